What follows belongs to an exercise in optimizing a design on an open flow for small area, a short achievable clock period and few clock cycles per item; a production flow would make more cautious choices.
At most, simulation tests tie the RTL to the original design; equivalence was not proved.
Runs are listed by start time; runs that overlapped did not see each other's results, and the first one shown may already differ from the original design.
Not every run is shown, and edits may drop behaviour that the tests do not exercise.
Only the layout flow was run in runs 3 to 6 and 10; the RTL was not checked for function there.
No activity file was given, so power comes from the tool's default toggle rates.

===== flow/design.v =====
module pol_charge_unit (
    input  wire         clk,
    input  wire         rst,           
    input  wire         in_valid,
    output wire         in_ready,
    input  wire [114:0] in_cfg,        
    input  wire [39:0]  in_tc,         
    input  wire [39:0]  in_tp,         
    input  wire [51:0]  in_last,       
    input  wire [15:0]  in_bytes,      
    input  wire [63:0]  in_ts,         
    output wire         out_valid,
    input  wire         out_ready,
    output wire [1:0]   out_colour,    
    output wire         out_drop,      
    output wire [39:0]  out_tc,
    output wire [39:0]  out_tp,
    output wire [51:0]  out_last
);
    localparam [1:0] MODE_2698 = 2'b01,
                     MODE_4115 = 2'b10;
    localparam [1:0] GREEN  = 2'd0,
                     YELLOW = 2'd1,
                     RED    = 2'd2;
    localparam [2:0] S_IDLE = 3'd0,
                     S_DIV  = 3'd1,
                     S_MUL  = 3'd2,
                     S_FIN  = 3'd3,
                     S_OUT  = 3'd4;
    reg  [2:0]   state;
    reg  [5:0]   cnt;
    reg  [31:0]  c_inc, p_inc;
    reg  [23:0]  cbs, pbs;
    reg  [1:0]   mode;
    reg          red_drop;
    reg  [39:0]  tc, tp;
    reg  [51:0]  last;
    reg  [15:0]  nbytes;
    reg  [53:0]  dq;               
    reg  [2:0]   drem;
    reg  [31:0]  mn;               
    reg  [63:0]  cprod, pprod;
    reg  [63:0]  cadd, padd;       
    reg          nbig;             
    reg          refill;           
    reg  [1:0]   colour;
    reg  [39:0]  r_tc, r_tp;
    reg  [51:0]  r_last;
    reg          r_drop;
    wire [3:0]  dr_try = {drem, dq[53]};
    wire        dr_ge  = (dr_try >= 4'd5);
    wire [3:0]  dr_new = dr_ge ? (dr_try - 4'd5) : dr_try;    
    wire [51:0] b_val  = dq[51:0];
    wire [51:0] n_val  = b_val - last;
    wire [31:0] ccap = {cbs, 8'd0};
    wire [31:0] pcap = {pbs, 8'd0};
    wire [23:0] bsc  = {nbytes, 8'd0};
    function [39:0] fill(input [39:0] lvl, input [63:0] prod, input big, input [31:0] inc,
                         input [31:0] cap);
        reg [64:0] sum;
        begin
            sum = {25'd0, lvl} + {1'b0, prod};
            if ((big && inc != 32'd0) || sum > {33'd0, cap})
                fill = {8'd0, cap};
            else
                fill = sum[39:0];
        end
    endfunction
    wire [39:0] f_tc = refill ? fill(tc, cprod, nbig, c_inc, ccap) : tc;
    wire [39:0] f_tp = refill ? fill(tp, pprod, nbig, p_inc, pcap) : tp;
    always @(posedge clk) begin
        if (rst) begin
            state <= S_IDLE;
            cnt   <= 6'd0;
        end else begin
            case (state)
                S_IDLE: begin
                    if (in_valid) begin
                        c_inc    <= in_cfg[31:0];
                        p_inc    <= in_cfg[63:32];
                        cbs      <= in_cfg[87:64];
                        pbs      <= in_cfg[111:88];
                        mode     <= in_cfg[113:112];
                        red_drop <= in_cfg[114];
                        tc       <= in_tc;
                        tp       <= in_tp;
                        last     <= in_last;
                        nbytes   <= in_bytes;
                        dq       <= in_ts[63:10];
                        drem     <= 3'd0;
                        cnt      <= 6'd0;
                        state    <= S_DIV;
                    end
                end
                S_DIV: begin
                    drem <= dr_new[2:0];
                    dq   <= {dq[52:0], dr_ge};
                    cnt  <= cnt + 6'd1;
                    if (cnt == 6'd53) begin
                        cnt   <= 6'd0;
                        state <= S_MUL;
                    end
                end
                S_MUL: begin
                    if (cnt == 6'd0) begin
                        refill <= (b_val > last);
                        nbig   <= (n_val[51:32] != 20'd0);
                        mn     <= n_val[31:0] >> 1;
                        cprod  <= n_val[0] ? {32'd0, c_inc} : 64'd0;
                        pprod  <= n_val[0] ? {32'd0, p_inc} : 64'd0;
                        cadd   <= {31'd0, c_inc, 1'b0};
                        padd   <= {31'd0, p_inc, 1'b0};
                    end else begin
                        mn <= mn >> 1;
                        if (mn[0]) begin
                            cprod <= cprod + cadd;
                            pprod <= pprod + padd;
                        end
                        cadd <= cadd << 1;
                        padd <= padd << 1;
                    end
                    cnt <= cnt + 6'd1;
                    if (cnt == 6'd31) begin
                        cnt   <= 6'd0;
                        state <= S_FIN;
                    end
                end
                S_FIN: begin
                    r_drop <= 1'b0;
                    if (mode == MODE_2698) begin
                        r_last <= refill ? b_val : last;
                        if (f_tp < {16'd0, bsc}) begin
                            colour <= RED;
                            r_drop <= red_drop;
                            r_tc   <= f_tc;
                            r_tp   <= f_tp;
                        end else if (f_tc < {16'd0, bsc}) begin
                            colour <= YELLOW;
                            r_tc   <= f_tc;
                            r_tp   <= f_tp - {16'd0, bsc};
                        end else begin
                            colour <= GREEN;
                            r_tc   <= f_tc - {16'd0, bsc};
                            r_tp   <= f_tp - {16'd0, bsc};
                        end
                    end else if (mode == MODE_4115) begin
                        r_last <= refill ? b_val : last;
                        if (f_tc >= {16'd0, bsc}) begin
                            colour <= GREEN;
                            r_tc   <= f_tc - {16'd0, bsc};
                            r_tp   <= f_tp;
                        end else if (f_tp >= {16'd0, bsc}) begin
                            colour <= YELLOW;
                            r_tc   <= f_tc;
                            r_tp   <= f_tp - {16'd0, bsc};
                        end else begin
                            colour <= RED;
                            r_drop <= red_drop;
                            r_tc   <= f_tc;
                            r_tp   <= f_tp;
                        end
                    end else begin
                        colour <= GREEN;
                        r_tc   <= tc;
                        r_tp   <= tp;
                        r_last <= last;
                    end
                    state <= S_OUT;
                end
                S_OUT: begin
                    if (out_ready) state <= S_IDLE;
                end
                default: state <= S_IDLE;
            endcase
        end
    end
    assign in_ready   = (state == S_IDLE);
    assign out_valid  = (state == S_OUT);
    assign out_colour = colour;
    assign out_drop   = r_drop;
    assign out_tc     = r_tc;
    assign out_tp     = r_tp;
    assign out_last   = r_last;
endmodule

===== flow/run.sh =====
#!/bin/bash
# synth_recipe.tcl (not shown) runs the flow's synth.tcl, then flattens the netlist and writes it again
# the make line also repeats each setting of config.mk as NAME=value (left out here)
make -C /OpenROAD-flow-scripts/flow DESIGN_CONFIG=/design/flow/config.mk WORK_HOME=/design/flow/orfs CLKGATE_MAP_FILE= SYNTH_SCRIPT=/design/flow/synth_recipe.tcl finish

===== flow/config.mk =====
export PLATFORM = sky130hd
export DESIGN_NAME = pol_charge_unit
export DESIGN_NICKNAME = pol_charge_unit
export VERILOG_FILES = /design/flow/design.v
export SDC_FILE = /design/flow/constraint.sdc
export NUM_CORES = 4
export LEC_CHECK = 0
export CAP_MARGIN = 20
export CORE_MARGIN = 2
export CORE_UTILIZATION = 40
export SLEW_MARGIN = 20

===== flow/constraint.sdc =====
create_clock -name core_clock -period 11.0 [get_ports {clk}]
set_input_delay 2.2000 -clock core_clock [delete_from_list [all_inputs] [get_ports {clk}]]
set_output_delay 2.2000 -clock core_clock [all_outputs]
set_load 0.01 [all_outputs]

==> impl_metrics.xml, run 1 <==
<?xml version="1.0" encoding="UTF-8"?>
<metrics>
  <group name="status">
    <metric name="status" unit="">no timing/DRC/antenna violations</metric>
  </group>
  <group name="hold_path">
    <metric name="source_of_the_worst_hold_timing_path" unit="">dq[52]$_DFFE_PP_</metric>
    <metric name="hold_path_class" unit="">reg2reg</metric>
    <metric name="worst_hold_path.num_cells" unit="">2</metric>
    <metric name="whs_endpoint" unit="">dq[53]$_DFFE_PP_</metric>
  </group>
  <group name="power">
    <metric name="power_switching_share" unit="">0.368</metric>
    <metric name="comb_power_share" unit="">0.367</metric>
    <metric name="ir_drop" unit="V">0.000200</metric>
    <metric name="clockPowerShare" unit="">0.271</metric>
    <metric name="total_switching_power" unit="mW">4.20</metric>
    <metric name="leakage_power_figure" unit="nW">22.4</metric>
    <metric name="power.density" unit="nW/um2">194</metric>
    <metric name="cellInternalPower" unit="mW">7.23</metric>
    <metric name="power.share.sequential" unit="">0.362</metric>
    <metric name="finalPower" unit="mW">11.4</metric>
  </group>
  <group name="setup_path">
    <metric name="criticalPathCategory" unit="">reg2reg</metric>
    <metric name="cp_data_arrival_time" unit="ps">10970</metric>
    <metric name="critical_path_required" unit="ps">11510</metric>
    <metric name="critical-path-slowest-cell" unit="">sky130_fd_sc_hd__or4_1</metric>
    <metric name="timing.critical_path.from_type" unit="">flop</metric>
    <metric name="worst_setup_path_end_kind" unit="">flop</metric>
    <metric name="ff2ff_setup_slack" unit="ps">540</metric>
    <metric name="timing.critical_path.slowest_cell_delay" unit="ps">570</metric>
    <metric name="kind_of_cell_with_the_highest_combined_delay_on_the_critical_path" unit="">compound AO/OA/AOI/OAI gates</metric>
    <metric name="r2r_cells" unit="">42</metric>
    <metric name="r2r-end" unit="">r_tc[35]$_DFFE_PP_</metric>
    <metric name="path_max_fanout" unit="">6</metric>
    <metric name="timing.rr.start" unit="">tc[0]$_DFFE_PP_</metric>
    <metric name="crit_buf_inv" unit="">5</metric>
  </group>
  <group name="timing">
    <metric name="fin_crit" unit="ps">10460</metric>
    <metric name="max_freq" unit="MHz">95.6</metric>
    <metric name="grt_setup_unrepaired" unit="">no</metric>
    <metric name="min_period_over_period" unit="">0.951</metric>
    <metric name="setup_tns" unit="ps">0</metric>
    <metric name="fin_skew" unit="ps">25.0</metric>
    <metric name="worstMarginPinSlew" unit="ps">1230</metric>
    <metric name="number_of_pins_with_negative_max_slew_slack_in_the_final_report" unit="">0</metric>
    <metric name="setup_violation_total_in_the_final_timing_report" unit="">0</metric>
    <metric name="slew_headroom" unit="">0.167</metric>
    <metric name="timing_hold_violations_final" unit="">0</metric>
  </group>
  <group name="placement">
    <metric name="post_dp_cell_area" unit="um2">55700</metric>
    <metric name="buffer_ports.inserted" unit="">457</metric>
    <metric name="place_hpwl" unit="um">123000</metric>
    <metric name="gp_congestion" unit="">0.971</metric>
    <metric name="dp_cells" unit="">6985</metric>
  </group>
  <group name="logic_synthesis">
    <metric name="synth_largest_area_cell" unit="">sky130_fd_sc_hd__edfxtp_1</metric>
    <metric name="part_of_the_yosys_area_used_for_sequential_elements" unit="">0.457</metric>
    <metric name="ys_types" unit="">97</metric>
    <metric name="synth.ff_latch_count" unit="">751</metric>
    <metric name="synth-warning-count" unit="">1</metric>
    <metric name="synth_largest_type_area_fraction" unit="">0.453</metric>
    <metric name="synthTopCellsByArea" unit="">sky130_fd_sc_hd__edfxtp_1 (45%), sky130_fd_sc_hd__ha_1 (8.7%), sky130_fd_sc_hd__nand2_1 (5.3%)</metric>
    <metric name="syn_nets" unit="">5698</metric>
    <metric name="synth_edf_count" unit="">742</metric>
    <metric name="syn_avg_cell_area" unit="um2">9.80</metric>
    <metric name="mappedNetlistArea" unit="um2">49200</metric>
    <metric name="netlist_instances" unit="">5019</metric>
    <metric name="postSynth.asyncResetShare" unit="">0</metric>
    <metric name="synth_ff_type" unit="">sky130_fd_sc_hd__edfxtp_1</metric>
  </group>
  <group name="grt">
    <metric name="grt_start_max_net_pins" unit="">149</metric>
    <metric name="grt_util_all_layers" unit="">0.251</metric>
    <metric name="grt_pass1_vias" unit="">39202</metric>
    <metric name="antenna_found_initial" unit="">17</metric>
    <metric name="grt_first_pass_wirelength" unit="um">242000</metric>
    <metric name="grt_overflow" unit="">0</metric>
  </group>
  <group name="clocking">
    <metric name="clock_tree.root_cell" unit="">sky130_fd_sc_hd__clkbuf_16</metric>
    <metric name="insertion_delay" unit="ps">720</metric>
    <metric name="cts_tree" unit="">done</metric>
    <metric name="clk_pin_slew_worst_paths" unit="ps">60</metric>
    <metric name="deepest_level_of_the_cts_h_tree" unit="">3</metric>
    <metric name="postCtsHoldBufs" unit="">0</metric>
    <metric name="bufs_on_longest_clock_path" unit="">3</metric>
    <metric name="numClockSinks" unit="">751</metric>
    <metric name="cts_inserted_buffers" unit="">88</metric>
  </group>
  <group name="detailed_routing">
    <metric name="drt.antenna.violating_nets" unit="">0</metric>
    <metric name="drtIter0Drc" unit="">3327</metric>
    <metric name="drt_wl_cell" unit="um">22.8</metric>
    <metric name="detail_route.vias_per_cell" unit="">5.73</metric>
    <metric name="drt_wl_total" unit="um">163000</metric>
    <metric name="drc" unit="">0</metric>
    <metric name="routed-via-count" unit="">40949</metric>
    <metric name="detail_route.first_pass.iterations" unit="">6</metric>
  </group>
  <group name="job">
    <metric name="cap_viol_max_count" unit="">0</metric>
  </group>
  <group name="cells_and_area">
    <metric name="layout.cell_area.non_filler" unit="um2">58900</metric>
    <metric name="final_cells" unit="">7147</metric>
    <metric name="syn2layout_area_growth" unit="%">19.8</metric>
    <metric name="utilization" unit="">0.483</metric>
    <metric name="finish.net_count" unit="">6134</metric>
    <metric name="share_of_final_layout_standard_cells_stronger_than_drive_strength_1" unit="">0.0612</metric>
  </group>
  <group name="die">
    <metric name="io-pin-count" unit="">468</metric>
    <metric name="start_util" unit="">0.403</metric>
    <metric name="die_y" unit="um">355</metric>
    <metric name="die-area" unit="um2">126000</metric>
    <metric name="dieWidth" unit="um">355</metric>
    <metric name="core.rowCount" unit="">128</metric>
    <metric name="coreArea" unit="um2">122000</metric>
  </group>
</metrics>
[per-stage QoR]
| step | setup WS, ps | hold slack, ps |
|---|---|---|
| final | 539 | 508 |
| after global routing | 24.3 | 542 |
| after CTS | 59.8 | 512 |
| after global placement | 340 | 495 |
| after detailed placement | 154 | 495 |
| after floorplan | 280 | 484 |
[layout by cell type, fill, tap and decap left out, types with 54 or more instances in the layout]
| cell | count |
|---|---|
| sky130_fd_sc_hd__edfxtp_1 | 742 |
| sky130_fd_sc_hd__nand2_1 | 691 |
| sky130_fd_sc_hd__clkdlybuf4s50_1 | 457 |
| sky130_fd_sc_hd__a21oi_1 | 366 |
| sky130_fd_sc_hd__ha_1 | 340 |
| sky130_fd_sc_hd__nor2_1 | 322 |
| sky130_fd_sc_hd__o21ai_0 | 308 |
| sky130_fd_sc_hd__inv_1 | 231 |
| sky130_fd_sc_hd__a21o_1 | 155 |
| sky130_fd_sc_hd__xnor2_1 | 133 |
| sky130_fd_sc_hd__xor2_1 | 102 |
| sky130_fd_sc_hd__nand4_1 | 100 |
| sky130_fd_sc_hd__and2_1 | 93 |
| sky130_fd_sc_hd__nor3_1 | 90 |
| sky130_fd_sc_hd__nand3_1 | 90 |
| sky130_fd_sc_hd__clkbuf_16 | 89 |
| sky130_fd_sc_hd__nand3b_1 | 72 |
| sky130_fd_sc_hd__buf_4 | 72 |
| sky130_fd_sc_hd__nand2b_1 | 56 |
| sky130_fd_sc_hd__mux2_2 | 55 |
| sky130_fd_sc_hd__nor4_1 | 54 |
[state kept, by name, summed over array words and instances, names as in the netlist, 24 cells and up]
name and cells:
cprod 64, pprod 64, cadd 63, padd 63
dq 54, last 52, r_last 52, r_tc 40
r_tp 40, tc 40, tp 40, c_inc 32
p_inc 32, mn 31, cbs 24, pbs 24
[worst max-delay path by stage]
stage | cells after the start | startpoint | endpoint
2_1_floorplan | 3 | in_valid | dq[0]$_DFFE_PP_
3_3_place_gp | 39 | tc[8]$_DFFE_PP_ | r_tc[38]$_DFFE_PP_
3_5_place_dp | 39 | tc[8]$_DFFE_PP_ | r_tc[38]$_DFFE_PP_
4_1_cts | 39 | tc[8]$_DFFE_PP_ | r_tc[38]$_DFFE_PP_
5_1_grt | 44 | tc[0]$_DFFE_PP_ | r_tc[35]$_DFFE_PP_
6_report | 42 | tc[0]$_DFFE_PP_ | r_tc[35]$_DFFE_PP_
[Yosys cell counts, types with 46 or more instances]
cell	instances
sky130_fd_sc_hd__edfxtp_1	742
sky130_fd_sc_hd__nand2_1	693
sky130_fd_sc_hd__a21oi_1	370
sky130_fd_sc_hd__ha_1	341
sky130_fd_sc_hd__nor2_1	327
sky130_fd_sc_hd__o21ai_0	312
sky130_fd_sc_hd__inv_1	231
sky130_fd_sc_hd__clkbuf_1	161
sky130_fd_sc_hd__a21o_1	155
sky130_fd_sc_hd__xnor2_1	134
sky130_fd_sc_hd__xor2_1	102
sky130_fd_sc_hd__nand4_1	100
sky130_fd_sc_hd__and2_1	94
sky130_fd_sc_hd__nor3_1	93
sky130_fd_sc_hd__nand3_1	90
sky130_fd_sc_hd__nand3b_1	72
sky130_fd_sc_hd__nand2b_1	56
sky130_fd_sc_hd__mux2_2	55
sky130_fd_sc_hd__nor4_1	54
sky130_fd_sc_hd__o21a_1	52
sky130_fd_sc_hd__and3_1	51
sky130_fd_sc_hd__nor2b_1	51
sky130_fd_sc_hd__mux2i_1	47
sky130_fd_sc_hd__o21bai_1	46
sky130_fd_sc_hd__o31ai_1	46
[cell families (layout without fill, tap and decap cells)]
kind of cell / count (synthesis) / in the layout / share of synthesized area
flip-flops: 751 / 751 / 0.457
buffers and inverters: 421 / 923 / 0.0326
AO/OA/AOI/OAI: 1363 / 1363 / 0.179
multiplexers: 103 / 103 / 0.0224
AND/OR/NAND/NOR: 1797 / 1797 / 0.177
adder cells (fa/ha/maj): 348 / 348 / 0.0896
XOR/XNOR: 236 / 236 / 0.0420
other: 0 / 1 / 0
[final cells by class]
type                    instances  area [um2]
inverters                     231         867
multi-input cells            3847       25300
repair buffers                536        5250
clock buffers                 103        2280
fillers                     11346       63000
clock inverters                53         727
flip-flops and latches        751       22500
well taps                    1625        2030
diodes                          1        2.50
[worst min-delay path, stage by stage, from the launching register on]
cell	delay (ps)
sky130_fd_sc_hd__edfxtp_1	320
sky130_fd_sc_hd__nand2_1	40
sky130_fd_sc_hd__nand2_1	40
[what timing repair did]
action	4_1_cts	5_1_grt
setup buffers	0	5
gates resized for setup	0	23
hold endpoints to repair	0	0
setup endpoints to repair	0	65
[power groups by stage]
stage | clock network [mW] | registers [mW] | logic, mW
2_1_floorplan | 0 | 4.05 | 3.02
3_5_place_dp | 0 | 4.18 | 4.16
4_1_cts | 3.18 | 4.13 | 4.18
5_1_grt | 3.28 | 4.16 | 4.70
6_report | 3.10 | 4.13 | 4.20
3_3_place_gp | 0 | 4.18 | 4.12
[layer usage]
metal  GRT usage  up-vias  routed length, um
li1            -    19639                  -
met1       0.344    19593              72800
met5           0        -                195
met3      0.0481      269              11400
met2       0.398     1418              72500
met4      0.0875       30               5930
Testbench counts, summed over its fixed seeds: cycles 136,704, items 1,536.
==> run 2, diff against run 1 <==
==> flow/design.v (replaced) <==
module pol_charge_unit (
    input  wire         clk,
    input  wire         rst,           
    input  wire         in_valid,
    output wire         in_ready,
    input  wire [114:0] in_cfg,        
    input  wire [39:0]  in_tc,         
    input  wire [39:0]  in_tp,         
    input  wire [51:0]  in_last,       
    input  wire [15:0]  in_bytes,      
    input  wire [63:0]  in_ts,         
    output wire         out_valid,
    input  wire         out_ready,
    output wire [1:0]   out_colour,    
    output wire         out_drop,      
    output wire [39:0]  out_tc,
    output wire [39:0]  out_tp,
    output wire [51:0]  out_last
);
    localparam [1:0] MODE_2698 = 2'b01,
                     MODE_4115 = 2'b10;
    localparam [1:0] P_DIV = 2'd0,
                     P_SUB = 2'd1,
                     P_MUL = 2'd2,
                     P_FIN = 2'd3;
    wire [55:0] xa  = {2'b00, in_ts[63:10]};
    wire [55:0] la  = ~{4'd0, in_last};
    wire [55:0] lb  = ~{2'd0, in_last, 2'b00};
    wire [55:0] cs_s = xa ^ la ^ lb;
    wire [55:0] cs_c = {(xa[54:0] & la[54:0]) | (xa[54:0] & lb[54:0]) | (la[54:0] & lb[54:0]), 1'b0};
    wire [11:0] dlo  = {1'b0, cs_s[10:0]} + {1'b0, cs_c[10:0]} + 12'd2;
    wire [10:0] dl   = dlo[10:0];
    wire [44:0] hs   = cs_s[55:11];
    wire [44:0] hc   = cs_c[55:11];
    wire [44:0] hk   = {hs[43:0] | hc[43:0], dlo[11]};
    wire        dhz  = ~|(hs ^ hc ^ hk);
    wire        on_in   = (in_cfg[113:112] == MODE_2698) || (in_cfg[113:112] == MODE_4115);
    wire        fast_in = !on_in || (dhz && (dl < 11'd1280));
    wire [7:0]  nf_in   = dl / 11'd5;
    wire        ref_in  = on_in && (dl >= 11'd5);    
    reg          a_valid;
    reg          a_fast;
    reg  [1:0]   a_ph;
    reg  [2:0]   a_cnt;
    reg  [2:0]   a_rem;
    reg  [55:0]  a_x;              
    reg  [7:0]   a_n;              
    reg          a_refill;         
    reg  [31:0]  a_cinc, a_pinc;
    reg          a_covf, a_povf;   
    reg  [23:0]  a_cbs, a_pbs;
    reg  [1:0]   a_mode;
    reg          a_rd;
    reg  [39:0]  a_tc, a_tp;
    reg  [51:0]  a_last;
    reg  [15:0]  a_bytes;
    wire        slow     = !a_fast;
    wire        mul_step = slow && (a_ph == P_MUL);
    wire        fin      = a_fast || (a_ph == P_FIN);
    wire [7:0]  q      = mul_step ? a_x[55:48] : a_n;
    wire        refill = mul_step || (a_fast && a_refill);
    wire [31:0] ccap = {a_cbs, 8'd0};
    wire [31:0] pcap = {a_pbs, 8'd0};
    wire [39:0] cprod = q * a_cinc;
    wire [39:0] pprod = q * a_pinc;
    wire [40:0] csum  = {1'b0, a_tc} + {1'b0, cprod};
    wire [40:0] psum  = {1'b0, a_tp} + {1'b0, pprod};
    wire        csat  = (a_covf && q != 8'd0) || (csum > {9'd0, ccap});
    wire        psat  = (a_povf && q != 8'd0) || (psum > {9'd0, pcap});
    wire [39:0] f_tc  = !refill ? a_tc : (csat ? {8'd0, ccap} : csum[39:0]);
    wire [39:0] f_tp  = !refill ? a_tp : (psat ? {8'd0, pcap} : psum[39:0]);
    wire [51:0] f_last = a_last + {44'd0, (a_fast && a_refill) ? a_n : 8'd0};
    wire [10:0] dv_t  = {a_rem, a_x[55:48]};
    wire [7:0]  dv_q  = dv_t / 11'd5;
    wire [2:0]  dv_r  = dv_t % 11'd5;
    wire [52:0] sb_n  = {1'b0, a_x[51:0]} - {1'b0, a_last};
    wire        sb_rf = !sb_n[52] && (sb_n[51:0] != 52'd0);
    wire [55:0] n_rev = {sb_n[7:0], sb_n[15:8], sb_n[23:16], sb_n[31:24],
                         sb_n[39:32], sb_n[47:40], 4'd0, sb_n[51:48]};
    reg          b_valid;
    reg  [39:0]  b_tc, b_tp;
    reg  [51:0]  b_last;
    reg  [15:0]  b_bytes;
    reg  [1:0]   b_mode;
    reg          b_rd;
    wire b_free = !b_valid || out_ready;
    wire a_go   = a_valid && fin && b_free;
    assign in_ready = !a_valid || a_go;
    wire [39:0] bsc  = {16'd0, b_bytes, 8'd0};
    wire [40:0] dc   = {1'b0, b_tc} - {1'b0, bsc};
    wire [40:0] dp   = {1'b0, b_tp} - {1'b0, bsc};
    wire        lt_c = dc[40];
    wire        lt_p = dp[40];
    reg  [1:0]  colour;
    reg         sub_c, sub_p;
    always @(*) begin
        colour = 2'd0;
        sub_c  = 1'b0;
        sub_p  = 1'b0;
        if (b_mode == MODE_2698) begin
            if (lt_p)      colour = 2'd2;
            else if (lt_c) begin colour = 2'd1; sub_p = 1'b1; end
            else           begin sub_c = 1'b1; sub_p = 1'b1; end
        end else if (b_mode == MODE_4115) begin
            if (!lt_c)     sub_c = 1'b1;
            else if (!lt_p) begin colour = 2'd1; sub_p = 1'b1; end
            else           colour = 2'd2;
        end
    end
    always @(posedge clk) begin
        if (rst) begin
            a_valid <= 1'b0;
            b_valid <= 1'b0;
        end else begin
            if (in_ready) a_valid <= in_valid;
            if (a_go) b_valid <= 1'b1;
            else if (out_ready) b_valid <= 1'b0;
        end
        if (a_go) begin
            b_tc    <= f_tc;
            b_tp    <= f_tp;
            b_last  <= f_last;
            b_bytes <= a_bytes;
            b_mode  <= a_mode;
            b_rd    <= a_rd;
        end
        if (in_ready) begin
            a_fast   <= fast_in;
            a_ph     <= P_DIV;
            a_cnt    <= 3'd0;
            a_rem    <= 3'd0;
            a_x      <= xa;
            a_n      <= nf_in;
            a_refill <= ref_in;
            a_cinc   <= in_cfg[31:0];
            a_pinc   <= in_cfg[63:32];
            a_covf   <= 1'b0;
            a_povf   <= 1'b0;
            a_cbs    <= in_cfg[87:64];
            a_pbs    <= in_cfg[111:88];
            a_mode   <= in_cfg[113:112];
            a_rd     <= in_cfg[114];
            a_tc     <= in_tc;
            a_tp     <= in_tp;
            a_last   <= in_last;
            a_bytes  <= in_bytes;
        end else if (slow) begin
            case (a_ph)
                P_DIV: begin
                    a_rem <= dv_r;
                    a_x   <= {a_x[47:0], dv_q};
                    a_cnt <= a_cnt + 3'd1;
                    if (a_cnt == 3'd6) a_ph <= P_SUB;
                end
                P_SUB: begin
                    a_x   <= n_rev;
                    a_cnt <= 3'd0;
                    if (sb_rf) begin
                        a_last <= a_x[51:0];
                        a_ph   <= P_MUL;
                    end else
                        a_ph   <= P_FIN;
                end
                P_MUL: begin
                    a_tc   <= f_tc;
                    a_tp   <= f_tp;
                    a_x    <= {a_x[47:0], 8'd0};
                    a_cinc <= {a_cinc[23:0], 8'd0};
                    a_pinc <= {a_pinc[23:0], 8'd0};
                    a_covf <= a_covf || (a_cinc[31:24] != 8'd0);
                    a_povf <= a_povf || (a_pinc[31:24] != 8'd0);
                    a_cnt  <= a_cnt + 3'd1;
                    if (a_cnt == 3'd6) a_ph <= P_FIN;
                end
                default: ;
            endcase
        end
    end
    assign out_valid  = b_valid;
    assign out_colour = colour;
    assign out_drop   = (colour == 2'd2) && b_rd;
    assign out_tc     = sub_c ? dc[39:0] : b_tc;
    assign out_tp     = sub_p ? dp[39:0] : b_tp;
    assign out_last   = b_last;
endmodule
==> run 2 against run 1 <==
Against the previous run: via count is 0.41% higher; cell area is 0.40% higher; maximum frequency is 1.3% higher; synthesized area is 3.3% higher; flip-flop and latch count is 259 lower; largest cell class unchanged.
==> impl_metrics.xml, run 2 <==
<?xml version="1.0" encoding="UTF-8"?>
<metrics>
  <group name="status">
    <metric name="status" unit="">no timing/DRC/antenna violations</metric>
  </group>
  <group name="logic_synthesis">
    <metric name="synth-warning-count" unit="">1</metric>
    <metric name="post-synth-top-count-cell" unit="">sky130_fd_sc_hd__inv_1</metric>
    <metric name="synth_ff_type" unit="">sky130_fd_sc_hd__edfxtp_1</metric>
    <metric name="netlist_instances" unit="">5438</metric>
    <metric name="synth_edf_count" unit="">478</metric>
    <metric name="syn_nets" unit="">6598</metric>
    <metric name="synth_largest_type_area_fraction" unit="">0.283</metric>
    <metric name="ys_types" unit="">103</metric>
    <metric name="synth.ff_latch_count" unit="">492</metric>
    <metric name="postSynth.asyncResetShare" unit="">0</metric>
    <metric name="syn_avg_cell_area" unit="um2">9.34</metric>
    <metric name="synth_common_cells" unit="">sky130_fd_sc_hd__inv_1 (734), sky130_fd_sc_hd__nand2_1 (725), sky130_fd_sc_hd__fa_1 (494)</metric>
    <metric name="synthTopCellsByArea" unit="">sky130_fd_sc_hd__edfxtp_1 (28%), sky130_fd_sc_hd__fa_1 (19%), sky130_fd_sc_hd__ha_1 (8.3%)</metric>
    <metric name="part_of_the_yosys_area_used_for_sequential_elements" unit="">0.288</metric>
    <metric name="synth_largest_area_cell" unit="">sky130_fd_sc_hd__edfxtp_1</metric>
    <metric name="mappedNetlistArea" unit="um2">50800</metric>
  </group>
  <group name="setup_path">
    <metric name="criticalPathCategory" unit="">reg2reg</metric>
    <metric name="cp_data_arrival_time" unit="ps">10870</metric>
    <metric name="critical-path-slowest-cell" unit="">sky130_fd_sc_hd__or4_2</metric>
    <metric name="cpMostUsedCell" unit="">sky130_fd_sc_hd__ha_1</metric>
    <metric name="timing.rr.start" unit="">a_ph[0]$_SDFFE_PN0P_</metric>
    <metric name="path_max_fanout" unit="">28</metric>
    <metric name="crit_buf_inv" unit="">4</metric>
    <metric name="kind_of_cell_with_the_highest_combined_delay_on_the_critical_path" unit="">compound AO/OA/AOI/OAI gates</metric>
    <metric name="worst_setup_path_end_kind" unit="">flop</metric>
    <metric name="ff2ff_setup_slack" unit="ps">670</metric>
    <metric name="critical_path_required" unit="ps">11540</metric>
    <metric name="r2r-end" unit="">a_tc[7]$_DFFE_PP_</metric>
    <metric name="r2r_cells" unit="">36</metric>
    <metric name="timing.critical_path.slowest_cell_delay" unit="ps">590</metric>
    <metric name="timing.critical_path.from_type" unit="">flop</metric>
  </group>
  <group name="hold_path">
    <metric name="whs_endpoint" unit="">b_bytes[14]$_DFFE_PP_</metric>
    <metric name="source_of_the_worst_hold_timing_path" unit="">a_bytes[14]$_DFFE_PN_</metric>
    <metric name="hold_path_class" unit="">reg2reg</metric>
    <metric name="worst_hold_path.num_cells" unit="">0</metric>
  </group>
  <group name="grt">
    <metric name="antenna_found_initial" unit="">7</metric>
    <metric name="grt_first_pass_wirelength" unit="um">255000</metric>
    <metric name="grt_start_max_net_pins" unit="">174</metric>
    <metric name="grt_pass1_vias" unit="">41111</metric>
    <metric name="grt_util_all_layers" unit="">0.257</metric>
    <metric name="grt_overflow" unit="">0</metric>
  </group>
  <group name="cells_and_area">
    <metric name="max_flop_register" unit="">a_x</metric>
    <metric name="multi_input_comb_area" unit="um2">32400</metric>
    <metric name="layout_top_registers" unit="">a_x x56, a_last x52, b_last x52</metric>
    <metric name="largest_register_ffs" unit="">56</metric>
    <metric name="finish.net_count" unit="">6920</metric>
    <metric name="num-fill-cells" unit="">11977</metric>
    <metric name="layout_commonest_cell" unit="">sky130_fd_sc_hd__inv_1</metric>
    <metric name="final_cell_mix" unit="">sky130_fd_sc_hd__inv_1 (733), sky130_fd_sc_hd__nand2_1 (723), sky130_fd_sc_hd__fa_1 (494)</metric>
    <metric name="share_of_final_layout_standard_cells_stronger_than_drive_strength_1" unit="">0.0525</metric>
    <metric name="ff_latch_area" unit="um2">14600</metric>
    <metric name="syn2layout_area_growth" unit="%">16.4</metric>
  </group>
  <group name="placement">
    <metric name="gp_congestion" unit="">0.938</metric>
    <metric name="buffer_ports.inserted" unit="">457</metric>
    <metric name="pre_cts_slack" unit="ps">535</metric>
    <metric name="place_hpwl" unit="um">133000</metric>
  </group>
  <group name="clocking">
    <metric name="clock_tree.root_cell" unit="">sky130_fd_sc_hd__clkbuf_16</metric>
    <metric name="numClockSinks" unit="">492</metric>
    <metric name="postCtsHoldBufs" unit="">0</metric>
    <metric name="cts_inserted_buffers" unit="">60</metric>
    <metric name="clk_pin_slew_worst_paths" unit="ps">60</metric>
    <metric name="insertion_delay" unit="ps">700</metric>
    <metric name="deepest_level_of_the_cts_h_tree" unit="">2</metric>
    <metric name="cts_tree" unit="">done</metric>
    <metric name="bufs_on_longest_clock_path" unit="">3</metric>
  </group>
  <group name="timing">
    <metric name="slew_headroom" unit="">0.0723</metric>
    <metric name="worstMarginPinSlew" unit="ps">1390</metric>
    <metric name="fin_skew" unit="ps">47.2</metric>
    <metric name="number_of_pins_with_negative_max_slew_slack_in_the_final_report" unit="">0</metric>
    <metric name="min_period_over_period" unit="">0.939</metric>
    <metric name="setup_violation_total_in_the_final_timing_report" unit="">0</metric>
    <metric name="timing_hold_violations_final" unit="">0</metric>
    <metric name="max_freq" unit="MHz">96.8</metric>
    <metric name="fin_crit" unit="ps">10330</metric>
    <metric name="postLayoutSetupSlackWorst" unit="ps">670</metric>
  </group>
  <group name="die">
    <metric name="start_util" unit="">0.404</metric>
    <metric name="coreArea" unit="um2">126000</metric>
    <metric name="die_y" unit="um">360</metric>
    <metric name="io-pin-count" unit="">468</metric>
    <metric name="die-area" unit="um2">130000</metric>
    <metric name="dieWidth" unit="um">360</metric>
    <metric name="core.rowCount" unit="">130</metric>
  </group>
  <group name="detailed_routing">
    <metric name="detail_route.vias_per_cell" unit="">5.51</metric>
    <metric name="drt.antenna.violating_nets" unit="">0</metric>
    <metric name="drt_wl_total" unit="um">169000</metric>
    <metric name="routed-via-count" unit="">41117</metric>
    <metric name="detail_route.first_pass.iterations" unit="">7</metric>
    <metric name="drtIter0Drc" unit="">3396</metric>
    <metric name="drc" unit="">0</metric>
    <metric name="drt_wl_cell" unit="um">22.6</metric>
  </group>
  <group name="job">
    <metric name="cap_viol_max_count" unit="">0</metric>
  </group>
</metrics>
-- run 2: cell families after synthesis --
kind of cell	after synthesis	share of synthesized area
muxes	108	0.0229
DFF	492	0.288
adders and majority gates	832	0.278
AOI/OAI and AO/OA	973	0.125
and+or+nand+nor	1772	0.166
buffers and inverters	1010	0.0766
xor gates and xnor gates	251	0.0433
-- run 2: what timing repair did --
item                                    in CTS  in global routing
setup buffers                                0                  8
endpoints found under the setup margin       0                 73
gates resized for setup                      0                  3
-- run 2: per-layer routing --
metal | part of all wire | GRT usage | up-vias
met1 | 0.45 | 0.367 | 20518
met5 | 0.00016 | 0 | -
met3 | 0.075 | 0.0422 | 207
li1 | - | - | 18952
met4 | 0.029 | 0.0709 | 4
met2 | 0.45 | 0.403 | 1436
-- run 2: layout make-up --
cell class	instances	share of cell area
diodes	2	0.0000847
clock buffers	66	0.0258
clock inverters	48	0.00656
inverters	734	0.0467
multi-input cells	3936	0.548
flip-flops and latches	492	0.248
well taps	1650	0.0349
repair buffers	536	0.0901
-- run 2: stage by stage --
| stage | util | instances | area [um2] | hold WS (ps) | setup TNS [ps] |
|---|---|---|---|---|---|
| final | 0.470 | 7464 | 59100 | 419 | 0 |
| after global routing | 0.470 | 7462 | 59100 | 426 | -29.7 |
| after detailed placement | 0.454 | 7339 | 57100 | 405 | 0 |
| after floorplan | - | 5438 | 50800 | 400 | 0 |
| after CTS | 0.469 | 7453 | 59000 | 419 | 0 |
| after global placement | 0.454 | 7339 | 57100 | 402 | 0 |
-- run 2: worst max-delay path by stage --
stage	start	to	slack [ps]	cells past startpoint
3_3_place_gp	a_ph[0]$_SDFFE_PN0P_	a_tc[7]$_DFFE_PP_	600	32
4_1_cts	a_ph[0]$_SDFFE_PN0P_	a_tc[7]$_DFFE_PP_	450	32
6_report	a_ph[0]$_SDFFE_PN0P_	a_tc[7]$_DFFE_PP_	670	36
5_1_grt	a_ph[0]$_SDFFE_PN0P_	a_tc[7]$_DFFE_PP_	-20	36
3_5_place_dp	a_ph[0]$_SDFFE_PN0P_	a_tc[7]$_DFFE_PP_	530	32
2_1_floorplan	out_ready	in_ready	1020	8
Testbench counts for the RTL of run 2, summed over its fixed seeds: cycles 1,600, items 1,536.
Power of run 2 is left out: the tool's default activity adds up to more than one toggle a clock period on the data nets, which glitch-free logic cannot reach.
==> run 3, diff against run 2 <==
--- a/flow/design.v
+++ b/flow/design.v
@@ -37,5 +37,5 @@
     wire        on_in   = (in_cfg[113:112] == MODE_2698) || (in_cfg[113:112] == MODE_4115);
     wire        fast_in = !on_in || (dhz && (dl < 11'd1280));
-    wire [7:0]  nf_in   = dl / 11'd5;
+    wire [7:0]  nf_in   = on_in ? dl / 11'd5 : 8'd0;
     wire        ref_in  = on_in && (dl >= 11'd5);    
     reg          a_valid;
@@ -56,26 +56,30 @@
     reg  [15:0]  a_bytes;
     wire        slow     = !a_fast;
-    wire        mul_step = slow && (a_ph == P_MUL);
+    wire        sub_step = slow && (a_ph == P_SUB);
     wire        fin      = a_fast || (a_ph == P_FIN);
-    wire [7:0]  q      = mul_step ? a_x[55:48] : a_n;
-    wire        refill = mul_step || (a_fast && a_refill);
     wire [31:0] ccap = {a_cbs, 8'd0};
     wire [31:0] pcap = {a_pbs, 8'd0};
-    wire [39:0] cprod = q * a_cinc;
-    wire [39:0] pprod = q * a_pinc;
-    wire [40:0] csum  = {1'b0, a_tc} + {1'b0, cprod};
-    wire [40:0] psum  = {1'b0, a_tp} + {1'b0, pprod};
-    wire        csat  = (a_covf && q != 8'd0) || (csum > {9'd0, ccap});
-    wire        psat  = (a_povf && q != 8'd0) || (psum > {9'd0, pcap});
-    wire [39:0] f_tc  = !refill ? a_tc : (csat ? {8'd0, ccap} : csum[39:0]);
-    wire [39:0] f_tp  = !refill ? a_tp : (psat ? {8'd0, pcap} : psum[39:0]);
-    wire [51:0] f_last = a_last + {44'd0, (a_fast && a_refill) ? a_n : 8'd0};
+    wire        nz   = |a_n;
+    wire [40:0] c_s, c_c, p_s, p_c;
+    pol_mac mac_c (.q(a_n), .inc(a_cinc), .lvl(a_tc), .s(c_s), .c(c_c));
+    pol_mac mac_p (.q(a_n), .inc(a_pinc), .lvl(a_tp), .s(p_s), .c(p_c));
+    wire [40:0] csum  = c_s + c_c;
+    wire [40:0] psum  = p_s + p_c;
+    wire [42:0] ccmp  = {2'b0, c_s} + {2'b0, c_c} + {1'b0, 10'h3ff, ~ccap};
+    wire [42:0] pcmp  = {2'b0, p_s} + {2'b0, p_c} + {1'b0, 10'h3ff, ~pcap};
+    wire        csat  = a_refill && ((a_covf && nz) || ccmp[42]);
+    wire        psat  = a_refill && ((a_povf && nz) || pcmp[42]);
+    wire [39:0] f_tc  = csat ? {8'd0, ccap} : csum[39:0];
+    wire [39:0] f_tp  = psat ? {8'd0, pcap} : psum[39:0];
+    wire [51:0] l_b    = sub_step ? ~a_x[51:0] : {44'd0, a_n};
+    wire [52:0] l_sum  = {1'b0, a_last} + {1'b0, l_b};
+    wire [51:0] f_last = l_sum[51:0];
+    wire [51:0] sb_n   = ~l_sum[51:0];
+    wire        sb_rf  = !l_sum[52] && (sb_n != 52'd0);
+    wire [55:0] n_rev  = {sb_n[7:0], sb_n[15:8], sb_n[23:16], sb_n[31:24],
+                          sb_n[39:32], sb_n[47:40], 4'd0, sb_n[51:48]};
     wire [10:0] dv_t  = {a_rem, a_x[55:48]};
     wire [7:0]  dv_q  = dv_t / 11'd5;
     wire [2:0]  dv_r  = dv_t % 11'd5;
-    wire [52:0] sb_n  = {1'b0, a_x[51:0]} - {1'b0, a_last};
-    wire        sb_rf = !sb_n[52] && (sb_n[51:0] != 52'd0);
-    wire [55:0] n_rev = {sb_n[7:0], sb_n[15:8], sb_n[23:16], sb_n[31:24],
-                         sb_n[39:32], sb_n[47:40], 4'd0, sb_n[51:48]};
     reg          b_valid;
     reg  [39:0]  b_tc, b_tp;
@@ -154,6 +158,8 @@
                 end
                 P_SUB: begin
-                    a_x   <= n_rev;
-                    a_cnt <= 3'd0;
+                    a_x      <= n_rev;
+                    a_n      <= sb_rf ? sb_n[7:0] : 8'd0;
+                    a_refill <= sb_rf;
+                    a_cnt    <= 3'd0;
                     if (sb_rf) begin
                         a_last <= a_x[51:0];
@@ -165,4 +171,5 @@
                     a_tc   <= f_tc;
                     a_tp   <= f_tp;
+                    a_n    <= a_x[47:40];
                     a_x    <= {a_x[47:0], 8'd0};
                     a_cinc <= {a_cinc[23:0], 8'd0};
@@ -171,5 +178,8 @@
                     a_povf <= a_povf || (a_pinc[31:24] != 8'd0);
                     a_cnt  <= a_cnt + 3'd1;
-                    if (a_cnt == 3'd6) a_ph <= P_FIN;
+                    if (a_cnt == 3'd6) begin
+                        a_refill <= 1'b0;
+                        a_ph     <= P_FIN;
+                    end
                 end
                 default: ;
@@ -184,2 +194,33 @@
     assign out_last   = b_last;
 endmodule
+module pol_mac (
+    input  wire [7:0]  q,
+    input  wire [31:0] inc,
+    input  wire [39:0] lvl,
+    output wire [40:0] s,
+    output wire [40:0] c
+);
+    wire [40:0] r0 = {9'd0,  q[0] ? inc : 32'd0};
+    wire [40:0] r1 = {8'd0,  q[1] ? inc : 32'd0, 1'd0};
+    wire [40:0] r2 = {7'd0,  q[2] ? inc : 32'd0, 2'd0};
+    wire [40:0] r3 = {6'd0,  q[3] ? inc : 32'd0, 3'd0};
+    wire [40:0] r4 = {5'd0,  q[4] ? inc : 32'd0, 4'd0};
+    wire [40:0] r5 = {4'd0,  q[5] ? inc : 32'd0, 5'd0};
+    wire [40:0] r6 = {3'd0,  q[6] ? inc : 32'd0, 6'd0};
+    wire [40:0] r7 = {2'd0,  q[7] ? inc : 32'd0, 7'd0};
+    wire [40:0] r8 = {1'd0,  lvl};
+    wire [40:0] a0 = r0 ^ r1 ^ r2;
+    wire [40:0] a1 = {((r0 & r1) | (r0 & r2) | (r1 & r2)), 1'b0};
+    wire [40:0] a2 = r3 ^ r4 ^ r5;
+    wire [40:0] a3 = {((r3 & r4) | (r3 & r5) | (r4 & r5)), 1'b0};
+    wire [40:0] a4 = r6 ^ r7 ^ r8;
+    wire [40:0] a5 = {((r6 & r7) | (r6 & r8) | (r7 & r8)), 1'b0};
+    wire [40:0] b0 = a0 ^ a1 ^ a2;
+    wire [40:0] b1 = {((a0 & a1) | (a0 & a2) | (a1 & a2)), 1'b0};
+    wire [40:0] b2 = a3 ^ a4 ^ a5;
+    wire [40:0] b3 = {((a3 & a4) | (a3 & a5) | (a4 & a5)), 1'b0};
+    wire [40:0] d0 = b0 ^ b1 ^ b2;
+    wire [40:0] d1 = {((b0 & b1) | (b0 & b2) | (b1 & b2)), 1'b0};
+    assign s = d0 ^ d1 ^ b3;
+    assign c = {((d0 & d1) | (d0 & b3) | (d1 & b3)), 1'b0};
+endmodule
==> run 3 against run 2 <==
Against the previous run: via count decreased by 3.9%; routed wire length shrank 4.2%; flip-flop and latch count stayed put; maximum frequency increased by 16%; still clean on timing, DRC and antenna; largest cell class unchanged; hold slack hardly changed.
==> impl_metrics.xml, run 3 <==
<?xml version="1.0" encoding="UTF-8"?>
<metrics>
  <group name="detailed_routing">
    <metric name="drtIter0Drc" unit="">2830</metric>
    <metric name="drt_wl_cell" unit="um">21.5</metric>
    <metric name="drt.antenna.violating_nets" unit="">0</metric>
    <metric name="detail_route.vias_per_cell" unit="">5.27</metric>
    <metric name="route.top_layer_used" unit="">met5</metric>
    <metric name="routed_length_on_met2" unit="um">76400</metric>
    <metric name="routedLengthMet1" unit="um">68800</metric>
    <metric name="drt_wl_total" unit="um">162000</metric>
    <metric name="drc" unit="">0</metric>
    <metric name="routed-via-count" unit="">39519</metric>
    <metric name="met3_wirelength" unit="um">11100</metric>
    <metric name="detail_route.first_pass.iterations" unit="">5</metric>
  </group>
  <group name="clocking">
    <metric name="clock_tree.root_cell" unit="">sky130_fd_sc_hd__clkbuf_16</metric>
    <metric name="cts_inserted_buffers" unit="">67</metric>
    <metric name="cts_setup_buffers" unit="">0</metric>
    <metric name="numClockSinks" unit="">492</metric>
    <metric name="clk_pin_slew_worst_paths" unit="ps">60</metric>
    <metric name="deepest_level_of_the_cts_h_tree" unit="">3</metric>
    <metric name="bufs_on_longest_clock_path" unit="">3</metric>
    <metric name="cts_tree" unit="">done</metric>
    <metric name="postCtsHoldBufs" unit="">0</metric>
    <metric name="insertion_delay" unit="ps">670</metric>
    <metric name="cts_resized" unit="">0</metric>
  </group>
  <group name="grt">
    <metric name="grt_first_pass_wirelength" unit="um">245000</metric>
    <metric name="grt_pass1_vias" unit="">39820</metric>
    <metric name="antenna_found_initial" unit="">10</metric>
    <metric name="grt_util_all_layers" unit="">0.247</metric>
    <metric name="grt_overflow" unit="">0</metric>
    <metric name="grt_start_max_net_pins" unit="">169</metric>
  </group>
  <group name="setup_path">
    <metric name="cp_data_arrival_time" unit="ps">6720</metric>
    <metric name="crit_buf_inv" unit="">2</metric>
    <metric name="kind_of_cell_with_the_highest_combined_delay_on_the_critical_path" unit="">simple AND/OR/NAND/NOR gates</metric>
    <metric name="worst_setup_path_end_kind" unit="">output pin</metric>
    <metric name="critical_path_required" unit="ps">8800</metric>
    <metric name="worst_setup_path_startpoint" unit="">b_tc[23]$_DFFE_PP_</metric>
    <metric name="r2r-end" unit="">a_tp[14]$_DFFE_PP_</metric>
    <metric name="r2r_cells" unit="">27</metric>
    <metric name="worst-path-stages" unit="">15</metric>
    <metric name="ff2ff_setup_slack" unit="ps">2130</metric>
    <metric name="critical_path.endpoint" unit="">out_tp[25]</metric>
    <metric name="timing.critical_path.from_type" unit="">flop</metric>
    <metric name="path_max_fanout" unit="">33</metric>
    <metric name="timing.critical_path.slowest_cell_delay" unit="ps">650</metric>
    <metric name="criticalPathCategory" unit="">reg2out</metric>
    <metric name="timing.rr.start" unit="">a_n[3]$_DFFE_PP_</metric>
    <metric name="cp_cell_sequence" unit="">ha_1 -&gt; nor4_2 -&gt; nand3b_1 -&gt; or4_1 -&gt; or2_1 -&gt; or3_1 -&gt; nor3_2 -&gt; nand3_1 -&gt; o32a_1 -&gt; or2_1 -&gt; buf_4 -&gt; o21bai_1 -&gt; or3_1 -&gt; xnor2_1 -&gt; clkdlybuf4s50_1</metric>
    <metric name="critical-path-slowest-cell" unit="">sky130_fd_sc_hd__nor4_2</metric>
  </group>
  <group name="cells_and_area">
    <metric name="finish.net_count" unit="">7037</metric>
    <metric name="syn2layout_area_growth" unit="%">16.2</metric>
    <metric name="share_of_final_layout_standard_cells_stronger_than_drive_strength_1" unit="">0.0538</metric>
    <metric name="num-fill-cells" unit="">12120</metric>
    <metric name="layout_top_registers" unit="">a_x x56, a_last x52, b_last x52</metric>
    <metric name="layout_commonest_cell" unit="">sky130_fd_sc_hd__inv_1</metric>
    <metric name="final_cell_mix" unit="">sky130_fd_sc_hd__inv_1 (1092), sky130_fd_sc_hd__nand2_1 (688), sky130_fd_sc_hd__fa_1 (539)</metric>
    <metric name="final_cells" unit="">7505</metric>
    <metric name="layout.cell_area.non_filler" unit="um2">59700</metric>
    <metric name="max_flop_register" unit="">a_x</metric>
    <metric name="largest_register_ffs" unit="">56</metric>
  </group>
  <group name="die">
    <metric name="io-pin-count" unit="">468</metric>
    <metric name="start_util" unit="">0.403</metric>
    <metric name="die-area" unit="um2">131000</metric>
    <metric name="coreArea" unit="um2">128000</metric>
    <metric name="dieWidth" unit="um">362</metric>
    <metric name="die_y" unit="um">362</metric>
    <metric name="core.rowCount" unit="">131</metric>
  </group>
  <group name="timing">
    <metric name="number_of_pins_with_negative_max_slew_slack_in_the_final_report" unit="">0</metric>
    <metric name="max_freq" unit="MHz">112</metric>
    <metric name="slew_headroom" unit="">0.295</metric>
    <metric name="setup_tns" unit="ps">0</metric>
    <metric name="hold_slack" unit="ps">419</metric>
    <metric name="timing_hold_violations_final" unit="">0</metric>
    <metric name="setup_violation_total_in_the_final_timing_report" unit="">0</metric>
    <metric name="fin_skew" unit="ps">33.2</metric>
    <metric name="worstMarginPinSlew" unit="ps">1060</metric>
    <metric name="min_period_over_period" unit="">0.810</metric>
    <metric name="grt_setup_unrepaired" unit="">no</metric>
    <metric name="fin_crit" unit="ps">8920</metric>
  </group>
  <group name="hold_path">
    <metric name="hold_path_class" unit="">reg2reg</metric>
    <metric name="worst_hold_path.num_cells" unit="">0</metric>
  </group>
  <group name="logic_synthesis">
    <metric name="mappedNetlistArea" unit="um2">51300</metric>
    <metric name="syn_nets" unit="">6718</metric>
    <metric name="synthTopCellsByArea" unit="">sky130_fd_sc_hd__edfxtp_1 (28%), sky130_fd_sc_hd__fa_1 (21%), sky130_fd_sc_hd__ha_1 (9.3%)</metric>
    <metric name="part_of_the_yosys_area_used_for_sequential_elements" unit="">0.285</metric>
    <metric name="compound_gate_fraction_of_synth_area" unit="">0.104</metric>
    <metric name="post-synth-top-count-cell" unit="">sky130_fd_sc_hd__inv_1</metric>
    <metric name="synth-simple-area-share" unit="">0.143</metric>
    <metric name="postSynth.asyncResetShare" unit="">0</metric>
    <metric name="synth_comb_area_leader" unit="">adder cells</metric>
    <metric name="post_synth_fa_ha_maj_area_fraction" unit="">0.304</metric>
    <metric name="syn_avg_cell_area" unit="um2">9.39</metric>
    <metric name="synth_edf_count" unit="">478</metric>
    <metric name="netlist_instances" unit="">5465</metric>
    <metric name="synthMuxAreaShare" unit="">0.0274</metric>
    <metric name="synth_common_cells" unit="">sky130_fd_sc_hd__inv_1 (1092), sky130_fd_sc_hd__nand2_1 (689), sky130_fd_sc_hd__fa_1 (539)</metric>
    <metric name="synth_xor_xnor_area_share" unit="">0.0361</metric>
    <metric name="synth_ff_type" unit="">sky130_fd_sc_hd__edfxtp_1</metric>
    <metric name="synth_largest_area_cell" unit="">sky130_fd_sc_hd__edfxtp_1</metric>
    <metric name="synth_largest_type_area_fraction" unit="">0.280</metric>
    <metric name="synth-warning-count" unit="">1</metric>
    <metric name="ys_types" unit="">97</metric>
    <metric name="synth.ff_latch_count" unit="">492</metric>
  </group>
  <group name="job">
    <metric name="cap_viol_max_count" unit="">0</metric>
  </group>
  <group name="placement">
    <metric name="buffer_ports.inserted" unit="">457</metric>
    <metric name="place_hpwl" unit="um">127000</metric>
    <metric name="post_dp_cell_area" unit="um2">57400</metric>
    <metric name="gp_congestion" unit="">0.971</metric>
    <metric name="dp_cells" unit="">7377</metric>
  </group>
  <group name="status">
    <metric name="status" unit="">no timing/DRC/antenna violations</metric>
  </group>
</metrics>
==> run 3: changes by cell type after synthesis, moves of 52 or more <==
cell and change:
sky130_fd_sc_hd__inv_1 +358, sky130_fd_sc_hd__and2_1 +213, sky130_fd_sc_hd__nor2b_1 -204, sky130_fd_sc_hd__nor2_1 -93, sky130_fd_sc_hd__a21oi_1 -72, sky130_fd_sc_hd__mux2_2 +55, sky130_fd_sc_hd__xnor2_1 -52
==> run 3: area by class of cell <==
| class | instances | area [um2] | share of cell area |
|---|---|---|---|
| Multi-Input combinational cell | 3630 | 31600 | 0.530 |
| Sequential cell | 492 | 14600 | 0.245 |
| Timing Repair Buffer | 499 | 4940 | 0.0828 |
| Inverter | 1094 | 4110 | 0.0690 |
| Tap cell | 1662 | 2080 | 0.0349 |
| Clock buffer | 76 | 1770 | 0.0297 |
| Clock inverter | 45 | 455 | 0.00763 |
| Antenna cell | 7 | 17.5 | 0.000294 |
==> run 3: worst min-delay path by stage <==
stage / endpoint / slack [ps] / startpoint
after CTS: b_bytes[15]$_DFFE_PP_ / 420 / a_bytes[15]$_DFFE_PN_
after global placement: b_bytes[2]$_DFFE_PP_ / 400 / a_bytes[2]$_DFFE_PN_
after detailed placement: b_bytes[15]$_DFFE_PP_ / 400 / a_bytes[15]$_DFFE_PN_
after global routing: b_bytes[7]$_DFFE_PP_ / 430 / a_bytes[7]$_DFFE_PN_
final: b_bytes[1]$_DFFE_PP_ / 420 / a_bytes[1]$_DFFE_PN_
after floorplan: b_bytes[0]$_DFFE_PP_ / 400 / a_bytes[0]$_DFFE_PN_
==> run 3: cells by family after synthesis <==
| group | Yosys count |
|---|---|
| compound gates | 823 |
| xor+xnor | 210 |
| fa+ha+maj | 924 |
| buf+inv | 1343 |
| flops | 492 |
| mux | 126 |
| simple gates | 1547 |
==> run 3: stage by stage <==
| step | util | setup WS, ps |
|---|---|---|
| 6_report | 0.468 | 2080 |
| 2_1_floorplan | - | 1370 |
| 4_1_cts | 0.468 | 2040 |
| 3_3_place_gp | 0.450 | 2180 |
| 3_5_place_dp | 0.450 | 2160 |
| 5_1_grt | 0.468 | 1720 |
==> run 3: layer usage <==
metal,vias to the layer above,track usage
met1,19662,0.330
met5,-,0
li1,18321,-
met3,215,0.0426
met2,1307,0.407
met4,14,0.0788
Power of run 3 is left out for the same reason.
==> run 4, diff against run 3 <==
--- a/flow/design.v
+++ b/flow/design.v
@@ -20,8 +20,9 @@
     localparam [1:0] MODE_2698 = 2'b01,
                      MODE_4115 = 2'b10;
-    localparam [1:0] P_DIV = 2'd0,
-                     P_SUB = 2'd1,
-                     P_MUL = 2'd2,
-                     P_FIN = 2'd3;
+    localparam [2:0] P_DIV = 3'd0,      
+                     P_CMP = 3'd1,      
+                     P_PRE = 3'd2,      
+                     P_MUL = 3'd3,      
+                     P_FIN = 3'd4;
     wire [55:0] xa  = {2'b00, in_ts[63:10]};
     wire [55:0] la  = ~{4'd0, in_last};
@@ -41,8 +42,10 @@
     reg          a_valid;
     reg          a_fast;
-    reg  [1:0]   a_ph;
+    reg  [2:0]   a_ph;
     reg  [2:0]   a_cnt;
     reg  [2:0]   a_rem;
     reg  [55:0]  a_x;              
+    reg          a_bor;            
+    reg          a_nz;             
     reg  [7:0]   a_n;              
     reg          a_refill;         
@@ -53,33 +56,29 @@
     reg          a_rd;
     reg  [39:0]  a_tc, a_tp;
-    reg  [51:0]  a_last;
+    reg  [55:0]  a_last;           
     reg  [15:0]  a_bytes;
     wire        slow     = !a_fast;
-    wire        sub_step = slow && (a_ph == P_SUB);
     wire        fin      = a_fast || (a_ph == P_FIN);
     wire [31:0] ccap = {a_cbs, 8'd0};
     wire [31:0] pcap = {a_pbs, 8'd0};
     wire        nz   = |a_n;
-    wire [40:0] c_s, c_c, p_s, p_c;
-    pol_mac mac_c (.q(a_n), .inc(a_cinc), .lvl(a_tc), .s(c_s), .c(c_c));
-    pol_mac mac_p (.q(a_n), .inc(a_pinc), .lvl(a_tp), .s(p_s), .c(p_c));
-    wire [40:0] csum  = c_s + c_c;
-    wire [40:0] psum  = p_s + p_c;
-    wire [42:0] ccmp  = {2'b0, c_s} + {2'b0, c_c} + {1'b0, 10'h3ff, ~ccap};
-    wire [42:0] pcmp  = {2'b0, p_s} + {2'b0, p_c} + {1'b0, 10'h3ff, ~pcap};
-    wire        csat  = a_refill && ((a_covf && nz) || ccmp[42]);
-    wire        psat  = a_refill && ((a_povf && nz) || pcmp[42]);
-    wire [39:0] f_tc  = csat ? {8'd0, ccap} : csum[39:0];
-    wire [39:0] f_tp  = psat ? {8'd0, pcap} : psum[39:0];
-    wire [51:0] l_b    = sub_step ? ~a_x[51:0] : {44'd0, a_n};
-    wire [52:0] l_sum  = {1'b0, a_last} + {1'b0, l_b};
-    wire [51:0] f_last = l_sum[51:0];
-    wire [51:0] sb_n   = ~l_sum[51:0];
-    wire        sb_rf  = !l_sum[52] && (sb_n != 52'd0);
-    wire [55:0] n_rev  = {sb_n[7:0], sb_n[15:8], sb_n[23:16], sb_n[31:24],
-                          sb_n[39:32], sb_n[47:40], 4'd0, sb_n[51:48]};
-    wire [10:0] dv_t  = {a_rem, a_x[55:48]};
+    wire [34:0] c_s, c_c, p_s, p_c;
+    wire        c_big, p_big;
+    pol_mac mac_c (.q(a_n), .inc(a_cinc), .lvl(a_tc[33:0]), .s(c_s), .c(c_c), .big(c_big));
+    pol_mac mac_p (.q(a_n), .inc(a_pinc), .lvl(a_tp[33:0]), .s(p_s), .c(p_c), .big(p_big));
+    wire [34:0] csum  = c_s + c_c;
+    wire [34:0] psum  = p_s + p_c;
+    wire [35:0] ccmp  = {1'b0, c_s} + {1'b0, c_c} + {1'b0, 3'h7, ~ccap};
+    wire [35:0] pcmp  = {1'b0, p_s} + {1'b0, p_c} + {1'b0, 3'h7, ~pcap};
+    wire        csat  = a_refill && ((a_covf && nz) || c_big || (|a_tc[39:34]) || ccmp[35]);
+    wire        psat  = a_refill && ((a_povf && nz) || p_big || (|a_tp[39:34]) || pcmp[35]);
+    wire [39:0] f_tc  = csat ? {8'd0, ccap} : {a_tc[39:34], csum[33:0]};
+    wire [39:0] f_tp  = psat ? {8'd0, pcap} : {a_tp[39:34], psum[33:0]};
+    wire [51:0] f_last = a_last[51:0] + {44'd0, a_n};
+    wire [10:0] dv_t  = {a_rem, a_x[7:0]};
     wire [7:0]  dv_q  = dv_t / 11'd5;
     wire [2:0]  dv_r  = dv_t % 11'd5;
+    wire [8:0]  sb_d  = {1'b0, a_x[55:48]} - {1'b0, a_last[7:0]} - {8'd0, a_bor};
+    wire        sb_nz = a_nz || (sb_d[7:0] != 8'd0);
     reg          b_valid;
     reg  [39:0]  b_tc, b_tp;
@@ -134,5 +133,8 @@
             a_cnt    <= 3'd0;
             a_rem    <= 3'd0;
-            a_x      <= xa;
+            a_x      <= {xa[7:0], xa[15:8], xa[23:16], xa[31:24],
+                         xa[39:32], xa[47:40], xa[55:48]};
+            a_bor    <= 1'b0;
+            a_nz     <= 1'b0;
             a_n      <= nf_in;
             a_refill <= ref_in;
@@ -147,5 +149,5 @@
             a_tc     <= in_tc;
             a_tp     <= in_tp;
-            a_last   <= in_last;
+            a_last   <= {4'd0, in_last};
             a_bytes  <= in_bytes;
         end else if (slow) begin
@@ -153,24 +155,36 @@
                 P_DIV: begin
                     a_rem <= dv_r;
-                    a_x   <= {a_x[47:0], dv_q};
+                    a_x   <= {dv_q, a_x[55:8]};
                     a_cnt <= a_cnt + 3'd1;
-                    if (a_cnt == 3'd6) a_ph <= P_SUB;
-                end
-                P_SUB: begin
-                    a_x      <= n_rev;
-                    a_n      <= sb_rf ? sb_n[7:0] : 8'd0;
-                    a_refill <= sb_rf;
-                    a_cnt    <= 3'd0;
-                    if (sb_rf) begin
-                        a_last <= a_x[51:0];
-                        a_ph   <= P_MUL;
-                    end else
-                        a_ph   <= P_FIN;
+                    if (a_cnt == 3'd6) begin
+                        a_cnt <= 3'd0;
+                        a_ph  <= P_CMP;
+                    end
+                end
+                P_CMP: begin
+                    a_bor  <= sb_d[8];
+                    a_nz   <= sb_nz;
+                    a_x    <= {a_x[47:0], a_x[55:48]};
+                    a_last <= {a_last[7:0], a_last[55:8]};
+                    a_cnt  <= a_cnt + 3'd1;
+                    if (a_cnt == 3'd6) begin
+                        a_cnt <= 3'd0;
+                        a_bor    <= 1'b0;
+                        a_n      <= 8'd0;
+                        a_refill <= 1'b0;
+                        a_ph     <= (!sb_d[8] && sb_nz) ? P_PRE : P_FIN;
+                    end
+                end
+                P_PRE: begin
+                    a_bor    <= sb_d[8];
+                    a_n      <= sb_d[7:0];
+                    a_refill <= 1'b1;
+                    a_x      <= {a_x[47:0], a_x[55:48]};
+                    a_last   <= {a_x[55:48], a_last[55:8]};
+                    a_ph     <= P_MUL;
                 end
                 P_MUL: begin
                     a_tc   <= f_tc;
                     a_tp   <= f_tp;
-                    a_n    <= a_x[47:40];
-                    a_x    <= {a_x[47:0], 8'd0};
                     a_cinc <= {a_cinc[23:0], 8'd0};
                     a_pinc <= {a_pinc[23:0], 8'd0};
@@ -179,6 +193,12 @@
                     a_cnt  <= a_cnt + 3'd1;
                     if (a_cnt == 3'd6) begin
+                        a_n      <= 8'd0;
                         a_refill <= 1'b0;
                         a_ph     <= P_FIN;
+                    end else begin
+                        a_bor  <= sb_d[8];
+                        a_n    <= sb_d[7:0];
+                        a_x    <= {a_x[47:0], a_x[55:48]};
+                        a_last <= {a_x[55:48], a_last[55:8]};
                     end
                 end
@@ -197,29 +217,33 @@
     input  wire [7:0]  q,
     input  wire [31:0] inc,
-    input  wire [39:0] lvl,
-    output wire [40:0] s,
-    output wire [40:0] c
+    input  wire [33:0] lvl,
+    output wire [34:0] s,
+    output wire [34:0] c,
+    output wire        big
 );
-    wire [40:0] r0 = {9'd0,  q[0] ? inc : 32'd0};
-    wire [40:0] r1 = {8'd0,  q[1] ? inc : 32'd0, 1'd0};
-    wire [40:0] r2 = {7'd0,  q[2] ? inc : 32'd0, 2'd0};
-    wire [40:0] r3 = {6'd0,  q[3] ? inc : 32'd0, 3'd0};
-    wire [40:0] r4 = {5'd0,  q[4] ? inc : 32'd0, 4'd0};
-    wire [40:0] r5 = {4'd0,  q[5] ? inc : 32'd0, 5'd0};
-    wire [40:0] r6 = {3'd0,  q[6] ? inc : 32'd0, 6'd0};
-    wire [40:0] r7 = {2'd0,  q[7] ? inc : 32'd0, 7'd0};
-    wire [40:0] r8 = {1'd0,  lvl};
-    wire [40:0] a0 = r0 ^ r1 ^ r2;
-    wire [40:0] a1 = {((r0 & r1) | (r0 & r2) | (r1 & r2)), 1'b0};
-    wire [40:0] a2 = r3 ^ r4 ^ r5;
-    wire [40:0] a3 = {((r3 & r4) | (r3 & r5) | (r4 & r5)), 1'b0};
-    wire [40:0] a4 = r6 ^ r7 ^ r8;
-    wire [40:0] a5 = {((r6 & r7) | (r6 & r8) | (r7 & r8)), 1'b0};
-    wire [40:0] b0 = a0 ^ a1 ^ a2;
-    wire [40:0] b1 = {((a0 & a1) | (a0 & a2) | (a1 & a2)), 1'b0};
-    wire [40:0] b2 = a3 ^ a4 ^ a5;
-    wire [40:0] b3 = {((a3 & a4) | (a3 & a5) | (a4 & a5)), 1'b0};
-    wire [40:0] d0 = b0 ^ b1 ^ b2;
-    wire [40:0] d1 = {((b0 & b1) | (b0 & b2) | (b1 & b2)), 1'b0};
+    wire [34:0] r0 = {3'd0, q[0] ? inc        : 32'd0};
+    wire [34:0] r1 = {3'd0, q[1] ? inc[30:0]  : 31'd0, 1'd0};
+    wire [34:0] r2 = {3'd0, q[2] ? inc[29:0]  : 30'd0, 2'd0};
+    wire [34:0] r3 = {3'd0, q[3] ? inc[28:0]  : 29'd0, 3'd0};
+    wire [34:0] r4 = {3'd0, q[4] ? inc[27:0]  : 28'd0, 4'd0};
+    wire [34:0] r5 = {3'd0, q[5] ? inc[26:0]  : 27'd0, 5'd0};
+    wire [34:0] r6 = {3'd0, q[6] ? inc[25:0]  : 26'd0, 6'd0};
+    wire [34:0] r7 = {3'd0, q[7] ? inc[24:0]  : 25'd0, 7'd0};
+    wire [34:0] r8 = {1'd0, lvl};
+    assign big = (q[1] && inc[31]) || (q[2] && |inc[31:30]) || (q[3] && |inc[31:29]) ||
+                 (q[4] && |inc[31:28]) || (q[5] && |inc[31:27]) || (q[6] && |inc[31:26]) ||
+                 (q[7] && |inc[31:25]);
+    wire [34:0] a0 = r0 ^ r1 ^ r2;
+    wire [34:0] a1 = {((r0 & r1) | (r0 & r2) | (r1 & r2)), 1'b0};
+    wire [34:0] a2 = r3 ^ r4 ^ r5;
+    wire [34:0] a3 = {((r3 & r4) | (r3 & r5) | (r4 & r5)), 1'b0};
+    wire [34:0] a4 = r6 ^ r7 ^ r8;
+    wire [34:0] a5 = {((r6 & r7) | (r6 & r8) | (r7 & r8)), 1'b0};
+    wire [34:0] b0 = a0 ^ a1 ^ a2;
+    wire [34:0] b1 = {((a0 & a1) | (a0 & a2) | (a1 & a2)), 1'b0};
+    wire [34:0] b2 = a3 ^ a4 ^ a5;
+    wire [34:0] b3 = {((a3 & a4) | (a3 & a5) | (a4 & a5)), 1'b0};
+    wire [34:0] d0 = b0 ^ b1 ^ b2;
+    wire [34:0] d1 = {((b0 & b1) | (b0 & b2) | (b1 & b2)), 1'b0};
     assign s = d0 ^ d1 ^ b3;
     assign c = {((d0 & d1) | (d0 & b3) | (d1 & b3)), 1'b0};
--- a/flow/config.mk
+++ b/flow/config.mk
@@ -6,6 +6,9 @@
 export NUM_CORES = 4
 export LEC_CHECK = 0
+export ABC_CLOCK_PERIOD_IN_PS = 5000
 export CAP_MARGIN = 20
 export CORE_MARGIN = 2
-export CORE_UTILIZATION = 40
+export CORE_UTILIZATION = 60
+export PLACE_DENSITY = 0.7
+export SETUP_SLACK_MARGIN = 4
 export SLEW_MARGIN = 20
==> run 4 against run 3 <==
Against the previous run: global-route usage rose by 12 points; synthesized cell count fell by 9.0%; first-iteration DRC count rose by 15%; highest routed layer unchanged; final cell count fell by 11%; core utilization rose by 30 points; register-to-register slack improved by 1600 ps; die area fell by 38%; flip-flop and latch count rose by 7; via count fell by 3.1%; sequential share of layout area barely moved.
==> impl_metrics.xml, run 4 <==
<?xml version="1.0" encoding="UTF-8"?>
<metrics>
  <group name="timing">
    <metric name="slew_headroom" unit="">0.181</metric>
    <metric name="timing_hold_violations_final" unit="">0</metric>
    <metric name="grt_setup_unrepaired" unit="">yes</metric>
    <metric name="setup_violation_total_in_the_final_timing_report" unit="">0</metric>
    <metric name="setup_tns" unit="ps">0</metric>
    <metric name="fin_skew" unit="ps">13.2</metric>
    <metric name="worstMarginPinSlew" unit="ps">1230</metric>
    <metric name="number_of_pins_with_negative_max_slew_slack_in_the_final_report" unit="">0</metric>
    <metric name="max_freq" unit="MHz">128</metric>
    <metric name="fin_crit" unit="ps">7820</metric>
    <metric name="min_period_over_period" unit="">0.711</metric>
  </group>
  <group name="logic_synthesis">
    <metric name="synth-warning-count" unit="">1</metric>
    <metric name="synth_edf_count" unit="">478</metric>
    <metric name="syn_nets" unit="">6097</metric>
    <metric name="netlist_instances" unit="">4972</metric>
    <metric name="synth_common_cells" unit="">sky130_fd_sc_hd__inv_1 (1016), sky130_fd_sc_hd__nand2_1 (711), sky130_fd_sc_hd__fa_1 (497)</metric>
    <metric name="mappedNetlistArea" unit="um2">47700</metric>
    <metric name="syn_avg_cell_area" unit="um2">9.60</metric>
    <metric name="synthTopCellsByArea" unit="">sky130_fd_sc_hd__edfxtp_1 (30%), sky130_fd_sc_hd__fa_1 (21%), sky130_fd_sc_hd__inv_1 (8.0%)</metric>
    <metric name="synth_largest_area_cell" unit="">sky130_fd_sc_hd__edfxtp_1</metric>
    <metric name="synth_largest_type_area_fraction" unit="">0.301</metric>
    <metric name="part_of_the_yosys_area_used_for_sequential_elements" unit="">0.310</metric>
    <metric name="postSynth.asyncResetShare" unit="">0</metric>
    <metric name="synth_ff_type" unit="">sky130_fd_sc_hd__edfxtp_1</metric>
    <metric name="synth.ff_latch_count" unit="">499</metric>
    <metric name="ys_types" unit="">91</metric>
    <metric name="post-synth-top-count-cell" unit="">sky130_fd_sc_hd__inv_1</metric>
  </group>
  <group name="die">
    <metric name="die-area" unit="um2">81800</metric>
    <metric name="io-pin-count" unit="">468</metric>
    <metric name="die_y" unit="um">286</metric>
    <metric name="start_util" unit="">0.605</metric>
    <metric name="dieWidth" unit="um">286</metric>
    <metric name="core.rowCount" unit="">103</metric>
    <metric name="coreArea" unit="um2">78900</metric>
  </group>
  <group name="placement">
    <metric name="gp_congestion" unit="">0.952</metric>
    <metric name="buffer_ports.inserted" unit="">457</metric>
    <metric name="dp_cells" unit="">6290</metric>
    <metric name="place_hpwl" unit="um">108000</metric>
    <metric name="post_dp_cell_area" unit="um2">53100</metric>
  </group>
  <group name="grt">
    <metric name="grt_pass1_vias" unit="">38557</metric>
    <metric name="grt_first_pass_wirelength" unit="um">227000</metric>
    <metric name="grt_util_all_layers" unit="">0.369</metric>
    <metric name="antenna_found_initial" unit="">12</metric>
    <metric name="grt_overflow" unit="">0</metric>
    <metric name="grt_start_max_net_pins" unit="">105</metric>
  </group>
  <group name="setup_path">
    <metric name="cp_data_arrival_time" unit="ps">5620</metric>
    <metric name="worst_setup_path_end_kind" unit="">output pin</metric>
    <metric name="cpMostUsedCell" unit="">sky130_fd_sc_hd__or3_4</metric>
    <metric name="timing.critical_path.from_type" unit="">flop</metric>
    <metric name="critical_path_required" unit="ps">8800</metric>
    <metric name="cp_cell_sequence" unit="">ha_2 -&gt; or3_4 -&gt; or3_4 -&gt; or3_4 -&gt; or3_4 -&gt; or3_4 -&gt; or3_4 -&gt; or3_4 -&gt; or3_4 -&gt; o41ai_4 -&gt; nand3b_1 -&gt; buf_6 -&gt; buf_8 -&gt; buf_6 -&gt; nor3_4 -&gt; xor2_1 -&gt; buf_2</metric>
    <metric name="worst-path-stages" unit="">17</metric>
    <metric name="crit_buf_inv" unit="">4</metric>
    <metric name="criticalPathCategory" unit="">reg2out</metric>
    <metric name="path_max_fanout" unit="">4</metric>
    <metric name="timing.critical_path.slowest_cell_delay" unit="ps">400</metric>
    <metric name="r2r_cells" unit="">28</metric>
    <metric name="critical-path-slowest-cell" unit="">sky130_fd_sc_hd__edfxtp_1</metric>
    <metric name="kind_of_cell_with_the_highest_combined_delay_on_the_critical_path" unit="">simple AND/OR/NAND/NOR gates</metric>
  </group>
  <group name="cells_and_area">
    <metric name="final_cell_mix" unit="">sky130_fd_sc_hd__inv_1 (997), sky130_fd_sc_hd__nand2_1 (669), sky130_fd_sc_hd__fa_1 (492)</metric>
    <metric name="utilization" unit="">0.764</metric>
    <metric name="layout_top_registers" unit="">a_last x56, a_x x56, b_last x52</metric>
    <metric name="layout_commonest_cell" unit="">sky130_fd_sc_hd__inv_1</metric>
    <metric name="layout.cell_area.non_filler" unit="um2">60200</metric>
    <metric name="finish.net_count" unit="">6692</metric>
    <metric name="share_of_final_layout_standard_cells_stronger_than_drive_strength_1" unit="">0.157</metric>
    <metric name="syn2layout_area_growth" unit="%">26.2</metric>
    <metric name="final_cells" unit="">6671</metric>
  </group>
  <group name="detailed_routing">
    <metric name="drt_wl_total" unit="um">154000</metric>
    <metric name="met3_wirelength" unit="um">14900</metric>
    <metric name="routed-via-count" unit="">38283</metric>
    <metric name="drt.antenna.violating_nets" unit="">0</metric>
    <metric name="drt_wl_cell" unit="um">23.0</metric>
    <metric name="detail_route.vias_per_cell" unit="">5.74</metric>
    <metric name="routedLengthMet1" unit="um">57400</metric>
    <metric name="drc" unit="">0</metric>
    <metric name="drtIter0Drc" unit="">3250</metric>
    <metric name="route.top_layer_used" unit="">met5</metric>
    <metric name="detail_route.first_pass.iterations" unit="">7</metric>
    <metric name="routed_length_on_met2" unit="um">72300</metric>
  </group>
  <group name="job">
    <metric name="cap_viol_max_count" unit="">0</metric>
  </group>
  <group name="status">
    <metric name="status" unit="">no timing/DRC/antenna violations</metric>
  </group>
  <group name="clocking">
    <metric name="postCtsHoldBufs" unit="">0</metric>
    <metric name="bufs_on_longest_clock_path" unit="">3</metric>
    <metric name="cts_inserted_buffers" unit="">60</metric>
    <metric name="numClockSinks" unit="">499</metric>
    <metric name="clock_tree.root_cell" unit="">sky130_fd_sc_hd__clkbuf_16</metric>
    <metric name="clk_pin_slew_worst_paths" unit="ps">70</metric>
    <metric name="cts_tree" unit="">done</metric>
    <metric name="insertion_delay" unit="ps">660</metric>
    <metric name="deepest_level_of_the_cts_h_tree" unit="">2</metric>
  </group>
  <group name="hold_path">
    <metric name="hold_path_class" unit="">reg2reg</metric>
    <metric name="worst_hold_path.num_cells" unit="">0</metric>
  </group>
</metrics>
## run 4: changes by cell type after synthesis, moves of 45 or more
cell	before	now
sky130_fd_sc_hd__a21oi_1	213	129
sky130_fd_sc_hd__buf_1	13	61
sky130_fd_sc_hd__ha_1	383	297
sky130_fd_sc_hd__clkbuf_1	205	141
sky130_fd_sc_hd__o22ai_1	60	12
sky130_fd_sc_hd__nor2_1	242	147
sky130_fd_sc_hd__o31ai_1	36	81
sky130_fd_sc_hd__inv_1	1092	1016
sky130_fd_sc_hd__mux2i_1	8	56
## run 4: metal layers
| metal | global-route usage | up-vias |
|---|---|---|
| met5 | 0 | - |
| met4 | 0.180 | 18 |
| met3 | 0.0837 | 416 |
| met2 | 0.600 | 1792 |
| met1 | 0.469 | 18856 |
| li1 | - | 17201 |
## run 4: stage by stage
stage / setup slack (ps) / hold slack [ps]
floorplan: 3850 / 400
global placement: 2590 / 402
detailed placement: 2490 / 405
CTS: 3260 / 415
global route: 3070 / 425
finish: 3180 / 416
## run 4: final cells by class
class | instances | area [um2]
fill | 5487 | 18600
sequential | 499 | 14800
inverter | 1017 | 3830
clock buffer | 73 | 1590
timing repair buffer | 757 | 7810
tap | 1050 | 1310
multi-input combinational | 3232 | 30500
antenna | 5 | 12.5
clock inverter | 38 | 398
## run 4: path summary, 6_finish.rpt
| path | start | slack [ps] | end |
|---|---|---|---|
| setup / recovery | b_tc[23]$_DFFE_PP_ | 3180 | out_tp[38] |
| hold / removal | a_bytes[8]$_DFFE_PN_ | 420 | b_bytes[8]$_DFFE_PP_ |
| setup reg to reg | a_n[2]$_DFFE_PP_ | 3750 | a_tp[25]$_DFFE_PP_ |
| hold reg to reg | a_bytes[8]$_DFFE_PN_ | 420 | b_bytes[8]$_DFFE_PP_ |
## run 4: logic make-up after synthesis
family	Yosys count	share of synthesized area
AOI/OAI and AO/OA	645	0.0892
xor gates and xnor gates	218	0.0400
adders and majority gates	800	0.288
buffers and inverters	1243	0.0994
DFF	499	0.310
muxes	148	0.0335
and+or+nand+nor	1419	0.141
## run 4: worst reg2reg max path: cells and delay by family (launching register included)
| family | cells | cell delay, ps |
|---|---|---|
| adders and majority gates | 6 | 2410 |
| and+or+nand+nor | 2 | 390 |
| DFF | 1 | 400 |
| AOI/OAI and AO/OA | 9 | 1970 |
| muxes | 2 | 610 |
| buffers and inverters | 8 | 1010 |
| xor gates and xnor gates | 1 | 200 |
## run 4: timing repair
item                                    4_1_cts  5_1_grt
cloned                                       21        3
pin swaps                                   125      105
resized for setup                           683      352
endpoints found under the setup margin      230      223
setup buffers                               154       85
Power of run 4 is left out for the same reason.
==> run 5, diff against run 4 <==
--- a/flow/config.mk
+++ b/flow/config.mk
@@ -6,9 +6,7 @@
 export NUM_CORES = 4
 export LEC_CHECK = 0
-export ABC_CLOCK_PERIOD_IN_PS = 5000
 export CAP_MARGIN = 20
 export CORE_MARGIN = 2
 export CORE_UTILIZATION = 60
 export PLACE_DENSITY = 0.7
-export SETUP_SLACK_MARGIN = 4
 export SLEW_MARGIN = 20
==> run 5 against run 4 <==
Against the previous run: largest cell class unchanged; global-route usage shrank 3.1 points; final cell count decreased by 4.1%; flip-flop and latch count is the same; worst setup slack got worse by 1200 ps; first-iteration DRC count decreased by 13%; critical endpoint unchanged; die area stayed put; clock skew rose by 11 ps; synthesized cell count unchanged.
==> impl_metrics.xml, run 5 <==
<?xml version="1.0" encoding="UTF-8"?>
<metrics>
  <group name="status">
    <metric name="status" unit="">no timing/DRC/antenna violations</metric>
  </group>
  <group name="timing">
    <metric name="setup_violation_total_in_the_final_timing_report" unit="">0</metric>
    <metric name="timing_hold_violations_final" unit="">0</metric>
    <metric name="setup_tns" unit="ps">0</metric>
    <metric name="min_period_over_period" unit="">0.822</metric>
    <metric name="grt_setup_unrepaired" unit="">no</metric>
    <metric name="fin_crit" unit="ps">9040</metric>
    <metric name="max_freq" unit="MHz">111</metric>
    <metric name="fin_skew" unit="ps">23.9</metric>
    <metric name="number_of_pins_with_negative_max_slew_slack_in_the_final_report" unit="">0</metric>
    <metric name="worstMarginPinSlew" unit="ps">1130</metric>
    <metric name="slew_headroom" unit="">0.237</metric>
  </group>
  <group name="cells_and_area">
    <metric name="finish.net_count" unit="">6421</metric>
    <metric name="num-fill-cells" unit="">6240</metric>
    <metric name="layout_top_registers" unit="">a_last x56, a_x x56, b_last x52</metric>
    <metric name="utilization" unit="">0.698</metric>
    <metric name="layout_commonest_cell" unit="">sky130_fd_sc_hd__inv_1</metric>
    <metric name="syn2layout_area_growth" unit="%">15.4</metric>
    <metric name="share_of_final_layout_standard_cells_stronger_than_drive_strength_1" unit="">0.0498</metric>
    <metric name="final_cell_mix" unit="">sky130_fd_sc_hd__inv_1 (1015), sky130_fd_sc_hd__nand2_1 (710), sky130_fd_sc_hd__fa_1 (497)</metric>
  </group>
  <group name="logic_synthesis">
    <metric name="synth_edf_count" unit="">478</metric>
    <metric name="synth_largest_area_cell" unit="">sky130_fd_sc_hd__edfxtp_1</metric>
    <metric name="synth_common_cells" unit="">sky130_fd_sc_hd__inv_1 (1016), sky130_fd_sc_hd__nand2_1 (711), sky130_fd_sc_hd__fa_1 (497)</metric>
    <metric name="post-synth-top-count-cell" unit="">sky130_fd_sc_hd__inv_1</metric>
    <metric name="synth_largest_type_area_fraction" unit="">0.301</metric>
    <metric name="postSynth.asyncResetShare" unit="">0</metric>
    <metric name="synth-warning-count" unit="">1</metric>
    <metric name="synth.ff_latch_count" unit="">499</metric>
    <metric name="netlist_instances" unit="">4972</metric>
    <metric name="syn_avg_cell_area" unit="um2">9.60</metric>
    <metric name="part_of_the_yosys_area_used_for_sequential_elements" unit="">0.310</metric>
    <metric name="mappedNetlistArea" unit="um2">47700</metric>
    <metric name="synth_ff_type" unit="">sky130_fd_sc_hd__edfxtp_1</metric>
    <metric name="syn_nets" unit="">6097</metric>
    <metric name="ys_types" unit="">91</metric>
    <metric name="synthTopCellsByArea" unit="">sky130_fd_sc_hd__edfxtp_1 (30%), sky130_fd_sc_hd__fa_1 (21%), sky130_fd_sc_hd__inv_1 (8.0%)</metric>
  </group>
  <group name="detailed_routing">
    <metric name="drt.antenna.violating_nets" unit="">0</metric>
    <metric name="drtIter0Drc" unit="">2835</metric>
    <metric name="drc" unit="">0</metric>
    <metric name="routed-via-count" unit="">35905</metric>
    <metric name="drt_wl_total" unit="um">137000</metric>
    <metric name="drt_wl_cell" unit="um">21.5</metric>
    <metric name="detail_route.first_pass.iterations" unit="">5</metric>
    <metric name="detail_route.vias_per_cell" unit="">5.61</metric>
  </group>
  <group name="die">
    <metric name="start_util" unit="">0.605</metric>
    <metric name="die_y" unit="um">286</metric>
    <metric name="dieWidth" unit="um">286</metric>
    <metric name="io-pin-count" unit="">468</metric>
    <metric name="core.rowCount" unit="">103</metric>
    <metric name="die-area" unit="um2">81800</metric>
    <metric name="coreArea" unit="um2">78900</metric>
  </group>
  <group name="hold_path">
    <metric name="source_of_the_worst_hold_timing_path" unit="">a_bytes[9]$_DFFE_PN_</metric>
    <metric name="whs_endpoint" unit="">b_bytes[9]$_DFFE_PP_</metric>
    <metric name="worst_hold_path.num_cells" unit="">0</metric>
    <metric name="hold_path_class" unit="">reg2reg</metric>
  </group>
  <group name="setup_path">
    <metric name="critical-path-slowest-cell" unit="">sky130_fd_sc_hd__clkdlybuf4s50_1</metric>
    <metric name="ff2ff_setup_slack" unit="ps">2190</metric>
    <metric name="timing.rr.start" unit="">a_n[4]$_DFFE_PP_</metric>
    <metric name="r2r-end" unit="">a_tp[9]$_DFFE_PP_</metric>
    <metric name="cp_data_arrival_time" unit="ps">6840</metric>
    <metric name="path_max_fanout" unit="">8</metric>
    <metric name="worst_setup_path_end_kind" unit="">output pin</metric>
    <metric name="timing.critical_path.slowest_cell_delay" unit="ps">650</metric>
    <metric name="r2r_cells" unit="">24</metric>
    <metric name="criticalPathCategory" unit="">reg2out</metric>
    <metric name="cp_cell_sequence" unit="">ha_1 -&gt; or3_1 -&gt; or3_1 -&gt; or3_1 -&gt; or3_1 -&gt; or3_1 -&gt; or3_1 -&gt; or3_1 -&gt; or3_4 -&gt; o41ai_4 -&gt; nand3b_1 -&gt; nor3_1 -&gt; xor2_1 -&gt; clkdlybuf4s50_1</metric>
    <metric name="critical_path_required" unit="ps">8800</metric>
    <metric name="worst_setup_path_startpoint" unit="">b_tc[23]$_DFFE_PP_</metric>
    <metric name="cpMostUsedCell" unit="">sky130_fd_sc_hd__or3_1</metric>
    <metric name="timing.critical_path.from_type" unit="">flop</metric>
  </group>
  <group name="grt">
    <metric name="grt_pass1_vias" unit="">36266</metric>
    <metric name="grt_first_pass_wirelength" unit="um">209000</metric>
    <metric name="grt_start_max_net_pins" unit="">99</metric>
    <metric name="global_route.usage.met2" unit="">0.535</metric>
    <metric name="gr-usage-met1" unit="">0.431</metric>
    <metric name="grt.met3_usage" unit="">0.0915</metric>
    <metric name="antenna_found_initial" unit="">14</metric>
    <metric name="grt_overflow" unit="">0</metric>
    <metric name="busiest_layer" unit="">met2</metric>
    <metric name="grt_util_all_layers" unit="">0.339</metric>
  </group>
  <group name="clocking">
    <metric name="bufs_on_longest_clock_path" unit="">3</metric>
    <metric name="cts_resized" unit="">0</metric>
    <metric name="postCtsHoldBufs" unit="">0</metric>
    <metric name="insertion_delay" unit="ps">660</metric>
    <metric name="cts_tree" unit="">done</metric>
    <metric name="cts_inserted_buffers" unit="">58</metric>
    <metric name="cts_setup_buffers" unit="">0</metric>
    <metric name="numClockSinks" unit="">499</metric>
    <metric name="deepest_level_of_the_cts_h_tree" unit="">2</metric>
    <metric name="clock_tree.root_cell" unit="">sky130_fd_sc_hd__clkbuf_16</metric>
    <metric name="clk_pin_slew_worst_paths" unit="ps">60</metric>
  </group>
  <group name="placement">
    <metric name="place_hpwl" unit="um">107000</metric>
    <metric name="buffer_ports.inserted" unit="">457</metric>
    <metric name="gp_congestion" unit="">0.960</metric>
  </group>
  <group name="job">
    <metric name="cap_viol_max_count" unit="">0</metric>
  </group>
</metrics>
-- run 5: worst max-delay path: cells and delay by family, from the launching register on --
kind,cells,cell delay (ps)
xor+xnor,1,490
buf+inv,1,650
simple gates,10,3990
flops,1,390
fa+ha+maj,1,250
compound gates,1,420
-- run 5: how the worst max path moves through the flow --
stage,endpoint,cells past startpoint
final,out_tp[38],14
after global routing,out_tp[38],14
after CTS,out_tp[38],14
after detailed placement,a_tp[9]$_DFFE_PP_,24
after global placement,a_tp[12]$_DFFE_PP_,24
after floorplan,a_cinc[0]$_SDFFCE_PP0P_,7
-- run 5: per-layer routing --
| layer | up-vias | routed length [um] | part of all wire |
|---|---|---|---|
| li1 | 16635 | - | - |
| met1 | 17484 | 53200 | 0.39 |
| met2 | 1395 | 62900 | 0.46 |
| met3 | 367 | 13200 | 0.096 |
| met4 | 24 | 7990 | 0.058 |
| met5 | - | 148 | 0.0011 |
-- run 5: area by class of cell --
class | instances | area [um2] | share of cell area
multi-input cells | 3230 | 28300 | 0.513
flip-flops and latches | 499 | 14800 | 0.268
repair buffers | 490 | 4820 | 0.0876
inverters | 1017 | 3830 | 0.0696
clock buffers | 65 | 1480 | 0.0268
well taps | 1050 | 1310 | 0.0239
clock inverters | 43 | 587 | 0.0107
diodes | 2 | 5.00 | 0.0000909
-- run 5: through the flow --
step                      setup slack [ps]  instance area [um2]  hold WS (ps)  cells
after floorplan                       2760                47700           400   4972
after global placement                2330                53000           401   6286
after detailed placement              2260                53000           405   6286
after CTS                             1990                55100           412   6394
after global routing                  1680                55100           428   6394
final                                 1960                55100           409   6396
-- run 5: logic make-up (layout without fill, tap and decap cells) --
kind of cell | after synthesis | after routing | synth area share
simple gates | 1419 | 1419 | 0.141
compound gates | 645 | 645 | 0.0892
mux | 148 | 148 | 0.0335
xor+xnor | 218 | 218 | 0.0400
flops | 499 | 499 | 0.310
other cells | 0 | 2 | 0
buf+inv | 1243 | 1615 | 0.0994
fa+ha+maj | 800 | 800 | 0.288
Power of run 5 is left out for the same reason.
==> run 6, diff against run 5 <==
==> flow/flow/run.sh (new file) <==
#!/bin/bash
# The standard layout, with the port buffers made of plain buffer cells
# (buf_2) instead of the default delay cell that buffer_ports picks.
set -euo pipefail
export BUFFER_PORTS_ARGS="-buffer_cell sky130_fd_sc_hd__buf_2"
bash standard.sh > standard.log 2>&1
==> flow/standard.sh (new file) <==
#!/bin/bash
# synth_recipe.tcl (not shown) runs the flow's synth.tcl, then flattens the netlist and writes it again
# the make line also repeats each setting of config.mk as NAME=value (left out here)
make -C /OpenROAD-flow-scripts/flow DESIGN_CONFIG=/design/flow/config.mk WORK_HOME=/design/flow/orfs CLKGATE_MAP_FILE= SYNTH_SCRIPT=/design/flow/synth_recipe.tcl "${@:-finish}"
removed: flow/run.sh
==> run 6 against run 5 <==
Against the previous run: core utilization shrank 2.9 points; first-iteration DRC count is 9.9% lower; sequential share of layout area increased by 1.2 points; die area unchanged; final cell count barely moved; highest routed layer unchanged; critical path type unchanged; cell area shrank 4.1%; flip-flop and latch count did not move.
==> impl_metrics.xml, run 6 <==
<?xml version="1.0" encoding="UTF-8"?>
<metrics>
  <group name="logic_synthesis">
    <metric name="synthTopCellsByArea" unit="">sky130_fd_sc_hd__edfxtp_1 (30%), sky130_fd_sc_hd__fa_1 (21%), sky130_fd_sc_hd__inv_1 (8.0%)</metric>
    <metric name="mappedNetlistArea" unit="um2">47700</metric>
    <metric name="synth.ff_latch_count" unit="">499</metric>
    <metric name="synth_largest_area_cell" unit="">sky130_fd_sc_hd__edfxtp_1</metric>
    <metric name="synth_largest_type_area_fraction" unit="">0.301</metric>
    <metric name="part_of_the_yosys_area_used_for_sequential_elements" unit="">0.310</metric>
    <metric name="synth_edf_count" unit="">478</metric>
    <metric name="synth_ff_type" unit="">sky130_fd_sc_hd__edfxtp_1</metric>
    <metric name="post-synth-top-count-cell" unit="">sky130_fd_sc_hd__inv_1</metric>
    <metric name="ys_types" unit="">91</metric>
    <metric name="postSynth.asyncResetShare" unit="">0</metric>
    <metric name="synth-warning-count" unit="">1</metric>
    <metric name="syn_avg_cell_area" unit="um2">9.60</metric>
    <metric name="netlist_instances" unit="">4972</metric>
    <metric name="syn_nets" unit="">6097</metric>
    <metric name="synth_common_cells" unit="">sky130_fd_sc_hd__inv_1 (1016), sky130_fd_sc_hd__nand2_1 (711), sky130_fd_sc_hd__fa_1 (497)</metric>
  </group>
  <group name="timing">
    <metric name="setup_tns" unit="ps">0</metric>
    <metric name="min_period_over_period" unit="">0.803</metric>
    <metric name="fin_skew" unit="ps">24.7</metric>
    <metric name="fin_crit" unit="ps">8830</metric>
    <metric name="grt_setup_unrepaired" unit="">no</metric>
    <metric name="max_freq" unit="MHz">113</metric>
    <metric name="setup_violation_total_in_the_final_timing_report" unit="">0</metric>
    <metric name="slew_headroom" unit="">0.283</metric>
    <metric name="number_of_pins_with_negative_max_slew_slack_in_the_final_report" unit="">0</metric>
    <metric name="timing_hold_violations_final" unit="">0</metric>
    <metric name="worstMarginPinSlew" unit="ps">1080</metric>
  </group>
  <group name="die">
    <metric name="core.rowCount" unit="">103</metric>
    <metric name="die_y" unit="um">286</metric>
    <metric name="coreArea" unit="um2">78900</metric>
    <metric name="io-pin-count" unit="">468</metric>
    <metric name="start_util" unit="">0.605</metric>
    <metric name="dieWidth" unit="um">286</metric>
    <metric name="die-area" unit="um2">81800</metric>
  </group>
  <group name="setup_path">
    <metric name="worst_setup_path_end_kind" unit="">output pin</metric>
    <metric name="ff2ff_setup_slack" unit="ps">2280</metric>
    <metric name="timing.critical_path.from_type" unit="">flop</metric>
    <metric name="path_max_fanout" unit="">8</metric>
    <metric name="r2r_cells" unit="">28</metric>
    <metric name="cp_data_arrival_time" unit="ps">6630</metric>
    <metric name="worst_setup_path_startpoint" unit="">b_tc[23]$_DFFE_PP_</metric>
    <metric name="r2r-end" unit="">a_tp[39]$_DFFE_PP_</metric>
    <metric name="criticalPathCategory" unit="">reg2out</metric>
    <metric name="critical_path.endpoint" unit="">out_tp[38]</metric>
    <metric name="timing.rr.start" unit="">a_n[6]$_DFFE_PP_</metric>
    <metric name="critical_path_required" unit="ps">8800</metric>
  </group>
  <group name="clocking">
    <metric name="cts_tree" unit="">done</metric>
    <metric name="cts_resized" unit="">0</metric>
    <metric name="numClockSinks" unit="">499</metric>
    <metric name="cts_inserted_buffers" unit="">59</metric>
    <metric name="cts_setup_buffers" unit="">0</metric>
    <metric name="clk_pin_slew_worst_paths" unit="ps">60</metric>
    <metric name="postCtsHoldBufs" unit="">0</metric>
    <metric name="deepest_level_of_the_cts_h_tree" unit="">2</metric>
    <metric name="bufs_on_longest_clock_path" unit="">3</metric>
    <metric name="insertion_delay" unit="ps">660</metric>
    <metric name="clock_tree.root_cell" unit="">sky130_fd_sc_hd__clkbuf_16</metric>
  </group>
  <group name="detailed_routing">
    <metric name="drt_wl_cell" unit="um">21.2</metric>
    <metric name="drtIter0Drc" unit="">2554</metric>
    <metric name="drt_wl_total" unit="um">136000</metric>
    <metric name="detail_route.vias_per_cell" unit="">5.65</metric>
    <metric name="drt.antenna.violating_nets" unit="">0</metric>
    <metric name="routed-via-count" unit="">36136</metric>
    <metric name="drc" unit="">0</metric>
    <metric name="detail_route.first_pass.iterations" unit="">6</metric>
  </group>
  <group name="grt">
    <metric name="grt_first_pass_wirelength" unit="um">209000</metric>
    <metric name="grt_overflow" unit="">0</metric>
    <metric name="grt_pass1_vias" unit="">36076</metric>
    <metric name="grt_start_max_net_pins" unit="">174</metric>
    <metric name="grt_util_all_layers" unit="">0.336</metric>
    <metric name="antenna_found_initial" unit="">11</metric>
  </group>
  <group name="cells_and_area">
    <metric name="layout_commonest_cell" unit="">sky130_fd_sc_hd__inv_1</metric>
    <metric name="final_cell_mix" unit="">sky130_fd_sc_hd__inv_1 (1015), sky130_fd_sc_hd__nand2_1 (710), sky130_fd_sc_hd__fa_1 (497)</metric>
    <metric name="layout_top_registers" unit="">a_last x56, a_x x56, b_last x52</metric>
    <metric name="share_of_final_layout_standard_cells_stronger_than_drive_strength_1" unit="">0.134</metric>
    <metric name="syn2layout_area_growth" unit="%">10.6</metric>
    <metric name="finish.net_count" unit="">6419</metric>
  </group>
  <group name="job">
    <metric name="cap_viol_max_count" unit="">0</metric>
  </group>
  <group name="placement">
    <metric name="gp_congestion" unit="">0.950</metric>
    <metric name="place_hpwl" unit="um">105000</metric>
    <metric name="buffer_ports.inserted" unit="">457</metric>
  </group>
  <group name="status">
    <metric name="status" unit="">no timing/DRC/antenna violations</metric>
  </group>
  <group name="hold_path">
    <metric name="hold_path_class" unit="">reg2reg</metric>
  </group>
</metrics>
==> run 6: cell counts after synthesis <==
No cell type changed its count.
==> run 6: metrics by stage <==
| step | setup WS (ps) | hold slack (ps) | utilization | instance area [um2] | instances |
|---|---|---|---|---|---|
| global placement | 2530 | 401 | 0.643 | 50700 | 6283 |
| floorplan | 2760 | 400 | - | 47700 | 4972 |
| global route | 1860 | 423 | 0.669 | 52800 | 6394 |
| detailed placement | 2420 | 405 | 0.643 | 50700 | 6283 |
| CTS | 2180 | 418 | 0.669 | 52800 | 6392 |
| finish | 2170 | 409 | 0.669 | 52800 | 6397 |
==> run 6: final cells by class <==
cell class,instances,area (um2)
clock buffers,69,1530
flip-flops and latches,499,14800
fillers,6470,26100
diodes,5,12.5
repair buffers,487,2550
clock inverters,40,510
multi-input cells,3230,28300
inverters,1017,3830
well taps,1050,1310
==> run 6: worst min path at each step <==
stage	start	endpoint	slack, ps	cells past startpoint
floorplan	a_bytes[0]$_DFFE_PN_	b_bytes[0]$_DFFE_PP_	400	0
global placement	a_bytes[9]$_DFFE_PN_	b_bytes[9]$_DFFE_PP_	400	0
detailed placement	a_bytes[4]$_DFFE_PN_	b_bytes[4]$_DFFE_PP_	400	0
CTS	a_bytes[7]$_DFFE_PN_	b_bytes[7]$_DFFE_PP_	420	0
global route	a_bytes[9]$_DFFE_PN_	b_bytes[9]$_DFFE_PP_	420	0
finish	a_bytes[13]$_DFFE_PN_	b_bytes[13]$_DFFE_PP_	410	0
==> run 6: critical path, stage by stage, from the launching register on <==
cell	delay (ps)
sky130_fd_sc_hd__edfxtp_1	400
sky130_fd_sc_hd__ha_1	250
sky130_fd_sc_hd__or3_1	480
sky130_fd_sc_hd__or3_1	420
sky130_fd_sc_hd__or3_1	380
sky130_fd_sc_hd__or3_1	430
sky130_fd_sc_hd__or3_1	390
sky130_fd_sc_hd__or3_1	380
sky130_fd_sc_hd__or3_1	370
sky130_fd_sc_hd__or3_4	370
sky130_fd_sc_hd__o41ai_4	420
sky130_fd_sc_hd__nand3b_1	570
sky130_fd_sc_hd__nor3_1	370
sky130_fd_sc_hd__xor2_1	520
sky130_fd_sc_hd__buf_2	240
==> run 6: layer usage <==
layer | global-route usage | wire [um]
met2 | 0.535 | 62600
met3 | 0.0689 | 12600
met4 | 0.154 | 6950
met1 | 0.446 | 53400
met5 | 0 | 77
==> run 6: logic make-up (layout without fill, tap and decap cells) <==
family / after synthesis / in the layout / share of synthesized area
other cells: 0 / 5 / 0
simple gates: 1419 / 1419 / 0.141
flops: 499 / 499 / 0.310
mux: 148 / 148 / 0.0335
fa+ha+maj: 800 / 800 / 0.288
compound gates: 645 / 645 / 0.0892
buf+inv: 1243 / 1613 / 0.0994
xor+xnor: 218 / 218 / 0.0400
Power of run 6 is left out for the same reason.
==> run 7, diff against run 6 <==
--- a/flow/design.v
+++ b/flow/design.v
@@ -90,9 +90,12 @@
     wire a_go   = a_valid && fin && b_free;
     assign in_ready = !a_valid || a_go;
-    wire [39:0] bsc  = {16'd0, b_bytes, 8'd0};
-    wire [40:0] dc   = {1'b0, b_tc} - {1'b0, bsc};
-    wire [40:0] dp   = {1'b0, b_tp} - {1'b0, bsc};
-    wire        lt_c = dc[40];
-    wire        lt_p = dp[40];
+    wire [16:0] lo_c = {1'b0, b_tc[23:8]} - {1'b0, b_bytes};
+    wire [16:0] lo_p = {1'b0, b_tp[23:8]} - {1'b0, b_bytes};
+    wire [15:0] hm_c = b_tc[39:24] - 16'd1;
+    wire [15:0] hm_p = b_tp[39:24] - 16'd1;
+    wire [39:0] dc   = {lo_c[16] ? hm_c : b_tc[39:24], lo_c[15:0], b_tc[7:0]};
+    wire [39:0] dp   = {lo_p[16] ? hm_p : b_tp[39:24], lo_p[15:0], b_tp[7:0]};
+    wire        lt_c = lo_c[16] && (b_tc[39:24] == 16'd0);
+    wire        lt_p = lo_p[16] && (b_tp[39:24] == 16'd0);
     reg  [1:0]  colour;
     reg         sub_c, sub_p;
@@ -210,6 +213,6 @@
     assign out_colour = colour;
     assign out_drop   = (colour == 2'd2) && b_rd;
-    assign out_tc     = sub_c ? dc[39:0] : b_tc;
-    assign out_tp     = sub_p ? dp[39:0] : b_tp;
+    assign out_tc     = sub_c ? dc : b_tc;
+    assign out_tp     = sub_p ? dp : b_tp;
     assign out_last   = b_last;
 endmodule
--- a/flow/config.mk
+++ b/flow/config.mk
@@ -6,7 +6,9 @@
 export NUM_CORES = 4
 export LEC_CHECK = 0
+export ABC_CLOCK_PERIOD_IN_PS = 2500
 export CAP_MARGIN = 20
 export CORE_MARGIN = 2
 export CORE_UTILIZATION = 60
 export PLACE_DENSITY = 0.7
+export SETUP_SLACK_MARGIN = 5
 export SLEW_MARGIN = 20
==> run 7 against run 6 <==
Against the previous run: worst setup slack better by 1400 ps; hold slack gained 12 ps; clock skew is 18 ps higher; via count rose by 8.2%; still clean on timing, DRC and antenna; synthesized cell count up 0.56%; cell area up 11%; flip-flop and latch count unchanged; routed wire length is 15% higher.
==> impl_metrics.xml, run 7 <==
<?xml version="1.0" encoding="UTF-8"?>
<metrics>
  <group name="setup_path">
    <metric name="crit_buf_inv" unit="">4</metric>
    <metric name="critical-path-slowest-cell" unit="">sky130_fd_sc_hd__nor3_1</metric>
    <metric name="cp_cell_sequence" unit="">nor4_1 -&gt; nand2b_1 -&gt; or3_1 -&gt; or3_1 -&gt; nor3_1 -&gt; o211a_4 -&gt; buf_6 -&gt; buf_6 -&gt; a21o_4 -&gt; buf_8 -&gt; nand2_1 -&gt; o31ai_4 -&gt; buf_2</metric>
    <metric name="r2r_cells" unit="">28</metric>
    <metric name="kind_of_cell_with_the_highest_combined_delay_on_the_critical_path" unit="">simple AND/OR/NAND/NOR gates</metric>
    <metric name="criticalPathCategory" unit="">reg2out</metric>
    <metric name="timing.rr.start" unit="">a_n[2]$_DFFE_PP_</metric>
    <metric name="timing.critical_path.slowest_cell_delay" unit="ps">920</metric>
    <metric name="r2r-end" unit="">a_tc[22]$_DFFE_PP_</metric>
    <metric name="timing.critical_path.from_type" unit="">flop</metric>
    <metric name="worst_setup_path_end_kind" unit="">output pin</metric>
    <metric name="critical_path_required" unit="ps">8800</metric>
    <metric name="ff2ff_setup_slack" unit="ps">3920</metric>
    <metric name="path_max_fanout" unit="">6</metric>
    <metric name="cp_data_arrival_time" unit="ps">5270</metric>
  </group>
  <group name="timing">
    <metric name="max_freq" unit="MHz">134</metric>
    <metric name="min_period_over_period" unit="">0.679</metric>
    <metric name="fin_skew" unit="ps">42.4</metric>
    <metric name="setup_tns" unit="ps">0</metric>
    <metric name="grt_setup_unrepaired" unit="">yes</metric>
    <metric name="setup_violation_total_in_the_final_timing_report" unit="">0</metric>
    <metric name="worstMarginPinSlew" unit="ps">1150</metric>
    <metric name="fin_crit" unit="ps">7470</metric>
    <metric name="timing_hold_violations_final" unit="">0</metric>
    <metric name="number_of_pins_with_negative_max_slew_slack_in_the_final_report" unit="">0</metric>
    <metric name="slew_headroom" unit="">0.231</metric>
  </group>
  <group name="cells_and_area">
    <metric name="layout_top_registers" unit="">a_last x56, a_x x56, b_last x52</metric>
    <metric name="layout_commonest_cell" unit="">sky130_fd_sc_hd__inv_1</metric>
    <metric name="final_cell_mix" unit="">sky130_fd_sc_hd__inv_1 (991), sky130_fd_sc_hd__nand2_1 (704), sky130_fd_sc_hd__fa_1 (486)</metric>
    <metric name="share_of_final_layout_standard_cells_stronger_than_drive_strength_1" unit="">0.230</metric>
    <metric name="finish.net_count" unit="">6717</metric>
    <metric name="num-fill-cells" unit="">5570</metric>
    <metric name="syn2layout_area_growth" unit="%">22.5</metric>
  </group>
  <group name="grt">
    <metric name="grt_start_max_net_pins" unit="">149</metric>
    <metric name="grt_util_all_layers" unit="">0.365</metric>
    <metric name="grt_overflow" unit="">0</metric>
    <metric name="antenna_found_initial" unit="">15</metric>
    <metric name="grt_first_pass_wirelength" unit="um">225000</metric>
    <metric name="grt_pass1_vias" unit="">38776</metric>
  </group>
  <group name="logic_synthesis">
    <metric name="synth-warning-count" unit="">1</metric>
    <metric name="synth_edf_count" unit="">478</metric>
    <metric name="synth_largest_area_cell" unit="">sky130_fd_sc_hd__edfxtp_1</metric>
    <metric name="post-synth-top-count-cell" unit="">sky130_fd_sc_hd__inv_1</metric>
    <metric name="synthTopCellsByArea" unit="">sky130_fd_sc_hd__edfxtp_1 (30%), sky130_fd_sc_hd__fa_1 (21%), sky130_fd_sc_hd__inv_1 (8.0%)</metric>
    <metric name="synth_ff_type" unit="">sky130_fd_sc_hd__edfxtp_1</metric>
    <metric name="syn_avg_cell_area" unit="um2">9.57</metric>
    <metric name="synth_common_cells" unit="">sky130_fd_sc_hd__inv_1 (1020), sky130_fd_sc_hd__nand2_1 (738), sky130_fd_sc_hd__fa_1 (497)</metric>
    <metric name="part_of_the_yosys_area_used_for_sequential_elements" unit="">0.309</metric>
    <metric name="mappedNetlistArea" unit="um2">47800</metric>
    <metric name="netlist_instances" unit="">5000</metric>
    <metric name="synth_largest_type_area_fraction" unit="">0.300</metric>
    <metric name="synth.ff_latch_count" unit="">499</metric>
    <metric name="postSynth.asyncResetShare" unit="">0</metric>
    <metric name="ys_types" unit="">109</metric>
    <metric name="syn_nets" unit="">6127</metric>
  </group>
  <group name="clocking">
    <metric name="insertion_delay" unit="ps">670</metric>
    <metric name="cts_inserted_buffers" unit="">57</metric>
    <metric name="numClockSinks" unit="">499</metric>
    <metric name="cts_tree" unit="">done</metric>
    <metric name="clk_pin_slew_worst_paths" unit="ps">70</metric>
    <metric name="postCtsHoldBufs" unit="">0</metric>
    <metric name="bufs_on_longest_clock_path" unit="">3</metric>
    <metric name="clock_tree.root_cell" unit="">sky130_fd_sc_hd__clkbuf_16</metric>
    <metric name="deepest_level_of_the_cts_h_tree" unit="">2</metric>
  </group>
  <group name="placement">
    <metric name="gp_congestion" unit="">0.914</metric>
    <metric name="place_hpwl" unit="um">103000</metric>
    <metric name="buffer_ports.inserted" unit="">457</metric>
  </group>
  <group name="detailed_routing">
    <metric name="routed-via-count" unit="">39099</metric>
    <metric name="drtIter0Drc" unit="">3687</metric>
    <metric name="drt_wl_cell" unit="um">23.2</metric>
    <metric name="detail_route.vias_per_cell" unit="">5.84</metric>
    <metric name="drc" unit="">0</metric>
    <metric name="drt_wl_total" unit="um">156000</metric>
    <metric name="drt.antenna.violating_nets" unit="">0</metric>
    <metric name="detail_route.first_pass.iterations" unit="">6</metric>
  </group>
  <group name="hold_path">
    <metric name="whs_endpoint" unit="">b_bytes[11]$_DFFE_PP_</metric>
    <metric name="hold_path_class" unit="">reg2reg</metric>
    <metric name="source_of_the_worst_hold_timing_path" unit="">a_bytes[11]$_DFFE_PN_</metric>
    <metric name="worst_hold_path.num_cells" unit="">0</metric>
  </group>
  <group name="die">
    <metric name="core.rowCount" unit="">103</metric>
    <metric name="coreArea" unit="um2">79000</metric>
    <metric name="die-area" unit="um2">82000</metric>
    <metric name="start_util" unit="">0.606</metric>
    <metric name="dieWidth" unit="um">286</metric>
    <metric name="io-pin-count" unit="">468</metric>
    <metric name="die_y" unit="um">286</metric>
  </group>
  <group name="status">
    <metric name="status" unit="">no timing/DRC/antenna violations</metric>
  </group>
  <group name="job">
    <metric name="cap_viol_max_count" unit="">0</metric>
  </group>
</metrics>
## run 7: cell count changes in the layout (fill, tap and decap cells not counted), sizes merged, moves of 22 or more
cell and delta:
buf +242, xor2 -42, xnor2 +32, nand2 +30, nor2 +23, and2 +22
## run 7: cell type report
| cell class | count | area (um2) | share of cell area |
|---|---|---|---|
| clock buffers | 63 | 1450 | 0.0247 |
| flip-flops and latches | 499 | 14800 | 0.252 |
| repair buffers | 738 | 5730 | 0.0977 |
| well taps | 1050 | 1310 | 0.0224 |
| clock inverters | 43 | 490 | 0.00837 |
| diodes | 12 | 30.0 | 0.000513 |
| multi-input cells | 3274 | 30900 | 0.528 |
| inverters | 1020 | 3860 | 0.0658 |
## run 7: layer usage
layer  vias to the layer above  part of all wire  track usage
met1                     19266              0.37        0.464
met4                        10             0.064        0.200
met5                         -           0.00040            0
met2                      2050              0.47        0.588
met3                       477             0.099       0.0771
li1                      17296                 -            -
## run 7: metrics by stage
stage | hold slack (ps) | instance area [um2] | util | setup slack (ps) | instances
finish | 421 | 58600 | 0.742 | 3530 | 6699
global route | 424 | 58600 | 0.741 | 3560 | 6693
CTS | 420 | 56900 | 0.721 | 4000 | 6605
detailed placement | 405 | 51300 | 0.649 | 2930 | 6307
global placement | 401 | 51300 | 0.649 | 3040 | 6307
floorplan | 400 | 48700 | - | 3850 | 5000
## run 7: what timing repair did
item	in CTS	in global routing
resized for setup	417	212
setup endpoints to repair	234	232
endpoints found under the hold margin	0	0
pin swaps	124	112
setup buffers	166	75
gates cloned	26	7
## run 7: kinds of logic (layout without fill, tap and decap cells)
kind of cell / Yosys count / count (layout) / share of synthesized area
adders and majority gates: 801 / 801 / 0.287
xor gates and xnor gates: 209 / 209 / 0.0391
muxes: 142 / 142 / 0.0321
AOI/OAI and AO/OA: 628 / 631 / 0.0874
DFF: 499 / 499 / 0.309
buffers and inverters: 1243 / 1864 / 0.0993
and+or+nand+nor: 1478 / 1491 / 0.146
other: 0 / 12 / 0
## run 7: worst max path at each step
stage / slack [ps] / startpoint / depth (start not counted) / to
floorplan: 3850 / in_last[0] / 21 / a_n[0]$_DFFE_PP_
global placement: 3040 / in_ts[13] / 21 / a_n[0]$_DFFE_PP_
detailed placement: 2930 / in_last[2] / 19 / a_n[0]$_DFFE_PP_
CTS: 4000 / b_tp[8]$_DFFE_PP_ / 20 / out_tc[35]
global route: 3560 / b_tp[30]$_DFFE_PP_ / 13 / out_tp[14]
finish: 3530 / b_tp[30]$_DFFE_PP_ / 13 / out_tp[14]
Testbench counts for the RTL of run 7, summed over its fixed seeds: cycles 1,600, items 1,536.
Power of run 7 is left out for the same reason.
==> run 8, diff against run 7 <==
--- a/flow/config.mk
+++ b/flow/config.mk
@@ -6,9 +6,7 @@
 export NUM_CORES = 4
 export LEC_CHECK = 0
-export ABC_CLOCK_PERIOD_IN_PS = 2500
 export CAP_MARGIN = 20
 export CORE_MARGIN = 2
 export CORE_UTILIZATION = 60
 export PLACE_DENSITY = 0.7
-export SETUP_SLACK_MARGIN = 5
 export SLEW_MARGIN = 20
==> run 8 against run 7 <==
Against the previous run: still clean on timing, DRC and antenna; core utilization shrank 7.0 points; clock skew shrank 9.1 ps; worst setup slack lost 1400 ps; global-route usage shrank 3.1 points; register-to-register slack lost 1800 ps; non-clock buffer count shrank 242; hold slack gained 0.50 ps; count of clock-buffer cells in the layout grew 2; die area is the same; final cell count shrank 3.8%.
==> impl_metrics.xml, run 8 <==
<?xml version="1.0" encoding="UTF-8"?>
<metrics>
  <group name="status">
    <metric name="status" unit="">no timing/DRC/antenna violations</metric>
  </group>
  <group name="logic_synthesis">
    <metric name="ys_types" unit="">109</metric>
    <metric name="synth.ff_latch_count" unit="">499</metric>
    <metric name="syn_nets" unit="">6127</metric>
    <metric name="synth_xor_xnor_area_share" unit="">0.0391</metric>
    <metric name="synth_largest_area_cell" unit="">sky130_fd_sc_hd__edfxtp_1</metric>
    <metric name="synthTopCellsByArea" unit="">sky130_fd_sc_hd__edfxtp_1 (30%), sky130_fd_sc_hd__fa_1 (21%), sky130_fd_sc_hd__inv_1 (8.0%)</metric>
    <metric name="synth_comb_area_leader" unit="">adder cells</metric>
    <metric name="postSynth.asyncResetShare" unit="">0</metric>
    <metric name="synthMuxAreaShare" unit="">0.0321</metric>
    <metric name="synth-warning-count" unit="">1</metric>
    <metric name="part_of_the_yosys_area_used_for_sequential_elements" unit="">0.309</metric>
    <metric name="synth_ff_type" unit="">sky130_fd_sc_hd__edfxtp_1</metric>
    <metric name="compound_gate_fraction_of_synth_area" unit="">0.0874</metric>
    <metric name="netlist_instances" unit="">5000</metric>
    <metric name="syn_avg_cell_area" unit="um2">9.57</metric>
    <metric name="synth_largest_type_area_fraction" unit="">0.300</metric>
    <metric name="post-synth-top-count-cell" unit="">sky130_fd_sc_hd__inv_1</metric>
    <metric name="post_synth_fa_ha_maj_area_fraction" unit="">0.287</metric>
    <metric name="synth_edf_count" unit="">478</metric>
    <metric name="synth_common_cells" unit="">sky130_fd_sc_hd__inv_1 (1020), sky130_fd_sc_hd__nand2_1 (738), sky130_fd_sc_hd__fa_1 (497)</metric>
    <metric name="mappedNetlistArea" unit="um2">47800</metric>
    <metric name="synth-simple-area-share" unit="">0.146</metric>
  </group>
  <group name="clocking">
    <metric name="postCtsHoldBufs" unit="">0</metric>
    <metric name="deepest_level_of_the_cts_h_tree" unit="">2</metric>
    <metric name="clock_tree.root_cell" unit="">sky130_fd_sc_hd__clkbuf_16</metric>
    <metric name="insertion_delay" unit="ps">660</metric>
    <metric name="numClockSinks" unit="">499</metric>
    <metric name="cts_inserted_buffers" unit="">59</metric>
    <metric name="cts_tree" unit="">done</metric>
    <metric name="bufs_on_longest_clock_path" unit="">3</metric>
    <metric name="cts_resized" unit="">0</metric>
    <metric name="clk_pin_slew_worst_paths" unit="ps">60</metric>
    <metric name="cts_setup_buffers" unit="">0</metric>
  </group>
  <group name="grt">
    <metric name="grt_first_pass_wirelength" unit="um">209000</metric>
    <metric name="grt_overflow" unit="">0</metric>
    <metric name="grt_util_all_layers" unit="">0.335</metric>
    <metric name="antenna_found_initial" unit="">18</metric>
    <metric name="grt_pass1_vias" unit="">36759</metric>
    <metric name="grt_start_max_net_pins" unit="">172</metric>
  </group>
  <group name="detailed_routing">
    <metric name="drt_wl_cell" unit="um">21.0</metric>
    <metric name="drc" unit="">0</metric>
    <metric name="detail_route.first_pass.iterations" unit="">6</metric>
    <metric name="detail_route.vias_per_cell" unit="">5.64</metric>
    <metric name="routed-via-count" unit="">36353</metric>
    <metric name="drtIter0Drc" unit="">2921</metric>
    <metric name="drt.antenna.violating_nets" unit="">0</metric>
    <metric name="drt_wl_total" unit="um">135000</metric>
  </group>
  <group name="timing">
    <metric name="grt_setup_unrepaired" unit="">no</metric>
    <metric name="fin_crit" unit="ps">8840</metric>
    <metric name="number_of_pins_with_negative_max_slew_slack_in_the_final_report" unit="">0</metric>
    <metric name="setup_tns" unit="ps">0</metric>
    <metric name="slew_headroom" unit="">0.322</metric>
    <metric name="fin_skew" unit="ps">33.3</metric>
    <metric name="min_period_over_period" unit="">0.804</metric>
    <metric name="timing_hold_violations_final" unit="">0</metric>
    <metric name="setup_violation_total_in_the_final_timing_report" unit="">0</metric>
    <metric name="max_freq" unit="MHz">113</metric>
    <metric name="worstMarginPinSlew" unit="ps">1020</metric>
  </group>
  <group name="die">
    <metric name="die_y" unit="um">286</metric>
    <metric name="dieWidth" unit="um">286</metric>
    <metric name="die-area" unit="um2">82000</metric>
    <metric name="core.rowCount" unit="">103</metric>
    <metric name="start_util" unit="">0.606</metric>
    <metric name="coreArea" unit="um2">79000</metric>
    <metric name="io-pin-count" unit="">468</metric>
  </group>
  <group name="cells_and_area">
    <metric name="layout_commonest_cell" unit="">sky130_fd_sc_hd__inv_1</metric>
    <metric name="finish.net_count" unit="">6461</metric>
    <metric name="final_cell_mix" unit="">sky130_fd_sc_hd__inv_1 (1018), sky130_fd_sc_hd__nand2_1 (738), sky130_fd_sc_hd__fa_1 (497)</metric>
    <metric name="syn2layout_area_growth" unit="%">10.9</metric>
    <metric name="share_of_final_layout_standard_cells_stronger_than_drive_strength_1" unit="">0.139</metric>
    <metric name="layout_top_registers" unit="">a_last x56, a_x x56, b_last x52</metric>
  </group>
  <group name="placement">
    <metric name="place_hpwl" unit="um">106000</metric>
    <metric name="gp_congestion" unit="">0.925</metric>
    <metric name="buffer_ports.inserted" unit="">457</metric>
  </group>
  <group name="setup_path">
    <metric name="worst_setup_path_end_kind" unit="">flop</metric>
    <metric name="cpMostUsedCell" unit="">sky130_fd_sc_hd__a21o_1</metric>
    <metric name="criticalPathCategory" unit="">reg2reg</metric>
    <metric name="critical_path_required" unit="ps">11410</metric>
    <metric name="crit_buf_inv" unit="">5</metric>
    <metric name="timing.critical_path.slowest_cell_delay" unit="ps">970</metric>
    <metric name="timing.critical_path.from_type" unit="">flop</metric>
    <metric name="critical-path-slowest-cell" unit="">sky130_fd_sc_hd__edfxtp_1</metric>
    <metric name="cp_data_arrival_time" unit="ps">9250</metric>
    <metric name="kind_of_cell_with_the_highest_combined_delay_on_the_critical_path" unit="">adder cells</metric>
    <metric name="path_max_fanout" unit="">27</metric>
  </group>
  <group name="job">
    <metric name="cap_viol_max_count" unit="">0</metric>
  </group>
  <group name="hold_path">
    <metric name="hold_path_class" unit="">reg2reg</metric>
  </group>
</metrics>
## run 8: final cells by class
class,count,area [um2]
multi-input cells,3258,28300
fillers,6432,26000
flip-flops and latches,499,14800
inverters,1020,3840
repair buffers,496,2630
clock buffers,65,1530
well taps,1050,1310
clock inverters,46,583
diodes,10,25.0
## run 8: final timing paths
| path | end | slack (ps) | cells past startpoint | from |
|---|---|---|---|---|
| worst min register to register | b_bytes[2]$_DFFE_PP_ | 420 | 0 | a_bytes[2]$_DFFE_PN_ |
| worst max register to register | a_tc[16]$_DFFE_PP_ | 2160 | 25 | a_n[3]$_DFFE_PP_ |
| worst min-delay path | b_bytes[2]$_DFFE_PP_ | 420 | 0 | a_bytes[2]$_DFFE_PN_ |
| worst max-delay path | a_tc[16]$_DFFE_PP_ | 2160 | 25 | a_n[3]$_DFFE_PP_ |
## run 8: per-stage QoR
stage	utilization	area (um2)	hold slack (ps)	cells	setup WS [ps]
floorplan	-	47800	400	5000	2800
global placement	0.644	50900	401	6322	2240
detailed placement	0.644	50900	406	6322	2180
CTS	0.671	53000	422	6433	2170
global route	0.671	53000	425	6442	1800
finish	0.671	53000	421	6444	2160
## run 8: cell families after synthesis
group / Yosys count
AND/OR/NAND/NOR: 1478
adder cells (fa/ha/maj): 801
multiplexers: 142
buffers and inverters: 1243
flip-flops: 499
XOR/XNOR: 209
AO/OA/AOI/OAI: 628
## run 8: routing by layer
metal  global-route usage  up-vias  share of wire
met1                0.449    18017           0.41
met5                    0        -        0.00059
met2                0.544     1310           0.47
met4                0.136       12          0.044
li1                     -    16727              -
met3               0.0558      287          0.078
Power of run 8 is left out for the same reason.
==> run 9, diff against run 8 <==
--- a/flow/config.mk
+++ b/flow/config.mk
@@ -6,7 +6,9 @@
 export NUM_CORES = 4
 export LEC_CHECK = 0
+export ABC_CLOCK_PERIOD_IN_PS = 4000
 export CAP_MARGIN = 20
 export CORE_MARGIN = 2
 export CORE_UTILIZATION = 60
 export PLACE_DENSITY = 0.7
+export SETUP_SLACK_MARGIN = 4.5
 export SLEW_MARGIN = 20
==> run 9 against run 8 <==
Against the previous run: maximum frequency increased by 24%; core utilization increased by 7.0 points; register-to-register slack improved by 1700 ps; final cell count increased by 4.3%; critical endpoint is now a_tc[22]$_DFFE_PP_; cell area increased by 10%; synthesized area unchanged; count of clock-buffer cells in the layout increased by 4.
==> impl_metrics.xml, run 9 <==
<?xml version="1.0" encoding="UTF-8"?>
<metrics>
  <group name="status">
    <metric name="status" unit="">no timing/DRC/antenna violations</metric>
  </group>
  <group name="setup_path">
    <metric name="criticalPathCategory" unit="">reg2reg</metric>
    <metric name="crit_buf_inv" unit="">7</metric>
    <metric name="timing.critical_path.slowest_cell_delay" unit="ps">560</metric>
    <metric name="critical-path-slowest-cell" unit="">sky130_fd_sc_hd__fa_1</metric>
    <metric name="timing.critical_path.from_type" unit="">flop</metric>
    <metric name="cpMostUsedCell" unit="">sky130_fd_sc_hd__a21o_1</metric>
    <metric name="worst_setup_path_end_kind" unit="">flop</metric>
    <metric name="critical_path_required" unit="ps">11410</metric>
    <metric name="cp_data_arrival_time" unit="ps">7560</metric>
    <metric name="kind_of_cell_with_the_highest_combined_delay_on_the_critical_path" unit="">adder cells</metric>
    <metric name="path_max_fanout" unit="">27</metric>
  </group>
  <group name="die">
    <metric name="io-pin-count" unit="">468</metric>
    <metric name="core.rowCount" unit="">103</metric>
    <metric name="die-area" unit="um2">82000</metric>
    <metric name="coreArea" unit="um2">79000</metric>
    <metric name="start_util" unit="">0.606</metric>
    <metric name="die_y" unit="um">286</metric>
    <metric name="dieWidth" unit="um">286</metric>
  </group>
  <group name="clocking">
    <metric name="deepest_level_of_the_cts_h_tree" unit="">2</metric>
    <metric name="clock_tree.root_cell" unit="">sky130_fd_sc_hd__clkbuf_16</metric>
    <metric name="cts_inserted_buffers" unit="">57</metric>
    <metric name="postCtsHoldBufs" unit="">0</metric>
    <metric name="numClockSinks" unit="">499</metric>
    <metric name="insertion_delay" unit="ps">680</metric>
    <metric name="bufs_on_longest_clock_path" unit="">3</metric>
    <metric name="clk_pin_slew_worst_paths" unit="ps">70</metric>
    <metric name="cts_tree" unit="">done</metric>
  </group>
  <group name="detailed_routing">
    <metric name="detail_route.first_pass.iterations" unit="">8</metric>
    <metric name="drtIter0Drc" unit="">4115</metric>
    <metric name="drt_wl_total" unit="um">153000</metric>
    <metric name="routed-via-count" unit="">38963</metric>
    <metric name="detail_route.vias_per_cell" unit="">5.80</metric>
    <metric name="drc" unit="">0</metric>
    <metric name="drt.antenna.violating_nets" unit="">0</metric>
    <metric name="drt_wl_cell" unit="um">22.8</metric>
  </group>
  <group name="logic_synthesis">
    <metric name="synth_ff_type" unit="">sky130_fd_sc_hd__edfxtp_1</metric>
    <metric name="syn_avg_cell_area" unit="um2">9.57</metric>
    <metric name="synth_common_cells" unit="">sky130_fd_sc_hd__inv_1 (1020), sky130_fd_sc_hd__nand2_1 (738), sky130_fd_sc_hd__fa_1 (497)</metric>
    <metric name="synth_edf_count" unit="">478</metric>
    <metric name="synth_largest_area_cell" unit="">sky130_fd_sc_hd__edfxtp_1</metric>
    <metric name="synthTopCellsByArea" unit="">sky130_fd_sc_hd__edfxtp_1 (30%), sky130_fd_sc_hd__fa_1 (21%), sky130_fd_sc_hd__inv_1 (8.0%)</metric>
    <metric name="synth_largest_type_area_fraction" unit="">0.300</metric>
    <metric name="synth-warning-count" unit="">1</metric>
    <metric name="postSynth.asyncResetShare" unit="">0</metric>
    <metric name="netlist_instances" unit="">5000</metric>
    <metric name="part_of_the_yosys_area_used_for_sequential_elements" unit="">0.309</metric>
    <metric name="post-synth-top-count-cell" unit="">sky130_fd_sc_hd__inv_1</metric>
    <metric name="syn_nets" unit="">6127</metric>
    <metric name="ys_types" unit="">109</metric>
    <metric name="synth.ff_latch_count" unit="">499</metric>
    <metric name="mappedNetlistArea" unit="um2">47800</metric>
  </group>
  <group name="timing">
    <metric name="setup_tns" unit="ps">0</metric>
    <metric name="min_period_over_period" unit="">0.650</metric>
    <metric name="grt_setup_unrepaired" unit="">yes</metric>
    <metric name="setup_violation_total_in_the_final_timing_report" unit="">0</metric>
    <metric name="hold_slack" unit="ps">414</metric>
    <metric name="max_freq" unit="MHz">140</metric>
    <metric name="slew_headroom" unit="">0.299</metric>
    <metric name="fin_crit" unit="ps">7150</metric>
    <metric name="fin_skew" unit="ps">42.4</metric>
    <metric name="timing_hold_violations_final" unit="">0</metric>
    <metric name="postLayoutSetupSlackWorst" unit="ps">3850</metric>
    <metric name="worstMarginPinSlew" unit="ps">1050</metric>
    <metric name="number_of_pins_with_negative_max_slew_slack_in_the_final_report" unit="">0</metric>
  </group>
  <group name="grt">
    <metric name="grt_pass1_vias" unit="">38298</metric>
    <metric name="grt_util_all_layers" unit="">0.354</metric>
    <metric name="grt_first_pass_wirelength" unit="um">221000</metric>
    <metric name="antenna_found_initial" unit="">19</metric>
    <metric name="grt_overflow" unit="">0</metric>
    <metric name="grt_start_max_net_pins" unit="">172</metric>
  </group>
  <group name="cells_and_area">
    <metric name="num-fill-cells" unit="">5563</metric>
    <metric name="layout_top_registers" unit="">a_last x56, a_x x56, b_last x52</metric>
    <metric name="finish.net_count" unit="">6741</metric>
    <metric name="syn2layout_area_growth" unit="%">22.5</metric>
    <metric name="final_cells" unit="">6719</metric>
    <metric name="share_of_final_layout_standard_cells_stronger_than_drive_strength_1" unit="">0.231</metric>
    <metric name="final_cell_mix" unit="">sky130_fd_sc_hd__inv_1 (994), sky130_fd_sc_hd__nand2_1 (691), sky130_fd_sc_hd__fa_1 (491)</metric>
    <metric name="layout_commonest_cell" unit="">sky130_fd_sc_hd__inv_1</metric>
  </group>
  <group name="job">
    <metric name="cap_viol_max_count" unit="">0</metric>
  </group>
  <group name="placement">
    <metric name="dp_cells" unit="">6319</metric>
    <metric name="gp_congestion" unit="">0.946</metric>
    <metric name="place_hpwl" unit="um">105000</metric>
    <metric name="pre_cts_slack" unit="ps">2820</metric>
    <metric name="buffer_ports.inserted" unit="">457</metric>
  </group>
  <group name="hold_path">
    <metric name="hold_path_class" unit="">reg2reg</metric>
  </group>
</metrics>
-- run 9: cells by family after synthesis --
logic type | after synthesis | synth area share
DFF | 499 | 0.309
buffers and inverters | 1243 | 0.0993
muxes | 142 | 0.0321
xor gates and xnor gates | 209 | 0.0391
adders and majority gates | 801 | 0.287
AOI/OAI and AO/OA | 628 | 0.0874
and+or+nand+nor | 1478 | 0.146
-- run 9: area by class of cell --
cell class	instances	area (um2)	share of cell area
clock inverters	36	418	0.00713
repair buffers	760	5820	0.0993
diodes	9	22.5	0.000384
inverters	1020	3840	0.0656
flip-flops and latches	499	14800	0.252
well taps	1050	1310	0.0224
clock buffers	69	1520	0.0260
multi-input cells	3276	30900	0.527
-- run 9: worst register-to-register path, delay by kind of cell, from the launching register on --
kind | cells | cell delay [ps]
buffers and inverters | 7 | 650
flip-flops | 1 | 430
AND/OR/NAND/NOR | 3 | 570
multiplexers | 2 | 530
AO/OA/AOI/OAI | 10 | 1920
adder cells (fa/ha/maj) | 6 | 2800
-- run 9: routing by layer --
layer | vias up | track usage | share of wire
met5 | - | 0 | 0.00070
met3 | 445 | 0.0705 | 0.10
met4 | 16 | 0.133 | 0.051
met2 | 1986 | 0.582 | 0.47
met1 | 19205 | 0.467 | 0.37
li1 | 17311 | - | -
-- run 9: repair_timing --
action	4_1_cts	5_1_grt
resized for setup	327	408
pin swaps	113	173
gates cloned	18	14
setup buffers	148	106
endpoints found under the setup margin	229	231
-- run 9: stage by stage --
stage | cell area [um2] | utilization
after floorplan | 48100 | -
after global placement | 51000 | 0.645
after global routing | 58600 | 0.741
after CTS | 55800 | 0.706
final | 58600 | 0.742
after detailed placement | 51000 | 0.645
-- run 9: path summary, 6_finish.rpt --
| path | startpoint | endpoint | slack [ps] | cells past startpoint |
|---|---|---|---|---|
| max | a_n[7]$_DFFE_PP_ | a_tc[22]$_DFFE_PP_ | 3850 | 28 |
| min reg2reg | a_bytes[8]$_DFFE_PN_ | b_bytes[8]$_DFFE_PP_ | 410 | 0 |
| min | a_bytes[8]$_DFFE_PN_ | b_bytes[8]$_DFFE_PP_ | 410 | 0 |
| max reg2reg | a_n[7]$_DFFE_PP_ | a_tc[22]$_DFFE_PP_ | 3850 | 28 |
Power of run 9 is left out for the same reason.
==> run 10, diff against run 9 <==
--- a/flow/design.v
+++ b/flow/design.v
@@ -43,7 +43,6 @@
     reg          a_fast;
     reg  [2:0]   a_ph;
-    reg  [2:0]   a_cnt;
+    reg  [5:0]   a_cnt;
     reg  [2:0]   a_rem;
-    reg  [55:0]  a_x;              
     reg          a_bor;            
     reg          a_nz;             
@@ -58,4 +57,20 @@
     reg  [55:0]  a_last;           
     reg  [15:0]  a_bytes;
+    reg          b_valid;
+    reg  [39:0]  b_tc, b_tp;
+    reg  [51:0]  b_last;
+    reg  [15:0]  b_bytes;
+    reg  [1:0]   b_mode;
+    reg          b_rd;
+    wire [55:0] xa_rev;
+    genvar gi;
+    generate for (gi = 0; gi < 56; gi = gi + 1) begin : g_rev
+        assign xa_rev[gi] = xa[55 - gi];
+    end endgenerate
+    wire [55:0] a_x = {b_bytes[3:0], b_last};
+    wire b_free = !b_valid || out_ready;
+    wire a_go   = a_valid && fin && b_free;
+    wire a_ld   = !a_valid || a_go;
+    assign in_ready = fast_in ? a_ld : (!a_valid && b_free);
     wire        slow     = !a_fast;
     wire        fin      = a_fast || (a_ph == P_FIN);
@@ -76,18 +91,10 @@
     wire [39:0] f_tp  = psat ? {8'd0, pcap} : {a_tp[39:34], psum[33:0]};
     wire [51:0] f_last = a_last[51:0] + {44'd0, a_n};
-    wire [10:0] dv_t  = {a_rem, a_x[7:0]};
-    wire [7:0]  dv_q  = dv_t / 11'd5;
-    wire [2:0]  dv_r  = dv_t % 11'd5;
-    wire [8:0]  sb_d  = {1'b0, a_x[55:48]} - {1'b0, a_last[7:0]} - {8'd0, a_bor};
-    wire        sb_nz = a_nz || (sb_d[7:0] != 8'd0);
-    reg          b_valid;
-    reg  [39:0]  b_tc, b_tp;
-    reg  [51:0]  b_last;
-    reg  [15:0]  b_bytes;
-    reg  [1:0]   b_mode;
-    reg          b_rd;
-    wire b_free = !b_valid || out_ready;
-    wire a_go   = a_valid && fin && b_free;
-    assign in_ready = !a_valid || a_go;
+    wire [3:0]  dv_t  = {a_rem, a_x[0]};
+    wire        dv_q  = (dv_t >= 4'd5);
+    wire [2:0]  dv_r  = dv_q ? dv_t[2:0] - 3'd5 : dv_t[2:0];
+    wire        sb_d  = a_x[55] ^ a_last[0] ^ a_bor;
+    wire        sb_b  = (!a_x[55] && (a_last[0] || a_bor)) || (a_last[0] && a_bor);
+    wire        sb_nz = a_nz || sb_d;
     wire [16:0] lo_c = {1'b0, b_tc[23:8]} - {1'b0, b_bytes};
     wire [16:0] lo_p = {1'b0, b_tp[23:8]} - {1'b0, b_bytes};
@@ -119,8 +126,10 @@
             b_valid <= 1'b0;
         end else begin
-            if (in_ready) a_valid <= in_valid;
+            if (a_ld) a_valid <= in_valid && in_ready;
             if (a_go) b_valid <= 1'b1;
             else if (out_ready) b_valid <= 1'b0;
         end
+        if (in_valid && in_ready && !fast_in)
+            {b_bytes[3:0], b_last} <= xa_rev;
         if (a_go) begin
             b_tc    <= f_tc;
@@ -131,11 +140,9 @@
             b_rd    <= a_rd;
         end
-        if (in_ready) begin
+        if (a_ld) begin
             a_fast   <= fast_in;
             a_ph     <= P_DIV;
-            a_cnt    <= 3'd0;
+            a_cnt    <= 6'd0;
             a_rem    <= 3'd0;
-            a_x      <= {xa[7:0], xa[15:8], xa[23:16], xa[31:24],
-                         xa[39:32], xa[47:40], xa[55:48]};
             a_bor    <= 1'b0;
             a_nz     <= 1'b0;
@@ -158,31 +165,31 @@
                 P_DIV: begin
                     a_rem <= dv_r;
-                    a_x   <= {dv_q, a_x[55:8]};
-                    a_cnt <= a_cnt + 3'd1;
-                    if (a_cnt == 3'd6) begin
-                        a_cnt <= 3'd0;
+                    {b_bytes[3:0], b_last} <= {dv_q, a_x[55:1]};
+                    a_cnt <= a_cnt + 6'd1;
+                    if (a_cnt == 6'd55) begin
+                        a_cnt <= 6'd0;
                         a_ph  <= P_CMP;
                     end
                 end
                 P_CMP: begin
-                    a_bor  <= sb_d[8];
+                    a_bor  <= sb_b;
                     a_nz   <= sb_nz;
-                    a_x    <= {a_x[47:0], a_x[55:48]};
-                    a_last <= {a_last[7:0], a_last[55:8]};
-                    a_cnt  <= a_cnt + 3'd1;
-                    if (a_cnt == 3'd6) begin
-                        a_cnt <= 3'd0;
+                    {b_bytes[3:0], b_last} <= {a_x[54:0], a_x[55]};
+                    a_last <= {a_last[0], a_last[55:1]};
+                    a_cnt  <= a_cnt + 6'd1;
+                    if (a_cnt == 6'd55) begin
+                        a_cnt    <= 6'd0;
                         a_bor    <= 1'b0;
                         a_n      <= 8'd0;
                         a_refill <= 1'b0;
-                        a_ph     <= (!sb_d[8] && sb_nz) ? P_PRE : P_FIN;
+                        a_ph     <= (!sb_b && sb_nz) ? P_PRE : P_FIN;
                     end
                 end
                 P_PRE: begin
-                    a_bor    <= sb_d[8];
-                    a_n      <= sb_d[7:0];
+                    a_bor    <= sb_b;
+                    a_n      <= {7'd0, sb_d};
                     a_refill <= 1'b1;
-                    a_x      <= {a_x[47:0], a_x[55:48]};
-                    a_last   <= {a_x[55:48], a_last[55:8]};
+                    {b_bytes[3:0], b_last} <= {a_x[54:0], a_x[55]};
+                    a_last   <= {a_x[55], a_last[55:1]};
                     a_ph     <= P_MUL;
                 end
@@ -190,18 +197,18 @@
                     a_tc   <= f_tc;
                     a_tp   <= f_tp;
-                    a_cinc <= {a_cinc[23:0], 8'd0};
-                    a_pinc <= {a_pinc[23:0], 8'd0};
-                    a_covf <= a_covf || (a_cinc[31:24] != 8'd0);
-                    a_povf <= a_povf || (a_pinc[31:24] != 8'd0);
-                    a_cnt  <= a_cnt + 3'd1;
-                    if (a_cnt == 3'd6) begin
+                    a_cinc <= {a_cinc[30:0], 1'b0};
+                    a_pinc <= {a_pinc[30:0], 1'b0};
+                    a_covf <= a_covf || a_cinc[31];
+                    a_povf <= a_povf || a_pinc[31];
+                    a_cnt  <= a_cnt + 6'd1;
+                    if (a_cnt == 6'd55) begin
                         a_n      <= 8'd0;
                         a_refill <= 1'b0;
                         a_ph     <= P_FIN;
                     end else begin
-                        a_bor  <= sb_d[8];
-                        a_n    <= sb_d[7:0];
-                        a_x    <= {a_x[47:0], a_x[55:48]};
-                        a_last <= {a_x[55:48], a_last[55:8]};
+                        a_bor  <= sb_b;
+                        a_n    <= {7'd0, sb_d};
+                        {b_bytes[3:0], b_last} <= {a_x[54:0], a_x[55]};
+                        a_last <= {a_x[55], a_last[55:1]};
                     end
                 end
==> run 10 against run 9 <==
Against the previous run: critical path type is now in2out; largest cell class unchanged; count of clock-buffer cells in the layout rose by 4; flip-flop and latch count fell by 53; still clean; first-iteration DRC count fell by 28%; global-route usage rose by 0.38 points; core utilization fell by 0.18 points; critical path depth fell by 13; hold slack improved by 7.8 ps; clock skew fell by 17 ps; sequential share of layout area fell by 2.3 points; worst setup slack got worse by 440 ps.
==> impl_metrics.xml, run 10 <==
<?xml version="1.0" encoding="UTF-8"?>
<metrics>
  <group name="die">
    <metric name="io-pin-count" unit="">468</metric>
    <metric name="core.rowCount" unit="">100</metric>
    <metric name="die-area" unit="um2">77800</metric>
    <metric name="start_util" unit="">0.608</metric>
    <metric name="dieWidth" unit="um">279</metric>
    <metric name="coreArea" unit="um2">74600</metric>
    <metric name="die_y" unit="um">279</metric>
  </group>
  <group name="clocking">
    <metric name="insertion_delay" unit="ps">650</metric>
    <metric name="deepest_level_of_the_cts_h_tree" unit="">2</metric>
    <metric name="cts_tree" unit="">done</metric>
    <metric name="clk_pin_slew_worst_paths" unit="ps">60</metric>
    <metric name="postCtsHoldBufs" unit="">0</metric>
    <metric name="bufs_on_longest_clock_path" unit="">3</metric>
    <metric name="cts_inserted_buffers" unit="">54</metric>
    <metric name="clock_tree.root_cell" unit="">sky130_fd_sc_hd__clkbuf_16</metric>
    <metric name="numClockSinks" unit="">446</metric>
  </group>
  <group name="placement">
    <metric name="pre_cts_slack" unit="ps">2400</metric>
    <metric name="gp_congestion" unit="">0.933</metric>
    <metric name="buffer_ports.inserted" unit="">457</metric>
    <metric name="place_hpwl" unit="um">96100</metric>
  </group>
  <group name="timing">
    <metric name="min_period_over_period" unit="">0.690</metric>
    <metric name="worstMarginPinSlew" unit="ps">1100</metric>
    <metric name="fin_skew" unit="ps">25.0</metric>
    <metric name="setup_tns" unit="ps">0</metric>
    <metric name="max_freq" unit="MHz">132</metric>
    <metric name="postLayoutSetupSlackWorst" unit="ps">3410</metric>
    <metric name="slew_headroom" unit="">0.265</metric>
    <metric name="fin_crit" unit="ps">7590</metric>
    <metric name="number_of_pins_with_negative_max_slew_slack_in_the_final_report" unit="">0</metric>
    <metric name="timing_hold_violations_final" unit="">0</metric>
    <metric name="grt_setup_unrepaired" unit="">yes</metric>
    <metric name="setup_violation_total_in_the_final_timing_report" unit="">0</metric>
  </group>
  <group name="logic_synthesis">
    <metric name="netlist_instances" unit="">4914</metric>
    <metric name="synth_largest_area_cell" unit="">sky130_fd_sc_hd__edfxtp_1</metric>
    <metric name="mappedNetlistArea" unit="um2">45300</metric>
    <metric name="synth.ff_latch_count" unit="">446</metric>
    <metric name="postSynth.asyncResetShare" unit="">0</metric>
    <metric name="synth_ff_type" unit="">sky130_fd_sc_hd__edfxtp_1</metric>
    <metric name="synth_largest_type_area_fraction" unit="">0.244</metric>
    <metric name="synth_common_cells" unit="">sky130_fd_sc_hd__inv_1 (973), sky130_fd_sc_hd__nand2_1 (711), sky130_fd_sc_hd__fa_1 (496)</metric>
    <metric name="part_of_the_yosys_area_used_for_sequential_elements" unit="">0.278</metric>
    <metric name="synth_edf_count" unit="">368</metric>
    <metric name="synthTopCellsByArea" unit="">sky130_fd_sc_hd__edfxtp_1 (24%), sky130_fd_sc_hd__fa_1 (22%), sky130_fd_sc_hd__inv_1 (8.1%)</metric>
    <metric name="ys_types" unit="">91</metric>
    <metric name="syn_nets" unit="">6023</metric>
    <metric name="post-synth-top-count-cell" unit="">sky130_fd_sc_hd__inv_1</metric>
    <metric name="syn_avg_cell_area" unit="um2">9.23</metric>
    <metric name="synth-warning-count" unit="">1</metric>
  </group>
  <group name="hold_path">
    <metric name="hold_path_class" unit="">reg2reg</metric>
  </group>
  <group name="setup_path">
    <metric name="timing.critical_path.slowest_cell_delay" unit="ps">590</metric>
    <metric name="worst_setup_path_end_kind" unit="">output pin</metric>
    <metric name="timing.critical_path.from_type" unit="">primary input</metric>
    <metric name="cp_cell_sequence" unit="">buf_8 -&gt; fa_1 -&gt; ha_4 -&gt; ha_4 -&gt; fa_2 -&gt; a211oi_4 -&gt; o21ai_4 -&gt; a21o_1 -&gt; a21oi_2 -&gt; xor2_1 -&gt; a21oi_2 -&gt; o31ai_4 -&gt; nor2_1 -&gt; o21ai_2 -&gt; buf_2</metric>
    <metric name="criticalPathCategory" unit="">in2out</metric>
    <metric name="critical-path-slowest-cell" unit="">sky130_fd_sc_hd__fa_1</metric>
    <metric name="cp_data_arrival_time" unit="ps">5390</metric>
    <metric name="path_max_fanout" unit="">4</metric>
    <metric name="crit_buf_inv" unit="">2</metric>
    <metric name="kind_of_cell_with_the_highest_combined_delay_on_the_critical_path" unit="">adder cells</metric>
    <metric name="critical_path_required" unit="ps">8800</metric>
  </group>
  <group name="detailed_routing">
    <metric name="drc" unit="">0</metric>
    <metric name="detail_route.first_pass.iterations" unit="">8</metric>
    <metric name="drt_wl_total" unit="um">142000</metric>
    <metric name="detail_route.vias_per_cell" unit="">5.79</metric>
    <metric name="drt.antenna.violating_nets" unit="">0</metric>
    <metric name="drt_wl_cell" unit="um">22.1</metric>
    <metric name="routed-via-count" unit="">37263</metric>
    <metric name="drtIter0Drc" unit="">2978</metric>
  </group>
  <group name="cells_and_area">
    <metric name="final_cell_mix" unit="">sky130_fd_sc_hd__inv_1 (957), sky130_fd_sc_hd__nand2_1 (671), sky130_fd_sc_hd__fa_1 (486)</metric>
    <metric name="finish.net_count" unit="">6525</metric>
    <metric name="share_of_final_layout_standard_cells_stronger_than_drive_strength_1" unit="">0.230</metric>
    <metric name="largest_register_ffs" unit="">56</metric>
    <metric name="syn2layout_area_growth" unit="%">21.7</metric>
    <metric name="layout_commonest_cell" unit="">sky130_fd_sc_hd__inv_1</metric>
    <metric name="max_flop_register" unit="">a_last</metric>
    <metric name="layout_top_registers" unit="">a_last x56, b_last x52</metric>
  </group>
  <group name="status">
    <metric name="status" unit="">no timing/DRC/antenna violations</metric>
  </group>
  <group name="grt">
    <metric name="grt_first_pass_wirelength" unit="um">214000</metric>
    <metric name="grt_start_max_net_pins" unit="">123</metric>
    <metric name="grt_util_all_layers" unit="">0.358</metric>
    <metric name="grt_overflow" unit="">0</metric>
    <metric name="grt_pass1_vias" unit="">37217</metric>
    <metric name="antenna_found_initial" unit="">11</metric>
  </group>
  <group name="job">
    <metric name="cap_viol_max_count" unit="">0</metric>
  </group>
</metrics>
## run 10: cell types whose count changed in the layout (fill, tap and decap cells not counted), moves of 26 or more
cell                       previous run  this run
sky130_fd_sc_hd__dfxtp_1             21        74
sky130_fd_sc_hd__edfxtp_1           478       368
sky130_fd_sc_hd__o31ai_1             55         9
sky130_fd_sc_hd__a22oi_1              2        57
sky130_fd_sc_hd__and2_1             222       196
sky130_fd_sc_hd__inv_1              994       957
sky130_fd_sc_hd__buf_4              152       100
sky130_fd_sc_hd__a21oi_1             99       137
sky130_fd_sc_hd__o22ai_1              8        57
## run 10: final cells by class
cell class,instances,area [um2]
Fill cell,5365,19400
Clock inverter,28,332
Multi-Input combinational cell,3221,30200
Tap cell,969,1210
Sequential cell,446,12600
Timing Repair Buffer,718,5570
Clock buffer,73,1550
Antenna cell,6,15.0
Inverter,975,3670
## run 10: stage by stage
stage | util | cell area [um2] | std cells | hold WS [ps]
floorplan | - | 45500 | 4914 | 400
global placement | 0.643 | 47900 | 6091 | 401
detailed placement | 0.643 | 47900 | 6091 | 406
CTS | 0.717 | 53400 | 6359 | 424
global route | 0.740 | 55200 | 6432 | 428
finish | 0.740 | 55200 | 6436 | 422
## run 10: cell families (layout without fill, tap and decap cells)
group,count (synthesis),count (layout),share of synthesized area
adder cells (fa/ha/maj),779,779,0.297
AO/OA/AOI/OAI,665,667,0.0939
flip-flops,446,446,0.278
multiplexers,150,150,0.0354
other,0,6,0
XOR/XNOR,213,213,0.0419
AND/OR/NAND/NOR,1402,1412,0.143
buffers and inverters,1259,1794,0.111
## run 10: what timing repair did
item                       4_1_cts  5_1_grt
cloned                          24        3
resized for setup              452      267
setup buffers                  143       67
pin swaps                      129      123
setup endpoints to repair      230      251
## run 10: per-layer routing
metal / vias to the layer above / wire length [um] / track usage
met4: 14 / 6180 / 0.129
met5: - / 84 / 0
met1: 18307 / 55300 / 0.487
li1: 16678 / - / -
met3: 389 / 13900 / 0.0664
met2: 1875 / 66500 / 0.577
## run 10: worst paths after layout
check | startpoint | endpoint | slack [ps] | cells past startpoint
setup / recovery | in_ts[12] | in_ready | 3410 | 15
setup reg to reg | a_n[0]$_DFFE_PP_ | a_tc[19]$_DFFE_PP_ | 3780 | 30
hold reg to reg | a_mode[1]$_DFFE_PN_ | b_mode[1]$_DFFE_PP_ | 420 | 0
hold / removal | a_mode[1]$_DFFE_PN_ | b_mode[1]$_DFFE_PP_ | 420 | 0
Power of run 10 is left out for the same reason.
==> run 11, diff against run 10 <==
--- a/flow/design.v
+++ b/flow/design.v
@@ -38,4 +38,9 @@
     wire        on_in   = (in_cfg[113:112] == MODE_2698) || (in_cfg[113:112] == MODE_4115);
     wire        fast_in = !on_in || (dhz && (dl < 11'd1280));
+    wire [10:0] dlo10 = {1'b0, cs_s[9:0]} + {1'b0, cs_c[9:0]} + 11'd2;
+    wire [45:0] hs10  = cs_s[55:10];
+    wire [45:0] hc10  = cs_c[55:10];
+    wire [45:0] hk10  = {hs10[44:0] | hc10[44:0], dlo10[10]};
+    wire        fast_q = !on_in || ~|(hs10 ^ hc10 ^ hk10);
     wire [7:0]  nf_in   = on_in ? dl / 11'd5 : 8'd0;
     wire        ref_in  = on_in && (dl >= 11'd5);    
@@ -72,5 +77,5 @@
     wire a_go   = a_valid && fin && b_free;
     wire a_ld   = !a_valid || a_go;
-    assign in_ready = fast_in ? a_ld : (!a_valid && b_free);
+    assign in_ready = a_ld && (fast_q || (!a_valid && b_free));
     wire        slow     = !a_fast;
     wire        fin      = a_fast || (a_ph == P_FIN);
==> run 11 against run 10 <==
Against the previous run: synthesized area fell by 0.51%; critical path depth decreased by 2; largest cell class unchanged; worst setup slack better by 560 ps.
==> impl_metrics.xml, run 11 <==
<?xml version="1.0" encoding="UTF-8"?>
<metrics>
  <group name="status">
    <metric name="status" unit="">no timing/DRC/antenna violations</metric>
  </group>
  <group name="detailed_routing">
    <metric name="routed_length_on_met2" unit="um">64600</metric>
    <metric name="drtIter0Drc" unit="">3203</metric>
    <metric name="detail_route.first_pass.iterations" unit="">5</metric>
    <metric name="routed-via-count" unit="">36710</metric>
    <metric name="routedLengthMet1" unit="um">55900</metric>
    <metric name="drc" unit="">0</metric>
    <metric name="route.top_layer_used" unit="">met5</metric>
    <metric name="detail_route.vias_per_cell" unit="">5.72</metric>
    <metric name="drt_wl_cell" unit="um">22.0</metric>
    <metric name="drt_wl_total" unit="um">141000</metric>
    <metric name="drt.antenna.violating_nets" unit="">0</metric>
    <metric name="met3_wirelength" unit="um">12900</metric>
  </group>
  <group name="timing">
    <metric name="fin_skew" unit="ps">24.3</metric>
    <metric name="timing_hold_violations_final" unit="">0</metric>
    <metric name="postLayoutSetupSlackWorst" unit="ps">3970</metric>
    <metric name="setup_violation_total_in_the_final_timing_report" unit="">0</metric>
    <metric name="slew_headroom" unit="">0.193</metric>
    <metric name="fin_crit" unit="ps">7030</metric>
    <metric name="number_of_pins_with_negative_max_slew_slack_in_the_final_report" unit="">0</metric>
    <metric name="setup_tns" unit="ps">0</metric>
    <metric name="grt_setup_unrepaired" unit="">yes</metric>
    <metric name="min_period_over_period" unit="">0.639</metric>
    <metric name="max_freq" unit="MHz">142</metric>
    <metric name="worstMarginPinSlew" unit="ps">1210</metric>
  </group>
  <group name="setup_path">
    <metric name="path_max_fanout" unit="">3</metric>
    <metric name="timing.critical_path.from_type" unit="">primary input</metric>
    <metric name="worst_setup_path_end_kind" unit="">output pin</metric>
    <metric name="critical_path_required" unit="ps">8800</metric>
    <metric name="criticalPathCategory" unit="">in2out</metric>
    <metric name="cp_data_arrival_time" unit="ps">4830</metric>
  </group>
  <group name="cells_and_area">
    <metric name="layout_top_registers" unit="">a_last x56, b_last x52</metric>
    <metric name="final_cell_mix" unit="">sky130_fd_sc_hd__inv_1 (929), sky130_fd_sc_hd__nand2_1 (634), sky130_fd_sc_hd__fa_1 (475)</metric>
    <metric name="layout_commonest_cell" unit="">sky130_fd_sc_hd__inv_1</metric>
    <metric name="largest_register_ffs" unit="">56</metric>
    <metric name="syn2layout_area_growth" unit="%">23.2</metric>
    <metric name="max_flop_register" unit="">a_last</metric>
    <metric name="finish.net_count" unit="">6505</metric>
    <metric name="share_of_final_layout_standard_cells_stronger_than_drive_strength_1" unit="">0.251</metric>
  </group>
  <group name="clocking">
    <metric name="insertion_delay" unit="ps">640</metric>
    <metric name="postCtsHoldBufs" unit="">0</metric>
    <metric name="numClockSinks" unit="">446</metric>
    <metric name="cts_inserted_buffers" unit="">53</metric>
    <metric name="bufs_on_longest_clock_path" unit="">3</metric>
    <metric name="clk_pin_slew_worst_paths" unit="ps">60</metric>
    <metric name="deepest_level_of_the_cts_h_tree" unit="">2</metric>
    <metric name="cts_tree" unit="">done</metric>
    <metric name="clock_tree.root_cell" unit="">sky130_fd_sc_hd__clkbuf_16</metric>
  </group>
  <group name="grt">
    <metric name="grt_util_all_layers" unit="">0.358</metric>
    <metric name="grt_pass1_vias" unit="">36574</metric>
    <metric name="antenna_found_initial" unit="">14</metric>
    <metric name="grt_overflow" unit="">0</metric>
    <metric name="grt_first_pass_wirelength" unit="um">212000</metric>
    <metric name="grt_start_max_net_pins" unit="">131</metric>
  </group>
  <group name="die">
    <metric name="coreArea" unit="um2">74400</metric>
    <metric name="dieWidth" unit="um">278</metric>
    <metric name="die_y" unit="um">278</metric>
    <metric name="io-pin-count" unit="">468</metric>
    <metric name="die-area" unit="um2">77400</metric>
    <metric name="start_util" unit="">0.606</metric>
    <metric name="core.rowCount" unit="">100</metric>
  </group>
  <group name="logic_synthesis">
    <metric name="synth_ff_type" unit="">sky130_fd_sc_hd__edfxtp_1</metric>
    <metric name="netlist_instances" unit="">4873</metric>
    <metric name="synth-warning-count" unit="">1</metric>
    <metric name="ys_types" unit="">83</metric>
    <metric name="syn_nets" unit="">5983</metric>
    <metric name="synth_common_cells" unit="">sky130_fd_sc_hd__inv_1 (970), sky130_fd_sc_hd__nand2_1 (662), sky130_fd_sc_hd__fa_1 (496)</metric>
    <metric name="synth.ff_latch_count" unit="">446</metric>
    <metric name="postSynth.asyncResetShare" unit="">0</metric>
    <metric name="part_of_the_yosys_area_used_for_sequential_elements" unit="">0.280</metric>
    <metric name="mappedNetlistArea" unit="um2">45100</metric>
    <metric name="syn_avg_cell_area" unit="um2">9.26</metric>
    <metric name="synth_largest_type_area_fraction" unit="">0.245</metric>
    <metric name="synth_edf_count" unit="">368</metric>
    <metric name="post-synth-top-count-cell" unit="">sky130_fd_sc_hd__inv_1</metric>
    <metric name="synthTopCellsByArea" unit="">sky130_fd_sc_hd__edfxtp_1 (25%), sky130_fd_sc_hd__fa_1 (22%), sky130_fd_sc_hd__inv_1 (8.1%)</metric>
    <metric name="synth_largest_area_cell" unit="">sky130_fd_sc_hd__edfxtp_1</metric>
  </group>
  <group name="placement">
    <metric name="pre_cts_slack" unit="ps">2650</metric>
    <metric name="buffer_ports.inserted" unit="">457</metric>
    <metric name="place_hpwl" unit="um">95000</metric>
    <metric name="gp_congestion" unit="">0.924</metric>
  </group>
  <group name="job">
    <metric name="cap_viol_max_count" unit="">0</metric>
  </group>
  <group name="hold_path">
    <metric name="hold_path_class" unit="">reg2reg</metric>
  </group>
</metrics>
run 11: changes by cell type after synthesis, moves of 14 or more:
cell and change:
sky130_fd_sc_hd__nand2_1 -49, sky130_fd_sc_hd__xor2_1 -20, sky130_fd_sc_hd__a21oi_1 -19, sky130_fd_sc_hd__buf_1 -21, sky130_fd_sc_hd__nand3_1 -16, sky130_fd_sc_hd__clkbuf_1 +18
sky130_fd_sc_hd__o21ai_0 -14, sky130_fd_sc_hd__xnor2_1 +27, sky130_fd_sc_hd__nor2_1 +74
run 11: kinds of logic after synthesis:
| kind of cell | after synthesis | share of synthesized area |
|---|---|---|
| simple gates | 1407 | 0.143 |
| buf+inv | 1250 | 0.110 |
| fa+ha+maj | 781 | 0.299 |
| compound gates | 610 | 0.0868 |
| flops | 446 | 0.280 |
| xor+xnor | 218 | 0.0425 |
| mux | 161 | 0.0385 |
run 11: layout make-up:
class | instances | area, um2
Tap cell | 969 | 1210
Inverter | 973 | 3680
Fill cell | 5248 | 18900
Sequential cell | 446 | 12600
Antenna cell | 8 | 20.0
Timing Repair Buffer | 739 | 5830
Clock inverter | 28 | 258
Multi-Input combinational cell | 3182 | 30400
Clock buffer | 70 | 1510
run 11: routing by layer:
layer	track usage	up-vias
met5	0	-
met4	0.152	16
li1	-	16520
met2	0.574	1770
met1	0.479	18060
met3	0.0667	344
run 11: path summary, 6_finish.rpt:
| kind | start | end | slack [ps] | cells after the start |
|---|---|---|---|---|
| worst min-delay path | a_bytes[5]$_DFFE_PN_ | b_bytes[5]$_DFFE_PP_ | 420 | 0 |
| worst min register to register | a_bytes[5]$_DFFE_PN_ | b_bytes[5]$_DFFE_PP_ | 420 | 0 |
| worst max-delay path | in_last[19] | in_ready | 3970 | 13 |
| worst max register to register | a_n[1]$_SDFFCE_PN0P_ | a_tp[25]$_DFFE_PP_ | 4040 | 28 |
run 11: worst max-delay path: stages:
cell	delay [ps]
sky130_fd_sc_hd__buf_2	100
sky130_fd_sc_hd__clkinvlp_4	130
sky130_fd_sc_hd__fa_1	540
sky130_fd_sc_hd__inv_1	90
sky130_fd_sc_hd__ha_4	250
sky130_fd_sc_hd__xnor2_2	140
sky130_fd_sc_hd__nor4_2	270
sky130_fd_sc_hd__nand4_1	180
sky130_fd_sc_hd__nor4_4	320
sky130_fd_sc_hd__buf_4	190
sky130_fd_sc_hd__a31oi_1	90
sky130_fd_sc_hd__nor2_2	170
sky130_fd_sc_hd__buf_2	160
run 11: timing repair:
| item | in CTS | in global routing |
|---|---|---|
| hold endpoints to repair | 0 | 0 |
| gates cloned | 29 | 3 |
| pin swaps | 188 | 119 |
| resized for setup | 525 | 258 |
| setup buffers | 152 | 69 |
| setup endpoints to repair | 259 | 258 |
run 11: through the flow:
stage,cells,hold slack (ps),utilization,area [um2]
2_1_floorplan,4873,400,-,45500
5_1_grt,6411,424,0.746,55600
3_5_place_dp,6056,405,0.644,47900
4_1_cts,6335,419,0.723,53800
6_report,6415,420,0.746,55600
3_3_place_gp,6056,402,0.644,47900
Testbench counts for the RTL of run 11, summed over its fixed seeds: cycles 1,600, items 1,536.
Power of run 11 is left out for the same reason.
==> run 12, diff against run 11 <==
==> flow/flow/run.sh (replaced) <==
#!/bin/bash
# The standard layout, with plain buffer cells (buf_1) as port buffers
# instead of the delay cell that buffer_ports picks by default, and a clock
# tree of smaller clock buffers without dummy loads.
set -euo pipefail
export BUFFER_PORTS_ARGS="-buffer_cell sky130_fd_sc_hd__buf_1"
export CTS_ARGS="-sink_clustering_enable -repair_clock_nets -dont_use_dummy_load -buf_list {sky130_fd_sc_hd__clkbuf_4 sky130_fd_sc_hd__clkbuf_8}"
bash standard.sh > standard.log 2>&1
==> run 12 against run 11 <==
Against the previous run: core utilization is 1.5 points lower; still clean; global-route usage fell by 0.44 points; die area stayed put; count of clock-buffer cells in the layout grew 14; flip-flop and latch count did not move; clock skew up 33 ps; highest routed layer unchanged.
==> impl_metrics.xml, run 12 <==
<?xml version="1.0" encoding="UTF-8"?>
<metrics>
  <group name="clocking">
    <metric name="insertion_delay" unit="ps">720</metric>
    <metric name="clock_tree.root_cell" unit="">sky130_fd_sc_hd__clkbuf_8</metric>
    <metric name="bufs_on_longest_clock_path" unit="">3</metric>
    <metric name="numClockSinks" unit="">446</metric>
    <metric name="clk_pin_slew_worst_paths" unit="ps">50</metric>
    <metric name="cts_inserted_buffers" unit="">84</metric>
    <metric name="deepest_level_of_the_cts_h_tree" unit="">3</metric>
    <metric name="cts_tree" unit="">done</metric>
  </group>
  <group name="logic_synthesis">
    <metric name="synth-warning-count" unit="">1</metric>
    <metric name="synthTopCellsByArea" unit="">sky130_fd_sc_hd__edfxtp_1 (25%), sky130_fd_sc_hd__fa_1 (22%), sky130_fd_sc_hd__inv_1 (8.1%)</metric>
    <metric name="postSynth.asyncResetShare" unit="">0</metric>
    <metric name="synth_edf_count" unit="">368</metric>
    <metric name="synth_common_cells" unit="">sky130_fd_sc_hd__inv_1 (970), sky130_fd_sc_hd__nand2_1 (662), sky130_fd_sc_hd__fa_1 (496)</metric>
    <metric name="synth_largest_type_area_fraction" unit="">0.245</metric>
    <metric name="syn_avg_cell_area" unit="um2">9.26</metric>
    <metric name="netlist_instances" unit="">4873</metric>
    <metric name="syn_nets" unit="">5983</metric>
    <metric name="post-synth-top-count-cell" unit="">sky130_fd_sc_hd__inv_1</metric>
    <metric name="synth_largest_area_cell" unit="">sky130_fd_sc_hd__edfxtp_1</metric>
    <metric name="mappedNetlistArea" unit="um2">45100</metric>
    <metric name="part_of_the_yosys_area_used_for_sequential_elements" unit="">0.280</metric>
    <metric name="synth_ff_type" unit="">sky130_fd_sc_hd__edfxtp_1</metric>
    <metric name="synth.ff_latch_count" unit="">446</metric>
    <metric name="ys_types" unit="">83</metric>
  </group>
  <group name="cells_and_area">
    <metric name="finish.net_count" unit="">6541</metric>
    <metric name="layout_commonest_cell" unit="">sky130_fd_sc_hd__inv_1</metric>
    <metric name="largest_register_ffs" unit="">56</metric>
    <metric name="share_of_final_layout_standard_cells_stronger_than_drive_strength_1" unit="">0.178</metric>
    <metric name="max_flop_register" unit="">a_last</metric>
    <metric name="final_cell_mix" unit="">sky130_fd_sc_hd__inv_1 (917), sky130_fd_sc_hd__nand2_1 (635), sky130_fd_sc_hd__fa_1 (483)</metric>
    <metric name="layout_top_registers" unit="">a_last x56, b_last x52</metric>
    <metric name="utilization" unit="">0.732</metric>
    <metric name="syn2layout_area_growth" unit="%">20.8</metric>
    <metric name="layout.cell_area.non_filler" unit="um2">54500</metric>
  </group>
  <group name="die">
    <metric name="start_util" unit="">0.606</metric>
    <metric name="die-area" unit="um2">77400</metric>
    <metric name="die_y" unit="um">278</metric>
    <metric name="io-pin-count" unit="">468</metric>
    <metric name="dieWidth" unit="um">278</metric>
    <metric name="core.rowCount" unit="">100</metric>
    <metric name="coreArea" unit="um2">74400</metric>
  </group>
  <group name="timing">
    <metric name="hold_slack" unit="ps">408</metric>
    <metric name="slew_headroom" unit="">0.304</metric>
    <metric name="setup_violation_total_in_the_final_timing_report" unit="">0</metric>
    <metric name="number_of_pins_with_negative_max_slew_slack_in_the_final_report" unit="">0</metric>
    <metric name="fin_crit" unit="ps">7050</metric>
    <metric name="fin_skew" unit="ps">57.2</metric>
    <metric name="setup_tns" unit="ps">0</metric>
    <metric name="timing_hold_violations_final" unit="">0</metric>
    <metric name="max_freq" unit="MHz">142</metric>
    <metric name="min_period_over_period" unit="">0.641</metric>
    <metric name="worstMarginPinSlew" unit="ps">1040</metric>
    <metric name="grt_setup_unrepaired" unit="">yes</metric>
  </group>
  <group name="grt">
    <metric name="antenna_found_initial" unit="">12</metric>
    <metric name="grt_start_max_net_pins" unit="">146</metric>
    <metric name="grt_overflow" unit="">0</metric>
    <metric name="grt_first_pass_wirelength" unit="um">209000</metric>
    <metric name="grt_util_all_layers" unit="">0.354</metric>
    <metric name="grt_pass1_vias" unit="">36367</metric>
  </group>
  <group name="setup_path">
    <metric name="worst_setup_path_end_kind" unit="">output pin</metric>
    <metric name="critical-path-slowest-cell" unit="">sky130_fd_sc_hd__fa_1</metric>
    <metric name="criticalPathCategory" unit="">in2out</metric>
    <metric name="timing.critical_path.from_type" unit="">primary input</metric>
    <metric name="timing.critical_path.slowest_cell_delay" unit="ps">550</metric>
    <metric name="cp_cell_sequence" unit="">buf_6 -&gt; inv_4 -&gt; fa_1 -&gt; ha_4 -&gt; ha_4 -&gt; fa_2 -&gt; a21oi_4 -&gt; o211ai_1 -&gt; a31oi_2 -&gt; xnor2_2 -&gt; a31oi_4 -&gt; nor2_4 -&gt; buf_6</metric>
    <metric name="r2r-end" unit="">a_tc[29]$_DFFE_PP_</metric>
    <metric name="path_max_fanout" unit="">2</metric>
    <metric name="timing.rr.start" unit="">a_n[0]$_DFFE_PP_</metric>
    <metric name="critical_path_required" unit="ps">8800</metric>
    <metric name="r2r_cells" unit="">24</metric>
    <metric name="cp_data_arrival_time" unit="ps">4850</metric>
    <metric name="ff2ff_setup_slack" unit="ps">3970</metric>
  </group>
  <group name="hold_path">
    <metric name="source_of_the_worst_hold_timing_path" unit="">a_bytes[4]$_DFFE_PN_</metric>
    <metric name="hold_path_class" unit="">reg2reg</metric>
    <metric name="worst_hold_path.num_cells" unit="">0</metric>
    <metric name="whs_endpoint" unit="">b_bytes[4]$_DFFE_PP_</metric>
  </group>
  <group name="detailed_routing">
    <metric name="detail_route.vias_per_cell" unit="">5.74</metric>
    <metric name="drt_wl_total" unit="um">141000</metric>
    <metric name="detail_route.first_pass.iterations" unit="">6</metric>
    <metric name="routed-via-count" unit="">36722</metric>
    <metric name="drt.antenna.violating_nets" unit="">0</metric>
    <metric name="drc" unit="">0</metric>
    <metric name="drtIter0Drc" unit="">3105</metric>
    <metric name="drt_wl_cell" unit="um">22.0</metric>
  </group>
  <group name="status">
    <metric name="status" unit="">no timing/DRC/antenna violations</metric>
  </group>
  <group name="placement">
    <metric name="gp_congestion" unit="">0.928</metric>
    <metric name="buffer_ports.inserted" unit="">457</metric>
    <metric name="place_hpwl" unit="um">93900</metric>
    <metric name="post_dp_cell_area" unit="um2">47400</metric>
  </group>
  <group name="job">
    <metric name="cap_viol_max_count" unit="">0</metric>
  </group>
</metrics>
## run 12: cell counts after synthesis
No cell type changed its count.
## run 12: kinds of logic (layout without fill, tap and decap cells)
logic type      count (synthesis)  after routing  share of synthesized area
xor+xnor                      218            218                     0.0425
flops                         446            446                      0.280
mux                           161            161                     0.0385
buf+inv                      1250           1802                      0.110
other cells                     0              5                          0
compound gates                610            610                     0.0868
fa+ha+maj                     781            781                      0.299
simple gates                 1407           1411                      0.143
## run 12: cell type report
class                      count  area [um2]
antenna                        5        12.5
fill                        5370       20000
clock buffer                  84        1160
tap                          969        1210
inverter                     973        3680
sequential                   446       12600
multi-input combinational   3181       30400
timing repair buffer         745        5440
## run 12: worst max path at each step
stage	startpoint	to
after global placement	a_n[7]$_SDFFCE_PN0P_	a_tp[25]$_DFFE_PP_
after CTS	in_ts[12]	in_ready
final	in_last[0]	in_ready
after global routing	a_n[0]$_DFFE_PP_	a_tc[29]$_DFFE_PP_
after floorplan	in_ts[12]	a_n[0]$_DFFE_PP_
after detailed placement	a_n[7]$_SDFFCE_PN0P_	a_tp[25]$_DFFE_PP_
## run 12: stage by stage
stage / worst slack [ps] / std cells
6_report: 3950 / 6403
3_3_place_gp: 2790 / 6055
5_1_grt: 3840 / 6400
3_5_place_dp: 2700 / 6055
2_1_floorplan: 4280 / 4873
4_1_cts: 4060 / 6319
## run 12: per-layer routing
metal / vias up / part of all wire / GRT usage
met5: - / 0.00077 / 0
met4: 16 / 0.054 / 0.152
met3: 368 / 0.091 / 0.0730
met2: 1718 / 0.47 / 0.564
met1: 18094 / 0.39 / 0.471
li1: 16526 / - / -
## run 12: what timing repair did
| item | CTS | global route |
|---|---|---|
| resized for setup | 531 | 313 |
| cloned | 30 | 4 |
| pin swaps | 158 | 132 |
| setup buffers | 150 | 75 |
| setup endpoints to repair | 261 | 257 |
| hold buffers | 0 | 0 |
## run 12: critical path, delay by kind of cell
| kind | cells | cell delay, ps |
|---|---|---|
| AOI/OAI and AO/OA | 4 | 750 |
| buffers and inverters | 3 | 260 |
| and+or+nand+nor | 1 | 150 |
| adders and majority gates | 4 | 1290 |
| xor gates and xnor gates | 1 | 170 |
Power of run 12 is left out for the same reason.
==> run 13, diff against run 12 <==
--- a/flow/config.mk
+++ b/flow/config.mk
@@ -13,2 +13,3 @@
 export SETUP_SLACK_MARGIN = 4.5
 export SLEW_MARGIN = 20
+export TNS_END_PERCENT = 10
==> run 13 against run 12 <==
Against the previous run: first-iteration DRC count shrank 5.4%; final cell count decreased by 1.7%; critical path depth unchanged; global-route usage decreased by 1.3 points; count of clock-buffer cells in the layout rose by 1; cell area down 5.5%; critical path type unchanged.
==> impl_metrics.xml, run 13 <==
<?xml version="1.0" encoding="UTF-8"?>
<metrics>
  <group name="detailed_routing">
    <metric name="detail_route.vias_per_cell" unit="">5.69</metric>
    <metric name="detail_route.first_pass.iterations" unit="">6</metric>
    <metric name="drc" unit="">0</metric>
    <metric name="drtIter0Drc" unit="">2938</metric>
    <metric name="routed-via-count" unit="">35808</metric>
    <metric name="drt.antenna.violating_nets" unit="">0</metric>
    <metric name="drt_wl_cell" unit="um">21.2</metric>
    <metric name="drt_wl_total" unit="um">133000</metric>
  </group>
  <group name="timing">
    <metric name="postLayoutSetupSlackWorst" unit="ps">3940</metric>
    <metric name="fin_crit" unit="ps">7060</metric>
    <metric name="max_freq" unit="MHz">142</metric>
    <metric name="grt_setup_unrepaired" unit="">yes</metric>
    <metric name="worstMarginPinSlew" unit="ps">1060</metric>
    <metric name="fin_skew" unit="ps">70.9</metric>
    <metric name="setup_violation_total_in_the_final_timing_report" unit="">0</metric>
    <metric name="slew_headroom" unit="">0.294</metric>
    <metric name="timing_hold_violations_final" unit="">0</metric>
    <metric name="setup_tns" unit="ps">0</metric>
    <metric name="number_of_pins_with_negative_max_slew_slack_in_the_final_report" unit="">0</metric>
    <metric name="min_period_over_period" unit="">0.642</metric>
  </group>
  <group name="setup_path">
    <metric name="critical-path-slowest-cell" unit="">sky130_fd_sc_hd__fa_1</metric>
    <metric name="critical_path_required" unit="ps">8800</metric>
    <metric name="cpMostUsedCell" unit="">sky130_fd_sc_hd__inv_1</metric>
    <metric name="cp_cell_sequence" unit="">buf_1 -&gt; inv_1 -&gt; fa_1 -&gt; inv_1 -&gt; ha_1 -&gt; xnor2_1 -&gt; nor4_1 -&gt; nand4_1 -&gt; nor4_4 -&gt; buf_4 -&gt; a31oi_1 -&gt; nor2_1 -&gt; buf_2</metric>
    <metric name="kind_of_cell_with_the_highest_combined_delay_on_the_critical_path" unit="">simple AND/OR/NAND/NOR gates</metric>
    <metric name="timing.critical_path.slowest_cell_delay" unit="ps">540</metric>
    <metric name="crit_buf_inv" unit="">5</metric>
    <metric name="worst_setup_path_end_kind" unit="">output pin</metric>
    <metric name="path_max_fanout" unit="">3</metric>
    <metric name="criticalPathCategory" unit="">in2out</metric>
    <metric name="timing.critical_path.from_type" unit="">primary input</metric>
    <metric name="cp_data_arrival_time" unit="ps">4860</metric>
  </group>
  <group name="logic_synthesis">
    <metric name="mappedNetlistArea" unit="um2">45100</metric>
    <metric name="post-synth-top-count-cell" unit="">sky130_fd_sc_hd__inv_1</metric>
    <metric name="synth-warning-count" unit="">1</metric>
    <metric name="synth.ff_latch_count" unit="">446</metric>
    <metric name="ys_types" unit="">83</metric>
    <metric name="synth-simple-area-share" unit="">0.143</metric>
    <metric name="synth_ff_type" unit="">sky130_fd_sc_hd__edfxtp_1</metric>
    <metric name="synth_largest_area_cell" unit="">sky130_fd_sc_hd__edfxtp_1</metric>
    <metric name="post_synth_fa_ha_maj_area_fraction" unit="">0.299</metric>
    <metric name="synth_common_cells" unit="">sky130_fd_sc_hd__inv_1 (970), sky130_fd_sc_hd__nand2_1 (662), sky130_fd_sc_hd__fa_1 (496)</metric>
    <metric name="syn_nets" unit="">5983</metric>
    <metric name="synthTopCellsByArea" unit="">sky130_fd_sc_hd__edfxtp_1 (25%), sky130_fd_sc_hd__fa_1 (22%), sky130_fd_sc_hd__inv_1 (8.1%)</metric>
    <metric name="synth_edf_count" unit="">368</metric>
    <metric name="synth_comb_area_leader" unit="">adder cells</metric>
    <metric name="syn_avg_cell_area" unit="um2">9.26</metric>
    <metric name="synth_largest_type_area_fraction" unit="">0.245</metric>
    <metric name="synthMuxAreaShare" unit="">0.0385</metric>
    <metric name="netlist_instances" unit="">4873</metric>
    <metric name="part_of_the_yosys_area_used_for_sequential_elements" unit="">0.280</metric>
    <metric name="compound_gate_fraction_of_synth_area" unit="">0.0868</metric>
    <metric name="postSynth.asyncResetShare" unit="">0</metric>
    <metric name="synth_xor_xnor_area_share" unit="">0.0425</metric>
  </group>
  <group name="cells_and_area">
    <metric name="max_flop_register" unit="">a_last</metric>
    <metric name="share_of_final_layout_standard_cells_stronger_than_drive_strength_1" unit="">0.117</metric>
    <metric name="syn2layout_area_growth" unit="%">14.2</metric>
    <metric name="layout_commonest_cell" unit="">sky130_fd_sc_hd__inv_1</metric>
    <metric name="layout_top_registers" unit="">a_last x56, b_last x52</metric>
    <metric name="finish.net_count" unit="">6431</metric>
    <metric name="final_cell_mix" unit="">sky130_fd_sc_hd__inv_1 (936), sky130_fd_sc_hd__nand2_1 (652), sky130_fd_sc_hd__fa_1 (481)</metric>
    <metric name="largest_register_ffs" unit="">56</metric>
  </group>
  <group name="grt">
    <metric name="antenna_found_initial" unit="">13</metric>
    <metric name="grt_start_max_net_pins" unit="">142</metric>
    <metric name="grt_pass1_vias" unit="">35511</metric>
    <metric name="grt_overflow" unit="">0</metric>
    <metric name="grt_util_all_layers" unit="">0.341</metric>
    <metric name="grt_first_pass_wirelength" unit="um">202000</metric>
  </group>
  <group name="die">
    <metric name="dieWidth" unit="um">278</metric>
    <metric name="die_y" unit="um">278</metric>
    <metric name="start_util" unit="">0.606</metric>
    <metric name="core.rowCount" unit="">100</metric>
    <metric name="io-pin-count" unit="">468</metric>
    <metric name="coreArea" unit="um2">74400</metric>
    <metric name="die-area" unit="um2">77400</metric>
  </group>
  <group name="clocking">
    <metric name="cts_tree" unit="">done</metric>
    <metric name="bufs_on_longest_clock_path" unit="">3</metric>
    <metric name="deepest_level_of_the_cts_h_tree" unit="">3</metric>
    <metric name="cts_inserted_buffers" unit="">85</metric>
    <metric name="clock_tree.root_cell" unit="">sky130_fd_sc_hd__clkbuf_8</metric>
    <metric name="clk_pin_slew_worst_paths" unit="ps">60</metric>
    <metric name="postCtsHoldBufs" unit="">0</metric>
    <metric name="insertion_delay" unit="ps">710</metric>
    <metric name="numClockSinks" unit="">446</metric>
  </group>
  <group name="hold_path">
    <metric name="hold_path_class" unit="">reg2reg</metric>
  </group>
  <group name="placement">
    <metric name="buffer_ports.inserted" unit="">457</metric>
    <metric name="place_hpwl" unit="um">94000</metric>
    <metric name="gp_congestion" unit="">0.931</metric>
    <metric name="pre_cts_slack" unit="ps">2480</metric>
  </group>
  <group name="job">
    <metric name="cap_viol_max_count" unit="">0</metric>
  </group>
  <group name="status">
    <metric name="status" unit="">no timing/DRC/antenna violations</metric>
  </group>
</metrics>
-- run 13: cell types whose count changed in the layout (fill, tap and decap cells not counted), moves of 19 or more --
cell / previous run / this run
sky130_fd_sc_hd__nor2_1: 219 / 249
sky130_fd_sc_hd__mux2_4: 82 / 33
sky130_fd_sc_hd__and2_4: 28 / 9
sky130_fd_sc_hd__inv_1: 917 / 936
sky130_fd_sc_hd__and2_1: 196 / 216
sky130_fd_sc_hd__buf_6: 108 / 24
sky130_fd_sc_hd__buf_4: 143 / 105
sky130_fd_sc_hd__buf_1: 396 / 441
sky130_fd_sc_hd__mux2_2: 17 / 64
-- run 13: worst register-to-register path: cells and delay by family (launching register included) --
| kind | cells | cell delay (ps) |
|---|---|---|
| flops | 1 | 440 |
| buf+inv | 7 | 720 |
| compound gates | 9 | 1530 |
| mux | 3 | 830 |
| fa+ha+maj | 6 | 2720 |
| simple gates | 2 | 480 |
-- run 13: through the flow --
stage	cell area, um2	cells	hold WS (ps)	util
finish	51500	6293	406	0.692
global route	51500	6291	423	0.692
CTS	50200	6234	408	0.675
detailed placement	47100	6052	405	0.632
global placement	47100	6052	402	0.632
floorplan	45200	4873	400	-
-- run 13: metal layers --
| layer | vias up | global-route usage | part of all wire |
|---|---|---|---|
| met5 | - | 0 | 0.00077 |
| met3 | 294 | 0.0751 | 0.091 |
| met4 | 16 | 0.138 | 0.045 |
| li1 | 16290 | - | - |
| met1 | 17664 | 0.459 | 0.40 |
| met2 | 1544 | 0.538 | 0.46 |
-- run 13: repair_timing --
| action | 4_1_cts | 5_1_grt |
|---|---|---|
| pin swaps | 124 | 111 |
| setup endpoints to repair | 272 | 283 |
| gates cloned | 17 | 6 |
| setup buffers | 80 | 48 |
| resized for setup | 219 | 204 |
-- run 13: layout make-up --
type | count | area, um2
Multi-Input combinational cell | 3178 | 28900
Timing Repair Buffer | 637 | 3950
Antenna cell | 5 | 12.5
Inverter | 973 | 3670
Sequential cell | 446 | 12600
Tap cell | 969 | 1210
Clock buffer | 85 | 1170
Fill cell | 5881 | 22900
-- run 13: path summary, 6_finish.rpt --
path / start / endpoint / slack, ps / cells after the start
setup / recovery: in_last[35] / in_ready / 3940 / 13
hold / removal: a_bytes[7]$_DFFE_PN_ / b_bytes[7]$_DFFE_PP_ / 410 / 0
setup reg to reg: a_n[0]$_DFFE_PP_ / a_tc[20]$_DFFE_PP_ / 4020 / 27
hold reg to reg: a_bytes[7]$_DFFE_PN_ / b_bytes[7]$_DFFE_PP_ / 410 / 0
-- run 13: cells by family after synthesis --
| logic type | after synthesis |
|---|---|
| and+or+nand+nor | 1407 |
| buffers and inverters | 1250 |
| adders and majority gates | 781 |
| AOI/OAI and AO/OA | 610 |
| DFF | 446 |
| xor gates and xnor gates | 218 |
| muxes | 161 |
Power of run 13 is left out for the same reason.
==> run 14, diff against run 13 <==
--- a/flow/config.mk
+++ b/flow/config.mk
@@ -11,5 +11,5 @@
 export CORE_UTILIZATION = 60
 export PLACE_DENSITY = 0.7
-export SETUP_SLACK_MARGIN = 4.5
+export SETUP_SLACK_MARGIN = 5
 export SLEW_MARGIN = 20
-export TNS_END_PERCENT = 10
+export TNS_END_PERCENT = 2
==> run 14 against run 13 <==
Against the previous run: synthesized cell count unchanged; routed wire length decreased by 2.0%; maximum frequency increased by 0.48%; worst setup slack improved by 33 ps; hold slack got worse by 9.2 ps; first-iteration DRC count decreased by 4.2%; clock skew increased by 16 ps; critical path depth unchanged; highest routed layer unchanged; synthesized area unchanged; core utilization decreased by 0.76 points; die area unchanged.
==> impl_metrics.xml, run 14 <==
<?xml version="1.0" encoding="UTF-8"?>
<metrics>
  <group name="placement">
    <metric name="buffer_ports.inserted" unit="">457</metric>
    <metric name="post_dp_cell_area" unit="um2">47100</metric>
    <metric name="gp_congestion" unit="">0.924</metric>
    <metric name="pre_cts_slack" unit="ps">2420</metric>
    <metric name="place_hpwl" unit="um">94400</metric>
  </group>
  <group name="clocking">
    <metric name="numClockSinks" unit="">446</metric>
    <metric name="cts_inserted_buffers" unit="">84</metric>
    <metric name="cts_tree" unit="">done</metric>
    <metric name="clk_pin_slew_worst_paths" unit="ps">60</metric>
    <metric name="insertion_delay" unit="ps">710</metric>
    <metric name="clock_tree.root_cell" unit="">sky130_fd_sc_hd__clkbuf_8</metric>
    <metric name="deepest_level_of_the_cts_h_tree" unit="">3</metric>
    <metric name="bufs_on_longest_clock_path" unit="">3</metric>
    <metric name="postCtsHoldBufs" unit="">0</metric>
  </group>
  <group name="setup_path">
    <metric name="cp_cell_sequence" unit="">buf_6 -&gt; inv_4 -&gt; fa_1 -&gt; ha_4 -&gt; ha_4 -&gt; fa_2 -&gt; a21oi_4 -&gt; o211ai_1 -&gt; a31oi_2 -&gt; xnor2_1 -&gt; a31oi_1 -&gt; nor2_2 -&gt; buf_2</metric>
    <metric name="ff2ff_setup_slack" unit="ps">4070</metric>
    <metric name="worst_setup_path_end_kind" unit="">output pin</metric>
    <metric name="r2r-end" unit="">a_tc[17]$_DFFE_PP_</metric>
    <metric name="cpMostUsedCell" unit="">sky130_fd_sc_hd__ha_4</metric>
    <metric name="timing.critical_path.from_type" unit="">primary input</metric>
    <metric name="critical_path_required" unit="ps">8800</metric>
    <metric name="path_max_fanout" unit="">2</metric>
    <metric name="critical_path.endpoint" unit="">in_ready</metric>
    <metric name="worst_setup_path_startpoint" unit="">in_last[0]</metric>
    <metric name="timing.critical_path.slowest_cell_delay" unit="ps">590</metric>
    <metric name="criticalPathCategory" unit="">in2out</metric>
    <metric name="cp_data_arrival_time" unit="ps">4830</metric>
    <metric name="timing.rr.start" unit="">a_n[2]$_SDFFCE_PN0P_</metric>
    <metric name="worst-path-stages" unit="">13</metric>
    <metric name="crit_buf_inv" unit="">3</metric>
    <metric name="critical-path-slowest-cell" unit="">sky130_fd_sc_hd__fa_1</metric>
    <metric name="r2r_cells" unit="">28</metric>
    <metric name="kind_of_cell_with_the_highest_combined_delay_on_the_critical_path" unit="">adder cells</metric>
  </group>
  <group name="logic_synthesis">
    <metric name="synth_largest_area_cell" unit="">sky130_fd_sc_hd__edfxtp_1</metric>
    <metric name="post-synth-top-count-cell" unit="">sky130_fd_sc_hd__inv_1</metric>
    <metric name="synthTopCellsByArea" unit="">sky130_fd_sc_hd__edfxtp_1 (25%), sky130_fd_sc_hd__fa_1 (22%), sky130_fd_sc_hd__inv_1 (8.1%)</metric>
    <metric name="synth_ff_type" unit="">sky130_fd_sc_hd__edfxtp_1</metric>
    <metric name="synth_edf_count" unit="">368</metric>
    <metric name="syn_nets" unit="">5983</metric>
    <metric name="ys_types" unit="">83</metric>
    <metric name="part_of_the_yosys_area_used_for_sequential_elements" unit="">0.280</metric>
    <metric name="synth_common_cells" unit="">sky130_fd_sc_hd__inv_1 (970), sky130_fd_sc_hd__nand2_1 (662), sky130_fd_sc_hd__fa_1 (496)</metric>
    <metric name="mappedNetlistArea" unit="um2">45100</metric>
    <metric name="postSynth.asyncResetShare" unit="">0</metric>
    <metric name="synth_largest_type_area_fraction" unit="">0.245</metric>
    <metric name="synth-warning-count" unit="">1</metric>
    <metric name="netlist_instances" unit="">4873</metric>
    <metric name="syn_avg_cell_area" unit="um2">9.26</metric>
    <metric name="synth.ff_latch_count" unit="">446</metric>
  </group>
  <group name="detailed_routing">
    <metric name="drc" unit="">0</metric>
    <metric name="drt_wl_total" unit="um">131000</metric>
    <metric name="drt_wl_cell" unit="um">20.8</metric>
    <metric name="routed-via-count" unit="">35611</metric>
    <metric name="detail_route.vias_per_cell" unit="">5.68</metric>
    <metric name="drtIter0Drc" unit="">2814</metric>
    <metric name="detail_route.first_pass.iterations" unit="">6</metric>
    <metric name="drt.antenna.violating_nets" unit="">0</metric>
  </group>
  <group name="cells_and_area">
    <metric name="syn2layout_area_growth" unit="%">12.9</metric>
    <metric name="layout_commonest_cell" unit="">sky130_fd_sc_hd__inv_1</metric>
    <metric name="max_flop_register" unit="">a_last</metric>
    <metric name="largest_register_ffs" unit="">56</metric>
    <metric name="layout.cell_area.non_filler" unit="um2">50900</metric>
    <metric name="num-fill-cells" unit="">6032</metric>
    <metric name="share_of_final_layout_standard_cells_stronger_than_drive_strength_1" unit="">0.106</metric>
    <metric name="finish.net_count" unit="">6402</metric>
    <metric name="layout_top_registers" unit="">a_last x56, b_last x52</metric>
    <metric name="final_cell_mix" unit="">sky130_fd_sc_hd__inv_1 (950), sky130_fd_sc_hd__nand2_1 (650), sky130_fd_sc_hd__fa_1 (482)</metric>
  </group>
  <group name="die">
    <metric name="core.rowCount" unit="">100</metric>
    <metric name="dieWidth" unit="um">278</metric>
    <metric name="die_y" unit="um">278</metric>
    <metric name="start_util" unit="">0.606</metric>
    <metric name="die-area" unit="um2">77400</metric>
    <metric name="io-pin-count" unit="">468</metric>
    <metric name="coreArea" unit="um2">74400</metric>
  </group>
  <group name="status">
    <metric name="status" unit="">no timing/DRC/antenna violations</metric>
  </group>
  <group name="timing">
    <metric name="timing_hold_violations_final" unit="">0</metric>
    <metric name="min_period_over_period" unit="">0.639</metric>
    <metric name="number_of_pins_with_negative_max_slew_slack_in_the_final_report" unit="">0</metric>
    <metric name="worstMarginPinSlew" unit="ps">1100</metric>
    <metric name="slew_headroom" unit="">0.266</metric>
    <metric name="fin_skew" unit="ps">87.2</metric>
    <metric name="grt_setup_unrepaired" unit="">yes</metric>
    <metric name="postLayoutSetupSlackWorst" unit="ps">3970</metric>
    <metric name="setup_violation_total_in_the_final_timing_report" unit="">0</metric>
    <metric name="max_freq" unit="MHz">142</metric>
    <metric name="setup_tns" unit="ps">0</metric>
    <metric name="fin_crit" unit="ps">7030</metric>
  </group>
  <group name="grt">
    <metric name="grt_pass1_vias" unit="">35435</metric>
    <metric name="antenna_found_initial" unit="">17</metric>
    <metric name="grt_start_max_net_pins" unit="">99</metric>
    <metric name="grt_first_pass_wirelength" unit="um">196000</metric>
    <metric name="grt_util_all_layers" unit="">0.329</metric>
    <metric name="grt_overflow" unit="">0</metric>
  </group>
  <group name="hold_path">
    <metric name="worst_hold_path.num_cells" unit="">0</metric>
    <metric name="hold_path_class" unit="">reg2reg</metric>
  </group>
  <group name="job">
    <metric name="cap_viol_max_count" unit="">0</metric>
  </group>
</metrics>
==> run 14: area by class of cell <==
| type | count | area (um2) | share of cell area |
|---|---|---|---|
| Antenna cell | 8 | 20.0 | 0.000393 |
| Clock buffer | 84 | 1160 | 0.0227 |
| Inverter | 973 | 3670 | 0.0721 |
| Multi-Input combinational cell | 3177 | 28800 | 0.564 |
| Sequential cell | 446 | 12600 | 0.248 |
| Tap cell | 969 | 1210 | 0.0238 |
| Timing Repair Buffer | 610 | 3500 | 0.0688 |
==> run 14: per-stage QoR <==
| step | cells | util | hold slack, ps |
|---|---|---|---|
| after floorplan | 4873 | - | 400 |
| after global placement | 6058 | 0.633 | 401 |
| after detailed placement | 6058 | 0.633 | 407 |
| after CTS | 6207 | 0.668 | 393 |
| after global routing | 6264 | 0.684 | 392 |
| final | 6267 | 0.684 | 397 |
==> run 14: metal layers <==
| metal | share of wire | wire length [um] | global-route usage |
|---|---|---|---|
| met1 | 0.40 | 52300 | 0.437 |
| met2 | 0.47 | 61800 | 0.540 |
| met3 | 0.085 | 11100 | 0.0580 |
| met4 | 0.041 | 5390 | 0.130 |
| met5 | 0.00086 | 113 | 0 |
==> run 14: kinds of logic after synthesis <==
group           Yosys count  share of synthesized area
flops                   446                      0.280
xor+xnor                218                     0.0425
buf+inv                1250                      0.110
compound gates          610                     0.0868
fa+ha+maj               781                      0.299
simple gates           1407                      0.143
mux                     161                     0.0385
==> run 14: worst min-delay path by stage <==
stage                                startpoint                     to  slack, ps
after floorplan           a_bytes[10]$_DFFE_PN_  b_bytes[10]$_DFFE_PP_        400
after global placement     a_bytes[6]$_DFFE_PN_   b_bytes[6]$_DFFE_PP_        400
after detailed placement   a_bytes[9]$_DFFE_PN_   b_bytes[9]$_DFFE_PP_        410
after CTS                 a_bytes[13]$_DFFE_PN_  b_bytes[13]$_DFFE_PP_        390
after global routing      a_bytes[13]$_DFFE_PN_  b_bytes[13]$_DFFE_PP_        390
final                     a_bytes[13]$_DFFE_PN_  b_bytes[13]$_DFFE_PP_        400
==> run 14: repair_timing <==
action                     CTS  global route
setup buffers               54            47
cloned                      11             5
gates resized for setup    179           177
pin swaps                   80            89
setup endpoints to repair  289           345
Power of run 14 is left out for the same reason.
==> run 15, diff against run 14 <==
==> flow/flow/run.sh (replaced) <==
#!/bin/bash
# The standard layout, with three changes:
#  - port buffers are plain buffer cells (buf_1) instead of the delay cell
#    that buffer_ports picks by default;
#  - the clock tree uses smaller clock buffers and no dummy loads;
#  - after the standard synthesis, flow/polar.py flips full adders whose
#    inputs or outputs go through inverters (FA(~a,~b,~c) = (~s,~co)), which
#    removes inverter pairs the adder extraction leaves; registers and their
#    names are untouched.
set -euo pipefail
export BUFFER_PORTS_ARGS="-buffer_cell sky130_fd_sc_hd__buf_1"
export CTS_ARGS="-sink_clustering_enable -repair_clock_nets -dont_use_dummy_load -buf_list {sky130_fd_sc_hd__clkbuf_4 sky130_fd_sc_hd__clkbuf_8}"
bash standard.sh synth > synth.log 2>&1
R=orfs/results/sky130hd/pol_charge_unit/base
cp "$R/1_2_yosys.v" polar_in.v
python3 flow/polar.py polar_in.v polar_out.v > polar.log 2>&1
cp polar_out.v "$R/1_2_yosys.v"
rm -f "$R/1_synth.odb" "$R/1_synth.sdc"
bash standard.sh > standard.log 2>&1
==> flow/flow/polar.py (new file) <==
#!/usr/bin/env python3
"""Flip full adders to cancel inverters: FA(~a,~b,~c) = (~s,~co).
usage: polar.py in.v out.v   (flat gate-level netlist from yosys write_verilog -noattr)"""
import re, sys, collections
INV='sky130_fd_sc_hd__inv_1'
FA_T=('sky130_fd_sc_hd__fa_1','sky130_fd_sc_hd__fa_2','sky130_fd_sc_hd__fa_4')
OUTP={'X','Y','Q','SUM','COUT','HI','LO','Q_N'}
src=open(sys.argv[1]).read()
m=re.search(r'(module\s+\w+\s*\(.*?\);)(.*)(endmodule)', src, re.S)
head, body = m.group(1), m.group(2)
# split body into statements
stmts=[s.strip() for s in body.split(';') if s.strip()]
decls=[]; cells={}; order=[]; assigns=[]
cre=re.compile(r'^(sky130_fd_sc_hd__\w+)\s+(\S+)\s*\((.*)\)$', re.S)
for s in stmts:
    mm=cre.match(s)
    if mm:
        typ,name,conn=mm.groups()
        pins=dict((a,b.strip()) for a,b in re.findall(r'\.(\w+)\(([^()]*)\)', conn))
        cells[name]=[typ,pins]; order.append(name)
    elif s.startswith('assign'):
        assigns.append(s)
    else:
        decls.append(s)
ports=set()
for d in decls:
    if d.startswith('output') or d.startswith('input'):
        for nm in re.findall(r'([\w\\\[\]\.$]+)\s*$', d): ports.add(nm)
portnets=set()
for d in decls:
    if d.startswith('output'):
        w=re.match(r'output\s*(\[(\d+):(\d+)\])?\s*(\S+)', d)
        if w.group(1):
            hi,lo=int(w.group(2)),int(w.group(3))
            for i in range(min(hi,lo),max(hi,lo)+1): portnets.add('%s[%d]'%(w.group(4),i))
        else: portnets.add(w.group(4))
anets=set()
for a in assigns:
    for t in re.findall(r'[\w\\$.]+(?:\[\d+\])?', a): anets.add(t)
def build():
    drv={}; loads=collections.defaultdict(list)
    for n,(t,p) in cells.items():
        for pin,net in p.items():
            if pin in OUTP: drv[net]=(n,pin)
            else: loads[net].append((n,pin))
    return drv,loads
newid=[0]
def newnet():
    newid[0]+=1; nm='_polar_n%d_'%newid[0]; decls.append('wire '+nm); return nm
def newinv(a):
    newid[0]+=1; y=newnet(); nm='_polar_i%d_'%newid[0]; cells[nm]=[INV,{'A':a,'Y':y}]; order.append(nm); return y
def fixed(net): return net in portnets or net in anets
def gain(f,drv,loads):
    t,p=cells[f]; g=0
    for pin in ('A','B','CIN'):
        n=p[pin]
        d=drv.get(n)
        if d and cells[d[0]][0]==INV:
            if len(loads[n])==1 and not fixed(n): g+=1
        else: g-=1
    for pin in ('SUM','COUT'):
        n=p[pin]; L=loads[n]
        inv=[l for l in L if cells[l[0]][0]==INV and not fixed(cells[l[0]][1]['Y'])]
        non=[l for l in L if l not in inv]
        g+=len(inv)
        if non or fixed(n): g-=1
    return g
def flip(f,drv,loads):
    t,p=cells[f]
    for pin in ('A','B','CIN'):
        n=p[pin]; d=drv.get(n)
        if d and cells[d[0]][0]==INV:
            p[pin]=cells[d[0]][1]['A']
            if len(loads[n])==1 and not fixed(n): del cells[d[0]]
        else:
            p[pin]=newinv(n)
    for pin in ('SUM','COUT'):
        n=p[pin]; L=loads[n]
        inv=[l for l in L if cells[l[0]][0]==INV and not fixed(cells[l[0]][1]['Y'])]
        non=[l for l in L if l not in inv]
        # new physical output net carries ~logical
        phys=newnet(); p[pin]=phys
        for (ci,cp) in inv:
            y=cells[ci][1]['Y']
            for (lj,lp) in loads[y]:
                if lj in cells: cells[lj][1][lp]=phys
            del cells[ci]
        if non or fixed(n):
            # rebuild the logical net n from phys via an inverter driving n
            newid[0]+=1; nm='_polar_i%d_'%newid[0]; cells[nm]=[INV,{'A':phys,'Y':n}]; order.append(nm)
ninv0=sum(1 for c in cells.values() if c[0]==INV)
for it in range(50):
    drv,loads=build()
    best=[(gain(f,drv,loads),f) for f,(t,p) in cells.items() if t in FA_T]
    best=[b for b in best if b[0]>0]
    if not best: break
    best.sort(reverse=True)
    done=set(); cnt=0
    for g,f in best:
        # avoid flipping neighbours in the same round
        t,p=cells[f]
        nb=set(p.values())
        if nb & done: continue
        drv,loads=build()
        if gain(f,drv,loads)<=0: continue
        flip(f,drv,loads); cnt+=1
        done |= set(cells[f][1].values()) | nb
    if cnt==0: break
ninv1=sum(1 for c in cells.values() if c[0]==INV)
sys.stderr.write('inverters %d -> %d\n'%(ninv0,ninv1))
out=[head]
def esc(x): return x+' ' if x.startswith('\\') else x
for d in decls: out.append('  '+d+' ;')
for n in order:
    if n in cells:
        t,p=cells[n]
        out.append('  %s %s (%s);'%(t,esc(n),', '.join('.%s(%s)'%(k,esc(v)) for k,v in p.items())))
for a in assigns: out.append('  '+a+' ;')
out.append('endmodule')
open(sys.argv[2],'w').write('\n'.join(out)+'\n')
--- a/flow/config.mk
+++ b/flow/config.mk
@@ -11,5 +11,5 @@
 export CORE_UTILIZATION = 60
 export PLACE_DENSITY = 0.7
-export SETUP_SLACK_MARGIN = 5
+export SETUP_SLACK_MARGIN = 4.5
 export SLEW_MARGIN = 20
-export TNS_END_PERCENT = 2
+export TNS_END_PERCENT = 10
==> run 15 against run 14 <==
Against the previous run: non-clock buffer count down 17; via count down 4.1%; maximum frequency shrank 1.7%; sequential share of layout area increased by 0.94 points; hold slack better by 26 ps; synthesized cell count decreased by 8.7%; clock skew down 27 ps; core utilization is 0.13 points higher; synthesized area is 3.5% lower; routed wire length is 0.10% higher; critical path type unchanged.
==> impl_metrics.xml, run 15 <==
<?xml version="1.0" encoding="UTF-8"?>
<metrics>
  <group name="clocking">
    <metric name="numClockSinks" unit="">446</metric>
    <metric name="bufs_on_longest_clock_path" unit="">3</metric>
    <metric name="cts_inserted_buffers" unit="">84</metric>
    <metric name="clock_tree.root_cell" unit="">sky130_fd_sc_hd__clkbuf_8</metric>
    <metric name="clk_pin_slew_worst_paths" unit="ps">60</metric>
    <metric name="deepest_level_of_the_cts_h_tree" unit="">3</metric>
    <metric name="insertion_delay" unit="ps">720</metric>
    <metric name="cts_tree" unit="">done</metric>
  </group>
  <group name="timing">
    <metric name="fin_crit" unit="ps">7150</metric>
    <metric name="grt_setup_unrepaired" unit="">yes</metric>
    <metric name="setup_tns" unit="ps">0</metric>
    <metric name="max_freq" unit="MHz">140</metric>
    <metric name="slew_headroom" unit="">0.207</metric>
    <metric name="min_period_over_period" unit="">0.650</metric>
    <metric name="number_of_pins_with_negative_max_slew_slack_in_the_final_report" unit="">0</metric>
    <metric name="worstMarginPinSlew" unit="ps">1190</metric>
    <metric name="timing_hold_violations_final" unit="">0</metric>
    <metric name="fin_skew" unit="ps">59.9</metric>
    <metric name="setup_violation_total_in_the_final_timing_report" unit="">0</metric>
  </group>
  <group name="grt">
    <metric name="grt_overflow" unit="">0</metric>
    <metric name="gr-usage-met1" unit="">0.461</metric>
    <metric name="grt_start_max_net_pins" unit="">106</metric>
    <metric name="global_route.usage.met2" unit="">0.550</metric>
    <metric name="grt_util_all_layers" unit="">0.346</metric>
    <metric name="busiest_layer" unit="">met2</metric>
    <metric name="antenna_found_initial" unit="">20</metric>
    <metric name="grt_pass1_vias" unit="">34700</metric>
    <metric name="grt_first_pass_wirelength" unit="um">197000</metric>
    <metric name="grt.met3_usage" unit="">0.0813</metric>
  </group>
  <group name="detailed_routing">
    <metric name="drc" unit="">0</metric>
    <metric name="drt_wl_total" unit="um">131000</metric>
    <metric name="detail_route.first_pass.iterations" unit="">6</metric>
    <metric name="drt.antenna.violating_nets" unit="">0</metric>
    <metric name="routed-via-count" unit="">34136</metric>
    <metric name="detail_route.vias_per_cell" unit="">5.87</metric>
    <metric name="drt_wl_cell" unit="um">22.5</metric>
    <metric name="drtIter0Drc" unit="">2942</metric>
  </group>
  <group name="status">
    <metric name="status" unit="">no timing/DRC/antenna violations</metric>
  </group>
  <group name="setup_path">
    <metric name="timing.critical_path.slowest_cell_delay" unit="ps">470</metric>
    <metric name="cp_cell_sequence" unit="">buf_1 -&gt; fa_1 -&gt; ha_1 -&gt; xnor2_1 -&gt; nor4_1 -&gt; nand3_1 -&gt; nor4_4 -&gt; buf_4 -&gt; a31oi_1 -&gt; nor2_1 -&gt; buf_2</metric>
    <metric name="critical-path-slowest-cell" unit="">sky130_fd_sc_hd__fa_1</metric>
    <metric name="path_max_fanout" unit="">3</metric>
    <metric name="timing.critical_path.from_type" unit="">primary input</metric>
    <metric name="criticalPathCategory" unit="">in2out</metric>
    <metric name="critical_path_required" unit="ps">8800</metric>
    <metric name="cp_data_arrival_time" unit="ps">4950</metric>
    <metric name="worst_setup_path_end_kind" unit="">output pin</metric>
  </group>
  <group name="cells_and_area">
    <metric name="max_flop_register" unit="">a_last</metric>
    <metric name="layout_top_registers" unit="">a_last x56, b_last x52</metric>
    <metric name="layout_commonest_cell" unit="">sky130_fd_sc_hd__nand2_1</metric>
    <metric name="largest_register_ffs" unit="">56</metric>
    <metric name="share_of_final_layout_standard_cells_stronger_than_drive_strength_1" unit="">0.107</metric>
    <metric name="finish.net_count" unit="">5966</metric>
    <metric name="syn2layout_area_growth" unit="%">12.8</metric>
    <metric name="final_cell_mix" unit="">sky130_fd_sc_hd__nand2_1 (654), sky130_fd_sc_hd__inv_1 (531), sky130_fd_sc_hd__fa_1 (486)</metric>
  </group>
  <group name="placement">
    <metric name="gp_congestion" unit="">0.935</metric>
    <metric name="place_hpwl" unit="um">90000</metric>
    <metric name="buffer_ports.inserted" unit="">457</metric>
  </group>
  <group name="logic_synthesis">
    <metric name="mappedNetlistArea" unit="um2">43500</metric>
    <metric name="netlist_instances" unit="">4449</metric>
    <metric name="syn_nets" unit="">5559</metric>
    <metric name="syn_avg_cell_area" unit="um2">9.78</metric>
    <metric name="synth-warning-count" unit="">1</metric>
  </group>
  <group name="die">
    <metric name="io-pin-count" unit="">468</metric>
    <metric name="die-area" unit="um2">74700</metric>
    <metric name="coreArea" unit="um2">71600</metric>
    <metric name="die_y" unit="um">273</metric>
    <metric name="core.rowCount" unit="">98</metric>
    <metric name="dieWidth" unit="um">273</metric>
    <metric name="start_util" unit="">0.608</metric>
  </group>
  <group name="job">
    <metric name="cap_viol_max_count" unit="">0</metric>
  </group>
  <group name="hold_path">
    <metric name="hold_path_class" unit="">reg2reg</metric>
  </group>
</metrics>
-- run 15: cell count changes in the layout (fill, tap and decap cells not counted), moves of 6 or more --
cell | previous run | this run
sky130_fd_sc_hd__buf_6 | 18 | 33
sky130_fd_sc_hd__buf_4 | 101 | 66
sky130_fd_sc_hd__inv_1 | 950 | 531
sky130_fd_sc_hd__buf_1 | 445 | 437
sky130_fd_sc_hd__nor2_1 | 243 | 251
sky130_fd_sc_hd__ha_4 | 19 | 10
sky130_fd_sc_hd__nor2_2 | 10 | 2
sky130_fd_sc_hd__o21ai_2 | 3 | 10
sky130_fd_sc_hd__ha_1 | 262 | 269
sky130_fd_sc_hd__a21oi_2 | 15 | 21
-- run 15: path summary, 6_finish.rpt --
| kind | cells past startpoint | slack, ps | end | from |
|---|---|---|---|---|
| setup / recovery | 11 | 3850 | in_ready | in_last[38] |
| setup reg to reg | 27 | 3930 | a_tp[13]$_DFFE_PP_ | a_n[0]$_DFFE_PP_ |
| hold / removal | 0 | 420 | b_bytes[14]$_DFFE_PP_ | a_bytes[14]$_DFFE_PN_ |
| hold reg to reg | 0 | 420 | b_bytes[14]$_DFFE_PP_ | a_bytes[14]$_DFFE_PN_ |
-- run 15: worst max-delay path, delay by kind of cell --
family,cells,cell delay (ps)
buf+inv,3,630
fa+ha+maj,2,790
xor+xnor,1,140
compound gates,1,100
simple gates,4,1110
-- run 15: cell type report --
type                    instances  area [um2]
diodes                         13        32.5
clock buffers                  84        1160
fillers                      5706       22500
inverters                     549        2080
multi-input cells            3182       28500
flip-flops and latches        446       12600
well taps                     950        1190
repair buffers                593        3480
-- run 15: what timing repair did --
item                       4_1_cts  5_1_grt
setup buffers                   63       29
setup endpoints to repair      286      286
gates resized for setup        167      175
pin swaps                       50       98
gates cloned                    14        8
hold buffers                     0        0
-- run 15: layer usage --
metal | wire length, um | share of wire | up-vias
li1 | - | - | 15375
met2 | 61000 | 0.47 | 1578
met3 | 12700 | 0.097 | 328
met1 | 51100 | 0.39 | 16835
met5 | 135 | 0.0010 | -
met4 | 5850 | 0.045 | 20
-- run 15: stage by stage --
stage          area, um2   util  hold slack (ps)  setup slack [ps]  instances
3_3_place_gp       45400  0.634              401              2630       5606
5_1_grt            49100  0.685              435              3780       5812
3_5_place_dp       45400  0.634              407              2520       5606
6_report           49100  0.685              423              3850       5817
2_1_floorplan      43500      -              400              3930       4449
4_1_cts            48000  0.671              426              4000       5767
Power of run 15 is left out for the same reason.
==> run 16, diff against run 15 <==
--- a/flow/config.mk
+++ b/flow/config.mk
@@ -11,5 +11,5 @@
 export CORE_UTILIZATION = 60
 export PLACE_DENSITY = 0.7
-export SETUP_SLACK_MARGIN = 4.5
+export SETUP_SLACK_MARGIN = 5
 export SLEW_MARGIN = 20
-export TNS_END_PERCENT = 10
+export TNS_END_PERCENT = 2
==> run 16 against run 15 <==
Against the previous run: via count hardly changed; global-route usage hardly changed; clock skew is 5.2 ps lower; worst setup slack better by 43 ps; highest routed layer unchanged; hold slack hardly changed; first-iteration DRC count is 2.8% lower; flip-flop and latch count stayed put; register-to-register slack worse by 20 ps; count of clock-buffer cells in the layout stayed put; sequential share of layout area is 0.11 points higher; routed wire length is 0.50% lower.
==> impl_metrics.xml, run 16 <==
<?xml version="1.0" encoding="UTF-8"?>
<metrics>
  <group name="status">
    <metric name="status" unit="">no timing/DRC/antenna violations</metric>
  </group>
  <group name="setup_path">
    <metric name="critical-path-slowest-cell" unit="">sky130_fd_sc_hd__fa_1</metric>
    <metric name="cp_data_arrival_time" unit="ps">4910</metric>
    <metric name="cp_cell_sequence" unit="">buf_1 -&gt; fa_1 -&gt; ha_1 -&gt; xnor2_1 -&gt; nor4_1 -&gt; nand3_1 -&gt; nor4_4 -&gt; buf_4 -&gt; a31oi_1 -&gt; nor2_1 -&gt; buf_2</metric>
    <metric name="criticalPathCategory" unit="">in2out</metric>
    <metric name="kind_of_cell_with_the_highest_combined_delay_on_the_critical_path" unit="">simple AND/OR/NAND/NOR gates</metric>
    <metric name="critical_path_required" unit="ps">8800</metric>
    <metric name="timing.critical_path.from_type" unit="">primary input</metric>
    <metric name="worst_setup_path_end_kind" unit="">output pin</metric>
    <metric name="path_max_fanout" unit="">3</metric>
    <metric name="timing.critical_path.slowest_cell_delay" unit="ps">470</metric>
    <metric name="crit_buf_inv" unit="">3</metric>
  </group>
  <group name="timing">
    <metric name="setup_tns" unit="ps">0</metric>
    <metric name="slew_headroom" unit="">0.265</metric>
    <metric name="fin_skew" unit="ps">54.7</metric>
    <metric name="setup_violation_total_in_the_final_timing_report" unit="">0</metric>
    <metric name="grt_setup_unrepaired" unit="">yes</metric>
    <metric name="worstMarginPinSlew" unit="ps">1100</metric>
    <metric name="timing_hold_violations_final" unit="">0</metric>
    <metric name="min_period_over_period" unit="">0.646</metric>
    <metric name="number_of_pins_with_negative_max_slew_slack_in_the_final_report" unit="">0</metric>
    <metric name="hold_slack" unit="ps">423</metric>
    <metric name="fin_crit" unit="ps">7110</metric>
    <metric name="max_freq" unit="MHz">141</metric>
  </group>
  <group name="clocking">
    <metric name="bufs_on_longest_clock_path" unit="">3</metric>
    <metric name="numClockSinks" unit="">446</metric>
    <metric name="postCtsHoldBufs" unit="">0</metric>
    <metric name="clk_pin_slew_worst_paths" unit="ps">60</metric>
    <metric name="cts_inserted_buffers" unit="">84</metric>
    <metric name="clock_tree.root_cell" unit="">sky130_fd_sc_hd__clkbuf_8</metric>
    <metric name="insertion_delay" unit="ps">710</metric>
    <metric name="cts_tree" unit="">done</metric>
    <metric name="deepest_level_of_the_cts_h_tree" unit="">3</metric>
  </group>
  <group name="detailed_routing">
    <metric name="drt_wl_total" unit="um">130000</metric>
    <metric name="routed-via-count" unit="">34168</metric>
    <metric name="drt.antenna.violating_nets" unit="">0</metric>
    <metric name="detail_route.vias_per_cell" unit="">5.87</metric>
    <metric name="drt_wl_cell" unit="um">22.4</metric>
    <metric name="drc" unit="">0</metric>
    <metric name="detail_route.first_pass.iterations" unit="">7</metric>
    <metric name="drtIter0Drc" unit="">2861</metric>
  </group>
  <group name="logic_synthesis">
    <metric name="syn_avg_cell_area" unit="um2">9.78</metric>
    <metric name="mappedNetlistArea" unit="um2">43500</metric>
    <metric name="syn_nets" unit="">5559</metric>
    <metric name="synth-warning-count" unit="">1</metric>
    <metric name="netlist_instances" unit="">4449</metric>
  </group>
  <group name="cells_and_area">
    <metric name="syn2layout_area_growth" unit="%">12.3</metric>
    <metric name="finish.net_count" unit="">5965</metric>
    <metric name="layout_top_registers" unit="">a_last x56, b_last x52</metric>
    <metric name="multi_input_comb_area" unit="um2">28400</metric>
    <metric name="final_cell_mix" unit="">sky130_fd_sc_hd__nand2_1 (656), sky130_fd_sc_hd__inv_1 (532), sky130_fd_sc_hd__fa_1 (484)</metric>
    <metric name="layout.cell_area.non_filler" unit="um2">48900</metric>
    <metric name="largest_register_ffs" unit="">56</metric>
    <metric name="ff_latch_area" unit="um2">12600</metric>
    <metric name="share_of_final_layout_standard_cells_stronger_than_drive_strength_1" unit="">0.102</metric>
    <metric name="layout_commonest_cell" unit="">sky130_fd_sc_hd__nand2_1</metric>
    <metric name="num-fill-cells" unit="">5731</metric>
    <metric name="max_flop_register" unit="">a_last</metric>
  </group>
  <group name="die">
    <metric name="core.rowCount" unit="">98</metric>
    <metric name="die_y" unit="um">273</metric>
    <metric name="io-pin-count" unit="">468</metric>
    <metric name="coreArea" unit="um2">71600</metric>
    <metric name="die-area" unit="um2">74700</metric>
    <metric name="start_util" unit="">0.608</metric>
    <metric name="dieWidth" unit="um">273</metric>
  </group>
  <group name="grt">
    <metric name="global_route.usage.met2" unit="">0.550</metric>
    <metric name="grt_pass1_vias" unit="">34590</metric>
    <metric name="antenna_found_initial" unit="">20</metric>
    <metric name="grt_util_all_layers" unit="">0.345</metric>
    <metric name="grt.met3_usage" unit="">0.0783</metric>
    <metric name="busiest_layer" unit="">met2</metric>
    <metric name="gr-usage-met1" unit="">0.463</metric>
    <metric name="grt_overflow" unit="">0</metric>
    <metric name="grt_first_pass_wirelength" unit="um">197000</metric>
    <metric name="grt_start_max_net_pins" unit="">106</metric>
  </group>
  <group name="hold_path">
    <metric name="hold_path_class" unit="">reg2reg</metric>
  </group>
  <group name="job">
    <metric name="cap_viol_max_count" unit="">0</metric>
  </group>
  <group name="placement">
    <metric name="buffer_ports.inserted" unit="">457</metric>
    <metric name="place_hpwl" unit="um">90000</metric>
    <metric name="post_dp_cell_area" unit="um2">45400</metric>
    <metric name="gp_congestion" unit="">0.935</metric>
  </group>
</metrics>
run 16: timing repair:
item,in CTS,in global routing
setup endpoints to repair,289,289
setup buffers,60,33
gates resized for setup,161,137
gates cloned,13,6
pin swaps,50,74
run 16: worst register-to-register path: stages (launching register included):
cell and delay [ps]:
sky130_fd_sc_hd__edfxtp_1 460, sky130_fd_sc_hd__buf_6 200, sky130_fd_sc_hd__and2_4 160, sky130_fd_sc_hd__fa_1 550
sky130_fd_sc_hd__inv_2 40, sky130_fd_sc_hd__fa_1 470, sky130_fd_sc_hd__fa_1 530, sky130_fd_sc_hd__fa_1 520
sky130_fd_sc_hd__inv_2 50, sky130_fd_sc_hd__fa_1 600, sky130_fd_sc_hd__ha_4 220, sky130_fd_sc_hd__a21o_1 160
sky130_fd_sc_hd__a21o_1 170, sky130_fd_sc_hd__a21o_1 170, sky130_fd_sc_hd__a21o_1 180, sky130_fd_sc_hd__a21oi_2 130
sky130_fd_sc_hd__nor2b_1 60, sky130_fd_sc_hd__o21ai_2 180, sky130_fd_sc_hd__o2111ai_4 240, sky130_fd_sc_hd__a211oi_4 330
sky130_fd_sc_hd__xnor2_2 130, sky130_fd_sc_hd__o41ai_4 260, sky130_fd_sc_hd__buf_4 180, sky130_fd_sc_hd__clkbuf_16 160
sky130_fd_sc_hd__buf_6 140, sky130_fd_sc_hd__mux2_4 320, sky130_fd_sc_hd__nand2_1 80, sky130_fd_sc_hd__nand2_1 100
run 16: final timing paths:
path | startpoint | endpoint | slack [ps] | cells after the start
worst max-delay path | in_last[38] | in_ready | 3890 | 11
worst min-delay path | a_bytes[14]$_DFFE_PN_ | b_bytes[14]$_DFFE_PP_ | 420 | 0
worst max register to register | a_n[0]$_DFFE_PP_ | a_tp[13]$_DFFE_PP_ | 3910 | 27
worst min register to register | a_bytes[14]$_DFFE_PN_ | b_bytes[14]$_DFFE_PP_ | 420 | 0
run 16: final cells by class:
type,instances,area share
Clock buffer,84,0.0237
Antenna cell,14,0.000717
Sequential cell,446,0.258
Timing Repair Buffer,593,0.0699
Tap cell,950,0.0243
Inverter,549,0.0426
Multi-Input combinational cell,3181,0.581
run 16: layer usage:
metal  vias to the layer above  wire, um
li1                      15377         -
met1                     16789     51000
met2                      1685     61200
met3                       295     12500
met4                        22      5290
met5                         -       151
run 16: metrics by stage:
stage	util	cells	setup slack (ps)
4_1_cts	0.670	5763	4000
3_5_place_dp	0.634	5606	2520
3_3_place_gp	0.634	5606	2630
5_1_grt	0.682	5811	3780
6_report	0.682	5817	3890
2_1_floorplan	-	4449	3930
Power of run 16 is left out for the same reason.
==> run 17, diff against run 16 <==
--- a/flow/design.v
+++ b/flow/design.v
@@ -53,4 +53,5 @@
     reg          a_nz;             
     reg  [7:0]   a_n;              
+    reg  [7:0]   a_nl;             
     reg          a_refill;         
     reg  [31:0]  a_cinc, a_pinc;
@@ -79,12 +80,13 @@
     assign in_ready = a_ld && (fast_q || (!a_valid && b_free));
     wire        slow     = !a_fast;
-    wire        fin      = a_fast || (a_ph == P_FIN);
+    wire        multi   = a_fast && a_refill && a_n[7];
+    wire        fin      = (a_fast && !multi) || (a_ph == P_FIN);
     wire [31:0] ccap = {a_cbs, 8'd0};
     wire [31:0] pcap = {a_pbs, 8'd0};
-    wire        nz   = |a_n;
+    wire        nz   = |a_n[6:0];
     wire [34:0] c_s, c_c, p_s, p_c;
     wire        c_big, p_big;
-    pol_mac mac_c (.q(a_n), .inc(a_cinc), .lvl(a_tc[33:0]), .s(c_s), .c(c_c), .big(c_big));
-    pol_mac mac_p (.q(a_n), .inc(a_pinc), .lvl(a_tp[33:0]), .s(p_s), .c(p_c), .big(p_big));
+    pol_mac mac_c (.q(a_n[6:0]), .inc(a_cinc), .lvl(a_tc[33:0]), .s(c_s), .c(c_c), .big(c_big));
+    pol_mac mac_p (.q(a_n[6:0]), .inc(a_pinc), .lvl(a_tp[33:0]), .s(p_s), .c(p_c), .big(p_big));
     wire [34:0] csum  = c_s + c_c;
     wire [34:0] psum  = p_s + p_c;
@@ -95,5 +97,5 @@
     wire [39:0] f_tc  = csat ? {8'd0, ccap} : {a_tc[39:34], csum[33:0]};
     wire [39:0] f_tp  = psat ? {8'd0, pcap} : {a_tp[39:34], psum[33:0]};
-    wire [51:0] f_last = a_last[51:0] + {44'd0, a_n};
+    wire [51:0] f_last = a_last[51:0] + {44'd0, a_nl};
     wire [3:0]  dv_t  = {a_rem, a_x[0]};
     wire        dv_q  = (dv_t >= 4'd5);
@@ -153,4 +155,5 @@
             a_nz     <= 1'b0;
             a_n      <= nf_in;
+            a_nl     <= fast_in ? nf_in : 8'd0;
             a_refill <= ref_in;
             a_cinc   <= in_cfg[31:0];
@@ -166,4 +169,8 @@
             a_last   <= {4'd0, in_last};
             a_bytes  <= in_bytes;
+        end else if (multi) begin
+            a_tc <= f_tc;
+            a_tp <= f_tp;
+            a_n  <= (a_n[6:0] == 7'd127) ? 8'd1 : 8'd255;
         end else if (slow) begin
             case (a_ph)
@@ -230,5 +237,5 @@
 endmodule
 module pol_mac (
-    input  wire [7:0]  q,
+    input  wire [6:0]  q,
     input  wire [31:0] inc,
     input  wire [33:0] lvl,
@@ -244,19 +251,15 @@
     wire [34:0] r5 = {3'd0, q[5] ? inc[26:0]  : 27'd0, 5'd0};
     wire [34:0] r6 = {3'd0, q[6] ? inc[25:0]  : 26'd0, 6'd0};
-    wire [34:0] r7 = {3'd0, q[7] ? inc[24:0]  : 25'd0, 7'd0};
-    wire [34:0] r8 = {1'd0, lvl};
+    wire [34:0] r7 = {1'd0, lvl};
     assign big = (q[1] && inc[31]) || (q[2] && |inc[31:30]) || (q[3] && |inc[31:29]) ||
-                 (q[4] && |inc[31:28]) || (q[5] && |inc[31:27]) || (q[6] && |inc[31:26]) ||
-                 (q[7] && |inc[31:25]);
+                 (q[4] && |inc[31:28]) || (q[5] && |inc[31:27]) || (q[6] && |inc[31:26]);
     wire [34:0] a0 = r0 ^ r1 ^ r2;
     wire [34:0] a1 = {((r0 & r1) | (r0 & r2) | (r1 & r2)), 1'b0};
     wire [34:0] a2 = r3 ^ r4 ^ r5;
     wire [34:0] a3 = {((r3 & r4) | (r3 & r5) | (r4 & r5)), 1'b0};
-    wire [34:0] a4 = r6 ^ r7 ^ r8;
-    wire [34:0] a5 = {((r6 & r7) | (r6 & r8) | (r7 & r8)), 1'b0};
     wire [34:0] b0 = a0 ^ a1 ^ a2;
     wire [34:0] b1 = {((a0 & a1) | (a0 & a2) | (a1 & a2)), 1'b0};
-    wire [34:0] b2 = a3 ^ a4 ^ a5;
-    wire [34:0] b3 = {((a3 & a4) | (a3 & a5) | (a4 & a5)), 1'b0};
+    wire [34:0] b2 = a3 ^ r6 ^ r7;
+    wire [34:0] b3 = {((a3 & r6) | (a3 & r7) | (r6 & r7)), 1'b0};
     wire [34:0] d0 = b0 ^ b1 ^ b2;
     wire [34:0] d1 = {((b0 & b1) | (b0 & b2) | (b1 & b2)), 1'b0};
==> run 17 against run 16 <==
Against the previous run: final cell count down 5.6%; synthesized area shrank 1.3%; core utilization shrank 1.8 points; flip-flop and latch count increased by 8; die area shrank 1.3%; critical endpoint unchanged; worst setup slack worse by 110 ps; register-to-register slack better by 110 ps; still clean; routed wire length decreased by 4.9%; critical path type unchanged; first-iteration DRC count decreased by 11%; sequential share of layout area rose by 1.4 points; hold slack worse by 12 ps.
==> impl_metrics.xml, run 17 <==
<?xml version="1.0" encoding="UTF-8"?>
<metrics>
  <group name="grt">
    <metric name="grt_pass1_vias" unit="">33594</metric>
    <metric name="grt_util_all_layers" unit="">0.336</metric>
    <metric name="gr-usage-met1" unit="">0.432</metric>
    <metric name="global_route.usage.met2" unit="">0.564</metric>
    <metric name="grt_start_max_net_pins" unit="">129</metric>
    <metric name="antenna_found_initial" unit="">12</metric>
    <metric name="grt_first_pass_wirelength" unit="um">191000</metric>
    <metric name="grt.met3_usage" unit="">0.0606</metric>
    <metric name="busiest_layer" unit="">met2</metric>
    <metric name="grt_overflow" unit="">0</metric>
  </group>
  <group name="setup_path">
    <metric name="ff2ff_setup_slack" unit="ps">4020</metric>
    <metric name="criticalPathCategory" unit="">in2out</metric>
    <metric name="r2r_cells" unit="">21</metric>
    <metric name="critical_path_required" unit="ps">8800</metric>
    <metric name="path_max_fanout" unit="">2</metric>
    <metric name="worst_setup_path_startpoint" unit="">in_ts[12]</metric>
    <metric name="timing.rr.start" unit="">a_n[3]$_DFFE_PP_</metric>
    <metric name="worst_setup_path_end_kind" unit="">output pin</metric>
    <metric name="r2r-end" unit="">a_tp[22]$_DFFE_PP_</metric>
    <metric name="cp_data_arrival_time" unit="ps">5020</metric>
    <metric name="timing.critical_path.from_type" unit="">primary input</metric>
    <metric name="critical_path.endpoint" unit="">in_ready</metric>
  </group>
  <group name="job">
    <metric name="cap_viol_max_count" unit="">0</metric>
  </group>
  <group name="clocking">
    <metric name="postCtsHoldBufs" unit="">0</metric>
    <metric name="clk_pin_slew_worst_paths" unit="ps">60</metric>
    <metric name="numClockSinks" unit="">454</metric>
    <metric name="cts_inserted_buffers" unit="">84</metric>
    <metric name="insertion_delay" unit="ps">700</metric>
    <metric name="cts_tree" unit="">done</metric>
    <metric name="deepest_level_of_the_cts_h_tree" unit="">3</metric>
    <metric name="clock_tree.root_cell" unit="">sky130_fd_sc_hd__clkbuf_8</metric>
    <metric name="bufs_on_longest_clock_path" unit="">3</metric>
  </group>
  <group name="timing">
    <metric name="grt_setup_unrepaired" unit="">yes</metric>
    <metric name="max_freq" unit="MHz">138</metric>
    <metric name="timing_hold_violations_final" unit="">0</metric>
    <metric name="number_of_pins_with_negative_max_slew_slack_in_the_final_report" unit="">0</metric>
    <metric name="setup_violation_total_in_the_final_timing_report" unit="">0</metric>
    <metric name="setup_tns" unit="ps">0</metric>
    <metric name="min_period_over_period" unit="">0.657</metric>
    <metric name="worstMarginPinSlew" unit="ps">1110</metric>
    <metric name="fin_skew" unit="ps">89.5</metric>
    <metric name="slew_headroom" unit="">0.256</metric>
    <metric name="fin_crit" unit="ps">7220</metric>
  </group>
  <group name="die">
    <metric name="io-pin-count" unit="">468</metric>
    <metric name="die_y" unit="um">272</metric>
    <metric name="coreArea" unit="um2">71100</metric>
    <metric name="start_util" unit="">0.604</metric>
    <metric name="die-area" unit="um2">73700</metric>
    <metric name="core.rowCount" unit="">98</metric>
    <metric name="dieWidth" unit="um">272</metric>
  </group>
  <group name="cells_and_area">
    <metric name="layout_top_registers" unit="">a_last x56, b_last x52</metric>
    <metric name="finish.net_count" unit="">5597</metric>
    <metric name="largest_register_ffs" unit="">56</metric>
    <metric name="share_of_final_layout_standard_cells_stronger_than_drive_strength_1" unit="">0.103</metric>
    <metric name="final_cell_mix" unit="">sky130_fd_sc_hd__buf_1 (442), sky130_fd_sc_hd__and2_1 (432), sky130_fd_sc_hd__fa_1 (431)</metric>
    <metric name="syn2layout_area_growth" unit="%">10.1</metric>
    <metric name="final_cells" unit="">5493</metric>
    <metric name="max_flop_register" unit="">a_last</metric>
    <metric name="layout_commonest_cell" unit="">sky130_fd_sc_hd__buf_1</metric>
  </group>
  <group name="logic_synthesis">
    <metric name="mappedNetlistArea" unit="um2">42900</metric>
    <metric name="syn_nets" unit="">5207</metric>
    <metric name="syn_avg_cell_area" unit="um2">10.3</metric>
    <metric name="netlist_instances" unit="">4149</metric>
    <metric name="synth-warning-count" unit="">1</metric>
  </group>
  <group name="placement">
    <metric name="buffer_ports.inserted" unit="">457</metric>
    <metric name="dp_cells" unit="">5348</metric>
    <metric name="place_hpwl" unit="um">91600</metric>
    <metric name="gp_congestion" unit="">0.936</metric>
  </group>
  <group name="status">
    <metric name="status" unit="">no timing/DRC/antenna violations</metric>
  </group>
  <group name="detailed_routing">
    <metric name="detail_route.vias_per_cell" unit="">5.97</metric>
    <metric name="drc" unit="">0</metric>
    <metric name="detail_route.first_pass.iterations" unit="">6</metric>
    <metric name="routed-via-count" unit="">32779</metric>
    <metric name="drt.antenna.violating_nets" unit="">0</metric>
    <metric name="drtIter0Drc" unit="">2551</metric>
    <metric name="drt_wl_cell" unit="um">22.5</metric>
    <metric name="drt_wl_total" unit="um">124000</metric>
  </group>
  <group name="hold_path">
    <metric name="hold_path_class" unit="">reg2reg</metric>
  </group>
</metrics>
-- run 17: per-stage QoR --
stage / utilization / setup slack, ps / hold WS, ps / instance area [um2]
after floorplan: - / 4080 / 400 / 43100
after global placement: 0.633 / 2970 / 402 / 45000
after detailed placement: 0.633 / 2950 / 405 / 45000
after CTS: 0.659 / 3840 / 409 / 46900
after global routing: 0.664 / 3750 / 421 / 47300
final: 0.665 / 3780 / 411 / 47300
-- run 17: worst max-delay path, stage by stage --
cell	delay [ps]
sky130_fd_sc_hd__buf_8	100
sky130_fd_sc_hd__fa_1	580
sky130_fd_sc_hd__ha_4	220
sky130_fd_sc_hd__ha_4	160
sky130_fd_sc_hd__fa_2	350
sky130_fd_sc_hd__a211o_4	350
sky130_fd_sc_hd__a21oi_4	150
sky130_fd_sc_hd__or2_4	150
sky130_fd_sc_hd__xnor2_2	110
sky130_fd_sc_hd__a31oi_2	120
sky130_fd_sc_hd__nor2b_2	180
sky130_fd_sc_hd__o22ai_2	160
sky130_fd_sc_hd__buf_2	180
-- run 17: routing by layer --
metal  vias up  part of all wire
met5         -            0.0010
met4        18             0.044
met3       285             0.075
met2      1232              0.49
met1     16303              0.39
li1      14941                 -
-- run 17: how the worst min path moves through the flow --
| stage | endpoint | depth (start not counted) | slack (ps) | startpoint |
|---|---|---|---|---|
| after floorplan | b_bytes[10]$_DFFE_PP_ | 0 | 400 | a_bytes[10]$_DFFE_PN_ |
| after global placement | b_bytes[5]$_DFFE_PP_ | 0 | 400 | a_bytes[5]$_DFFE_PN_ |
| after detailed placement | b_mode[1]$_DFFE_PP_ | 0 | 400 | a_mode[1]$_DFFE_PN_ |
| after CTS | b_mode[0]$_DFFE_PP_ | 0 | 410 | a_mode[0]$_DFFE_PN_ |
| after global routing | b_mode[1]$_DFFE_PP_ | 0 | 420 | a_mode[1]$_DFFE_PN_ |
| final | b_mode[0]$_DFFE_PP_ | 0 | 410 | a_mode[0]$_DFFE_PN_ |
-- run 17: repair_timing --
item | 4_1_cts | 5_1_grt
cloned | 3 | 3
gates resized for setup | 89 | 48
setup endpoints to repair | 287 | 288
setup buffers | 36 | 12
pin swaps | 26 | 50
-- run 17: area by class of cell --
class,instances,area (um2)
Tap cell,950,1190
Multi-Input combinational cell,3157,28300
Antenna cell,6,15.0
Fill cell,5924,23900
Clock buffer,84,1160
Sequential cell,454,12900
Inverter,306,1160
Timing Repair Buffer,536,2570
Testbench counts for the RTL of run 17, summed over its fixed seeds: cycles 1,606, items 1,536.
Power of run 17 is left out for the same reason.
==> run 18, diff against run 17 <==
--- a/flow/config.mk
+++ b/flow/config.mk
@@ -9,7 +9,7 @@
 export CAP_MARGIN = 20
 export CORE_MARGIN = 2
-export CORE_UTILIZATION = 60
-export PLACE_DENSITY = 0.7
+export CORE_UTILIZATION = 70
+export PLACE_DENSITY = 0.8
 export SETUP_SLACK_MARGIN = 5
 export SLEW_MARGIN = 20
-export TNS_END_PERCENT = 2
+export TNS_END_PERCENT = 0
==> run 18 against run 17 <==
Against the previous run: via count increased by 0.27%; register-to-register slack got worse by 170 ps; global-route usage up 4.3 points; clock skew is 15 ps lower; synthesized cell count is the same; critical path depth grew 1; final cell count is 3.4% lower; core utilization is 10 points higher; maximum frequency decreased by 0.63%; flip-flop and latch count did not move; routed wire length shrank 4.4%; critical path type unchanged; highest routed layer unchanged.
==> impl_metrics.xml, run 18 <==
<?xml version="1.0" encoding="UTF-8"?>
<metrics>
  <group name="cells_and_area">
    <metric name="num-fill-cells" unit="">4280</metric>
    <metric name="largest_register_ffs" unit="">56</metric>
    <metric name="layout_top_registers" unit="">a_last x56, b_last x52</metric>
    <metric name="multi_input_comb_area" unit="um2">28100</metric>
    <metric name="layout.cell_area.non_filler" unit="um2">46500</metric>
    <metric name="final_cells" unit="">5306</metric>
    <metric name="max_flop_register" unit="">a_last</metric>
    <metric name="share_of_final_layout_standard_cells_stronger_than_drive_strength_1" unit="">0.0870</metric>
    <metric name="ff_latch_area" unit="um2">12900</metric>
    <metric name="syn2layout_area_growth" unit="%">8.23</metric>
    <metric name="finish.net_count" unit="">5568</metric>
    <metric name="final_cell_mix" unit="">sky130_fd_sc_hd__buf_1 (446), sky130_fd_sc_hd__fa_1 (445), sky130_fd_sc_hd__and2_1 (438)</metric>
    <metric name="layout_commonest_cell" unit="">sky130_fd_sc_hd__buf_1</metric>
  </group>
  <group name="detailed_routing">
    <metric name="drtIter0Drc" unit="">3108</metric>
    <metric name="drt.antenna.violating_nets" unit="">0</metric>
    <metric name="drt_wl_cell" unit="um">22.3</metric>
    <metric name="drt_wl_total" unit="um">118000</metric>
    <metric name="detail_route.vias_per_cell" unit="">6.19</metric>
    <metric name="routed-via-count" unit="">32869</metric>
    <metric name="drc" unit="">0</metric>
    <metric name="detail_route.first_pass.iterations" unit="">8</metric>
  </group>
  <group name="setup_path">
    <metric name="timing.rr.start" unit="">a_n[0]$_DFFE_PP_</metric>
    <metric name="critical-path-slowest-cell" unit="">sky130_fd_sc_hd__fa_1</metric>
    <metric name="cp_cell_sequence" unit="">buf_8 -&gt; inv_4 -&gt; fa_1 -&gt; ha_4 -&gt; ha_4 -&gt; fa_2 -&gt; a211o_4 -&gt; a21oi_4 -&gt; or2_4 -&gt; xnor2_2 -&gt; a31oi_2 -&gt; nor2b_2 -&gt; o22ai_2 -&gt; buf_2</metric>
    <metric name="timing.critical_path.from_type" unit="">primary input</metric>
    <metric name="path_max_fanout" unit="">2</metric>
    <metric name="worst_setup_path_end_kind" unit="">output pin</metric>
    <metric name="timing.critical_path.slowest_cell_delay" unit="ps">580</metric>
    <metric name="worst_setup_path_startpoint" unit="">in_last[2]</metric>
    <metric name="critical_path_required" unit="ps">8800</metric>
    <metric name="criticalPathCategory" unit="">in2out</metric>
    <metric name="cpMostUsedCell" unit="">sky130_fd_sc_hd__ha_4</metric>
    <metric name="cp_data_arrival_time" unit="ps">5070</metric>
  </group>
  <group name="placement">
    <metric name="place_hpwl" unit="um">88900</metric>
    <metric name="dp_cells" unit="">5183</metric>
    <metric name="post_dp_cell_area" unit="um2">44800</metric>
    <metric name="gp_congestion" unit="">0.947</metric>
    <metric name="buffer_ports.inserted" unit="">457</metric>
  </group>
  <group name="timing">
    <metric name="setup_tns" unit="ps">0</metric>
    <metric name="fin_crit" unit="ps">7270</metric>
    <metric name="timing_hold_violations_final" unit="">0</metric>
    <metric name="setup_violation_total_in_the_final_timing_report" unit="">0</metric>
    <metric name="slew_headroom" unit="">0.259</metric>
    <metric name="number_of_pins_with_negative_max_slew_slack_in_the_final_report" unit="">0</metric>
    <metric name="fin_skew" unit="ps">74.0</metric>
    <metric name="max_freq" unit="MHz">138</metric>
    <metric name="worstMarginPinSlew" unit="ps">1110</metric>
    <metric name="hold_slack" unit="ps">389</metric>
    <metric name="min_period_over_period" unit="">0.661</metric>
    <metric name="grt_setup_unrepaired" unit="">yes</metric>
  </group>
  <group name="logic_synthesis">
    <metric name="syn_avg_cell_area" unit="um2">10.3</metric>
    <metric name="synth-warning-count" unit="">1</metric>
    <metric name="netlist_instances" unit="">4149</metric>
    <metric name="syn_nets" unit="">5207</metric>
    <metric name="mappedNetlistArea" unit="um2">42900</metric>
  </group>
  <group name="grt">
    <metric name="grt_util_all_layers" unit="">0.380</metric>
    <metric name="grt_start_max_net_pins" unit="">118</metric>
    <metric name="grt_first_pass_wirelength" unit="um">184000</metric>
    <metric name="grt_overflow" unit="">0</metric>
    <metric name="antenna_found_initial" unit="">21</metric>
    <metric name="grt_pass1_vias" unit="">33431</metric>
  </group>
  <group name="die">
    <metric name="core.rowCount" unit="">90</metric>
    <metric name="die_y" unit="um">252</metric>
    <metric name="start_util" unit="">0.710</metric>
    <metric name="dieWidth" unit="um">252</metric>
    <metric name="io-pin-count" unit="">468</metric>
    <metric name="die-area" unit="um2">63300</metric>
    <metric name="coreArea" unit="um2">60500</metric>
  </group>
  <group name="clocking">
    <metric name="cts_inserted_buffers" unit="">82</metric>
    <metric name="cts_tree" unit="">done</metric>
    <metric name="insertion_delay" unit="ps">710</metric>
    <metric name="numClockSinks" unit="">454</metric>
    <metric name="clock_tree.root_cell" unit="">sky130_fd_sc_hd__clkbuf_8</metric>
    <metric name="clk_pin_slew_worst_paths" unit="ps">60</metric>
    <metric name="bufs_on_longest_clock_path" unit="">3</metric>
    <metric name="postCtsHoldBufs" unit="">0</metric>
    <metric name="deepest_level_of_the_cts_h_tree" unit="">3</metric>
  </group>
  <group name="hold_path">
    <metric name="hold_path_class" unit="">reg2reg</metric>
    <metric name="source_of_the_worst_hold_timing_path" unit="">a_bytes[6]$_DFFE_PN_</metric>
  </group>
  <group name="job">
    <metric name="cap_viol_max_count" unit="">0</metric>
  </group>
  <group name="status">
    <metric name="status" unit="">no timing/DRC/antenna violations</metric>
  </group>
</metrics>
run 18: cell types whose count changed in the layout (fill, tap and decap cells not counted), moves of 8 or more:
cell and delta:
sky130_fd_sc_hd__o21ai_1 -8, sky130_fd_sc_hd__buf_6 -17, sky130_fd_sc_hd__diode_2 +10, sky130_fd_sc_hd__fa_2 -14, sky130_fd_sc_hd__fa_1 +14
run 18: repair_timing:
item                       CTS  global route
setup endpoints to repair  286           288
pin swaps                   12             8
hold endpoints to repair     0             0
setup buffers               14             9
gates resized for setup     58            15
gates cloned                 0             2
run 18: worst max-delay path: cells and delay by family:
family	cells	cell delay (ps)
buffers and inverters	3	290
and+or+nand+nor	2	340
AOI/OAI and AO/OA	4	850
xor gates and xnor gates	1	70
adders and majority gates	4	1310
run 18: worst paths after layout:
check / to / cells past startpoint / slack [ps]
max reg2reg: a_tp[22]$_DFFE_PP_ / 21 / 3850
min: b_bytes[6]$_DFFE_PP_ / 0 / 390
max: in_ready / 14 / 3730
min reg2reg: b_bytes[6]$_DFFE_PP_ / 0 / 390
run 18: per-stage QoR:
step | utilization | setup WS, ps
2_1_floorplan | - | 4080
3_3_place_gp | 0.741 | 3000
3_5_place_dp | 0.741 | 2950
4_1_cts | 0.765 | 3750
5_1_grt | 0.768 | 3650
6_report | 0.769 | 3730
run 18: routing by layer:
metal	GRT usage	vias to the layer above	share of wire
met5	0	-	0.00088
met4	0.161	16	0.045
met3	0.0861	281	0.095
met2	0.610	1553	0.47
met1	0.500	16148	0.39
li1	-	14871	-
run 18: cell type report:
cell class | count | area share
inverters | 306 | 0.0250
repair buffers | 511 | 0.0487
multi-input cells | 3155 | 0.604
well taps | 782 | 0.0211
clock buffers | 82 | 0.0243
flip-flops and latches | 454 | 0.277
diodes | 16 | 0.000861
Power of run 18 is left out for the same reason.
==> run 19, diff against run 18 <==
--- a/flow/flow/run.sh
+++ b/flow/flow/run.sh
@@ -4,5 +4,5 @@
 #    that buffer_ports picks by default;
 #  - the clock tree uses smaller clock buffers and no dummy loads;
-#  - after the standard synthesis, flow/polar.py flips full adders whose
+#  - after the standard synthesis, flow/polar.py flips full adders (and swaps a gate for its complement where that serves) whose
 #    inputs or outputs go through inverters (FA(~a,~b,~c) = (~s,~co)), which
 #    removes inverter pairs the adder extraction leaves; registers and their
--- a/flow/flow/polar.py
+++ b/flow/flow/polar.py
@@ -4,4 +4,15 @@
 import re, sys, collections
 INV='sky130_fd_sc_hd__inv_1'
+P='sky130_fd_sc_hd__'
+SWAP={}
+for a,b in [('and2_1','nand2_1'),('or2_1','nor2_1'),('xor2_1','xnor2_1'),('and3_1','nand3_1'),
+            ('or3_1','nor3_1'),('a21o_1','a21oi_1'),('o21a_1','o21ai_1'),('a22o_1','a22oi_1'),
+            ('o22a_1','o22ai_1'),('a31o_1','a31oi_1'),('and4_1','nand4_1'),('or4_1','nor4_1')]:
+    SWAP[P+a]=(P+b,'X','Y'); SWAP[P+b]=(P+a,'Y','X')
+AREA={}
+_lib=open('/OpenROAD-flow-scripts/flow/platforms/sky130hd/lib/sky130_fd_sc_hd__tt_025C_1v80.lib').read()
+for _m in re.finditer(r'cell\s*\(\s*"?(sky130_fd_sc_hd__\w+)"?\s*\)',_lib):
+    _a=re.compile(r'area\s*:\s*([\d.]+)').search(_lib,_m.start()); AREA[_m.group(1)]=float(_a.group(1))
+AINV=AREA[INV]
 FA_T=('sky130_fd_sc_hd__fa_1','sky130_fd_sc_hd__fa_2','sky130_fd_sc_hd__fa_4')
 OUTP={'X','Y','Q','SUM','COUT','HI','LO','Q_N'}
@@ -51,26 +62,34 @@
     newid[0]+=1; y=newnet(); nm='_polar_i%d_'%newid[0]; cells[nm]=[INV,{'A':a,'Y':y}]; order.append(nm); return y
 def fixed(net): return net in portnets or net in anets
+def incost(n,drv,loads):
+    """area to make ~n available for one load, and how"""
+    d=drv.get(n)
+    if d and cells[d[0]][0]==INV:
+        return (-AINV if (len(loads[n])==1 and not fixed(n)) else 0.0), 'inv'
+    if d and cells[d[0]][0] in SWAP and len(loads[n])==1 and not fixed(n):
+        t=cells[d[0]][0]; nt=SWAP[t][0]
+        return AREA[nt]-AREA[t], 'swap'
+    return AINV, 'add'
 def gain(f,drv,loads):
-    t,p=cells[f]; g=0
+    t,p=cells[f]; g=0.0
     for pin in ('A','B','CIN'):
-        n=p[pin]
-        d=drv.get(n)
-        if d and cells[d[0]][0]==INV:
-            if len(loads[n])==1 and not fixed(n): g+=1
-        else: g-=1
+        g-=incost(p[pin],drv,loads)[0]
     for pin in ('SUM','COUT'):
         n=p[pin]; L=loads[n]
         inv=[l for l in L if cells[l[0]][0]==INV and not fixed(cells[l[0]][1]['Y'])]
         non=[l for l in L if l not in inv]
-        g+=len(inv)
-        if non or fixed(n): g-=1
+        g+=AINV*len(inv)
+        if non or fixed(n): g-=AINV
     return g
 def flip(f,drv,loads):
     t,p=cells[f]
     for pin in ('A','B','CIN'):
-        n=p[pin]; d=drv.get(n)
-        if d and cells[d[0]][0]==INV:
+        n=p[pin]; c,how=incost(n,drv,loads); d=drv.get(n)
+        if how=='inv':
             p[pin]=cells[d[0]][1]['A']
             if len(loads[n])==1 and not fixed(n): del cells[d[0]]
+        elif how=='swap':
+            g=d[0]; gt,gp=cells[g]; nt,op,np_=SWAP[gt]
+            net=gp.pop(op); gp[np_]=net; cells[g][0]=nt
         else:
             p[pin]=newinv(n)
@@ -89,9 +108,9 @@
             # rebuild the logical net n from phys via an inverter driving n
             newid[0]+=1; nm='_polar_i%d_'%newid[0]; cells[nm]=[INV,{'A':phys,'Y':n}]; order.append(nm)
-ninv0=sum(1 for c in cells.values() if c[0]==INV)
-for it in range(50):
+ninv0=sum(1 for c in cells.values() if c[0]==INV); area0=sum(AREA.get(c[0],0) for c in cells.values())
+for it in range(100):
     drv,loads=build()
     best=[(gain(f,drv,loads),f) for f,(t,p) in cells.items() if t in FA_T]
-    best=[b for b in best if b[0]>0]
+    best=[b for b in best if b[0]>0.01]
     if not best: break
     best.sort(reverse=True)
@@ -103,10 +122,11 @@
         if nb & done: continue
         drv,loads=build()
-        if gain(f,drv,loads)<=0: continue
+        if gain(f,drv,loads)<=0.01: continue
         flip(f,drv,loads); cnt+=1
         done |= set(cells[f][1].values()) | nb
     if cnt==0: break
 ninv1=sum(1 for c in cells.values() if c[0]==INV)
-sys.stderr.write('inverters %d -> %d\n'%(ninv0,ninv1))
+area1=sum(AREA.get(c[0],0) for c in cells.values())
+sys.stderr.write('inverters %d -> %d, cell area %.0f -> %.0f\n'%(ninv0,ninv1,area0,area1))
 out=[head]
 def esc(x): return x+' ' if x.startswith('\\') else x
--- a/flow/config.mk
+++ b/flow/config.mk
@@ -9,6 +9,6 @@
 export CAP_MARGIN = 20
 export CORE_MARGIN = 2
-export CORE_UTILIZATION = 70
-export PLACE_DENSITY = 0.8
+export CORE_UTILIZATION = 60
+export PLACE_DENSITY = 0.7
 export SETUP_SLACK_MARGIN = 5
 export SLEW_MARGIN = 20
==> run 19 against run 18 <==
Against the previous run: hold slack improved by 8.6 ps; core utilization fell by 11 points; register-to-register slack improved by 30 ps; first-iteration DRC count fell by 10%; synthesized area fell by 0.52%; die area rose by 16%; routed wire length rose by 3.5%; cell area rose by 0.19%; non-clock buffer count fell by 10; synthesized cell count rose by 3.8%; clock skew fell by 5.2 ps; maximum frequency fell by 0.36%; largest cell class unchanged; highest routed layer unchanged.
==> impl_metrics.xml, run 19 <==
<?xml version="1.0" encoding="UTF-8"?>
<metrics>
  <group name="detailed_routing">
    <metric name="drt.antenna.violating_nets" unit="">0</metric>
    <metric name="detail_route.vias_per_cell" unit="">5.91</metric>
    <metric name="drtIter0Drc" unit="">2784</metric>
    <metric name="detail_route.first_pass.iterations" unit="">6</metric>
    <metric name="drt_wl_cell" unit="um">21.8</metric>
    <metric name="routed-via-count" unit="">33153</metric>
    <metric name="drt_wl_total" unit="um">123000</metric>
    <metric name="drc" unit="">0</metric>
  </group>
  <group name="setup_path">
    <metric name="critical_path_required" unit="ps">8800</metric>
    <metric name="cpMostUsedCell" unit="">sky130_fd_sc_hd__buf_6</metric>
    <metric name="timing.critical_path.from_type" unit="">primary input</metric>
    <metric name="worst_setup_path_startpoint" unit="">in_last[45]</metric>
    <metric name="crit_buf_inv" unit="">3</metric>
    <metric name="criticalPathCategory" unit="">in2out</metric>
    <metric name="kind_of_cell_with_the_highest_combined_delay_on_the_critical_path" unit="">simple AND/OR/NAND/NOR gates</metric>
    <metric name="timing.rr.start" unit="">a_n[0]$_DFFE_PP_</metric>
    <metric name="worst_setup_path_end_kind" unit="">output pin</metric>
    <metric name="timing.critical_path.slowest_cell_delay" unit="ps">490</metric>
    <metric name="cp_data_arrival_time" unit="ps">5090</metric>
    <metric name="cp_cell_sequence" unit="">buf_1 -&gt; fa_1 -&gt; ha_1 -&gt; xnor2_1 -&gt; nor4_1 -&gt; nand3_1 -&gt; nor3_4 -&gt; a31oi_4 -&gt; buf_6 -&gt; o22ai_4 -&gt; buf_6</metric>
    <metric name="critical-path-slowest-cell" unit="">sky130_fd_sc_hd__fa_1</metric>
    <metric name="path_max_fanout" unit="">3</metric>
  </group>
  <group name="cells_and_area">
    <metric name="max_flop_register" unit="">a_last</metric>
    <metric name="largest_register_ffs" unit="">56</metric>
    <metric name="final_cells" unit="">5614</metric>
    <metric name="final_cell_mix" unit="">sky130_fd_sc_hd__nand2_1 (734), sky130_fd_sc_hd__inv_1 (460), sky130_fd_sc_hd__buf_1 (447)</metric>
    <metric name="share_of_final_layout_standard_cells_stronger_than_drive_strength_1" unit="">0.0832</metric>
    <metric name="syn2layout_area_growth" unit="%">9.01</metric>
    <metric name="utilization" unit="">0.663</metric>
    <metric name="finish.net_count" unit="">5722</metric>
    <metric name="layout_commonest_cell" unit="">sky130_fd_sc_hd__nand2_1</metric>
    <metric name="layout_top_registers" unit="">a_last x56, b_last x52</metric>
  </group>
  <group name="timing">
    <metric name="worstMarginPinSlew" unit="ps">1110</metric>
    <metric name="grt_setup_unrepaired" unit="">yes</metric>
    <metric name="number_of_pins_with_negative_max_slew_slack_in_the_final_report" unit="">0</metric>
    <metric name="slew_headroom" unit="">0.258</metric>
    <metric name="fin_skew" unit="ps">68.8</metric>
    <metric name="max_freq" unit="MHz">137</metric>
    <metric name="timing_hold_violations_final" unit="">0</metric>
    <metric name="min_period_over_period" unit="">0.663</metric>
    <metric name="fin_crit" unit="ps">7290</metric>
    <metric name="hold_slack" unit="ps">398</metric>
    <metric name="setup_tns" unit="ps">0</metric>
    <metric name="setup_violation_total_in_the_final_timing_report" unit="">0</metric>
  </group>
  <group name="die">
    <metric name="core.rowCount" unit="">97</metric>
    <metric name="io-pin-count" unit="">468</metric>
    <metric name="start_util" unit="">0.608</metric>
    <metric name="dieWidth" unit="um">271</metric>
    <metric name="die_y" unit="um">271</metric>
    <metric name="coreArea" unit="um2">70300</metric>
    <metric name="die-area" unit="um2">73300</metric>
  </group>
  <group name="grt">
    <metric name="grt_first_pass_wirelength" unit="um">188000</metric>
    <metric name="grt_pass1_vias" unit="">33267</metric>
    <metric name="grt_overflow" unit="">0</metric>
    <metric name="grt_util_all_layers" unit="">0.332</metric>
    <metric name="grt_start_max_net_pins" unit="">119</metric>
    <metric name="antenna_found_initial" unit="">16</metric>
  </group>
  <group name="clocking">
    <metric name="cts_inserted_buffers" unit="">88</metric>
    <metric name="clk_pin_slew_worst_paths" unit="ps">50</metric>
    <metric name="bufs_on_longest_clock_path" unit="">3</metric>
    <metric name="cts_tree" unit="">done</metric>
    <metric name="insertion_delay" unit="ps">700</metric>
    <metric name="numClockSinks" unit="">454</metric>
    <metric name="deepest_level_of_the_cts_h_tree" unit="">3</metric>
    <metric name="postCtsHoldBufs" unit="">0</metric>
    <metric name="clock_tree.root_cell" unit="">sky130_fd_sc_hd__clkbuf_8</metric>
  </group>
  <group name="logic_synthesis">
    <metric name="synth-warning-count" unit="">1</metric>
    <metric name="syn_avg_cell_area" unit="um2">9.92</metric>
    <metric name="syn_nets" unit="">5365</metric>
    <metric name="netlist_instances" unit="">4307</metric>
    <metric name="mappedNetlistArea" unit="um2">42700</metric>
  </group>
  <group name="hold_path">
    <metric name="hold_path_class" unit="">reg2reg</metric>
    <metric name="source_of_the_worst_hold_timing_path" unit="">a_bytes[5]$_DFFE_PN_</metric>
  </group>
  <group name="status">
    <metric name="status" unit="">no timing/DRC/antenna violations</metric>
  </group>
  <group name="placement">
    <metric name="place_hpwl" unit="um">91200</metric>
    <metric name="gp_congestion" unit="">0.964</metric>
    <metric name="dp_cells" unit="">5499</metric>
    <metric name="buffer_ports.inserted" unit="">457</metric>
  </group>
  <group name="job">
    <metric name="cap_viol_max_count" unit="">0</metric>
  </group>
</metrics>
-- run 19: area by class of cell --
type                            count  area, um2
Sequential cell                   454      12900
Inverter                          464       1760
Timing Repair Buffer              501       2290
Antenna cell                       12       30.0
Multi-Input combinational cell   3155      27200
Fill cell                        5815      23700
Tap cell                          940       1180
Clock buffer                       88       1210
-- run 19: final timing paths --
kind / to / depth (start not counted) / slack (ps)
worst max-delay path: in_ready / 11 / 3710
worst min-delay path: b_bytes[5]$_DFFE_PP_ / 0 / 400
worst max register to register: a_tp[22]$_DFFE_PP_ / 23 / 3880
worst min register to register: b_bytes[5]$_DFFE_PP_ / 0 / 400
-- run 19: routing by layer --
metal,vias to the layer above,part of all wire,track usage
li1,15190,-,-
met1,16165,0.40,0.442
met2,1485,0.46,0.529
met3,293,0.092,0.0742
met4,20,0.044,0.131
met5,-,0.0015,0.00724
-- run 19: repair_timing --
action | 4_1_cts | 5_1_grt
endpoints found under the setup margin | 293 | 294
cloned | 1 | 3
setup buffers | 8 | 3
resized for setup | 65 | 32
pin swaps | 11 | 6
-- run 19: stage by stage --
stage / cell area, um2 / setup WS (ps)
global route: 46500 / 3650
detailed placement: 44800 / 2990
floorplan: 42800 / 4080
CTS: 46300 / 3700
finish: 46600 / 3710
global placement: 44800 / 3130
-- run 19: worst register-to-register path: stages (launching register included) --
cell,delay [ps]
sky130_fd_sc_hd__edfxtp_1,410
sky130_fd_sc_hd__buf_12,220
sky130_fd_sc_hd__buf_16,230
sky130_fd_sc_hd__nand2_1,120
sky130_fd_sc_hd__fa_1,520
sky130_fd_sc_hd__fa_1,550
sky130_fd_sc_hd__inv_1,60
sky130_fd_sc_hd__fa_1,510
sky130_fd_sc_hd__fa_1,600
sky130_fd_sc_hd__fa_1,430
sky130_fd_sc_hd__ha_1,350
sky130_fd_sc_hd__a21o_1,160
sky130_fd_sc_hd__a21o_1,170
sky130_fd_sc_hd__a21o_1,170
sky130_fd_sc_hd__a21o_1,180
sky130_fd_sc_hd__a21o_1,170
sky130_fd_sc_hd__a21o_1,170
sky130_fd_sc_hd__a21o_1,210
sky130_fd_sc_hd__a221oi_2,280
sky130_fd_sc_hd__a21oi_1,110
sky130_fd_sc_hd__a311o_2,370
sky130_fd_sc_hd__buf_8,220
sky130_fd_sc_hd__mux2_2,390
sky130_fd_sc_hd__mux2_2,270
Power of run 19 is left out for the same reason.
==> run 20, diff against run 19 <==
--- a/flow/config.mk
+++ b/flow/config.mk
@@ -9,6 +9,6 @@
 export CAP_MARGIN = 20
 export CORE_MARGIN = 2
-export CORE_UTILIZATION = 60
-export PLACE_DENSITY = 0.7
+export CORE_UTILIZATION = 70
+export PLACE_DENSITY = 0.8
 export SETUP_SLACK_MARGIN = 5
 export SLEW_MARGIN = 20
==> run 20 against run 19 <==
Against the previous run: still clean on timing, DRC and antenna; die area shrank 14%; synthesized cell count did not move; synthesized area stayed put; core utilization is 11 points higher; global-route usage increased by 5.4 points; hold slack improved by 21 ps; maximum frequency up 1.0%; clock skew is 10 ps lower; via count is 1.9% higher; count of clock-buffer cells in the layout down 4.
==> impl_metrics.xml, run 20 <==
<?xml version="1.0" encoding="UTF-8"?>
<metrics>
  <group name="cells_and_area">
    <metric name="num-fill-cells" unit="">4313</metric>
    <metric name="final_cell_mix" unit="">sky130_fd_sc_hd__nand2_1 (734), sky130_fd_sc_hd__inv_1 (460), sky130_fd_sc_hd__buf_1 (446)</metric>
    <metric name="layout_commonest_cell" unit="">sky130_fd_sc_hd__nand2_1</metric>
    <metric name="finish.net_count" unit="">5725</metric>
    <metric name="largest_register_ffs" unit="">56</metric>
    <metric name="layout_top_registers" unit="">a_last x56, b_last x52</metric>
    <metric name="syn2layout_area_growth" unit="%">8.61</metric>
    <metric name="share_of_final_layout_standard_cells_stronger_than_drive_strength_1" unit="">0.0851</metric>
    <metric name="multi_input_comb_area" unit="um2">27300</metric>
    <metric name="max_flop_register" unit="">a_last</metric>
    <metric name="ff_latch_area" unit="um2">12900</metric>
    <metric name="final_cells" unit="">5455</metric>
  </group>
  <group name="clocking">
    <metric name="postCtsHoldBufs" unit="">0</metric>
    <metric name="clock_tree.root_cell" unit="">sky130_fd_sc_hd__clkbuf_8</metric>
    <metric name="numClockSinks" unit="">454</metric>
    <metric name="insertion_delay" unit="ps">700</metric>
    <metric name="clk_pin_slew_worst_paths" unit="ps">50</metric>
    <metric name="cts_tree" unit="">done</metric>
    <metric name="cts_inserted_buffers" unit="">84</metric>
    <metric name="deepest_level_of_the_cts_h_tree" unit="">3</metric>
    <metric name="bufs_on_longest_clock_path" unit="">3</metric>
  </group>
  <group name="logic_synthesis">
    <metric name="syn_nets" unit="">5365</metric>
    <metric name="netlist_instances" unit="">4307</metric>
    <metric name="synth-warning-count" unit="">1</metric>
    <metric name="mappedNetlistArea" unit="um2">42700</metric>
    <metric name="syn_avg_cell_area" unit="um2">9.92</metric>
  </group>
  <group name="placement">
    <metric name="pre_cts_slack" unit="ps">2890</metric>
    <metric name="buffer_ports.inserted" unit="">457</metric>
    <metric name="place_hpwl" unit="um">90600</metric>
    <metric name="gp_congestion" unit="">0.949</metric>
    <metric name="dp_cells" unit="">5344</metric>
  </group>
  <group name="setup_path">
    <metric name="path_max_fanout" unit="">2</metric>
    <metric name="worst_setup_path_end_kind" unit="">output pin</metric>
    <metric name="timing.critical_path.slowest_cell_delay" unit="ps">590</metric>
    <metric name="ff2ff_setup_slack" unit="ps">3910</metric>
    <metric name="r2r-end" unit="">a_tc[20]$_DFFE_PP_</metric>
    <metric name="cp_cell_sequence" unit="">buf_6 -&gt; inv_2 -&gt; fa_1 -&gt; ha_4 -&gt; ha_4 -&gt; fa_2 -&gt; a211o_4 -&gt; a21oi_4 -&gt; or2_4 -&gt; xnor2_2 -&gt; a31oi_2 -&gt; buf_4 -&gt; o22ai_4 -&gt; buf_6</metric>
    <metric name="timing.rr.start" unit="">a_n[2]$_DFFE_PP_</metric>
    <metric name="cp_data_arrival_time" unit="ps">5020</metric>
    <metric name="critical-path-slowest-cell" unit="">sky130_fd_sc_hd__fa_1</metric>
    <metric name="kind_of_cell_with_the_highest_combined_delay_on_the_critical_path" unit="">adder cells</metric>
    <metric name="timing.critical_path.from_type" unit="">primary input</metric>
    <metric name="r2r_cells" unit="">23</metric>
    <metric name="crit_buf_inv" unit="">4</metric>
    <metric name="criticalPathCategory" unit="">in2out</metric>
    <metric name="critical_path_required" unit="ps">8800</metric>
  </group>
  <group name="die">
    <metric name="coreArea" unit="um2">60400</metric>
    <metric name="io-pin-count" unit="">468</metric>
    <metric name="die-area" unit="um2">63000</metric>
    <metric name="core.rowCount" unit="">90</metric>
    <metric name="dieWidth" unit="um">251</metric>
    <metric name="die_y" unit="um">251</metric>
    <metric name="start_util" unit="">0.708</metric>
  </group>
  <group name="grt">
    <metric name="grt_pass1_vias" unit="">34469</metric>
    <metric name="antenna_found_initial" unit="">18</metric>
    <metric name="grt_start_max_net_pins" unit="">126</metric>
    <metric name="grt_overflow" unit="">0</metric>
    <metric name="grt_util_all_layers" unit="">0.386</metric>
    <metric name="grt_first_pass_wirelength" unit="um">187000</metric>
  </group>
  <group name="timing">
    <metric name="slew_headroom" unit="">0.277</metric>
    <metric name="fin_crit" unit="ps">7220</metric>
    <metric name="timing_hold_violations_final" unit="">0</metric>
    <metric name="fin_skew" unit="ps">58.4</metric>
    <metric name="setup_tns" unit="ps">0</metric>
    <metric name="worstMarginPinSlew" unit="ps">1080</metric>
    <metric name="min_period_over_period" unit="">0.656</metric>
    <metric name="postLayoutSetupSlackWorst" unit="ps">3780</metric>
    <metric name="number_of_pins_with_negative_max_slew_slack_in_the_final_report" unit="">0</metric>
    <metric name="max_freq" unit="MHz">139</metric>
    <metric name="setup_violation_total_in_the_final_timing_report" unit="">0</metric>
    <metric name="grt_setup_unrepaired" unit="">yes</metric>
  </group>
  <group name="detailed_routing">
    <metric name="routed-via-count" unit="">33770</metric>
    <metric name="drc" unit="">0</metric>
    <metric name="detail_route.first_pass.iterations" unit="">7</metric>
    <metric name="drt_wl_cell" unit="um">22.1</metric>
    <metric name="drtIter0Drc" unit="">3170</metric>
    <metric name="drt_wl_total" unit="um">121000</metric>
    <metric name="drt.antenna.violating_nets" unit="">0</metric>
    <metric name="detail_route.vias_per_cell" unit="">6.19</metric>
  </group>
  <group name="hold_path">
    <metric name="worst_hold_path.num_cells" unit="">0</metric>
    <metric name="whs_endpoint" unit="">b_rd$_DFFE_PP_</metric>
    <metric name="hold_path_class" unit="">reg2reg</metric>
    <metric name="source_of_the_worst_hold_timing_path" unit="">a_rd$_DFFE_PN_</metric>
  </group>
  <group name="status">
    <metric name="status" unit="">no timing/DRC/antenna violations</metric>
  </group>
  <group name="job">
    <metric name="cap_viol_max_count" unit="">0</metric>
  </group>
</metrics>
==> run 20: worst max-delay path by stage <==
stage | cells past startpoint | endpoint | from | slack (ps)
floorplan | 11 | in_ready | in_ts[12] | 4080
global placement | 23 | a_tc[21]$_DFFE_PP_ | a_n[4]$_DFFE_PP_ | 3040
detailed placement | 23 | a_tc[21]$_DFFE_PP_ | a_n[4]$_DFFE_PP_ | 2890
CTS | 14 | in_ready | in_last[2] | 3820
global route | 23 | a_tp[22]$_DFFE_PP_ | a_n[3]$_DFFE_PP_ | 3720
finish | 14 | in_ready | in_last[2] | 3780
==> run 20: through the flow <==
step           hold WS [ps]  utilization  area [um2]
3_3_place_gp            401        0.739       44600
4_1_cts                 418        0.766       46200
3_5_place_dp            406        0.739       44600
2_1_floorplan           400            -       42800
5_1_grt                 427        0.768       46400
6_report                419        0.769       46400
==> run 20: repair_timing <==
item	4_1_cts	5_1_grt
setup endpoints to repair	293	294
pin swaps	11	7
endpoints found under the hold margin	0	0
gates cloned	2	1
setup buffers	14	2
resized for setup	62	29
==> run 20: worst reg2reg max path, delay by kind of cell, from the launching register on <==
family,cells,cell delay (ps)
fa+ha+maj,6,2920
mux,2,600
flops,1,410
simple gates,1,140
buf+inv,3,500
compound gates,11,2220
==> run 20: metal layers <==
layer  part of all wire  global-route usage  up-vias
met5             0.0011                   0        -
met4              0.057               0.193       22
met3               0.10              0.0920      389
met2               0.46               0.623     1744
met1               0.38               0.491    16423
li1                   -                   -    15192
==> run 20: area by class of cell <==
class | count | area share
antenna | 8 | 0.000431
clock buffer | 84 | 0.0249
inverter | 464 | 0.0378
multi-input combinational | 3155 | 0.588
sequential | 454 | 0.277
tap | 782 | 0.0211
timing repair buffer | 508 | 0.0503
Power of run 20 is left out for the same reason.
==> run 21, diff against run 20 <==
--- a/flow/config.mk
+++ b/flow/config.mk
@@ -6,5 +6,5 @@
 export NUM_CORES = 4
 export LEC_CHECK = 0
-export ABC_CLOCK_PERIOD_IN_PS = 4000
+export ABC_CLOCK_PERIOD_IN_PS = 3000
 export CAP_MARGIN = 20
 export CORE_MARGIN = 2
==> run 21 against run 20 <==
Against the previous run: register-to-register slack about the same; cell area unchanged; hold slack unchanged; flip-flop and latch count unchanged; maximum frequency unchanged.
==> impl_metrics.xml, run 21 <==
<?xml version="1.0" encoding="UTF-8"?>
<metrics>
  <group name="clocking">
    <metric name="cts_tree" unit="">done</metric>
    <metric name="cts_inserted_buffers" unit="">84</metric>
    <metric name="clock_tree.root_cell" unit="">sky130_fd_sc_hd__clkbuf_8</metric>
    <metric name="clk_pin_slew_worst_paths" unit="ps">50</metric>
    <metric name="numClockSinks" unit="">454</metric>
    <metric name="bufs_on_longest_clock_path" unit="">3</metric>
    <metric name="insertion_delay" unit="ps">700</metric>
    <metric name="deepest_level_of_the_cts_h_tree" unit="">3</metric>
  </group>
  <group name="cells_and_area">
    <metric name="finish.net_count" unit="">5725</metric>
    <metric name="final_cell_mix" unit="">sky130_fd_sc_hd__nand2_1 (734), sky130_fd_sc_hd__inv_1 (460), sky130_fd_sc_hd__buf_1 (446)</metric>
    <metric name="final_cells" unit="">5455</metric>
    <metric name="syn2layout_area_growth" unit="%">8.61</metric>
    <metric name="largest_register_ffs" unit="">56</metric>
    <metric name="layout_commonest_cell" unit="">sky130_fd_sc_hd__nand2_1</metric>
    <metric name="layout.cell_area.non_filler" unit="um2">46400</metric>
    <metric name="layout_top_registers" unit="">a_last x56, b_last x52</metric>
    <metric name="max_flop_register" unit="">a_last</metric>
    <metric name="share_of_final_layout_standard_cells_stronger_than_drive_strength_1" unit="">0.0851</metric>
  </group>
  <group name="grt">
    <metric name="grt_start_max_net_pins" unit="">126</metric>
    <metric name="grt_overflow" unit="">0</metric>
    <metric name="antenna_found_initial" unit="">18</metric>
    <metric name="grt_pass1_vias" unit="">34469</metric>
    <metric name="grt_first_pass_wirelength" unit="um">187000</metric>
    <metric name="grt_util_all_layers" unit="">0.386</metric>
  </group>
  <group name="detailed_routing">
    <metric name="drt.antenna.violating_nets" unit="">0</metric>
    <metric name="drc" unit="">0</metric>
    <metric name="detail_route.first_pass.iterations" unit="">7</metric>
    <metric name="routed-via-count" unit="">33770</metric>
    <metric name="drt_wl_total" unit="um">121000</metric>
    <metric name="drt_wl_cell" unit="um">22.1</metric>
    <metric name="detail_route.vias_per_cell" unit="">6.19</metric>
    <metric name="drtIter0Drc" unit="">3170</metric>
  </group>
  <group name="setup_path">
    <metric name="timing.rr.start" unit="">a_n[2]$_DFFE_PP_</metric>
    <metric name="cp_data_arrival_time" unit="ps">5020</metric>
    <metric name="path_max_fanout" unit="">2</metric>
    <metric name="critical_path_required" unit="ps">8800</metric>
    <metric name="timing.critical_path.from_type" unit="">primary input</metric>
    <metric name="criticalPathCategory" unit="">in2out</metric>
    <metric name="worst_setup_path_startpoint" unit="">in_last[2]</metric>
    <metric name="worst_setup_path_end_kind" unit="">output pin</metric>
  </group>
  <group name="logic_synthesis">
    <metric name="netlist_instances" unit="">4307</metric>
    <metric name="synth-warning-count" unit="">1</metric>
    <metric name="syn_avg_cell_area" unit="um2">9.92</metric>
    <metric name="mappedNetlistArea" unit="um2">42700</metric>
    <metric name="syn_nets" unit="">5365</metric>
  </group>
  <group name="placement">
    <metric name="gp_congestion" unit="">0.949</metric>
    <metric name="buffer_ports.inserted" unit="">457</metric>
    <metric name="post_dp_cell_area" unit="um2">44600</metric>
    <metric name="pre_cts_slack" unit="ps">2890</metric>
    <metric name="place_hpwl" unit="um">90600</metric>
    <metric name="dp_cells" unit="">5344</metric>
  </group>
  <group name="timing">
    <metric name="fin_crit" unit="ps">7220</metric>
    <metric name="min_period_over_period" unit="">0.656</metric>
    <metric name="fin_skew" unit="ps">58.4</metric>
    <metric name="worstMarginPinSlew" unit="ps">1080</metric>
    <metric name="grt_setup_unrepaired" unit="">yes</metric>
    <metric name="postLayoutSetupSlackWorst" unit="ps">3780</metric>
    <metric name="max_freq" unit="MHz">139</metric>
    <metric name="number_of_pins_with_negative_max_slew_slack_in_the_final_report" unit="">0</metric>
    <metric name="timing_hold_violations_final" unit="">0</metric>
    <metric name="setup_violation_total_in_the_final_timing_report" unit="">0</metric>
    <metric name="setup_tns" unit="ps">0</metric>
    <metric name="slew_headroom" unit="">0.277</metric>
  </group>
  <group name="die">
    <metric name="start_util" unit="">0.708</metric>
    <metric name="coreArea" unit="um2">60400</metric>
    <metric name="io-pin-count" unit="">468</metric>
    <metric name="dieWidth" unit="um">251</metric>
    <metric name="core.rowCount" unit="">90</metric>
    <metric name="die-area" unit="um2">63000</metric>
    <metric name="die_y" unit="um">251</metric>
  </group>
  <group name="hold_path">
    <metric name="source_of_the_worst_hold_timing_path" unit="">a_rd$_DFFE_PN_</metric>
    <metric name="hold_path_class" unit="">reg2reg</metric>
  </group>
  <group name="status">
    <metric name="status" unit="">no timing/DRC/antenna violations</metric>
  </group>
  <group name="job">
    <metric name="cap_viol_max_count" unit="">0</metric>
  </group>
</metrics>
## run 21: cell counts in the layout (fill, tap and decap cells not counted)
Identical to the previous run, type by type.
## run 21: final cells by class
cell class | instances | area, um2
diodes | 8 | 20.0
clock buffers | 84 | 1160
fillers | 4313 | 14000
inverters | 464 | 1750
multi-input cells | 3155 | 27300
flip-flops and latches | 454 | 12900
well taps | 782 | 978
repair buffers | 508 | 2330
## run 21: per-stage QoR
stage / util / hold slack (ps)
after global routing: 0.768 / 427
after global placement: 0.739 / 401
after CTS: 0.766 / 418
after floorplan: - / 400
after detailed placement: 0.739 / 406
final: 0.769 / 419
## run 21: timing repair
item	in CTS	in global routing
gates cloned	2	1
hold buffers	0	0
gates resized for setup	62	29
endpoints found under the setup margin	293	294
setup buffers	14	2
pin swaps	11	7
## run 21: critical path: stages
cell and delay (ps):
sky130_fd_sc_hd__buf_6 80, sky130_fd_sc_hd__inv_2 40, sky130_fd_sc_hd__fa_1 590, sky130_fd_sc_hd__ha_4 220, sky130_fd_sc_hd__ha_4 160, sky130_fd_sc_hd__fa_2 340, sky130_fd_sc_hd__a211o_4 350, sky130_fd_sc_hd__a21oi_4 130
sky130_fd_sc_hd__or2_4 160, sky130_fd_sc_hd__xnor2_2 110, sky130_fd_sc_hd__a31oi_2 110, sky130_fd_sc_hd__buf_4 180, sky130_fd_sc_hd__o22ai_4 200, sky130_fd_sc_hd__buf_6 140
## run 21: routing by layer
| metal | vias up | GRT usage | part of all wire |
|---|---|---|---|
| li1 | 15192 | - | - |
| met1 | 16423 | 0.491 | 0.38 |
| met2 | 1744 | 0.623 | 0.46 |
| met3 | 389 | 0.0920 | 0.10 |
| met4 | 22 | 0.193 | 0.057 |
| met5 | - | 0 | 0.0011 |
## run 21: final timing paths
| path | end | slack [ps] | cells after the start |
|---|---|---|---|
| hold reg to reg | b_rd$_DFFE_PP_ | 420 | 0 |
| setup reg to reg | a_tc[20]$_DFFE_PP_ | 3910 | 23 |
| hold / removal | b_rd$_DFFE_PP_ | 420 | 0 |
| setup / recovery | in_ready | 3780 | 14 |
Power of run 21 is left out for the same reason.
==> run 22, diff against run 21 <==
--- a/flow/config.mk
+++ b/flow/config.mk
@@ -6,9 +6,9 @@
 export NUM_CORES = 4
 export LEC_CHECK = 0
-export ABC_CLOCK_PERIOD_IN_PS = 3000
+export ABC_CLOCK_PERIOD_IN_PS = 4000
 export CAP_MARGIN = 20
 export CORE_MARGIN = 2
-export CORE_UTILIZATION = 70
-export PLACE_DENSITY = 0.8
+export CORE_UTILIZATION = 80
+export PLACE_DENSITY = 0.88
 export SETUP_SLACK_MARGIN = 5
 export SLEW_MARGIN = 20
==> run 22 against run 21 <==
Against the previous run: flip-flop and latch count stayed put; global-route usage up 8.7 points; register-to-register slack worse by 140 ps; first-iteration DRC count rose by 42%; die area decreased by 12%; highest routed layer unchanged; sequential share of layout area up 0.072 points; via count rose by 7.1%; routed wire length up 10%; core utilization grew 11 points; final cell count fell by 1.5%; cell area fell by 0.26%.
==> impl_metrics.xml, run 22 <==
<?xml version="1.0" encoding="UTF-8"?>
<metrics>
  <group name="status">
    <metric name="status" unit="">no timing/DRC/antenna violations</metric>
  </group>
  <group name="clocking">
    <metric name="insertion_delay" unit="ps">730</metric>
    <metric name="clk_pin_slew_worst_paths" unit="ps">60</metric>
    <metric name="cts_tree" unit="">done</metric>
    <metric name="clock_tree.root_cell" unit="">sky130_fd_sc_hd__clkbuf_8</metric>
    <metric name="deepest_level_of_the_cts_h_tree" unit="">3</metric>
    <metric name="bufs_on_longest_clock_path" unit="">3</metric>
    <metric name="cts_inserted_buffers" unit="">80</metric>
    <metric name="numClockSinks" unit="">454</metric>
  </group>
  <group name="cells_and_area">
    <metric name="layout_commonest_cell" unit="">sky130_fd_sc_hd__nand2_1</metric>
    <metric name="finish.net_count" unit="">5729</metric>
    <metric name="layout.cell_area.non_filler" unit="um2">46300</metric>
    <metric name="final_cell_mix" unit="">sky130_fd_sc_hd__nand2_1 (734), sky130_fd_sc_hd__inv_1 (459), sky130_fd_sc_hd__fa_1 (445)</metric>
    <metric name="layout_top_registers" unit="">a_last x56, b_last x52</metric>
    <metric name="max_flop_register" unit="">a_last</metric>
    <metric name="largest_register_ffs" unit="">56</metric>
    <metric name="syn2layout_area_growth" unit="%">8.33</metric>
    <metric name="share_of_final_layout_standard_cells_stronger_than_drive_strength_1" unit="">0.0859</metric>
    <metric name="num-fill-cells" unit="">2574</metric>
  </group>
  <group name="detailed_routing">
    <metric name="drtIter0Drc" unit="">4491</metric>
    <metric name="drt.antenna.violating_nets" unit="">0</metric>
    <metric name="drt_wl_total" unit="um">133000</metric>
    <metric name="routedLengthMet1" unit="um">42700</metric>
    <metric name="routed_length_on_met2" unit="um">60600</metric>
    <metric name="met3_wirelength" unit="um">18300</metric>
    <metric name="routed-via-count" unit="">36172</metric>
    <metric name="drt_wl_cell" unit="um">24.7</metric>
    <metric name="drc" unit="">0</metric>
    <metric name="route.top_layer_used" unit="">met5</metric>
    <metric name="detail_route.vias_per_cell" unit="">6.73</metric>
    <metric name="detail_route.first_pass.iterations" unit="">11</metric>
  </group>
  <group name="setup_path">
    <metric name="critical-path-slowest-cell" unit="">sky130_fd_sc_hd__fa_1</metric>
    <metric name="criticalPathCategory" unit="">in2out</metric>
    <metric name="cpMostUsedCell" unit="">sky130_fd_sc_hd__ha_4</metric>
    <metric name="crit_buf_inv" unit="">3</metric>
    <metric name="kind_of_cell_with_the_highest_combined_delay_on_the_critical_path" unit="">adder cells</metric>
    <metric name="timing.critical_path.slowest_cell_delay" unit="ps">570</metric>
    <metric name="worst_setup_path_end_kind" unit="">output pin</metric>
    <metric name="path_max_fanout" unit="">2</metric>
    <metric name="critical_path_required" unit="ps">8800</metric>
    <metric name="cp_data_arrival_time" unit="ps">5110</metric>
    <metric name="cp_cell_sequence" unit="">buf_8 -&gt; inv_4 -&gt; fa_1 -&gt; ha_4 -&gt; ha_4 -&gt; fa_2 -&gt; a211o_4 -&gt; a21oi_4 -&gt; or2_4 -&gt; xnor2_4 -&gt; a31oi_4 -&gt; nor2b_4 -&gt; o22ai_4 -&gt; buf_6</metric>
    <metric name="timing.critical_path.from_type" unit="">primary input</metric>
  </group>
  <group name="hold_path">
    <metric name="hold_path_class" unit="">reg2reg</metric>
  </group>
  <group name="timing">
    <metric name="min_period_over_period" unit="">0.665</metric>
    <metric name="setup_tns" unit="ps">0</metric>
    <metric name="timing_hold_violations_final" unit="">0</metric>
    <metric name="max_freq" unit="MHz">137</metric>
    <metric name="number_of_pins_with_negative_max_slew_slack_in_the_final_report" unit="">0</metric>
    <metric name="fin_crit" unit="ps">7310</metric>
    <metric name="fin_skew" unit="ps">55.8</metric>
    <metric name="setup_violation_total_in_the_final_timing_report" unit="">0</metric>
    <metric name="grt_setup_unrepaired" unit="">yes</metric>
    <metric name="worstMarginPinSlew" unit="ps">1130</metric>
    <metric name="slew_headroom" unit="">0.244</metric>
  </group>
  <group name="grt">
    <metric name="grt_pass1_vias" unit="">36698</metric>
    <metric name="grt_overflow" unit="">0</metric>
    <metric name="antenna_found_initial" unit="">25</metric>
    <metric name="grt_start_max_net_pins" unit="">117</metric>
    <metric name="grt_first_pass_wirelength" unit="um">202000</metric>
    <metric name="grt_util_all_layers" unit="">0.473</metric>
  </group>
  <group name="die">
    <metric name="die-area" unit="um2">55300</metric>
    <metric name="start_util" unit="">0.811</metric>
    <metric name="die_y" unit="um">235</metric>
    <metric name="dieWidth" unit="um">235</metric>
    <metric name="io-pin-count" unit="">468</metric>
    <metric name="coreArea" unit="um2">52700</metric>
    <metric name="core.rowCount" unit="">84</metric>
  </group>
  <group name="logic_synthesis">
    <metric name="syn_nets" unit="">5365</metric>
    <metric name="netlist_instances" unit="">4307</metric>
    <metric name="synth-warning-count" unit="">1</metric>
    <metric name="syn_avg_cell_area" unit="um2">9.92</metric>
    <metric name="mappedNetlistArea" unit="um2">42700</metric>
  </group>
  <group name="placement">
    <metric name="buffer_ports.inserted" unit="">457</metric>
    <metric name="place_hpwl" unit="um">95500</metric>
    <metric name="gp_congestion" unit="">0.978</metric>
    <metric name="post_dp_cell_area" unit="um2">44500</metric>
  </group>
  <group name="job">
    <metric name="cap_viol_max_count" unit="">0</metric>
  </group>
</metrics>
run 22: layer usage:
metal / vias to the layer above / GRT usage
li1: 15199 / -
met1: 17192 / 0.571
met2: 2939 / 0.744
met3: 812 / 0.146
met4: 30 / 0.300
met5: - / 0.000866
run 22: final timing paths:
kind	from	to	slack, ps	cells past startpoint
setup / recovery	in_last[0]	in_ready	3690	14
hold / removal	a_bytes[9]$_DFFE_PN_	b_bytes[9]$_DFFE_PP_	410	0
setup reg to reg	a_n[3]$_DFFE_PP_	a_tp[7]$_DFFE_PP_	3770	23
hold reg to reg	a_bytes[9]$_DFFE_PN_	b_bytes[9]$_DFFE_PP_	410	0
run 22: worst reg2reg max path, stage by stage, from the launching register on:
cell,delay [ps]
sky130_fd_sc_hd__edfxtp_1,380
sky130_fd_sc_hd__buf_12,210
sky130_fd_sc_hd__buf_16,230
sky130_fd_sc_hd__nand2_1,110
sky130_fd_sc_hd__fa_1,550
sky130_fd_sc_hd__fa_1,530
sky130_fd_sc_hd__inv_1,70
sky130_fd_sc_hd__fa_1,460
sky130_fd_sc_hd__fa_1,590
sky130_fd_sc_hd__fa_1,450
sky130_fd_sc_hd__ha_1,340
sky130_fd_sc_hd__a21o_1,180
sky130_fd_sc_hd__a21o_1,180
sky130_fd_sc_hd__a21o_1,180
sky130_fd_sc_hd__a21o_1,170
sky130_fd_sc_hd__a21o_1,180
sky130_fd_sc_hd__a21o_1,180
sky130_fd_sc_hd__a221oi_2,250
sky130_fd_sc_hd__a31o_2,290
sky130_fd_sc_hd__a21oi_1,180
sky130_fd_sc_hd__a311o_2,420
sky130_fd_sc_hd__buf_4,210
sky130_fd_sc_hd__a21boi_0,270
sky130_fd_sc_hd__mux2_2,370
run 22: metrics by stage:
step	utilization	hold WS, ps	instances	setup WS (ps)
after detailed placement	0.844	405	5248	2650
final	0.879	415	5371	3690
after global routing	0.878	418	5363	3570
after floorplan	-	400	4307	4080
after CTS	0.872	413	5343	3690
after global placement	0.844	402	5248	2820
run 22: cell type report:
cell class | count | area (um2) | area share
multi-input combinational | 3156 | 27300 | 0.590
timing repair buffer | 515 | 2370 | 0.0511
sequential | 454 | 12900 | 0.278
tap | 688 | 861 | 0.0186
inverter | 464 | 1750 | 0.0379
clock buffer | 80 | 1100 | 0.0238
antenna | 14 | 35.0 | 0.000757
run 22: repair_timing:
item / CTS / global route
hold buffers: 0 / 0
endpoints found under the setup margin: 292 / 294
gates resized for setup: 66 / 47
pin swaps: 15 / 16
cloned: 1 / 3
setup buffers: 14 / 11
Power of run 22 is left out for the same reason.
==> run 23, diff against run 22 <==
--- a/flow/flow/run.sh
+++ b/flow/flow/run.sh
@@ -3,5 +3,5 @@
 #  - port buffers are plain buffer cells (buf_1) instead of the delay cell
 #    that buffer_ports picks by default;
-#  - the clock tree uses smaller clock buffers and no dummy loads;
+#  - the clock tree uses larger sink clusters, no dummy loads;
 #  - after the standard synthesis, flow/polar.py flips full adders (and swaps a gate for its complement where that serves) whose
 #    inputs or outputs go through inverters (FA(~a,~b,~c) = (~s,~co)), which
@@ -10,5 +10,5 @@
 set -euo pipefail
 export BUFFER_PORTS_ARGS="-buffer_cell sky130_fd_sc_hd__buf_1"
-export CTS_ARGS="-sink_clustering_enable -repair_clock_nets -dont_use_dummy_load -buf_list {sky130_fd_sc_hd__clkbuf_4 sky130_fd_sc_hd__clkbuf_8}"
+export CTS_ARGS="-sink_clustering_enable -repair_clock_nets -dont_use_dummy_load -sink_clustering_size 24 -sink_clustering_max_diameter 80 -buf_list {sky130_fd_sc_hd__clkbuf_8 sky130_fd_sc_hd__clkbuf_16}"
 bash standard.sh synth > synth.log 2>&1
 R=orfs/results/sky130hd/pol_charge_unit/base
--- a/flow/config.mk
+++ b/flow/config.mk
@@ -9,6 +9,6 @@
 export CAP_MARGIN = 20
 export CORE_MARGIN = 2
-export CORE_UTILIZATION = 80
-export PLACE_DENSITY = 0.88
+export CORE_UTILIZATION = 70
+export PLACE_DENSITY = 0.8
 export SETUP_SLACK_MARGIN = 5
 export SLEW_MARGIN = 20
==> run 23 against run 22 <==
Against the previous run: sequential share of layout area is 0.074 points higher; worst setup slack better by 110 ps; via count is 7.3% lower; first-iteration DRC count is 33% lower; non-clock buffer count is 3 lower; synthesized cell count stayed put; flip-flop and latch count stayed put; global-route usage is 8.9 points lower; highest routed layer unchanged; die area is 14% higher.
==> impl_metrics.xml, run 23 <==
<?xml version="1.0" encoding="UTF-8"?>
<metrics>
  <group name="logic_synthesis">
    <metric name="netlist_instances" unit="">4307</metric>
    <metric name="synth-warning-count" unit="">1</metric>
    <metric name="syn_nets" unit="">5365</metric>
    <metric name="syn_avg_cell_area" unit="um2">9.92</metric>
    <metric name="mappedNetlistArea" unit="um2">42700</metric>
  </group>
  <group name="detailed_routing">
    <metric name="drt_wl_total" unit="um">120000</metric>
    <metric name="routed-via-count" unit="">33541</metric>
    <metric name="drt.antenna.violating_nets" unit="">0</metric>
    <metric name="detail_route.first_pass.iterations" unit="">8</metric>
    <metric name="drc" unit="">0</metric>
    <metric name="drt_wl_cell" unit="um">22.2</metric>
    <metric name="detail_route.vias_per_cell" unit="">6.20</metric>
    <metric name="route.top_layer_used" unit="">met5</metric>
    <metric name="met3_wirelength" unit="um">11900</metric>
    <metric name="drtIter0Drc" unit="">3016</metric>
    <metric name="routed_length_on_met2" unit="um">56700</metric>
    <metric name="routedLengthMet1" unit="um">45100</metric>
  </group>
  <group name="grt">
    <metric name="antenna_found_initial" unit="">20</metric>
    <metric name="grt_overflow" unit="">0</metric>
    <metric name="grt_first_pass_wirelength" unit="um">186000</metric>
    <metric name="grt_util_all_layers" unit="">0.384</metric>
    <metric name="grt_start_max_net_pins" unit="">126</metric>
    <metric name="grt_pass1_vias" unit="">34185</metric>
  </group>
  <group name="placement">
    <metric name="pre_cts_slack" unit="ps">2890</metric>
    <metric name="post_dp_cell_area" unit="um2">44600</metric>
    <metric name="place_hpwl" unit="um">90600</metric>
    <metric name="gp_congestion" unit="">0.949</metric>
    <metric name="dp_cells" unit="">5344</metric>
    <metric name="buffer_ports.inserted" unit="">457</metric>
  </group>
  <group name="timing">
    <metric name="grt_setup_unrepaired" unit="">yes</metric>
    <metric name="fin_skew" unit="ps">70.0</metric>
    <metric name="postLayoutSetupSlackWorst" unit="ps">3800</metric>
    <metric name="setup_tns" unit="ps">0</metric>
    <metric name="timing_hold_violations_final" unit="">0</metric>
    <metric name="setup_violation_total_in_the_final_timing_report" unit="">0</metric>
    <metric name="fin_crit" unit="ps">7200</metric>
    <metric name="number_of_pins_with_negative_max_slew_slack_in_the_final_report" unit="">0</metric>
    <metric name="worstMarginPinSlew" unit="ps">1080</metric>
    <metric name="min_period_over_period" unit="">0.655</metric>
    <metric name="slew_headroom" unit="">0.282</metric>
    <metric name="max_freq" unit="MHz">139</metric>
  </group>
  <group name="setup_path">
    <metric name="critical_path_required" unit="ps">8800</metric>
    <metric name="timing.critical_path.from_type" unit="">primary input</metric>
    <metric name="timing.rr.start" unit="">a_n[0]$_DFFE_PP_</metric>
    <metric name="r2r-end" unit="">a_tc[16]$_DFFE_PP_</metric>
    <metric name="ff2ff_setup_slack" unit="ps">3930</metric>
    <metric name="r2r_cells" unit="">23</metric>
    <metric name="path_max_fanout" unit="">2</metric>
    <metric name="criticalPathCategory" unit="">in2out</metric>
    <metric name="cp_data_arrival_time" unit="ps">5000</metric>
    <metric name="worst_setup_path_end_kind" unit="">output pin</metric>
  </group>
  <group name="clocking">
    <metric name="cts_inserted_buffers" unit="">36</metric>
    <metric name="bufs_on_longest_clock_path" unit="">3</metric>
    <metric name="clk_pin_slew_worst_paths" unit="ps">90</metric>
    <metric name="clock_tree.root_cell" unit="">sky130_fd_sc_hd__clkbuf_16</metric>
    <metric name="postCtsHoldBufs" unit="">0</metric>
    <metric name="insertion_delay" unit="ps">600</metric>
    <metric name="cts_tree" unit="">done</metric>
    <metric name="deepest_level_of_the_cts_h_tree" unit="">2</metric>
    <metric name="numClockSinks" unit="">454</metric>
  </group>
  <group name="hold_path">
    <metric name="hold_path_class" unit="">reg2reg</metric>
    <metric name="worst_hold_path.num_cells" unit="">0</metric>
    <metric name="source_of_the_worst_hold_timing_path" unit="">a_rd$_DFFE_PN_</metric>
    <metric name="whs_endpoint" unit="">b_rd$_DFFE_PP_</metric>
  </group>
  <group name="cells_and_area">
    <metric name="share_of_final_layout_standard_cells_stronger_than_drive_strength_1" unit="">0.0762</metric>
    <metric name="layout_top_registers" unit="">a_last x56, b_last x52</metric>
    <metric name="max_flop_register" unit="">a_last</metric>
    <metric name="final_cell_mix" unit="">sky130_fd_sc_hd__nand2_1 (734), sky130_fd_sc_hd__inv_1 (460), sky130_fd_sc_hd__fa_1 (445), sky130_fd_sc_hd__buf_1 (445), sky130_fd_sc_hd__edfxtp_1 (376)</metric>
    <metric name="largest_register_ffs" unit="">56</metric>
    <metric name="final_cells" unit="">5408</metric>
    <metric name="layout_commonest_cell" unit="">sky130_fd_sc_hd__nand2_1</metric>
    <metric name="layout.cell_area.non_filler" unit="um2">46200</metric>
    <metric name="syn2layout_area_growth" unit="%">8.04</metric>
    <metric name="finish.net_count" unit="">5681</metric>
  </group>
  <group name="die">
    <metric name="start_util" unit="">0.708</metric>
    <metric name="dieWidth" unit="um">251</metric>
    <metric name="die-area" unit="um2">63000</metric>
    <metric name="io-pin-count" unit="">468</metric>
    <metric name="coreArea" unit="um2">60400</metric>
    <metric name="die_y" unit="um">251</metric>
    <metric name="core.rowCount" unit="">90</metric>
  </group>
  <group name="job">
    <metric name="cap_viol_max_count" unit="">0</metric>
  </group>
  <group name="status">
    <metric name="status" unit="">no timing/DRC/antenna violations</metric>
  </group>
</metrics>
run 23: worst max path at each step:
stage / from / slack, ps / to
6_report: in_last[2] / 3800 / in_ready
2_1_floorplan: in_ts[12] / 4080 / in_ready
4_1_cts: in_last[2] / 3820 / in_ready
3_3_place_gp: a_n[4]$_DFFE_PP_ / 3040 / a_tc[21]$_DFFE_PP_
3_5_place_dp: a_n[4]$_DFFE_PP_ / 2890 / a_tc[21]$_DFFE_PP_
5_1_grt: in_ts[34] / 3730 / in_ready
run 23: routing by layer:
layer / GRT usage / vias up
met4: 0.183 / 30
met5: 0 / -
met3: 0.0821 / 334
met2: 0.628 / 1672
li1: - / 15096
met1: 0.491 / 16409
run 23: worst max-delay path, stage by stage:
cell and delay (ps):
sky130_fd_sc_hd__buf_6 80, sky130_fd_sc_hd__inv_2 40, sky130_fd_sc_hd__fa_1 590, sky130_fd_sc_hd__ha_4 220
sky130_fd_sc_hd__ha_4 160, sky130_fd_sc_hd__fa_2 340, sky130_fd_sc_hd__a211o_4 350, sky130_fd_sc_hd__a21oi_4 130
sky130_fd_sc_hd__or2_4 160, sky130_fd_sc_hd__xnor2_2 110, sky130_fd_sc_hd__a31oi_2 110, sky130_fd_sc_hd__buf_4 170
sky130_fd_sc_hd__o22ai_4 200, sky130_fd_sc_hd__buf_6 140
run 23: per-stage QoR:
step / hold slack (ps) / utilization
floorplan: 400 / -
global placement: 401 / 0.739
detailed placement: 406 / 0.739
CTS: 427 / 0.761
global route: 436 / 0.764
finish: 428 / 0.765
run 23: area by class of cell:
class | instances | area (um2)
Sequential cell | 454 | 12900
Fill cell | 4310 | 14200
Multi-Input combinational cell | 3155 | 27300
Timing Repair Buffer | 512 | 2360
Inverter | 464 | 1750
Clock buffer | 36 | 901
Antenna cell | 5 | 12.5
Tap cell | 782 | 978
run 23: what timing repair did:
action | in CTS | in global routing
setup buffers | 16 | 3
pin swaps | 11 | 9
cloned | 2 | 2
gates resized for setup | 59 | 33
setup endpoints to repair | 294 | 294
hold endpoints to repair | 0 | 0
Power of run 23 is left out for the same reason.
==> run 24, diff against run 23 <==
--- a/flow/flow/run.sh
+++ b/flow/flow/run.sh
@@ -10,5 +10,5 @@
 set -euo pipefail
 export BUFFER_PORTS_ARGS="-buffer_cell sky130_fd_sc_hd__buf_1"
-export CTS_ARGS="-sink_clustering_enable -repair_clock_nets -dont_use_dummy_load -sink_clustering_size 24 -sink_clustering_max_diameter 80 -buf_list {sky130_fd_sc_hd__clkbuf_8 sky130_fd_sc_hd__clkbuf_16}"
+export CTS_ARGS="-sink_clustering_enable -repair_clock_nets -dont_use_dummy_load -sink_clustering_size 16 -sink_clustering_max_diameter 60 -buf_list {sky130_fd_sc_hd__clkbuf_8}"
 bash standard.sh synth > synth.log 2>&1
 R=orfs/results/sky130hd/pol_charge_unit/base
==> run 24 against run 23 <==
Against the previous run: hold slack worse by 0.83 ps; core utilization down 0.48 points; maximum frequency fell by 0.87%; routed wire length shrank 0.73%; synthesized cell count unchanged; synthesized area is the same; sequential share of layout area up 0.18 points; cell area shrank 0.63%; count of clock-buffer cells in the layout grew 9; clock skew rose by 6.5 ps.
==> impl_metrics.xml, run 24 <==
<?xml version="1.0" encoding="UTF-8"?>
<metrics>
  <group name="grt">
    <metric name="grt_overflow" unit="">0</metric>
    <metric name="grt_first_pass_wirelength" unit="um">185000</metric>
    <metric name="grt_start_max_net_pins" unit="">126</metric>
    <metric name="antenna_found_initial" unit="">16</metric>
    <metric name="grt_util_all_layers" unit="">0.382</metric>
    <metric name="grt_pass1_vias" unit="">34027</metric>
  </group>
  <group name="die">
    <metric name="die_y" unit="um">251</metric>
    <metric name="io-pin-count" unit="">468</metric>
    <metric name="die-area" unit="um2">63000</metric>
    <metric name="start_util" unit="">0.708</metric>
    <metric name="coreArea" unit="um2">60400</metric>
    <metric name="core.rowCount" unit="">90</metric>
    <metric name="dieWidth" unit="um">251</metric>
  </group>
  <group name="cells_and_area">
    <metric name="final_cell_mix" unit="">sky130_fd_sc_hd__nand2_1 (734), sky130_fd_sc_hd__inv_1 (460), sky130_fd_sc_hd__fa_1 (445), sky130_fd_sc_hd__buf_1 (445), sky130_fd_sc_hd__edfxtp_1 (376)</metric>
    <metric name="finish.net_count" unit="">5687</metric>
    <metric name="syn2layout_area_growth" unit="%">7.36</metric>
    <metric name="layout_commonest_cell" unit="">sky130_fd_sc_hd__nand2_1</metric>
    <metric name="share_of_final_layout_standard_cells_stronger_than_drive_strength_1" unit="">0.0776</metric>
    <metric name="max_flop_register" unit="">a_last</metric>
    <metric name="layout_top_registers" unit="">a_last x56, b_last x52</metric>
    <metric name="largest_register_ffs" unit="">56</metric>
  </group>
  <group name="timing">
    <metric name="max_freq" unit="MHz">138</metric>
    <metric name="fin_crit" unit="ps">7270</metric>
    <metric name="setup_tns" unit="ps">0</metric>
    <metric name="worstMarginPinSlew" unit="ps">1090</metric>
    <metric name="number_of_pins_with_negative_max_slew_slack_in_the_final_report" unit="">0</metric>
    <metric name="slew_headroom" unit="">0.274</metric>
    <metric name="fin_skew" unit="ps">76.5</metric>
    <metric name="min_period_over_period" unit="">0.661</metric>
    <metric name="grt_setup_unrepaired" unit="">yes</metric>
    <metric name="setup_violation_total_in_the_final_timing_report" unit="">0</metric>
    <metric name="timing_hold_violations_final" unit="">0</metric>
  </group>
  <group name="hold_path">
    <metric name="whs_endpoint" unit="">b_rd$_DFFE_PP_</metric>
    <metric name="source_of_the_worst_hold_timing_path" unit="">a_rd$_DFFE_PN_</metric>
    <metric name="worst_hold_path.num_cells" unit="">0</metric>
    <metric name="hold_path_class" unit="">reg2reg</metric>
  </group>
  <group name="detailed_routing">
    <metric name="drt_wl_total" unit="um">119000</metric>
    <metric name="drt.antenna.violating_nets" unit="">0</metric>
    <metric name="drtIter0Drc" unit="">3136</metric>
    <metric name="routed-via-count" unit="">33530</metric>
    <metric name="drc" unit="">0</metric>
    <metric name="drt_wl_cell" unit="um">22.0</metric>
    <metric name="detail_route.first_pass.iterations" unit="">5</metric>
    <metric name="detail_route.vias_per_cell" unit="">6.19</metric>
  </group>
  <group name="setup_path">
    <metric name="ff2ff_setup_slack" unit="ps">3950</metric>
    <metric name="criticalPathCategory" unit="">in2out</metric>
    <metric name="worst_setup_path_end_kind" unit="">output pin</metric>
    <metric name="timing.critical_path.from_type" unit="">primary input</metric>
    <metric name="cp_data_arrival_time" unit="ps">5070</metric>
    <metric name="cp_cell_sequence" unit="">buf_6 -&gt; inv_2 -&gt; fa_1 -&gt; ha_4 -&gt; ha_4 -&gt; fa_2 -&gt; a211o_4 -&gt; a21oi_4 -&gt; or2_4 -&gt; xnor2_2 -&gt; a31oi_1 -&gt; buf_4 -&gt; o22ai_4 -&gt; buf_6</metric>
    <metric name="r2r_cells" unit="">23</metric>
    <metric name="crit_buf_inv" unit="">4</metric>
    <metric name="critical_path_required" unit="ps">8800</metric>
    <metric name="path_max_fanout" unit="">2</metric>
    <metric name="timing.rr.start" unit="">a_n[3]$_DFFE_PP_</metric>
    <metric name="r2r-end" unit="">a_tp[22]$_DFFE_PP_</metric>
    <metric name="critical-path-slowest-cell" unit="">sky130_fd_sc_hd__fa_1</metric>
    <metric name="timing.critical_path.slowest_cell_delay" unit="ps">590</metric>
    <metric name="kind_of_cell_with_the_highest_combined_delay_on_the_critical_path" unit="">adder cells</metric>
  </group>
  <group name="logic_synthesis">
    <metric name="synth-warning-count" unit="">1</metric>
    <metric name="syn_avg_cell_area" unit="um2">9.92</metric>
    <metric name="mappedNetlistArea" unit="um2">42700</metric>
    <metric name="syn_nets" unit="">5365</metric>
    <metric name="netlist_instances" unit="">4307</metric>
  </group>
  <group name="job">
    <metric name="cap_viol_max_count" unit="">0</metric>
  </group>
  <group name="clocking">
    <metric name="bufs_on_longest_clock_path" unit="">3</metric>
    <metric name="cts_tree" unit="">done</metric>
    <metric name="cts_inserted_buffers" unit="">45</metric>
    <metric name="insertion_delay" unit="ps">680</metric>
    <metric name="clock_tree.root_cell" unit="">sky130_fd_sc_hd__clkbuf_8</metric>
    <metric name="deepest_level_of_the_cts_h_tree" unit="">2</metric>
    <metric name="numClockSinks" unit="">454</metric>
    <metric name="clk_pin_slew_worst_paths" unit="ps">80</metric>
  </group>
  <group name="status">
    <metric name="status" unit="">no timing/DRC/antenna violations</metric>
  </group>
  <group name="placement">
    <metric name="place_hpwl" unit="um">90600</metric>
    <metric name="gp_congestion" unit="">0.949</metric>
    <metric name="buffer_ports.inserted" unit="">457</metric>
  </group>
</metrics>
-- run 24: cell type report --
| class | instances | area, um2 |
|---|---|---|
| diodes | 10 | 25.0 |
| clock buffers | 45 | 619 |
| fillers | 4368 | 14500 |
| flip-flops and latches | 454 | 12900 |
| inverters | 464 | 1750 |
| multi-input cells | 3155 | 27300 |
| well taps | 782 | 978 |
| repair buffers | 509 | 2340 |
-- run 24: through the flow --
step           cell area (um2)  cells  hold slack [ps]  worst slack, ps  utilization
5_1_grt                  45800   5412              434             3670        0.760
3_3_place_gp             44600   5344              401             3040        0.739
6_report                 45900   5419              427             3730        0.760
3_5_place_dp             44600   5344              406             2890        0.739
4_1_cts                  45700   5404              425             3820        0.757
2_1_floorplan            42800   4307              400             4080            -
-- run 24: what timing repair did --
action	CTS	global route
setup buffers	13	4
cloned	2	1
hold buffers	0	0
gates resized for setup	64	33
endpoints found under the setup margin	292	294
pin swaps	11	10
-- run 24: worst register-to-register path, cell delays in order, from the launching register on --
cell and delay, ps:
sky130_fd_sc_hd__edfxtp_1 340, sky130_fd_sc_hd__buf_4 160, sky130_fd_sc_hd__buf_12 220, sky130_fd_sc_hd__nand2_1 150, sky130_fd_sc_hd__fa_1 530, sky130_fd_sc_hd__fa_1 510
sky130_fd_sc_hd__inv_1 70, sky130_fd_sc_hd__fa_1 520, sky130_fd_sc_hd__fa_1 600, sky130_fd_sc_hd__fa_1 430, sky130_fd_sc_hd__ha_1 340, sky130_fd_sc_hd__a21o_1 170
sky130_fd_sc_hd__a21o_1 170, sky130_fd_sc_hd__a21o_1 170, sky130_fd_sc_hd__a21o_1 170, sky130_fd_sc_hd__a21o_1 160, sky130_fd_sc_hd__a21o_1 170, sky130_fd_sc_hd__a221oi_1 230
sky130_fd_sc_hd__a31o_2 320, sky130_fd_sc_hd__a21oi_1 100, sky130_fd_sc_hd__a311o_2 380, sky130_fd_sc_hd__buf_12 190, sky130_fd_sc_hd__mux2_2 430, sky130_fd_sc_hd__mux2_2 280
-- run 24: worst max path at each step --
| stage | from | end | slack [ps] | cells after the start |
|---|---|---|---|---|
| 3_3_place_gp | a_n[4]$_DFFE_PP_ | a_tc[21]$_DFFE_PP_ | 3040 | 23 |
| 3_5_place_dp | a_n[4]$_DFFE_PP_ | a_tc[21]$_DFFE_PP_ | 2890 | 23 |
| 6_report | in_last[2] | in_ready | 3730 | 14 |
| 4_1_cts | in_last[2] | in_ready | 3820 | 14 |
| 2_1_floorplan | in_ts[12] | in_ready | 4080 | 11 |
| 5_1_grt | in_last[4] | in_ready | 3670 | 13 |
-- run 24: routing by layer --
| metal | share of wire | GRT usage | up-vias |
|---|---|---|---|
| li1 | - | - | 15111 |
| met4 | 0.057 | 0.194 | 20 |
| met1 | 0.37 | 0.486 | 16374 |
| met3 | 0.10 | 0.0860 | 347 |
| met5 | 0.0010 | 0 | - |
| met2 | 0.47 | 0.618 | 1678 |
Power of run 24 is left out for the same reason.

## re-timing with driven ports
Ports are ideal in the flow. The routed layouts listed here were re-timed in OpenROAD. Step 1 (the two cells are an assumption about what drives the block):
set clk [get_ports {clk}]
set_driving_cell -lib_cell sky130_fd_sc_hd__clkbuf_16 $clk
set_driving_cell -lib_cell sky130_fd_sc_hd__buf_2 [delete_from_list [all_inputs] $clk]
Step 2 also shifts input and output timing later by t, the mid clock arrival at the registers, as if the neighbouring blocks saw the same clock. Slacks: no drivers / after step 1 / after step 2; pairs: no drivers / after step 1.
| run | t (ns) | setup WS [ns] | worst setup path at the end |
|---|---|---|---|
| run 1 | 0.782 | 0.539 / 0.539 / 0.539 | register to register |
| run 2 | 0.757 | 0.670 / 0.670 / 0.670 | register to register |
| run 3 | 0.726 | 2.085 / 2.015 / 2.128 | register to register |
| run 4 | 0.723 | 3.183 / 3.111 / 3.420 | input to register |
| run 5 | 0.719 | 1.956 / 1.885 / 2.193 | register to register |
| run 6 | 0.719 | 2.166 / 2.097 / 2.285 | register to register |
| run 7 | 0.720 | 3.532 / 3.462 / 3.483 | input to register |
| run 8 | 0.714 | 2.159 / 2.159 / 2.159 | register to register |
| run 9 | 0.730 | 3.850 / 3.844 / 3.411 | input to register |
| run 10 | 0.706 | 3.414 / 3.374 / 3.374 | input to output |
| run 11 | 0.697 | 3.973 / 3.948 / 3.801 | input to register |
| run 12 | 0.753 | 3.951 / 3.904 / 3.799 | input to register |
| run 13 | 0.745 | 3.939 / 3.907 / 3.414 | input to register |
| run 14 | 0.734 | 3.973 / 3.929 / 3.663 | input to register |
| run 15 | 0.764 | 3.850 / 3.827 / 3.400 | input to register |
| run 16 | 0.749 | 3.892 / 3.870 / 3.419 | input to register |
| run 17 | 0.728 | 3.778 / 3.715 / 3.259 | input to register |
| run 18 | 0.743 | 3.733 / 3.682 / 3.148 | input to register |
| run 19 | 0.732 | 3.707 / 3.657 / 3.289 | input to register |
| run 20 | 0.734 | 3.781 / 3.738 / 3.256 | input to register |
| run 21 | 0.734 | 3.781 / 3.738 / 3.256 | input to register |
| run 22 | 0.756 | 3.688 / 3.631 / 3.218 | input to register |
| run 23 | 0.623 | 3.797 / 3.754 / 3.436 | input to register |
| run 24 | 0.702 | 3.734 / 3.690 / 3.329 | input to register |
After both steps every run listed still meets setup and hold. For run 18, which loses most, drivers alone change the setup slack by -0.051 ns; drivers and shift together by -0.585 ns.
